From an optimization exercise on the open Yosys and OpenROAD flow, aimed at small area and a short achievable clock period; shortcuts taken in it are not production practice.
At most, simulation tests tie the RTL to the original design; equivalence was not proved.
The runs stand in the order in which they began. Some may have run side by side, so a run need not build on the results above it, and the first need not be the original design.
The series may have gaps, and a smaller design here may also do less where the tests do not look.
Function not checked in run 31: the RTL went through the layout flow alone.
Power and IR drop assume default switching activity.

$ cat design.v
module ecc_rmw (
    input  wire        clk,
    input  wire        rst,           
    input  wire        in_valid,
    input  wire [71:0] in_rd_cw,      
    input  wire [63:0] in_wdata,      
    input  wire [7:0]  in_wmask,      
    input  wire [7:0]  in_wpar,       
    output reg         out_valid,
    output reg  [63:0] out_rdata,     
    output reg  [7:0]  out_rpar,      
    output reg  [7:0]  out_syndrome,  
    output reg         out_sbe,       
    output reg         out_ded,       
    output reg  [71:0] out_wr_cw,     
    output reg         out_poison     
);
    localparam [511:0] HCOL = 512'hf8c73e3d3b372f1fe0d0c8c4c2c1b0a8a4a2a1989492918c8a898685837068646261585452514c4a49464543383432312c2a292625231c1a191615130e0d0b07;
    localparam [7:0] POISON_MASK = 8'h03;
    function [7:0] check_bits(input [63:0] d);
        integer i;
        begin
            check_bits = 8'h00;
            for (i = 0; i < 64; i = i + 1)
                if (d[i])
                    check_bits = check_bits ^ HCOL[8*i +: 8];
        end
    endfunction
    reg        s0_valid;
    reg [71:0] s0_rd_cw;
    reg [63:0] s0_wdata;
    reg [7:0]  s0_wmask;
    reg [7:0]  s0_wpar;
    always @(posedge clk) begin
        if (rst) begin
            s0_valid <= 1'b0;
        end else begin
            s0_valid <= in_valid;
        end
        s0_rd_cw <= in_rd_cw;
        s0_wdata <= in_wdata;
        s0_wmask <= in_wmask;
        s0_wpar  <= in_wpar;
    end
    wire [63:0] rd_data  = s0_rd_cw[63:0];
    wire [7:0]  rd_check = s0_rd_cw[71:64];
    wire [7:0]  syndrome = check_bits(rd_data) ^ rd_check;
    reg [63:0] flip_data;
    reg [7:0]  flip_check;
    integer k;
    always @(*) begin
        for (k = 0; k < 64; k = k + 1)
            flip_data[k] = (syndrome == HCOL[8*k +: 8]);
        for (k = 0; k < 8; k = k + 1)
            flip_check[k] = (syndrome == (8'h01 << k));
    end
    wire sbe = (|flip_data) | (|flip_check);
    wire ded = (syndrome != 8'h00) && !sbe;
    wire [63:0] corr_data = rd_data ^ flip_data;
    reg [7:0] corr_par;
    always @(*) begin
        for (k = 0; k < 8; k = k + 1)
            corr_par[k] = ~^corr_data[8*k +: 8];
    end
    reg [63:0] merged;
    reg [7:0]  wpar_err;
    always @(*) begin
        for (k = 0; k < 8; k = k + 1) begin
            merged[8*k +: 8] = s0_wmask[k] ? s0_wdata[8*k +: 8] : corr_data[8*k +: 8];
            wpar_err[k]      = s0_wmask[k] && ((^s0_wdata[8*k +: 8]) == s0_wpar[k]);
        end
    end
    wire need_read = (s0_wmask != 8'hff);
    wire poison    = (need_read && ded) || (|wpar_err);
    wire [7:0] new_check = check_bits(merged) ^ (poison ? POISON_MASK : 8'h00);
    always @(posedge clk) begin
        if (rst) begin
            out_valid <= 1'b0;
        end else begin
            out_valid <= s0_valid;
        end
        out_rdata    <= corr_data;
        out_rpar     <= corr_par;
        out_syndrome <= syndrome;
        out_sbe      <= sbe;
        out_ded      <= ded;
        out_wr_cw    <= {new_check, merged};
        out_poison   <= poison;
    end
endmodule
$ cat config.mk
export PLATFORM = sky130hd
export DESIGN_NAME = ecc_rmw
export DESIGN_NICKNAME = ecc_rmw
export VERILOG_FILES = /design/flow/design.v
export SDC_FILE = /design/flow/constraint.sdc
export NUM_CORES = 4
export LEC_CHECK = 0
export CAP_MARGIN = 20
export CORE_MARGIN = 2
export CORE_UTILIZATION = 40
export SLEW_MARGIN = 20
$ cat run.sh
#!/bin/bash
# synth_recipe.tcl (not shown) runs the flow's synth.tcl, then flattens the netlist and writes it again
# the make line also repeats each setting of config.mk as NAME=value (left out here)
make -C /OpenROAD-flow-scripts/flow DESIGN_CONFIG=/design/flow/config.mk WORK_HOME=/design/flow/orfs CLKGATE_MAP_FILE= SYNTH_SCRIPT=/design/flow/synth_recipe.tcl finish
$ cat constraint.sdc
create_clock -name core_clock -period 5.5 [get_ports {clk}]
set_input_delay 1.1000 -clock core_clock [delete_from_list [all_inputs] [get_ports {clk}]]
set_output_delay 1.1000 -clock core_clock [all_outputs]
set_load 0.01 [all_outputs]
==> qor.csv, run 1 <==
metric,value,unit
synth_seq_cells,309,
clk_latency,0.52,ns
synth_edf_count,0,
final_cells,2021,
async_reset_ff_frac,0,
multi_input_area,6510,um2
yosysWarnings,1,
relSlewSlack,0.483,
finalSetupViolations,0,
grt_pass1_wl,66900,um
max_freq,0.189,GHz
period_share,0.963,
syn-num-nets,1279,
routabilityCongestion,0.912,
crit_top_cell,xnor3_1,
grt_max_degree,26,
die_h,185,um
grt_use_total,0.277,
port_buffers,310,
synth_cell_types,59,
grt_util_met1,0.357,
fin_nets,1711,
pre_cts_ws,0.326,ns
finalPower,11100,uW
ff_latch_area,6190,um2
rsz0062_at_grt,no,
drt_iter0_markers,609,
tritoncts,done,
status,finished clean,
busiest_layer,met2,
syn_inst,1124,
n_fill_cell,2836,
vias,9552,
final.setup_skew,0.0193,ns
period_needed,5.29,ns
clock_sinks,309,
avgSynthCellArea,11.7,um2
end_kind,register,
dieArea,34300,um2
cp_max_fo,18,
yosysSeqAreaShare,0.471,
cts_resized,0,
synth-main-ff-cell,dfxtp_1,
post_synth_instance_area,13100,um2
cts_buffers,34,
hold_violations,0,
clockRootBuffer,clkbuf_16,
crit_required,5.90,ns
initial_utilization,0.404,
grt_pass1_vias,9901,
power_leakage,0.00770,uW
postCtsHoldBufs,0,
clkTransAtPathRegs,0.06,ns
p_per_area,596,nW/um2
vias_per_cell,4.73,
htree_levels,2,
antenna_found_initial,1,
setup_tns,0,ns
hpwl,39300,um
placed_cells,1962,
overflow,0,
slew_viol_final,0,
slowest_delay,0.54,ns
fin_area,18600,um2
hold_class,reg -> reg,
drt-total-wl,47600,um
detail_route.wl_per_cell,23.6,um
cp_data_arrival_time,5.69,ns
drcViolationCount,0,
postCtsSetupBuffers,0,
area_growth,41.7,%
tightest_slew,0.768,ns
die_w,185,um
postPlaceCellArea,17500,um2
cts_buffer_depth,3,
cp-start-kind,register,
dr.pass1.iters,4,
worst_slack,0.205,ns
io_pins,311,
num_antenna_cells,0,
critPathSlowestCell,xnor3_1,
crit_chain,"xnor3_1, xnor3_1, xor2_1, xnor3_1, inv_2, nand2_2, nor3_2, xor2_1, mux2i_1, xor2_1, xnor3_1, xnor3_1, xnor3_1",
maxCapViolations,0,
met2_usage,0.481,
coreArea,32500,um2
num_rows,66,
vdd_drop_max,0.399,mV
drive_above_1_share,0.158,
ant_nets,0,
met3_usage,0.0387,
crit_type,reg -> reg,
## final cells by class
cell class,count,share of cell area
Timing Repair Buffer,435,0.217
Inverter,59,0.0119
Multi-Input combinational cell,717,0.350
Tap cell,442,0.0297
Clock inverter,14,0.00680
Clock buffer,45,0.0517
Sequential cell,309,0.333
## placed cells by master, fill, tap and decap left out, types with 9 or more instances in the layout
cell type        synthesis  final
clkdlybuf4s50_1          0    310
dfxtp_1                309    309
xnor2_1                266    266
buf_4                    6    125
xor2_1                  94     94
inv_1                   50     50
xnor3_1                 42     42
nor3_1                  42     42
mux2i_1                 37     37
clkbuf_16                0     34
nand2_1                 28     28
nor2_1                  28     28
nor4_1                  15     15
mux2_2                  13     13
nand4_1                 12     12
o31ai_1                 10     10
inv_2                    9      9
nor3_2                   9      9
nand2b_1                 9      9
## critical path, delay by kind of cell (launching register included)
| family | cells | cell delay, ns |
|---|---|---|
| AND/OR/NAND/NOR | 2 | 0.61 |
| multiplexers | 1 | 0.26 |
| flip-flops | 1 | 0.40 |
| buffers and inverters | 1 | 0.24 |
| XOR/XNOR | 9 | 3.67 |
## state kept, by name, summed over array words and instances (netlist names)
name / count
out_wr_cw: 72
s0_rd_cw: 72
out_rdata: 64
s0_wdata: 64
out_rpar: 8
out_syndrome: 8
s0_wmask: 8
s0_wpar: 8
out_ded: 1
out_poison: 1
out_sbe: 1
out_valid: 1
s0_valid: 1
## layer usage
layer | part of all wire | vias to the layer above
li1 | - | 4586
met4 | 0.026 | 2
met5 | 0.00038 | -
met1 | 0.44 | 4556
met2 | 0.48 | 346
met3 | 0.052 | 62
## power breakdown
part           switching, uW  internal, uW
sequential               155          2560
clock                    919          1290
combinational           3550          2620
total                   4630          6470
## stage by stage
step	hold slack, ns	utilization
6_report	0.448	0.573
5_1_grt	0.463	0.573
4_1_cts	0.450	0.573
3_5_place_dp	0.437	0.539
3_3_place_gp	0.422	0.539
2_1_floorplan	0.414	-
## kinds of logic (layout without fill, tap and decap cells)
kind of cell           after synthesis  count (layout)  share of synthesized area
XOR/XNOR                           415             415                      0.331
flip-flops                         309             309                      0.471
AND/OR/NAND/NOR                    178             178                     0.0783
buffers and inverters               98             553                     0.0330
AO/OA/AOI/OAI                       73              73                     0.0459
multiplexers                        51              51                     0.0405
## synth_stat cells, drive strengths merged (5+ instances only)
| library cell | number | area share |
|---|---|---|
| xnor2 | 273 | 0.19 |
| nor3 | 51 | 0.023 |
| o21ai | 7 | 0.0027 |
| xnor3 | 43 | 0.074 |
| o22ai | 7 | 0.0033 |
| nor2 | 28 | 0.0080 |
| nor4 | 15 | 0.0071 |
| o31a | 7 | 0.0047 |
| nand2 | 30 | 0.0090 |
| xor2 | 97 | 0.066 |
| nand4 | 14 | 0.0076 |
| o32ai | 5 | 0.0033 |
| a21oi | 5 | 0.0019 |
| mux2 | 14 | 0.012 |
| or3 | 5 | 0.0024 |
| or4 | 8 | 0.0054 |
| inv | 59 | 0.017 |
| buf | 30 | 0.014 |
| o31ai | 14 | 0.0095 |
| or2 | 7 | 0.0033 |
| nand2b | 12 | 0.0074 |
| clkbuf | 9 | 0.0026 |
| a22oi | 6 | 0.0034 |
| dfxtp | 309 | 0.47 |
| mux2i | 37 | 0.028 |
| a31oi | 9 | 0.0071 |
## path summary, 6_finish.rpt
| check | start | to | slack, ns | cells past startpoint |
|---|---|---|---|---|
| worst max-delay path | s0_rd_cw[60] | out_wr_cw[66] | 0.21 | 13 |
| worst min-delay path | s0_valid | out_valid | 0.45 | 1 |
| worst max register to register | s0_rd_cw[60] | out_wr_cw[66] | 0.21 | 13 |
| worst min register to register | s0_valid | out_valid | 0.45 | 1 |
==> run 2, diff against run 1 <==
--- a/design.v
+++ b/design.v
@@ -26,53 +26,62 @@
                     check_bits = check_bits ^ HCOL[8*i +: 8];
         end
     endfunction
+    integer k;
+    wire [7:0] in_syn = check_bits(in_rd_cw[63:0]) ^ in_rd_cw[71:64];
+    reg [7:0] in_wpar_err;
+    always @(*) begin
+        for (k = 0; k < 8; k = k + 1)
+            in_wpar_err[k] = in_wmask[k] && ((^in_wdata[8*k +: 8]) == in_wpar[k]);
+    end
     reg        s0_valid;
-    reg [71:0] s0_rd_cw;
+    reg [63:0] s0_rd_data;
+    reg [7:0]  s0_syn;
     reg [63:0] s0_wdata;
     reg [7:0]  s0_wmask;
-    reg [7:0]  s0_wpar;
+    reg        s0_wpar_err;
     always @(posedge clk) begin
         if (rst) begin
             s0_valid <= 1'b0;
         end else begin
             s0_valid <= in_valid;
         end
-        s0_rd_cw <= in_rd_cw;
-        s0_wdata <= in_wdata;
-        s0_wmask <= in_wmask;
-        s0_wpar  <= in_wpar;
+        s0_rd_data  <= in_rd_cw[63:0];
+        s0_syn      <= in_syn;
+        s0_wdata    <= in_wdata;
+        s0_wmask    <= in_wmask;
+        s0_wpar_err <= |in_wpar_err;
     end
-    wire [63:0] rd_data  = s0_rd_cw[63:0];
-    wire [7:0]  rd_check = s0_rd_cw[71:64];
-    wire [7:0]  syndrome = check_bits(rd_data) ^ rd_check;
     reg [63:0] flip_data;
     reg [7:0]  flip_check;
-    integer k;
     always @(*) begin
         for (k = 0; k < 64; k = k + 1)
-            flip_data[k] = (syndrome == HCOL[8*k +: 8]);
+            flip_data[k] = (s0_syn == HCOL[8*k +: 8]);
         for (k = 0; k < 8; k = k + 1)
-            flip_check[k] = (syndrome == (8'h01 << k));
+            flip_check[k] = (s0_syn == (8'h01 << k));
     end
     wire sbe = (|flip_data) | (|flip_check);
-    wire ded = (syndrome != 8'h00) && !sbe;
-    wire [63:0] corr_data = rd_data ^ flip_data;
+    wire ded = (s0_syn != 8'h00) && !sbe;
+    wire [63:0] corr_data = s0_rd_data ^ flip_data;
     reg [7:0] corr_par;
     always @(*) begin
         for (k = 0; k < 8; k = k + 1)
             corr_par[k] = ~^corr_data[8*k +: 8];
     end
     reg [63:0] merged;
-    reg [7:0]  wpar_err;
+    reg [63:0] premerged;
+    reg [7:0]  kept_flip;    
     always @(*) begin
         for (k = 0; k < 8; k = k + 1) begin
-            merged[8*k +: 8] = s0_wmask[k] ? s0_wdata[8*k +: 8] : corr_data[8*k +: 8];
-            wpar_err[k]      = s0_wmask[k] && ((^s0_wdata[8*k +: 8]) == s0_wpar[k]);
+            merged[8*k +: 8]    = s0_wmask[k] ? s0_wdata[8*k +: 8] : corr_data[8*k +: 8];
+            premerged[8*k +: 8] = s0_wmask[k] ? s0_wdata[8*k +: 8] : s0_rd_data[8*k +: 8];
+            kept_flip[k]        = !s0_wmask[k] && (|flip_data[8*k +: 8]);
         end
     end
     wire need_read = (s0_wmask != 8'hff);
-    wire poison    = (need_read && ded) || (|wpar_err);
-    wire [7:0] new_check = check_bits(merged) ^ (poison ? POISON_MASK : 8'h00);
+    wire poison    = (need_read && ded) || s0_wpar_err;
+    wire [7:0] new_check = check_bits(premerged)
+                         ^ ((|kept_flip) ? s0_syn : 8'h00)
+                         ^ (poison ? POISON_MASK : 8'h00);
     always @(posedge clk) begin
         if (rst) begin
             out_valid <= 1'b0;
@@ -81,7 +90,7 @@
         end
         out_rdata    <= corr_data;
         out_rpar     <= corr_par;
-        out_syndrome <= syndrome;
+        out_syndrome <= s0_syn;
         out_sbe      <= sbe;
         out_ded      <= ded;
         out_wr_cw    <= {new_check, merged};
==> run 2 against run 1 <==
Compared with the run above:
- synthesized cell count rose by 8.1%
- clock skew rose by 0.0019 ns
- die area rose by 2.2%
- design area fell by 2.2%
- critical endpoint is now out_wr_cw[64]
- flip-flop and latch count fell by 7
- first-iteration DRC count rose by 19%
- utilization fell by 2.7 points
- via count rose by 0.80%
- sequential power rose by 4%
- area after synthesis rose by 2.3%
- largest power group unchanged
==> qor.csv, run 2 <==
metric,value,unit,change
cp_max_fo,22,,+4
crit_chain,"nand2b_1, nor2_1, a21oi_1, a21o_1, o211ai_1, nand2_1, xor3_1",,
die_h,187,um,+1.1%
avgSynthCellArea,11.0,um2,-5.4%
synth_edf_count,0,,unchanged
num_rows,67,,+1.5%
r2r_cells,7,,-6
critPathBufInv,0,,-1
overflow,0,,unchanged
cts_buffer_depth,3,,unchanged
yosysSeqAreaShare,0.450,,-0.0209
rsz0062_at_grt,no,,
synth_top_cell_area_share,0.450,,-0.0209
yosys.cell_count.top_type,xnor2_1,,
n_fill_cell,2963,,+4.5%
period_share,0.667,,-0.296
final_cells,2002,,-0.94%
seqPwrFrac,0.343,,+0.098
worstHoldPathCells,1,,unchanged
vdd_drop_max,0.250,mV,-37%
rr_startpoint,s0_syn[5],,
critPathSlowestCell,dfxtp_1,,
placed_cells,1940,,-1.1%
syn_inst,1215,,+8.1%
end_kind,register,,
worst_slack,1.83,ns,+1.63 ns
dieArea,35000,um2,+2.2%
clock_sinks,302,,-2.3%
slowest_delay,0.91,ns,+0.37 ns
power_frac_comb,0.357,,-0.199
dr.pass1.iters,5,,+1
grt_pass1_wl,66100,um,-1.1%
hpwl,37700,um,-4.2%
ff_latch_area,6050,um2,-2.3%
tritoncts,done,,
vias_per_cell,4.81,,+1.8%
synth_simple_gate_area_frac,0.0681,,-0.0102
synth_cell_types,58,,-1.7%
slew_viol_final,0,,unchanged
yosys-top-cells-count,"405 x xnor2_1, 302 x dfxtp_1, 88 x xor2_1",,
num_antenna_cells,0,,unchanged
relSlewSlack,0.248,,-0.234
max_freq,0.273,GHz,+44%
synth-main-ff-cell,dfxtp_1,,
p_clk_frac,0.300,,+0.101
postCtsSetupBuffers,0,,unchanged
port_buffers,310,,unchanged
initial_utilization,0.403,,-0.00114
power_leakage,0.00677,uW,-12%
io_pins,311,,unchanged
power.share.switching,0.330,,-0.0874
drt-total-wl,46500,um,-2.3%
cts_buffers,35,,+2.9%
synth_compound_area_frac,0.0303,,-0.0156
r2r_end,out_wr_cw[64],,
synth_xor_area_frac,0.331,,about the same
htree_levels,2,,unchanged
postPlaceCellArea,17000,um2,-3.1%
synth_seq_cells,302,,-2.3%
postCtsHoldBufs,0,,unchanged
maxCapViolations,0,,unchanged
yosysWarnings,1,,unchanged
cts_resized,0,,unchanged
fin_nets,1684,,-1.6%
grt_use_total,0.259,,-0.0175
die_w,187,um,+1.1%
pre_cts_ws,1.81,ns,+1.48 ns
synthTopCellsByArea,"dfxtp_1 45%, xnor2_1 26%, xor2_1 5.7%",,
synth_fa_ha_area_frac,0,,unchanged
grt_pass1_vias,9752,,-1.5%
crit_type,reg -> reg,,
coreArea,33300,um2,+2.5%
setup_tns,0,ns,unchanged
top_register,out_wr_cw,,
cp_top_family,simple AND/OR/NAND/NOR gates,,
min-delay-start,s0_valid,,
hold_violations,0,,unchanged
clk_latency,0.51,ns,about the same
tightest_slew,1.13,ns,+0.358 ns
p_int,5510,uW,-15%
synth_comb_area_leader,XOR/XNOR gates,,
detail_route.wl_per_cell,23.2,um,-1.4%
synthMuxAreaShare,0.102,,+0.0618
synth_top_area_cell,dfxtp_1,,
drcViolationCount,0,,unchanged
area_growth,35.5,%,
vias,9628,,+0.80%
layout_common_cells,"405 x xnor2_1, 310 x clkdlybuf4s50_1, 302 x dfxtp_1, 88 x xor2_1, 68 x nand2_1",,
drt_iter0_markers,722,,+19%
crit_required,5.87,ns,-0.03 ns
clkTransAtPathRegs,0.06,ns,about the same
grt_max_degree,29,,+12%
cp_data_arrival_time,4.04,ns,-1.65 ns
multi_input_area,7160,um2,+10%
status,finished clean,,
hold_class,reg -> reg,,
final_common_cell,xnor2_1,,
period_needed,3.67,ns,-1.63 ns
fin_area,18200,um2,-2.2%
final.setup_skew,0.0212,ns,+0.00186 ns
r2r_slack,1.83,ns,+1.63 ns
clockRootBuffer,clkbuf_16,,
largest_reg_flops,72,,
hold-path-endpoint,out_valid,,
antenna_found_initial,0,,-1
finalSetupViolations,0,,unchanged
post_synth_instance_area,13400,um2,+2.3%
syn-num-nets,1370,,+7.1%
routabilityCongestion,0.902,,-1.0%
cp-start-kind,register,,
ant_nets,0,,unchanged
p_switching,2710,uW,-41%
p_per_area,452,nW/um2,-24%
drive_above_1_share,0.0927,,-0.0657
async_reset_ff_frac,0,,unchanged
[run 2: cell types whose count changed after synthesis, moves of 14 or more]
| cell | previous run | this run |
|---|---|---|
| a21oi_1 | 5 | 19 |
| inv_1 | 50 | 2 |
| mux2_2 | 13 | 65 |
| mux2i_1 | 37 | 64 |
| nand2_1 | 28 | 68 |
| nor3_1 | 42 | 14 |
| xnor2_1 | 266 | 405 |
| xnor3_1 | 42 | 4 |
[run 2: cells by family (layout without fill, tap and decap cells)]
kind of cell / after synthesis / after routing
AND/OR/NAND/NOR: 179 / 179
multiplexers: 129 / 129
flip-flops: 302 / 302
AO/OA/AOI/OAI: 60 / 60
buffers and inverters: 46 / 385
XOR/XNOR: 499 / 499
[run 2: worst max path at each step]
| stage | slack, ns | start | endpoint | cells past startpoint |
|---|---|---|---|---|
| detailed placement | 1.81 | s0_syn[5] | out_wr_cw[64] | 7 |
| global placement | 1.57 | s0_syn[3] | out_wr_cw[64] | 8 |
| floorplan | 2.94 | s0_syn[7] | out_wr_cw[65] | 9 |
| finish | 1.83 | s0_syn[5] | out_wr_cw[64] | 7 |
| CTS | 1.81 | s0_syn[5] | out_wr_cw[64] | 7 |
| global route | 1.62 | s0_syn[5] | out_wr_cw[64] | 7 |
[run 2: routing by layer]
layer | vias to the layer above | global-route usage | wire, um
met4 | 0 | 0.0559 | 849
met1 | 4613 | 0.351 | 20900
met2 | 353 | 0.432 | 21900
met5 | - | 0 | 0
met3 | 54 | 0.0463 | 2850
li1 | 4608 | - | -
[run 2: worst reg2reg max path, stage by stage (launching register included)]
cell      delay (ns)
dfxtp_1         0.91
nand2b_1        0.50
nor2_1          0.81
a21oi_1         0.15
a21o_1          0.24
o211ai_1        0.57
nand2_1         0.14
xor3_1          0.24
[run 2: layout make-up]
type | instances | share of cell area
Multi-Input combinational cell | 867 | 0.394
Sequential cell | 302 | 0.333
Timing Repair Buffer | 321 | 0.175
Clock buffer | 49 | 0.0549
Tap cell | 448 | 0.0308
Clock inverter | 13 | 0.0125
Inverter | 2 | 0.000413
[run 2: per-stage QoR]
step / utilization / hold WS, ns / power, uW
final: 0.546 / 0.432 / 8230
after detailed placement: 0.510 / 0.425 / 5780
after global routing: 0.546 / 0.463 / 8540
after floorplan: - / 0.326 / 4670
after CTS: 0.546 / 0.439 / 8260
after global placement: 0.509 / 0.418 / 5780
[run 2: power groups by stage]
stage               Sequential, uW  Combinational [uW]  Clock, uW
floorplan                     2740                1930          0
global placement              2860                2930          0
detailed placement            2870                2920          0
CTS                           2820                2930       2500
global route                  2850                3100       2590
finish                        2820                2940       2460
==> run 3, diff against run 2 <==
==> flow/run.sh (new file) <==
#!/bin/bash
# Standard layout, with plain buffers on the ports instead of ORFS's default choice.
set -euo pipefail
export BUFFER_PORTS_ARGS="-buffer_cell sky130_fd_sc_hd__buf_2"
bash standard.sh > standard.log 2>&1
==> standard.sh (new file) <==
#!/bin/bash
# synth_recipe.tcl (not shown) runs the flow's synth.tcl, then flattens the netlist and writes it again
# the make line also repeats each setting of config.mk as NAME=value (left out here)
make -C /OpenROAD-flow-scripts/flow DESIGN_CONFIG=/design/flow/config.mk WORK_HOME=/design/flow/orfs CLKGATE_MAP_FILE= SYNTH_SCRIPT=/design/flow/synth_recipe.tcl "${@:-finish}"
--- a/config.mk
+++ b/config.mk
@@ -5,7 +5,9 @@
 export SDC_FILE = /design/flow/constraint.sdc
 export NUM_CORES = 4
 export LEC_CHECK = 0
+export ABC_CLOCK_PERIOD_IN_PS = 2500
 export CAP_MARGIN = 20
 export CORE_MARGIN = 2
 export CORE_UTILIZATION = 40
+export SETUP_SLACK_MARGIN = 3.0
 export SLEW_MARGIN = 20
removed: run.sh
==> run 3 against run 2 <==
Compared with the run above:
- still clean
- synthesized cell count unchanged
- clock-buffer cell count decreased by 7
- hold slack improved by 0.013 ns
- non-clock buffer count increased by 76
- sequential share of layout area increased by 0.69 points
- global-route usage decreased by 0.47 points
==> qor.csv, run 3 <==
metric,value,unit,change
status,finished clean,,
crit_required,5.88,ns,about the same
multi_input_area,7700,um2,+7.5%
dieArea,35000,um2,unchanged
end_kind,register,,
grt_pass1_wl,65800,um,-0.43%
critPathBufInv,2,,+2
synth_edf_count,0,,unchanged
hold_class,reg -> reg,,
grt_pass1_vias,10000,,+2.8%
final.setup_skew,0.0135,ns,-0.00772 ns
top_register,out_wr_cw,,
routabilityCongestion,0.918,,+1.8%
p_int,5760,uW,+4.4%
slew_viol_final,0,,unchanged
p_per_area,489,nW/um2,+8.2%
detail_route.wl_per_cell,22.3,um,-4.1%
min-delay-start,s0_valid,,
die_w,187,um,unchanged
ant_nets,0,,unchanged
slowest_delay,0.56,ns,-0.35 ns
num_rows,67,,unchanged
port_buffers,310,,unchanged
coreArea,33300,um2,unchanged
drt_iter0_markers,597,,-17%
setup_tns,0,ns,unchanged
n_fill_cell,3003,,+1.3%
yosys.cell_count.top_type,xnor2_1,,
clk_latency,0.51,ns,about the same
tightest_slew,0.721,ns,-0.406 ns
dr.pass1.iters,6,,+1
hpwl,35500,um,-5.6%
max_freq,0.381,GHz,+40%
final_util,0.539,,-0.00718
io_pins,311,,unchanged
post_synth_instance_area,13400,um2,unchanged
synth_seq_cells,302,,unchanged
cp-start-kind,register,,
power_frac_comb,0.416,,+0.059
ff_latch_area,6090,um2,+0.72%
yosysSeqAreaShare,0.450,,unchanged
cp-startpoint,s0_syn[1],,
rsz0062_at_grt,yes,,
period_needed,2.62,ns,-1.04 ns
vias,10000,,+3.9%
synthTopCellsByArea,"dfxtp_1 45%, xnor2_1 26%, xor2_1 5.7%",,
overflow,0,,unchanged
period_share,0.477,,-0.190
avgSynthCellArea,11.0,um2,unchanged
final_common_cell,xnor2_1,,
drt-total-wl,46200,um,-0.74%
synth_top_area_cell,dfxtp_1,,
async_reset_ff_frac,0,,unchanged
synth-main-ff-cell,dfxtp_1,,
largest_reg_flops,72,,unchanged
fin_nets,1759,,+4.5%
syn_inst,1215,,unchanged
drcViolationCount,0,,unchanged
synth_cell_types,58,,unchanged
area_growth,33.7,%,
hold_violations,0,,unchanged
cts_buffers,34,,-2.9%
crit_chain,"buf_12, xor2_2, a22o_1, a22oi_2, buf_4, nand3_2, or4b_4, o21bai_4, xor2_2, xor3_1",,
rr_startpoint,s0_syn[1],,
power.share.switching,0.344,,+0.0146
critPathSlowestCell,or4b_4,,
cp_data_arrival_time,3.01,ns,-1.03 ns
cp_top_family,XOR/XNOR gates,,
cts_buffer_depth,3,,unchanged
power_leakage,0.00737,uW,+8.9%
grt_max_degree,29,,unchanged
clkTransAtPathRegs,0.07,ns,about the same
vias_per_cell,4.83,,+0.37%
yosys-top-cells-count,"405 x xnor2_1, 302 x dfxtp_1, 88 x xor2_1",,
crit_top_cell,xor2_2,,
die_h,187,um,unchanged
synth_top_cell_area_share,0.450,,unchanged
vdd_drop_max,0.222,mV,-11%
yosysWarnings,1,,unchanged
p_clk_frac,0.269,,-0.031
crit_type,reg -> reg,,
syn-num-nets,1370,,unchanged
postCtsHoldBufs,0,,unchanged
relSlewSlack,0.514,,+0.266
antenna_found_initial,1,,+1
clock_sinks,302,,unchanged
cp_max_fo,12,,-45%
drive_above_1_share,0.381,,+0.288
seqPwrFrac,0.315,,-0.028
layout_common_cells,"390 x xnor2_1, 311 x buf_2, 289 x dfxtp_1, 86 x xor2_1, 65 x mux2_2",,
initial_utilization,0.403,,unchanged
maxCapViolations,0,,unchanged
clockRootBuffer,clkbuf_16,,
grt_use_total,0.254,,-0.00474
p_switching,3020,uW,+11%
tritoncts,done,,
htree_levels,2,,unchanged
finalSetupViolations,0,,unchanged
[run 3: changes by cell type in the layout (fill, tap and decap cells not counted), sizes merged]
| cell | previous run | this run |
|---|---|---|
| clkbuf | 49 | 44 |
| buf | 11 | 395 |
| bufinv | 6 | 5 |
| clkinvlp | 0 | 5 |
| diode | 0 | 1 |
| clkdlybuf4s50 | 310 | 0 |
| clkinv | 5 | 2 |
[run 3: kinds of logic (layout without fill, tap and decap cells)]
family                    after synthesis  after routing  share of synthesized area
xor gates and xnor gates              499            499                      0.331
DFF                                   302            302                      0.450
and+or+nand+nor                       179            179                     0.0681
muxes                                 129            129                      0.102
AOI/OAI and AO/OA                      60             60                     0.0303
buffers and inverters                  46            455                     0.0175
other                                   0              1                          0
[run 3: area by class of cell]
type,instances,area share
flip-flops and latches,302,0.339
repair buffers,397,0.135
well taps,448,0.0312
multi-input cells,867,0.429
diodes,1,0.000139
clock buffers,42,0.0531
inverters,2,0.000418
clock inverters,14,0.0120
[run 3: through the flow]
| stage | setup WS (ns) | cells | total power, uW | hold WS [ns] | cell area [um2] |
|---|---|---|---|---|---|
| detailed placement | 1.80 | 1939 | 5550 | 0.438 | 15400 |
| floorplan | 3.01 | 1215 | 4680 | 0.326 | 13400 |
| CTS | 2.91 | 2039 | 8480 | 0.450 | 17400 |
| global placement | 1.77 | 1939 | 5560 | 0.419 | 15400 |
| global route | 2.78 | 2072 | 9100 | 0.465 | 17900 |
| finish | 2.88 | 2073 | 8780 | 0.445 | 17900 |
[run 3: timing repair]
item / CTS / global route
setup endpoints to repair: 109 / 16
setup buffers: 43 / 31
pin swaps: 19 / 25
gates cloned: 1 / 2
gates resized for setup: 111 / 46
[run 3: metal layers]
| layer | routed length, um | share of wire | vias to the layer above | GRT usage |
|---|---|---|---|---|
| met2 | 21700 | 0.47 | 361 | 0.424 |
| met5 | 0 | 0 | - | 0 |
| met1 | 20700 | 0.45 | 4819 | 0.344 |
| li1 | - | - | 4757 | - |
| met4 | 1000 | 0.022 | 0 | 0.0586 |
| met3 | 2840 | 0.062 | 69 | 0.0426 |
[run 3: path summary, 6_finish.rpt]
| check | endpoint | slack, ns | cells after the start |
|---|---|---|---|
| setup / recovery | out_wr_cw[64] | 2.88 | 10 |
| hold / removal | out_valid | 0.44 | 1 |
| setup reg to reg | out_wr_cw[64] | 2.88 | 10 |
| hold reg to reg | out_valid | 0.44 | 1 |
[run 3: power by group through the flow]
stage	sequential, uW	clock (uW)	combinational [uW]
3_3_place_gp	2830	0	2730
2_1_floorplan	2740	0	1940
3_5_place_dp	2830	0	2730
5_1_grt	2790	2490	3830
6_report	2760	2360	3650
4_1_cts	2750	2400	3320
==> run 4, diff against run 3 <==
==> run.sh (new file) <==
#!/bin/bash
# synth_recipe.tcl (not shown) runs the flow's synth.tcl, then flattens the netlist and writes it again
# the make line also repeats each setting of config.mk as NAME=value (left out here)
make -C /OpenROAD-flow-scripts/flow DESIGN_CONFIG=/design/flow/config.mk WORK_HOME=/design/flow/orfs CLKGATE_MAP_FILE= SYNTH_SCRIPT=/design/flow/synth_recipe.tcl finish
removed: flow/run.sh
removed: standard.sh
==> run 4 against run 3 <==
Compared with the run above:
- first-iteration DRC count is 3.0% lower
- register-to-register slack better by 0.07 ns
- utilization is 5.0 points higher
- combinational power is 6.0% higher
- largest cell class unchanged
- design area is 9.2% higher
- non-clock buffer count is 9 lower
- sequential power hardly changed
- worst setup slack better by 0.066 ns
- critical endpoint is now out_wr_cw[65]
- total power is 1.3% higher
==> qor.csv, run 4 <==
metric,value,unit,change
relSlewSlack,0.485,,-0.0290
slowest_delay,0.58,ns,+0.02 ns
vdd_drop_max,0.215,mV,-3.4%
min-delay-start,s0_valid,,
fin_nets,1752,,-0.40%
synthTopCellsByArea,"dfxtp_1 45%, xnor2_1 26%, xor2_1 5.7%",,
tightest_slew,0.769,ns,+0.0483 ns
coreArea,33300,um2,unchanged
yosysSeqAreaShare,0.450,,unchanged
final.setup_skew,0.0208,ns,+0.00728 ns
tritoncts,done,,
clk_latency,0.52,ns,about the same
vias,10000,,+0.13%
hold_violations,0,,unchanged
synth_edf_count,0,,unchanged
setup_tns,0,ns,unchanged
synth_top_cell_area_share,0.450,,unchanged
hpwl,37100,um,+4.3%
synth_top_area_cell,dfxtp_1,,
cp-start-kind,register,,
cts_buffer_depth,3,,unchanged
hold_class,reg -> reg,,
period_needed,2.56,ns,-0.0658 ns
rr_startpoint,s0_syn[2],,
cp_max_fo,11,,-1
clockRootBuffer,clkbuf_16,,
synth_seq_cells,302,,unchanged
grt_max_degree,25,,-14%
drt_iter0_markers,579,,-3.0%
fin_area,19600,um2,+9.2%
grt_use_total,0.266,,+0.0122
routabilityCongestion,0.928,,+1.0%
finalSetupViolations,0,,unchanged
max_freq,0.391,GHz,+2.6%
avgSynthCellArea,11.0,um2,unchanged
rsz0062_at_grt,yes,,
slew_viol_final,0,,unchanged
crit_chain,"or2_4, mux2i_1, a32oi_2, nand3_1, or4b_4, o21bai_4, xor2_2, xnor3_1",,
grt_pass1_wl,68400,um,+3.8%
async_reset_ff_frac,0,,unchanged
htree_levels,2,,unchanged
n_fill_cell,2853,,-5.0%
dieArea,35000,um2,unchanged
crit_type,reg -> reg,,
postCtsHoldBufs,0,,unchanged
syn_inst,1215,,unchanged
yosysWarnings,1,,unchanged
final_common_cell,xnor2_1,,
initial_utilization,0.403,,unchanged
clkTransAtPathRegs,0.06,ns,about the same
crit_required,5.89,ns,about the same
die_h,187,um,unchanged
syn-num-nets,1370,,unchanged
yosys-top-cells-count,"405 x xnor2_1, 302 x dfxtp_1, 88 x xor2_1",,
grt_pass1_vias,10100,,+0.96%
layout_common_cells,"367 x xnor2_1, 290 x dfxtp_1, 250 x clkdlybuf4s50_1, 79 x xor2_1, 65 x mux2_2",,
yosys.cell_count.top_type,xnor2_1,,
drcViolationCount,0,,unchanged
postPlaceCellArea,16900,um2,+10%
synth_cell_types,58,,unchanged
power_leakage,0.00782,uW,+6.2%
detail_route.wl_per_cell,23.3,um,+4.4%
clock_sinks,302,,unchanged
critPathBufInv,0,,-2
end_kind,register,,
cp-startpoint,s0_syn[2],,
vias_per_cell,4.84,,+0.32%
largest_reg_flops,72,,unchanged
drive_above_1_share,0.198,,-0.182
antenna_found_initial,2,,+1
die_w,187,um,unchanged
cp_data_arrival_time,2.95,ns,-0.06 ns
period_share,0.465,,-0.0120
status,finished clean,,
io_pins,311,,unchanged
num_rows,67,,unchanged
critPathSlowestCell,or4b_4,,
drt-total-wl,48100,um,+4.2%
area_growth,46.0,%,
overflow,0,,unchanged
top_register,out_wr_cw,,
cp_top_family,simple AND/OR/NAND/NOR gates,,
synth-main-ff-cell,dfxtp_1,,
p_per_area,454,nW/um2,-7.2%
post_synth_instance_area,13400,um2,unchanged
cts_buffers,34,,unchanged
port_buffers,310,,unchanged
dr.pass1.iters,6,,unchanged
maxCapViolations,0,,unchanged
ant_nets,0,,unchanged
## run 4: path summary, 6_finish.rpt
kind / to / slack [ns] / cells after the start
max reg2reg: out_wr_cw[65] / 2.94 / 8
min reg2reg: out_valid / 0.44 / 1
max: out_wr_cw[65] / 2.94 / 8
min: out_valid / 0.44 / 1
## run 4: cell type report
cell class | instances | area, um2 | share of cell area
sequential | 302 | 6090 | 0.311
inverter | 2 | 7.51 | 0.000383
multi-input combinational | 869 | 7900 | 0.403
clock inverter | 10 | 110 | 0.00562
tap | 448 | 561 | 0.0286
antenna | 1 | 2.50 | 0.000128
clock buffer | 49 | 998 | 0.0509
timing repair buffer | 388 | 3930 | 0.201
## run 4: what timing repair did
action | 4_1_cts | 5_1_grt
gates resized for setup | 132 | 108
setup endpoints to repair | 126 | 52
setup buffers | 54 | 16
pin swaps | 27 | 26
cloned | 2 | 0
## run 4: kinds of logic (layout without fill, tap and decap cells)
family,after synthesis,in the layout,share of synthesized area
XOR/XNOR,499,499,0.331
other,0,1,0
AO/OA/AOI/OAI,60,60,0.0303
AND/OR/NAND/NOR,179,181,0.0681
flip-flops,302,302,0.450
buffers and inverters,46,449,0.0175
multiplexers,129,129,0.102
## run 4: power breakdown
group | internal (uW) | switching, uW | total [uW]
Clock | 1360 | 901 | 2260
Combinational | 2010 | 1870 | 3870
Sequential | 2510 | 255 | 2770
Total | 5880 | 3020 | 8900
## run 4: through the flow
step | setup WS [ns] | power [uW] | hold slack [ns] | utilization | instances
2_1_floorplan | 3.01 | 4680 | 0.326 | - | 1215
3_3_place_gp | 1.91 | 5760 | 0.418 | 0.509 | 1937
3_5_place_dp | 1.74 | 5750 | 0.434 | 0.509 | 1937
4_1_cts | 2.98 | 8590 | 0.448 | 0.570 | 2052
5_1_grt | 2.85 | 9220 | 0.460 | 0.589 | 2069
6_report | 2.94 | 8900 | 0.438 | 0.589 | 2069
## run 4: routing by layer
layer,track usage,up-vias,wire (um)
met5,0,-,0
met4,0.0589,0,1080
met3,0.0398,61,2750
met2,0.458,364,23000
met1,0.354,4865,21300
li1,-,4729,-
==> run 5, diff against run 4 <==
--- a/design.v
+++ b/design.v
@@ -17,17 +17,160 @@
 );
     localparam [511:0] HCOL = 512'hf8c73e3d3b372f1fe0d0c8c4c2c1b0a8a4a2a1989492918c8a898685837068646261585452514c4a49464543383432312c2a292625231c1a191615130e0d0b07;
     localparam [7:0] POISON_MASK = 8'h03;
-    function [7:0] check_bits(input [63:0] d);
-        integer i;
-        begin
-            check_bits = 8'h00;
-            for (i = 0; i < 64; i = i + 1)
-                if (d[i])
-                    check_bits = check_bits ^ HCOL[8*i +: 8];
-        end
-    endfunction
     integer k;
-    wire [7:0] in_syn = check_bits(in_rd_cw[63:0]) ^ in_rd_cw[71:64];
+    wire in_syn_t0 = in_rd_cw[56] ^ in_rd_cw[60];
+    wire in_syn_t1 = in_rd_cw[57] ^ in_rd_cw[61];
+    wire in_syn_t2 = in_rd_cw[58] ^ in_rd_cw[59];
+    wire in_syn_t3 = in_rd_cw[22] ^ in_rd_cw[62];
+    wire in_syn_t4 = in_rd_cw[49] ^ in_rd_cw[63];
+    wire in_syn_t5 = in_rd_cw[14] ^ in_syn_t1;
+    wire in_syn_t6 = in_rd_cw[2] ^ in_syn_t0;
+    wire in_syn_t7 = in_rd_cw[17] ^ in_syn_t2;
+    wire in_syn_t8 = in_rd_cw[12] ^ in_rd_cw[37];
+    wire in_syn_t9 = in_rd_cw[7] ^ in_rd_cw[9];
+    wire in_syn_t10 = in_rd_cw[33] ^ in_rd_cw[53];
+    wire in_syn_t11 = in_rd_cw[5] ^ in_rd_cw[16];
+    wire in_syn_t12 = in_rd_cw[24] ^ in_rd_cw[63];
+    wire in_syn_t13 = in_rd_cw[28] ^ in_rd_cw[54];
+    wire in_syn_t14 = in_rd_cw[31] ^ in_rd_cw[55];
+    wire in_syn_t15 = in_rd_cw[11] ^ in_rd_cw[15];
+    wire in_syn_t16 = in_rd_cw[19] ^ in_rd_cw[48];
+    wire in_syn_t17 = in_rd_cw[4] ^ in_rd_cw[20];
+    wire in_syn_t18 = in_rd_cw[40] ^ in_rd_cw[43];
+    wire in_syn_t19 = in_rd_cw[8] ^ in_rd_cw[29];
+    wire in_syn_t20 = in_rd_cw[39] ^ in_rd_cw[46];
+    wire in_syn_t21 = in_rd_cw[50] ^ in_rd_cw[62];
+    wire in_syn_t22 = in_rd_cw[25] ^ in_rd_cw[52];
+    wire in_syn_t23 = in_rd_cw[27] ^ in_rd_cw[34];
+    wire in_syn_t24 = in_rd_cw[45] ^ in_rd_cw[47];
+    wire in_syn_t25 = in_rd_cw[42] ^ in_rd_cw[51];
+    wire in_syn_t26 = in_rd_cw[0] ^ in_rd_cw[36];
+    wire in_syn_t27 = in_rd_cw[13] ^ in_rd_cw[23];
+    wire in_syn_t28 = in_rd_cw[35] ^ in_rd_cw[38];
+    wire in_syn_t29 = in_rd_cw[21] ^ in_rd_cw[26];
+    wire in_syn_t30 = in_rd_cw[1] ^ in_rd_cw[10];
+    wire in_syn_t31 = in_rd_cw[18] ^ in_rd_cw[32];
+    wire in_syn_t32 = in_rd_cw[41] ^ in_rd_cw[44];
+    wire in_syn_t33 = in_rd_cw[3] ^ in_rd_cw[6];
+    wire in_syn_t34 = in_syn_t10 ^ in_syn_t12;
+    wire in_syn_t35 = in_syn_t15 ^ in_syn_t31;
+    wire in_syn_t36 = in_syn_t4 ^ in_syn_t24;
+    wire in_syn_t37 = in_syn_t3 ^ in_syn_t22;
+    wire in_syn_t38 = in_syn_t21 ^ in_syn_t28;
+    wire in_syn_t39 = in_rd_cw[30] ^ in_syn_t29;
+    wire in_syn_t40 = in_syn_t13 ^ in_syn_t23;
+    wire in_syn_t41 = in_syn_t20 ^ in_syn_t25;
+    wire in_syn_t42 = in_syn_t17 ^ in_syn_t30;
+    wire in_syn_t43 = in_syn_t8 ^ in_syn_t33;
+    wire in_syn_t44 = in_syn_t9 ^ in_syn_t19;
+    wire in_syn_t45 = in_rd_cw[7] ^ in_rd_cw[11];
+    wire in_syn_t46 = in_rd_cw[41] ^ in_rd_cw[45];
+    wire in_syn_t47 = in_rd_cw[57] ^ in_rd_cw[64];
+    wire in_syn_t48 = in_syn_t2 ^ in_syn_t11;
+    wire in_syn_t49 = in_syn_t26 ^ in_syn_t27;
+    wire in_syn_t50 = in_syn_t45 ^ in_syn_t46;
+    wire in_syn_t51 = in_syn_t47 ^ in_syn_t6;
+    wire in_syn_t52 = in_syn_t38 ^ in_syn_t39;
+    wire in_syn_t53 = in_syn_t42 ^ in_syn_t48;
+    wire in_syn_t54 = in_syn_t49 ^ in_syn_t50;
+    wire in_syn_t55 = in_syn_t51 ^ in_syn_t52;
+    wire in_syn_t56 = in_syn_t53 ^ in_syn_t54;
+    wire in_syn_t57 = in_syn_t55 ^ in_syn_t56;
+    wire in_syn_t58 = in_rd_cw[0] ^ in_rd_cw[8];
+    wire in_syn_t59 = in_rd_cw[24] ^ in_rd_cw[27];
+    wire in_syn_t60 = in_rd_cw[31] ^ in_rd_cw[35];
+    wire in_syn_t61 = in_rd_cw[56] ^ in_rd_cw[65];
+    wire in_syn_t62 = in_syn_t3 ^ in_syn_t58;
+    wire in_syn_t63 = in_syn_t59 ^ in_syn_t60;
+    wire in_syn_t64 = in_syn_t61 ^ in_syn_t5;
+    wire in_syn_t65 = in_syn_t7 ^ in_syn_t41;
+    wire in_syn_t66 = in_syn_t42 ^ in_syn_t43;
+    wire in_syn_t67 = in_syn_t62 ^ in_syn_t63;
+    wire in_syn_t68 = in_syn_t64 ^ in_syn_t65;
+    wire in_syn_t69 = in_syn_t66 ^ in_syn_t67;
+    wire in_syn_t70 = in_syn_t68 ^ in_syn_t69;
+    wire in_syn_t71 = in_rd_cw[5] ^ in_rd_cw[9];
+    wire in_syn_t72 = in_rd_cw[21] ^ in_rd_cw[28];
+    wire in_syn_t73 = in_rd_cw[47] ^ in_rd_cw[58];
+    wire in_syn_t74 = in_rd_cw[66] ^ in_syn_t1;
+    wire in_syn_t75 = in_syn_t18 ^ in_syn_t26;
+    wire in_syn_t76 = in_syn_t71 ^ in_syn_t72;
+    wire in_syn_t77 = in_syn_t73 ^ in_syn_t6;
+    wire in_syn_t78 = in_syn_t35 ^ in_syn_t37;
+    wire in_syn_t79 = in_syn_t43 ^ in_syn_t74;
+    wire in_syn_t80 = in_syn_t75 ^ in_syn_t76;
+    wire in_syn_t81 = in_syn_t77 ^ in_syn_t78;
+    wire in_syn_t82 = in_syn_t79 ^ in_syn_t80;
+    wire in_syn_t83 = in_syn_t81 ^ in_syn_t82;
+    wire in_syn_t84 = in_rd_cw[1] ^ in_rd_cw[3];
+    wire in_syn_t85 = in_rd_cw[15] ^ in_rd_cw[25];
+    wire in_syn_t86 = in_rd_cw[38] ^ in_rd_cw[39];
+    wire in_syn_t87 = in_rd_cw[40] ^ in_rd_cw[44];
+    wire in_syn_t88 = in_rd_cw[59] ^ in_rd_cw[67];
+    wire in_syn_t89 = in_syn_t16 ^ in_syn_t27;
+    wire in_syn_t90 = in_syn_t84 ^ in_syn_t85;
+    wire in_syn_t91 = in_syn_t86 ^ in_syn_t87;
+    wire in_syn_t92 = in_syn_t88 ^ in_syn_t5;
+    wire in_syn_t93 = in_syn_t6 ^ in_syn_t34;
+    wire in_syn_t94 = in_syn_t44 ^ in_syn_t89;
+    wire in_syn_t95 = in_syn_t90 ^ in_syn_t91;
+    wire in_syn_t96 = in_syn_t92 ^ in_syn_t93;
+    wire in_syn_t97 = in_syn_t94 ^ in_syn_t95;
+    wire in_syn_t98 = in_syn_t96 ^ in_syn_t97;
+    wire in_syn_t99 = in_rd_cw[4] ^ in_rd_cw[6];
+    wire in_syn_t100 = in_rd_cw[18] ^ in_rd_cw[19];
+    wire in_syn_t101 = in_rd_cw[26] ^ in_rd_cw[42];
+    wire in_syn_t102 = in_rd_cw[43] ^ in_rd_cw[61];
+    wire in_syn_t103 = in_rd_cw[68] ^ in_syn_t0;
+    wire in_syn_t104 = in_syn_t4 ^ in_syn_t11;
+    wire in_syn_t105 = in_syn_t32 ^ in_syn_t99;
+    wire in_syn_t106 = in_syn_t100 ^ in_syn_t101;
+    wire in_syn_t107 = in_syn_t102 ^ in_syn_t7;
+    wire in_syn_t108 = in_syn_t40 ^ in_syn_t44;
+    wire in_syn_t109 = in_syn_t103 ^ in_syn_t104;
+    wire in_syn_t110 = in_syn_t105 ^ in_syn_t106;
+    wire in_syn_t111 = in_syn_t107 ^ in_syn_t108;
+    wire in_syn_t112 = in_syn_t109 ^ in_syn_t110;
+    wire in_syn_t113 = in_syn_t111 ^ in_syn_t112;
+    wire in_syn_t114 = in_rd_cw[10] ^ in_rd_cw[12];
+    wire in_syn_t115 = in_rd_cw[13] ^ in_rd_cw[16];
+    wire in_syn_t116 = in_rd_cw[30] ^ in_rd_cw[33];
+    wire in_syn_t117 = in_rd_cw[34] ^ in_rd_cw[46];
+    wire in_syn_t118 = in_rd_cw[60] ^ in_rd_cw[69];
+    wire in_syn_t119 = in_syn_t14 ^ in_syn_t16;
+    wire in_syn_t120 = in_syn_t114 ^ in_syn_t115;
+    wire in_syn_t121 = in_syn_t116 ^ in_syn_t117;
+    wire in_syn_t122 = in_syn_t118 ^ in_syn_t5;
+    wire in_syn_t123 = in_syn_t7 ^ in_syn_t35;
+    wire in_syn_t124 = in_syn_t36 ^ in_syn_t119;
+    wire in_syn_t125 = in_syn_t120 ^ in_syn_t121;
+    wire in_syn_t126 = in_syn_t122 ^ in_syn_t123;
+    wire in_syn_t127 = in_syn_t124 ^ in_syn_t125;
+    wire in_syn_t128 = in_syn_t126 ^ in_syn_t127;
+    wire in_syn_t129 = in_rd_cw[20] ^ in_rd_cw[23];
+    wire in_syn_t130 = in_rd_cw[29] ^ in_rd_cw[32];
+    wire in_syn_t131 = in_rd_cw[50] ^ in_rd_cw[51];
+    wire in_syn_t132 = in_rd_cw[70] ^ in_syn_t14;
+    wire in_syn_t133 = in_syn_t129 ^ in_syn_t130;
+    wire in_syn_t134 = in_syn_t131 ^ in_syn_t34;
+    wire in_syn_t135 = in_syn_t37 ^ in_syn_t39;
+    wire in_syn_t136 = in_syn_t40 ^ in_syn_t132;
+    wire in_syn_t137 = in_syn_t133 ^ in_syn_t134;
+    wire in_syn_t138 = in_syn_t135 ^ in_syn_t136;
+    wire in_syn_t139 = in_syn_t137 ^ in_syn_t138;
+    wire in_syn_t140 = in_rd_cw[36] ^ in_rd_cw[37];
+    wire in_syn_t141 = in_rd_cw[48] ^ in_rd_cw[52];
+    wire in_syn_t142 = in_rd_cw[53] ^ in_rd_cw[54];
+    wire in_syn_t143 = in_rd_cw[55] ^ in_rd_cw[71];
+    wire in_syn_t144 = in_syn_t18 ^ in_syn_t32;
+    wire in_syn_t145 = in_syn_t140 ^ in_syn_t141;
+    wire in_syn_t146 = in_syn_t142 ^ in_syn_t143;
+    wire in_syn_t147 = in_syn_t36 ^ in_syn_t38;
+    wire in_syn_t148 = in_syn_t41 ^ in_syn_t144;
+    wire in_syn_t149 = in_syn_t145 ^ in_syn_t146;
+    wire in_syn_t150 = in_syn_t147 ^ in_syn_t148;
+    wire in_syn_t151 = in_syn_t149 ^ in_syn_t150;
+    wire [7:0] in_syn = {in_syn_t151, in_syn_t139, in_syn_t128, in_syn_t113, in_syn_t98, in_syn_t83, in_syn_t70, in_syn_t57};
     reg [7:0] in_wpar_err;
     always @(*) begin
         for (k = 0; k < 8; k = k + 1)
@@ -79,7 +222,148 @@
     end
     wire need_read = (s0_wmask != 8'hff);
     wire poison    = (need_read && ded) || s0_wpar_err;
-    wire [7:0] new_check = check_bits(premerged)
+    wire pm_check_t0 = premerged[56] ^ premerged[58];
+    wire pm_check_t1 = premerged[59] ^ premerged[60];
+    wire pm_check_t2 = premerged[57] ^ premerged[61];
+    wire pm_check_t3 = premerged[35] ^ premerged[62];
+    wire pm_check_t4 = premerged[53] ^ premerged[63];
+    wire pm_check_t5 = premerged[12] ^ pm_check_t2;
+    wire pm_check_t6 = premerged[0] ^ pm_check_t0;
+    wire pm_check_t7 = premerged[7] ^ pm_check_t1;
+    wire pm_check_t8 = premerged[39] ^ premerged[42];
+    wire pm_check_t9 = premerged[1] ^ premerged[24];
+    wire pm_check_t10 = premerged[17] ^ premerged[34];
+    wire pm_check_t11 = premerged[10] ^ premerged[30];
+    wire pm_check_t12 = premerged[15] ^ premerged[18];
+    wire pm_check_t13 = premerged[48] ^ premerged[49];
+    wire pm_check_t14 = premerged[14] ^ premerged[33];
+    wire pm_check_t15 = premerged[27] ^ premerged[31];
+    wire pm_check_t16 = premerged[16] ^ premerged[63];
+    wire pm_check_t17 = premerged[25] ^ premerged[40];
+    wire pm_check_t18 = premerged[52] ^ premerged[62];
+    wire pm_check_t19 = premerged[4] ^ premerged[5];
+    wire pm_check_t20 = premerged[38] ^ premerged[45];
+    wire pm_check_t21 = premerged[50] ^ premerged[55];
+    wire pm_check_t22 = premerged[36] ^ premerged[41];
+    wire pm_check_t23 = premerged[23] ^ premerged[26];
+    wire pm_check_t24 = premerged[9] ^ premerged[43];
+    wire pm_check_t25 = premerged[21] ^ premerged[22];
+    wire pm_check_t26 = premerged[8] ^ premerged[29];
+    wire pm_check_t27 = premerged[6] ^ premerged[28];
+    wire pm_check_t28 = premerged[2] ^ premerged[3];
+    wire pm_check_t29 = premerged[19] ^ premerged[44];
+    wire pm_check_t30 = premerged[11] ^ premerged[47];
+    wire pm_check_t31 = premerged[51] ^ premerged[54];
+    wire pm_check_t32 = premerged[37] ^ premerged[46];
+    wire pm_check_t33 = pm_check_t4 ^ pm_check_t21;
+    wire pm_check_t34 = premerged[32] ^ pm_check_t30;
+    wire pm_check_t35 = premerged[20] ^ pm_check_t15;
+    wire pm_check_t36 = premerged[13] ^ pm_check_t14;
+    wire pm_check_t37 = pm_check_t3 ^ pm_check_t22;
+    wire pm_check_t38 = pm_check_t26 ^ pm_check_t29;
+    wire pm_check_t39 = pm_check_t18 ^ pm_check_t25;
+    wire pm_check_t40 = pm_check_t24 ^ pm_check_t27;
+    wire pm_check_t41 = pm_check_t8 ^ pm_check_t32;
+    wire pm_check_t42 = pm_check_t10 ^ pm_check_t16;
+    wire pm_check_t43 = pm_check_t17 ^ pm_check_t28;
+    wire pm_check_t44 = pm_check_t12 ^ pm_check_t34;
+    wire pm_check_t45 = pm_check_t5 ^ pm_check_t6;
+    wire pm_check_t46 = pm_check_t31 ^ pm_check_t33;
+    wire pm_check_t47 = pm_check_t7 ^ pm_check_t38;
+    wire pm_check_t48 = pm_check_t20 ^ pm_check_t37;
+    wire pm_check_t49 = premerged[1] ^ premerged[2];
+    wire pm_check_t50 = premerged[11] ^ premerged[13];
+    wire pm_check_t51 = premerged[16] ^ premerged[20];
+    wire pm_check_t52 = premerged[21] ^ premerged[50];
+    wire pm_check_t53 = premerged[57] ^ pm_check_t11;
+    wire pm_check_t54 = pm_check_t19 ^ pm_check_t23;
+    wire pm_check_t55 = pm_check_t49 ^ pm_check_t50;
+    wire pm_check_t56 = pm_check_t51 ^ pm_check_t52;
+    wire pm_check_t57 = pm_check_t6 ^ pm_check_t7;
+    wire pm_check_t58 = pm_check_t53 ^ pm_check_t54;
+    wire pm_check_t59 = pm_check_t55 ^ pm_check_t56;
+    wire pm_check_t60 = pm_check_t48 ^ pm_check_t57;
+    wire pm_check_t61 = pm_check_t58 ^ pm_check_t59;
+    wire pm_check_t62 = pm_check_t60 ^ pm_check_t61;
+    wire pm_check_t63 = premerged[3] ^ premerged[4];
+    wire pm_check_t64 = premerged[6] ^ premerged[8];
+    wire pm_check_t65 = premerged[10] ^ premerged[14];
+    wire pm_check_t66 = premerged[17] ^ premerged[22];
+    wire pm_check_t67 = premerged[51] ^ premerged[59];
+    wire pm_check_t68 = pm_check_t3 ^ pm_check_t9;
+    wire pm_check_t69 = pm_check_t63 ^ pm_check_t64;
+    wire pm_check_t70 = pm_check_t65 ^ pm_check_t66;
+    wire pm_check_t71 = pm_check_t67 ^ pm_check_t35;
+    wire pm_check_t72 = pm_check_t41 ^ pm_check_t68;
+    wire pm_check_t73 = pm_check_t69 ^ pm_check_t70;
+    wire pm_check_t74 = pm_check_t45 ^ pm_check_t71;
+    wire pm_check_t75 = pm_check_t72 ^ pm_check_t73;
+    wire pm_check_t76 = pm_check_t74 ^ pm_check_t75;
+    wire pm_check_t77 = premerged[5] ^ premerged[36];
+    wire pm_check_t78 = premerged[37] ^ premerged[60];
+    wire pm_check_t79 = pm_check_t77 ^ pm_check_t78;
+    wire pm_check_t80 = pm_check_t39 ^ pm_check_t40;
+    wire pm_check_t81 = pm_check_t43 ^ pm_check_t79;
+    wire pm_check_t82 = pm_check_t44 ^ pm_check_t45;
+    wire pm_check_t83 = pm_check_t80 ^ pm_check_t81;
+    wire pm_check_t84 = pm_check_t82 ^ pm_check_t83;
+    wire pm_check_t85 = premerged[9] ^ premerged[15];
+    wire pm_check_t86 = premerged[23] ^ premerged[38];
+    wire pm_check_t87 = premerged[39] ^ premerged[48];
+    wire pm_check_t88 = premerged[56] ^ pm_check_t2;
+    wire pm_check_t89 = pm_check_t4 ^ pm_check_t9;
+    wire pm_check_t90 = pm_check_t85 ^ pm_check_t86;
+    wire pm_check_t91 = pm_check_t87 ^ pm_check_t36;
+    wire pm_check_t92 = pm_check_t43 ^ pm_check_t88;
+    wire pm_check_t93 = pm_check_t89 ^ pm_check_t90;
+    wire pm_check_t94 = pm_check_t47 ^ pm_check_t91;
+    wire pm_check_t95 = pm_check_t92 ^ pm_check_t93;
+    wire pm_check_t96 = pm_check_t94 ^ pm_check_t95;
+    wire pm_check_t97 = premerged[18] ^ premerged[26];
+    wire pm_check_t98 = premerged[27] ^ premerged[41];
+    wire pm_check_t99 = premerged[42] ^ premerged[49];
+    wire pm_check_t100 = premerged[54] ^ premerged[61];
+    wire pm_check_t101 = pm_check_t0 ^ pm_check_t19;
+    wire pm_check_t102 = pm_check_t97 ^ pm_check_t98;
+    wire pm_check_t103 = pm_check_t99 ^ pm_check_t100;
+    wire pm_check_t104 = pm_check_t40 ^ pm_check_t42;
+    wire pm_check_t105 = pm_check_t101 ^ pm_check_t102;
+    wire pm_check_t106 = pm_check_t103 ^ pm_check_t47;
+    wire pm_check_t107 = pm_check_t104 ^ pm_check_t105;
+    wire pm_check_t108 = pm_check_t106 ^ pm_check_t107;
+    wire pm_check_t109 = premerged[19] ^ premerged[31];
+    wire pm_check_t110 = premerged[45] ^ premerged[46];
+    wire pm_check_t111 = premerged[55] ^ premerged[58];
+    wire pm_check_t112 = pm_check_t1 ^ pm_check_t11;
+    wire pm_check_t113 = pm_check_t13 ^ pm_check_t109;
+    wire pm_check_t114 = pm_check_t110 ^ pm_check_t111;
+    wire pm_check_t115 = pm_check_t5 ^ pm_check_t36;
+    wire pm_check_t116 = pm_check_t42 ^ pm_check_t112;
+    wire pm_check_t117 = pm_check_t113 ^ pm_check_t114;
+    wire pm_check_t118 = pm_check_t44 ^ pm_check_t115;
+    wire pm_check_t119 = pm_check_t116 ^ pm_check_t117;
+    wire pm_check_t120 = pm_check_t118 ^ pm_check_t119;
+    wire pm_check_t121 = premerged[24] ^ premerged[25];
+    wire pm_check_t122 = premerged[28] ^ premerged[29];
+    wire pm_check_t123 = premerged[30] ^ premerged[32];
+    wire pm_check_t124 = premerged[33] ^ premerged[34];
+    wire pm_check_t125 = pm_check_t23 ^ pm_check_t121;
+    wire pm_check_t126 = pm_check_t122 ^ pm_check_t123;
+    wire pm_check_t127 = pm_check_t124 ^ pm_check_t35;
+    wire pm_check_t128 = pm_check_t39 ^ pm_check_t125;
+    wire pm_check_t129 = pm_check_t126 ^ pm_check_t46;
+    wire pm_check_t130 = pm_check_t127 ^ pm_check_t128;
+    wire pm_check_t131 = pm_check_t129 ^ pm_check_t130;
+    wire pm_check_t132 = premerged[40] ^ premerged[43];
+    wire pm_check_t133 = premerged[44] ^ premerged[47];
+    wire pm_check_t134 = premerged[52] ^ pm_check_t13;
+    wire pm_check_t135 = pm_check_t132 ^ pm_check_t133;
+    wire pm_check_t136 = pm_check_t41 ^ pm_check_t134;
+    wire pm_check_t137 = pm_check_t135 ^ pm_check_t46;
+    wire pm_check_t138 = pm_check_t48 ^ pm_check_t136;
+    wire pm_check_t139 = pm_check_t137 ^ pm_check_t138;
+    wire [7:0] pm_check = {pm_check_t139, pm_check_t131, pm_check_t120, pm_check_t108, pm_check_t96, pm_check_t84, pm_check_t76, pm_check_t62};
+    wire [7:0] new_check = pm_check
                          ^ ((|kept_flip) ? s0_syn : 8'h00)
                          ^ (poison ? POISON_MASK : 8'h00);
     always @(posedge clk) begin
==> flow/run.sh (new file) <==
#!/bin/bash
# Standard layout, with plain buffers on the ports instead of ORFS's default choice.
set -euo pipefail
export BUFFER_PORTS_ARGS="-buffer_cell sky130_fd_sc_hd__buf_2"
bash standard.sh > standard.log 2>&1
==> standard.sh (new file) <==
#!/bin/bash
# synth_recipe.tcl (not shown) runs the flow's synth.tcl, then flattens the netlist and writes it again
# the make line also repeats each setting of config.mk as NAME=value (left out here)
make -C /OpenROAD-flow-scripts/flow DESIGN_CONFIG=/design/flow/config.mk WORK_HOME=/design/flow/orfs CLKGATE_MAP_FILE= SYNTH_SCRIPT=/design/flow/synth_recipe.tcl "${@:-finish}"
--- a/config.mk
+++ b/config.mk
@@ -5,9 +5,9 @@
 export SDC_FILE = /design/flow/constraint.sdc
 export NUM_CORES = 4
 export LEC_CHECK = 0
-export ABC_CLOCK_PERIOD_IN_PS = 2500
+export ABC_CLOCK_PERIOD_IN_PS = 2000
 export CAP_MARGIN = 20
 export CORE_MARGIN = 2
 export CORE_UTILIZATION = 40
-export SETUP_SLACK_MARGIN = 3.0
+export SETUP_SLACK_MARGIN = 3.4
 export SLEW_MARGIN = 20
removed: run.sh
==> run 5 against run 4 <==
Compared with the run above:
- still clean
- flip-flop and latch count unchanged
- combinational power shrank 11%
- critical path type unchanged
- design area decreased by 3.2%
- critical path depth increased by 2
- first-iteration DRC count up 16%
- hold slack worse by 0.0020 ns
- sequential share of layout area up 1.3 points
==> qor.csv, run 5 <==
metric,value,unit,change
io_pins,311,,unchanged
end_kind,register,,
drive_above_1_share,0.445,,+0.247
yosys-top-cells-count,"405 x xnor2_1, 302 x dfxtp_1, 98 x xor2_1",,
syn-num-nets,1381,,+0.80%
clock_sinks,302,,unchanged
relSlewSlack,0.600,,+0.115
p_clk_frac,0.292,,+0.038
p_per_area,464,nW/um2,+2.1%
pre_cts_ws,1.63,ns,-0.107 ns
power_frac_comb,0.390,,-0.045
r2r_cells,10,,+2
crit_type,reg -> reg,,
coreArea,33500,um2,+0.76%
hold_violations,0,,unchanged
p_switching,2960,uW,-2.1%
syn_inst,1226,,+0.91%
port_buffers,310,,unchanged
cp_max_fo,6,,-5
cts_buffer_depth,3,,unchanged
final_common_cell,xnor2_1,,
ant_nets,0,,unchanged
period_share,0.450,,-0.0148
p_int,5840,uW,-0.62%
slew_viol_final,0,,unchanged
clockRootBuffer,clkbuf_16,,
num_antenna_cells,0,,-1
synth-main-ff-cell,dfxtp_1,,
fin_area,19000,um2,-3.2%
power_leakage,0.00783,uW,about the same
period_needed,2.48,ns,-0.0814 ns
grt_use_total,0.255,,-0.0115
seqPwrFrac,0.318,,+0.007
cp_data_arrival_time,2.86,ns,-0.09 ns
grt_max_degree,19,,-24%
postPlaceCellArea,15500,um2,-8.5%
tightest_slew,0.593,ns,-0.176 ns
crit_required,5.89,ns,about the same
yosysWarnings,1,,unchanged
vias_per_cell,4.80,,-0.90%
setup_tns,0,ns,unchanged
drt-total-wl,46200,um,-4.0%
power.share.switching,0.337,,-0.00326
die_w,188,um,+0.64%
num_rows,67,,unchanged
r2r_end,out_wr_cw[64],,
r2r_slack,3.02,ns,+0.08 ns
status,finished clean,,
routabilityCongestion,0.940,,+1.3%
hold_class,reg -> reg,,
synth_cell_types,55,,-5.2%
final.setup_skew,0.0252,ns,+0.00440 ns
detail_route.wl_per_cell,22.0,um,-5.3%
finalSetupViolations,0,,unchanged
fin_nets,1778,,+1.5%
drcViolationCount,0,,unchanged
overflow,0,,unchanged
layout_common_cells,"352 x xnor2_1, 303 x buf_2, 248 x dfxtp_1, 89 x xor2_1, 65 x mux2_2",,
dr.pass1.iters,5,,-1
avgSynthCellArea,11.1,um2,+0.40%
clkTransAtPathRegs,0.06,ns,about the same
synth_top_area_cell,dfxtp_1,,
worst_slack,3.02,ns,+0.0814 ns
rr_startpoint,s0_syn[7],,
top_register,out_wr_cw,,
synthTopCellsByArea,"dfxtp_1 44%, xnor2_1 26%, xor2_1 6.3%",,
initial_utilization,0.405,,+0.00220
maxCapViolations,0,,unchanged
cts_buffers,35,,+2.9%
postCtsHoldBufs,0,,unchanged
antenna_found_initial,1,,-1
largest_reg_flops,72,,unchanged
area_growth,39.6,%,
die_h,188,um,+0.64%
cp-start-kind,register,,
synth_top_cell_area_share,0.445,,-0.00580
async_reset_ff_frac,0,,unchanged
vdd_drop_max,0.235,mV,+9.3%
drt_iter0_markers,673,,+16%
rsz0062_at_grt,yes,,
post_synth_instance_area,13600,um2,+1.3%
htree_levels,2,,unchanged
yosys.cell_count.top_type,xnor2_1,,
yosysSeqAreaShare,0.445,,-0.00580
tritoncts,done,,
hold-path-endpoint,out_valid,,
min-delay-start,s0_valid,,
grt_pass1_wl,66200,um,-3.1%
synth_seq_cells,302,,unchanged
synth_edf_count,0,,unchanged
worstHoldPathCells,1,,unchanged
vias,10100,,+0.49%
grt_pass1_vias,10300,,+2.1%
clk_latency,0.53,ns,about the same
max_freq,0.404,GHz,+3.3%
dieArea,35500,um2,+1.3%
hpwl,35000,um,-5.7%
==> run 5: changes by cell type in the layout (fill, tap and decap cells not counted), moves of 10 or more <==
| cell | before | now |
|---|---|---|
| xnor2_2 | 36 | 46 |
| buf_6 | 8 | 23 |
| mux2i_1 | 52 | 22 |
| xor2_1 | 79 | 89 |
| mux2i_4 | 4 | 16 |
| dfxtp_2 | 0 | 40 |
| dlygate4sd2_1 | 21 | 0 |
| dfxtp_1 | 290 | 248 |
| clkdlybuf4s50_1 | 250 | 0 |
| dlymetal6s2s_1 | 39 | 0 |
| buf_2 | 0 | 303 |
| xnor2_1 | 367 | 352 |
==> run 5: cells by family after synthesis <==
family / Yosys count / share of synthesized area
xor gates and xnor gates: 512 / 0.339
and+or+nand+nor: 183 / 0.0738
muxes: 109 / 0.0865
AOI/OAI and AO/OA: 76 / 0.0350
DFF: 302 / 0.445
buffers and inverters: 44 / 0.0211
==> run 5: worst max-delay path, cell delays in order, from the launching register on <==
cell and delay, ns:
dfxtp_4 0.37, buf_12 0.14, or4b_4 0.50, o32ai_2 0.29, a22oi_2 0.16, buf_4 0.16, o22ai_2 0.09, nor3_2 0.08
nand3_4 0.10, nand2_1 0.07, xor3_1 0.37
==> run 5: per-layer routing <==
metal | wire (um) | share of wire | GRT usage
met5 | 13 | 0.00028 | 0
met4 | 1750 | 0.038 | 0.0998
met3 | 3010 | 0.065 | 0.0488
met2 | 21600 | 0.47 | 0.416
met1 | 19800 | 0.43 | 0.334
==> run 5: area by class of cell <==
class,count,area [um2]
Multi-Input combinational cell,880,8320
Timing Repair Buffer,404,2650
Sequential cell,302,6150
Clock buffer,40,946
Fill cell,2937,14600
Tap cell,448,561
Clock inverter,24,345
==> run 5: worst max-delay path by stage <==
stage / start / end / slack (ns)
5_1_grt: s0_syn[1] / out_wr_cw[64] / 2.96
4_1_cts: s0_syn[7] / out_wr_cw[64] / 3.01
6_report: s0_syn[7] / out_wr_cw[64] / 3.02
2_1_floorplan: s0_syn[4] / out_wr_cw[64] / 3.27
3_3_place_gp: s0_syn[2] / out_wr_cw[64] / 1.70
3_5_place_dp: s0_syn[2] / out_wr_cw[64] / 1.63
==> run 5: power groups by stage <==
stage / registers (uW) / clock network, uW / logic, uW
global route: 2830 / 2700 / 3630
global placement: 2900 / 0 / 2500
detailed placement: 2900 / 0 / 2510
finish: 2800 / 2570 / 3430
CTS: 2800 / 2610 / 3170
floorplan: 2750 / 0 / 1930
==> run 5: through the flow <==
stage	power (uW)	hold slack, ns	utilization	instances
6_report	8800	0.436	0.566	2098
5_1_grt	9150	0.465	0.566	2098
4_1_cts	8590	0.440	0.545	2077
3_5_place_dp	5410	0.426	0.462	1946
3_3_place_gp	5400	0.421	0.462	1946
2_1_floorplan	4680	0.326	-	1226
==> run 5: timing repair <==
item                                   CTS  global route
gates cloned                             6             0
setup endpoints to repair              165            51
endpoints found under the hold margin    0             0
pin swaps                               45            42
resized for setup                      174           101
setup buffers                           61            21
==> run 6, diff against run 5 <==
==> flow/run.sh (replaced) <==
#!/bin/bash
# Standard layout, with plain buffers on the ports instead of ORFS's default choice.
set -euo pipefail
export BUFFER_PORTS_ARGS="-buffer_cell sky130_fd_sc_hd__buf_1"
bash standard.sh > standard.log 2>&1
--- a/config.mk
+++ b/config.mk
@@ -9,5 +9,6 @@
 export CAP_MARGIN = 20
 export CORE_MARGIN = 2
 export CORE_UTILIZATION = 40
+export CTS_BUF_LIST = sky130_fd_sc_hd__clkbuf_4 sky130_fd_sc_hd__clkbuf_8
 export SETUP_SLACK_MARGIN = 3.4
 export SLEW_MARGIN = 20
==> run 6 against run 5 <==
Compared with the run above:
- non-clock buffer count rose by 19
- die area unchanged
- register-to-register slack hardly changed
- sequential power rose by 2%
- wire length grew 3.1%
- design area grew 2.6%
- still clean on timing, DRC and antenna
- critical path type unchanged
- sequential share of layout area decreased by 0.40 points
- clock power decreased by 7%
- utilization increased by 1.5 points
- combinational power is 5% higher
- synthesized cell count is the same
- first-iteration DRC count fell by 1.8%
==> qor.csv, run 6 <==
metric,value,unit,change
routabilityCongestion,0.896,,-4.7%
synth_top_cell_area_share,0.445,,unchanged
coreArea,33500,um2,unchanged
hpwl,34900,um,-0.28%
cp_max_fo,25,,+19
tritoncts,done,,
yosysSeqAreaShare,0.445,,unchanged
detail_route.wl_per_cell,22.2,um,+0.93%
synthTopCellsByArea,"dfxtp_1 44%, xnor2_1 26%, xor2_1 6.3%",,
syn_inst,1226,,unchanged
drive_above_1_share,0.406,,-0.0384
clock_sinks,302,,unchanged
clk_latency,0.61,ns,+0.08 ns
synth-main-ff-cell,dfxtp_1,,
port_buffers,310,,unchanged
maxCapViolations,0,,unchanged
synth_seq_cells,302,,unchanged
avgSynthCellArea,11.1,um2,unchanged
hold_violations,0,,unchanged
r2r_slack,3.04,ns,about the same
cp_data_arrival_time,2.95,ns,+0.09 ns
area_growth,43.2,%,
vdd_drop_max,0.207,mV,-12%
period_share,0.448,,-0.00212
htree_levels,2,,unchanged
r2r_cells,10,,unchanged
finalSetupViolations,0,,unchanged
drcViolationCount,0,,unchanged
synth_edf_count,0,,unchanged
p_clk_frac,0.271,,-0.021
num_antenna_cells,0,,unchanged
vias_per_cell,4.85,,+1.1%
initial_utilization,0.405,,unchanged
p_int,5840,uW,about the same
grt_pass1_vias,10700,,+3.7%
dr.pass1.iters,5,,unchanged
cts_buffers,49,,+40%
synth_cell_types,55,,unchanged
final.setup_skew,0.0397,ns,+0.0145 ns
power.share.switching,0.339,,+0.00252
yosys.cell_count.top_type,xnor2_1,,
whs,0.433,ns,-0.00347 ns
die_h,188,um,unchanged
num_rows,67,,unchanged
grt_max_degree,26,,+7
seqPwrFrac,0.322,,+0.004
drt-total-wl,47600,um,+3.1%
rr_startpoint,s0_syn[6],,
tightest_slew,0.667,ns,+0.0736 ns
yosys-top-cells-count,"405 x xnor2_1, 302 x dfxtp_1, 98 x xor2_1",,
synth_top_area_cell,dfxtp_1,,
clkTransAtPathRegs,0.07,ns,about the same
setup_tns,0,ns,unchanged
worstHoldPathCells,1,,unchanged
cp-start-kind,register,,
largest_reg_flops,72,,unchanged
relSlewSlack,0.551,,-0.0496
rsz0062_at_grt,yes,,
cts_buffer_depth,3,,unchanged
final_common_cell,xnor2_1,,
async_reset_ff_frac,0,,unchanged
power_leakage,0.00768,uW,-1.9%
clockRootBuffer,clkbuf_8,,
grt_use_total,0.260,,+0.00472
power_frac_comb,0.407,,+0.017
hold-path-endpoint,out_valid,,
fin_nets,1811,,+1.9%
status,finished clean,,
end_kind,register,,
die_w,188,um,unchanged
ant_nets,0,,unchanged
syn-num-nets,1381,,unchanged
layout_common_cells,"349 x xnor2_1, 185 x dfxtp_1, 152 x buf_1, 120 x buf_6, 101 x dfxtp_2",,
yosysWarnings,1,,unchanged
overflow,0,,unchanged
hold_class,reg -> reg,,
p_per_area,454,nW/um2,-2.2%
antenna_found_initial,2,,+1
p_switching,3000,uW,+1.1%
r2r_end,out_wr_cw[65],,
vias,10400,,+3.3%
max_freq,0.406,GHz,+0.47%
post_synth_instance_area,13600,um2,unchanged
slew_viol_final,0,,unchanged
period_needed,2.46,ns,-0.0116 ns
io_pins,311,,unchanged
min-delay-start,s0_valid,,
top_register,out_wr_cw,,
drt_iter0_markers,661,,-1.8%
grt_pass1_wl,67800,um,+2.3%
crit_required,5.99,ns,+0.10 ns
dieArea,35500,um2,unchanged
crit_type,reg -> reg,,
-- run 6: kinds of logic (layout without fill, tap and decap cells) --
kind of cell,after synthesis,in the layout,share of synthesized area
buffers and inverters,44,513,0.0211
muxes,109,109,0.0865
xor gates and xnor gates,512,512,0.339
DFF,302,302,0.445
AOI/OAI and AO/OA,76,76,0.0350
and+or+nand+nor,183,183,0.0738
-- run 6: layer usage --
layer	vias to the layer above	wire [um]	GRT usage
li1	4864	-	-
met1	4987	19800	0.335
met2	445	22100	0.415
met3	98	3680	0.0603
met4	2	2110	0.119
met5	-	15	0
-- run 6: how the worst max path moves through the flow --
stage                   start  slack, ns             to
floorplan           s0_syn[4]       3.27  out_wr_cw[64]
global placement    s0_syn[2]       1.81  out_wr_cw[64]
detailed placement  s0_syn[2]       1.80  out_wr_cw[64]
CTS                 s0_syn[7]       3.07  out_wr_cw[64]
global route        s0_syn[6]       2.96  out_wr_cw[64]
finish              s0_syn[6]       3.04  out_wr_cw[65]
-- run 6: through the flow --
step	area, um2	power [uW]	utilization	cells	worst slack, ns
after floorplan	13600	4680	-	1226	3.27
after global placement	15100	5340	0.451	1946	1.81
after detailed placement	15100	5360	0.451	1946	1.80
after CTS	18500	8520	0.551	2120	3.07
after global routing	19500	9180	0.581	2143	2.96
final	19500	8830	0.581	2143	3.04
-- run 6: layout make-up --
cell class	count	area (um2)
Clock buffer	64	818
Sequential cell	302	6230
Clock inverter	26	388
Multi-Input combinational cell	880	8360
Fill cell	2837	14100
Tap cell	448	561
Timing Repair Buffer	423	3110
-- run 6: power by group through the flow --
stage	registers [uW]	logic, uW	clock network, uW
floorplan	2750	1930	0
global placement	2880	2470	0
detailed placement	2870	2490	0
CTS	2820	3280	2420
global route	2870	3790	2530
finish	2850	3590	2390
-- run 6: worst max-delay path: stages (launching register included) --
cell     delay, ns
dfxtp_1       0.33
buf_12        0.17
or4_4         0.55
mux2i_2       0.27
a22oi_2       0.12
buf_4         0.15
o22ai_1       0.15
nor3_2        0.10
nand3_4       0.10
nand2_1       0.06
xnor3_1       0.34
-- run 6: what timing repair did --
item	in CTS	in global routing
resized for setup	424	176
setup buffers	81	23
cloned	3	0
endpoints found under the setup margin	297	184
pin swaps	49	51
hold buffers	0	0
==> run 7, diff against run 6 <==
==> flow/run.sh (replaced) <==
#!/bin/bash
# Standard layout, with plain buffers on the ports instead of ORFS's default choice.
set -euo pipefail
export BUFFER_PORTS_ARGS="-buffer_cell sky130_fd_sc_hd__buf_2"
bash standard.sh > standard.log 2>&1
--- a/config.mk
+++ b/config.mk
@@ -9,6 +9,5 @@
 export CAP_MARGIN = 20
 export CORE_MARGIN = 2
 export CORE_UTILIZATION = 40
-export CTS_BUF_LIST = sky130_fd_sc_hd__clkbuf_4 sky130_fd_sc_hd__clkbuf_8
-export SETUP_SLACK_MARGIN = 3.4
+export SETUP_SLACK_MARGIN = 3.1
 export SLEW_MARGIN = 20
==> run 7 against run 6 <==
Compared with the run above:
- register-to-register slack gained 0.02 ns
- utilization shrank 5.0 points
- critical path depth is the same
- worst setup slack gained 0.021 ns
- global-route usage shrank 0.86 points
- area after synthesis is the same
- clock power shrank 12%
- total power shrank 8.0%
- non-clock buffer count shrank 24
- combinational power shrank about 10%
- wire length shrank 2.7%
- critical path type unchanged
==> qor.csv, run 7 <==
metric,value,unit,change
synth_cell_types,55,,unchanged
synth_simple_gate_area_frac,0.0738,,unchanged
hpwl,35500,um,+1.8%
vias_per_cell,4.84,,-0.16%
vdd_drop_max,0.274,mV,+33%
cts_buffer_depth,3,,unchanged
postPlaceCellArea,15400,um2,+2.2%
seqPwrFrac,0.343,,+0.021
p_per_area,457,nW/um2,+0.74%
synth_seq_cells,302,,unchanged
end_kind,register,,
top_register,out_wr_cw,,
io_pins,311,,unchanged
cp_data_arrival_time,2.88,ns,-0.07 ns
setup_tns,0,ns,unchanged
synth_fa_ha_area_frac,0,,unchanged
cp-start-kind,register,,
placed_cells,1943,,-0.15%
drt_iter0_markers,693,,+4.8%
power_frac_comb,0.397,,-0.010
final.setup_skew,0.0188,ns,-0.0209 ns
relSlewSlack,0.430,,-0.121
ff_latch_area,6110,um2,-2.0%
multi_input_area,7710,um2,-7.8%
clock_sinks,302,,unchanged
cp-startpoint,s0_syn[4],,
coreArea,33500,um2,unchanged
synth_xor_area_frac,0.339,,unchanged
p_int,5320,uW,-8.9%
fin_area,17800,um2,-8.7%
endpoint,out_wr_cw[64],,
num_rows,67,,unchanged
cts_buffers,31,,-37%
synth_top_area_cell,dfxtp_1,,
synth_edf_count,0,,unchanged
tritoncts,done,,
num_antenna_cells,0,,unchanged
dr.pass1.iters,5,,unchanged
die_w,188,um,unchanged
p_clk_frac,0.259,,-0.012
initial_utilization,0.405,,unchanged
synth_compound_area_frac,0.0350,,unchanged
avgSynthCellArea,11.1,um2,unchanged
postCtsHoldBufs,0,,unchanged
yosysWarnings,1,,unchanged
drcViolationCount,0,,unchanged
detail_route.wl_per_cell,22.2,um,about the same
rr_startpoint,s0_syn[4],,
synth_top_cell_area_share,0.445,,unchanged
grt_use_total,0.251,,-0.00862
maxCapViolations,0,,unchanged
r2r_slack,3.06,ns,+0.02 ns
final_cells,2085,,-2.7%
post_synth_instance_area,13600,um2,unchanged
grt_pass1_vias,9930,,-7.3%
antenna_found_initial,0,,-2
htree_levels,1,,-1
period_needed,2.44,ns,-0.0214 ns
period_share,0.444,,-0.00390
max_freq,0.409,GHz,+0.88%
clk_latency,0.57,ns,-0.04 ns
status,finished clean,,
power.share.switching,0.345,,+0.00628
final_common_cell,xnor2_1,,
hold_class,reg -> reg,,
clockRootBuffer,clkbuf_16,,
crit_type,reg -> reg,,
layout_common_cells,"390 x xnor2_1, 310 x buf_2, 286 x dfxtp_1, 91 x xor2_1, 77 x nand2_1",,
vias,10100,,-2.9%
yosysSeqAreaShare,0.445,,unchanged
p_switching,2810,uW,-6.3%
grt_max_degree,26,,unchanged
drive_above_1_share,0.375,,-0.0314
overflow,0,,unchanged
die_h,188,um,unchanged
cp_max_fo,6,,-76%
tightest_slew,0.846,ns,+0.180 ns
largest_reg_flops,72,,unchanged
port_buffers,310,,unchanged
synthTopCellsByArea,"dfxtp_1 44%, xnor2_1 26%, xor2_1 6.3%",,
finalSetupViolations,0,,unchanged
syn_inst,1226,,unchanged
n_fill_cell,3060,,+7.9%
fin_nets,1769,,-2.3%
synthMuxAreaShare,0.0865,,unchanged
dieArea,35500,um2,unchanged
synth_comb_area_leader,XOR/XNOR gates,,
area_growth,30.8,%,
ant_nets,0,,unchanged
r2r_end,out_wr_cw[64],,
slew_viol_final,0,,unchanged
grt_pass1_wl,65500,um,-3.4%
power_leakage,0.00725,uW,-5.6%
rsz0062_at_grt,yes,,
clkTransAtPathRegs,0.07,ns,about the same
yosys.cell_count.top_type,xnor2_1,,
crit_required,5.93,ns,-0.06 ns
hold_violations,0,,unchanged
yosys-top-cells-count,"405 x xnor2_1, 302 x dfxtp_1, 98 x xor2_1",,
synth-main-ff-cell,dfxtp_1,,
async_reset_ff_frac,0,,unchanged
syn-num-nets,1381,,unchanged
routabilityCongestion,0.913,,+2.0%
r2r_cells,10,,unchanged
drt-total-wl,46300,um,-2.7%
[run 7: changes by cell type in the layout (fill, tap and decap cells not counted), moves of 31 or more]
cell | previous run | this run
clkbuf_8 | 54 | 8
xnor2_1 | 349 | 390
buf_1 | 152 | 0
xnor2_2 | 50 | 15
clkbuf_16 | 0 | 31
dfxtp_2 | 101 | 0
buf_2 | 56 | 310
dfxtp_1 | 185 | 286
buf_6 | 120 | 12
[run 7: kinds of logic (layout without fill, tap and decap cells)]
group	Yosys count	after routing
AOI/OAI and AO/OA	76	76
xor gates and xnor gates	512	512
buffers and inverters	44	455
DFF	302	302
muxes	109	109
and+or+nand+nor	183	183
[run 7: repair_timing]
action,4_1_cts,5_1_grt
gates resized for setup,87,48
gates cloned,1,0
setup buffers,46,39
pin swaps,21,31
setup endpoints to repair,118,13
[run 7: worst min-delay path by stage]
| stage | slack [ns] | to | start | cells after the start |
|---|---|---|---|---|
| global placement | 0.42 | out_valid | s0_valid | 1 |
| CTS | 0.45 | out_valid | s0_valid | 1 |
| floorplan | 0.33 | out_syndrome[3] | s0_syn[3] | 0 |
| global route | 0.46 | out_valid | s0_valid | 1 |
| finish | 0.44 | out_valid | s0_valid | 1 |
| detailed placement | 0.43 | out_valid | s0_valid | 1 |
[run 7: layout make-up]
| class | count | area share |
|---|---|---|
| Clock inverter | 13 | 0.00753 |
| Multi-Input combinational cell | 880 | 0.434 |
| Clock buffer | 43 | 0.0507 |
| Tap cell | 448 | 0.0315 |
| Sequential cell | 302 | 0.343 |
| Timing Repair Buffer | 399 | 0.133 |
[run 7: power groups by stage]
stage | Combinational [uW] | Clock, uW | Sequential, uW
detailed placement | 2420 | 0 | 2980
floorplan | 1930 | 0 | 2750
global placement | 2400 | 0 | 2980
finish | 3230 | 2110 | 2790
CTS | 2900 | 2140 | 2830
global route | 3410 | 2240 | 2810
[run 7: critical path: stages (launching register included)]
cell	delay [ns]
dfxtp_4	0.38
buf_4	0.17
or4_4	0.59
o32ai_4	0.12
a22oi_2	0.13
nand4_2	0.09
a211oi_2	0.05
a41o_1	0.26
xor2_2	0.20
buf_4	0.14
xor3_1	0.20
[run 7: metrics by stage]
stage,worst slack (ns),hold WS (ns),power [uW],util
after floorplan,3.12,0.326,4680,-
final,3.06,0.442,8120,0.530
after detailed placement,2.07,0.427,5390,0.461
after global placement,2.12,0.419,5380,0.461
after global routing,3.00,0.460,8460,0.530
after CTS,3.07,0.447,7880,0.514
[run 7: routing by layer]
metal  wire length, um  GRT usage  vias up  part of all wire
met2             21000      0.403      426              0.45
met3              3160     0.0346       79             0.068
met4              1170     0.0577        0             0.025
met1             21000      0.358     4824              0.45
li1                  -          -     4769                 -
met5                 0          0        -                 0
==> run 8, diff against run 7 <==
--- a/config.mk
+++ b/config.mk
@@ -5,7 +5,7 @@
 export SDC_FILE = /design/flow/constraint.sdc
 export NUM_CORES = 4
 export LEC_CHECK = 0
-export ABC_CLOCK_PERIOD_IN_PS = 2000
+export ABC_CLOCK_PERIOD_IN_PS = 1200
 export CAP_MARGIN = 20
 export CORE_MARGIN = 2
 export CORE_UTILIZATION = 40
==> run 8 against run 7 <==
Compared with the run above:
- sequential share of layout area stayed put
- critical endpoint unchanged
- critical path depth stayed put
- hold slack stayed put
==> qor.csv, run 8 <==
metric,value,unit,change
grt_max_degree,26,,unchanged
clkTransAtPathRegs,0.07,ns,about the same
p_switching,2810,uW,unchanged
tightest_slew,0.846,ns,unchanged
power.share.switching,0.345,,unchanged
detail_route.wl_per_cell,22.2,um,unchanged
crit_chain,"buf_4, or4_4, o32ai_4, a22oi_2, nand4_2, a211oi_2, a41o_1, xor2_2, buf_4, xor3_1",,
synthMuxAreaShare,0.0865,,unchanged
drt_iter0_markers,693,,unchanged
cp_max_fo,6,,unchanged
synthTopCellsByArea,"dfxtp_1 44%, xnor2_1 26%, xor2_1 6.3%",,
tritoncts,done,,
period_needed,2.44,ns,unchanged
overflow,0,,unchanged
cp_data_arrival_time,2.88,ns,about the same
synth_seq_cells,302,,unchanged
dr.pass1.iters,5,,unchanged
cp-start-kind,register,,
hold_violations,0,,unchanged
max_freq,0.409,GHz,unchanged
p_int,5320,uW,unchanged
io_pins,311,,unchanged
area_growth,30.8,%,unchanged
n_fill_cell,3060,,unchanged
grt_pass1_wl,65500,um,unchanged
crit_type,reg -> reg,,
worstHoldPathCells,1,,unchanged
final_common_cell,xnor2_1,,
antenna_found_initial,0,,unchanged
htree_levels,1,,unchanged
crit_required,5.93,ns,about the same
critPathSlowestCell,or4_4,,
ant_nets,0,,unchanged
syn-num-nets,1381,,unchanged
drt-total-wl,46300,um,unchanged
grt_pass1_vias,9930,,unchanged
final.setup_skew,0.0188,ns,unchanged
synth_top_cell_area_share,0.445,,unchanged
slew_viol_final,0,,unchanged
dieArea,35500,um2,unchanged
coreArea,33500,um2,unchanged
grt_use_total,0.251,,unchanged
die_h,188,um,unchanged
drcViolationCount,0,,unchanged
syn_inst,1226,,unchanged
port_buffers,310,,unchanged
power_leakage,0.00725,uW,unchanged
avgSynthCellArea,11.1,um2,unchanged
routabilityCongestion,0.913,,unchanged
drive_above_1_share,0.375,,unchanged
yosys.cell_count.top_type,xnor2_1,,
synth_simple_gate_area_frac,0.0738,,unchanged
synth_xor_area_frac,0.339,,unchanged
yosys-top-cells-count,"405 x xnor2_1, 302 x dfxtp_1, 98 x xor2_1",,
period_share,0.444,,unchanged
seqPwrFrac,0.343,,about the same
slowest_delay,0.59,ns,about the same
top_register,out_wr_cw,,
vias,10100,,unchanged
rsz0062_at_grt,yes,,
setup_tns,0,ns,unchanged
layout_common_cells,"390 x xnor2_1, 310 x buf_2, 286 x dfxtp_1, 91 x xor2_1, 77 x nand2_1",,
worst_slack,3.06,ns,unchanged
num_antenna_cells,0,,unchanged
cts_buffer_depth,3,,unchanged
pre_cts_ws,2.07,ns,unchanged
synth_fa_ha_area_frac,0,,unchanged
num_rows,67,,unchanged
maxCapViolations,0,,unchanged
fin_nets,1769,,unchanged
yosysSeqAreaShare,0.445,,unchanged
synth_edf_count,0,,unchanged
postCtsHoldBufs,0,,unchanged
finalSetupViolations,0,,unchanged
synth_compound_area_frac,0.0350,,unchanged
hold_class,reg -> reg,,
vdd_drop_max,0.274,mV,unchanged
p_per_area,457,nW/um2,unchanged
cts_buffers,31,,unchanged
die_w,188,um,unchanged
synth_cell_types,55,,unchanged
largest_reg_flops,72,,unchanged
status,finished clean,,
synth_comb_area_leader,XOR/XNOR gates,,
clock_sinks,302,,unchanged
vias_per_cell,4.84,,unchanged
synth-main-ff-cell,dfxtp_1,,
clockRootBuffer,clkbuf_16,,
synth_top_area_cell,dfxtp_1,,
yosysWarnings,1,,unchanged
power_frac_comb,0.397,,about the same
crit_top_cell,buf_4,,
async_reset_ff_frac,0,,unchanged
hpwl,35500,um,unchanged
end_kind,register,,
r2r_cells,10,,unchanged
initial_utilization,0.405,,unchanged
p_clk_frac,0.259,,about the same
relSlewSlack,0.430,,unchanged
post_synth_instance_area,13600,um2,unchanged
clk_latency,0.57,ns,about the same
-- run 8: cell counts in the layout (fill, tap and decap cells not counted) --
No cell type changed its count.
-- run 8: metal layers --
layer  part of all wire  wire length [um]  vias to the layer above  GRT usage
met4              0.025              1170                        0     0.0577
met2               0.45             21000                      426      0.403
met3              0.068              3160                       79     0.0346
li1                   -                 -                     4769          -
met1               0.45             21000                     4824      0.358
met5                  0                 0                        -          0
-- run 8: area by class of cell --
class | count | area, um2 | share of cell area
multi-input combinational | 880 | 7710 | 0.434
sequential | 302 | 6110 | 0.343
timing repair buffer | 399 | 2370 | 0.133
clock buffer | 43 | 901 | 0.0507
tap | 448 | 561 | 0.0315
clock inverter | 13 | 134 | 0.00753
-- run 8: cell families after synthesis --
kind of cell | after synthesis
and+or+nand+nor | 183
xor gates and xnor gates | 512
muxes | 109
AOI/OAI and AO/OA | 76
buffers and inverters | 44
DFF | 302
-- run 8: worst paths after layout --
check / from / end / slack, ns
max reg2reg: s0_syn[4] / out_wr_cw[64] / 3.06
max: s0_syn[4] / out_wr_cw[64] / 3.06
min: s0_valid / out_valid / 0.44
min reg2reg: s0_valid / out_valid / 0.44
-- run 8: what timing repair did --
action                     CTS  global route
setup buffers               46            39
setup endpoints to repair  118            13
resized for setup           87            48
pin swaps                   21            31
gates cloned                 1             0
-- run 8: power by group through the flow --
stage,sequential [uW],clock [uW],combinational (uW)
floorplan,2750,0,1930
global placement,2980,0,2400
detailed placement,2980,0,2420
CTS,2830,2140,2900
global route,2810,2240,3410
finish,2790,2110,3230
-- run 8: worst max-delay path: cells and delay by family (launching register included) --
kind | cells | cell delay, ns
compound gates | 4 | 0.56
xor+xnor | 2 | 0.40
buf+inv | 2 | 0.31
flops | 1 | 0.38
simple gates | 2 | 0.68
-- run 8: metrics by stage --
stage          hold WS (ns)   util  cells  area, um2  power [uW]
2_1_floorplan         0.326      -   1226      13600        4680
3_3_place_gp          0.419  0.461   1943      15400        5380
3_5_place_dp          0.427  0.461   1943      15400        5390
4_1_cts               0.447  0.514   2046      17200        7880
5_1_grt               0.460  0.530   2085      17800        8460
6_report              0.442  0.530   2085      17800        8120
==> run 9, diff against run 8 <==
--- a/config.mk
+++ b/config.mk
@@ -5,7 +5,6 @@
 export SDC_FILE = /design/flow/constraint.sdc
 export NUM_CORES = 4
 export LEC_CHECK = 0
-export ABC_CLOCK_PERIOD_IN_PS = 1200
 export CAP_MARGIN = 20
 export CORE_MARGIN = 2
 export CORE_UTILIZATION = 40
==> run 9 against run 8 <==
Compared with the run above:
- highest routed layer unchanged
- area after synthesis unchanged
- flip-flop and latch count unchanged
- utilization unchanged
- wire length unchanged
- critical path type unchanged
- combinational power about the same
- die area unchanged
==> qor.csv, run 9 <==
metric,value,unit,change
rsz0062_at_grt,yes,,
num_antenna_cells,0,,unchanged
synth-main-ff-cell,dfxtp_1,,
grt_use_total,0.251,,unchanged
synth_edf_count,0,,unchanged
yosys.cell_count.top_type,xnor2_1,,
crit_type,reg -> reg,,
synth_seq_cells,302,,unchanged
r2r_cells,10,,unchanged
dieArea,35500,um2,unchanged
end_kind,register,,
yosysWarnings,1,,unchanged
clk_latency,0.57,ns,about the same
r2r_slack,3.06,ns,about the same
drt-total-wl,46300,um,unchanged
vias,10100,,unchanged
crit_required,5.93,ns,about the same
hold_class,reg -> reg,,
clockRootBuffer,clkbuf_16,,
seqPwrFrac,0.343,,about the same
met3_usage,0.0346,,unchanged
htree_levels,1,,unchanged
vias_per_cell,4.84,,unchanged
yosys-top-cells-count,"405 x xnor2_1, 302 x dfxtp_1, 98 x xor2_1",,
top_register,out_wr_cw,,
busiest_layer,met2,,
postPlaceCellArea,15400,um2,unchanged
hpwl,35500,um,unchanged
antenna_found_initial,0,,unchanged
synth_cell_types,55,,unchanged
die_w,188,um,unchanged
final_common_cell,xnor2_1,,
power_frac_comb,0.397,,about the same
vdd_drop_max,0.274,mV,unchanged
port_buffers,310,,unchanged
p_per_area,457,nW/um2,unchanged
avgSynthCellArea,11.1,um2,unchanged
clkTransAtPathRegs,0.07,ns,about the same
slowest_delay,0.59,ns,about the same
synthTopCellsByArea,"dfxtp_1 44%, xnor2_1 26%, xor2_1 6.3%",,
clock_sinks,302,,unchanged
setup_tns,0,ns,unchanged
crit_top_cell,buf_4,,
cts_buffers,31,,unchanged
max_freq,0.409,GHz,unchanged
yosysSeqAreaShare,0.445,,unchanged
area_growth,30.8,%,unchanged
ant_nets,0,,unchanged
crit_chain,"buf_4, or4_4, o32ai_4, a22oi_2, nand4_2, a211oi_2, a41o_1, xor2_2, buf_4, xor3_1",,
tightest_slew,0.846,ns,unchanged
finalPower,8120,uW,unchanged
drcViolationCount,0,,unchanged
routabilityCongestion,0.913,,unchanged
n_fill_cell,3060,,unchanged
grt_util_met1,0.358,,unchanged
detail_route.wl_per_cell,22.2,um,unchanged
grt_pass1_wl,65500,um,unchanged
status,finished clean,,
drive_above_1_share,0.375,,unchanged
tritoncts,done,,
cp_data_arrival_time,2.88,ns,about the same
hold-path-endpoint,out_valid,,
power.share.switching,0.345,,unchanged
p_int,5320,uW,unchanged
fin_area,17800,um2,unchanged
finalSetupViolations,0,,unchanged
ff_latch_area,6110,um2,unchanged
period_share,0.444,,unchanged
async_reset_ff_frac,0,,unchanged
drt_iter0_markers,693,,unchanged
fin_nets,1769,,unchanged
dr.pass1.iters,5,,unchanged
pre_cts_ws,2.07,ns,unchanged
p_clk_frac,0.259,,about the same
cp-start-kind,register,,
min-delay-start,s0_valid,,
post_synth_instance_area,13600,um2,unchanged
critPathSlowestCell,or4_4,,
synth_top_cell_area_share,0.445,,unchanged
grt_pass1_vias,9930,,unchanged
relSlewSlack,0.430,,unchanged
die_h,188,um,unchanged
rr_startpoint,s0_syn[4],,
final.setup_skew,0.0188,ns,unchanged
cts_buffer_depth,3,,unchanged
largest_reg_flops,72,,unchanged
power_leakage,0.00725,uW,unchanged
synth_top_area_cell,dfxtp_1,,
met2_usage,0.403,,unchanged
syn_inst,1226,,unchanged
grt_max_degree,26,,unchanged
layout_common_cells,"390 x xnor2_1, 310 x buf_2, 286 x dfxtp_1, 91 x xor2_1, 77 x nand2_1",,
io_pins,311,,unchanged
worst_slack,3.06,ns,unchanged
overflow,0,,unchanged
coreArea,33500,um2,unchanged
postCtsHoldBufs,0,,unchanged
p_switching,2810,uW,unchanged
multi_input_area,7710,um2,unchanged
cp_max_fo,6,,unchanged
num_rows,67,,unchanged
initial_utilization,0.405,,unchanged
syn-num-nets,1381,,unchanged
worstHoldPathCells,1,,unchanged
period_needed,2.44,ns,unchanged
slew_viol_final,0,,unchanged
hold_violations,0,,unchanged
maxCapViolations,0,,unchanged
r2r_end,out_wr_cw[64],,
==> run 9: layer usage <==
metal | wire (um) | up-vias
li1 | - | 4769
met1 | 21000 | 4824
met2 | 21000 | 426
met3 | 3160 | 79
met4 | 1170 | 0
met5 | 0 | -
==> run 9: cells by family (layout without fill, tap and decap cells) <==
family	after synthesis	in the layout	share of synthesized area
muxes	109	109	0.0865
AOI/OAI and AO/OA	76	76	0.0350
xor gates and xnor gates	512	512	0.339
DFF	302	302	0.445
and+or+nand+nor	183	183	0.0738
buffers and inverters	44	455	0.0211
==> run 9: worst max-delay path, delay by kind of cell (launching register included) <==
kind,cells,cell delay [ns]
buf+inv,2,0.31
xor+xnor,2,0.40
simple gates,2,0.68
compound gates,4,0.56
flops,1,0.38
==> run 9: stage by stage <==
| step | hold slack, ns | util | std cells |
|---|---|---|---|
| 2_1_floorplan | 0.326 | - | 1226 |
| 3_3_place_gp | 0.419 | 0.461 | 1943 |
| 3_5_place_dp | 0.427 | 0.461 | 1943 |
| 4_1_cts | 0.447 | 0.514 | 2046 |
| 5_1_grt | 0.460 | 0.530 | 2085 |
| 6_report | 0.442 | 0.530 | 2085 |
==> run 9: how the worst max path moves through the flow <==
| stage | from | end | slack (ns) | cells after the start |
|---|---|---|---|---|
| floorplan | in_rd_cw[61] | s0_syn[5] | 3.12 | 5 |
| global placement | s0_syn[1] | out_wr_cw[64] | 2.12 | 7 |
| detailed placement | s0_syn[1] | out_wr_cw[64] | 2.07 | 7 |
| CTS | s0_syn[6] | out_wr_cw[64] | 3.07 | 9 |
| global route | s0_syn[4] | out_wr_cw[64] | 3.00 | 11 |
| finish | s0_syn[4] | out_wr_cw[64] | 3.06 | 10 |
==> run 9: cell type report <==
cell class | instances | area share
Clock buffer | 43 | 0.0507
Multi-Input combinational cell | 880 | 0.434
Timing Repair Buffer | 399 | 0.133
Sequential cell | 302 | 0.343
Clock inverter | 13 | 0.00753
Tap cell | 448 | 0.0315
==> run 9: power groups by stage <==
stage,combinational [uW],sequential [uW],clock [uW]
2_1_floorplan,1930,2750,0
3_3_place_gp,2400,2980,0
3_5_place_dp,2420,2980,0
4_1_cts,2900,2830,2140
5_1_grt,3410,2810,2240
6_report,3230,2790,2110
==> run 9: timing repair <==
item | 4_1_cts | 5_1_grt
resized for setup | 87 | 48
setup buffers | 46 | 39
pin swaps | 21 | 31
gates cloned | 1 | 0
endpoints found under the setup margin | 118 | 13
==> run 10, diff against run 9 <==
==> flow/run.sh (replaced) <==
#!/bin/bash
# Standard layout with plain port buffers, no CTS dummy loads, and power/area
# recovery of non-critical gates after global routing.
set -euo pipefail
export BUFFER_PORTS_ARGS="-buffer_cell sky130_fd_sc_hd__buf_2"
export CTS_ARGS="-sink_clustering_enable -repair_clock_nets -dont_use_dummy_load"
export RECOVER_POWER=100
bash standard.sh > standard.log 2>&1
==> run 10 against run 9 <==
Compared with the run above:
- design area down 5.1%
- utilization is 2.7 points lower
- non-clock buffer count is 4 lower
- combinational power is 6.5% lower
- largest cell class unchanged
==> qor.csv, run 10 <==
metric,value,unit,change
clock_sinks,302,,unchanged
overflow,0,,unchanged
finalSetupViolations,0,,unchanged
slew_viol_final,0,,unchanged
dieArea,35500,um2,unchanged
worstHoldPathCells,1,,unchanged
max_freq,0.297,GHz,-27%
postCtsHoldBufs,0,,unchanged
num_rows,67,,unchanged
power_leakage,0.00620,uW,-15%
dr.pass1.iters,5,,unchanged
tritoncts,done,,
syn-num-nets,1381,,unchanged
period_share,0.611,,+0.167
rsz0062_at_grt,yes,,
cp_max_fo,13,,+7
whs,0.441,ns,-0.00180 ns
area_growth,24.1,%,
io_pins,311,,unchanged
fin_nets,1765,,-0.23%
maxCapViolations,0,,unchanged
period_needed,3.36,ns,+0.918 ns
fin_area,16900,um2,-5.1%
clk_latency,0.56,ns,about the same
ant_nets,0,,unchanged
synth_cell_types,55,,unchanged
post_synth_instance_area,13600,um2,unchanged
setup_tns,0,ns,unchanged
antenna_found_initial,0,,unchanged
p_per_area,450,nW/um2,-1.6%
crit_type,reg -> reg,,
status,finished clean,,
die_w,188,um,unchanged
drt-total-wl,46600,um,+0.49%
cp-start-kind,register,,
synth_top_cell_area_share,0.445,,unchanged
num_antenna_cells,0,,unchanged
hold_violations,0,,unchanged
yosysSeqAreaShare,0.445,,unchanged
largest_reg_flops,72,,unchanged
grt_max_degree,26,,unchanged
end_kind,register,,
detail_route.wl_per_cell,22.6,um,+1.9%
initial_utilization,0.405,,unchanged
tightest_slew,1.13,ns,+0.285 ns
vias,10000,,-0.52%
yosys-top-cells-count,"405 x xnor2_1, 302 x dfxtp_1, 98 x xor2_1",,
yosysWarnings,1,,unchanged
synth_top_area_cell,dfxtp_1,,
hold_class,reg -> reg,,
drive_above_1_share,0.157,,-0.218
yosys.cell_count.top_type,xnor2_1,,
postPlaceCellArea,15400,um2,unchanged
htree_levels,1,,unchanged
coreArea,33500,um2,unchanged
hpwl,35500,um,unchanged
die_h,188,um,unchanged
cts_buffer_depth,3,,unchanged
synth-main-ff-cell,dfxtp_1,,
routabilityCongestion,0.913,,unchanged
clkTransAtPathRegs,0.06,ns,about the same
clockRootBuffer,clkbuf_16,,
final_util,0.503,,-0.0272
grt_use_total,0.254,,+0.00264
synth_edf_count,0,,unchanged
grt_pass1_vias,10000,,+1.2%
layout_common_cells,"394 x xnor2_1, 303 x clkbuf_1, 292 x dfxtp_1, 93 x xor2_1, 78 x nand2_1",,
vdd_drop_max,0.261,mV,-4.9%
vias_per_cell,4.89,,+0.88%
final.setup_skew,0.0165,ns,-0.00231 ns
synth_seq_cells,302,,unchanged
drt_iter0_markers,645,,-6.9%
crit_required,5.93,ns,about the same
avgSynthCellArea,11.1,um2,unchanged
r2r_cells,9,,-1
port_buffers,310,,unchanged
syn_inst,1226,,unchanged
relSlewSlack,0.235,,-0.195
cts_buffers,31,,unchanged
top_register,out_wr_cw,,
synthTopCellsByArea,"dfxtp_1 44%, xnor2_1 26%, xor2_1 6.3%",,
grt_pass1_wl,66100,um,+0.99%
cp_data_arrival_time,3.79,ns,+0.91 ns
async_reset_ff_frac,0,,unchanged
drcViolationCount,0,,unchanged
final_common_cell,xnor2_1,,
## run 10: final cells by class
class                      instances  area, um2
multi-input combinational        880       7510
clock buffer                      31        776
tap                              448        561
timing repair buffer             395       1930
fill                            3238      16700
sequential                       302       6080
## run 10: repair_timing
item                                    4_1_cts  5_1_grt
setup buffers                                60       19
gates resized for setup                      89       41
cloned                                        3        0
endpoints found under the setup margin      117       15
pin swaps                                    25       18
hold endpoints to repair                      0        0
## run 10: per-stage QoR
| step | worst slack [ns] | total power, uW | std cells |
|---|---|---|---|
| after floorplan | 3.12 | 4680 | 1226 |
| after global placement | 2.12 | 5380 | 1943 |
| after detailed placement | 2.07 | 5390 | 1943 |
| after CTS | 3.07 | 7670 | 2037 |
| after global routing | 1.85 | 7910 | 2056 |
| final | 2.14 | 7590 | 2056 |
## run 10: worst paths after layout
path	startpoint	endpoint	slack, ns
setup reg to reg	s0_syn[7]	out_wr_cw[64]	2.14
setup / recovery	s0_syn[7]	out_wr_cw[64]	2.14
hold / removal	s0_valid	out_valid	0.44
hold reg to reg	s0_valid	out_valid	0.44
## run 10: critical path, stage by stage, from the launching register on
cell,delay (ns)
dfxtp_1,0.51
clkbuf_1,0.46
nor4b_1,0.75
o21ai_0,0.20
o21ai_0,0.24
a21oi_2,0.11
o22a_1,0.18
nand3_1,0.27
nand2_1,0.10
xor3_1,0.40
## run 10: cells by family (layout without fill, tap and decap cells)
family	count (synthesis)	after routing	share of synthesized area
AOI/OAI and AO/OA	76	76	0.0350
xor gates and xnor gates	512	512	0.339
buffers and inverters	44	426	0.0211
DFF	302	302	0.445
muxes	109	109	0.0865
and+or+nand+nor	183	183	0.0738
## run 10: power breakdown
| group | internal (uW) | total, uW | switching (uW) |
|---|---|---|---|
| sequential | 2490 | 2800 | 311 |
| combinational | 1450 | 3020 | 1570 |
| clock | 978 | 1760 | 780 |
| total | 4920 | 7590 | 2670 |
## run 10: layer usage
layer / vias to the layer above / global-route usage / part of all wire / wire length [um]
met5: - / 0 / 0 / 0
met3: 57 / 0.0369 / 0.069 / 3220
li1: 4738 / - / - / -
met4: 0 / 0.0577 / 0.020 / 951
met2: 432 / 0.407 / 0.45 / 21100
met1: 4818 / 0.361 / 0.46 / 21300
==> run 11, diff against run 10 <==
--- a/design.v
+++ b/design.v
@@ -194,21 +194,31 @@
         s0_wmask    <= in_wmask;
         s0_wpar_err <= |in_wpar_err;
     end
+    reg [15:0] syn_lo, syn_hi;
+    always @(*) begin
+        for (k = 0; k < 16; k = k + 1) begin
+            syn_lo[k] = (s0_syn[3:0] == k);
+            syn_hi[k] = (s0_syn[7:4] == k);
+        end
+    end
     reg [63:0] flip_data;
     reg [7:0]  flip_check;
+    reg [7:0]  flip_byte;    
     always @(*) begin
         for (k = 0; k < 64; k = k + 1)
-            flip_data[k] = (s0_syn == HCOL[8*k +: 8]);
-        for (k = 0; k < 8; k = k + 1)
+            flip_data[k] = syn_lo[HCOL[8*k +: 4]] & syn_hi[HCOL[8*k+4 +: 4]];
+        for (k = 0; k < 8; k = k + 1) begin
             flip_check[k] = (s0_syn == (8'h01 << k));
+            flip_byte[k]  = |flip_data[8*k +: 8];
+        end
     end
-    wire sbe = (|flip_data) | (|flip_check);
+    wire sbe = (|flip_byte) | (|flip_check);
     wire ded = (s0_syn != 8'h00) && !sbe;
     wire [63:0] corr_data = s0_rd_data ^ flip_data;
     reg [7:0] corr_par;
     always @(*) begin
         for (k = 0; k < 8; k = k + 1)
-            corr_par[k] = ~^corr_data[8*k +: 8];
+            corr_par[k] = ~^s0_rd_data[8*k +: 8] ^ flip_byte[k];
     end
     reg [63:0] merged;
     reg [63:0] premerged;
@@ -217,7 +227,7 @@
         for (k = 0; k < 8; k = k + 1) begin
             merged[8*k +: 8]    = s0_wmask[k] ? s0_wdata[8*k +: 8] : corr_data[8*k +: 8];
             premerged[8*k +: 8] = s0_wmask[k] ? s0_wdata[8*k +: 8] : s0_rd_data[8*k +: 8];
-            kept_flip[k]        = !s0_wmask[k] && (|flip_data[8*k +: 8]);
+            kept_flip[k]        = !s0_wmask[k] && flip_byte[k];
         end
     end
     wire need_read = (s0_wmask != 8'hff);
@@ -363,8 +373,8 @@
     wire pm_check_t138 = pm_check_t48 ^ pm_check_t136;
     wire pm_check_t139 = pm_check_t137 ^ pm_check_t138;
     wire [7:0] pm_check = {pm_check_t139, pm_check_t131, pm_check_t120, pm_check_t108, pm_check_t96, pm_check_t84, pm_check_t76, pm_check_t62};
-    wire [7:0] new_check = pm_check
-                         ^ ((|kept_flip) ? s0_syn : 8'h00)
+    wire [7:0] pm_check_corr = pm_check ^ s0_syn;
+    wire [7:0] new_check = ((|kept_flip) ? pm_check_corr : pm_check)
                          ^ (poison ? POISON_MASK : 8'h00);
     always @(posedge clk) begin
         if (rst) begin
==> flow/run.sh (replaced) <==
#!/bin/bash
# Standard layout, with plain buffers on the ports instead of ORFS's default choice.
set -euo pipefail
export BUFFER_PORTS_ARGS="-buffer_cell sky130_fd_sc_hd__buf_2"
bash standard.sh > standard.log 2>&1
==> run 11 against run 10 <==
Compared with the run above:
- highest routed layer is now met5
- largest power group unchanged
- wire length up 0.20%
- clock power up 26%
- first-iteration DRC count up 8.4%
- register-to-register slack better by 0.93 ns
- non-clock buffer count down 30
- synthesized cell count down 2.2%
- critical path depth unchanged
- flip-flop and latch count unchanged
- sequential power down 3%
- still clean on timing, DRC and antenna
==> qor.csv, run 11 <==
metric,value,unit,change
rr_startpoint,s0_syn[1],,
postPlaceCellArea,15400,um2,-0.23%
yosysSeqAreaShare,0.449,,+0.00480
area_growth,31.8,%,
top_register,out_wr_cw,,
overflow,0,,unchanged
cts_buffers,30,,-3.2%
final.setup_skew,0.0173,ns,+0.000818 ns
post_synth_instance_area,13500,um2,-1.1%
period_needed,2.43,ns,-0.934 ns
synthTopCellsByArea,"dfxtp_1 45%, xnor2_1 25%, xor2_1 6.5%",,
clockRootBuffer,clkbuf_16,,
dr.pass1.iters,5,,unchanged
grt_pass1_vias,9951,,-0.96%
worstHoldPathCells,1,,unchanged
drt-total-wl,46700,um,+0.20%
port_buffers,310,,unchanged
min-delay-start,s0_valid,,
vdd_drop_max,0.289,mV,+11%
vias,9921,,-1.2%
clock_sinks,302,,unchanged
maxCapViolations,0,,unchanged
routabilityCongestion,0.897,,-1.8%
setup_tns,0,ns,unchanged
status,finished clean,,
tritoncts,done,,
cp_max_fo,15,,+2
hold-path-endpoint,out_valid,,
ant_nets,0,,unchanged
yosys-top-cells-count,"388 x xnor2_1, 302 x dfxtp_1, 100 x xor2_1",,
power_leakage,0.00722,uW,+17%
p_per_area,472,nW/um2,+5.0%
final_util,0.531,,+0.0283
end_kind,register,,
htree_levels,1,,unchanged
grt_max_degree,32,,+23%
die_h,187,um,-0.53%
crit_type,reg -> reg,,
hpwl,36100,um,+1.8%
avgSynthCellArea,11.2,um2,+1.2%
rsz0062_at_grt,yes,,
cp-start-kind,register,,
n_fill_cell,3085,,-4.7%
antenna_found_initial,3,,+3
cts_buffer_depth,3,,unchanged
synth_top_cell_area_share,0.449,,+0.00480
drcViolationCount,0,,unchanged
async_reset_ff_frac,0,,unchanged
largest_reg_flops,72,,unchanged
drive_above_1_share,0.376,,+0.219
tightest_slew,0.757,ns,-0.374 ns
synth_seq_cells,302,,unchanged
vias_per_cell,4.89,,about the same
yosysWarnings,1,,unchanged
drt_iter0_markers,699,,+8.4%
max_freq,0.412,GHz,+38%
fin_area,17700,um2,+5.1%
num_rows,67,,unchanged
crit_required,6.00,ns,+0.07 ns
period_share,0.441,,-0.170
coreArea,33400,um2,-0.50%
synth_cell_types,60,,+9.1%
relSlewSlack,0.493,,+0.258
postCtsHoldBufs,0,,unchanged
detail_route.wl_per_cell,23.0,um,+1.5%
synth-main-ff-cell,dfxtp_1,,
hold_violations,0,,unchanged
initial_utilization,0.403,,-0.00231
grt_use_total,0.252,,-0.00127
r2r_cells,9,,unchanged
clkTransAtPathRegs,0.07,ns,about the same
layout_common_cells,"372 x xnor2_1, 310 x buf_2, 287 x dfxtp_1, 95 x xor2_1, 67 x nand2_1",,
final_common_cell,xnor2_1,,
r2r_slack,3.07,ns,+0.93 ns
syn_inst,1199,,-2.2%
grt_pass1_wl,65400,um,-1.2%
dieArea,35100,um2,-1.0%
yosys.cell_count.top_type,xnor2_1,,
r2r_end,out_wr_cw[65],,
finalSetupViolations,0,,unchanged
syn-num-nets,1354,,-2.0%
cp_data_arrival_time,2.93,ns,-0.86 ns
synth_edf_count,0,,unchanged
fin_nets,1711,,-3.1%
die_w,187,um,-0.53%
slew_viol_final,0,,unchanged
io_pins,311,,unchanged
synth_top_area_cell,dfxtp_1,,
cp-startpoint,s0_syn[1],,
hold_class,reg -> reg,,
clk_latency,0.59,ns,+0.03 ns
-- run 11: cells by family after synthesis --
| group | Yosys count | synth area share |
|---|---|---|
| DFF | 302 | 0.449 |
| xor gates and xnor gates | 495 | 0.329 |
| AOI/OAI and AO/OA | 60 | 0.0289 |
| and+or+nand+nor | 165 | 0.0687 |
| muxes | 128 | 0.103 |
| buffers and inverters | 49 | 0.0205 |
-- run 11: worst max-delay path, cell delays in order, from the launching register on --
cell      delay, ns
dfxtp_4        0.40
buf_12         0.17
and4bb_2       0.32
nand2_4        0.12
o311ai_4       0.14
a222oi_1       0.46
o221ai_2       0.21
o21ai_1        0.18
xnor2_1        0.17
xnor2_1        0.15
-- run 11: final cells by class --
class / instances / area [um2] / area share
Tap cell: 448 / 561 / 0.0316
Inverter: 9 / 41.3 / 0.00233
Antenna cell: 2 / 5.00 / 0.000282
Timing Repair Buffer: 365 / 2240 / 0.126
Multi-Input combinational cell: 848 / 7700 / 0.434
Clock buffer: 42 / 886 / 0.0500
Clock inverter: 13 / 203 / 0.0114
Sequential cell: 302 / 6100 / 0.344
-- run 11: power breakdown --
group          switching (uW)  internal, uW
Combinational            1830          1600
Clock                     899          1310
Sequential                226          2510
-- run 11: repair_timing --
item	CTS	global route
pin swaps	12	30
resized for setup	92	72
setup buffers	14	23
cloned	3	4
endpoints found under the setup margin	50	8
-- run 11: through the flow --
stage / setup WS, ns / instances / power, uW / hold WS, ns
2_1_floorplan: 3.16 / 1199 / 4670 / 0.332
3_3_place_gp: 1.93 / 1927 / 5520 / 0.433
3_5_place_dp: 1.81 / 1928 / 5530 / 0.425
4_1_cts: 3.08 / 2000 / 8080 / 0.440
5_1_grt: 3.06 / 2028 / 8670 / 0.468
6_report: 3.07 / 2029 / 8370 / 0.435
-- run 11: worst max path at each step --
stage / slack [ns] / cells past startpoint / end
after global placement: 1.93 / 8 / out_wr_cw[69]
after floorplan: 3.16 / 5 / s0_syn[5]
after CTS: 3.08 / 9 / out_wr_cw[69]
final: 3.07 / 9 / out_wr_cw[65]
after global routing: 3.06 / 7 / out_wr_cw[65]
after detailed placement: 1.81 / 8 / out_wr_cw[69]
-- run 11: layer usage --
layer | up-vias | GRT usage | part of all wire
met4 | 2 | 0.0775 | 0.033
met2 | 434 | 0.414 | 0.46
met5 | - | 0 | 0.00015
li1 | 4650 | - | -
met1 | 4752 | 0.341 | 0.44
met3 | 83 | 0.0405 | 0.069
==> run 12, diff against run 11 <==
==> flow/run.sh (replaced) <==
#!/bin/bash
# Standard layout with plain port buffers, no CTS dummy loads.
set -euo pipefail
export BUFFER_PORTS_ARGS="-buffer_cell sky130_fd_sc_hd__buf_2"
export CTS_ARGS="-sink_clustering_enable -repair_clock_nets -dont_use_dummy_load"
bash standard.sh > standard.log 2>&1
==> run 12 against run 11 <==
Compared with the run above:
- flip-flop and latch count did not move
- non-clock buffer count rose by 19
- fmax fell by 0.23%
- register-to-register slack barely moved
- combinational power rose by 5%
- sequential share of layout area rose by 0.30 points
- utilization fell by 0.46 points
- via count rose by 1.1%
==> qor.csv, run 12 <==
metric,value,unit,change
overflow,0,,unchanged
final_common_cell,xnor2_1,,
die_w,187,um,unchanged
max_freq,0.411,GHz,-0.23%
postCtsHoldBufs,0,,unchanged
detail_route.wl_per_cell,23.2,um,+0.88%
synth_fa_ha_area_frac,0,,unchanged
initial_utilization,0.403,,unchanged
routabilityCongestion,0.897,,unchanged
drt-total-wl,46900,um,+0.58%
crit_type,reg -> reg,,
yosysSeqAreaShare,0.449,,unchanged
largest_reg_flops,72,,unchanged
synthMuxAreaShare,0.103,,unchanged
critPathSlowestCell,mux2i_2,,
vias,10000,,+1.1%
ff_latch_area,6100,um2,unchanged
die_h,187,um,unchanged
finalSetupViolations,0,,unchanged
placed_cells,1928,,unchanged
clk_latency,0.58,ns,about the same
synth-main-ff-cell,dfxtp_1,,
grt_pass1_vias,9969,,+0.18%
n_fill_cell,3101,,+0.52%
crit_top_cell,xnor2_1,,
tritoncts,done,,
finalPower,8080,uW,-3.5%
synth_compound_area_frac,0.0289,,unchanged
syn-num-nets,1354,,unchanged
coreArea,33400,um2,unchanged
synth_edf_count,0,,unchanged
grt_use_total,0.252,,about the same
antenna_found_initial,3,,unchanged
vias_per_cell,4.96,,+1.4%
setup_tns,0,ns,unchanged
yosysWarnings,1,,unchanged
clkTransAtPathRegs,0.06,ns,about the same
period_share,0.442,,+0.00104
grt_max_degree,31,,-3.1%
maxCapViolations,0,,unchanged
period_needed,2.43,ns,+0.00572 ns
crit_required,5.91,ns,-0.09 ns
clockRootBuffer,clkbuf_16,,
p_per_area,460,nW/um2,-2.6%
hpwl,36100,um,unchanged
synth_simple_gate_area_frac,0.0687,,unchanged
synth_xor_area_frac,0.329,,unchanged
htree_levels,1,,unchanged
final_cells,2023,,-0.30%
fin_nets,1730,,+1.1%
yosys.cell_count.top_type,xnor2_1,,
avgSynthCellArea,11.2,um2,unchanged
cp_data_arrival_time,2.84,ns,-0.09 ns
slowest_delay,0.48,ns,+0.02 ns
synth_top_area_cell,dfxtp_1,,
synth_cell_types,60,,unchanged
end_kind,register,,
io_pins,311,,unchanged
post_synth_instance_area,13500,um2,unchanged
status,finished clean,,
relSlewSlack,0.523,,+0.0291
multi_input_area,7700,um2,unchanged
area_growth,30.6,%,
drcViolationCount,0,,unchanged
slew_viol_final,0,,unchanged
syn_inst,1199,,unchanged
top_register,out_wr_cw,,
synth_top_cell_area_share,0.449,,unchanged
num_rows,67,,unchanged
hold_violations,0,,unchanged
clock_sinks,302,,unchanged
synth_comb_area_leader,XOR/XNOR gates,,
final.setup_skew,0.0597,ns,+0.0424 ns
drive_above_1_share,0.376,,about the same
layout_common_cells,"373 x xnor2_1, 310 x buf_2, 287 x dfxtp_1, 96 x xor2_1",,
cp-start-kind,register,,
grt_pass1_wl,65400,um,about the same
yosys-top-cells-count,"388 x xnor2_1, 302 x dfxtp_1, 100 x xor2_1",,
vdd_drop_max,0.300,mV,+3.6%
cp_max_fo,12,,-3
hold_class,reg -> reg,,
synthTopCellsByArea,"dfxtp_1 45%, xnor2_1 25%, xor2_1 6.5%",,
ant_nets,0,,unchanged
drt_iter0_markers,693,,-0.86%
cts_buffer_depth,3,,unchanged
crit_chain,"mux2i_2, xnor2_1, xnor2_2, xor2_1, xnor2_1, xnor2_1, xnor2_1, xnor2_1",,
tightest_slew,0.714,ns,-0.0435 ns
power_leakage,0.00716,uW,-0.83%
port_buffers,310,,unchanged
synth_seq_cells,302,,unchanged
async_reset_ff_frac,0,,unchanged
dr.pass1.iters,6,,+1
cts_buffers,30,,unchanged
dieArea,35100,um2,unchanged
rsz0062_at_grt,yes,,
## run 12: through the flow
step | util | instance area (um2) | setup slack, ns | hold WS [ns]
2_1_floorplan | - | 13500 | 3.16 | 0.332
3_3_place_gp | 0.461 | 15400 | 1.93 | 0.433
3_5_place_dp | 0.462 | 15400 | 1.81 | 0.425
4_1_cts | 0.506 | 16900 | 3.10 | 0.438
5_1_grt | 0.527 | 17600 | 3.03 | 0.466
6_report | 0.527 | 17600 | 3.07 | 0.433
## run 12: metal layers
metal / vias to the layer above / part of all wire / global-route usage / wire [um]
li1: 4660 / - / - / -
met1: 4814 / 0.43 / 0.344 / 20300
met2: 460 / 0.46 / 0.410 / 21500
met3: 97 / 0.072 / 0.0366 / 3370
met4: 2 / 0.037 / 0.0875 / 1740
met5: - / 0.00023 / 0 / 11
## run 12: what timing repair did
item | CTS | global route
gates cloned | 4 | 3
gates resized for setup | 113 | 60
setup buffers | 16 | 40
pin swaps | 14 | 31
setup endpoints to repair | 57 | 8
## run 12: path summary, 6_finish.rpt
kind          startpoint       endpoint  slack [ns]  cells past startpoint
max          s0_wmask[1]  out_wr_cw[68]        3.07                      8
min             s0_valid      out_valid        0.43                      1
max reg2reg  s0_wmask[1]  out_wr_cw[68]        3.07                      8
min reg2reg     s0_valid      out_valid        0.43                      1
## run 12: logic make-up (layout without fill, tap and decap cells)
group	count (synthesis)	after routing
XOR/XNOR	495	495
flip-flops	302	302
AND/OR/NAND/NOR	165	165
multiplexers	128	128
AO/OA/AOI/OAI	60	60
buffers and inverters	49	423
other	0	2
## run 12: critical path, delay by kind of cell (launching register included)
family                    cells  cell delay, ns
xor gates and xnor gates      7            1.31
muxes                         1            0.48
DFF                           1            0.47
## run 12: power by group
part	switching [uW]	internal [uW]	total, uW	leakage, uW
logic	1860	1730	3600	0.00424
registers	248	2510	2760	0.00255
clock network	778	947	1730	0.000370
## run 12: final cells by class
type / instances / area share
flip-flops and latches: 302 / 0.347
repair buffers: 384 / 0.138
well taps: 448 / 0.0319
diodes: 2 / 0.000285
multi-input cells: 848 / 0.438
clock buffers: 30 / 0.0427
inverters: 9 / 0.00242
==> run 13, diff against run 12 <==
--- a/config.mk
+++ b/config.mk
@@ -8,5 +8,5 @@
 export CAP_MARGIN = 20
 export CORE_MARGIN = 2
 export CORE_UTILIZATION = 40
-export SETUP_SLACK_MARGIN = 3.1
+export SETUP_SLACK_MARGIN = 3.25
 export SLEW_MARGIN = 20
==> run 13 against run 12 <==
Compared with the run above:
- worst setup slack better by 0.059 ns
- still clean
- flip-flop and latch count unchanged
- clock-buffer cell count up 4
- hold slack better by 0.012 ns
- total power up 0.68%
- global-route usage up 0.83 points
- sequential power about the same
- clock power up 9.8%
- wire length down 0.72%
- critical path depth up 1
- largest power group unchanged
- first-iteration DRC count down 12%
==> qor.csv, run 13 <==
metric,value,unit,change
yosysSeqAreaShare,0.449,,unchanged
die_w,187,um,unchanged
vias,9982,,-0.51%
hold_class,reg -> reg,,
finalSetupViolations,0,,unchanged
clk_latency,0.52,ns,-0.06 ns
syn-num-nets,1354,,unchanged
crit_type,reg -> reg,,
area_growth,32.1,%,
routabilityCongestion,0.913,,+1.8%
drt-total-wl,46600,um,-0.72%
overflow,0,,unchanged
cts_buffers,34,,+13%
final_util,0.533,,+0.00581
synth_fa_ha_area_frac,0,,unchanged
yosysWarnings,1,,unchanged
tightest_slew,0.573,ns,-0.140 ns
grt_pass1_wl,66800,um,+2.2%
power_leakage,0.00731,uW,+2.0%
hpwl,36300,um,+0.41%
synthMuxAreaShare,0.103,,unchanged
cp_data_arrival_time,2.77,ns,-0.07 ns
antenna_found_initial,1,,-2
coreArea,33400,um2,unchanged
ant_nets,0,,unchanged
cp_max_fo,8,,-4
drive_above_1_share,0.388,,+0.0118
r2r_slack,3.13,ns,+0.06 ns
syn_inst,1199,,unchanged
maxCapViolations,0,,unchanged
vias_per_cell,4.90,,-1.1%
final.setup_skew,0.0515,ns,-0.00815 ns
end_kind,register,,
synth_compound_area_frac,0.0289,,unchanged
post_synth_instance_area,13500,um2,unchanged
tritoncts,done,,
io_pins,311,,unchanged
clockRootBuffer,clkbuf_16,,
detail_route.wl_per_cell,22.9,um,-1.4%
final_common_cell,xnor2_1,,
cp-start-kind,register,,
drt_iter0_markers,613,,-12%
largest_reg_flops,72,,unchanged
drcViolationCount,0,,unchanged
synth_edf_count,0,,unchanged
period_share,0.432,,-0.0108
slew_viol_final,0,,unchanged
dr.pass1.iters,5,,-1
async_reset_ff_frac,0,,unchanged
dieArea,35100,um2,unchanged
grt_max_degree,31,,unchanged
crit_required,5.89,ns,-0.02 ns
max_freq,0.421,GHz,+2.5%
endpoint,out_wr_cw[67],,
hold_violations,0,,unchanged
setup_tns,0,ns,unchanged
synth_seq_cells,302,,unchanged
htree_levels,2,,+1
finalPower,8130,uW,+0.68%
synth_cell_types,60,,unchanged
port_buffers,310,,unchanged
clkTransAtPathRegs,0.06,ns,about the same
fin_nets,1744,,+0.81%
avgSynthCellArea,11.2,um2,unchanged
rr_startpoint,s0_wmask[3],,
period_needed,2.37,ns,-0.0593 ns
vdd_drop_max,0.277,mV,-7.5%
p_per_area,458,nW/um2,-0.42%
status,finished clean,,
synth_xor_area_frac,0.329,,unchanged
synth_comb_area_leader,XOR/XNOR gates,,
layout_common_cells,"361 x xnor2_1, 310 x buf_2, 287 x dfxtp_1, 95 x xor2_1, 66 x nand2_1",,
r2r_cells,9,,+1
synth_simple_gate_area_frac,0.0687,,unchanged
num_rows,67,,unchanged
cts_buffer_depth,3,,unchanged
die_h,187,um,unchanged
yosys.cell_count.top_type,xnor2_1,,
synthTopCellsByArea,"dfxtp_1 45%, xnor2_1 25%, xor2_1 6.5%",,
synth_top_cell_area_share,0.449,,unchanged
synth_top_area_cell,dfxtp_1,,
rsz0062_at_grt,yes,,
initial_utilization,0.403,,unchanged
grt_use_total,0.261,,+0.00831
cp-startpoint,s0_wmask[3],,
relSlewSlack,0.617,,+0.0940
top_register,out_wr_cw,,
clock_sinks,302,,unchanged
grt_pass1_vias,10000,,+0.61%
postCtsHoldBufs,0,,unchanged
yosys-top-cells-count,"388 x xnor2_1, 302 x dfxtp_1, 100 x xor2_1",,
synth-main-ff-cell,dfxtp_1,,
r2r_end,out_wr_cw[67],,
run 13: cell types whose count changed in the layout (fill, tap and decap cells not counted), moves of 3 or more:
cell / previous run / this run
buf_4: 48 / 62
xnor2_1: 373 / 361
a21oi_1: 11 / 15
buf_12: 12 / 9
a21oi_2: 3 / 0
xnor2_2: 15 / 27
buf_6: 3 / 8
nor3_4: 0 / 3
run 13: critical path, stage by stage (launching register included):
cell	delay (ns)
dfxtp_4	0.36
buf_12	0.13
mux2i_4	0.33
xor2_1	0.21
xnor2_1	0.18
xnor2_1	0.14
xnor2_2	0.28
xnor3_1	0.28
xor2_1	0.17
xnor2_1	0.15
run 13: cells by family (layout without fill, tap and decap cells):
kind of cell    after synthesis  count (layout)
other cells                   0               1
compound gates               60              60
xor+xnor                    495             495
mux                         128             128
simple gates                165             165
flops                       302             302
buf+inv                      49             437
run 13: final cells by class:
cell class	count	area (um2)
repair buffers	394	2410
fillers	3086	15600
clock buffers	34	851
well taps	448	561
multi-input cells	848	7790
flip-flops and latches	302	6100
inverters	9	46.3
diodes	1	2.50
run 13: how the worst min path moves through the flow:
stage	start	endpoint	depth (start not counted)
floorplan	s0_syn[0]	out_syndrome[0]	0
global placement	s0_valid	out_valid	1
detailed placement	s0_valid	out_valid	1
CTS	s0_valid	out_valid	1
global route	s0_valid	out_valid	1
finish	s0_valid	out_valid	1
run 13: routing by layer:
metal | track usage | routed length, um | vias up
met4 | 0.0733 | 1270 | 0
met2 | 0.427 | 21700 | 428
met3 | 0.0518 | 3420 | 70
li1 | - | - | 4691
met1 | 0.350 | 20200 | 4793
met5 | 0 | 0 | -
run 13: timing repair:
action | CTS | global route
endpoints found under the hold margin | 0 | 0
cloned | 3 | 1
gates resized for setup | 120 | 54
endpoints found under the setup margin | 98 | 12
setup buffers | 52 | 21
pin swaps | 28 | 27
run 13: power by group:
part	leakage (uW)	internal [uW]	total (uW)	switching (uW)
sequential	0.00255	2510	2770	260
clock	0.000419	1080	1900	818
combinational	0.00433	1670	3460	1800
total	0.00731	5260	8130	2870
run 13: through the flow:
stage	cell area (um2)	std cells	hold WS (ns)	worst slack, ns
floorplan	13500	1199	0.332	3.21
global placement	15400	1924	0.441	2.03
detailed placement	15400	1924	0.442	1.87
CTS	17300	2013	0.449	3.15
global route	17800	2036	0.467	3.07
finish	17800	2036	0.445	3.13
==> run 14, diff against run 13 <==
--- a/config.mk
+++ b/config.mk
@@ -5,8 +5,9 @@
 export SDC_FILE = /design/flow/constraint.sdc
 export NUM_CORES = 4
 export LEC_CHECK = 0
+export ABC_AREA = 1
 export CAP_MARGIN = 20
 export CORE_MARGIN = 2
 export CORE_UTILIZATION = 40
-export SETUP_SLACK_MARGIN = 3.25
+export SETUP_SLACK_MARGIN = 3.1
 export SLEW_MARGIN = 20
==> run 14 against run 13 <==
Compared with the run above:
- still clean on timing, DRC and antenna
- sequential share of layout area rose by 0.53 points
- flip-flop and latch count is the same
- total power decreased by 15%
- critical path type is now in -> reg
- critical endpoint is now s0_syn[1]
- largest cell class unchanged
- largest power group is now registers
==> qor.csv, run 14 <==
metric,value,unit,change
status,finished clean,,
power_leakage,0.00877,uW,+20%
io_pins,311,,unchanged
clockRootBuffer,clkbuf_16,,
p_per_area,394,nW/um2,-14%
drt_iter0_markers,798,,+30%
cts_buffers,31,,-8.8%
synth_edf_count,0,,unchanged
cp-start-kind,input port,,
period_needed,2.33,ns,-0.0404 ns
grt_pass1_vias,12000,,+20%
antenna_found_initial,2,,+1
post_synth_instance_area,14300,um2,+6.2%
end_kind,register,,
crit_type,in -> reg,,
htree_levels,1,,-1
slew_viol_final,0,,unchanged
setup_tns,0,ns,unchanged
final_common_cell,nand2_1,,
layout_common_cells,"654 x nand2_1, 310 x buf_2, 286 x dfxtp_1, 229 x xnor2_1, 189 x xor2_1",,
relSlewSlack,0.599,,-0.0174
worst_slack,3.17,ns,+0.0404 ns
cp_max_fo,3,,-5
drcViolationCount,0,,unchanged
hpwl,44100,um,+21%
vias_per_cell,4.77,,-2.7%
grt_max_degree,22,,-29%
yosys-top-cells-count,"668 x nand2_1, 302 x dfxtp_1, 232 x xnor2_1",,
async_reset_ff_frac,0,,unchanged
clkTransAtPathRegs,0.06,ns,about the same
yosysSeqAreaShare,0.423,,-0.0263
min-delay-start,s0_syn[2],,
synth_top_area_cell,dfxtp_1,,
syn-num-nets,1952,,+44%
synth_seq_cells,302,,unchanged
n_fill_cell,3490,,+13%
grt_pass1_wl,74700,um,+12%
largest_reg_flops,72,,unchanged
cp_data_arrival_time,2.76,ns,about the same
coreArea,35400,um2,+6.1%
synth-main-ff-cell,dfxtp_1,,
yosys.cell_count.top_type,nand2_1,,
tightest_slew,0.597,ns,+0.0240 ns
detail_route.wl_per_cell,20.0,um,-13%
cp-startpoint,in_rd_cw[58],,
period_share,0.424,,-0.00734
syn_inst,1797,,+50%
rr_startpoint,s0_syn[3],,
grt_use_total,0.278,,+0.0174
pre_cts_ws,2.59,ns,+0.725 ns
vdd_drop_max,0.249,mV,-10%
area_growth,22.3,%,
drive_above_1_share,0.229,,-0.158
finalSetupViolations,0,,unchanged
synth_cell_types,29,,-52%
synth_top_cell_area_share,0.423,,-0.0263
final_util,0.493,,-0.0391
dieArea,37200,um2,+6.1%
rsz0062_at_grt,yes,,
final.setup_skew,0.0157,ns,-0.0359 ns
routabilityCongestion,1.01,,+11%
die_w,193,um,+3.0%
port_buffers,310,,unchanged
hold_violations,0,,unchanged
fin_nets,2300,,+32%
drt-total-wl,52000,um,+12%
dr.pass1.iters,5,,unchanged
initial_utilization,0.404,,+0.000504
avgSynthCellArea,7.95,um2,-29%
top_register,out_wr_cw,,
max_freq,0.429,GHz,+1.7%
die_h,193,um,+3.0%
cts_buffer_depth,3,,unchanged
clk_latency,0.56,ns,+0.04 ns
overflow,0,,unchanged
tritoncts,done,,
synthTopCellsByArea,"dfxtp_1 42%, nand2_1 18%, xnor2_1 14%",,
crit_required,5.93,ns,+0.04 ns
yosysWarnings,1,,unchanged
ant_nets,0,,unchanged
num_rows,69,,+3.0%
vias,12400,,+24%
clock_sinks,302,,unchanged
num_antenna_cells,0,,-1
maxCapViolations,0,,unchanged
hold_class,reg -> reg,,
[run 14: changes by cell type after synthesis, moves of 27 or more]
cell and change:
inv_1 +128, mux2_2 -64, mux2i_1 -60, nand2_1 +598, nand3_1 +53, nor2_1 +48
o21ai_2 +27, xnor2_1 -156, xor2_1 +89
[run 14: cells by family after synthesis]
kind of cell,Yosys count,share of synthesized area
AND/OR/NAND/NOR,853,0.240
flip-flops,302,0.423
buffers and inverters,162,0.0467
AO/OA/AOI/OAI,55,0.0277
XOR/XNOR,425,0.263
[run 14: power breakdown]
| group | switching [uW] | internal [uW] |
|---|---|---|
| Sequential | 186 | 2480 |
| Clock | 779 | 979 |
| Combinational | 1600 | 864 |
| Total | 2560 | 4330 |
[run 14: metal layers]
layer / track usage / up-vias / part of all wire
met3: 0.0391 / 91 / 0.067
met1: 0.360 / 5701 / 0.42
met4: 0.106 / 2 / 0.041
met2: 0.470 / 491 / 0.47
met5: 0 / - / 0.00025
li1: - / 6132 / -
[run 14: what timing repair did]
item | CTS | global route
setup endpoints to repair | 8 | 9
hold buffers | 0 | 0
resized for setup | 22 | 61
setup buffers | 4 | 16
pin swaps | 0 | 1
[run 14: final timing paths]
kind	to	slack, ns	depth (start not counted)
setup / recovery	s0_syn[1]	3.17	6
hold / removal	out_syndrome[2]	0.40	0
setup reg to reg	out_wr_cw[65]	3.22	17
hold reg to reg	out_syndrome[2]	0.40	0
[run 14: through the flow]
stage	power, uW	cell area (um2)	cells	hold slack [ns]
floorplan	4150	14300	1797	0.376
global placement	5010	16300	2553	0.389
detailed placement	5000	16300	2553	0.398
CTS	6800	17200	2588	0.407
global route	7250	17500	2604	0.402
finish	6890	17500	2604	0.399
[run 14: critical path: stages]
cell     delay [ns]
buf_2          0.15
xnor2_1        0.35
xor2_1         0.40
xnor2_1        0.19
xor2_1         0.22
xor2_1         0.34
[run 14: final cells by class]
| cell class | count | area (um2) | area share |
|---|---|---|---|
| Multi-Input combinational cell | 1333 | 7750 | 0.444 |
| Sequential cell | 302 | 6090 | 0.349 |
| Timing Repair Buffer | 331 | 1710 | 0.0978 |
| Clock buffer | 31 | 776 | 0.0444 |
| Tap cell | 461 | 577 | 0.0330 |
| Inverter | 146 | 566 | 0.0324 |
==> run 15, diff against run 14 <==
==> flow/run.sh (replaced) <==
#!/bin/bash
# Standard layout with plain port buffers (buf_2 on inputs, buf_1 on outputs)
# and no CTS dummy loads.
set -euo pipefail
here=$(pwd)
export BUFFER_PORTS_ARGS="-inputs -buffer_cell sky130_fd_sc_hd__buf_2"
export PRE_GLOBAL_PLACE_TCL="$here/flow/out_buffers.tcl"
export CTS_ARGS="-sink_clustering_enable -repair_clock_nets -dont_use_dummy_load"
bash standard.sh > standard.log 2>&1
==> flow/out_buffers.tcl (new file) <==
buffer_ports -outputs -buffer_cell sky130_fd_sc_hd__buf_1
==> run 15 against run 14 <==
Compared with the run above:
- hold slack about the same
- clock-buffer cell count up 3
- die area stayed put
- critical path type is now reg -> reg
- clock power rose by 8%
- still clean
- utilization fell by 1.6 points
- global-route usage is 0.072 points lower
- non-clock buffer count fell by 155
- register-to-register slack got worse by 0.06 ns
- fmax fell by 0.40%
==> qor.csv, run 15 <==
metric,value,unit,change
yosysSeqAreaShare,0.423,,unchanged
dieArea,37200,um2,unchanged
routabilityCongestion,1.04,,+2.9%
layout_common_cells,"640 x nand2_1, 286 x dfxtp_1, 228 x xnor2_1, 188 x xor2_1, 154 x buf_2",,
r2r_end,out_wr_cw[64],,
largest_reg_flops,72,,unchanged
clock_sinks,302,,unchanged
maxCapViolations,0,,unchanged
max_freq,0.427,GHz,-0.40%
rr_startpoint,s0_syn[0],,
io_pins,311,,unchanged
cp_max_fo,8,,+5
cts_buffers,34,,+9.7%
syn_inst,1797,,unchanged
avgSynthCellArea,7.95,um2,unchanged
antenna_found_initial,1,,-1
hold_violations,0,,unchanged
cts_buffer_depth,3,,unchanged
vdd_drop_max,0.252,mV,+1.3%
overflow,0,,unchanged
final_util,0.477,,-0.0164
critPathSlowestCell,dfxtp_2,,
clockRootBuffer,clkbuf_16,,
tightest_slew,0.660,ns,+0.0623 ns
dr.pass1.iters,5,,unchanged
end_kind,register,,
cp-start-kind,register,,
slowest_delay,0.36,ns,-0.04 ns
worstHoldPathCells,0,,unchanged
grt_max_degree,22,,unchanged
ant_nets,0,,unchanged
r2r_cells,16,,-1
yosys-top-cells-count,"668 x nand2_1, 302 x dfxtp_1, 232 x xnor2_1",,
yosysWarnings,1,,unchanged
period_needed,2.34,ns,+0.00946 ns
hold-path-endpoint,out_syndrome[2],,
fin_area,16900,um2,-3.3%
relSlewSlack,0.557,,-0.0418
drt-total-wl,52200,um,+0.29%
initial_utilization,0.404,,unchanged
tritoncts,done,,
synth-main-ff-cell,dfxtp_1,,
n_fill_cell,3541,,+1.5%
critPathBufInv,2,,+1
slew_viol_final,0,,unchanged
drt_iter0_markers,857,,+7.4%
grt_pass1_wl,73600,um,-1.5%
postCtsHoldBufs,0,,unchanged
synthTopCellsByArea,"dfxtp_1 42%, nand2_1 18%, xnor2_1 14%",,
port_buffers,310,,unchanged
status,finished clean,,
finalSetupViolations,0,,unchanged
vias_per_cell,4.92,,+3.3%
async_reset_ff_frac,0,,unchanged
fin_nets,2148,,-6.6%
detail_route.wl_per_cell,21.3,um,+6.5%
htree_levels,2,,+1
top_register,out_wr_cw,,
power_leakage,0.00824,uW,-6.1%
hpwl,43800,um,-0.65%
cp_data_arrival_time,2.74,ns,-0.02 ns
r2r_slack,3.16,ns,-0.06 ns
die_h,193,um,unchanged
die_w,193,um,unchanged
period_share,0.426,,+0.00172
min-delay-start,s0_syn[2],,
hold_class,reg -> reg,,
postPlaceCellArea,15500,um2,-4.8%
syn-num-nets,1952,,unchanged
p_per_area,412,nW/um2,+4.6%
synth_seq_cells,302,,unchanged
area_growth,18.2,%,
drive_above_1_share,0.181,,-0.0478
yosys.cell_count.top_type,nand2_1,,
num_antenna_cells,0,,unchanged
final_common_cell,nand2_1,,
crit_type,reg -> reg,,
final.setup_skew,0.0496,ns,+0.0340 ns
num_rows,69,,unchanged
post_synth_instance_area,14300,um2,unchanged
crit_required,5.90,ns,-0.03 ns
drcViolationCount,0,,unchanged
rsz0062_at_grt,yes,,
setup_tns,0,ns,unchanged
coreArea,35400,um2,unchanged
grt_use_total,0.277,,-0.000723
crit_top_cell,nand2_1,,
synth_edf_count,0,,unchanged
cp_top_family,simple AND/OR/NAND/NOR gates,,
grt_pass1_vias,11600,,-3.6%
synth_top_area_cell,dfxtp_1,,
clk_latency,0.55,ns,about the same
synth_cell_types,29,,unchanged
vias,12100,,-2.8%
clkTransAtPathRegs,0.05,ns,about the same
synth_top_cell_area_share,0.423,,unchanged
crit_chain,"inv_1, nand2_4, nor2_2, nand2_1, nand2_1, nor2_1, nand2_1, nand2_1, nand2_1, nor2_4, nand2_4, nand2_1, inv_1, nand3_1, nand3_1, nand2_1",,
-- run 15: cell families after synthesis --
family,synth area share
XOR/XNOR,0.263
AND/OR/NAND/NOR,0.240
AO/OA/AOI/OAI,0.0277
flip-flops,0.423
buffers and inverters,0.0467
-- run 15: area by class of cell --
| type | instances | area (um2) | area share |
|---|---|---|---|
| timing repair buffer | 176 | 961 | 0.0569 |
| tap | 461 | 577 | 0.0342 |
| sequential | 302 | 6100 | 0.361 |
| inverter | 146 | 564 | 0.0334 |
| clock buffer | 34 | 851 | 0.0504 |
| multi-input combinational | 1333 | 7840 | 0.464 |
-- run 15: metrics by stage --
stage,setup slack (ns),total power (uW),hold WS [ns],cells
3_5_place_dp,2.62,4880,0.398,2397
5_1_grt,3.06,7290,0.408,2452
3_3_place_gp,2.52,4870,0.390,2397
6_report,3.16,6960,0.399,2452
4_1_cts,3.08,6840,0.407,2435
2_1_floorplan,3.16,4150,0.376,1797
-- run 15: worst max-delay path by stage --
stage	start	slack [ns]	end	depth (start not counted)
global route	s0_wmask[1]	3.06	out_wr_cw[65]	18
global placement	in_wdata[57]	2.52	s0_wpar_err	9
floorplan	in_rd_cw[56]	3.16	s0_syn[0]	6
finish	s0_syn[0]	3.16	out_wr_cw[64]	16
CTS	s0_wmask[3]	3.08	out_wr_cw[64]	16
detailed placement	in_wdata[63]	2.62	s0_wpar_err	9
-- run 15: repair_timing --
item                                   in CTS  in global routing
gates cloned                                0                  0
setup buffers                               4                 17
endpoints found under the hold margin       0                  0
setup endpoints to repair                   9                  8
gates resized for setup                    36                 75
pin swaps                                   0                  6
-- run 15: power by group --
group	total, uW	internal (uW)	leakage, uW	switching (uW)
Clock	1900	1080	0.000419	817
Combinational	2240	769	0.00527	1480
Sequential	2820	2490	0.00255	325
-- run 15: metal layers --
metal  track usage  wire (um)  up-vias
met4         0.123       2600        2
li1              -          -     5807
met3        0.0646       4080      126
met1         0.341      21300     5621
met2         0.464      24200      517
met5             0         13        -
==> run 16, diff against run 15 <==
==> flow/run.sh (replaced) <==
#!/bin/bash
# Standard layout with plain port buffers, no CTS dummy loads.
set -euo pipefail
export BUFFER_PORTS_ARGS="-buffer_cell sky130_fd_sc_hd__buf_1"
export CTS_ARGS="-sink_clustering_enable -repair_clock_nets -dont_use_dummy_load"
bash standard.sh > standard.log 2>&1
removed: flow/out_buffers.tcl
==> run 16 against run 15 <==
Compared with the run above:
- combinational power increased by 6%
- clock-buffer cell count decreased by 4
- largest power group unchanged
- first-iteration DRC count decreased by 9.9%
- fmax about the same
- via count increased by 2.0%
- critical endpoint is now out_wr_cw[65]
- still clean
- register-to-register slack about the same
- total power decreased by 2.4%
- die area unchanged
- sequential share of layout area decreased by 0.40 points
- largest cell class unchanged
- utilization increased by 0.54 points
- sequential power decreased by 5%
==> qor.csv, run 16 <==
metric,value,unit,change
postPlaceCellArea,15900,um2,+2.5%
cp_data_arrival_time,2.77,ns,+0.03 ns
slowest_delay,0.43,ns,+0.07 ns
critPathSlowestCell,dfxtp_2,,
cts_buffers,30,,-12%
fin_area,17100,um2,+1.1%
clock_sinks,302,,unchanged
synthTopCellsByArea,"dfxtp_1 42%, nand2_1 18%, xnor2_1 14%",,
area_growth,19.5,%,
multi_input_area,7820,um2,-0.22%
ff_latch_area,6100,um2,unchanged
synth_seq_cells,302,,unchanged
syn_inst,1797,,unchanged
yosys-top-cells-count,"668 x nand2_1, 302 x dfxtp_1, 232 x xnor2_1",,
drcViolationCount,0,,unchanged
syn-num-nets,1952,,unchanged
cp_max_fo,8,,unchanged
num_rows,69,,unchanged
crit_type,reg -> reg,,
grt_pass1_vias,12000,,+3.7%
async_reset_ff_frac,0,,unchanged
drt-total-wl,51500,um,-1.4%
maxCapViolations,0,,unchanged
port_buffers,310,,unchanged
hold_violations,0,,unchanged
post_synth_instance_area,14300,um2,unchanged
clk_latency,0.57,ns,+0.02 ns
hpwl,43600,um,-0.34%
slew_viol_final,0,,unchanged
grt_pass1_wl,73700,um,+0.12%
synth_xor_area_frac,0.263,,unchanged
synth_comb_area_leader,XOR/XNOR gates,,
final.setup_skew,0.0363,ns,-0.0134 ns
yosysSeqAreaShare,0.423,,unchanged
met2_usage,0.465,,+0.00124
htree_levels,1,,-1
dr.pass1.iters,5,,unchanged
synth_top_cell_area_share,0.423,,unchanged
top_register,out_wr_cw,,
tritoncts,done,,
drt_iter0_markers,772,,-9.9%
final_common_cell,nand2_1,,
pre_cts_ws,2.69,ns,+0.0749 ns
io_pins,311,,unchanged
routabilityCongestion,1.04,,-0.28%
vdd_drop_max,0.251,mV,-0.51%
synthMuxAreaShare,0,,unchanged
met3_usage,0.0402,,-0.0244
vias_per_cell,4.74,,-3.7%
largest_reg_flops,72,,unchanged
p_per_area,398,nW/um2,-3.5%
synth_top_area_cell,dfxtp_1,,
hold_class,reg -> reg,,
ant_nets,0,,unchanged
grt_max_degree,22,,unchanged
grt_use_total,0.272,,-0.00586
crit_required,5.93,ns,+0.03 ns
avgSynthCellArea,7.95,um2,unchanged
cts_buffer_depth,3,,unchanged
die_h,193,um,unchanged
period_needed,2.34,ns,+0.000800 ns
setup_tns,0,ns,unchanged
yosysWarnings,1,,unchanged
tightest_slew,0.689,ns,+0.0289 ns
worst_slack,3.16,ns,-0.000800 ns
yosys.cell_count.top_type,nand2_1,,
relSlewSlack,0.538,,-0.0194
initial_utilization,0.404,,unchanged
grt_util_met1,0.349,,+0.00818
synth_edf_count,0,,unchanged
power_leakage,0.00787,uW,-4.4%
synth_simple_gate_area_frac,0.240,,unchanged
hold-path-endpoint,out_valid,,
max_freq,0.427,GHz,about the same
clkTransAtPathRegs,0.06,ns,about the same
synth-main-ff-cell,dfxtp_1,,
end_kind,register,,
synth_cell_types,29,,unchanged
synth_fa_ha_area_frac,0,,unchanged
period_share,0.426,,about the same
final_util,0.482,,+0.00541
rsz0062_at_grt,yes,,
min-delay-start,s0_valid,,
crit_top_cell,nand2_1,,
overflow,0,,unchanged
detail_route.wl_per_cell,19.8,um,-6.9%
r2r_slack,3.16,ns,about the same
postCtsHoldBufs,0,,unchanged
n_fill_cell,3649,,+3.0%
worstHoldPathCells,2,,+2
crit_chain,"inv_2, nand2_2, nor2_2, nand2_1, nand2_1, nor2_1, nand2_1, nand2_1, nand2_1, nor2_2, nand2_4, nand2_1, inv_2, nand3_1, nand2_1, nand2_1, nand2_1",,
rr_startpoint,s0_syn[7],,
finalSetupViolations,0,,unchanged
fin_nets,2292,,+6.7%
antenna_found_initial,0,,-1
dieArea,37200,um2,unchanged
busiest_layer,met2,,
r2r_end,out_wr_cw[65],,
cp-startpoint,s0_syn[7],,
status,finished clean,,
r2r_cells,17,,+1
clockRootBuffer,clkbuf_16,,
synth_compound_area_frac,0.0277,,unchanged
layout_common_cells,"647 x nand2_1, 310 x buf_1, 286 x dfxtp_1, 228 x xnor2_1, 189 x xor2_1",,
cp-start-kind,register,,
coreArea,35400,um2,unchanged
vias,12300,,+2.0%
drive_above_1_share,0.0857,,-0.0956
die_w,193,um,unchanged
[run 16: cell count changes in the layout (fill, tap and decap cells not counted), sizes merged]
cell | before | now
clkinvlp | 4 | 5
clkbuf | 34 | 30
buf | 176 | 323
diode | 0 | 1
[run 16: worst max-delay path, delay by kind of cell, from the launching register on]
family	cells	cell delay (ns)
DFF	1	0.43
buffers and inverters	2	0.10
and+or+nand+nor	15	1.65
[run 16: how the worst max path moves through the flow]
| stage | endpoint | slack, ns |
|---|---|---|
| 2_1_floorplan | s0_syn[0] | 3.16 |
| 3_3_place_gp | out_wr_cw[69] | 2.72 |
| 3_5_place_dp | s0_syn[1] | 2.69 |
| 4_1_cts | out_wr_cw[65] | 3.11 |
| 5_1_grt | out_wr_cw[65] | 3.00 |
| 6_report | out_wr_cw[65] | 3.16 |
[run 16: layer usage]
layer / wire length (um) / vias up / share of wire
met5: 0 / - / 0
met4: 2010 / 0 / 0.039
met3: 3300 / 112 / 0.064
met2: 24200 / 473 / 0.47
met1: 22000 / 5644 / 0.43
li1: - / 6083 / -
[run 16: what timing repair did]
item	4_1_cts	5_1_grt
endpoints found under the setup margin	8	8
gates cloned	0	1
gates resized for setup	39	64
setup buffers	2	10
pin swaps	0	4
[run 16: kinds of logic (layout without fill, tap and decap cells)]
logic type      Yosys count  count (layout)
compound gates           55              55
buf+inv                 162             500
flops                   302             302
other cells               0               1
simple gates            853             853
xor+xnor                425             425
[run 16: area by class of cell]
type	count	area share
multi-input cells	1333	0.458
flip-flops and latches	302	0.357
repair buffers	323	0.0739
clock buffers	30	0.0440
well taps	461	0.0338
inverters	146	0.0331
repair inverters	1	0.000293
diodes	1	0.000147
[run 16: stage by stage]
stage	hold slack (ns)	total power (uW)	cells
3_5_place_dp	0.394	4920	2553
3_3_place_gp	0.389	4910	2553
4_1_cts	0.403	6720	2585
5_1_grt	0.426	7170	2596
6_report	0.402	6800	2597
2_1_floorplan	0.376	4150	1797
[run 16: where the power goes]
part           leakage [uW]  switching (uW)  total (uW)  internal [uW]
Sequential          0.00255             202        2690           2490
Clock              0.000370             783        1730            948
Combinational       0.00495            1570        2380            807
==> run 17, diff against run 16 <==
==> flow/run.sh (replaced) <==
#!/bin/bash
# Standard layout with plain port buffers (buf_2 on inputs, buf_1 on outputs)
# and no CTS dummy loads.
set -euo pipefail
here=$(pwd)
export BUFFER_PORTS_ARGS="-inputs -buffer_cell sky130_fd_sc_hd__buf_2"
export POST_GLOBAL_PLACE_TCL="$here/flow/out_buffers.tcl"
export CTS_ARGS="-sink_clustering_enable -repair_clock_nets -dont_use_dummy_load"
bash standard.sh > standard.log 2>&1
==> flow/out_buffers.tcl (new file) <==
buffer_ports -outputs -buffer_cell sky130_fd_sc_hd__buf_1
==> run 17 against run 16 <==
Compared with the run above:
- still clean on timing, DRC and antenna
- combinational power rose by 5%
- synthesized cell count stayed put
- non-clock buffer count increased by 21
- global-route usage is 0.18 points higher
- hold slack improved by 0.0013 ns
- clock-buffer cell count is 1 higher
- register-to-register slack gained 0.02 ns
- critical path depth unchanged
- largest cell class unchanged
- highest routed layer is now met5
==> qor.csv, run 17 <==
metric,value,unit,change
yosysSeqAreaShare,0.423,,unchanged
final_util,0.496,,+0.0134
avgSynthCellArea,7.95,um2,unchanged
hpwl,43600,um,about the same
relSlewSlack,0.550,,+0.0122
end_kind,register,,
slew_viol_final,0,,unchanged
die_h,193,um,unchanged
syn-num-nets,1952,,unchanged
dieArea,37200,um2,unchanged
synth_top_cell_area_share,0.423,,unchanged
num_rows,69,,unchanged
clockRootBuffer,clkbuf_16,,
synthTopCellsByArea,"dfxtp_1 42%, nand2_1 18%, xnor2_1 14%",,
tightest_slew,0.670,ns,-0.0182 ns
met2_usage,0.461,,-0.00400
met3_usage,0.0395,,-0.000724
coreArea,35400,um2,unchanged
syn_inst,1797,,unchanged
cp_max_fo,8,,unchanged
layout_common_cells,"642 x nand2_1, 286 x dfxtp_1, 228 x xnor2_1, 189 x xor2_1, 156 x buf_1",,
drt-total-wl,52200,um,+1.3%
cts_buffer_depth,3,,unchanged
port_buffers,310,,unchanged
r2r_end,out_wr_cw[65],,
async_reset_ff_frac,0,,unchanged
maxCapViolations,0,,unchanged
finalSetupViolations,0,,unchanged
htree_levels,1,,unchanged
grt_pass1_wl,73500,um,-0.33%
tritoncts,done,,
synth_seq_cells,302,,unchanged
synth_cell_types,29,,unchanged
crit_chain,"inv_1, nand2_4, nor2_4, nand2_1, nand2_1, nor2_2, nand2_2, nand2_1, nand2_1, nor2_4, nand2_4, nand2_1, inv_2, nand3_1, nand2_1, nand2_1, nand2_1",,
grt_max_degree,22,,unchanged
num_antenna_cells,0,,-1
synth_top_area_cell,dfxtp_1,,
largest_reg_flops,72,,unchanged
period_share,0.423,,-0.00325
hold_violations,0,,unchanged
yosys-top-cells-count,"668 x nand2_1, 302 x dfxtp_1, 232 x xnor2_1",,
synth-main-ff-cell,dfxtp_1,,
hold_class,reg -> reg,,
grt_util_met1,0.349,,about the same
antenna_found_initial,1,,+1
slowest_delay,0.41,ns,-0.02 ns
finalPower,6980,uW,+2.7%
final.setup_skew,0.0618,ns,+0.0255 ns
vdd_drop_max,0.287,mV,+14%
crit_required,5.94,ns,about the same
area_growth,22.8,%,
crit_top_cell,nand2_1,,
vias,12500,,+1.7%
max_freq,0.430,GHz,+0.77%
overflow,0,,unchanged
drive_above_1_share,0.172,,+0.0867
status,finished clean,,
clkTransAtPathRegs,0.06,ns,about the same
yosysWarnings,1,,unchanged
period_needed,2.33,ns,-0.0179 ns
grt_use_total,0.273,,+0.00183
top_register,out_wr_cw,,
endpoint,out_wr_cw[65],,
post_synth_instance_area,14300,um2,unchanged
grt_pass1_vias,12000,,-0.32%
r2r_slack,3.17,ns,+0.02 ns
dr.pass1.iters,6,,+1
path_depth,17,,unchanged
vias_per_cell,4.78,,+0.89%
ant_nets,0,,unchanged
cts_buffers,31,,+3.3%
crit_type,reg -> reg,,
die_w,193,um,unchanged
cp_data_arrival_time,2.77,ns,about the same
power_leakage,0.00843,uW,+7.1%
drcViolationCount,0,,unchanged
p_per_area,398,nW/um2,about the same
r2r_cells,17,,unchanged
rsz0062_at_grt,yes,,
rr_startpoint,s0_syn[4],,
whs,0.403,ns,+0.00131 ns
io_pins,311,,unchanged
synth_edf_count,0,,unchanged
critPathSlowestCell,dfxtp_4,,
clock_sinks,302,,unchanged
detail_route.wl_per_cell,19.9,um,+0.52%
final_common_cell,nand2_1,,
drt_iter0_markers,833,,+7.9%
yosys.cell_count.top_type,nand2_1,,
setup_tns,0,ns,unchanged
initial_utilization,0.404,,unchanged
clk_latency,0.60,ns,+0.03 ns
cp-start-kind,register,,
cp_top_family,simple AND/OR/NAND/NOR gates,,
cp-startpoint,s0_syn[4],,
busiest_layer,met2,,
critPathBufInv,2,,unchanged
fin_nets,2314,,+0.96%
==> run 17: cell counts after synthesis <==
Identical to the previous run, type by type.
==> run 17: power by group <==
| part | leakage (uW) | internal (uW) | switching, uW |
|---|---|---|---|
| combinational | 0.00550 | 865 | 1640 |
| sequential | 0.00255 | 2490 | 202 |
| clock | 0.000382 | 979 | 808 |
| total | 0.00843 | 4330 | 2650 |
==> run 17: worst min path at each step <==
stage,startpoint,end,cells after the start
4_1_cts,s0_valid,out_valid,2
3_3_place_gp,s0_valid,out_valid,2
2_1_floorplan,s0_syn[4],out_syndrome[4],0
6_report,s0_valid,out_valid,2
5_1_grt,s0_valid,out_valid,2
3_5_place_dp,s0_valid,out_valid,2
==> run 17: per-layer routing <==
metal / routed length [um] / vias to the layer above
met3: 3260 / 112
li1: - / 6138
met2: 24100 / 476
met4: 2490 / 2
met1: 22300 / 5794
met5: 12 / -
==> run 17: final cells by class <==
cell class | instances | area [um2]
clock buffers | 31 | 776
fillers | 3496 | 17800
repair inverters | 1 | 5.00
flip-flops and latches | 302 | 6100
inverters | 146 | 567
well taps | 461 | 577
multi-input cells | 1333 | 7880
repair buffers | 344 | 1660
==> run 17: kinds of logic after synthesis <==
family          Yosys count  share of synthesized area
flops                   302                      0.423
xor+xnor                425                      0.263
buf+inv                 162                     0.0467
compound gates           55                     0.0277
simple gates            853                      0.240
==> run 17: tightest hold or removal path, cell delays in order, from the launching register on <==
cell and delay [ns]:
dfxtp_1 0.30, inv_1 0.04, nor2_1 0.03
==> run 17: stage by stage <==
step,cell area [um2],worst slack (ns),std cells
floorplan,14300,3.16,1797
global placement,15500,2.36,2397
detailed placement,16100,2.41,2553
CTS,17000,3.06,2588
global route,17600,3.06,2618
finish,17600,3.17,2618
==> run 17: what timing repair did <==
action / 4_1_cts / 5_1_grt
setup buffers: 4 / 29
cloned: 0 / 1
gates resized for setup: 37 / 86
hold buffers: 0 / 0
pin swaps: 0 / 10
setup endpoints to repair: 10 / 9
==> run 18, diff against run 17 <==
==> flow/run.sh (replaced) <==
#!/bin/bash
# Standard layout with plain port buffers, no CTS dummy loads.
set -euo pipefail
export BUFFER_PORTS_ARGS="-buffer_cell sky130_fd_sc_hd__buf_2"
export CTS_ARGS="-sink_clustering_enable -repair_clock_nets -dont_use_dummy_load -sink_clustering_size 25 -sink_clustering_max_diameter 80"
bash standard.sh > standard.log 2>&1
removed: flow/out_buffers.tcl
==> run 18 against run 17 <==
Compared with the run above:
- cell count down 1.2%
- via count shrank 1.9%
- critical path depth down 3
- clock skew is 0.0056 ns lower
- total power down 8.0%
- clock power is 28% lower
- clock-buffer cell count shrank 13
- synthesized cell count unchanged
- utilization shrank 1.2 points
- global-route usage is 0.31 points higher
- largest cell class unchanged
- largest power group unchanged
- highest routed layer unchanged
==> qor.csv, run 18 <==
metric,value,unit,change
status,finished clean,,
clkTransAtPathRegs,0.10,ns,+0.04 ns
routabilityCongestion,1.01,,
cts_buffers,18,,-42%
synth_fa_ha_area_frac,0,,unchanged
period_needed,2.41,ns,+0.0848 ns
yosys-top-cells-count,"668 x nand2_1, 302 x dfxtp_1, 232 x xnor2_1",,
final_cells,2586,,-1.2%
clk_latency,0.53,ns,-0.07 ns
maxCapViolations,0,,unchanged
synth_xor_area_frac,0.263,,unchanged
post_synth_instance_area,14300,um2,unchanged
final.setup_skew,0.0562,ns,-0.00561 ns
final_common_cell,nand2_1,,
dieArea,37200,um2,unchanged
relSlewSlack,0.339,,-0.211
cts_buffer_depth,3,,unchanged
yosysSeqAreaShare,0.423,,unchanged
postPlaceCellArea,16300,um2,+1.2%
grt_use_total,0.276,,+0.00313
setup_tns,0,ns,unchanged
ff_latch_area,6090,um2,-0.14%
period_share,0.438,,+0.0154
syn-num-nets,1952,,unchanged
slew_viol_final,0,,unchanged
ant_nets,0,,unchanged
die_w,193,um,unchanged
clock_sinks,302,,unchanged
hold_violations,0,,unchanged
area_growth,20.0,%,
fin_nets,2282,,-1.4%
synthMuxAreaShare,0,,unchanged
overflow,0,,unchanged
syn_inst,1797,,unchanged
synth_comb_area_leader,XOR/XNOR gates,,
initial_utilization,0.404,,unchanged
grt_pass1_wl,74400,um,+1.2%
finalSetupViolations,0,,unchanged
fin_area,17100,um2,-2.3%
yosys.cell_count.top_type,nand2_1,,
synth_cell_types,29,,unchanged
dr.pass1.iters,6,,unchanged
async_reset_ff_frac,0,,unchanged
drcViolationCount,0,,unchanged
synth_top_cell_area_share,0.423,,unchanged
tightest_slew,0.981,ns,+0.311 ns
avgSynthCellArea,7.95,um2,unchanged
layout_common_cells,"657 x nand2_1, 310 x buf_2, 289 x dfxtp_1, 228 x xnor2_1, 185 x xor2_1",,
cp-start-kind,register,,
yosysWarnings,1,,unchanged
placed_cells,2553,,unchanged
drive_above_1_share,0.222,,+0.0497
synth_top_area_cell,dfxtp_1,,
vias,12300,,-1.9%
antenna_found_initial,2,,+1
multi_input_area,7780,um2,-1.2%
synth_seq_cells,302,,unchanged
port_buffers,310,,unchanged
die_h,193,um,unchanged
power_leakage,0.00860,uW,+2.0%
htree_levels,1,,unchanged
tritoncts,done,,
drt_iter0_markers,892,,+7.1%
end_kind,register,,
detail_route.wl_per_cell,20.1,um,+0.83%
synth_simple_gate_area_frac,0.240,,unchanged
cp_max_fo,13,,+5
n_fill_cell,3520,,+0.69%
grt_max_degree,26,,+18%
num_rows,69,,unchanged
clockRootBuffer,clkbuf_16,,
crit_required,5.89,ns,-0.05 ns
synth_compound_area_frac,0.0277,,unchanged
hold_class,reg -> reg,,
coreArea,35400,um2,unchanged
io_pins,311,,unchanged
vdd_drop_max,0.249,mV,-13%
largest_reg_flops,72,,unchanged
max_freq,0.415,GHz,-3.5%
whs,0.396,ns,-0.00741 ns
p_per_area,374,nW/um2,-5.8%
rsz0062_at_grt,yes,,
cp_data_arrival_time,2.80,ns,+0.03 ns
vias_per_cell,4.75,,-0.71%
synthTopCellsByArea,"dfxtp_1 42%, nand2_1 18%, xnor2_1 14%",,
num_antenna_cells,0,,unchanged
final_util,0.484,,-0.0116
grt_pass1_vias,11900,,-0.97%
top_register,out_wr_cw,,
synth-main-ff-cell,dfxtp_1,,
crit_type,reg -> reg,,
synth_edf_count,0,,unchanged
hpwl,44100,um,+0.95%
drt-total-wl,52000,um,-0.40%
[run 18: critical path: stages (launching register included)]
cell,delay (ns)
dfxtp_4,0.42
o21ai_0,0.79
inv_1,0.14
nand2_1,0.11
nand2_1,0.07
nand2_1,0.06
nand2_1,0.13
inv_2,0.11
nand2_1,0.05
nand2_1,0.08
nand2_1,0.06
nand3_1,0.10
nand2_1,0.06
nand2_1,0.05
nand2_1,0.04
[run 18: path summary, 6_finish.rpt]
path,start,end,slack (ns),depth (start not counted)
hold reg to reg,s0_syn[0],out_syndrome[0],0.40,0
hold / removal,s0_syn[0],out_syndrome[0],0.40,0
setup / recovery,s0_wmask[1],out_wr_cw[65],3.09,14
setup reg to reg,s0_wmask[1],out_wr_cw[65],3.09,14
[run 18: final cells by class]
cell class / count / share of cell area
clock buffers: 18 / 0.0263
inverters: 146 / 0.0328
multi-input cells: 1333 / 0.454
flip-flops and latches: 302 / 0.355
well taps: 461 / 0.0337
repair buffers: 326 / 0.0983
[run 18: routing by layer]
| layer | share of wire | global-route usage | up-vias |
|---|---|---|---|
| li1 | - | - | 6081 |
| met1 | 0.43 | 0.362 | 5630 |
| met2 | 0.47 | 0.469 | 479 |
| met3 | 0.066 | 0.0389 | 89 |
| met4 | 0.038 | 0.0924 | 2 |
| met5 | 0.00025 | 0 | - |
[run 18: cell families after synthesis]
logic type | count (synthesis)
AND/OR/NAND/NOR | 853
AO/OA/AOI/OAI | 55
flip-flops | 302
buffers and inverters | 162
XOR/XNOR | 425
[run 18: repair_timing]
item                                    in CTS  in global routing
pin swaps                                    0                  2
gates cloned                                 0                  0
resized for setup                           28                 52
setup buffers                                7                  8
hold buffers                                 0                  0
endpoints found under the setup margin       8                 12
[run 18: through the flow]
| stage | setup WS [ns] | power [uW] |
|---|---|---|
| after floorplan | 3.16 | 4150 |
| after global placement | 2.61 | 5010 |
| after detailed placement | 2.59 | 5000 |
| after CTS | 3.10 | 6330 |
| after global routing | 3.00 | 6770 |
| final | 3.09 | 6420 |
[run 18: power breakdown]
group	switching (uW)	total [uW]	internal, uW
Clock	709	1290	584
Sequential	185	2660	2480
Combinational	1600	2460	862
Total	2490	6420	3920
==> run 19, diff against run 18 <==
==> flow/run.sh (replaced) <==
#!/bin/bash
# Standard layout with plain port buffers, no CTS dummy loads.
set -euo pipefail
export BUFFER_PORTS_ARGS="-buffer_cell sky130_fd_sc_hd__buf_2"
export CTS_ARGS="-sink_clustering_enable -repair_clock_nets -dont_use_dummy_load"
bash standard.sh > standard.log 2>&1
--- a/config.mk
+++ b/config.mk
@@ -9,5 +9,5 @@
 export CAP_MARGIN = 20
 export CORE_MARGIN = 2
 export CORE_UTILIZATION = 40
-export SETUP_SLACK_MARGIN = 3.1
+export SETUP_SLACK_MARGIN = 3.2
 export SLEW_MARGIN = 20
==> run 19 against run 18 <==
Compared with the run above:
- still clean
- hold slack better by 0.014 ns
- worst setup slack improved by 0.17 ns
- clock skew is 0.0064 ns lower
- clock-buffer cell count up 16
- total power is 12% higher
==> qor.csv, run 19 <==
metric,value,unit,change
die_h,193,um,unchanged
power_frac_comb,0.366,,-0.017
yosys-top-cells-count,"668 x nand2_1, 302 x dfxtp_1, 232 x xnor2_1",,
overflow,0,,unchanged
layout_common_cells,"640 x nand2_1, 310 x buf_2, 286 x dfxtp_1, 225 x xnor2_1, 187 x xor2_1",,
worstHoldPathCells,2,,+2
tritoncts,done,,
clkTransAtPathRegs,0.05,ns,-0.05 ns
p_switching,2640,uW,+6.1%
routabilityCongestion,0.959,,-5.1%
syn_inst,1797,,unchanged
grt_pass1_wl,72800,um,-2.2%
yosysWarnings,1,,unchanged
vias_per_cell,4.72,,-0.62%
n_fill_cell,3472,,-1.4%
largest_reg_flops,72,,unchanged
final_common_cell,nand2_1,,
crit_required,5.88,ns,about the same
synth-main-ff-cell,dfxtp_1,,
setup_tns,0,ns,unchanged
synth_cell_types,29,,unchanged
p_int,4550,uW,+16%
p_per_area,398,nW/um2,+6.3%
antenna_found_initial,1,,-1
synth_edf_count,0,,unchanged
clk_latency,0.54,ns,about the same
power_leakage,0.00905,uW,+5.3%
grt_use_total,0.271,,-0.00546
crit_type,reg -> reg,,
rsz0062_at_grt,yes,,
maxCapViolations,0,,unchanged
cp_max_fo,3,,-10
top_register,out_wr_cw,,
synth_top_cell_area_share,0.423,,unchanged
clockRootBuffer,clkbuf_16,,
cts_buffers,34,,+16
slew_viol_final,0,,unchanged
grt_pass1_vias,11900,,+0.38%
synthTopCellsByArea,"dfxtp_1 42%, nand2_1 18%, xnor2_1 14%",,
yosysSeqAreaShare,0.423,,unchanged
dieArea,37200,um2,unchanged
drcViolationCount,0,,unchanged
initial_utilization,0.404,,unchanged
finalPower,7200,uW,+12%
die_w,193,um,unchanged
seqPwrFrac,0.370,,-0.045
cp-start-kind,register,,
finalSetupViolations,0,,unchanged
hold_class,reg -> reg,,
period_needed,2.24,ns,-0.170 ns
final.setup_skew,0.0498,ns,-0.00642 ns
synth_top_area_cell,dfxtp_1,,
hold_violations,0,,unchanged
cts_buffer_depth,3,,unchanged
power.share.switching,0.367,,-0.0210
coreArea,35400,um2,unchanged
syn-num-nets,1952,,unchanged
io_pins,311,,unchanged
vdd_drop_max,0.250,mV,+0.50%
async_reset_ff_frac,0,,unchanged
grt_max_degree,22,,-15%
fin_nets,2332,,+2.2%
detail_route.wl_per_cell,19.5,um,-3.1%
relSlewSlack,0.537,,+0.198
hpwl,42900,um,-2.6%
r2r_cells,13,,-1
p_clk_frac,0.264,,+0.063
cp_data_arrival_time,2.63,ns,-0.17 ns
htree_levels,2,,+1
area_growth,26.6,%,
synth_seq_cells,302,,unchanged
period_share,0.407,,-0.0309
clock_sinks,302,,unchanged
num_rows,69,,unchanged
ant_nets,0,,unchanged
port_buffers,310,,unchanged
drive_above_1_share,0.258,,+0.0363
yosys.cell_count.top_type,nand2_1,,
tightest_slew,0.691,ns,-0.291 ns
avgSynthCellArea,7.95,um2,unchanged
post_synth_instance_area,14300,um2,unchanged
status,finished clean,,
drt-total-wl,51300,um,-1.2%
end_kind,register,,
drt_iter0_markers,633,,-29%
dr.pass1.iters,5,,-1
vias,12400,,+1.3%
max_freq,0.446,GHz,+7.6%
-- run 19: cell families after synthesis --
family	count (synthesis)	share of synthesized area
flip-flops	302	0.423
XOR/XNOR	425	0.263
AND/OR/NAND/NOR	853	0.240
AO/OA/AOI/OAI	55	0.0277
buffers and inverters	162	0.0467
-- run 19: worst paths after layout --
kind | end | slack (ns) | start
max | out_wr_cw[69] | 3.26 | s0_rd_data[19]
min | out_valid | 0.41 | s0_valid
max reg2reg | out_wr_cw[69] | 3.26 | s0_rd_data[19]
min reg2reg | out_valid | 0.41 | s0_valid
-- run 19: power by group through the flow --
| stage | logic, uW | clock network (uW) | registers (uW) |
|---|---|---|---|
| global route | 2850 | 2020 | 2690 |
| floorplan | 1430 | 0 | 2720 |
| finish | 2630 | 1900 | 2670 |
| global placement | 2250 | 0 | 2710 |
| detailed placement | 2270 | 0 | 2700 |
| CTS | 2400 | 1940 | 2670 |
-- run 19: area by class of cell --
| class | instances | area (um2) | area share |
|---|---|---|---|
| clock buffers | 34 | 851 | 0.0470 |
| diodes | 1 | 2.50 | 0.000138 |
| well taps | 461 | 577 | 0.0319 |
| multi-input cells | 1333 | 8010 | 0.443 |
| repair buffers | 360 | 1980 | 0.109 |
| flip-flops and latches | 302 | 6110 | 0.338 |
| inverters | 146 | 567 | 0.0313 |
-- run 19: per-layer routing --
layer	track usage	share of wire	up-vias
met4	0.118	0.045	0
li1	-	-	6185
met5	0	0	-
met3	0.0393	0.064	102
met1	0.343	0.42	5684
met2	0.460	0.47	475
-- run 19: through the flow --
stage / instances / cell area [um2] / setup WS, ns / utilization / hold WS [ns]
after detailed placement: 2553 / 16300 / 2.64 / 0.461 / 0.403
after floorplan: 1797 / 14300 / 3.22 / - / 0.376
after global placement: 2552 / 16300 / 2.66 / 0.461 / 0.400
final: 2637 / 18100 / 3.26 / 0.511 / 0.409
after global routing: 2637 / 18100 / 3.15 / 0.511 / 0.431
after CTS: 2596 / 17500 / 3.16 / 0.493 / 0.413
-- run 19: worst max-delay path: stages, from the launching register on --
cell and delay, ns:
dfxtp_1 0.34, inv_1 0.07, o21ai_1 0.55, xnor2_1 0.33, xnor2_1 0.27, inv_1 0.06, nand2_1 0.07, nand2_1 0.05
nand2_1 0.09, nand2_1 0.07, nand2_2 0.06, nand2_1 0.05, nand2_1 0.05, nand2_1 0.04
-- run 19: repair_timing --
item / in CTS / in global routing
resized for setup: 73 / 77
setup buffers: 9 / 40
gates cloned: 0 / 0
pin swaps: 3 / 18
endpoints found under the setup margin: 12 / 11
hold buffers: 0 / 0
==> run 20, diff against run 19 <==
--- a/config.mk
+++ b/config.mk
@@ -8,6 +8,6 @@
 export ABC_AREA = 1
 export CAP_MARGIN = 20
 export CORE_MARGIN = 2
-export CORE_UTILIZATION = 40
-export SETUP_SLACK_MARGIN = 3.2
+export CORE_UTILIZATION = 65
+export SETUP_SLACK_MARGIN = 3.25
 export SLEW_MARGIN = 20
==> run 20 against run 19 <==
Compared with the run above:
- global-route usage rose by 14 points
- critical path depth rose by 1
- first-iteration DRC count rose by 120%
- clock-buffer cell count fell by 5
- still clean
- non-clock buffer count rose by 4
- hold slack improved by 0.040 ns
- worst setup slack got worse by 0.16 ns
- utilization rose by 32 points
- register-to-register slack got worse by 0.16 ns
- sequential power barely moved
- largest cell class unchanged
- critical path type unchanged
- cell count fell by 6.9%
- critical endpoint is now out_wr_cw[71]
- highest routed layer is now met5
==> qor.csv, run 20 <==
metric,value,unit,change
largest_reg_flops,72,,unchanged
postPlaceCellArea,16100,um2,-1.4%
clock_sinks,302,,unchanged
syn-num-nets,1952,,unchanged
final.setup_skew,0.0619,ns,+0.0122 ns
setup_tns,0,ns,unchanged
crit_required,5.92,ns,+0.04 ns
synth_xor_area_frac,0.263,,unchanged
relSlewSlack,0.634,,+0.0973
avgSynthCellArea,7.95,um2,unchanged
grt_max_degree,22,,unchanged
vias_per_cell,5.59,,+19%
synth_cell_types,29,,unchanged
layout_common_cells,"610 x nand2_1, 310 x buf_2, 285 x dfxtp_1, 225 x xnor2_1, 186 x xor2_1",,
hold_violations,0,,unchanged
pre_cts_ws,2.81,ns,+0.170 ns
initial_utilization,0.659,,+0.255
worst_slack,3.10,ns,-0.159 ns
slowest_delay,0.40,ns,-0.15 ns
critPathBufInv,1,,-1
overflow,0,,unchanged
synthMuxAreaShare,0,,unchanged
period_needed,2.40,ns,+0.159 ns
async_reset_ff_frac,0,,unchanged
detail_route.wl_per_cell,21.6,um,+11%
status,finished clean,,
htree_levels,1,,-1
cts_buffer_depth,3,,unchanged
cp_data_arrival_time,2.82,ns,+0.19 ns
max_freq,0.417,GHz,-6.6%
yosys.cell_count.top_type,nand2_1,,
power_leakage,0.00907,uW,+0.25%
finalSetupViolations,0,,unchanged
yosysWarnings,1,,unchanged
post_synth_instance_area,14300,um2,unchanged
synth_top_area_cell,dfxtp_1,,
crit_top_cell,nand2_1,,
period_share,0.436,,+0.0288
hold_class,reg -> reg,,
routabilityCongestion,1.04,,+8.6%
cts_buffers,29,,-15%
io_pins,311,,unchanged
multi_input_area,8190,um2,+2.3%
ant_nets,0,,unchanged
synth_fa_ha_area_frac,0,,unchanged
cp-start-kind,register,,
end_kind,register,,
yosys-top-cells-count,"668 x nand2_1, 302 x dfxtp_1, 232 x xnor2_1",,
rsz0062_at_grt,yes,,
clockRootBuffer,clkbuf_16,,
synth-main-ff-cell,dfxtp_1,,
synth_simple_gate_area_frac,0.240,,unchanged
hpwl,39100,um,-9.0%
ff_latch_area,6110,um2,about the same
die_h,152,um,-21%
die_w,152,um,-21%
clk_latency,0.57,ns,+0.03 ns
area_growth,25.9,%,
maxCapViolations,0,,unchanged
postCtsHoldBufs,0,,unchanged
num_rows,54,,-22%
drt_iter0_markers,1423,,+120%
crit_chain,"nand2_1, nor2_1, nand2_1, nand2_1, nor2_2, nand2_2, nand2_1, nand2_1, nor2_4, nand2_4, nand2_1, nand3b_1, nand2_1, inv_1",,
p_per_area,396,nW/um2,-0.42%
vias,13700,,+10%
crit_type,reg -> reg,,
syn_inst,1797,,unchanged
n_fill_cell,1272,,-63%
finalPower,7130,uW,-0.95%
synth_seq_cells,302,,unchanged
fin_nets,2331,,-0.043%
cp_top_family,simple AND/OR/NAND/NOR gates,,
vdd_drop_max,0.347,mV,+39%
drcViolationCount,0,,unchanged
drive_above_1_share,0.279,,+0.0208
synth_comb_area_leader,XOR/XNOR gates,,
fin_area,18000,um2,-0.53%
synth_compound_area_frac,0.0277,,unchanged
yosysSeqAreaShare,0.423,,unchanged
slew_viol_final,0,,unchanged
synthTopCellsByArea,"dfxtp_1 42%, nand2_1 18%, xnor2_1 14%",,
final_common_cell,nand2_1,,
coreArea,21700,um2,-39%
clkTransAtPathRegs,0.06,ns,about the same
synth_edf_count,0,,unchanged
grt_use_total,0.415,,+0.144
port_buffers,310,,unchanged
synth_top_cell_area_share,0.423,,unchanged
tritoncts,done,,
cp_max_fo,8,,+5
antenna_found_initial,2,,+1
dieArea,23200,um2,-38%
grt_pass1_wl,73500,um,+0.96%
grt_pass1_vias,12800,,+7.9%
dr.pass1.iters,5,,unchanged
top_register,out_wr_cw,,
tightest_slew,0.545,ns,-0.145 ns
drt-total-wl,53100,um,+3.5%
critPathSlowestCell,dfxtp_4,,
run 20: cell count changes in the layout (fill, tap and decap cells not counted), moves of 3 or more:
cell / before / now
o21ai_0: 7 / 1
o21ai_4: 7 / 13
nand2_1: 640 / 610
nand2_2: 34 / 63
clkbuf_16: 34 / 29
nor2_2: 15 / 18
nor2_1: 52 / 47
run 20: path summary, 6_finish.rpt:
path / cells past startpoint / start / slack [ns] / to
min: 0 / s0_syn[6] / 0.45 / out_syndrome[6]
min reg2reg: 0 / s0_syn[6] / 0.45 / out_syndrome[6]
max: 14 / s0_syn[3] / 3.10 / out_wr_cw[71]
max reg2reg: 14 / s0_syn[3] / 3.10 / out_wr_cw[71]
run 20: power by group:
part,internal (uW),total (uW),switching [uW]
clock network,918,1690,774
logic,1010,2750,1740
registers,2490,2690,193
run 20: cells by family after synthesis:
group | count (synthesis)
XOR/XNOR | 425
buffers and inverters | 162
flip-flops | 302
AO/OA/AOI/OAI | 55
AND/OR/NAND/NOR | 853
run 20: through the flow:
step	instances	hold slack, ns	utilization
after floorplan	1797	0.376	-
after global placement	2371	0.393	0.741
after detailed placement	2371	0.424	0.741
after CTS	2409	0.415	0.786
after global routing	2455	0.445	0.830
final	2455	0.449	0.830
run 20: worst register-to-register path: stages, from the launching register on:
cell and delay (ns):
dfxtp_4 0.40, nand2_1 0.17, nor2_1 0.38, nand2_1 0.19, nand2_1 0.14, nor2_2 0.06, nand2_2 0.12, nand2_1 0.06
nand2_1 0.12, nor2_4 0.06, nand2_4 0.15, nand2_1 0.11, nand3b_1 0.17, nand2_1 0.09, inv_1 0.04
run 20: layout make-up:
class	instances	share of cell area
Antenna cell	1	0.000139
Clock buffer	29	0.0403
Tap cell	280	0.0195
Timing Repair Buffer	364	0.114
Sequential cell	302	0.339
Inverter	146	0.0316
Multi-Input combinational cell	1333	0.455
run 20: timing repair:
item | 4_1_cts | 5_1_grt
setup endpoints to repair | 9 | 8
resized for setup | 67 | 148
pin swaps | 2 | 21
cloned | 0 | 0
setup buffers | 9 | 45
run 20: metal layers:
metal  part of all wire  up-vias  track usage
met1               0.35     6251        0.495
li1                   -     6176            -
met3               0.12      261       0.0998
met4              0.074        2        0.240
met2               0.46     1045        0.686
met5            0.00024        -            0
==> run 21, diff against run 20 <==
--- a/config.mk
+++ b/config.mk
@@ -8,6 +8,7 @@
 export ABC_AREA = 1
 export CAP_MARGIN = 20
 export CORE_MARGIN = 2
-export CORE_UTILIZATION = 65
-export SETUP_SLACK_MARGIN = 3.25
+export CORE_UTILIZATION = 40
+export SETUP_SLACK_MARGIN = 3.3
 export SLEW_MARGIN = 20
+export TNS_END_PERCENT = 20
==> run 21 against run 20 <==
Compared with the run above:
- sequential share of layout area decreased by 0.36 points
- design area is 0.88% higher
- first-iteration DRC count fell by 37%
- non-clock buffer count is 4 lower
- combinational power shrank 4%
- flip-flop and latch count unchanged
- critical path depth is 8 lower
- die area is 61% higher
- via count fell by 8.5%
- area after synthesis stayed put
- fmax is 7.6% higher
- synthesized cell count unchanged
- highest routed layer is now met4
==> qor.csv, run 21 <==
metric,value,unit,change
grt_max_degree,22,,unchanged
crit_type,in -> reg,,
clock_sinks,302,,unchanged
r2r_slack,3.30,ns,+0.20 ns
rr_startpoint,s0_syn[1],,
crit_required,5.95,ns,+0.03 ns
htree_levels,1,,unchanged
async_reset_ff_frac,0,,unchanged
yosys-top-cells-count,"668 x nand2_1, 302 x dfxtp_1, 232 x xnor2_1",,
antenna_found_initial,2,,unchanged
cts_buffer_depth,3,,unchanged
cp_data_arrival_time,2.68,ns,-0.14 ns
rsz0062_at_grt,yes,,
cts_buffers,31,,+6.9%
drive_above_1_share,0.272,,-0.00711
synth_seq_cells,302,,unchanged
finalSetupViolations,0,,unchanged
power_leakage,0.00907,uW,about the same
synthTopCellsByArea,"dfxtp_1 42%, nand2_1 18%, xnor2_1 14%",,
power_frac_comb,0.374,,-0.012
finalPower,7080,uW,-0.61%
synth_cell_types,29,,unchanged
detail_route.wl_per_cell,20.4,um,-5.8%
seqPwrFrac,0.377,,about the same
layout_common_cells,"616 x nand2_1, 310 x buf_2, 285 x dfxtp_1, 224 x xnor2_1, 184 x xor2_1",,
syn-num-nets,1952,,unchanged
clockRootBuffer,clkbuf_16,,
num_rows,69,,+28%
grt_util_met1,0.351,,-0.144
p_switching,2670,uW,-1.3%
fin_nets,2329,,-0.086%
ant_nets,0,,unchanged
n_fill_cell,3465,,+170%
power.share.switching,0.377,,-0.00267
overflow,0,,unchanged
largest_reg_flops,72,,unchanged
synth_edf_count,0,,unchanged
slew_viol_final,0,,unchanged
vdd_drop_max,0.283,mV,-19%
area_growth,27.0,%,
synth_top_cell_area_share,0.423,,unchanged
vias,12600,,-8.5%
period_share,0.405,,-0.0308
die_h,193,um,+27%
maxCapViolations,0,,unchanged
busiest_layer,met2,,
dieArea,37200,um2,+61%
period_needed,2.23,ns,-0.169 ns
relSlewSlack,0.578,,-0.0559
met2_usage,0.462,,-0.224
p_per_area,390,nW/um2,-1.5%
yosysWarnings,1,,unchanged
routabilityCongestion,1.01,,-3.1%
synth-main-ff-cell,dfxtp_1,,
initial_utilization,0.404,,-0.255
met3_usage,0.0548,,-0.0450
cp_max_fo,3,,-5
yosysSeqAreaShare,0.423,,unchanged
synth_top_area_cell,dfxtp_1,,
grt_pass1_wl,74900,um,+1.9%
max_freq,0.449,GHz,+7.6%
post_synth_instance_area,14300,um2,unchanged
io_pins,311,,unchanged
hold_violations,0,,unchanged
setup_tns,0,ns,unchanged
cp-start-kind,input port,,
hpwl,45000,um,+15%
endpoint,s0_syn[1],,
vias_per_cell,4.77,,-15%
hold_class,reg -> reg,,
yosys.cell_count.top_type,nand2_1,,
grt_use_total,0.279,,-0.136
r2r_cells,14,,unchanged
final_common_cell,nand2_1,,
clk_latency,0.57,ns,about the same
tightest_slew,0.629,ns,+0.0835 ns
p_clk_frac,0.249,,+0.012
coreArea,35400,um2,+63%
port_buffers,310,,unchanged
die_w,193,um,+27%
grt_pass1_vias,12000,,-6.2%
drt-total-wl,53700,um,+1.0%
dr.pass1.iters,6,,+1
cp-startpoint,in_rd_cw[58],,
p_int,4410,uW,-0.19%
avgSynthCellArea,7.95,um2,unchanged
drt_iter0_markers,902,,-37%
end_kind,register,,
status,finished clean,,
tritoncts,done,,
r2r_end,out_wr_cw[68],,
top_register,out_wr_cw,,
syn_inst,1797,,unchanged
clkTransAtPathRegs,0.06,ns,about the same
drcViolationCount,0,,unchanged
final.setup_skew,0.0213,ns,-0.0406 ns
run 21: worst min path at each step:
stage	cells after the start	slack, ns	startpoint	end
detailed placement	2	0.40	s0_valid	out_valid
global route	0	0.38	s0_syn[3]	out_syndrome[3]
floorplan	0	0.38	s0_syn[4]	out_syndrome[4]
CTS	0	0.40	s0_syn[2]	out_syndrome[2]
finish	0	0.38	s0_syn[3]	out_syndrome[3]
global placement	2	0.39	s0_valid	out_valid
run 21: critical path, cell delays in order:
cell and delay [ns]:
buf_2 0.15, xnor2_1 0.46, xor2_2 0.32, xnor2_1 0.19, xor2_1 0.19, xor2_1 0.26
run 21: logic make-up (layout without fill, tap and decap cells):
logic type | Yosys count | after routing | synth area share
and+or+nand+nor | 853 | 853 | 0.240
xor gates and xnor gates | 425 | 425 | 0.263
DFF | 302 | 302 | 0.423
buffers and inverters | 162 | 537 | 0.0467
AOI/OAI and AO/OA | 55 | 55 | 0.0277
other | 0 | 1 | 0
run 21: final cells by class:
type                       count  area, um2  area share
timing repair buffer         360       1980       0.109
clock buffer                  31        776      0.0427
multi-input combinational   1333       8160       0.450
sequential                   302       6090       0.336
tap                          461        577      0.0318
inverter                     146        566      0.0312
antenna                        1       2.50    0.000138
run 21: per-stage QoR:
step	util	cells	setup slack (ns)	instance area, um2	hold WS [ns]
finish	0.513	2634	3.27	18100	0.376
global route	0.513	2634	3.21	18100	0.377
CTS	0.490	2592	3.23	17300	0.396
detailed placement	0.461	2553	2.54	16300	0.399
global placement	0.461	2553	2.54	16300	0.390
floorplan	-	1797	3.28	14300	0.376
run 21: timing repair:
item,in CTS,in global routing
setup endpoints to repair,15,20
hold buffers,0,0
setup buffers,8,41
resized for setup,58,132
pin swaps,2,15
run 21: power groups by stage:
stage | clock network [uW] | logic [uW] | registers [uW]
floorplan | 0 | 1430 | 2720
global placement | 0 | 2310 | 2700
detailed placement | 0 | 2320 | 2700
CTS | 1800 | 2400 | 2660
global route | 1890 | 2850 | 2690
finish | 1770 | 2650 | 2670
run 21: per-layer routing:
metal / wire [um] / up-vias
met1: 22400 / 5763
met3: 3790 / 128
met4: 2700 / 0
met2: 24700 / 503
li1: - / 6169
met5: 0 / -
==> run 22, diff against run 21 <==
--- a/config.mk
+++ b/config.mk
@@ -9,6 +9,5 @@
 export CAP_MARGIN = 20
 export CORE_MARGIN = 2
 export CORE_UTILIZATION = 40
-export SETUP_SLACK_MARGIN = 3.3
+export SETUP_SLACK_MARGIN = 3.25
 export SLEW_MARGIN = 20
-export TNS_END_PERCENT = 20
==> run 22 against run 21 <==
Compared with the run above:
- sequential share of layout area is 0.21 points lower
- worst setup slack gained 0.046 ns
- combinational power grew 2%
- via count is essentially flat
- fmax up 2.1%
- largest power group is now combinational cells
- register-to-register slack improved by 0.04 ns
- cell count increased by 0.15%
- flip-flop and latch count is the same
- still clean
==> qor.csv, run 22 <==
metric,value,unit,change
avgSynthCellArea,7.95,um2,unchanged
synth_top_area_cell,dfxtp_1,,
synth_compound_area_frac,0.0277,,unchanged
initial_utilization,0.404,,unchanged
crit_required,5.96,ns,about the same
grt_use_total,0.273,,-0.00632
hold_class,reg -> reg,,
rsz0062_at_grt,yes,,
htree_levels,1,,unchanged
port_buffers,310,,unchanged
synth-main-ff-cell,dfxtp_1,,
maxCapViolations,0,,unchanged
syn_inst,1797,,unchanged
cts_buffers,31,,unchanged
synth_fa_ha_area_frac,0,,unchanged
vdd_drop_max,0.262,mV,-7.2%
async_reset_ff_frac,0,,unchanged
vias_per_cell,4.76,,-0.13%
vias,12600,,+0.024%
antenna_found_initial,1,,-1
clockRootBuffer,clkbuf_16,,
p_per_area,390,nW/um2,about the same
grt_pass1_vias,12100,,+0.31%
synth_seq_cells,302,,unchanged
yosys-top-cells-count,"668 x nand2_1, 302 x dfxtp_1, 232 x xnor2_1",,
yosys.cell_count.top_type,nand2_1,,
cp_max_fo,3,,unchanged
synth_xor_area_frac,0.263,,unchanged
dieArea,37200,um2,unchanged
drt_iter0_markers,814,,-9.8%
synth_edf_count,0,,unchanged
routabilityCongestion,1.01,,+0.40%
hold_violations,0,,unchanged
crit_type,in -> reg,,
synth_cell_types,29,,unchanged
detail_route.wl_per_cell,19.8,um,-2.9%
tightest_slew,0.660,ns,+0.0310 ns
synth_comb_area_leader,XOR/XNOR gates,,
grt_pass1_wl,73400,um,-2.0%
drive_above_1_share,0.282,,+0.0102
r2r_cells,16,,+2
drt-total-wl,52200,um,-2.8%
coreArea,35400,um2,unchanged
max_freq,0.458,GHz,+2.1%
period_share,0.397,,-0.00833
cp-start-kind,input port,,
worst_slack,3.32,ns,+0.0458 ns
slew_viol_final,0,,unchanged
pre_cts_ws,2.60,ns,+0.0629 ns
ant_nets,0,,unchanged
period_needed,2.18,ns,-0.0458 ns
area_growth,28.1,%,
end_kind,register,,
fin_nets,2332,,+0.13%
status,finished clean,,
die_w,193,um,unchanged
largest_reg_flops,72,,unchanged
num_rows,69,,unchanged
synthTopCellsByArea,"dfxtp_1 42%, nand2_1 18%, xnor2_1 14%",,
clk_latency,0.56,ns,about the same
postCtsHoldBufs,0,,unchanged
synthMuxAreaShare,0,,unchanged
final_common_cell,nand2_1,,
final.setup_skew,0.0153,ns,-0.00604 ns
clkTransAtPathRegs,0.06,ns,about the same
yosysSeqAreaShare,0.423,,unchanged
power_leakage,0.00917,uW,+1.1%
hpwl,43500,um,-3.3%
relSlewSlack,0.557,,-0.0208
worstHoldPathCells,2,,+2
die_h,193,um,unchanged
dr.pass1.iters,7,,+1
post_synth_instance_area,14300,um2,unchanged
drcViolationCount,0,,unchanged
tritoncts,done,,
finalSetupViolations,0,,unchanged
clock_sinks,302,,unchanged
top_register,out_wr_cw,,
synth_simple_gate_area_frac,0.240,,unchanged
io_pins,311,,unchanged
layout_common_cells,"612 x nand2_1, 310 x buf_2, 285 x dfxtp_1, 224 x xnor2_1, 183 x xor2_1",,
cp_data_arrival_time,2.64,ns,-0.04 ns
yosysWarnings,1,,unchanged
overflow,0,,unchanged
cts_buffer_depth,3,,unchanged
grt_max_degree,22,,unchanged
syn-num-nets,1952,,unchanged
setup_tns,0,ns,unchanged
synth_top_cell_area_share,0.423,,unchanged
[run 22: kinds of logic (layout without fill, tap and decap cells)]
group / after synthesis / in the layout
simple gates: 853 / 853
xor+xnor: 425 / 425
flops: 302 / 302
buf+inv: 162 / 540
compound gates: 55 / 55
other cells: 0 / 2
[run 22: final cells by class]
type / instances / area (um2)
Antenna cell: 2 / 5.00
Clock buffer: 31 / 776
Fill cell: 3470 / 17100
Inverter: 146 / 566
Multi-Input combinational cell: 1333 / 8260
Sequential cell: 302 / 6110
Tap cell: 461 / 577
Timing Repair Buffer: 363 / 2010
[run 22: final timing paths]
kind,startpoint,end,slack [ns]
setup / recovery,in_rd_cw[58],s0_syn[1],3.32
setup reg to reg,s0_syn[5],out_wr_cw[65],3.34
hold reg to reg,s0_valid,out_valid,0.41
hold / removal,s0_valid,out_valid,0.41
[run 22: critical path: stages]
cell and delay, ns:
buf_2 0.14, xnor2_1 0.42, xor2_2 0.30, xnor2_1 0.18, xor2_1 0.24, xor2_1 0.26
[run 22: report_power, final]
part	total (uW)	switching [uW]	internal, uW	leakage, uW
Sequential	2660	162	2490	0.00255
Combinational	2710	1710	1010	0.00623
Clock	1780	799	979	0.000382
Total	7150	2670	4480	0.00917
[run 22: layer usage]
metal	routed length [um]	share of wire	vias up	track usage
met4	2400	0.046	0	0.116
li1	-	-	6167	-
met3	4000	0.077	107	0.0510
met5	0	0	-	0
met1	21400	0.41	5783	0.347
met2	24400	0.47	509	0.454
[run 22: timing repair]
action                     in CTS  in global routing
pin swaps                       2                 25
gates resized for setup        73                154
setup buffers                   8                 44
setup endpoints to repair      10                 10
[run 22: metrics by stage]
step                hold WS (ns)  power [uW]  instances  utilization  instance area (um2)
finish                     0.406        7150       2638        0.517                18300
global route               0.430        7520       2637        0.517                18300
CTS                        0.410        6880       2592        0.491                17400
detailed placement         0.401        4970       2553        0.461                16300
global placement           0.390        4960       2553        0.461                16300
floorplan                  0.376        4150       1797            -                14300
==> run 23, diff against run 22 <==
==> flow/run.sh (replaced) <==
#!/bin/bash
# Standard layout with plain port buffers, no CTS dummy loads.
set -euo pipefail
export BUFFER_PORTS_ARGS="-buffer_cell sky130_fd_sc_hd__buf_2"
export CTS_ARGS="-sink_clustering_enable -repair_clock_nets -dont_use_dummy_load -buf_list sky130_fd_sc_hd__clkbuf_8"
bash standard.sh > standard.log 2>&1
==> run 23 against run 22 <==
Compared with the run above:
- still clean on timing, DRC and antenna
- register-to-register slack hardly changed
- via count is 0.28% higher
- utilization is 0.37 points lower
- critical path type unchanged
- worst setup slack worse by 0.022 ns
- clock skew is 0.041 ns higher
- sequential power hardly changed
- area after synthesis stayed put
- design area is 0.71% lower
- synthesized cell count stayed put
- hold slack worse by 0.0030 ns
- highest routed layer is now met5
- sequential share of layout area is 0.24 points higher
==> qor.csv, run 23 <==
metric,value,unit,change
drt_iter0_markers,803,,-1.4%
clk_latency,0.64,ns,+0.08 ns
drive_above_1_share,0.287,,+0.00511
grt_use_total,0.276,,+0.00273
crit_required,6.01,ns,+0.05 ns
critPathBufInv,1,,unchanged
grt_pass1_vias,12200,,+0.84%
r2r_cells,8,,-8
crit_top_cell,xor2_1,,
post_synth_instance_area,14300,um2,unchanged
cp_max_fo,3,,unchanged
yosysSeqAreaShare,0.423,,unchanged
slowest_delay,0.41,ns,about the same
drt-total-wl,52200,um,+0.16%
yosys.cell_count.top_type,nand2_1,,
htree_levels,2,,+1
hold_violations,0,,unchanged
tritoncts,done,,
min-delay-start,s0_valid,,
routabilityCongestion,1.01,,unchanged
hold_class,reg -> reg,,
whs,0.403,ns,-0.00300 ns
cp_data_arrival_time,2.72,ns,+0.08 ns
synth_cell_types,29,,unchanged
status,finished clean,,
vdd_drop_max,0.216,mV,-18%
synth_top_cell_area_share,0.423,,unchanged
grt_max_degree,22,,unchanged
io_pins,311,,unchanged
area_growth,27.2,%,
clockRootBuffer,clkbuf_8,,
p_per_area,382,nW/um2,-2.1%
drcViolationCount,0,,unchanged
vias,12600,,+0.28%
num_antenna_cells,0,,-2
r2r_slack,3.35,ns,about the same
final_cells,2653,,+0.57%
syn-num-nets,1952,,unchanged
num_rows,69,,unchanged
r2r_end,out_wr_cw[70],,
yosysWarnings,1,,unchanged
cts_buffers,51,,+65%
tightest_slew,0.604,ns,-0.0562 ns
end_kind,register,,
overflow,0,,unchanged
final.setup_skew,0.0566,ns,+0.0413 ns
dr.pass1.iters,6,,-1
critPathSlowestCell,xor2_1,,
rr_startpoint,s0_wmask[4],,
synth_top_area_cell,dfxtp_1,,
antenna_found_initial,2,,+1
detail_route.wl_per_cell,19.7,um,-0.41%
yosys-top-cells-count,"668 x nand2_1, 302 x dfxtp_1, 232 x xnor2_1",,
power_leakage,0.00906,uW,-1.2%
grt_pass1_wl,73800,um,+0.46%
die_w,193,um,unchanged
synth_edf_count,0,,unchanged
worstHoldPathCells,2,,unchanged
syn_inst,1797,,unchanged
cp_top_family,XOR/XNOR gates,,
hold-path-endpoint,out_valid,,
initial_utilization,0.404,,unchanged
final_common_cell,nand2_1,,
rsz0062_at_grt,yes,,
async_reset_ff_frac,0,,unchanged
die_h,193,um,unchanged
avgSynthCellArea,7.95,um2,unchanged
layout_common_cells,"608 x nand2_1, 311 x buf_2, 285 x dfxtp_1, 225 x xnor2_1, 185 x xor2_1",,
synth_seq_cells,302,,unchanged
coreArea,35400,um2,unchanged
cp-start-kind,input port,,
period_needed,2.21,ns,+0.0223 ns
cp-startpoint,in_rd_cw[58],,
max_freq,0.453,GHz,-1.0%
hpwl,43500,um,unchanged
vias_per_cell,4.75,,-0.29%
placed_cells,2553,,unchanged
clkTransAtPathRegs,0.05,ns,about the same
crit_type,in -> reg,,
cts_buffer_depth,3,,unchanged
slew_viol_final,0,,unchanged
relSlewSlack,0.595,,+0.0375
clock_sinks,302,,unchanged
postCtsHoldBufs,0,,unchanged
port_buffers,310,,unchanged
fin_nets,2349,,+0.73%
largest_reg_flops,72,,unchanged
period_share,0.401,,+0.00405
ant_nets,0,,unchanged
top_register,out_wr_cw,,
crit_chain,"buf_2, xnor2_1, xor2_1, xnor2_1, xor2_1, xor2_1",,
maxCapViolations,0,,unchanged
setup_tns,0,ns,unchanged
finalSetupViolations,0,,unchanged
dieArea,37200,um2,unchanged
synthTopCellsByArea,"dfxtp_1 42%, nand2_1 18%, xnor2_1 14%",,
synth-main-ff-cell,dfxtp_1,,
[run 23: cell counts after synthesis]
No cell type changed its count.
[run 23: cell families (layout without fill, tap and decap cells)]
logic type,after synthesis,count (layout),share of synthesized area
compound gates,55,55,0.0277
xor+xnor,425,425,0.263
buf+inv,162,557,0.0467
flops,302,302,0.423
simple gates,853,853,0.240
[run 23: cell type report]
| class | instances | area [um2] |
|---|---|---|
| fill | 3487 | 17200 |
| timing repair buffer | 360 | 1990 |
| multi-input combinational | 1333 | 8220 |
| tap | 461 | 577 |
| clock buffer | 51 | 702 |
| inverter | 146 | 576 |
| sequential | 302 | 6110 |
[run 23: metal layers]
layer	vias to the layer above	share of wire	track usage
met5	-	0.00021	0
met4	2	0.041	0.121
met3	111	0.068	0.0476
met2	470	0.47	0.462
met1	5820	0.42	0.349
li1	6198	-	-
[run 23: repair_timing]
item | 4_1_cts | 5_1_grt
setup buffers | 7 | 42
hold endpoints to repair | 0 | 0
endpoints found under the setup margin | 9 | 10
pin swaps | 3 | 21
resized for setup | 73 | 147
cloned | 0 | 0
[run 23: per-stage QoR]
step                      total power, uW   util  setup slack, ns  cell area (um2)
after floorplan                      4150      -             3.25            14300
after global placement               4960  0.461             2.58            16300
after detailed placement             4970  0.461             2.60            16300
after CTS                            6720  0.488             3.18            17300
after global routing                 7330  0.513             3.21            18200
final                                6950  0.513             3.29            18200
[run 23: worst max-delay path by stage]
stage               endpoint  slack [ns]  cells after the start
2_1_floorplan      s0_syn[0]        3.25                      6
3_3_place_gp     s0_wpar_err        2.58                      9
3_5_place_dp     s0_wpar_err        2.60                      9
4_1_cts        out_wr_cw[69]        3.18                     15
5_1_grt        out_wr_cw[65]        3.21                     17
6_report           s0_syn[1]        3.29                      6
[run 23: power by group]
group	internal, uW	total, uW	switching (uW)
sequential	2500	2670	175
clock	812	1620	809
combinational	989	2650	1660
[run 23: worst reg2reg max path, cell delays in order, from the launching register on]
cell and delay [ns]:
dfxtp_4 0.39, buf_2 0.19, o21ai_1 0.20, xnor2_1 0.57
xor2_1 0.22, nand3_1 0.12, nand3_1 0.10, nand2_1 0.08
xor2_1 0.14
==> run 24, diff against run 23 <==
==> flow/run.sh (replaced) <==
#!/bin/bash
# Standard layout with plain port buffers, no CTS dummy loads.
set -euo pipefail
export BUFFER_PORTS_ARGS="-buffer_cell sky130_fd_sc_hd__buf_2"
export CTS_ARGS="-sink_clustering_enable -repair_clock_nets -dont_use_dummy_load -root_buf sky130_fd_sc_hd__clkbuf_16 -buf_list sky130_fd_sc_hd__clkbuf_4"
bash standard.sh > standard.log 2>&1
==> run 24 against run 23 <==
Compared with the run above:
- design area barely moved
- still clean
- synthesized cell count did not move
- fmax fell by 0.63%
- register-to-register slack got worse by 0.03 ns
- critical path type unchanged
- largest power group unchanged
- highest routed layer is now met4
==> qor.csv, run 24 <==
metric,value,unit,change
synth_edf_count,0,,unchanged
power.share.switching,0.380,,-0.000782
p_per_area,386,nW/um2,+0.95%
placed_cells,2553,,unchanged
drt_iter0_markers,756,,-5.9%
hold_class,reg -> reg,,
grt_use_total,0.277,,+0.00192
largest_reg_flops,72,,unchanged
postCtsHoldBufs,0,,unchanged
clk_latency,0.55,ns,-0.09 ns
worstHoldPathCells,2,,unchanged
yosys.cell_count.top_type,nand2_1,,
clockRootBuffer,clkbuf_16,,
tritoncts,done,,
status,finished clean,,
synth_top_area_cell,dfxtp_1,,
coreArea,35400,um2,unchanged
busiest_layer,met2,,
relSlewSlack,0.614,,+0.0197
cts_buffer_depth,3,,unchanged
met2_usage,0.459,,-0.00234
port_buffers,310,,unchanged
drcViolationCount,0,,unchanged
finalPower,7010,uW,+0.93%
n_fill_cell,3490,,+0.086%
drt-total-wl,52300,um,+0.15%
seqPwrFrac,0.382,,-0.003
r2r_slack,3.32,ns,-0.03 ns
synth-main-ff-cell,dfxtp_1,,
postPlaceCellArea,16300,um2,unchanged
r2r_cells,16,,+8
vdd_drop_max,0.200,mV,-7.1%
fin_area,18200,um2,about the same
vias,12700,,+0.86%
period_needed,2.22,ns,+0.0140 ns
cp_max_fo,3,,unchanged
async_reset_ff_frac,0,,unchanged
rsz0062_at_grt,yes,,
final_cells,2675,,+0.83%
hold_violations,0,,unchanged
min-delay-start,s0_valid,,
end_kind,register,,
hpwl,43500,um,unchanged
yosys-top-cells-count,"668 x nand2_1, 302 x dfxtp_1, 232 x xnor2_1",,
synth_top_cell_area_share,0.423,,unchanged
cp-startpoint,in_rd_cw[58],,
synth_cell_types,29,,unchanged
avgSynthCellArea,7.95,um2,unchanged
synthTopCellsByArea,"dfxtp_1 42%, nand2_1 18%, xnor2_1 14%",,
finalSetupViolations,0,,unchanged
num_rows,69,,unchanged
routabilityCongestion,1.01,,unchanged
detail_route.wl_per_cell,19.6,um,-0.68%
fin_nets,2370,,+0.89%
r2r_end,out_wr_cw[65],,
io_pins,311,,unchanged
whs,0.405,ns,+0.00205 ns
grt_max_degree,22,,unchanged
grt_pass1_wl,74200,um,+0.55%
maxCapViolations,0,,unchanged
clkTransAtPathRegs,0.06,ns,about the same
vias_per_cell,4.75,,about the same
syn-num-nets,1952,,unchanged
crit_required,5.93,ns,-0.08 ns
drive_above_1_share,0.290,,+0.00224
cp-start-kind,input port,,
post_synth_instance_area,14300,um2,unchanged
yosysWarnings,1,,unchanged
clock_sinks,302,,unchanged
ant_nets,0,,unchanged
overflow,0,,unchanged
dieArea,37200,um2,unchanged
cp_data_arrival_time,2.65,ns,-0.07 ns
period_share,0.404,,+0.00254
yosysSeqAreaShare,0.423,,unchanged
cts_buffers,79,,+55%
initial_utilization,0.404,,unchanged
final.setup_skew,0.0466,ns,-0.00997 ns
tightest_slew,0.574,ns,-0.0293 ns
htree_levels,3,,+1
syn_inst,1797,,unchanged
power_frac_comb,0.376,,-0.006
hold-path-endpoint,out_valid,,
layout_common_cells,"616 x nand2_1, 310 x buf_2, 285 x dfxtp_1, 225 x xnor2_1, 182 x xor2_1",,
synth_seq_cells,302,,unchanged
die_h,193,um,unchanged
top_register,out_wr_cw,,
met3_usage,0.0610,,+0.0134
slew_viol_final,0,,unchanged
area_growth,27.2,%,about the same
power_leakage,0.00908,uW,+0.25%
die_w,193,um,unchanged
dr.pass1.iters,7,,+1
p_switching,2670,uW,+0.72%
crit_type,in -> reg,,
max_freq,0.450,GHz,-0.63%
grt_util_met1,0.344,,-0.00462
p_int,4340,uW,+1.1%
p_clk_frac,0.242,,+0.009
grt_pass1_vias,12400,,+2.1%
rr_startpoint,s0_syn[3],,
final_common_cell,nand2_1,,
antenna_found_initial,2,,unchanged
setup_tns,0,ns,unchanged
-- run 24: changes by cell type in the layout (fill, tap and decap cells not counted), moves of 3 or more --
cell / previous run / this run
nor2_1: 49 / 52
nor2_2: 17 / 14
nand2_2: 63 / 55
xor2_1: 185 / 182
xor2_2: 7 / 10
clkbuf_16: 0 / 9
buf_4: 42 / 35
clkbuf_8: 51 / 0
clkbuf_4: 0 / 70
nand2_1: 608 / 616
-- run 24: power by group through the flow --
stage	logic (uW)	clock network [uW]	registers (uW)
after floorplan	1430	0	2720
after global placement	2260	0	2700
after detailed placement	2280	0	2700
after CTS	2370	1750	2660
after global routing	2860	1870	2700
final	2630	1700	2680
-- run 24: how the worst max path moves through the flow --
stage | cells past startpoint | end
2_1_floorplan | 6 | s0_syn[0]
3_3_place_gp | 9 | s0_wpar_err
3_5_place_dp | 9 | s0_wpar_err
4_1_cts | 13 | out_wr_cw[66]
5_1_grt | 16 | out_wr_cw[64]
6_report | 6 | s0_syn[1]
-- run 24: cell type report --
cell class / instances / area, um2 / share of cell area
Antenna cell: 1 / 2.50 / 0.000138
Multi-Input combinational cell: 1333 / 8210 / 0.452
Timing Repair Buffer: 353 / 1960 / 0.108
Sequential cell: 302 / 6110 / 0.336
Clock buffer: 79 / 751 / 0.0413
Inverter: 146 / 566 / 0.0311
Tap cell: 461 / 577 / 0.0317
-- run 24: routing by layer --
layer / part of all wire / wire [um] / vias up
met4: 0.042 / 2170 / 0
met3: 0.074 / 3870 / 112
met2: 0.47 / 24600 / 553
li1: - / - / 6256
met5: 0 / 0 / -
met1: 0.42 / 21700 / 5788
-- run 24: metrics by stage --
| stage | worst slack (ns) | utilization |
|---|---|---|
| 2_1_floorplan | 3.25 | - |
| 3_3_place_gp | 2.58 | 0.461 |
| 3_5_place_dp | 2.60 | 0.461 |
| 4_1_cts | 3.23 | 0.489 |
| 5_1_grt | 3.14 | 0.513 |
| 6_report | 3.28 | 0.513 |
-- run 24: cells by family (layout without fill, tap and decap cells) --
group	count (synthesis)	count (layout)	share of synthesized area
xor gates and xnor gates	425	425	0.263
AOI/OAI and AO/OA	55	55	0.0277
buffers and inverters	162	578	0.0467
and+or+nand+nor	853	853	0.240
DFF	302	302	0.423
other	0	1	0
-- run 24: what timing repair did --
item / CTS / global route
endpoints found under the setup margin: 11 / 10
setup buffers: 6 / 36
pin swaps: 2 / 16
resized for setup: 69 / 140
-- run 24: worst max-delay path, cell delays in order --
cell and delay (ns):
buf_2 0.14, xnor2_1 0.41, xor2_2 0.31, xnor2_1 0.19
xor2_1 0.25, xor2_1 0.26
==> run 25, diff against run 24 <==
==> flow/run.sh (replaced) <==
#!/bin/bash
# Standard layout with plain port buffers, no CTS dummy loads.
set -euo pipefail
export BUFFER_PORTS_ARGS="-buffer_cell sky130_fd_sc_hd__buf_2"
export CTS_ARGS="-sink_clustering_enable -repair_clock_nets -dont_use_dummy_load"
bash standard.sh > standard.log 2>&1
--- a/config.mk
+++ b/config.mk
@@ -6,8 +6,8 @@
 export NUM_CORES = 4
 export LEC_CHECK = 0
 export ABC_AREA = 1
-export CAP_MARGIN = 20
+export CAP_MARGIN = 0
 export CORE_MARGIN = 2
 export CORE_UTILIZATION = 40
 export SETUP_SLACK_MARGIN = 3.25
-export SLEW_MARGIN = 20
+export SLEW_MARGIN = 0
==> run 25 against run 24 <==
Compared with the run above:
- sequential power barely moved
- highest routed layer unchanged
- wire length fell by 0.30%
- cell count fell by 1.4%
- via count fell by 1.1%
- total power rose by 1.9%
- utilization rose by 0.38 points
- hold slack improved by 0.00094 ns
- area after synthesis did not move
- still clean on timing, DRC and antenna
- critical path type unchanged
- non-clock buffer count rose by 10
==> qor.csv, run 25 <==
metric,value,unit,change
status,finished clean,,
fin_nets,2332,,-1.6%
clock_sinks,302,,unchanged
ant_nets,0,,unchanged
yosys.cell_count.top_type,nand2_1,,
p_switching,2670,uW,about the same
max_freq,0.458,GHz,+1.7%
postCtsHoldBufs,0,,unchanged
drt_iter0_markers,814,,+7.7%
r2r_slack,3.34,ns,+0.02 ns
end_kind,register,,
vdd_drop_max,0.262,mV,+31%
drive_above_1_share,0.282,,-0.00735
htree_levels,1,,-2
syn_inst,1797,,unchanged
drcViolationCount,0,,unchanged
hold_class,reg -> reg,,
num_rows,69,,unchanged
die_w,193,um,unchanged
cts_buffer_depth,3,,unchanged
async_reset_ff_frac,0,,unchanged
power.share.switching,0.373,,-0.00739
io_pins,311,,unchanged
synth-main-ff-cell,dfxtp_1,,
power_frac_comb,0.380,,+0.004
coreArea,35400,um2,unchanged
grt_pass1_wl,73400,um,-1.0%
grt_max_degree,22,,unchanged
setup_tns,0,ns,unchanged
clockRootBuffer,clkbuf_16,,
synth_top_cell_area_share,0.423,,unchanged
drt-total-wl,52200,um,-0.30%
crit_required,5.96,ns,+0.03 ns
finalSetupViolations,0,,unchanged
detail_route.wl_per_cell,19.8,um,+1.1%
period_needed,2.18,ns,-0.0362 ns
synthTopCellsByArea,"dfxtp_1 42%, nand2_1 18%, xnor2_1 14%",,
clkTransAtPathRegs,0.06,ns,about the same
hpwl,43500,um,unchanged
yosys-top-cells-count,"668 x nand2_1, 302 x dfxtp_1, 232 x xnor2_1",,
yosysWarnings,1,,unchanged
relSlewSlack,0.557,,-0.0572
yosysSeqAreaShare,0.423,,unchanged
slew_viol_final,0,,unchanged
syn-num-nets,1952,,unchanged
postPlaceCellArea,16300,um2,unchanged
period_share,0.397,,-0.00659
ff_latch_area,6110,um2,unchanged
final_common_cell,nand2_1,,
dr.pass1.iters,7,,unchanged
dieArea,37200,um2,unchanged
synth_edf_count,0,,unchanged
maxCapViolations,0,,unchanged
multi_input_area,8260,um2,+0.66%
avgSynthCellArea,7.95,um2,unchanged
power_leakage,0.00917,uW,+0.95%
cp_data_arrival_time,2.64,ns,about the same
synth_cell_types,29,,unchanged
cp-start-kind,input port,,
rsz0062_at_grt,yes,,
antenna_found_initial,1,,-1
cts_buffers,31,,-61%
cp_max_fo,3,,unchanged
die_h,193,um,unchanged
initial_utilization,0.404,,unchanged
grt_use_total,0.273,,-0.00466
pre_cts_ws,2.60,ns,unchanged
grt_pass1_vias,12100,,-2.9%
vias,12600,,-1.1%
hold_violations,0,,unchanged
port_buffers,310,,unchanged
post_synth_instance_area,14300,um2,unchanged
seqPwrFrac,0.372,,-0.010
clk_latency,0.56,ns,about the same
p_per_area,390,nW/um2,+1.2%
n_fill_cell,3470,,-0.57%
slowest_delay,0.42,ns,about the same
tritoncts,done,,
tightest_slew,0.660,ns,+0.0855 ns
critPathSlowestCell,xnor2_1,,
layout_common_cells,"612 x nand2_1, 310 x buf_2, 285 x dfxtp_1, 224 x xnor2_1, 183 x xor2_1",,
synth_seq_cells,302,,unchanged
overflow,0,,unchanged
top_register,out_wr_cw,,
finalPower,7150,uW,+1.9%
area_growth,28.1,%,
routabilityCongestion,1.01,,unchanged
vias_per_cell,4.76,,+0.26%
fin_area,18300,um2,+0.74%
crit_type,in -> reg,,
worst_slack,3.32,ns,+0.0362 ns
p_int,4480,uW,+3.2%
p_clk_frac,0.249,,+0.007
crit_chain,"buf_2, xnor2_1, xor2_2, xnor2_1, xor2_1, xor2_1",,
largest_reg_flops,72,,unchanged
whs,0.406,ns,+0.000945 ns
synth_top_area_cell,dfxtp_1,,
final.setup_skew,0.0153,ns,-0.0313 ns
run 25: cell types whose count changed in the layout (fill, tap and decap cells not counted), moves of 3 or more:
cell | previous run | this run
clkbuf_4 | 70 | 0
clkbuf_16 | 9 | 31
buf_4 | 35 | 45
nand2_4 | 17 | 23
nor2_1 | 52 | 46
nand2_1 | 616 | 612
nor2_2 | 14 | 18
buf_12 | 6 | 3
o21ai_2 | 28 | 31
run 25: final timing paths:
path | start | to | cells past startpoint
min | s0_valid | out_valid | 2
max | in_rd_cw[58] | s0_syn[1] | 6
max reg2reg | s0_syn[5] | out_wr_cw[65] | 16
min reg2reg | s0_valid | out_valid | 2
run 25: per-layer routing:
metal | global-route usage | vias up | wire length (um)
li1 | - | 6167 | -
met1 | 0.347 | 5783 | 21400
met2 | 0.454 | 509 | 24400
met3 | 0.0510 | 107 | 4000
met4 | 0.116 | 0 | 2400
met5 | 0 | - | 0
run 25: worst max-delay path, delay by kind of cell:
kind / cells / cell delay (ns)
xor+xnor: 5 / 1.40
buf+inv: 1 / 0.14
run 25: what timing repair did:
action	CTS	global route
pin swaps	2	25
setup endpoints to repair	10	10
resized for setup	73	154
setup buffers	8	44
run 25: power by group through the flow:
| stage | Combinational, uW | Clock, uW | Sequential (uW) |
|---|---|---|---|
| floorplan | 1430 | 0 | 2720 |
| CTS | 2400 | 1820 | 2660 |
| finish | 2710 | 1780 | 2660 |
| global route | 2950 | 1900 | 2680 |
| detailed placement | 2280 | 0 | 2700 |
| global placement | 2260 | 0 | 2700 |
run 25: final cells by class:
cell class | instances | share of cell area
diodes | 2 | 0.000273
clock buffers | 31 | 0.0424
inverters | 146 | 0.0309
multi-input cells | 1333 | 0.452
flip-flops and latches | 302 | 0.334
well taps | 461 | 0.0315
repair buffers | 363 | 0.110
run 25: cells by family (layout without fill, tap and decap cells):
| family | Yosys count | after routing | synth area share |
|---|---|---|---|
| AND/OR/NAND/NOR | 853 | 853 | 0.240 |
| XOR/XNOR | 425 | 425 | 0.263 |
| flip-flops | 302 | 302 | 0.423 |
| buffers and inverters | 162 | 540 | 0.0467 |
| AO/OA/AOI/OAI | 55 | 55 | 0.0277 |
| other | 0 | 2 | 0 |
run 25: stage by stage:
step	instances	util
final	2638	0.517
after CTS	2592	0.491
after detailed placement	2553	0.461
after global routing	2637	0.517
after global placement	2553	0.461
after floorplan	1797	-
==> run 26, diff against run 25 <==
--- a/design.v
+++ b/design.v
@@ -194,31 +194,21 @@
         s0_wmask    <= in_wmask;
         s0_wpar_err <= |in_wpar_err;
     end
-    reg [15:0] syn_lo, syn_hi;
-    always @(*) begin
-        for (k = 0; k < 16; k = k + 1) begin
-            syn_lo[k] = (s0_syn[3:0] == k);
-            syn_hi[k] = (s0_syn[7:4] == k);
-        end
-    end
     reg [63:0] flip_data;
     reg [7:0]  flip_check;
-    reg [7:0]  flip_byte;    
     always @(*) begin
         for (k = 0; k < 64; k = k + 1)
-            flip_data[k] = syn_lo[HCOL[8*k +: 4]] & syn_hi[HCOL[8*k+4 +: 4]];
-        for (k = 0; k < 8; k = k + 1) begin
+            flip_data[k] = (s0_syn == HCOL[8*k +: 8]);
+        for (k = 0; k < 8; k = k + 1)
             flip_check[k] = (s0_syn == (8'h01 << k));
-            flip_byte[k]  = |flip_data[8*k +: 8];
-        end
     end
-    wire sbe = (|flip_byte) | (|flip_check);
+    wire sbe = (|flip_data) | (|flip_check);
     wire ded = (s0_syn != 8'h00) && !sbe;
     wire [63:0] corr_data = s0_rd_data ^ flip_data;
     reg [7:0] corr_par;
     always @(*) begin
         for (k = 0; k < 8; k = k + 1)
-            corr_par[k] = ~^s0_rd_data[8*k +: 8] ^ flip_byte[k];
+            corr_par[k] = ~^corr_data[8*k +: 8];
     end
     reg [63:0] merged;
     reg [63:0] premerged;
@@ -227,7 +217,7 @@
         for (k = 0; k < 8; k = k + 1) begin
             merged[8*k +: 8]    = s0_wmask[k] ? s0_wdata[8*k +: 8] : corr_data[8*k +: 8];
             premerged[8*k +: 8] = s0_wmask[k] ? s0_wdata[8*k +: 8] : s0_rd_data[8*k +: 8];
-            kept_flip[k]        = !s0_wmask[k] && flip_byte[k];
+            kept_flip[k]        = !s0_wmask[k] && (|flip_data[8*k +: 8]);
         end
     end
     wire need_read = (s0_wmask != 8'hff);
@@ -373,8 +363,8 @@
     wire pm_check_t138 = pm_check_t48 ^ pm_check_t136;
     wire pm_check_t139 = pm_check_t137 ^ pm_check_t138;
     wire [7:0] pm_check = {pm_check_t139, pm_check_t131, pm_check_t120, pm_check_t108, pm_check_t96, pm_check_t84, pm_check_t76, pm_check_t62};
-    wire [7:0] pm_check_corr = pm_check ^ s0_syn;
-    wire [7:0] new_check = ((|kept_flip) ? pm_check_corr : pm_check)
+    wire [7:0] new_check = pm_check
+                         ^ ((|kept_flip) ? s0_syn : 8'h00)
                          ^ (poison ? POISON_MASK : 8'h00);
     always @(posedge clk) begin
         if (rst) begin
--- a/config.mk
+++ b/config.mk
@@ -6,8 +6,8 @@
 export NUM_CORES = 4
 export LEC_CHECK = 0
 export ABC_AREA = 1
-export CAP_MARGIN = 0
+export CAP_MARGIN = 20
 export CORE_MARGIN = 2
 export CORE_UTILIZATION = 40
 export SETUP_SLACK_MARGIN = 3.25
-export SLEW_MARGIN = 0
+export SLEW_MARGIN = 20
==> run 26 against run 25 <==
Compared with the run above:
- synthesized cell count rose by 0.11%
- sequential power hardly changed
- clock skew is 0.067 ns higher
==> qor.csv, run 26 <==
metric,value,unit,change
status,finished clean,,
initial_utilization,0.408,,+0.00382
r2r_end,out_wr_cw[65],,
yosys-top-cells-count,"666 x nand2_1, 302 x dfxtp_1, 240 x xnor2_1",,
synth_cell_types,31,,+6.9%
hpwl,42000,um,-3.5%
clk_latency,0.54,ns,-0.02 ns
drive_above_1_share,0.280,,-0.00254
port_buffers,310,,unchanged
cp_max_fo,3,,unchanged
clockRootBuffer,clkbuf_16,,
final_common_cell,nand2_1,,
area_growth,28.5,%,
grt_pass1_vias,12000,,-0.69%
finalPower,7190,uW,+0.67%
cts_buffer_depth,3,,unchanged
crit_type,in -> reg,,
r2r_cells,16,,unchanged
hold_class,reg -> reg,,
final.setup_skew,0.0826,ns,+0.0673 ns
overflow,0,,unchanged
vdd_drop_max,0.206,mV,-22%
syn-num-nets,1954,,+0.10%
synthTopCellsByArea,"dfxtp_1 43%, nand2_1 18%, xnor2_1 15%",,
synth_top_area_cell,dfxtp_1,,
yosysWarnings,1,,unchanged
detail_route.wl_per_cell,19.4,um,-2.1%
postCtsHoldBufs,0,,unchanged
io_pins,311,,unchanged
tightest_slew,0.603,ns,-0.0569 ns
drt-total-wl,51100,um,-2.0%
period_share,0.403,,+0.00625
routabilityCongestion,0.967,,-4.5%
finalSetupViolations,0,,unchanged
avgSynthCellArea,7.84,um2,-1.4%
end_kind,register,,
slew_viol_final,0,,unchanged
dr.pass1.iters,7,,unchanged
clkTransAtPathRegs,0.06,ns,about the same
grt_max_degree,23,,+4.5%
synth-main-ff-cell,dfxtp_1,,
synth_top_cell_area_share,0.428,,+0.00533
cp_data_arrival_time,2.61,ns,-0.03 ns
worstHoldPathCells,2,,unchanged
cts_buffers,35,,+13%
rr_startpoint,s0_syn[4],,
crit_required,5.90,ns,-0.06 ns
fin_nets,2341,,+0.39%
async_reset_ff_frac,0,,unchanged
layout_common_cells,"593 x nand2_1, 310 x buf_2, 286 x dfxtp_1, 228 x xnor2_1, 149 x xor2_1",,
hold_violations,0,,unchanged
num_rows,68,,-1.4%
dieArea,36800,um2,-1.2%
relSlewSlack,0.595,,+0.0382
tritoncts,done,,
antenna_found_initial,2,,+1
max_freq,0.451,GHz,-1.5%
coreArea,34600,um2,-2.2%
ant_nets,0,,unchanged
vias,12800,,+1.5%
vias_per_cell,4.83,,+1.4%
top_register,out_wr_cw,,
r2r_slack,3.29,ns,-0.05 ns
post_synth_instance_area,14100,um2,-1.2%
drcViolationCount,0,,unchanged
die_h,192,um,-0.61%
rsz0062_at_grt,yes,,
hold-path-endpoint,out_valid,,
htree_levels,2,,+1
maxCapViolations,0,,unchanged
grt_use_total,0.269,,-0.00353
yosysSeqAreaShare,0.428,,+0.00533
period_needed,2.22,ns,+0.0344 ns
power_leakage,0.00909,uW,-0.86%
largest_reg_flops,72,,unchanged
synth_edf_count,0,,unchanged
drt_iter0_markers,806,,-0.98%
cp-start-kind,input port,,
yosys.cell_count.top_type,nand2_1,,
die_w,192,um,-0.61%
min-delay-start,s0_valid,,
setup_tns,0,ns,unchanged
syn_inst,1799,,+0.11%
whs,0.411,ns,+0.00517 ns
synth_seq_cells,302,,unchanged
p_per_area,397,nW/um2,+1.6%
clock_sinks,302,,unchanged
grt_pass1_wl,72200,um,-1.6%
-- run 26: changes by cell type in the layout (fill, tap and decap cells not counted), moves of 9 or more --
cell     before  now
nand2_2      53   79
xor2_1      183  149
nand2_1     612  593
o21ai_0       3   16
nor2_1       46   77
nand2_4      23   14
buf_4        45   54
o21ai_2      31   16
-- run 26: routing by layer --
metal  track usage  wire length (um)  vias to the layer above
met5             0                13                        -
met4        0.0840              1540                        2
met3        0.0460              3480                       86
met2         0.451             24000                      495
met1         0.353             22100                     5977
li1              -                 -                     6194
-- run 26: what timing repair did --
| item | CTS | global route |
|---|---|---|
| gates resized for setup | 83 | 139 |
| endpoints found under the setup margin | 19 | 11 |
| pin swaps | 4 | 21 |
| setup buffers | 19 | 37 |
| cloned | 0 | 0 |
-- run 26: per-stage QoR --
step | setup slack, ns | instance area (um2) | util | cells
global placement | 2.56 | 16100 | 0.466 | 2548
finish | 3.28 | 18100 | 0.523 | 2640
floorplan | 3.27 | 14100 | - | 1799
detailed placement | 2.62 | 16100 | 0.466 | 2548
global route | 3.16 | 18100 | 0.523 | 2640
CTS | 3.20 | 17400 | 0.503 | 2602
-- run 26: kinds of logic after synthesis --
| logic type | share of synthesized area |
|---|---|
| and+or+nand+nor | 0.252 |
| buffers and inverters | 0.0462 |
| DFF | 0.428 |
| xor gates and xnor gates | 0.252 |
| AOI/OAI and AO/OA | 0.0215 |
-- run 26: worst max-delay path, cell delays in order --
cell and delay (ns):
buf_2 0.16, xnor2_2 0.32, xor2_2 0.26, xor2_1 0.21, xor2_1 0.19, xor2_1 0.36
-- run 26: cell type report --
type	instances	area (um2)
Inverter	144	566
Timing Repair Buffer	366	1990
Multi-Input combinational cell	1337	8020
Sequential cell	302	6100
Antenna cell	1	2.50
Clock buffer	35	876
Fill cell	3353	16500
Tap cell	455	569
-- run 26: how the worst max path moves through the flow --
stage / start / endpoint / slack (ns) / cells after the start
3_3_place_gp: in_rd_cw[57] / s0_syn[5] / 2.56 / 6
3_5_place_dp: in_rd_cw[57] / s0_syn[1] / 2.62 / 6
5_1_grt: s0_syn[4] / out_wr_cw[65] / 3.16 / 16
6_report: in_rd_cw[57] / s0_syn[1] / 3.28 / 6
2_1_floorplan: in_rd_cw[56] / s0_syn[2] / 3.27 / 8
4_1_cts: s0_wmask[5] / out_wr_cw[65] / 3.20 / 20
-- run 26: power by group --
part	switching, uW	internal, uW
clock	822	1110
sequential	193	2500
combinational	1620	945
==> run 27, diff against run 26 <==
--- a/design.v
+++ b/design.v
@@ -194,21 +194,31 @@
         s0_wmask    <= in_wmask;
         s0_wpar_err <= |in_wpar_err;
     end
+    reg [15:0] syn_lo, syn_hi;
+    always @(*) begin
+        for (k = 0; k < 16; k = k + 1) begin
+            syn_lo[k] = (s0_syn[3:0] == k);
+            syn_hi[k] = (s0_syn[7:4] == k);
+        end
+    end
     reg [63:0] flip_data;
     reg [7:0]  flip_check;
+    reg [7:0]  flip_byte;    
     always @(*) begin
         for (k = 0; k < 64; k = k + 1)
-            flip_data[k] = (s0_syn == HCOL[8*k +: 8]);
-        for (k = 0; k < 8; k = k + 1)
+            flip_data[k] = syn_lo[HCOL[8*k +: 4]] & syn_hi[HCOL[8*k+4 +: 4]];
+        for (k = 0; k < 8; k = k + 1) begin
             flip_check[k] = (s0_syn == (8'h01 << k));
+            flip_byte[k]  = |flip_data[8*k +: 8];
+        end
     end
-    wire sbe = (|flip_data) | (|flip_check);
+    wire sbe = (|flip_byte) | (|flip_check);
     wire ded = (s0_syn != 8'h00) && !sbe;
     wire [63:0] corr_data = s0_rd_data ^ flip_data;
     reg [7:0] corr_par;
     always @(*) begin
         for (k = 0; k < 8; k = k + 1)
-            corr_par[k] = ~^corr_data[8*k +: 8];
+            corr_par[k] = ~^s0_rd_data[8*k +: 8] ^ flip_byte[k];
     end
     reg [63:0] merged;
     reg [63:0] premerged;
@@ -217,7 +227,7 @@
         for (k = 0; k < 8; k = k + 1) begin
             merged[8*k +: 8]    = s0_wmask[k] ? s0_wdata[8*k +: 8] : corr_data[8*k +: 8];
             premerged[8*k +: 8] = s0_wmask[k] ? s0_wdata[8*k +: 8] : s0_rd_data[8*k +: 8];
-            kept_flip[k]        = !s0_wmask[k] && (|flip_data[8*k +: 8]);
+            kept_flip[k]        = !s0_wmask[k] && flip_byte[k];
         end
     end
     wire need_read = (s0_wmask != 8'hff);
@@ -363,8 +373,8 @@
     wire pm_check_t138 = pm_check_t48 ^ pm_check_t136;
     wire pm_check_t139 = pm_check_t137 ^ pm_check_t138;
     wire [7:0] pm_check = {pm_check_t139, pm_check_t131, pm_check_t120, pm_check_t108, pm_check_t96, pm_check_t84, pm_check_t76, pm_check_t62};
-    wire [7:0] new_check = pm_check
-                         ^ ((|kept_flip) ? s0_syn : 8'h00)
+    wire [7:0] pm_check_corr = pm_check ^ s0_syn;
+    wire [7:0] new_check = ((|kept_flip) ? pm_check_corr : pm_check)
                          ^ (poison ? POISON_MASK : 8'h00);
     always @(posedge clk) begin
         if (rst) begin
--- a/config.mk
+++ b/config.mk
@@ -9,5 +9,6 @@
 export CAP_MARGIN = 20
 export CORE_MARGIN = 2
 export CORE_UTILIZATION = 40
+export PLACE_DENSITY = 0.45
 export SETUP_SLACK_MARGIN = 3.25
 export SLEW_MARGIN = 20
==> run 27 against run 26 <==
Compared with the run above:
- clock skew decreased by 0.0096 ns
- clock-buffer cell count unchanged
- worst setup slack improved by 0.0058 ns
- clock power about the same
- combinational power increased by 8.9%
- design area increased by 2.7%
- via count decreased by 1.8%
- global-route usage increased by 1.2 points
- critical endpoint is now out_wr_cw[68]
- largest power group is now combinational cells
- highest routed layer unchanged
==> qor.csv, run 27 <==
metric,value,unit,change
yosysWarnings,1,,unchanged
synth_top_area_cell,dfxtp_1,,
grt_use_total,0.281,,+0.0118
grt_pass1_wl,74900,um,+3.7%
p_int,4680,uW,+2.7%
period_share,0.402,,-0.00106
routabilityCongestion,0.995,,+2.9%
io_pins,311,,unchanged
rsz0062_at_grt,yes,,
whs,0.403,ns,-0.00731 ns
max_freq,0.452,GHz,+0.26%
crit_chain,"inv_2, nand2_2, nor2_4, nand2_2, nand2_1, nor2_1, nand2_1, nand2_1, nand2_2, nor2_4, nand2_4, nand2_1, nand3b_1, nand2_1, inv_1",,
crit_required,5.89,ns,about the same
cts_buffers,35,,unchanged
finalSetupViolations,0,,unchanged
grt_pass1_vias,12200,,+1.8%
vias,12500,,-1.8%
synthTopCellsByArea,"dfxtp_1 42%, nand2_1 18%, xnor2_1 14%",,
status,finished clean,,
pre_cts_ws,2.58,ns,-0.0391 ns
tritoncts,done,,
seqPwrFrac,0.359,,-0.015
clkTransAtPathRegs,0.06,ns,about the same
synth-main-ff-cell,dfxtp_1,,
period_needed,2.21,ns,-0.00584 ns
largest_reg_flops,72,,unchanged
p_switching,2730,uW,+3.5%
die_w,193,um,+0.61%
end_kind,register,,
coreArea,35400,um2,+2.2%
layout_common_cells,"594 x nand2_1, 310 x buf_2, 286 x dfxtp_1, 222 x xnor2_1, 183 x xor2_1",,
final.setup_skew,0.0730,ns,-0.00956 ns
hold_violations,0,,unchanged
vias_per_cell,4.71,,-2.5%
drcViolationCount,0,,unchanged
detail_route.wl_per_cell,20.0,um,+3.3%
clockRootBuffer,clkbuf_16,,
power.share.switching,0.369,,+0.00173
power_leakage,0.00926,uW,+1.9%
yosys.cell_count.top_type,nand2_1,,
htree_levels,2,,unchanged
hold_class,reg -> reg,,
crit_top_cell,nand2_1,,
clock_sinks,302,,unchanged
p_clk_frac,0.264,,-0.005
drt-total-wl,53200,um,+4.0%
synth_seq_cells,302,,unchanged
drt_iter0_markers,663,,-18%
maxCapViolations,0,,unchanged
critPathSlowestCell,dfxtp_4,,
top_register,out_wr_cw,,
worst_slack,3.29,ns,+0.00584 ns
port_buffers,310,,unchanged
post_synth_instance_area,14300,um2,+1.3%
cp_data_arrival_time,2.60,ns,about the same
slew_viol_final,0,,unchanged
avgSynthCellArea,7.95,um2,+1.4%
dr.pass1.iters,6,,-1
crit_type,reg -> reg,,
fin_area,18600,um2,+2.7%
synth_cell_types,29,,-6.5%
tightest_slew,0.505,ns,-0.0978 ns
die_h,193,um,+0.61%
cp-start-kind,register,,
initial_utilization,0.404,,-0.00382
postPlaceCellArea,16300,um2,+1.3%
num_rows,69,,+1.5%
synth_top_cell_area_share,0.423,,-0.00533
cts_buffer_depth,3,,unchanged
syn-num-nets,1952,,-0.10%
syn_inst,1797,,-0.11%
cp_max_fo,8,,+5
hpwl,44000,um,+4.7%
overflow,0,,unchanged
power_frac_comb,0.377,,+0.020
relSlewSlack,0.663,,+0.0679
antenna_found_initial,5,,+3
grt_max_degree,22,,-4.3%
async_reset_ff_frac,0,,unchanged
slowest_delay,0.36,ns,about the same
clk_latency,0.56,ns,+0.02 ns
ant_nets,0,,unchanged
synth_edf_count,0,,unchanged
fin_nets,2354,,+0.56%
area_growth,30.3,%,
vdd_drop_max,0.224,mV,+8.9%
yosysSeqAreaShare,0.423,,-0.00533
p_per_area,398,nW/um2,+0.28%
final_common_cell,nand2_1,,
setup_tns,0,ns,unchanged
dieArea,37200,um2,+1.2%
yosys-top-cells-count,"668 x nand2_1, 302 x dfxtp_1, 232 x xnor2_1",,
drive_above_1_share,0.297,,+0.0170
==> run 27: cell count changes after synthesis, moves of 4 or more <==
cell,delta
buf_1,-4
inv_1,-5
inv_2,+6
nand3_1,-9
nand3b_1,-4
nor2_1,-22
o21ai_0,-20
o21ai_2,+17
xnor2_1,-8
xor2_1,+33
==> run 27: worst max-delay path: cells and delay by family (launching register included) <==
kind / cells / cell delay [ns]
buf+inv: 2 / 0.11
flops: 1 / 0.36
simple gates: 13 / 1.56
==> run 27: per-stage QoR <==
stage	power, uW	instances	util
5_1_grt	7800	2658	0.526
3_5_place_dp	4980	2554	0.461
2_1_floorplan	4150	1797	-
4_1_cts	7160	2609	0.502
3_3_place_gp	4980	2554	0.461
6_report	7410	2659	0.526
==> run 27: final timing paths <==
kind                   from            end  slack [ns]  cells past startpoint
setup / recovery  s0_syn[7]  out_wr_cw[68]        3.29                     15
hold / removal     s0_valid      out_valid        0.40                      2
setup reg to reg  s0_syn[7]  out_wr_cw[68]        3.29                     15
hold reg to reg    s0_valid      out_valid        0.40                      2
==> run 27: layer usage <==
metal	track usage	part of all wire
met1	0.359	0.43
met2	0.470	0.47
met3	0.0498	0.061
met4	0.116	0.036
met5	0	0.00079
==> run 27: cell families (layout without fill, tap and decap cells) <==
family | Yosys count | count (layout) | synth area share
and+or+nand+nor | 853 | 853 | 0.240
buffers and inverters | 162 | 562 | 0.0467
AOI/OAI and AO/OA | 55 | 55 | 0.0277
DFF | 302 | 302 | 0.423
other | 0 | 1 | 0
xor gates and xnor gates | 425 | 425 | 0.263
==> run 27: timing repair <==
action | in CTS | in global routing
setup endpoints to repair | 12 | 10
hold buffers | 0 | 0
resized for setup | 112 | 126
pin swaps | 8 | 27
setup buffers | 20 | 49
==> run 27: power by group through the flow <==
stage | clock network (uW) | logic (uW) | registers (uW)
3_5_place_dp | 0 | 2280 | 2700
5_1_grt | 2080 | 3030 | 2690
6_report | 1960 | 2800 | 2660
4_1_cts | 1990 | 2490 | 2680
3_3_place_gp | 0 | 2270 | 2700
2_1_floorplan | 0 | 1430 | 2720
==> run 27: cell type report <==
cell class,instances,area (um2)
Fill cell,3493,16800
Inverter,146,571
Clock buffer,35,876
Antenna cell,1,2.50
Timing Repair Buffer,381,2210
Multi-Input combinational cell,1333,8280
Tap cell,461,577
Sequential cell,302,6110
==> run 28, diff against run 27 <==
--- a/config.mk
+++ b/config.mk
@@ -9,6 +9,6 @@
 export CAP_MARGIN = 20
 export CORE_MARGIN = 2
 export CORE_UTILIZATION = 40
-export PLACE_DENSITY = 0.45
+export PLACE_DENSITY = 0.8
 export SETUP_SLACK_MARGIN = 3.25
 export SLEW_MARGIN = 20
==> run 28 against run 27 <==
Compared with the run above:
- still clean on timing, DRC and antenna
- worst setup slack worse by 0.040 ns
- via count grew 3.6%
- fmax fell by 1.8%
- largest cell class unchanged
- largest power group is now registers
- highest routed layer is now met4
==> qor.csv, run 28 <==
metric,value,unit,change
routabilityCongestion,1.01,,+2.0%
clkTransAtPathRegs,0.06,ns,about the same
tightest_slew,0.570,ns,+0.0653 ns
num_rows,69,,unchanged
grt_pass1_vias,12500,,+2.1%
drt-total-wl,53700,um,+1.0%
port_buffers,310,,unchanged
coreArea,35400,um2,unchanged
synth-main-ff-cell,dfxtp_1,,
fin_nets,2320,,-1.4%
r2r_cells,16,,+1
htree_levels,2,,unchanged
grt_use_total,0.281,,about the same
grt_max_degree,22,,unchanged
async_reset_ff_frac,0,,unchanged
drcViolationCount,0,,unchanged
clock_sinks,302,,unchanged
r2r_end,out_wr_cw[64],,
drive_above_1_share,0.269,,-0.0277
synth_top_cell_area_share,0.423,,unchanged
dr.pass1.iters,8,,+2
period_needed,2.25,ns,+0.0404 ns
final.setup_skew,0.0436,ns,-0.0294 ns
cp_max_fo,7,,-1
vias_per_cell,4.94,,+4.9%
power_leakage,0.00899,uW,-2.9%
n_fill_cell,3352,,-4.0%
synth_top_area_cell,dfxtp_1,,
cts_buffer_depth,3,,unchanged
final_common_cell,nand2_1,,
synth_seq_cells,302,,unchanged
hold_class,reg -> reg,,
p_per_area,398,nW/um2,-0.12%
status,finished clean,,
top_register,out_wr_cw,,
crit_type,reg -> reg,,
crit_chain,"inv_2, nand2_4, nor2_4, buf_12, nand2_2, nand2_1, nor2_1, nand2_2, nor2_1, nand2_1, nor2_2, nand4_1, nand2_2, inv_1, nand3_1, nand2_1",,
area_growth,26.7,%,
clk_latency,0.54,ns,-0.02 ns
cp-startpoint,s0_syn[0],,
hold-path-endpoint,out_valid,,
final_cells,2626,,-1.2%
avgSynthCellArea,7.95,um2,unchanged
maxCapViolations,0,,unchanged
layout_common_cells,"618 x nand2_1, 312 x buf_2, 286 x dfxtp_1, 227 x xnor2_1, 185 x xor2_1",,
syn-num-nets,1952,,unchanged
final_util,0.512,,-0.0145
synth_cell_types,29,,unchanged
die_h,193,um,unchanged
yosysSeqAreaShare,0.423,,unchanged
critPathSlowestCell,dfxtp_4,,
drt_iter0_markers,925,,+40%
setup_tns,0,ns,unchanged
r2r_slack,3.25,ns,-0.04 ns
detail_route.wl_per_cell,20.4,um,+2.3%
crit_required,5.92,ns,+0.03 ns
cp_data_arrival_time,2.67,ns,+0.07 ns
tritoncts,done,,
finalSetupViolations,0,,unchanged
grt_pass1_wl,75700,um,+1.1%
yosys-top-cells-count,"668 x nand2_1, 302 x dfxtp_1, 232 x xnor2_1",,
syn_inst,1797,,unchanged
dieArea,37200,um2,unchanged
max_freq,0.444,GHz,-1.8%
vias,13000,,+3.6%
multi_input_area,8140,um2,-1.7%
rr_startpoint,s0_syn[0],,
antenna_found_initial,2,,-3
ff_latch_area,6100,um2,about the same
end_kind,register,,
hold_violations,0,,unchanged
cts_buffers,34,,-2.9%
largest_reg_flops,72,,unchanged
rsz0062_at_grt,yes,,
slowest_delay,0.41,ns,+0.05 ns
period_share,0.410,,+0.00734
die_w,193,um,unchanged
cp-start-kind,register,,
vdd_drop_max,0.235,mV,+5.1%
slew_viol_final,0,,unchanged
relSlewSlack,0.617,,-0.0461
yosys.cell_count.top_type,nand2_1,,
min-delay-start,s0_valid,,
overflow,0,,unchanged
placed_cells,2552,,-0.078%
postCtsHoldBufs,0,,unchanged
yosysWarnings,1,,unchanged
hpwl,43900,um,-0.14%
ant_nets,0,,unchanged
post_synth_instance_area,14300,um2,unchanged
initial_utilization,0.404,,unchanged
io_pins,311,,unchanged
worstHoldPathCells,2,,unchanged
clockRootBuffer,clkbuf_16,,
synth_edf_count,0,,unchanged
fin_area,18100,um2,-2.7%
postPlaceCellArea,16300,um2,about the same
synthTopCellsByArea,"dfxtp_1 42%, nand2_1 18%, xnor2_1 14%",,
==> run 28: cell counts after synthesis <==
No cell type changed its count.
==> run 28: cell families after synthesis <==
logic type,share of synthesized area
xor+xnor,0.263
flops,0.423
simple gates,0.240
buf+inv,0.0467
compound gates,0.0277
==> run 28: final cells by class <==
| class | instances | area share |
|---|---|---|
| tap | 461 | 0.0319 |
| inverter | 146 | 0.0314 |
| timing repair buffer | 348 | 0.103 |
| multi-input combinational | 1333 | 0.449 |
| sequential | 302 | 0.337 |
| clock buffer | 34 | 0.0470 |
| antenna | 2 | 0.000276 |
==> run 28: worst max path at each step <==
| stage | end | slack [ns] | cells after the start |
|---|---|---|---|
| after global routing | out_wr_cw[64] | 3.18 | 16 |
| after detailed placement | out_wr_cw[66] | 2.75 | 14 |
| after CTS | out_wr_cw[66] | 3.20 | 13 |
| after floorplan | s0_syn[0] | 3.25 | 6 |
| after global placement | out_wr_cw[67] | 2.75 | 14 |
| final | out_wr_cw[64] | 3.25 | 16 |
==> run 28: per-layer routing <==
metal  GRT usage  up-vias  part of all wire
met1       0.350     6088              0.40
met5           0        -                 0
met2       0.478      615              0.47
met3      0.0422      123             0.077
li1            -     6151                 -
met4       0.135        0             0.049
==> run 28: critical path, delay by kind of cell (launching register included) <==
kind	cells	cell delay (ns)
and+or+nand+nor	13	1.43
DFF	1	0.41
buffers and inverters	3	0.30
==> run 28: stage by stage <==
stage	hold slack (ns)	setup slack (ns)	power, uW
finish	0.408	3.25	7200
CTS	0.413	3.20	6960
global placement	0.394	2.75	4950
floorplan	0.376	3.25	4150
global route	0.415	3.18	7530
detailed placement	0.404	2.75	4980
==> run 28: what timing repair did <==
item / in CTS / in global routing
setup buffers: 9 / 29
hold endpoints to repair: 0 / 0
pin swaps: 0 / 11
setup endpoints to repair: 9 / 10
gates resized for setup: 61 / 131
==> run 28: power breakdown <==
part           leakage (uW)  switching (uW)  internal [uW]  total (uW)
Clock              0.000419             829           1080        1910
Sequential          0.00255             206           2490        2700
Combinational       0.00602            1650            933        2590
==> run 29, diff against run 28 <==
--- a/design.v
+++ b/design.v
@@ -171,6 +171,11 @@
     wire in_syn_t150 = in_syn_t147 ^ in_syn_t148;
     wire in_syn_t151 = in_syn_t149 ^ in_syn_t150;
     wire [7:0] in_syn = {in_syn_t151, in_syn_t139, in_syn_t128, in_syn_t113, in_syn_t98, in_syn_t83, in_syn_t70, in_syn_t57};
+    reg [63:0] in_premerged;
+    always @(*) begin
+        for (k = 0; k < 8; k = k + 1)
+            in_premerged[8*k +: 8] = in_wmask[k] ? in_wdata[8*k +: 8] : in_rd_cw[8*k +: 8];
+    end
     reg [7:0] in_wpar_err;
     always @(*) begin
         for (k = 0; k < 8; k = k + 1)
@@ -179,7 +184,7 @@
     reg        s0_valid;
     reg [63:0] s0_rd_data;
     reg [7:0]  s0_syn;
-    reg [63:0] s0_wdata;
+    reg [63:0] s0_premerged;
     reg [7:0]  s0_wmask;
     reg        s0_wpar_err;
     always @(posedge clk) begin
@@ -190,7 +195,7 @@
         end
         s0_rd_data  <= in_rd_cw[63:0];
         s0_syn      <= in_syn;
-        s0_wdata    <= in_wdata;
+        s0_premerged <= in_premerged;
         s0_wmask    <= in_wmask;
         s0_wpar_err <= |in_wpar_err;
     end
@@ -225,8 +230,8 @@
     reg [7:0]  kept_flip;    
     always @(*) begin
         for (k = 0; k < 8; k = k + 1) begin
-            merged[8*k +: 8]    = s0_wmask[k] ? s0_wdata[8*k +: 8] : corr_data[8*k +: 8];
-            premerged[8*k +: 8] = s0_wmask[k] ? s0_wdata[8*k +: 8] : s0_rd_data[8*k +: 8];
+            premerged[8*k +: 8] = s0_premerged[8*k +: 8];
+            merged[8*k +: 8]    = s0_premerged[8*k +: 8] ^ (s0_wmask[k] ? 8'h00 : flip_data[8*k +: 8]);
             kept_flip[k]        = !s0_wmask[k] && flip_byte[k];
         end
     end
--- a/config.mk
+++ b/config.mk
@@ -9,6 +9,5 @@
 export CAP_MARGIN = 20
 export CORE_MARGIN = 2
 export CORE_UTILIZATION = 40
-export PLACE_DENSITY = 0.8
-export SETUP_SLACK_MARGIN = 3.25
+export SETUP_SLACK_MARGIN = 3.1
 export SLEW_MARGIN = 20
==> run 29 against run 28 <==
Compared with the run above:
- flip-flop and latch count did not move
- via count fell by 14%
- non-clock buffer count fell by 37
- clock skew fell by 0.020 ns
- wire length fell by 7.9%
- fmax fell by 2.2%
- total power fell by 3.5%
- worst setup slack got worse by 0.052 ns
- highest routed layer is now met5
- critical path type is now in -> reg
- largest cell class unchanged
- combinational power fell by 8.1%
- die area fell by 2.2%
- clock-buffer cell count fell by 3
==> qor.csv, run 29 <==
metric,value,unit,change
grt_max_degree,15,,-32%
cp_max_fo,2,,-5
cp-startpoint,in_wdata[38],,
maxCapViolations,0,,unchanged
cts_buffers,31,,-8.8%
crit_type,in -> reg,,
syn-num-nets,1713,,-12%
drcViolationCount,0,,unchanged
ant_nets,0,,unchanged
r2r_cells,15,,-1
wl_met3,3250,um,-21%
cp-start-kind,input port,,
top_register,out_wr_cw,,
routabilityCongestion,0.933,,-8.1%
post_synth_instance_area,14000,um2,-2.2%
slowest_delay,0.34,ns,-0.07 ns
hpwl,41400,um,-5.7%
grt_use_total,0.267,,-0.0141
end_kind,register,,
dieArea,36400,um2,-2.2%
synth_top_cell_area_share,0.433,,+0.00962
slew_viol_final,0,,unchanged
status,finished clean,,
p_clk_frac,0.257,,-0.009
drt-total-wl,49500,um,-7.9%
dr_wl_met2,22700,um,-10%
yosysSeqAreaShare,0.433,,+0.00962
p_per_area,411,nW/um2,+3.3%
crit_required,5.94,ns,+0.02 ns
overflow,0,,unchanged
avgSynthCellArea,8.97,um2,+13%
period_needed,2.30,ns,+0.0515 ns
detail_route.wl_per_cell,21.2,um,+3.6%
initial_utilization,0.405,,+0.00177
power_frac_comb,0.342,,-0.017
grt_pass1_wl,70500,um,-6.9%
synth_compound_area_frac,0.00672,,-0.0210
synth-main-ff-cell,dfxtp_1,,
port_buffers,310,,unchanged
seqPwrFrac,0.401,,+0.026
n_fill_cell,3330,,-0.66%
finalSetupViolations,0,,unchanged
wl_met1,21500,um,-0.33%
htree_levels,1,,-1
clockRootBuffer,clkbuf_16,,
critPathSlowestCell,xnor2_1,,
die_w,191,um,-1.1%
yosys.cell_count.top_type,nand2_1,,
period_share,0.419,,+0.00937
grt_pass1_vias,11100,,-11%
layout_common_cells,"358 x nand2_1, 345 x xnor2_1, 310 x buf_2, 294 x dfxtp_1, 182 x xor2_1",,
synthMuxAreaShare,0.0476,,+0.0476
largest_reg_flops,72,,unchanged
yosys-top-cells-count,"369 x nand2_1, 345 x xnor2_1, 302 x dfxtp_1",,
io_pins,311,,unchanged
tightest_slew,0.527,ns,-0.0438 ns
clkTransAtPathRegs,0.05,ns,about the same
highest_layer,met5,,
synth_top_area_cell,dfxtp_1,,
crit_chain,"buf_2, xnor2_1, xnor2_1, xnor2_1, or2_2, nand3_1, o21ai_0, nor2_1, nand2_1",,
path_depth,9,,-7
cp_data_arrival_time,2.74,ns,+0.07 ns
drive_above_1_share,0.242,,-0.0275
dr.pass1.iters,5,,-3
rsz0062_at_grt,no,,
synth_xor_area_frac,0.330,,+0.0678
synth_simple_gate_area_frac,0.154,,-0.0860
r2r_slack,3.23,ns,-0.02 ns
cts_buffer_depth,3,,unchanged
fin_nets,2036,,-12%
clock_sinks,302,,unchanged
power.share.switching,0.368,,-0.00537
synth_edf_count,0,,unchanged
coreArea,34500,um2,-2.7%
relSlewSlack,0.648,,+0.0313
num_rows,68,,-1.4%
cp_top_family,simple AND/OR/NAND/NOR gates,,
p_int,4390,uW,-2.7%
critPathBufInv,1,,-2
final.setup_skew,0.0241,ns,-0.0195 ns
yosysWarnings,1,,unchanged
vias,11200,,-14%
hold_class,reg -> reg,,
min-delay-start,s0_valid,,
rr_startpoint,s0_syn[3],,
endpoint,s0_wpar_err,,
synth_comb_area_leader,XOR/XNOR gates,,
vdd_drop_max,0.282,mV,+20%
synthTopCellsByArea,"dfxtp_1 43%, xnor2_1 22%, xor2_1 11%",,
die_h,191,um,-1.1%
vias_per_cell,4.79,,-3.1%
syn_inst,1558,,-13%
synth_seq_cells,302,,unchanged
synth_cell_types,24,,-17%
crit_top_cell,xnor2_1,,
max_freq,0.434,GHz,-2.2%
antenna_found_initial,3,,+1
whs,0.410,ns,+0.00141 ns
final_common_cell,nand2_1,,
power_leakage,0.00777,uW,-14%
tritoncts,done,,
async_reset_ff_frac,0,,unchanged
hold_violations,0,,unchanged
p_switching,2560,uW,-4.9%
synth_fa_ha_area_frac,0,,unchanged
clk_latency,0.56,ns,+0.02 ns
setup_tns,0,ns,unchanged
area_growth,21.0,%,
drt_iter0_markers,708,,-23%
postCtsHoldBufs,0,,unchanged
r2r_end,out_wr_cw[65],,
==> run 29: cells by family after synthesis <==
group                  after synthesis
buffers and inverters              103
flip-flops                         302
AND/OR/NAND/NOR                    549
multiplexers                        59
AO/OA/AOI/OAI                       18
XOR/XNOR                           527
==> run 29: tightest hold or removal path, stage by stage, from the launching register on <==
cell,delay [ns]
dfxtp_1,0.29
inv_1,0.04
nor2_1,0.03
==> run 29: layout make-up <==
class | count | area [um2] | area share
Timing Repair Buffer | 311 | 1560 | 0.0922
Antenna cell | 1 | 2.50 | 0.000148
Multi-Input combinational cell | 1153 | 7640 | 0.452
Inverter | 82 | 310 | 0.0183
Sequential cell | 302 | 6060 | 0.358
Tap cell | 455 | 569 | 0.0337
Clock buffer | 31 | 776 | 0.0459
==> run 29: worst min-delay path by stage <==
stage / endpoint / cells after the start
after global placement: out_valid / 2
after global routing: out_syndrome[2] / 0
after detailed placement: out_valid / 2
final: out_valid / 2
after floorplan: out_syndrome[0] / 0
after CTS: out_valid / 2
==> run 29: power groups by stage <==
| stage | clock, uW | combinational [uW] | sequential (uW) |
|---|---|---|---|
| 2_1_floorplan | 0 | 1470 | 2780 |
| 3_3_place_gp | 0 | 2260 | 2810 |
| 4_1_cts | 1800 | 2310 | 2770 |
| 3_5_place_dp | 0 | 2270 | 2810 |
| 5_1_grt | 1890 | 2590 | 2810 |
| 6_report | 1780 | 2380 | 2780 |
==> run 29: repair_timing <==
action                                  4_1_cts  5_1_grt
setup buffers                                 0        1
endpoints found under the setup margin        9        9
pin swaps                                     0        1
hold endpoints to repair                      0        0
gates resized for setup                      16       27
==> run 29: metal layers <==
metal  vias to the layer above  global-route usage
li1                       5364                   -
met1                      5276               0.352
met2                       433               0.435
met3                       105              0.0450
met4                         2               0.106
met5                         -                   0
==> run 29: metrics by stage <==
| step | std cells | worst slack, ns | area, um2 | power (uW) | utilization |
|---|---|---|---|---|---|
| floorplan | 1558 | 3.28 | 14000 | 4250 | - |
| global placement | 2302 | 2.66 | 16000 | 5070 | 0.464 |
| detailed placement | 2302 | 2.66 | 16000 | 5080 | 0.464 |
| CTS | 2333 | 3.11 | 16800 | 6880 | 0.488 |
| global route | 2334 | 3.11 | 16900 | 7280 | 0.491 |
| finish | 2335 | 3.20 | 16900 | 6950 | 0.491 |
==> run 30, diff against run 29 <==
--- a/config.mk
+++ b/config.mk
@@ -9,5 +9,5 @@
 export CAP_MARGIN = 20
 export CORE_MARGIN = 2
 export CORE_UTILIZATION = 40
-export SETUP_SLACK_MARGIN = 3.1
+export SETUP_SLACK_MARGIN = 3.25
 export SLEW_MARGIN = 20
==> run 30 against run 29 <==
Compared with the run above:
- still clean on timing, DRC and antenna
- clock power about the same
- combinational power rose by 5%
- via count is essentially flat
- cell count increased by 0.30%
- area after synthesis unchanged
- register-to-register slack better by 0.08 ns
- flip-flop and latch count did not move
- sequential power about the same
- worst setup slack better by 0.10 ns
- critical path type unchanged
- critical endpoint is now s0_syn[0]
- largest cell class unchanged
==> qor.csv, run 30 <==
metric,value,unit,change
status,finished clean,,
setup_tns,0,ns,unchanged
syn-num-nets,1713,,unchanged
detail_route.wl_per_cell,21.3,um,+0.50%
maxCapViolations,0,,unchanged
slew_viol_final,0,,unchanged
clockRootBuffer,clkbuf_16,,
grt_use_total,0.267,,about the same
drcViolationCount,0,,unchanged
period_share,0.400,,-0.0186
tightest_slew,0.519,ns,-0.00772 ns
synth_edf_count,0,,unchanged
initial_utilization,0.405,,unchanged
antenna_found_initial,3,,unchanged
synth_top_cell_area_share,0.433,,unchanged
yosysSeqAreaShare,0.433,,unchanged
p_per_area,412,nW/um2,+0.40%
crit_top_cell,xor2_1,,
cts_buffer_depth,3,,unchanged
io_pins,311,,unchanged
die_h,191,um,unchanged
clock_sinks,302,,unchanged
layout_common_cells,"343 x xnor2_1, 333 x nand2_1, 310 x buf_2, 293 x dfxtp_1, 179 x xor2_1",,
n_fill_cell,3308,,-0.66%
cp_data_arrival_time,2.64,ns,-0.10 ns
fin_area,17200,um2,+1.7%
crit_required,5.94,ns,about the same
yosysWarnings,1,,unchanged
crit_chain,"buf_2, xnor2_1, xor2_2, xor2_1, xor2_1, xor2_1",,
vdd_drop_max,0.282,mV,+0.17%
area_growth,23.1,%,
final_common_cell,xnor2_1,,
drt-total-wl,49900,um,+0.80%
cp_top_family,XOR/XNOR gates,,
largest_reg_flops,72,,unchanged
synth_cell_types,24,,unchanged
cp-start-kind,input port,,
hold_class,reg -> reg,,
post_synth_instance_area,14000,um2,unchanged
period_needed,2.20,ns,-0.103 ns
async_reset_ff_frac,0,,unchanged
dieArea,36400,um2,unchanged
final_util,0.499,,+0.00821
yosys-top-cells-count,"369 x nand2_1, 345 x xnor2_1, 302 x dfxtp_1",,
avgSynthCellArea,8.97,um2,unchanged
critPathSlowestCell,xnor2_1,,
end_kind,register,,
htree_levels,1,,unchanged
finalSetupViolations,0,,unchanged
vias,11200,,+0.054%
slowest_delay,0.41,ns,+0.07 ns
postPlaceCellArea,16000,um2,unchanged
cts_buffers,31,,unchanged
routabilityCongestion,0.933,,unchanged
hold_violations,0,,unchanged
syn_inst,1558,,unchanged
clkTransAtPathRegs,0.06,ns,about the same
num_rows,68,,unchanged
relSlewSlack,0.654,,+0.00515
synthTopCellsByArea,"dfxtp_1 43%, xnor2_1 22%, xor2_1 11%",,
max_freq,0.454,GHz,+4.7%
placed_cells,2302,,unchanged
grt_pass1_wl,70500,um,about the same
rsz0062_at_grt,yes,,
power_leakage,0.00787,uW,+1.3%
overflow,0,,unchanged
r2r_cells,16,,+1
fin_nets,2042,,+0.29%
crit_type,in -> reg,,
grt_pass1_vias,11200,,+0.20%
grt_max_degree,15,,unchanged
final_cells,2342,,+0.30%
vias_per_cell,4.78,,-0.25%
critPathBufInv,1,,unchanged
synth-main-ff-cell,dfxtp_1,,
top_register,out_wr_cw,,
yosys.cell_count.top_type,nand2_1,,
hpwl,41400,um,unchanged
port_buffers,310,,unchanged
whs,0.410,ns,-0.00000500 ns
dr.pass1.iters,5,,unchanged
drt_iter0_markers,681,,-3.8%
coreArea,34500,um2,unchanged
die_w,191,um,unchanged
clk_latency,0.56,ns,about the same
tritoncts,done,,
ant_nets,0,,unchanged
drive_above_1_share,0.271,,+0.0295
path_depth,6,,-3
synth_seq_cells,302,,unchanged
final.setup_skew,0.0201,ns,-0.00404 ns
cp_max_fo,4,,+2
worstHoldPathCells,2,,unchanged
synth_top_area_cell,dfxtp_1,,
## run 30: changes by cell type in the layout (fill, tap and decap cells not counted), moves of 4 or more
cell     delta
nand2_4     +4
buf_4       +4
nor2_2      +7
dfxtp_4     +6
nand2_1    -25
nor2_1     -15
nand2_2    +22
nor2_4      +8
dfxtp_2     -5
## run 30: worst min-delay path, cell delays in order (launching register included)
cell,delay [ns]
dfxtp_1,0.29
inv_1,0.04
nor2_1,0.03
## run 30: path summary, 6_finish.rpt
kind | slack [ns] | end | start
worst min register to register | 0.41 | out_valid | s0_valid
worst max-delay path | 3.30 | s0_syn[0] | in_rd_cw[60]
worst max register to register | 3.31 | out_wr_cw[65] | s0_syn[1]
worst min-delay path | 0.41 | out_valid | s0_valid
## run 30: logic make-up after synthesis
family          share of synthesized area
compound gates                    0.00672
xor+xnor                            0.330
buf+inv                            0.0287
flops                               0.433
mux                                0.0476
simple gates                        0.154
## run 30: final cells by class
type | instances | area, um2 | share of cell area
sequential | 302 | 6070 | 0.353
antenna | 2 | 5.00 | 0.000291
multi-input combinational | 1154 | 7850 | 0.457
inverter | 82 | 310 | 0.0180
tap | 455 | 569 | 0.0331
clock buffer | 31 | 776 | 0.0451
timing repair buffer | 316 | 1610 | 0.0936
## run 30: through the flow
| stage | worst slack (ns) | total power, uW |
|---|---|---|
| final | 3.30 | 7090 |
| after CTS | 3.25 | 6920 |
| after global routing | 3.22 | 7420 |
| after floorplan | 3.28 | 4250 |
| after detailed placement | 2.66 | 5080 |
| after global placement | 2.66 | 5070 |
## run 30: what timing repair did
item	in CTS	in global routing
endpoints found under the hold margin	0	0
setup endpoints to repair	11	12
cloned	0	1
setup buffers	0	6
pin swaps	2	13
gates resized for setup	31	81
hold buffers	0	0
## run 30: where the power goes
part           internal (uW)  switching [uW]
Combinational            955            1540
Clock                    978             806
Sequential              2510             300
Total                   4440            2650
## run 30: metal layers
metal,track usage,up-vias,share of wire,routed length [um]
li1,-,5378,-,-
met1,0.352,5273,0.43,21600
met3,0.0448,101,0.067,3350
met2,0.433,432,0.46,22800
met4,0.110,2,0.041,2020
met5,0,-,0.00030,15
==> run 31, diff against run 30 <==
--- a/design.v
+++ b/design.v
@@ -176,17 +176,12 @@
         for (k = 0; k < 8; k = k + 1)
             in_premerged[8*k +: 8] = in_wmask[k] ? in_wdata[8*k +: 8] : in_rd_cw[8*k +: 8];
     end
-    reg [7:0] in_wpar_err;
-    always @(*) begin
-        for (k = 0; k < 8; k = k + 1)
-            in_wpar_err[k] = in_wmask[k] && ((^in_wdata[8*k +: 8]) == in_wpar[k]);
-    end
     reg        s0_valid;
     reg [63:0] s0_rd_data;
     reg [7:0]  s0_syn;
     reg [63:0] s0_premerged;
     reg [7:0]  s0_wmask;
-    reg        s0_wpar_err;
+    reg [7:0]  s0_wpar;
     always @(posedge clk) begin
         if (rst) begin
             s0_valid <= 1'b0;
@@ -197,7 +192,7 @@
         s0_syn      <= in_syn;
         s0_premerged <= in_premerged;
         s0_wmask    <= in_wmask;
-        s0_wpar_err <= |in_wpar_err;
+        s0_wpar     <= in_wpar;
     end
     reg [15:0] syn_lo, syn_hi;
     always @(*) begin
@@ -236,148 +231,174 @@
         end
     end
     wire need_read = (s0_wmask != 8'hff);
-    wire poison    = (need_read && ded) || s0_wpar_err;
-    wire pm_check_t0 = premerged[56] ^ premerged[58];
-    wire pm_check_t1 = premerged[59] ^ premerged[60];
-    wire pm_check_t2 = premerged[57] ^ premerged[61];
-    wire pm_check_t3 = premerged[35] ^ premerged[62];
-    wire pm_check_t4 = premerged[53] ^ premerged[63];
-    wire pm_check_t5 = premerged[12] ^ pm_check_t2;
-    wire pm_check_t6 = premerged[0] ^ pm_check_t0;
-    wire pm_check_t7 = premerged[7] ^ pm_check_t1;
-    wire pm_check_t8 = premerged[39] ^ premerged[42];
-    wire pm_check_t9 = premerged[1] ^ premerged[24];
-    wire pm_check_t10 = premerged[17] ^ premerged[34];
-    wire pm_check_t11 = premerged[10] ^ premerged[30];
-    wire pm_check_t12 = premerged[15] ^ premerged[18];
-    wire pm_check_t13 = premerged[48] ^ premerged[49];
-    wire pm_check_t14 = premerged[14] ^ premerged[33];
-    wire pm_check_t15 = premerged[27] ^ premerged[31];
-    wire pm_check_t16 = premerged[16] ^ premerged[63];
-    wire pm_check_t17 = premerged[25] ^ premerged[40];
-    wire pm_check_t18 = premerged[52] ^ premerged[62];
-    wire pm_check_t19 = premerged[4] ^ premerged[5];
-    wire pm_check_t20 = premerged[38] ^ premerged[45];
-    wire pm_check_t21 = premerged[50] ^ premerged[55];
-    wire pm_check_t22 = premerged[36] ^ premerged[41];
-    wire pm_check_t23 = premerged[23] ^ premerged[26];
-    wire pm_check_t24 = premerged[9] ^ premerged[43];
-    wire pm_check_t25 = premerged[21] ^ premerged[22];
-    wire pm_check_t26 = premerged[8] ^ premerged[29];
-    wire pm_check_t27 = premerged[6] ^ premerged[28];
-    wire pm_check_t28 = premerged[2] ^ premerged[3];
-    wire pm_check_t29 = premerged[19] ^ premerged[44];
-    wire pm_check_t30 = premerged[11] ^ premerged[47];
-    wire pm_check_t31 = premerged[51] ^ premerged[54];
-    wire pm_check_t32 = premerged[37] ^ premerged[46];
-    wire pm_check_t33 = pm_check_t4 ^ pm_check_t21;
-    wire pm_check_t34 = premerged[32] ^ pm_check_t30;
-    wire pm_check_t35 = premerged[20] ^ pm_check_t15;
-    wire pm_check_t36 = premerged[13] ^ pm_check_t14;
-    wire pm_check_t37 = pm_check_t3 ^ pm_check_t22;
-    wire pm_check_t38 = pm_check_t26 ^ pm_check_t29;
-    wire pm_check_t39 = pm_check_t18 ^ pm_check_t25;
-    wire pm_check_t40 = pm_check_t24 ^ pm_check_t27;
-    wire pm_check_t41 = pm_check_t8 ^ pm_check_t32;
-    wire pm_check_t42 = pm_check_t10 ^ pm_check_t16;
-    wire pm_check_t43 = pm_check_t17 ^ pm_check_t28;
-    wire pm_check_t44 = pm_check_t12 ^ pm_check_t34;
-    wire pm_check_t45 = pm_check_t5 ^ pm_check_t6;
-    wire pm_check_t46 = pm_check_t31 ^ pm_check_t33;
-    wire pm_check_t47 = pm_check_t7 ^ pm_check_t38;
-    wire pm_check_t48 = pm_check_t20 ^ pm_check_t37;
-    wire pm_check_t49 = premerged[1] ^ premerged[2];
-    wire pm_check_t50 = premerged[11] ^ premerged[13];
-    wire pm_check_t51 = premerged[16] ^ premerged[20];
-    wire pm_check_t52 = premerged[21] ^ premerged[50];
-    wire pm_check_t53 = premerged[57] ^ pm_check_t11;
-    wire pm_check_t54 = pm_check_t19 ^ pm_check_t23;
-    wire pm_check_t55 = pm_check_t49 ^ pm_check_t50;
-    wire pm_check_t56 = pm_check_t51 ^ pm_check_t52;
-    wire pm_check_t57 = pm_check_t6 ^ pm_check_t7;
-    wire pm_check_t58 = pm_check_t53 ^ pm_check_t54;
-    wire pm_check_t59 = pm_check_t55 ^ pm_check_t56;
-    wire pm_check_t60 = pm_check_t48 ^ pm_check_t57;
-    wire pm_check_t61 = pm_check_t58 ^ pm_check_t59;
-    wire pm_check_t62 = pm_check_t60 ^ pm_check_t61;
-    wire pm_check_t63 = premerged[3] ^ premerged[4];
-    wire pm_check_t64 = premerged[6] ^ premerged[8];
-    wire pm_check_t65 = premerged[10] ^ premerged[14];
-    wire pm_check_t66 = premerged[17] ^ premerged[22];
-    wire pm_check_t67 = premerged[51] ^ premerged[59];
-    wire pm_check_t68 = pm_check_t3 ^ pm_check_t9;
-    wire pm_check_t69 = pm_check_t63 ^ pm_check_t64;
-    wire pm_check_t70 = pm_check_t65 ^ pm_check_t66;
-    wire pm_check_t71 = pm_check_t67 ^ pm_check_t35;
-    wire pm_check_t72 = pm_check_t41 ^ pm_check_t68;
-    wire pm_check_t73 = pm_check_t69 ^ pm_check_t70;
-    wire pm_check_t74 = pm_check_t45 ^ pm_check_t71;
-    wire pm_check_t75 = pm_check_t72 ^ pm_check_t73;
-    wire pm_check_t76 = pm_check_t74 ^ pm_check_t75;
-    wire pm_check_t77 = premerged[5] ^ premerged[36];
-    wire pm_check_t78 = premerged[37] ^ premerged[60];
-    wire pm_check_t79 = pm_check_t77 ^ pm_check_t78;
-    wire pm_check_t80 = pm_check_t39 ^ pm_check_t40;
-    wire pm_check_t81 = pm_check_t43 ^ pm_check_t79;
-    wire pm_check_t82 = pm_check_t44 ^ pm_check_t45;
-    wire pm_check_t83 = pm_check_t80 ^ pm_check_t81;
-    wire pm_check_t84 = pm_check_t82 ^ pm_check_t83;
-    wire pm_check_t85 = premerged[9] ^ premerged[15];
-    wire pm_check_t86 = premerged[23] ^ premerged[38];
-    wire pm_check_t87 = premerged[39] ^ premerged[48];
-    wire pm_check_t88 = premerged[56] ^ pm_check_t2;
-    wire pm_check_t89 = pm_check_t4 ^ pm_check_t9;
-    wire pm_check_t90 = pm_check_t85 ^ pm_check_t86;
-    wire pm_check_t91 = pm_check_t87 ^ pm_check_t36;
-    wire pm_check_t92 = pm_check_t43 ^ pm_check_t88;
-    wire pm_check_t93 = pm_check_t89 ^ pm_check_t90;
-    wire pm_check_t94 = pm_check_t47 ^ pm_check_t91;
-    wire pm_check_t95 = pm_check_t92 ^ pm_check_t93;
-    wire pm_check_t96 = pm_check_t94 ^ pm_check_t95;
-    wire pm_check_t97 = premerged[18] ^ premerged[26];
-    wire pm_check_t98 = premerged[27] ^ premerged[41];
-    wire pm_check_t99 = premerged[42] ^ premerged[49];
-    wire pm_check_t100 = premerged[54] ^ premerged[61];
-    wire pm_check_t101 = pm_check_t0 ^ pm_check_t19;
-    wire pm_check_t102 = pm_check_t97 ^ pm_check_t98;
-    wire pm_check_t103 = pm_check_t99 ^ pm_check_t100;
-    wire pm_check_t104 = pm_check_t40 ^ pm_check_t42;
-    wire pm_check_t105 = pm_check_t101 ^ pm_check_t102;
-    wire pm_check_t106 = pm_check_t103 ^ pm_check_t47;
-    wire pm_check_t107 = pm_check_t104 ^ pm_check_t105;
-    wire pm_check_t108 = pm_check_t106 ^ pm_check_t107;
-    wire pm_check_t109 = premerged[19] ^ premerged[31];
-    wire pm_check_t110 = premerged[45] ^ premerged[46];
-    wire pm_check_t111 = premerged[55] ^ premerged[58];
-    wire pm_check_t112 = pm_check_t1 ^ pm_check_t11;
-    wire pm_check_t113 = pm_check_t13 ^ pm_check_t109;
-    wire pm_check_t114 = pm_check_t110 ^ pm_check_t111;
-    wire pm_check_t115 = pm_check_t5 ^ pm_check_t36;
-    wire pm_check_t116 = pm_check_t42 ^ pm_check_t112;
-    wire pm_check_t117 = pm_check_t113 ^ pm_check_t114;
-    wire pm_check_t118 = pm_check_t44 ^ pm_check_t115;
-    wire pm_check_t119 = pm_check_t116 ^ pm_check_t117;
-    wire pm_check_t120 = pm_check_t118 ^ pm_check_t119;
-    wire pm_check_t121 = premerged[24] ^ premerged[25];
-    wire pm_check_t122 = premerged[28] ^ premerged[29];
-    wire pm_check_t123 = premerged[30] ^ premerged[32];
-    wire pm_check_t124 = premerged[33] ^ premerged[34];
-    wire pm_check_t125 = pm_check_t23 ^ pm_check_t121;
-    wire pm_check_t126 = pm_check_t122 ^ pm_check_t123;
-    wire pm_check_t127 = pm_check_t124 ^ pm_check_t35;
-    wire pm_check_t128 = pm_check_t39 ^ pm_check_t125;
-    wire pm_check_t129 = pm_check_t126 ^ pm_check_t46;
-    wire pm_check_t130 = pm_check_t127 ^ pm_check_t128;
-    wire pm_check_t131 = pm_check_t129 ^ pm_check_t130;
-    wire pm_check_t132 = premerged[40] ^ premerged[43];
-    wire pm_check_t133 = premerged[44] ^ premerged[47];
-    wire pm_check_t134 = premerged[52] ^ pm_check_t13;
-    wire pm_check_t135 = pm_check_t132 ^ pm_check_t133;
-    wire pm_check_t136 = pm_check_t41 ^ pm_check_t134;
-    wire pm_check_t137 = pm_check_t135 ^ pm_check_t46;
-    wire pm_check_t138 = pm_check_t48 ^ pm_check_t136;
-    wire pm_check_t139 = pm_check_t137 ^ pm_check_t138;
-    wire [7:0] pm_check = {pm_check_t139, pm_check_t131, pm_check_t120, pm_check_t108, pm_check_t96, pm_check_t84, pm_check_t76, pm_check_t62};
+    wire pm_chkpar_t0 = premerged[56] ^ premerged[58];
+    wire pm_chkpar_t1 = premerged[59] ^ premerged[61];
+    wire pm_chkpar_t2 = premerged[57] ^ premerged[60];
+    wire pm_chkpar_t3 = premerged[62] ^ pm_chkpar_t0;
+    wire pm_chkpar_t4 = premerged[63] ^ pm_chkpar_t1;
+    wire pm_chkpar_t5 = premerged[2] ^ premerged[7];
+    wire pm_chkpar_t6 = premerged[3] ^ premerged[6];
+    wire pm_chkpar_t7 = premerged[18] ^ premerged[19];
+    wire pm_chkpar_t8 = premerged[24] ^ premerged[25];
+    wire pm_chkpar_t9 = premerged[9] ^ premerged[15];
+    wire pm_chkpar_t10 = premerged[26] ^ premerged[28];
+    wire pm_chkpar_t11 = premerged[43] ^ premerged[44];
+    wire pm_chkpar_t12 = premerged[4] ^ premerged[5];
+    wire pm_chkpar_t13 = premerged[45] ^ premerged[46];
+    wire pm_chkpar_t14 = premerged[8] ^ premerged[14];
+    wire pm_chkpar_t15 = premerged[33] ^ premerged[34];
+    wire pm_chkpar_t16 = premerged[52] ^ premerged[53];
+    wire pm_chkpar_t17 = premerged[0] ^ premerged[1];
+    wire pm_chkpar_t18 = premerged[37] ^ premerged[39];
+    wire pm_chkpar_t19 = premerged[20] ^ premerged[23];
+    wire pm_chkpar_t20 = premerged[49] ^ premerged[55];
+    wire pm_chkpar_t21 = premerged[30] ^ premerged[31];
+    wire pm_chkpar_t22 = premerged[10] ^ premerged[13];
+    wire pm_chkpar_t23 = premerged[41] ^ premerged[42];
+    wire pm_chkpar_t24 = premerged[40] ^ premerged[47];
+    wire pm_chkpar_t25 = premerged[35] ^ premerged[38];
+    wire pm_chkpar_t26 = premerged[11] ^ premerged[12];
+    wire pm_chkpar_t27 = premerged[50] ^ premerged[51];
+    wire pm_chkpar_t28 = premerged[16] ^ premerged[17];
+    wire pm_chkpar_t29 = premerged[21] ^ premerged[22];
+    wire pm_chkpar_t30 = premerged[27] ^ premerged[29];
+    wire pm_chkpar_t31 = premerged[32] ^ pm_chkpar_t15;
+    wire pm_chkpar_t32 = premerged[54] ^ pm_chkpar_t16;
+    wire pm_chkpar_t33 = pm_chkpar_t7 ^ pm_chkpar_t28;
+    wire pm_chkpar_t34 = premerged[36] ^ pm_chkpar_t25;
+    wire pm_chkpar_t35 = pm_chkpar_t10 ^ pm_chkpar_t30;
+    wire pm_chkpar_t36 = pm_chkpar_t11 ^ pm_chkpar_t23;
+    wire pm_chkpar_t37 = premerged[48] ^ pm_chkpar_t20;
+    wire pm_chkpar_t38 = premerged[62] ^ premerged[63];
+    wire pm_chkpar_t39 = pm_chkpar_t5 ^ pm_chkpar_t12;
+    wire pm_chkpar_t40 = pm_chkpar_t9 ^ pm_chkpar_t14;
+    wire pm_chkpar_t41 = pm_chkpar_t2 ^ pm_chkpar_t22;
+    wire pm_chkpar_t42 = pm_chkpar_t19 ^ pm_chkpar_t29;
+    wire pm_chkpar_t43 = pm_chkpar_t8 ^ pm_chkpar_t21;
+    wire pm_chkpar_t44 = pm_chkpar_t13 ^ pm_chkpar_t24;
+    wire pm_chkpar_t45 = pm_chkpar_t27 ^ pm_chkpar_t38;
+    wire pm_chkpar_t46 = pm_chkpar_t6 ^ pm_chkpar_t17;
+    wire pm_chkpar_t47 = premerged[11] ^ premerged[16];
+    wire pm_chkpar_t48 = premerged[21] ^ premerged[26];
+    wire pm_chkpar_t49 = premerged[30] ^ premerged[41];
+    wire pm_chkpar_t50 = premerged[45] ^ premerged[50];
+    wire pm_chkpar_t51 = premerged[59] ^ pm_chkpar_t17;
+    wire pm_chkpar_t52 = pm_chkpar_t19 ^ pm_chkpar_t47;
+    wire pm_chkpar_t53 = pm_chkpar_t48 ^ pm_chkpar_t49;
+    wire pm_chkpar_t54 = pm_chkpar_t50 ^ pm_chkpar_t3;
+    wire pm_chkpar_t55 = pm_chkpar_t34 ^ pm_chkpar_t39;
+    wire pm_chkpar_t56 = pm_chkpar_t41 ^ pm_chkpar_t51;
+    wire pm_chkpar_t57 = pm_chkpar_t52 ^ pm_chkpar_t53;
+    wire pm_chkpar_t58 = pm_chkpar_t54 ^ pm_chkpar_t55;
+    wire pm_chkpar_t59 = pm_chkpar_t56 ^ pm_chkpar_t57;
+    wire pm_chkpar_t60 = pm_chkpar_t58 ^ pm_chkpar_t59;
+    wire pm_chkpar_t61 = premerged[4] ^ premerged[10];
+    wire pm_chkpar_t62 = premerged[12] ^ premerged[17];
+    wire pm_chkpar_t63 = premerged[20] ^ premerged[22];
+    wire pm_chkpar_t64 = premerged[24] ^ premerged[27];
+    wire pm_chkpar_t65 = premerged[31] ^ premerged[35];
+    wire pm_chkpar_t66 = premerged[42] ^ premerged[46];
+    wire pm_chkpar_t67 = premerged[51] ^ premerged[57];
+    wire pm_chkpar_t68 = pm_chkpar_t1 ^ pm_chkpar_t14;
+    wire pm_chkpar_t69 = pm_chkpar_t18 ^ pm_chkpar_t61;
+    wire pm_chkpar_t70 = pm_chkpar_t62 ^ pm_chkpar_t63;
+    wire pm_chkpar_t71 = pm_chkpar_t64 ^ pm_chkpar_t65;
+    wire pm_chkpar_t72 = pm_chkpar_t66 ^ pm_chkpar_t67;
+    wire pm_chkpar_t73 = pm_chkpar_t3 ^ pm_chkpar_t46;
+    wire pm_chkpar_t74 = pm_chkpar_t68 ^ pm_chkpar_t69;
+    wire pm_chkpar_t75 = pm_chkpar_t70 ^ pm_chkpar_t71;
+    wire pm_chkpar_t76 = pm_chkpar_t72 ^ pm_chkpar_t73;
+    wire pm_chkpar_t77 = pm_chkpar_t74 ^ pm_chkpar_t75;
+    wire pm_chkpar_t78 = pm_chkpar_t76 ^ pm_chkpar_t77;
+    wire pm_chkpar_t79 = premerged[0] ^ premerged[2];
+    wire pm_chkpar_t80 = premerged[5] ^ premerged[18];
+    wire pm_chkpar_t81 = premerged[25] ^ premerged[28];
+    wire pm_chkpar_t82 = premerged[32] ^ premerged[36];
+    wire pm_chkpar_t83 = premerged[37] ^ premerged[43];
+    wire pm_chkpar_t84 = premerged[52] ^ premerged[61];
+    wire pm_chkpar_t85 = pm_chkpar_t2 ^ pm_chkpar_t6;
+    wire pm_chkpar_t86 = pm_chkpar_t9 ^ pm_chkpar_t24;
+    wire pm_chkpar_t87 = pm_chkpar_t26 ^ pm_chkpar_t29;
+    wire pm_chkpar_t88 = pm_chkpar_t79 ^ pm_chkpar_t80;
+    wire pm_chkpar_t89 = pm_chkpar_t81 ^ pm_chkpar_t82;
+    wire pm_chkpar_t90 = pm_chkpar_t83 ^ pm_chkpar_t84;
+    wire pm_chkpar_t91 = pm_chkpar_t3 ^ pm_chkpar_t85;
+    wire pm_chkpar_t92 = pm_chkpar_t86 ^ pm_chkpar_t87;
+    wire pm_chkpar_t93 = pm_chkpar_t88 ^ pm_chkpar_t89;
+    wire pm_chkpar_t94 = pm_chkpar_t90 ^ pm_chkpar_t91;
+    wire pm_chkpar_t95 = pm_chkpar_t92 ^ pm_chkpar_t93;
+    wire pm_chkpar_t96 = pm_chkpar_t94 ^ pm_chkpar_t95;
+    wire pm_chkpar_t97 = premerged[1] ^ premerged[3];
+    wire pm_chkpar_t98 = premerged[13] ^ premerged[19];
+    wire pm_chkpar_t99 = premerged[23] ^ premerged[29];
+    wire pm_chkpar_t100 = premerged[33] ^ premerged[38];
+    wire pm_chkpar_t101 = premerged[39] ^ premerged[40];
+    wire pm_chkpar_t102 = premerged[44] ^ premerged[48];
+    wire pm_chkpar_t103 = premerged[53] ^ premerged[56];
+    wire pm_chkpar_t104 = pm_chkpar_t2 ^ pm_chkpar_t5;
+    wire pm_chkpar_t105 = pm_chkpar_t8 ^ pm_chkpar_t97;
+    wire pm_chkpar_t106 = pm_chkpar_t98 ^ pm_chkpar_t99;
+    wire pm_chkpar_t107 = pm_chkpar_t100 ^ pm_chkpar_t101;
+    wire pm_chkpar_t108 = pm_chkpar_t102 ^ pm_chkpar_t103;
+    wire pm_chkpar_t109 = pm_chkpar_t4 ^ pm_chkpar_t40;
+    wire pm_chkpar_t110 = pm_chkpar_t104 ^ pm_chkpar_t105;
+    wire pm_chkpar_t111 = pm_chkpar_t106 ^ pm_chkpar_t107;
+    wire pm_chkpar_t112 = pm_chkpar_t108 ^ pm_chkpar_t109;
+    wire pm_chkpar_t113 = pm_chkpar_t110 ^ pm_chkpar_t111;
+    wire pm_chkpar_t114 = pm_chkpar_t112 ^ pm_chkpar_t113;
+    wire pm_chkpar_t115 = premerged[6] ^ premerged[7];
+    wire pm_chkpar_t116 = premerged[8] ^ premerged[9];
+    wire pm_chkpar_t117 = premerged[34] ^ premerged[49];
+    wire pm_chkpar_t118 = premerged[54] ^ premerged[60];
+    wire pm_chkpar_t119 = pm_chkpar_t0 ^ pm_chkpar_t12;
+    wire pm_chkpar_t120 = pm_chkpar_t115 ^ pm_chkpar_t116;
+    wire pm_chkpar_t121 = pm_chkpar_t117 ^ pm_chkpar_t118;
+    wire pm_chkpar_t122 = pm_chkpar_t4 ^ pm_chkpar_t33;
+    wire pm_chkpar_t123 = pm_chkpar_t35 ^ pm_chkpar_t36;
+    wire pm_chkpar_t124 = pm_chkpar_t119 ^ pm_chkpar_t120;
+    wire pm_chkpar_t125 = pm_chkpar_t121 ^ pm_chkpar_t122;
+    wire pm_chkpar_t126 = pm_chkpar_t123 ^ pm_chkpar_t124;
+    wire pm_chkpar_t127 = pm_chkpar_t125 ^ pm_chkpar_t126;
+    wire pm_chkpar_t128 = premerged[14] ^ premerged[15];
+    wire pm_chkpar_t129 = premerged[47] ^ premerged[58];
+    wire pm_chkpar_t130 = pm_chkpar_t13 ^ pm_chkpar_t21;
+    wire pm_chkpar_t131 = pm_chkpar_t26 ^ pm_chkpar_t128;
+    wire pm_chkpar_t132 = pm_chkpar_t129 ^ pm_chkpar_t4;
+    wire pm_chkpar_t133 = pm_chkpar_t31 ^ pm_chkpar_t33;
+    wire pm_chkpar_t134 = pm_chkpar_t37 ^ pm_chkpar_t41;
+    wire pm_chkpar_t135 = pm_chkpar_t130 ^ pm_chkpar_t131;
+    wire pm_chkpar_t136 = pm_chkpar_t132 ^ pm_chkpar_t133;
+    wire pm_chkpar_t137 = pm_chkpar_t134 ^ pm_chkpar_t135;
+    wire pm_chkpar_t138 = pm_chkpar_t136 ^ pm_chkpar_t137;
+    wire pm_chkpar_t139 = premerged[55] ^ pm_chkpar_t31;
+    wire pm_chkpar_t140 = pm_chkpar_t32 ^ pm_chkpar_t35;
+    wire pm_chkpar_t141 = pm_chkpar_t42 ^ pm_chkpar_t43;
+    wire pm_chkpar_t142 = pm_chkpar_t45 ^ pm_chkpar_t139;
+    wire pm_chkpar_t143 = pm_chkpar_t140 ^ pm_chkpar_t141;
+    wire pm_chkpar_t144 = pm_chkpar_t142 ^ pm_chkpar_t143;
+    wire pm_chkpar_t145 = pm_chkpar_t18 ^ pm_chkpar_t32;
+    wire pm_chkpar_t146 = pm_chkpar_t34 ^ pm_chkpar_t36;
+    wire pm_chkpar_t147 = pm_chkpar_t37 ^ pm_chkpar_t44;
+    wire pm_chkpar_t148 = pm_chkpar_t45 ^ pm_chkpar_t145;
+    wire pm_chkpar_t149 = pm_chkpar_t146 ^ pm_chkpar_t147;
+    wire pm_chkpar_t150 = pm_chkpar_t148 ^ pm_chkpar_t149;
+    wire pm_chkpar_t151 = pm_chkpar_t39 ^ pm_chkpar_t46;
+    wire pm_chkpar_t152 = pm_chkpar_t22 ^ pm_chkpar_t26;
+    wire pm_chkpar_t153 = pm_chkpar_t40 ^ pm_chkpar_t152;
+    wire pm_chkpar_t154 = pm_chkpar_t33 ^ pm_chkpar_t42;
+    wire pm_chkpar_t155 = pm_chkpar_t35 ^ pm_chkpar_t43;
+    wire pm_chkpar_t156 = pm_chkpar_t18 ^ pm_chkpar_t31;
+    wire pm_chkpar_t157 = pm_chkpar_t34 ^ pm_chkpar_t156;
+    wire pm_chkpar_t158 = pm_chkpar_t36 ^ pm_chkpar_t44;
+    wire pm_chkpar_t159 = pm_chkpar_t27 ^ pm_chkpar_t32;
+    wire pm_chkpar_t160 = pm_chkpar_t37 ^ pm_chkpar_t159;
+    wire pm_chkpar_t161 = pm_chkpar_t2 ^ pm_chkpar_t3;
+    wire pm_chkpar_t162 = pm_chkpar_t4 ^ pm_chkpar_t161;
+    wire [15:0] pm_chkpar = {pm_chkpar_t162, pm_chkpar_t160, pm_chkpar_t158, pm_chkpar_t157, pm_chkpar_t155, pm_chkpar_t154, pm_chkpar_t153, pm_chkpar_t151, pm_chkpar_t150, pm_chkpar_t144, pm_chkpar_t138, pm_chkpar_t127, pm_chkpar_t114, pm_chkpar_t96, pm_chkpar_t78, pm_chkpar_t60};
+    wire [7:0] pm_check = pm_chkpar[7:0];
+    wire [7:0] pm_par   = pm_chkpar[15:8];     
+    wire [7:0] wpar_err = s0_wmask & ~(pm_par ^ s0_wpar);
+    wire poison    = (need_read && ded) || (|wpar_err);
     wire [7:0] pm_check_corr = pm_check ^ s0_syn;
     wire [7:0] new_check = ((|kept_flip) ? pm_check_corr : pm_check)
                          ^ (poison ? POISON_MASK : 8'h00);
==> run 31 against run 30 <==
Compared with the run above:
- still clean on timing, DRC and antenna
- clock skew grew 0.020 ns
- flip-flop and latch count grew 7
- design area grew 4.2%
- critical path depth shrank 5
- utilization grew 0.83 points
- area after synthesis grew 1.7%
- critical endpoint is now out_ded
- largest power group unchanged
==> qor.csv, run 31 <==
metric,value,unit,change
tightest_slew,0.672,ns,+0.153 ns
final_util,0.507,,+0.00834
yosys.cell_count.top_type,nand2_1,,
io_pins,311,,unchanged
synth-main-ff-cell,dfxtp_1,,
hold_class,reg -> reg,,
synth_edf_count,0,,unchanged
synth_seq_cells,309,,+2.3%
ant_nets,0,,unchanged
final.setup_skew,0.0400,ns,+0.0199 ns
placed_cells,2467,,+7.2%
finalSetupViolations,0,,unchanged
setup_tns,0,ns,unchanged
p_int,4650,uW,+4.7%
dieArea,37100,um2,+1.7%
clk_latency,0.53,ns,-0.03 ns
cp_data_arrival_time,1.06,ns,-1.58 ns
initial_utilization,0.403,,-0.00287
hold_violations,0,,unchanged
final_cells,2529,,+8.0%
vias,12000,,+7.2%
crit_type,reg -> out,,
die_h,193,um,+0.85%
crit_chain,buf_2,,
period_share,0.392,,-0.00811
slowest_delay,0.39,ns,-0.02 ns
dr.pass1.iters,6,,+1
power_frac_comb,0.357,,+0.005
antenna_found_initial,2,,-1
seqPwrFrac,0.385,,-0.012
clockRootBuffer,clkbuf_16,,
fin_nets,2223,,+8.9%
area_growth,26.0,%,
p_switching,2740,uW,+3.7%
synth_top_area_cell,dfxtp_1,,
syn-num-nets,1872,,+9.3%
status,finished clean,,
synth_top_cell_area_share,0.435,,+0.00243
grt_max_degree,15,,unchanged
slew_viol_final,0,,unchanged
grt_pass1_wl,70900,um,+0.50%
largest_reg_flops,72,,unchanged
p_clk_frac,0.258,,+0.006
yosys-top-cells-count,"550 x nand2_1, 309 x dfxtp_1, 263 x xnor2_1",,
p_per_area,413,nW/um2,+0.13%
layout_common_cells,"499 x nand2_1, 310 x buf_2, 292 x dfxtp_1, 258 x xnor2_1, 157 x xor2_1",,
crit_required,4.40,ns,-1.54 ns
clock_sinks,309,,+2.3%
detail_route.wl_per_cell,19.9,um,-6.4%
routabilityCongestion,0.923,,-1.0%
tritoncts,done,,
multi_input_area,7940,um2,+1.1%
max_freq,0.464,GHz,+2.1%
cts_buffer_depth,3,,unchanged
drt-total-wl,50400,um,+1.1%
n_fill_cell,3435,,+3.8%
yosysSeqAreaShare,0.435,,+0.00243
yosysWarnings,1,,unchanged
port_buffers,310,,unchanged
whs,0.412,ns,+0.00278 ns
cts_buffers,34,,+9.7%
drcViolationCount,0,,unchanged
period_needed,2.16,ns,-0.0446 ns
drive_above_1_share,0.271,,about the same
grt_pass1_vias,11600,,+4.0%
avgSynthCellArea,8.28,um2,-7.7%
hpwl,41000,um,-0.95%
async_reset_ff_frac,0,,unchanged
vdd_drop_max,0.233,mV,-17%
synth_cell_types,22,,-8.3%
power_leakage,0.00880,uW,+12%
power.share.switching,0.371,,-0.00234
clkTransAtPathRegs,0.06,ns,about the same
ff_latch_area,6230,um2,+2.6%
final_common_cell,nand2_1,,
relSlewSlack,0.549,,-0.105
cp_max_fo,1,,-3
rsz0062_at_grt,yes,,
num_rows,69,,+1.5%
maxCapViolations,0,,unchanged
coreArea,35300,um2,+2.5%
grt_use_total,0.266,,-0.000804
critPathSlowestCell,dfxtp_1,,
htree_levels,2,,+1
die_w,193,um,+0.85%
cp-start-kind,register,,
overflow,0,,unchanged
vias_per_cell,4.74,,-0.70%
post_synth_instance_area,14200,um2,+1.7%
cp_top_family,flip-flops,,
critPathBufInv,1,,unchanged
synthTopCellsByArea,"dfxtp_1 44%, xnor2_1 16%, nand2_1 15%",,
top_register,out_wr_cw,,
postCtsHoldBufs,0,,unchanged
end_kind,primary output,,
syn_inst,1717,,+10%
drt_iter0_markers,785,,+15%
run 31: changes by cell type after synthesis, sizes merged, moves of 3 or more:
| cell | delta |
|---|---|
| buf | -3 |
| clkbuf | +3 |
| dfxtp | +7 |
| inv | +47 |
| nand2 | +183 |
| nand3 | +26 |
| nand4 | +9 |
| nor2 | +3 |
| o21ai | -7 |
| or2 | -4 |
| xnor2 | -82 |
| xor2 | -21 |
run 31: power groups by stage:
stage          sequential (uW)  combinational, uW  clock [uW]
2_1_floorplan             2830               1410           0
3_3_place_gp              2860               2230           0
3_5_place_dp              2860               2230           0
4_1_cts                   2840               2360        1940
5_1_grt                   2870               2860        2030
6_report                  2840               2640        1910
run 31: tightest hold or removal path, stage by stage (launching register included):
cell,delay (ns)
dfxtp_1,0.30
inv_1,0.04
nor2_1,0.03
run 31: timing repair:
action                                  CTS  global route
pin swaps                                 4            19
setup buffers                             3            22
endpoints found under the setup margin   16            12
cloned                                    1             0
gates resized for setup                  62           101
run 31: layer usage:
layer,track usage,wire (um)
met1,0.340,21300
met2,0.442,23300
met3,0.0500,3710
met4,0.107,2070
met5,0,0
run 31: kinds of logic (layout without fill, tap and decap cells):
kind of cell,Yosys count,after routing,share of synthesized area
simple gates,766,767,0.213
xor+xnor,424,424,0.261
flops,309,309,0.435
buf+inv,151,499,0.0410
mux,60,60,0.0475
compound gates,7,7,0.00246
other cells,0,2,0
run 31: stage by stage:
stage                     area (um2)  total power [uW]  worst slack, ns
after floorplan                14200              4240             3.28
final                          17900              7400             3.34
after global placement         16200              5090             2.41
after global routing           17900              7750             3.21
after detailed placement       16200              5090             2.47
after CTS                      17300              7130             3.25
run 31: area by class of cell:
type                            count  share of cell area
Clock buffer                       34              0.0475
Antenna cell                        2            0.000279
Inverter                          130              0.0277
Timing Repair Buffer              335               0.101
Tap cell                          461              0.0322
Multi-Input combinational cell   1258               0.443
Sequential cell                   309               0.348
run 31: final timing paths:
kind / cells after the start / end / from / slack, ns
max reg2reg: 13 / out_wr_cw[67] / s0_syn[4] / 3.35
min: 2 / out_valid / s0_valid / 0.41
min reg2reg: 2 / out_valid / s0_valid / 0.41
max: 1 / out_ded / out_ded / 3.34
==> run 32, diff against run 31 <==
==> design.v: back to that of run 29 <==
--- a/config.mk
+++ b/config.mk
@@ -9,5 +9,5 @@
 export CAP_MARGIN = 20
 export CORE_MARGIN = 2
 export CORE_UTILIZATION = 40
-export SETUP_SLACK_MARGIN = 3.25
+export SETUP_SLACK_MARGIN = 3.35
 export SLEW_MARGIN = 20
==> run 32 against run 31 <==
Compared with the run above:
- clock skew is 0.011 ns lower
- synthesized cell count decreased by 9.3%
- clock power is 8% lower
- sequential power down 2%
- global-route usage is 0.45 points higher
- wire length is essentially flat
- highest routed layer unchanged
==> qor.csv, run 32 <==
metric,value,unit,change
n_fill_cell,3255,,-5.2%
top_register,out_wr_cw,,
slowest_delay,0.38,ns,about the same
synth_top_cell_area_share,0.433,,-0.00243
p_switching,2840,uW,+3.7%
dieArea,36400,um2,-1.7%
vias_per_cell,4.74,,about the same
clockRootBuffer,clkbuf_16,,
tritoncts,done,,
period_needed,2.14,ns,-0.0193 ns
grt_pass1_vias,11300,,-2.7%
hold_violations,0,,unchanged
vdd_drop_max,0.268,mV,+15%
synthTopCellsByArea,"dfxtp_1 43%, xnor2_1 22%, xor2_1 11%",,
cp_data_arrival_time,2.57,ns,+1.51 ns
slew_viol_final,0,,unchanged
clock_sinks,302,,-2.3%
initial_utilization,0.405,,+0.00287
setup_tns,0,ns,unchanged
tightest_slew,0.652,ns,-0.0193 ns
seqPwrFrac,0.372,,-0.013
cp_max_fo,6,,+5
min-delay-start,s0_valid,,
detail_route.wl_per_cell,21.2,um,+6.7%
hold_class,reg -> reg,,
period_share,0.389,,-0.00351
layout_common_cells,"339 x xnor2_1, 305 x buf_2, 284 x nand2_1, 265 x dfxtp_1, 177 x xor2_1",,
end_kind,register,,
final_common_cell,xnor2_1,,
htree_levels,1,,-1
syn_inst,1558,,-9.3%
synth-main-ff-cell,dfxtp_1,,
cts_buffers,31,,-8.8%
yosys-top-cells-count,"369 x nand2_1, 345 x xnor2_1, 302 x dfxtp_1",,
crit_top_cell,nand2_1,,
final_cells,2373,,-6.2%
num_rows,68,,-1.4%
relSlewSlack,0.562,,+0.0130
async_reset_ff_frac,0,,unchanged
vias,11300,,-6.2%
placed_cells,2302,,-6.7%
die_h,191,um,-0.84%
rsz0062_at_grt,yes,,
drt_iter0_markers,817,,+4.1%
post_synth_instance_area,14000,um2,-1.7%
hpwl,40900,um,-0.30%
cp-startpoint,s0_syn[1],,
port_buffers,310,,unchanged
max_freq,0.468,GHz,+0.90%
power_frac_comb,0.394,,+0.037
die_w,191,um,-0.84%
grt_use_total,0.271,,+0.00447
dr.pass1.iters,5,,-1
coreArea,34500,um2,-2.4%
synth_cell_types,24,,+9.1%
fin_nets,2075,,-6.7%
finalSetupViolations,0,,unchanged
clkTransAtPathRegs,0.05,ns,about the same
syn-num-nets,1713,,-8.5%
drive_above_1_share,0.332,,+0.0605
yosysWarnings,1,,unchanged
synth_edf_count,0,,unchanged
num_antenna_cells,0,,-2
avgSynthCellArea,8.97,um2,+8.3%
yosys.cell_count.top_type,nand2_1,,
largest_reg_flops,72,,unchanged
routabilityCongestion,0.975,,+5.7%
clk_latency,0.57,ns,+0.04 ns
cts_buffer_depth,3,,unchanged
p_int,4650,uW,-0.13%
maxCapViolations,0,,unchanged
power.share.switching,0.380,,+0.00891
cp-start-kind,register,,
p_per_area,416,nW/um2,+0.84%
crit_required,5.94,ns,+1.54 ns
area_growth,28.8,%,
rr_startpoint,s0_syn[1],,
drcViolationCount,0,,unchanged
yosysSeqAreaShare,0.433,,-0.00243
crit_type,reg -> reg,,
grt_max_degree,17,,+2
power_leakage,0.00831,uW,-5.5%
p_clk_frac,0.234,,-0.024
crit_chain,"inv_4, nor2_4, nand2_4, inv_4, nand2_1, nand2_1, nor2_2, nand2_2, nand2_2, nand2_2, nor2_4, nand2_4, nand3_2, nand2_1, nand2_1, nand2_1",,
synth_top_area_cell,dfxtp_1,,
drt-total-wl,50400,um,about the same
synth_seq_cells,302,,-2.3%
antenna_found_initial,0,,-2
status,finished clean,,
overflow,0,,unchanged
critPathSlowestCell,dfxtp_4,,
final.setup_skew,0.0286,ns,-0.0114 ns
io_pins,311,,unchanged
ant_nets,0,,unchanged
grt_pass1_wl,71400,um,+0.78%
==> run 32: worst max-delay path: cells and delay by family (launching register included) <==
family                 cells  cell delay, ns
AND/OR/NAND/NOR           14            1.41
flip-flops                 1            0.38
buffers and inverters      2            0.21
==> run 32: final timing paths <==
path	endpoint	slack [ns]	depth (start not counted)
max	out_wr_cw[65]	3.36	16
min	out_valid	0.40	2
max reg2reg	out_wr_cw[65]	3.36	16
min reg2reg	out_valid	0.40	2
==> run 32: stage by stage <==
| stage | utilization | hold slack [ns] | power (uW) | setup slack [ns] | area [um2] |
|---|---|---|---|---|---|
| 2_1_floorplan | - | 0.326 | 4250 | 3.36 | 14000 |
| 3_3_place_gp | 0.466 | 0.397 | 5150 | 2.59 | 16000 |
| 3_5_place_dp | 0.466 | 0.399 | 5150 | 2.58 | 16000 |
| 4_1_cts | 0.504 | 0.394 | 7200 | 3.30 | 17400 |
| 5_1_grt | 0.522 | 0.439 | 7860 | 3.28 | 18000 |
| 6_report | 0.522 | 0.405 | 7490 | 3.36 | 18000 |
==> run 32: routing by layer <==
metal,track usage,part of all wire,wire [um],up-vias
li1,-,-,-,5451
met1,0.360,0.44,22100,5267
met2,0.443,0.46,23300,429
met3,0.0358,0.060,3030,108
met4,0.112,0.041,2060,0
met5,0,0,0,-
==> run 32: area by class of cell <==
cell class | instances | area (um2) | area share
well taps | 455 | 569 | 0.0316
clock buffers | 31 | 776 | 0.0431
inverters | 82 | 328 | 0.0182
multi-input cells | 1154 | 8230 | 0.457
flip-flops and latches | 302 | 6110 | 0.340
repair buffers | 349 | 1980 | 0.110
==> run 32: cells by family (layout without fill, tap and decap cells) <==
logic type             count (synthesis)  count (layout)  synth area share
AND/OR/NAND/NOR                      549             550             0.154
XOR/XNOR                             527             527             0.330
flip-flops                           302             302             0.433
buffers and inverters                103             462            0.0287
multiplexers                          59              59            0.0476
AO/OA/AOI/OAI                         18              18           0.00672
==> run 32: timing repair <==
item	4_1_cts	5_1_grt
hold buffers	0	0
cloned	1	0
gates resized for setup	132	118
setup buffers	16	23
endpoints found under the setup margin	22	30
pin swaps	20	39
==> run 32: power groups by stage <==
stage | combinational [uW] | sequential, uW | clock [uW]
final | 2950 | 2790 | 1760
after global routing | 3170 | 2810 | 1880
after CTS | 2640 | 2770 | 1790
after detailed placement | 2360 | 2780 | 0
after global placement | 2360 | 2790 | 0
after floorplan | 1470 | 2780 | 0
==> run 33, diff against run 32 <==
--- a/config.mk
+++ b/config.mk
@@ -9,5 +9,5 @@
 export CAP_MARGIN = 20
 export CORE_MARGIN = 2
 export CORE_UTILIZATION = 40
-export SETUP_SLACK_MARGIN = 3.35
+export SETUP_SLACK_MARGIN = 3.17
 export SLEW_MARGIN = 20
==> run 33 against run 32 <==
Compared with the run above:
- clock-buffer cell count unchanged
- flip-flop and latch count unchanged
- still clean
- critical path depth shrank 1
- cell count shrank 1.6%
- fmax is 5.1% lower
- largest power group is now registers
- clock power is essentially flat
- synthesized cell count did not move
- critical path type unchanged
- sequential share of layout area rose by 1.7 points
==> qor.csv, run 33 <==
metric,value,unit,change
drt-total-wl,49400,um,-2.0%
synth_xor_area_frac,0.330,,unchanged
synthTopCellsByArea,"dfxtp_1 43%, xnor2_1 22%, xor2_1 11%",,
highest_layer,met5,,
ant_nets,0,,unchanged
top_register,out_wr_cw,,
fin_nets,2037,,-1.8%
final_common_cell,nand2_1,,
maxCapViolations,0,,unchanged
coreArea,34500,um2,unchanged
clkTransAtPathRegs,0.06,ns,about the same
grt_pass1_vias,11200,,-1.3%
cp_top_family,simple AND/OR/NAND/NOR gates,,
port_buffers,310,,unchanged
critPathSlowestCell,dfxtp_2,,
crit_type,reg -> reg,,
drive_above_1_share,0.252,,-0.0800
rsz0062_at_grt,yes,,
period_share,0.409,,+0.0208
detail_route.wl_per_cell,21.2,um,-0.43%
synth_comb_area_leader,XOR/XNOR gates,,
initial_utilization,0.405,,unchanged
p_per_area,411,nW/um2,-1.3%
clock_sinks,302,,unchanged
die_h,191,um,unchanged
postCtsHoldBufs,0,,unchanged
final.setup_skew,0.0213,ns,-0.00728 ns
cp_data_arrival_time,2.70,ns,+0.13 ns
yosys-top-cells-count,"369 x nand2_1, 345 x xnor2_1, 302 x dfxtp_1",,
dr.pass1.iters,7,,+2
synth_cell_types,24,,unchanged
finalSetupViolations,0,,unchanged
post_synth_instance_area,14000,um2,unchanged
dr_wl_met2,22500,um,-3.3%
cts_buffer_depth,3,,unchanged
wl_met1,21600,um,-1.9%
avgSynthCellArea,8.97,um2,unchanged
synth_simple_gate_area_frac,0.154,,unchanged
syn-num-nets,1713,,unchanged
async_reset_ff_frac,0,,unchanged
setup_tns,0,ns,unchanged
htree_levels,1,,unchanged
wl_met3,3150,um,+4.0%
power_leakage,0.00780,uW,-6.2%
clk_latency,0.56,ns,about the same
yosysSeqAreaShare,0.433,,unchanged
slowest_delay,0.44,ns,+0.06 ns
num_rows,68,,unchanged
routabilityCongestion,0.933,,-4.4%
synth_edf_count,0,,unchanged
tightest_slew,0.505,ns,-0.147 ns
cp_max_fo,11,,+5
finalPower,6980,uW,-6.8%
synth-main-ff-cell,dfxtp_1,,
cts_buffers,31,,unchanged
yosysWarnings,1,,unchanged
relSlewSlack,0.661,,+0.0989
cp-start-kind,register,,
grt_pass1_wl,70500,um,-1.3%
period_needed,2.25,ns,+0.114 ns
max_freq,0.444,GHz,-5.1%
r2r_cells,15,,-1
hpwl,41400,um,+1.3%
antenna_found_initial,3,,+3
vias_per_cell,4.77,,+0.48%
synth_compound_area_frac,0.00672,,unchanged
yosys.cell_count.top_type,nand2_1,,
vias,11100,,-1.1%
dieArea,36400,um2,unchanged
drt_iter0_markers,710,,-13%
crit_top_cell,nand2_1,,
layout_common_cells,"346 x nand2_1, 344 x xnor2_1, 310 x buf_2, 294 x dfxtp_1, 182 x xor2_1",,
crit_chain,"inv_1, nand2_1, nor2_1, nand2_1, nand2_1, nor2_1, nand2_1, nand2_1, nand2_1, nor2_1, nand2_4, nand3_1, nand2_1, nand2_1, nand2_1",,
vdd_drop_max,0.287,mV,+6.9%
slew_viol_final,0,,unchanged
drcViolationCount,0,,unchanged
hold_violations,0,,unchanged
tritoncts,done,,
end_kind,register,,
overflow,0,,unchanged
synth_seq_cells,302,,unchanged
clockRootBuffer,clkbuf_16,,
io_pins,311,,unchanged
area_growth,21.7,%,
grt_max_degree,15,,-2
grt_use_total,0.267,,-0.00367
crit_required,5.95,ns,about the same
worstHoldPathCells,2,,unchanged
synth_fa_ha_area_frac,0,,unchanged
path_depth,15,,-1
largest_reg_flops,72,,unchanged
critPathBufInv,1,,-1
synth_top_area_cell,dfxtp_1,,
synth_top_cell_area_share,0.433,,unchanged
synthMuxAreaShare,0.0476,,unchanged
hold_class,reg -> reg,,
die_w,191,um,unchanged
syn_inst,1558,,unchanged
status,finished clean,,
run 33: worst min-delay path, delay by kind of cell (launching register included):
family | cells | cell delay (ns)
DFF | 1 | 0.29
and+or+nand+nor | 1 | 0.03
buffers and inverters | 1 | 0.04
run 33: area by class of cell:
type | count | area [um2]
Fill cell | 3319 | 17500
Multi-Input combinational cell | 1153 | 7710
Sequential cell | 302 | 6070
Timing Repair Buffer | 312 | 1570
Clock buffer | 31 | 776
Tap cell | 455 | 569
Inverter | 82 | 310
Antenna cell | 1 | 2.50
run 33: power breakdown:
part	internal [uW]	leakage [uW]	switching (uW)
logic	923	0.00487	1480
clock network	978	0.000382	806
registers	2510	0.00255	288
total	4410	0.00780	2580
run 33: worst paths after layout:
kind	slack, ns	end	startpoint
max reg2reg	3.25	out_wr_cw[64]	s0_syn[6]
min reg2reg	0.41	out_valid	s0_valid
max	3.25	out_wr_cw[64]	s0_syn[6]
min	0.41	out_valid	s0_valid
run 33: through the flow:
step | utilization | worst slack, ns | hold slack [ns] | cell area, um2 | std cells
after floorplan | - | 3.28 | 0.326 | 14000 | 1558
after global placement | 0.464 | 2.66 | 0.394 | 16000 | 2302
after detailed placement | 0.464 | 2.66 | 0.405 | 16000 | 2302
after CTS | 0.489 | 3.16 | 0.415 | 16900 | 2333
after global routing | 0.493 | 3.15 | 0.430 | 17000 | 2335
final | 0.494 | 3.25 | 0.410 | 17000 | 2336
run 33: per-layer routing:
| layer | global-route usage | vias up |
|---|---|---|
| met5 | 0 | - |
| met4 | 0.110 | 2 |
| met3 | 0.0448 | 105 |
| met2 | 0.433 | 396 |
| met1 | 0.352 | 5263 |
| li1 | - | 5367 |
run 33: cells by family after synthesis:
group | after synthesis
simple gates | 549
xor+xnor | 527
flops | 302
buf+inv | 103
mux | 59
compound gates | 18
run 33: repair_timing:
action	in CTS	in global routing
setup buffers	0	2
pin swaps	1	4
resized for setup	28	42
setup endpoints to repair	9	9
==> run 34, diff against run 33 <==
--- a/config.mk
+++ b/config.mk
@@ -9,5 +9,5 @@
 export CAP_MARGIN = 20
 export CORE_MARGIN = 2
 export CORE_UTILIZATION = 40
-export SETUP_SLACK_MARGIN = 3.17
+export SETUP_SLACK_MARGIN = 3.15
 export SLEW_MARGIN = 20
==> run 34 against run 33 <==
Compared with the run above:
- clock power about the same
- combinational power barely moved
- still clean
- via count is 0.11% higher
- highest routed layer unchanged
- wire length is essentially flat
- global-route usage about the same
- utilization is 0.12 points lower
==> qor.csv, run 34 <==
metric,value,unit,change
grt_pass1_wl,70500,um,about the same
placed_cells,2302,,unchanged
final.setup_skew,0.0240,ns,+0.00266 ns
period_share,0.413,,+0.00386
hold_class,reg -> reg,,
detail_route.wl_per_cell,21.1,um,about the same
synth_top_cell_area_share,0.433,,unchanged
initial_utilization,0.405,,unchanged
yosysSeqAreaShare,0.433,,unchanged
crit_type,in -> reg,,
multi_input_area,7680,um2,-0.49%
power_leakage,0.00778,uW,-0.26%
synth-main-ff-cell,dfxtp_1,,
min-delay-start,s0_valid,,
setup_tns,0,ns,unchanged
area_growth,21.4,%,
whs,0.410,ns,+0.0000110 ns
tritoncts,done,,
syn-num-nets,1713,,unchanged
grt_use_total,0.267,,about the same
crit_required,5.94,ns,about the same
worst_slack,3.23,ns,-0.0212 ns
r2r_slack,3.26,ns,about the same
cp_max_fo,2,,-9
drt-total-wl,49400,um,about the same
slew_viol_final,0,,unchanged
yosys.cell_count.top_type,nand2_1,,
r2r_cells,15,,unchanged
num_rows,68,,unchanged
vdd_drop_max,0.289,mV,+0.84%
avgSynthCellArea,8.97,um2,unchanged
pre_cts_ws,2.66,ns,unchanged
yosysWarnings,1,,unchanged
grt_pass1_vias,11200,,-0.027%
layout_common_cells,"354 x nand2_1, 345 x xnor2_1, 310 x buf_2, 294 x dfxtp_1, 182 x xor2_1",,
hold_violations,0,,unchanged
relSlewSlack,0.663,,+0.00160
worstHoldPathCells,2,,unchanged
tightest_slew,0.503,ns,-0.00238 ns
max_freq,0.440,GHz,-0.93%
cp_data_arrival_time,2.71,ns,about the same
routabilityCongestion,0.933,,unchanged
drcViolationCount,0,,unchanged
htree_levels,1,,unchanged
syn_inst,1558,,unchanged
final_common_cell,nand2_1,,
postPlaceCellArea,16000,um2,unchanged
ant_nets,0,,unchanged
yosys-top-cells-count,"369 x nand2_1, 345 x xnor2_1, 302 x dfxtp_1",,
period_needed,2.27,ns,+0.0212 ns
async_reset_ff_frac,0,,unchanged
fin_nets,2036,,-0.049%
top_register,out_wr_cw,,
io_pins,311,,unchanged
synth_seq_cells,302,,unchanged
overflow,0,,unchanged
die_w,191,um,unchanged
clockRootBuffer,clkbuf_16,,
vias_per_cell,4.77,,+0.11%
end_kind,register,,
fin_area,17000,um2,-0.25%
grt_max_degree,15,,unchanged
rsz0062_at_grt,yes,,
drive_above_1_share,0.245,,-0.00625
r2r_end,out_wr_cw[65],,
synthTopCellsByArea,"dfxtp_1 43%, xnor2_1 22%, xor2_1 11%",,
clkTransAtPathRegs,0.05,ns,about the same
cts_buffers,31,,unchanged
port_buffers,310,,unchanged
dieArea,36400,um2,unchanged
finalSetupViolations,0,,unchanged
antenna_found_initial,3,,unchanged
post_synth_instance_area,14000,um2,unchanged
hold-path-endpoint,out_valid,,
clock_sinks,302,,unchanged
status,finished clean,,
n_fill_cell,3325,,+0.18%
maxCapViolations,0,,unchanged
coreArea,34500,um2,unchanged
die_h,191,um,unchanged
dr.pass1.iters,5,,-2
postCtsHoldBufs,0,,unchanged
synth_top_area_cell,dfxtp_1,,
clk_latency,0.57,ns,about the same
drt_iter0_markers,687,,-3.2%
cp-start-kind,input port,,
rr_startpoint,s0_syn[2],,
largest_reg_flops,72,,unchanged
vias,11100,,+0.11%
cts_buffer_depth,3,,unchanged
hpwl,41400,um,unchanged
synth_cell_types,24,,unchanged
ff_latch_area,6070,um2,unchanged
p_per_area,411,nW/um2,about the same
final_cells,2336,,unchanged
cp-startpoint,in_wdata[49],,
synth_edf_count,0,,unchanged
[run 34: cell counts after synthesis]
No cell type changed its count.
[run 34: layer usage]
layer  track usage  share of wire  up-vias
met3        0.0448          0.068      106
li1              -              -     5368
met1         0.352           0.43     5255
met4         0.110          0.043        2
met5             0        0.00030        -
met2         0.433           0.46      414
[run 34: metrics by stage]
step	util	total power (uW)
6_report	0.492	6970
2_1_floorplan	-	4250
3_3_place_gp	0.464	5070
3_5_place_dp	0.464	5080
5_1_grt	0.492	7310
4_1_cts	0.489	6890
[run 34: worst max path at each step]
stage	end	depth (start not counted)
finish	s0_wpar_err	9
global route	out_wr_cw[64]	16
CTS	out_wr_cw[65]	16
detailed placement	s0_wpar_err	9
global placement	s0_wpar_err	9
floorplan	s0_syn[5]	5
[run 34: cells by family (layout without fill, tap and decap cells)]
family          count (synthesis)  in the layout  share of synthesized area
compound gates                 18             18                    0.00672
buf+inv                       103            424                     0.0287
xor+xnor                      527            527                      0.330
other cells                     0              2                          0
flops                         302            302                      0.433
mux                            59             59                     0.0476
simple gates                  549            549                      0.154
[run 34: power by group]
part | total, uW | leakage [uW] | switching, uW | internal (uW)
clock network | 1780 | 0.000382 | 806 | 978
logic | 2400 | 0.00485 | 1480 | 918
registers | 2790 | 0.00255 | 283 | 2510
[run 34: layout make-up]
class                           instances  area share
Antenna cell                            2    0.000295
Tap cell                              455      0.0336
Clock buffer                           31      0.0457
Multi-Input combinational cell       1153       0.453
Timing Repair Buffer                  311      0.0919
Inverter                               82      0.0183
Sequential cell                       302       0.358
[run 34: critical path: stages]
cell and delay, ns:
buf_2 0.11, xnor2_1 0.18, xnor2_1 0.16, xnor2_1 0.11, or2_2 0.27, nand3_1 0.24
o21ai_0 0.15, nor2_1 0.28, nand2_1 0.09
[run 34: what timing repair did]
item	in CTS	in global routing
setup buffers	0	1
resized for setup	22	36
pin swaps	1	2
endpoints found under the setup margin	9	8
==> run 35, diff against run 34 <==
--- a/config.mk
+++ b/config.mk
@@ -9,5 +9,5 @@
 export CAP_MARGIN = 20
 export CORE_MARGIN = 2
 export CORE_UTILIZATION = 40
-export SETUP_SLACK_MARGIN = 3.15
+export SETUP_SLACK_MARGIN = 3.2
 export SLEW_MARGIN = 20
==> run 35 against run 34 <==
Compared with the run above:
- fmax up 2.9%
- design area up 0.59%
- worst setup slack better by 0.063 ns
- sequential share of layout area down 0.20 points
- global-route usage is essentially flat
- total power increased by 0.64%
- hold slack is essentially flat
- wire length is 0.17% higher
- critical path depth decreased by 3
==> qor.csv, run 35 <==
metric,value,unit,change
rsz0062_at_grt,no,,
pre_cts_ws,2.66,ns,unchanged
critPathSlowestCell,xor2_1,,
crit_top_cell,xor2_1,,
coreArea,34500,um2,unchanged
synth_top_cell_area_share,0.433,,unchanged
io_pins,311,,unchanged
antenna_found_initial,3,,unchanged
setup_tns,0,ns,unchanged
initial_utilization,0.405,,unchanged
clockRootBuffer,clkbuf_16,,
final.setup_skew,0.0261,ns,+0.00211 ns
routabilityCongestion,0.933,,unchanged
cts_buffer_depth,3,,unchanged
final_cells,2336,,unchanged
dr.pass1.iters,6,,+1
period_needed,2.21,ns,-0.0630 ns
detail_route.wl_per_cell,21.2,um,+0.17%
n_fill_cell,3318,,-0.21%
final_common_cell,xnor2_1,,
synth_edf_count,0,,unchanged
avgSynthCellArea,8.97,um2,unchanged
synthTopCellsByArea,"dfxtp_1 43%, xnor2_1 22%, xor2_1 11%",,
status,finished clean,,
slew_viol_final,0,,unchanged
drive_above_1_share,0.259,,+0.0136
clock_sinks,302,,unchanged
die_h,191,um,unchanged
p_per_area,411,nW/um2,about the same
hold_violations,0,,unchanged
grt_pass1_vias,11200,,+0.027%
finalSetupViolations,0,,unchanged
die_w,191,um,unchanged
grt_max_degree,15,,unchanged
crit_chain,"buf_2, xnor2_1, xor2_1, xnor2_1, xor2_1, xor2_1",,
slowest_delay,0.44,ns,+0.16 ns
tritoncts,done,,
cts_buffers,31,,unchanged
hold_class,reg -> reg,,
grt_pass1_wl,70500,um,about the same
post_synth_instance_area,14000,um2,unchanged
power_leakage,0.00781,uW,+0.42%
vdd_drop_max,0.289,mV,-0.20%
crit_required,5.95,ns,about the same
port_buffers,310,,unchanged
max_freq,0.452,GHz,+2.9%
yosysWarnings,1,,unchanged
period_share,0.402,,-0.0115
end_kind,register,,
cp_data_arrival_time,2.66,ns,-0.05 ns
drt_iter0_markers,672,,-2.2%
synth-main-ff-cell,dfxtp_1,,
overflow,0,,unchanged
clk_latency,0.57,ns,about the same
drt-total-wl,49500,um,+0.17%
synth_seq_cells,302,,unchanged
layout_common_cells,"344 x xnor2_1, 339 x nand2_1, 310 x buf_2, 294 x dfxtp_1, 180 x xor2_1",,
largest_reg_flops,72,,unchanged
ant_nets,0,,unchanged
yosysSeqAreaShare,0.433,,unchanged
synth_cell_types,24,,unchanged
vias,11100,,-0.52%
num_antenna_cells,0,,-2
relSlewSlack,0.665,,+0.00240
crit_type,in -> reg,,
top_register,out_wr_cw,,
grt_use_total,0.267,,about the same
worst_slack,3.29,ns,+0.0630 ns
clkTransAtPathRegs,0.06,ns,about the same
yosys-top-cells-count,"369 x nand2_1, 345 x xnor2_1, 302 x dfxtp_1",,
syn-num-nets,1713,,unchanged
synth_top_area_cell,dfxtp_1,,
fin_nets,2038,,+0.098%
dieArea,36400,um2,unchanged
drcViolationCount,0,,unchanged
finalPower,7020,uW,+0.64%
num_rows,68,,unchanged
area_growth,22.1,%,
placed_cells,2302,,unchanged
cp-start-kind,input port,,
yosys.cell_count.top_type,nand2_1,,
htree_levels,1,,unchanged
cp_max_fo,4,,+2
async_reset_ff_frac,0,,unchanged
hpwl,41400,um,unchanged
r2r_cells,16,,+1
whs,0.410,ns,+0.00000900 ns
tightest_slew,0.499,ns,-0.00357 ns
maxCapViolations,0,,unchanged
worstHoldPathCells,2,,unchanged
vias_per_cell,4.75,,-0.52%
syn_inst,1558,,unchanged
[run 35: cell counts after synthesis]
Identical to the previous run, type by type.
[run 35: worst max-delay path, delay by kind of cell]
kind,cells,cell delay (ns)
XOR/XNOR,5,1.41
buffers and inverters,1,0.15
[run 35: layer usage]
metal	global-route usage	share of wire	vias to the layer above
met5	0	0.00030	-
met4	0.110	0.043	2
met3	0.0448	0.064	105
met2	0.433	0.46	384
met1	0.352	0.44	5233
li1	-	-	5363
[run 35: path summary, 6_finish.rpt]
kind | from | endpoint | slack, ns
worst min-delay path | s0_valid | out_valid | 0.41
worst max register to register | s0_syn[1] | out_wr_cw[65] | 3.31
worst min register to register | s0_valid | out_valid | 0.41
worst max-delay path | in_rd_cw[59] | s0_syn[1] | 3.29
[run 35: metrics by stage]
| stage | area [um2] | util |
|---|---|---|
| 2_1_floorplan | 14000 | - |
| 3_3_place_gp | 16000 | 0.464 |
| 3_5_place_dp | 16000 | 0.464 |
| 4_1_cts | 16900 | 0.490 |
| 5_1_grt | 17100 | 0.495 |
| 6_report | 17100 | 0.495 |
[run 35: repair_timing]
| action | in CTS | in global routing |
|---|---|---|
| hold buffers | 0 | 0 |
| setup buffers | 0 | 3 |
| endpoints found under the hold margin | 0 | 0 |
| gates resized for setup | 30 | 54 |
| pin swaps | 2 | 6 |
| endpoints found under the setup margin | 9 | 11 |
[run 35: area by class of cell]
| class | count | area, um2 | area share |
|---|---|---|---|
| multi-input cells | 1153 | 7750 | 0.454 |
| well taps | 455 | 569 | 0.0334 |
| clock buffers | 31 | 776 | 0.0455 |
| flip-flops and latches | 302 | 6070 | 0.356 |
| inverters | 82 | 310 | 0.0182 |
| repair buffers | 313 | 1590 | 0.0930 |
[run 35: kinds of logic (layout without fill, tap and decap cells)]
| kind of cell | count (synthesis) | after routing | share of synthesized area |
|---|---|---|---|
| AOI/OAI and AO/OA | 18 | 18 | 0.00672 |
| xor gates and xnor gates | 527 | 527 | 0.330 |
| buffers and inverters | 103 | 426 | 0.0287 |
| DFF | 302 | 302 | 0.433 |
| muxes | 59 | 59 | 0.0476 |
| and+or+nand+nor | 549 | 549 | 0.154 |
[run 35: where the power goes]
| group | internal (uW) | switching [uW] |
|---|---|---|
| Combinational | 935 | 1500 |
| Sequential | 2510 | 291 |
| Clock | 978 | 806 |
==> run 36, diff against run 35 <==
==> flow/run.sh (replaced) <==
#!/bin/bash
# Standard layout with plain port buffers, no CTS dummy loads.
set -euo pipefail
export BUFFER_PORTS_ARGS="-buffer_cell sky130_fd_sc_hd__buf_2"
bash standard.sh > standard.log 2>&1
==> run 36 against run 35 <==
Compared with the run above:
- register-to-register slack got worse by 0.04 ns
- critical path type unchanged
- largest power group unchanged
- highest routed layer unchanged
- wire length decreased by 0.16%
- critical endpoint is now s0_syn[3]
- flip-flop and latch count unchanged
==> qor.csv, run 36 <==
metric,value,unit,change
period_share,0.410,,+0.00791
hpwl,41400,um,unchanged
synthTopCellsByArea,"dfxtp_1 43%, xnor2_1 22%, xor2_1 11%",,
cts_buffers,31,,unchanged
rr_startpoint,s0_syn[2],,
yosysSeqAreaShare,0.433,,unchanged
end_kind,register,,
finalPower,7460,uW,+6.3%
fin_nets,2041,,+0.15%
synth_cell_types,24,,unchanged
layout_common_cells,"344 x xnor2_1, 340 x nand2_1, 310 x buf_2, 294 x dfxtp_1, 181 x xor2_1",,
synth_top_area_cell,dfxtp_1,,
relSlewSlack,0.664,,-0.00111
period_needed,2.25,ns,+0.0435 ns
synth_xor_area_frac,0.330,,unchanged
postPlaceCellArea,16000,um2,unchanged
tritoncts,done,,
worstHoldPathCells,2,,unchanged
yosys-top-cells-count,"369 x nand2_1, 345 x xnor2_1, 302 x dfxtp_1",,
hold_class,reg -> reg,,
final.setup_skew,0.0108,ns,-0.0153 ns
clk_latency,0.56,ns,about the same
pre_cts_ws,2.66,ns,unchanged
grt_max_degree,15,,unchanged
io_pins,311,,unchanged
initial_utilization,0.405,,unchanged
cts_buffer_depth,3,,unchanged
r2r_slack,3.27,ns,-0.04 ns
n_fill_cell,3290,,-0.84%
dr.pass1.iters,5,,-1
crit_type,in -> reg,,
antenna_found_initial,3,,unchanged
postCtsHoldBufs,0,,unchanged
yosysWarnings,1,,unchanged
whs,0.411,ns,+0.00143 ns
synth_edf_count,0,,unchanged
vias_per_cell,4.73,,-0.43%
setup_tns,0,ns,unchanged
top_register,out_wr_cw,,
rsz0062_at_grt,yes,,
synth_top_cell_area_share,0.433,,unchanged
die_h,191,um,unchanged
p_per_area,429,nW/um2,+4.3%
yosys.cell_count.top_type,nand2_1,,
tightest_slew,0.501,ns,+0.00165 ns
num_rows,68,,unchanged
cp-startpoint,in_rd_cw[60],,
overflow,0,,unchanged
ff_latch_area,6070,um2,about the same
die_w,191,um,unchanged
drcViolationCount,0,,unchanged
clock_sinks,302,,unchanged
synth_seq_cells,302,,unchanged
vdd_drop_max,0.282,mV,-2.5%
hold-path-endpoint,out_valid,,
avgSynthCellArea,8.97,um2,unchanged
syn-num-nets,1713,,unchanged
multi_input_area,7730,um2,-0.26%
largest_reg_flops,72,,unchanged
crit_required,5.94,ns,about the same
synth_compound_area_frac,0.00672,,unchanged
slew_viol_final,0,,unchanged
synth_fa_ha_area_frac,0,,unchanged
htree_levels,1,,unchanged
drt-total-wl,49400,um,-0.16%
r2r_end,out_wr_cw[65],,
power_leakage,0.00797,uW,+2.0%
min-delay-start,s0_valid,,
detail_route.wl_per_cell,20.9,um,-1.4%
async_reset_ff_frac,0,,unchanged
drt_iter0_markers,695,,+3.4%
r2r_cells,16,,unchanged
synth_simple_gate_area_frac,0.154,,unchanged
port_buffers,310,,unchanged
drive_above_1_share,0.266,,+0.00759
fin_area,17400,um2,+1.9%
clkTransAtPathRegs,0.07,ns,about the same
vias,11200,,+0.85%
coreArea,34500,um2,unchanged
final_common_cell,xnor2_1,,
cp_data_arrival_time,2.69,ns,+0.03 ns
finalSetupViolations,0,,unchanged
hold_violations,0,,unchanged
maxCapViolations,0,,unchanged
grt_use_total,0.267,,about the same
post_synth_instance_area,14000,um2,unchanged
area_growth,24.5,%,
status,finished clean,,
grt_pass1_vias,11200,,+0.30%
grt_pass1_wl,70700,um,+0.21%
syn_inst,1558,,unchanged
routabilityCongestion,0.933,,unchanged
worst_slack,3.25,ns,-0.0435 ns
synth_comb_area_leader,XOR/XNOR gates,,
cp-start-kind,input port,,
ant_nets,0,,unchanged
synth-main-ff-cell,dfxtp_1,,
synthMuxAreaShare,0.0476,,unchanged
cp_max_fo,4,,unchanged
dieArea,36400,um2,unchanged
max_freq,0.444,GHz,-1.9%
clockRootBuffer,clkbuf_16,,
run 36: cell count changes in the layout (fill, tap and decap cells not counted), moves of 2 or more:
cell and change:
clkbuf_8 +9, bufinv_16 +3, clkbuf_1 +3, clkinv_2 +3
clkinvlp_4 +3, inv_6 +3, buf_4 +2, clkinv_4 +2
run 36: critical path, cell delays in order:
cell,delay (ns)
buf_2,0.14
xnor2_1,0.35
xor2_1,0.39
xor2_1,0.21
xor2_1,0.20
xor2_1,0.30
run 36: cell families (layout without fill, tap and decap cells):
group                  count (synthesis)  after routing
flip-flops                           302            302
other                                  0              1
AO/OA/AOI/OAI                         18             18
multiplexers                          59             59
XOR/XNOR                             527            527
AND/OR/NAND/NOR                      549            549
buffers and inverters                103            455
run 36: worst max-delay path by stage:
stage	to	slack, ns	cells past startpoint
finish	s0_syn[3]	3.25	6
CTS	out_wr_cw[64]	3.24	15
detailed placement	s0_wpar_err	2.66	9
global placement	s0_wpar_err	2.66	9
floorplan	s0_syn[5]	3.28	5
global route	out_wr_cw[64]	3.15	16
run 36: power breakdown:
part | switching [uW] | total (uW) | leakage [uW] | internal [uW]
combinational | 1500 | 2450 | 0.00490 | 951
clock | 909 | 2210 | 0.000527 | 1300
sequential | 288 | 2800 | 0.00255 | 2510
total | 2700 | 7460 | 0.00797 | 4760
run 36: through the flow:
stage / cells / util
global placement: 2302 / 0.464
finish: 2366 / 0.505
floorplan: 1558 / -
global route: 2365 / 0.505
CTS: 2359 / 0.499
detailed placement: 2302 / 0.464
run 36: final cells by class:
type,count,share of cell area
well taps,455,0.0327
clock inverters,14,0.00986
inverters,82,0.0178
repair buffers,316,0.0933
multi-input cells,1153,0.445
clock buffers,43,0.0524
diodes,1,0.000144
flip-flops and latches,302,0.349
run 36: routing by layer:
metal | routed length, um | part of all wire | GRT usage | up-vias
li1 | - | - | - | 5408
met2 | 22600 | 0.46 | 0.434 | 407
met4 | 2070 | 0.042 | 0.106 | 2
met1 | 21300 | 0.43 | 0.352 | 5264
met3 | 3400 | 0.069 | 0.0455 | 100
met5 | 15 | 0.00030 | 0 | -
run 36: what timing repair did:
action                     CTS  global route
pin swaps                    2             8
setup endpoints to repair    9            10
gates resized for setup     30            50
setup buffers                0             6
hold endpoints to repair     0             0
==> run 37, diff against run 36 <==
==> flow/run.sh (replaced) <==
#!/bin/bash
# Standard layout with plain port buffers, no CTS dummy loads.
set -euo pipefail
export BUFFER_PORTS_ARGS="-buffer_cell sky130_fd_sc_hd__buf_1"
export CTS_ARGS="-sink_clustering_enable -repair_clock_nets -dont_use_dummy_load"
bash standard.sh > standard.log 2>&1
==> run 37 against run 36 <==
Compared with the run above:
- utilization shrank 1.9 points
- largest power group unchanged
- cell count is 1.0% lower
- worst setup slack worse by 0.061 ns
- die area unchanged
- clock power is 19% lower
- total power down 6.3%
- design area is 3.7% lower
==> qor.csv, run 37 <==
metric,value,unit,change
grt_use_total,0.263,,-0.00402
fin_nets,2042,,+0.049%
cts_buffers,31,,unchanged
syn-num-nets,1713,,unchanged
slew_viol_final,0,,unchanged
port_buffers,310,,unchanged
synth_seq_cells,302,,unchanged
final.setup_skew,0.0239,ns,+0.0131 ns
synth_comb_area_leader,XOR/XNOR gates,,
vdd_drop_max,0.297,mV,+5.6%
r2r_slack,3.24,ns,-0.03 ns
hpwl,40900,um,-1.4%
cp-start-kind,input port,,
maxCapViolations,0,,unchanged
cp_max_fo,4,,unchanged
crit_type,in -> reg,,
vias_per_cell,4.71,,-0.23%
end_kind,register,,
synth_cell_types,24,,unchanged
cts_buffer_depth,3,,unchanged
finalSetupViolations,0,,unchanged
crit_required,5.95,ns,about the same
largest_reg_flops,72,,unchanged
yosys.cell_count.top_type,nand2_1,,
rr_startpoint,s0_syn[3],,
r2r_end,out_wr_cw[65],,
top_register,out_wr_cw,,
cp_data_arrival_time,2.76,ns,+0.07 ns
drt_iter0_markers,704,,+1.3%
yosys-top-cells-count,"369 x nand2_1, 345 x xnor2_1, 302 x dfxtp_1",,
period_needed,2.31,ns,+0.0605 ns
synth_simple_gate_area_frac,0.154,,unchanged
rsz0062_at_grt,yes,,
synth_top_area_cell,dfxtp_1,,
final_common_cell,xnor2_1,,
synth_fa_ha_area_frac,0,,unchanged
htree_levels,1,,unchanged
antenna_found_initial,2,,-1
grt_pass1_vias,11100,,-1.2%
max_freq,0.432,GHz,-2.6%
area_growth,19.9,%,
clk_latency,0.57,ns,about the same
clock_sinks,302,,unchanged
synth-main-ff-cell,dfxtp_1,,
dr.pass1.iters,5,,unchanged
relSlewSlack,0.562,,-0.102
power_leakage,0.00702,uW,-12%
synthTopCellsByArea,"dfxtp_1 43%, xnor2_1 22%, xor2_1 11%",,
overflow,0,,unchanged
tightest_slew,0.658,ns,+0.157 ns
dieArea,36400,um2,unchanged
ant_nets,0,,unchanged
tritoncts,done,,
clkTransAtPathRegs,0.06,ns,about the same
period_share,0.421,,+0.0110
synth_top_cell_area_share,0.433,,unchanged
async_reset_ff_frac,0,,unchanged
synthMuxAreaShare,0.0476,,unchanged
finalPower,6990,uW,-6.3%
whs,0.406,ns,-0.00538 ns
setup_tns,0,ns,unchanged
vias,11000,,-1.2%
hold_violations,0,,unchanged
drive_above_1_share,0.102,,-0.164
die_h,191,um,unchanged
num_rows,68,,unchanged
layout_common_cells,"343 x xnor2_1, 331 x nand2_1, 310 x buf_1, 294 x dfxtp_1, 179 x xor2_1",,
io_pins,311,,unchanged
synth_compound_area_frac,0.00672,,unchanged
cp-startpoint,in_rd_cw[37],,
synth_edf_count,0,,unchanged
yosysWarnings,1,,unchanged
drt-total-wl,49100,um,-0.66%
hold_class,reg -> reg,,
die_w,191,um,unchanged
drcViolationCount,0,,unchanged
syn_inst,1558,,unchanged
post_synth_instance_area,14000,um2,unchanged
yosysSeqAreaShare,0.433,,unchanged
clockRootBuffer,clkbuf_16,,
routabilityCongestion,0.949,,+1.7%
grt_pass1_wl,69600,um,-1.6%
grt_max_degree,16,,+1
initial_utilization,0.405,,unchanged
p_per_area,417,nW/um2,-2.8%
status,finished clean,,
detail_route.wl_per_cell,21.0,um,+0.36%
r2r_cells,16,,unchanged
coreArea,34500,um2,unchanged
endpoint,s0_syn[1],,
avgSynthCellArea,8.97,um2,unchanged
synth_xor_area_frac,0.330,,unchanged
[run 37: cell families (layout without fill, tap and decap cells)]
logic type	after synthesis	after routing
flip-flops	302	302
AND/OR/NAND/NOR	549	550
other	0	2
AO/OA/AOI/OAI	18	18
multiplexers	59	59
XOR/XNOR	527	527
buffers and inverters	103	429
[run 37: metrics by stage]
| step | cell area, um2 | setup slack [ns] | util | cells |
|---|---|---|---|---|
| floorplan | 14000 | 3.28 | - | 1558 |
| global placement | 15600 | 2.58 | 0.453 | 2302 |
| detailed placement | 15600 | 2.57 | 0.453 | 2302 |
| CTS | 16500 | 3.17 | 0.478 | 2333 |
| global route | 16700 | 3.16 | 0.486 | 2340 |
| finish | 16800 | 3.19 | 0.486 | 2342 |
[run 37: per-layer routing]
metal / part of all wire / GRT usage / vias to the layer above
met5: 0 / 0 / -
met4: 0.022 / 0.0653 / 0
met3: 0.064 / 0.0430 / 71
met2: 0.47 / 0.443 / 389
met1: 0.44 / 0.350 / 5205
li1: - / - / 5377
[run 37: how the worst min path moves through the flow]
stage / startpoint / to / slack [ns] / cells past startpoint
5_1_grt: s0_syn[6] / out_syndrome[6] / 0.43 / 0
3_5_place_dp: s0_valid / out_valid / 0.40 / 2
6_report: s0_valid / out_valid / 0.41 / 2
4_1_cts: s0_valid / out_valid / 0.41 / 2
2_1_floorplan: s0_syn[0] / out_syndrome[0] / 0.33 / 0
3_3_place_gp: s0_valid / out_valid / 0.39 / 2
[run 37: final cells by class]
| class | count | area, um2 |
|---|---|---|
| repair buffers | 316 | 1210 |
| diodes | 2 | 5.00 |
| inverters | 82 | 310 |
| flip-flops and latches | 302 | 6070 |
| multi-input cells | 1154 | 7820 |
| fillers | 3377 | 17700 |
| clock buffers | 31 | 776 |
| well taps | 455 | 569 |
[run 37: worst max-delay path, cell delays in order]
cell     delay, ns
buf_1         0.48
xor2_1        0.16
xnor2_1       0.36
xnor2_1       0.21
xnor2_1       0.17
xor2_1        0.29
[run 37: report_power, final]
group / internal, uW / switching [uW] / total [uW]
sequential: 2510 / 295 / 2800
clock: 979 / 811 / 1790
combinational: 871 / 1520 / 2390
total: 4360 / 2630 / 6990
[run 37: repair_timing]
item                                    CTS  global route
setup buffers                             0             6
endpoints found under the setup margin   12            12
gates resized for setup                  30            68
gates cloned                              0             1
pin swaps                                 1            10
hold buffers                              0             0
==> run 38, diff against run 37 <==
--- a/config.mk
+++ b/config.mk
@@ -9,5 +9,5 @@
 export CAP_MARGIN = 20
 export CORE_MARGIN = 2
 export CORE_UTILIZATION = 40
-export SETUP_SLACK_MARGIN = 3.2
+export SETUP_SLACK_MARGIN = 3.25
 export SLEW_MARGIN = 20
==> run 38 against run 37 <==
Compared with the run above:
- sequential power hardly changed
- via count is 0.76% higher
- clock-buffer cell count stayed put
- area after synthesis stayed put
- clock power hardly changed
- worst setup slack better by 0.084 ns
- design area is 0.45% higher
==> qor.csv, run 38 <==
metric,value,unit,change
r2r_cells,16,,unchanged
clock_sinks,302,,unchanged
grt_pass1_vias,11100,,-0.036%
worstHoldPathCells,2,,unchanged
largest_reg_flops,72,,unchanged
cts_buffers,31,,unchanged
grt_max_degree,16,,unchanged
routabilityCongestion,0.949,,unchanged
status,finished clean,,
synth_top_cell_area_share,0.433,,unchanged
r2r_end,out_wr_cw[65],,
period_needed,2.23,ns,-0.0843 ns
power_frac_comb,0.345,,+0.002
die_w,191,um,unchanged
vias_per_cell,4.75,,+0.72%
fin_nets,2044,,+0.098%
hold_violations,0,,unchanged
htree_levels,1,,unchanged
p_per_area,418,nW/um2,+0.13%
end_kind,register,,
placed_cells,2302,,unchanged
final_util,0.488,,+0.00218
finalSetupViolations,0,,unchanged
dieArea,36400,um2,unchanged
power_leakage,0.00706,uW,+0.53%
synth_cell_types,24,,unchanged
yosysWarnings,1,,unchanged
antenna_found_initial,2,,unchanged
synth_top_area_cell,dfxtp_1,,
p_int,4380,uW,+0.44%
syn-num-nets,1713,,unchanged
period_share,0.405,,-0.0153
top_register,out_wr_cw,,
area_growth,20.4,%,
grt_pass1_wl,69600,um,about the same
hold-path-endpoint,out_valid,,
synth_edf_count,0,,unchanged
port_buffers,310,,unchanged
r2r_slack,3.29,ns,+0.05 ns
min-delay-start,s0_valid,,
cp_data_arrival_time,2.66,ns,-0.10 ns
yosys.cell_count.top_type,nand2_1,,
crit_required,5.93,ns,-0.02 ns
grt_use_total,0.263,,about the same
p_clk_frac,0.254,,-0.002
ant_nets,0,,unchanged
drt-total-wl,49200,um,+0.25%
synth_seq_cells,302,,unchanged
overflow,0,,unchanged
cp_max_fo,2,,-2
tritoncts,done,,
crit_type,in -> reg,,
final_cells,2343,,+0.043%
final.setup_skew,0.0311,ns,+0.00723 ns
detail_route.wl_per_cell,21.0,um,+0.21%
fin_area,16800,um2,+0.45%
final_common_cell,xnor2_1,,
syn_inst,1558,,unchanged
slew_viol_final,0,,unchanged
cts_buffer_depth,3,,unchanged
yosysSeqAreaShare,0.433,,unchanged
power.share.switching,0.377,,+0.000858
drive_above_1_share,0.112,,+0.00943
synth-main-ff-cell,dfxtp_1,,
max_freq,0.448,GHz,+3.8%
avgSynthCellArea,8.97,um2,unchanged
rsz0062_at_grt,yes,,
hpwl,40900,um,unchanged
dr.pass1.iters,7,,+2
coreArea,34500,um2,unchanged
seqPwrFrac,0.401,,about the same
multi_input_area,7860,um2,+0.61%
io_pins,311,,unchanged
whs,0.406,ns,+0.0000320 ns
clkTransAtPathRegs,0.06,ns,about the same
drcViolationCount,0,,unchanged
hold_class,reg -> reg,,
n_fill_cell,3367,,-0.30%
vias,11100,,+0.76%
die_h,191,um,unchanged
yosys-top-cells-count,"369 x nand2_1, 345 x xnor2_1, 302 x dfxtp_1",,
initial_utilization,0.405,,unchanged
postCtsHoldBufs,0,,unchanged
cp-start-kind,input port,,
layout_common_cells,"342 x xnor2_1, 323 x nand2_1, 307 x buf_1, 293 x dfxtp_1, 179 x xor2_1",,
synthTopCellsByArea,"dfxtp_1 43%, xnor2_1 22%, xor2_1 11%",,
ff_latch_area,6080,um2,+0.19%
clk_latency,0.57,ns,about the same
post_synth_instance_area,14000,um2,unchanged
postPlaceCellArea,15600,um2,unchanged
relSlewSlack,0.567,,+0.00579
clockRootBuffer,clkbuf_16,,
async_reset_ff_frac,0,,unchanged
setup_tns,0,ns,unchanged
num_rows,68,,unchanged
vdd_drop_max,0.297,mV,-0.15%
p_switching,2650,uW,+0.81%
maxCapViolations,0,,unchanged
drt_iter0_markers,686,,-2.6%
tightest_slew,0.649,ns,-0.00868 ns
rr_startpoint,s0_syn[1],,
run 38: changes by cell type in the layout (fill, tap and decap cells not counted), moves of 3 or more:
cell / before / now
nand2_4: 5 / 8
nand2_2: 35 / 40
nand2_1: 331 / 323
dfxtp_4: 4 / 8
buf_1: 310 / 307
dfxtp_2: 4 / 1
run 38: worst max path at each step:
| stage | slack (ns) | cells past startpoint | endpoint | startpoint |
|---|---|---|---|---|
| 3_5_place_dp | 2.57 | 9 | s0_wpar_err | in_wdata[38] |
| 6_report | 3.27 | 9 | s0_wpar_err | in_wdata[52] |
| 2_1_floorplan | 3.28 | 5 | s0_syn[5] | in_rd_cw[59] |
| 5_1_grt | 3.20 | 16 | out_wr_cw[65] | s0_syn[1] |
| 4_1_cts | 3.23 | 16 | out_wr_cw[65] | s0_syn[3] |
| 3_3_place_gp | 2.58 | 9 | s0_wpar_err | in_wdata[38] |
run 38: power groups by stage:
stage          Combinational (uW)  Sequential (uW)  Clock, uW
5_1_grt                      2630             2840       1900
2_1_floorplan                1470             2780          0
3_3_place_gp                 2200             2820          0
3_5_place_dp                 2210             2820          0
4_1_cts                      2290             2780       1820
6_report                     2420             2820       1790
run 38: cell type report:
cell class / count / area share
Antenna cell: 1 / 0.000149
Clock buffer: 31 / 0.0461
Inverter: 82 / 0.0184
Multi-Input combinational cell: 1154 / 0.467
Sequential cell: 302 / 0.361
Tap cell: 455 / 0.0338
Timing Repair Buffer: 318 / 0.0729
run 38: worst max-delay path: stages:
cell and delay (ns):
buf_1 0.14, xor2_1 0.19, xnor2_1 0.16, xnor2_1 0.10
or2_2 0.27, nand3_1 0.22, o21ai_0 0.14, nor2_1 0.25
nand2_1 0.09
run 38: cells by family (layout without fill, tap and decap cells):
family / after synthesis / in the layout / share of synthesized area
AND/OR/NAND/NOR: 549 / 550 / 0.154
AO/OA/AOI/OAI: 18 / 18 / 0.00672
buffers and inverters: 103 / 431 / 0.0287
multiplexers: 59 / 59 / 0.0476
flip-flops: 302 / 302 / 0.433
other: 0 / 1 / 0
XOR/XNOR: 527 / 527 / 0.330
run 38: layer usage:
metal / routed length (um) / track usage / vias to the layer above / share of wire
li1: - / - / 5381 / -
met4: 1140 / 0.0656 / 0 / 0.023
met2: 23200 / 0.443 / 413 / 0.47
met1: 21400 / 0.350 / 5254 / 0.43
met5: 0 / 0 / - / 0
met3: 3470 / 0.0430 / 78 / 0.071
run 38: through the flow:
step | worst slack, ns | power [uW]
floorplan | 3.28 | 4250
global placement | 2.58 | 5020
detailed placement | 2.57 | 5020
CTS | 3.23 | 6890
global route | 3.20 | 7370
finish | 3.27 | 7030
run 38: repair_timing:
| action | CTS | global route |
|---|---|---|
| setup buffers | 0 | 8 |
| endpoints found under the hold margin | 0 | 0 |
| pin swaps | 1 | 15 |
| cloned | 0 | 1 |
| endpoints found under the setup margin | 13 | 15 |
| resized for setup | 38 | 85 |
==> run 39, diff against run 38 <==
--- a/config.mk
+++ b/config.mk
@@ -9,5 +9,5 @@
 export CAP_MARGIN = 20
 export CORE_MARGIN = 2
 export CORE_UTILIZATION = 40
-export SETUP_SLACK_MARGIN = 3.25
+export SETUP_SLACK_MARGIN = 3.3
 export SLEW_MARGIN = 20
==> run 39 against run 38 <==
Compared with the run above:
- still clean on timing, DRC and antenna
- sequential share of layout area shrank 0.29 points
- synthesized cell count is the same
- non-clock buffer count grew 3
- die area is the same
- fmax grew 2.0%
- largest power group unchanged
==> qor.csv, run 39 <==
metric,value,unit,change
cp_data_arrival_time,2.62,ns,-0.04 ns
p_clk_frac,0.249,,-0.005
postPlaceCellArea,15600,um2,+0.14%
layout_common_cells,"337 x xnor2_1, 315 x nand2_1, 285 x buf_1, 284 x dfxtp_1, 179 x xor2_1",,
coreArea,34500,um2,unchanged
num_rows,68,,unchanged
seqPwrFrac,0.398,,-0.003
final_common_cell,xnor2_1,,
yosys-top-cells-count,"369 x nand2_1, 345 x xnor2_1, 302 x dfxtp_1",,
synth-main-ff-cell,dfxtp_1,,
detail_route.wl_per_cell,21.0,um,-0.21%
htree_levels,1,,unchanged
dr.pass1.iters,7,,unchanged
die_h,191,um,unchanged
drt-total-wl,49200,um,about the same
crit_type,in -> reg,,
power_frac_comb,0.353,,+0.008
maxCapViolations,0,,unchanged
vias_per_cell,4.79,,+0.92%
largest_reg_flops,72,,unchanged
post_synth_instance_area,14000,um2,unchanged
synth_edf_count,0,,unchanged
power_leakage,0.00721,uW,+2.1%
io_pins,311,,unchanged
wl_met3,3710,um,+6.8%
grt_pass1_wl,70100,um,+0.72%
synth_top_cell_area_share,0.433,,unchanged
overflow,0,,unchanged
dr_wl_met2,22900,um,-1.3%
grt_use_total,0.265,,+0.00171
dieArea,36400,um2,unchanged
yosys.cell_count.top_type,nand2_1,,
period_needed,2.19,ns,-0.0439 ns
tritoncts,done,,
hold_class,reg -> reg,,
period_share,0.397,,-0.00798
grt_max_degree,16,,unchanged
syn-num-nets,1713,,unchanged
rsz0062_at_grt,yes,,
ant_nets,0,,unchanged
p_per_area,417,nW/um2,-0.15%
vias,11200,,+1.1%
p_switching,2660,uW,+0.51%
synth_seq_cells,302,,unchanged
routabilityCongestion,0.951,,+0.26%
synth_top_area_cell,dfxtp_1,,
die_w,191,um,unchanged
antenna_found_initial,3,,+1
setup_tns,0,ns,unchanged
initial_utilization,0.405,,unchanged
cp_max_fo,4,,+2
max_freq,0.457,GHz,+2.0%
port_buffers,310,,unchanged
async_reset_ff_frac,0,,unchanged
clockRootBuffer,clkbuf_16,,
vdd_drop_max,0.280,mV,-5.6%
end_kind,register,,
fin_area,17000,um2,+0.99%
whs,0.411,ns,+0.00536 ns
drive_above_1_share,0.138,,+0.0257
grt_pass1_vias,11100,,+0.054%
wl_met1,20900,um,-2.5%
finalSetupViolations,0,,unchanged
slew_viol_final,0,,unchanged
relSlewSlack,0.512,,-0.0557
final.setup_skew,0.0222,ns,-0.00897 ns
cts_buffer_depth,3,,unchanged
drt_iter0_markers,701,,+2.2%
p_int,4420,uW,+1.0%
tightest_slew,0.733,ns,+0.0836 ns
postCtsHoldBufs,0,,unchanged
crit_required,5.93,ns,about the same
cts_buffers,31,,unchanged
clkTransAtPathRegs,0.05,ns,about the same
avgSynthCellArea,8.97,um2,unchanged
cp-start-kind,input port,,
synthTopCellsByArea,"dfxtp_1 43%, xnor2_1 22%, xor2_1 11%",,
area_growth,21.6,%,
syn_inst,1558,,unchanged
fin_nets,2047,,+0.15%
status,finished clean,,
yosysSeqAreaShare,0.433,,unchanged
synth_cell_types,24,,unchanged
power.share.switching,0.376,,-0.00123
clk_latency,0.56,ns,about the same
yosysWarnings,1,,unchanged
top_register,out_wr_cw,,
hpwl,41400,um,+1.3%
hold_violations,0,,unchanged
clock_sinks,302,,unchanged
highest_layer,met4,,
drcViolationCount,0,,unchanged
-- run 39: critical path, stage by stage --
cell and delay [ns]:
buf_1 0.33, xnor2_1 0.15, xnor2_1 0.30, xnor2_1 0.22
xor2_1 0.25, xor2_1 0.28
-- run 39: final timing paths --
path	slack, ns	from	endpoint	cells past startpoint
hold / removal	0.41	s0_valid	out_valid	2
setup / recovery	3.31	in_rd_cw[62]	s0_syn[0]	6
setup reg to reg	3.38	s0_syn[1]	out_wr_cw[65]	16
hold reg to reg	0.41	s0_valid	out_valid	2
-- run 39: repair_timing --
action	4_1_cts	5_1_grt
endpoints found under the setup margin	20	29
gates resized for setup	45	123
cloned	0	1
endpoints found under the hold margin	0	0
setup buffers	0	11
pin swaps	1	14
-- run 39: final cells by class --
class,instances,area (um2)
timing repair buffer,321,1290
inverter,82,308
sequential,302,6090
fill,3381,17500
tap,455,569
antenna,2,5.00
multi-input combinational,1154,7960
clock buffer,31,776
-- run 39: through the flow --
stage               worst slack (ns)   util  total power, uW  std cells
floorplan                       3.34      -             4250       1558
global placement                2.59  0.454             5030       2302
detailed placement              2.62  0.454             5040       2302
CTS                             3.29  0.479             6870       2333
global route                    3.28  0.493             7420       2345
finish                          3.31  0.493             7090       2347
-- run 39: logic make-up after synthesis --
logic type	synth area share
DFF	0.433
xor gates and xnor gates	0.330
and+or+nand+nor	0.154
AOI/OAI and AO/OA	0.00672
buffers and inverters	0.0287
muxes	0.0476
-- run 39: power groups by stage --
stage / sequential (uW) / combinational, uW / clock, uW
finish: 2820 / 2500 / 1770
global route: 2840 / 2700 / 1880
CTS: 2800 / 2280 / 1790
detailed placement: 2830 / 2210 / 0
global placement: 2830 / 2200 / 0
floorplan: 2780 / 1470 / 0
-- run 39: layer usage --
metal / up-vias / track usage
li1: 5391 / -
met1: 5342 / 0.352
met2: 426 / 0.435
met3: 88 / 0.0452
met4: 0 / 0.0865
met5: - / 0
==> run 40, diff against run 39 <==
==> flow/run.sh (replaced) <==
#!/bin/bash
# Standard layout with plain buf_1 port buffers and no CTS dummy loads.
set -euo pipefail
export BUFFER_PORTS_ARGS="-buffer_cell sky130_fd_sc_hd__buf_1"
export CTS_ARGS="-sink_clustering_enable -repair_clock_nets -dont_use_dummy_load"
bash standard.sh > standard.log 2>&1
==> run 40 against run 39 <==
Compared with the run above:
- combinational power about the same
- critical endpoint unchanged
- sequential share of layout area unchanged
- still clean
- clock skew unchanged
- clock-buffer cell count unchanged
- area after synthesis unchanged
- flip-flop and latch count unchanged
==> qor.csv, run 40 <==
metric,value,unit,change
grt_max_degree,16,,unchanged
io_pins,311,,unchanged
vdd_drop_max,0.280,mV,unchanged
crit_type,in -> reg,,
yosys.cell_count.top_type,nand2_1,,
slowest_delay,0.33,ns,about the same
final_cells,2347,,unchanged
drive_above_1_share,0.138,,unchanged
grt_pass1_wl,70100,um,unchanged
post_synth_instance_area,14000,um2,unchanged
hold_class,reg -> reg,,
placed_cells,2302,,unchanged
power_leakage,0.00721,uW,unchanged
period_needed,2.19,ns,unchanged
slew_viol_final,0,,unchanged
die_w,191,um,unchanged
clk_latency,0.56,ns,about the same
overflow,0,,unchanged
synth_edf_count,0,,unchanged
die_h,191,um,unchanged
initial_utilization,0.405,,unchanged
clkTransAtPathRegs,0.05,ns,about the same
htree_levels,1,,unchanged
cp_max_fo,4,,unchanged
period_share,0.397,,unchanged
cp-start-kind,input port,,
syn-num-nets,1713,,unchanged
vias,11200,,unchanged
yosys-top-cells-count,"369 x nand2_1, 345 x xnor2_1, 302 x dfxtp_1",,
critPathSlowestCell,buf_1,,
port_buffers,310,,unchanged
crit_required,5.93,ns,about the same
n_fill_cell,3381,,unchanged
top_register,out_wr_cw,,
status,finished clean,,
crit_chain,"buf_1, xnor2_1, xnor2_1, xnor2_1, xor2_1, xor2_1",,
drt-total-wl,49200,um,unchanged
fin_nets,2047,,unchanged
dr.pass1.iters,7,,unchanged
grt_use_total,0.265,,unchanged
dieArea,36400,um2,unchanged
yosysWarnings,1,,unchanged
synth_cell_types,24,,unchanged
detail_route.wl_per_cell,21.0,um,unchanged
rsz0062_at_grt,yes,,
routabilityCongestion,0.951,,unchanged
synth_top_area_cell,dfxtp_1,,
r2r_slack,3.38,ns,about the same
r2r_cells,16,,unchanged
r2r_end,out_wr_cw[65],,
postCtsHoldBufs,0,,unchanged
clock_sinks,302,,unchanged
drcViolationCount,0,,unchanged
final.setup_skew,0.0222,ns,unchanged
hpwl,41400,um,unchanged
synth_seq_cells,302,,unchanged
setup_tns,0,ns,unchanged
cts_buffers,31,,unchanged
vias_per_cell,4.79,,unchanged
endpoint,s0_syn[0],,
max_freq,0.457,GHz,unchanged
synth-main-ff-cell,dfxtp_1,,
min-delay-start,s0_valid,,
end_kind,register,,
grt_pass1_vias,11100,,unchanged
maxCapViolations,0,,unchanged
drt_iter0_markers,701,,unchanged
layout_common_cells,"337 x xnor2_1, 315 x nand2_1, 285 x buf_1, 284 x dfxtp_1, 179 x xor2_1",,
hold_violations,0,,unchanged
coreArea,34500,um2,unchanged
p_per_area,417,nW/um2,unchanged
clockRootBuffer,clkbuf_16,,
relSlewSlack,0.512,,unchanged
synth_top_cell_area_share,0.433,,unchanged
cts_buffer_depth,3,,unchanged
num_rows,68,,unchanged
cp-startpoint,in_rd_cw[62],,
syn_inst,1558,,unchanged
rr_startpoint,s0_syn[1],,
avgSynthCellArea,8.97,um2,unchanged
finalSetupViolations,0,,unchanged
ant_nets,0,,unchanged
antenna_found_initial,3,,unchanged
async_reset_ff_frac,0,,unchanged
synthTopCellsByArea,"dfxtp_1 43%, xnor2_1 22%, xor2_1 11%",,
cp_data_arrival_time,2.62,ns,about the same
crit_top_cell,xnor2_1,,
tightest_slew,0.733,ns,unchanged
area_growth,21.6,%,unchanged
yosysSeqAreaShare,0.433,,unchanged
tritoncts,done,,
largest_reg_flops,72,,unchanged
final_common_cell,xnor2_1,,
run 40: cell counts in the layout (fill, tap and decap cells not counted):
No cell type changed its count.
run 40: report_power, final:
part           total, uW  leakage [uW]  internal, uW  switching [uW]
Clock               1770      0.000382           978             789
Combinational       2500       0.00428           925            1570
Sequential          2820       0.00255          2520             299
run 40: through the flow:
step | hold slack, ns | instance area (um2) | util | setup slack, ns | power, uW
after floorplan | 0.326 | 14000 | - | 3.34 | 4250
after CTS | 0.415 | 16500 | 0.479 | 3.29 | 6870
final | 0.411 | 17000 | 0.493 | 3.31 | 7090
after detailed placement | 0.400 | 15600 | 0.454 | 2.62 | 5040
after global routing | 0.430 | 17000 | 0.493 | 3.28 | 7420
after global placement | 0.394 | 15600 | 0.454 | 2.59 | 5030
run 40: logic make-up (layout without fill, tap and decap cells):
logic type,after synthesis,after routing,share of synthesized area
flip-flops,302,302,0.433
other,0,2,0
multiplexers,59,59,0.0476
XOR/XNOR,527,527,0.330
AO/OA/AOI/OAI,18,18,0.00672
buffers and inverters,103,434,0.0287
AND/OR/NAND/NOR,549,550,0.154
run 40: final cells by class:
| class | count | area (um2) | area share |
|---|---|---|---|
| timing repair buffer | 321 | 1290 | 0.0759 |
| sequential | 302 | 6090 | 0.358 |
| antenna | 2 | 5.00 | 0.000295 |
| multi-input combinational | 1154 | 7960 | 0.468 |
| tap | 455 | 569 | 0.0335 |
| inverter | 82 | 308 | 0.0181 |
| clock buffer | 31 | 776 | 0.0457 |
run 40: worst max-delay path, delay by kind of cell:
family | cells | cell delay [ns]
XOR/XNOR | 5 | 1.20
buffers and inverters | 1 | 0.33
run 40: timing repair:
action,4_1_cts,5_1_grt
endpoints found under the setup margin,20,29
gates cloned,0,1
resized for setup,45,123
setup buffers,0,11
pin swaps,1,14
run 40: worst min path at each step:
stage / to / cells after the start / slack, ns
finish: out_valid / 2 / 0.41
global route: out_valid / 2 / 0.43
CTS: out_syndrome[5] / 0 / 0.41
detailed placement: out_valid / 2 / 0.40
global placement: out_valid / 2 / 0.39
floorplan: out_syndrome[0] / 0 / 0.33
run 40: routing by layer:
metal | part of all wire | wire length, um | track usage
met5 | 0 | 0 | 0
met1 | 0.42 | 20900 | 0.352
met3 | 0.075 | 3710 | 0.0452
met4 | 0.035 | 1710 | 0.0865
met2 | 0.47 | 22900 | 0.435

what the ideal ports hide:
How much do the figures lean on ideal ports? The routed layouts below were timed once more, with nothing changed but the port constraints.
Step 1, drivers: a clkbuf_16 drives clk and a buf_2 each remaining input, both assumed.
Step 2 times the ports against the registers' clock, not the clock port: input delays grow and output delays shrink by t, the midpoint of the rising clock arrivals with the driver on.
Three values: no drivers, after step 1, after step 2; two values: the first two.
| run | t, ns | slack for setup (ns) | slew at the worst register clock pin (ns) | worst slew at a driven data input, ns |
|---|---|---|---|---|
| run 1 | 0.564 | 0.205 / 0.205 / 0.205 | 0.06 / 0.06 | 0.07 |
| run 2 | 0.552 | 1.833 / 1.833 / 1.833 | 0.07 / 0.07 | 0.07 |
| run 3 | 0.558 | 2.876 / 2.876 / 2.642 | 0.07 / 0.07 | 0.06 |
| run 4 | 0.559 | 2.942 / 2.942 / 2.487 | 0.06 / 0.06 | 0.07 |
| run 5 | 0.571 | 3.024 / 3.024 / 2.850 | 0.07 / 0.07 | 0.06 |
| run 6 | 0.639 | 3.035 / 3.035 / 2.759 | 0.08 / 0.08 | 0.06 |
| run 7 | 0.610 | 3.057 / 3.057 / 2.632 | 0.07 / 0.07 | 0.06 |
| run 8 | 0.610 | 3.057 / 3.057 / 2.632 | 0.07 / 0.07 | 0.06 |
| run 9 | 0.610 | 3.057 / 3.057 / 2.632 | 0.07 / 0.07 | 0.06 |
| run 10 | 0.608 | 2.139 / 2.139 / 2.139 | 0.06 / 0.06 | 0.06 |
| run 11 | 0.633 | 3.073 / 3.073 / 2.724 | 0.07 / 0.07 | 0.07 |
| run 12 | 0.601 | 3.067 / 3.067 / 2.721 | 0.06 / 0.06 | 0.06 |
| run 13 | 0.554 | 3.126 / 3.126 / 2.803 | 0.06 / 0.06 | 0.07 |
| run 14 | 0.606 | 3.167 / 3.200 / 2.594 | 0.06 / 0.06 | 0.05 |
| run 15 | 0.583 | 3.157 / 3.157 / 2.628 | 0.06 / 0.06 | 0.06 |
| run 16 | 0.607 | 3.156 / 3.156 / 2.642 | 0.06 / 0.06 | 0.07 |
| run 17 | 0.620 | 3.174 / 3.174 / 2.602 | 0.06 / 0.06 | 0.06 |
| run 18 | 0.561 | 3.090 / 3.090 / 2.653 | 0.10 / 0.10 | 0.06 |
| run 19 | 0.566 | 3.260 / 3.260 / 2.786 | 0.06 / 0.06 | 0.07 |
| run 20 | 0.585 | 3.101 / 3.101 / 2.787 | 0.07 / 0.07 | 0.07 |
| run 21 | 0.610 | 3.270 / 3.252 / 2.694 | 0.06 / 0.06 | 0.06 |
| run 22 | 0.613 | 3.316 / 3.285 / 2.741 | 0.06 / 0.06 | 0.08 |
| run 23 | 0.659 | 3.294 / 3.244 / 2.666 | 0.07 / 0.07 | 0.07 |
| run 24 | 0.581 | 3.280 / 3.306 / 2.734 | 0.07 / 0.07 | 0.07 |
| run 25 | 0.613 | 3.316 / 3.285 / 2.741 | 0.06 / 0.06 | 0.08 |
| run 26 | 0.552 | 3.282 / 3.278 / 2.768 | 0.06 / 0.06 | 0.06 |
| run 27 | 0.580 | 3.288 / 3.288 / 2.773 | 0.06 / 0.06 | 0.07 |
| run 28 | 0.574 | 3.247 / 3.207 / 2.799 | 0.07 / 0.07 | 0.08 |
| run 29 | 0.605 | 3.196 / 3.229 / 2.624 | 0.06 / 0.06 | 0.06 |
| run 30 | 0.605 | 3.298 / 3.252 / 2.726 | 0.06 / 0.06 | 0.06 |
| run 31 | 0.558 | 3.343 / 3.293 / 2.827 | 0.06 / 0.06 | 0.06 |
| run 32 | 0.611 | 3.362 / 3.307 / 2.804 | 0.07 / 0.07 | 0.04 |
| run 33 | 0.603 | 3.248 / 3.248 / 2.723 | 0.06 / 0.06 | 0.06 |
| run 34 | 0.605 | 3.227 / 3.249 / 2.653 | 0.06 / 0.06 | 0.06 |
| run 35 | 0.607 | 3.290 / 3.242 / 2.714 | 0.06 / 0.06 | 0.06 |
| run 36 | 0.609 | 3.246 / 3.247 / 2.672 | 0.07 / 0.07 | 0.07 |
| run 37 | 0.614 | 3.186 / 3.214 / 2.602 | 0.07 / 0.07 | 0.08 |
| run 38 | 0.610 | 3.270 / 3.230 / 2.691 | 0.06 / 0.06 | 0.07 |
| run 39 | 0.608 | 3.314 / 3.268 / 2.733 | 0.07 / 0.07 | 0.07 |
| run 40 | 0.608 | 3.314 / 3.268 / 2.733 | 0.07 / 0.07 | 0.07 |
After both steps setup and hold are still met in every run listed. The setup slack of run 23, which loses most, moves by -0.050 ns with the drivers and by -0.628 ns with both steps.
